Source: an optimization exercise on an open RTL-to-GDS flow (aim: small area, a short achievable clock period and few clock cycles per item). Production flows keep margins and buffers that such runs may drop. At most, simulation tests tie the RTL to the original design; equivalence was not proved. Order is by start time. A run may have started before the one above it ended, and the first run may already hold edits. Some runs may be left out. An edit can pass the tests and still lose a function that they never use. For run 7, only the layout was checked, not whether the RTL still works. The flow treats the clock pin as an ideal source, which a real chip does not have. Power is estimated from default activity; no workload was simulated.

--- design/flow/config.mk ---
export PLATFORM = sky130hd
export DESIGN_NAME = traj_eval
export DESIGN_NICKNAME = traj_eval
export VERILOG_FILES = /design/flow/design.v
export SDC_FILE = /design/flow/constraint.sdc
export NUM_CORES = 4
export LEC_CHECK = 0
export CAP_MARGIN = 20
export CORE_MARGIN = 2
export CORE_UTILIZATION = 40
export SLEW_MARGIN = 20
--- design/flow/constraint.sdc ---
create_clock -name core_clock -period 14.0 [get_ports {clk}]
set_input_delay 2.8000 -clock core_clock [delete_from_list [all_inputs] [get_ports {clk}]]
set_output_delay 2.8000 -clock core_clock [all_outputs]
set_load 0.01 [all_outputs]
--- design/flow/design.v ---
module traj_eval (
    input             clk,
    input             rst,
    input             in_valid,
    output            in_ready,
    input      [63:0] t,
    input      [63:0] s,
    input      [31:0] dur,
    input      [31:0] p0,
    input      [31:0] c1,
    input      [31:0] c2,
    input      [31:0] c3,
    output reg        out_valid,
    output reg [31:0] p_cmd
);
    localparam [1:0] ST_IDLE = 2'd0,
                     ST_DIV  = 2'd1,
                     ST_MUL  = 2'd2;
    reg  [1:0]  state;
    reg  [4:0]  div_cnt;
    reg  [1:0]  mul_step;
    reg  [31:0] d_r;
    reg  [31:0] p0_r;
    reg  [31:0] c1_r;
    reg  [31:0] c2_r;
    reg  [31:0] c3_r;
    reg  [32:0] rem;
    reg  [23:0] u_r;
    reg  signed [81:0] acc;
    assign in_ready = (state == ST_IDLE);
    wire [63:0] diff      = t - s;
    wire        early    = diff[63];                   
    wire        after_end = (diff >= {32'd0, dur});     
    wire [33:0] rem_sh  = {rem, 1'b0};
    wire [33:0] rem_sub = rem_sh - {2'b00, d_r};
    wire        q_bit   = ~rem_sub[33];
    reg  signed [81:0]  mul_a;
    wire signed [24:0]  mul_b = {1'b0, u_r};
    wire signed [106:0] prod  = mul_a * mul_b;
    always @(*) begin
        if (mul_step == 2'd0)
            mul_a = {{50{c3_r[31]}}, c3_r};
        else
            mul_a = acc;
    end
    wire signed [81:0] c2_term = {{26{c2_r[31]}}, c2_r, 24'd0};
    wire signed [81:0] c1_term = {{2{c1_r[31]}}, c1_r, 48'd0};
    always @(posedge clk) begin
        if (rst) begin
            state     <= ST_IDLE;
            out_valid <= 1'b0;
            div_cnt   <= 5'd0;
            mul_step  <= 2'd0;
        end else begin
            out_valid <= 1'b0;
            case (state)
                ST_IDLE: begin
                    if (in_valid) begin
                        d_r      <= dur;
                        p0_r     <= p0;
                        c1_r     <= c1;
                        c2_r     <= c2;
                        c3_r     <= c3;
                        mul_step <= 2'd0;
                        if (dur == 32'd0 || early) begin
                            u_r   <= 24'd0;
                            state <= ST_MUL;
                        end else if (after_end) begin
                            u_r   <= 24'hFFFFFF;
                            state <= ST_MUL;
                        end else begin
                            rem     <= {1'b0, diff[31:0]};
                            u_r     <= 24'd0;
                            div_cnt <= 5'd23;
                            state   <= ST_DIV;
                        end
                    end
                end
                ST_DIV: begin
                    if (q_bit)
                        rem <= rem_sub[32:0];
                    else
                        rem <= rem_sh[32:0];
                    u_r <= {u_r[22:0], q_bit};
                    if (div_cnt == 5'd0)
                        state <= ST_MUL;
                    else
                        div_cnt <= div_cnt - 5'd1;
                end
                ST_MUL: begin
                    case (mul_step)
                        2'd0: begin
                            acc      <= prod[81:0] + c2_term;
                            mul_step <= 2'd1;
                        end
                        2'd1: begin
                            acc      <= prod[81:0] + c1_term;
                            mul_step <= 2'd2;
                        end
                        default: begin
                            p_cmd     <= p0_r + prod[103:72];
                            out_valid <= 1'b1;
                            state     <= ST_IDLE;
                        end
                    endcase
                end
                default: state <= ST_IDLE;
            endcase
        end
    end
endmodule
--- design/flow/run.sh ---
#!/bin/bash
# synth_recipe.tcl (not shown) runs the flow's synth.tcl, then flattens the netlist and writes it again
# the make line also repeats each setting of config.mk as NAME=value (left out here)
make -C /OpenROAD-flow-scripts/flow DESIGN_CONFIG=/design/flow/config.mk WORK_HOME=/design/flow/orfs CLKGATE_MAP_FILE= SYNTH_SCRIPT=/design/flow/synth_recipe.tcl finish
==> metrics list, run 1 <==
- The floorplan has between 150 and 200 rows.
* Worst Setup Slack post-DPL: -0.167 ns
* Final wirelength: ~250 mm
* Endpoints failing setup: 0
* Count of boundary I/O pins: 325
* H-tree levels: 2
- Headroom to the max-slew limit came out at between 20 and 25%.
- Routed len/inst: between 20 and 25 um
- Adder-Cell Fraction of Synth Area: approximately 50%
- Count of mapped cells out of synthesis: roughly 9600
- From left edge to right edge, the die measures roughly 470 um.
- The tightest hold path in the finished design has a slack of 0.527 ns.
- The global routing stage identified its most utilized layer as met2.
- Clock tree synthesis found a total of 341 sinks.
- Yosys mapped the design onto 92 distinct sky130hd cell types.
- Vias in the first global route: 71633
* Starting DRC count in detailed routing: 3962
- The top cell type by area accounts for between 40% and 50% of the synthesized area.
* Hold Path End: div_cnt[1]
- The initial antenna violation count was 27.
- Slowest cell on the critical path: sky130_fd_sc_hd__fa_1
- In the global route stage, met1 resource usage came out at around 31%.
- Maximum operating frequency: between 0.07 and 0.08 GHz
- Drt first pass iters: 8
* Met2 demand-to-capacity share in global routing: 38.9%
- The die covers between 0.2 and 0.25 mm^2.
* Total global routing track utilization: between 20% and 30%
- For the final database, setup skew stands at 0.0956 ns.
- Clock-pin slew was measured on the worst setup and hold paths at roughly 0.06 ns.
- CTS Buf Count: 46
- TritonCTS built the clock tree.
- The setup check on the worst reg-to-reg path leaves a slack of approximately 0.7 ns.
- In the final layout, the multi-input gates occupy ~0.069 mm^2.
* Flip-flop cell with the highest count after synthesis: sky130_fd_sc_hd__edfxtp_1
- Critical Path Sink Type: flip-flop
- Using the TritonRoute via totals, the vias-per-cell ratio works out to slightly above 5.
- First-pass GRT wire length: between 400 and 500 mm
- At the worst endpoint, the arrival time is 13.74 ns.
* Setup tns final: 0 ns
- Post-synthesis async set-or-reset flop share: 0%
- Share of the clock period used by the worst path: a little over nine tenths
* End of the worst register-to-register path: p_cmd[28]
* Count of input and output buffers: around 320
- Data on the critical path is required at its endpoint by roughly 14 ns.
* Cell at the root of the clock tree: sky130_fd_sc_hd__clkbuf_16
- Initial Utilization: ~40%
- Average footprint of a synthesized cell: 9.17 um^2
- From synthesis to final layout, the design area changed by 9.63%.
* Leading cell types by count after synthesis: 2086 x sky130_fd_sc_hd__inv_1, 1866 x sky130_fd_sc_hd__fa_1, 1210 x sky130_fd_sc_hd__nand2_1, 1094 x sky130_fd_sc_hd__and2_1, 510 x sky130_fd_sc_hd__ha_1
- Counting flops with a built-in enable in the synthesized netlist gives 331.
* Vias post-DR: 65369
- The synthesized netlist devotes 16.3% of its cell area to simple gates.
- Yosys top cell by area: sky130_fd_sc_hd__fa_1
* Routability Congestion: around 0.92
- Result of the run: no timing/DRC/antenna violations
* Post-synthesis mux area share: less than 1%
- For this run, the number of Yosys warnings is 1.
- Summing the areas of all compound-gate instances in the mapped netlist gives ~8.4% of the synthesized area.
- Slowest cell delay on critical path: 0.56 ns
* Y dimension of the die: between 400 and 500 um
- Logic depth of the worst register-to-register path: 46
- The synthesized netlist devotes a little under 3% of its cell area to XOR and XNOR gates.
- Count of state elements after synthesis: 341
* NumNets Final: 12390
- Share of post-route cells with drive strength above 1: under 10%
- The filler cells instantiated in the layout total about 21000.
* Residual DRC: 0
- Dominant cell by count in the synthesized netlist: sky130_fd_sc_hd__inv_1
- Pin count of the biggest net entering global routing: 84
- Startpoint-to-endpoint class of the critical path: reg2reg
* Largest buffer count on any clock path: 3
- Global routing consumed, on the met3 layer, 4.23% of the routing resources.
* Actual transition at the worst max-transition pin: approximately 1.1 ns
- The worst hold path begins at div_cnt[1].
- The worst hold path was traced through 2 stages.
- Critical Path Most Common Cell: sky130_fd_sc_hd__fa_1
* Largest family of logic cells by synthesized area: adder cells
- The startpoint identified for the worst register-to-register timing path is mul_step[1].
- Share of synthesized area occupied by flip-flops and latches: around 12%
- The tool flagged a number of max-cap violations equal to 0.
* Area taken by flip-flops and latches: slightly above 0.01 mm^2
- The number of pins with negative max-slew slack in the final report came to 0.
- Total global routing overflow: 0
* Core area: approximately 0.22 mm^2
- Biggest fanout along the worst timing path: 47
- Class of the worst hold path: reg2reg
* Skew-Pair Late Insertion Delay: between 0.7 and 0.8 ns
* Estimated wirelength of the detail-placed design: about 200 mm
- Ranked by total cell area, the synthesized netlist is headed by sky130_fd_sc_hd__fa_1 42%, sky130_fd_sc_hd__edfxtp_1 11%, sky130_fd_sc_hd__inv_1 8.9%, sky130_fd_sc_hd__and2_1 7.8%, sky130_fd_sc_hd__ha_1 7.2%.
* Number of failing hold endpoints at the final stage: 0
- Sort of element at the start of the critical path: flip-flop
* Number of routed nets with antenna violations: 0
- The mapped netlist covers 0.0881 mm^2.
- Crit path setup slack, layout: roughly 0.69 ns
- The clock period could shrink to 13.31 ns.
per-layer routing:
metal | part of all wire [%] | vias up
li1 | - | 29294
met1 | 42 | 33598
met2 | 48 | 2039
met3 | 7.0 | 394
met4 | 2.7 | 44
met5 | 0.12 | -
kinds of logic after synthesis:
kind of cell	count (synthesis)
AND/OR/NAND/NOR	2874
buffers and inverters	2560
adder cells (fa/ha/maj)	2376
AO/OA/AOI/OAI	1133
flip-flops	341
XOR/XNOR	296
multiplexers	29
how the worst max path moves through the flow:
| stage | from | to | slack [ns] | depth (start not counted) |
|---|---|---|---|---|
| finish | mul_step[1] | p_cmd[28] | 0.69 | 46 |
| global route | mul_step[1] | p_cmd[28] | -0.06 | 47 |
| CTS | mul_step[0] | p_cmd[29] | 0.07 | 43 |
| detailed placement | mul_step[0] | p_cmd[29] | -0.17 | 44 |
| global placement | mul_step[0] | p_cmd[29] | -0.61 | 43 |
| floorplan | rst | acc[0] | 1.82 | 2 |
stage by stage:
| step | util, % | cell area, um^2 | cells |
|---|---|---|---|
| floorplan | - | 88100 | 9609 |
| global placement | 43.3 | 94900 | 12540 |
| detailed placement | 43.3 | 94900 | 12541 |
| CTS | 44.0 | 96400 | 12627 |
| global route | 44.1 | 96600 | 12633 |
| finish | 44.1 | 96600 | 12636 |
flip-flops by register name, summed over array words and instances, names as in the netlist:
name       flops
p_cmd         32
state          2
mul_step       2
c1_r          32
div_cnt        5
rem           33
p0_r          32
out_valid      1
c2_r          32
c3_r          32
acc           82
d_r           32
u_r           24
worst max-delay path: cells and delay by family (launching register included):
family	cells	cell delay [ns]
compound gates	15	3.85
buf+inv	11	1.92
flops	1	0.53
xor+xnor	2	0.40
fa+ha+maj	9	4.20
simple gates	9	2.04
final cells by class:
class                           count  area share [%]
Sequential cell                   341            10.5
Clock buffer                       63            1.29
Clock inverter                     23           0.234
Tap cell                         2871            3.72
Inverter                         2086            8.10
Multi-Input combinational cell   6709            71.0
Timing Repair Buffer              539            5.15
Antenna cell                        4          0.0104
cell usage in the layout (no fill, tap or decap), types with 9 or more instances in the layout:
master	instances
sky130_fd_sc_hd__o21ai_0	227
sky130_fd_sc_hd__clkbuf_16	46
sky130_fd_sc_hd__dfxtp_1	9
sky130_fd_sc_hd__fa_1	1866
sky130_fd_sc_hd__nand2b_1	40
sky130_fd_sc_hd__a211o_1	9
sky130_fd_sc_hd__a21boi_0	18
sky130_fd_sc_hd__a21o_1	246
sky130_fd_sc_hd__nand3_1	73
sky130_fd_sc_hd__buf_4	205
sky130_fd_sc_hd__ha_1	510
sky130_fd_sc_hd__mux2i_1	28
sky130_fd_sc_hd__a21o_2	14
sky130_fd_sc_hd__clkdlybuf4s50_1	324
sky130_fd_sc_hd__nor4_1	13
sky130_fd_sc_hd__and2_1	1093
sky130_fd_sc_hd__and3_1	32
sky130_fd_sc_hd__o31ai_1	14
sky130_fd_sc_hd__nand2_1	1209
sky130_fd_sc_hd__or3_1	12
sky130_fd_sc_hd__edfxtp_1	331
sky130_fd_sc_hd__clkbuf_1	14
sky130_fd_sc_hd__nand4_1	44
sky130_fd_sc_hd__o21a_1	47
sky130_fd_sc_hd__nor3_1	41
sky130_fd_sc_hd__o31a_1	9
sky130_fd_sc_hd__xnor2_1	198
sky130_fd_sc_hd__a31oi_1	40
sky130_fd_sc_hd__o211ai_1	18
sky130_fd_sc_hd__a211oi_1	38
sky130_fd_sc_hd__inv_1	2086
sky130_fd_sc_hd__xor2_1	95
sky130_fd_sc_hd__a21oi_1	298
sky130_fd_sc_hd__nor2b_1	41
sky130_fd_sc_hd__o21bai_1	49
sky130_fd_sc_hd__or2_2	12
sky130_fd_sc_hd__nor2_1	212
repair_timing:
| item | CTS | global route |
|---|---|---|
| setup endpoints to repair | 6 | 12 |
| setup buffers | 0 | 3 |
| cloned | 0 | 1 |
| pin swaps | 0 | 3 |
| gates resized for setup | 9 | 16 |
| hold buffers | 0 | 0 |
Testbench counts, summed over its fixed seeds: cycles 89,608, items 3,200.
Power of run 1 is left out: the tool's default activity adds up to more than one toggle a clock period on the data nets, which glitch-free logic cannot reach.
==> inputs of run 2 (changes only) <==
==> design/flow/design.v (replaced) <==
module traj_eval (
    input             clk,
    input             rst,
    input             in_valid,
    output            in_ready,
    input      [63:0] t,
    input      [63:0] s,
    input      [31:0] dur,
    input      [31:0] p0,
    input      [31:0] c1,
    input      [31:0] c2,
    input      [31:0] c3,
    output reg        out_valid,
    output     [31:0] p_cmd
);
    reg         ready_r;
    assign in_ready = ready_r;
    wire        accept = in_valid & ready_r;
    localparam [2:0] F_IDLE = 3'd0,
                     F_C1   = 3'd1,
                     F_C2   = 3'd2,
                     F_DIV  = 3'd3,
                     F_DONE = 3'd4;
    reg  [2:0]  fst;
    reg  [3:0]  dcnt;
    reg  [63:0] dch;
    reg  [7:0]  gch;
    reg  [31:0] dur_r;
    integer     ci;
    always @(posedge clk) begin
        for (ci = 0; ci < 8; ci = ci + 1) begin
            dch[8*ci +: 8] <= t[8*ci +: 8] - s[8*ci +: 8];
            gch[ci]        <= t[8*ci +: 8] < s[8*ci +: 8];
        end
        dur_r <= dur;
    end
    reg  [63:0] diff;
    reg  [8:0]  bch;
    integer     cj;
    always @(*) begin
        bch[0] = 1'b0;
        for (cj = 0; cj < 8; cj = cj + 1) begin
            diff[8*cj +: 8] = dch[8*cj +: 8] - {7'd0, bch[cj]};
            bch[cj+1]       = gch[cj] | ((dch[8*cj +: 8] == 8'd0) & bch[cj]);
        end
    end
    reg         early_r;    
    reg         hz_r;       
    reg  [32:0] r;          
    reg  [23:0] q;          
    wire [33:0] r2x   = {r, 1'b0};
    wire [33:0] dx    = {2'b00, dur_r};
    wire [33:0] s1    = r[32] ? (r2x + dx) : (r2x - dx);
    wire [33:0] r1x   = {s1[32:0], 1'b0};
    wire [33:0] s2    = s1[32] ? (r1x + dx) : (r1x - dx);
    wire        ge    = (r[31:0] >= dur_r);
    wire        dz    = (dur_r == 32'd0);
    wire        force0 = dz | early_r;
    wire        force1 = ~hz_r | ge;
    wire        f_last = (fst == F_DIV) && (dcnt == 4'd11);
    wire        f_done_next = ~rst & in_valid &
                              (((fst == F_DONE) & ~accept) |
                               ((fst == F_C2) & (force0 | force1)) |
                               f_last);
    always @(posedge clk) begin
        if (rst || !in_valid) begin
            fst <= F_IDLE;
        end else begin
            case (fst)
                F_IDLE: fst <= F_C1;
                F_C1: begin
                    r       <= {1'b0, diff[31:0]};
                    early_r <= diff[63];
                    hz_r    <= (diff[63:32] == 32'd0);
                    fst     <= F_C2;
                end
                F_C2: begin
                    dcnt <= 4'd0;
                    if (force0) begin
                        q   <= 24'd0;
                        fst <= F_DONE;
                    end else if (force1) begin
                        q   <= 24'hFFFFFF;
                        fst <= F_DONE;
                    end else begin
                        fst <= F_DIV;
                    end
                end
                F_DIV: begin
                    r    <= s2[32:0];
                    q    <= {q[21:0], ~s1[32], ~s2[32]};
                    dcnt <= dcnt + 4'd1;
                    if (dcnt == 4'd11)
                        fst <= F_DONE;
                end
                F_DONE: begin
                    if (accept)
                        fst <= F_IDLE;
                end
                default: fst <= F_IDLE;
            endcase
        end
    end
    reg         busy;
    reg  [4:0]  bcnt;           
    reg  [23:0] bu;
    reg  [31:0] k3, k2, k1, k0;  
    always @(posedge clk) begin
        if (ready_r) begin
            bu <= q;
            k3 <= c3;
            k2 <= c2;
            k1 <= c1;
            k0 <= p0;
        end
    end
    wire        busy_next = rst ? 1'b0 :
                            accept ? 1'b1 :
                            (busy & (bcnt != 5'd16));
    wire [4:0]  bcnt_next = accept ? 5'd0 : (bcnt + 5'd1);
    wire        free_next = ~busy_next | (bcnt_next == 5'd16);
    always @(posedge clk) begin
        busy    <= busy_next;
        bcnt    <= bcnt_next;
        ready_r <= f_done_next & free_next;
    end
    reg  [15:0] sl0, sl1, sl2, sl3, sl4, sl5;
    reg         sgn;
    wire        c_s1   = (bcnt <= 5'd3);
    wire        c_clr  = (bcnt == 5'd0) | (bcnt == 5'd4) | (bcnt == 5'd10);
    wire        c_sx   = (bcnt == 5'd8) | (bcnt == 5'd9) | (bcnt == 5'd16);
    reg  [15:0] d;
    always @(*) begin
        case (bcnt)
            5'd0:        d = k3[15:0];
            5'd1:        d = k3[31:16];
            5'd2, 5'd3:  d = {16{k3[31]}};
            default:     d = c_sx ? {16{sgn}} : sl0;
        endcase
    end
    reg  [15:0] cdig;
    always @(*) begin
        case (bcnt)
            5'd1:    cdig = {k2[7:0], 8'h00};
            5'd2:    cdig = k2[23:8];
            5'd3:    cdig = {{8{k2[31]}}, k2[31:24]};
            5'd7:    cdig = k1[15:0];
            5'd8:    cdig = k1[31:16];
            5'd9:    cdig = {16{k1[31]}};
            5'd14:   cdig = {k0[7:0], 8'h00};
            5'd15:   cdig = k0[23:8];
            5'd16:   cdig = {8'h00, k0[31:24]};
            default: cdig = 16'h0000;
        endcase
    end
    reg  [24:0] acc_s, acc_c;
    wire [24:0] am_s = c_clr ? 25'd0 : acc_s;
    wire [24:0] am_c = c_clr ? 25'd0 : acc_c;
    wire [23:0] pp0 = {24{d[0]}} & bu;
    wire [23:0] pp1 = {24{d[1]}} & bu;
    wire [23:0] pp2 = {24{d[2]}} & bu;
    wire [23:0] pp3 = {24{d[3]}} & bu;
    wire [23:0] pp4 = {24{d[4]}} & bu;
    wire [23:0] pp5 = {24{d[5]}} & bu;
    wire [23:0] pp6 = {24{d[6]}} & bu;
    wire [23:0] pp7 = {24{d[7]}} & bu;
    wire [23:0] pp8 = {24{d[8]}} & bu;
    wire [23:0] pp9 = {24{d[9]}} & bu;
    wire [23:0] pp10 = {24{d[10]}} & bu;
    wire [23:0] pp11 = {24{d[11]}} & bu;
    wire [23:0] pp12 = {24{d[12]}} & bu;
    wire [23:0] pp13 = {24{d[13]}} & bu;
    wire [23:0] pp14 = {24{d[14]}} & bu;
    wire [23:0] pp15 = {24{d[15]}} & bu;
    wire [40:0] ts, tc;
    wire w1, w2;
    assign w1 = am_s[10] ^ am_c[10];
    assign w2 = am_s[10] & am_c[10];
    wire w3, w4;
    assign w3 = am_s[11] ^ am_c[11] ^ cdig[11];
    assign w4 = (am_s[11] & am_c[11]) | (am_s[11] & cdig[11]) | (am_c[11] & cdig[11]);
    wire w5, w6;
    assign w5 = pp0[11] ^ pp1[10];
    assign w6 = pp0[11] & pp1[10];
    wire w7, w8;
    assign w7 = am_s[12] ^ am_c[12] ^ cdig[12];
    assign w8 = (am_s[12] & am_c[12]) | (am_s[12] & cdig[12]) | (am_c[12] & cdig[12]);
    wire w9, w10;
    assign w9 = pp0[12] ^ pp1[11] ^ pp2[10];
    assign w10 = (pp0[12] & pp1[11]) | (pp0[12] & pp2[10]) | (pp1[11] & pp2[10]);
    wire w11, w12;
    assign w11 = pp3[9] ^ pp4[8];
    assign w12 = pp3[9] & pp4[8];
    wire w13, w14;
    assign w13 = am_s[13] ^ am_c[13] ^ cdig[13];
    assign w14 = (am_s[13] & am_c[13]) | (am_s[13] & cdig[13]) | (am_c[13] & cdig[13]);
    wire w15, w16;
    assign w15 = pp0[13] ^ pp1[12] ^ pp2[11];
    assign w16 = (pp0[13] & pp1[12]) | (pp0[13] & pp2[11]) | (pp1[12] & pp2[11]);
    wire w17, w18;
    assign w17 = pp3[10] ^ pp4[9] ^ pp5[8];
    assign w18 = (pp3[10] & pp4[9]) | (pp3[10] & pp5[8]) | (pp4[9] & pp5[8]);
    wire w19, w20;
    assign w19 = pp6[7] ^ pp7[6];
    assign w20 = pp6[7] & pp7[6];
    wire w21, w22;
    assign w21 = am_s[14] ^ am_c[14] ^ cdig[14];
    assign w22 = (am_s[14] & am_c[14]) | (am_s[14] & cdig[14]) | (am_c[14] & cdig[14]);
    wire w23, w24;
    assign w23 = pp0[14] ^ pp1[13] ^ pp2[12];
    assign w24 = (pp0[14] & pp1[13]) | (pp0[14] & pp2[12]) | (pp1[13] & pp2[12]);
    wire w25, w26;
    assign w25 = pp3[11] ^ pp4[10] ^ pp5[9];
    assign w26 = (pp3[11] & pp4[10]) | (pp3[11] & pp5[9]) | (pp4[10] & pp5[9]);
    wire w27, w28;
    assign w27 = pp6[8] ^ pp7[7] ^ pp8[6];
    assign w28 = (pp6[8] & pp7[7]) | (pp6[8] & pp8[6]) | (pp7[7] & pp8[6]);
    wire w29, w30;
    assign w29 = pp9[5] ^ pp10[4];
    assign w30 = pp9[5] & pp10[4];
    wire w31, w32;
    assign w31 = am_s[15] ^ am_c[15] ^ cdig[15];
    assign w32 = (am_s[15] & am_c[15]) | (am_s[15] & cdig[15]) | (am_c[15] & cdig[15]);
    wire w33, w34;
    assign w33 = pp0[15] ^ pp1[14] ^ pp2[13];
    assign w34 = (pp0[15] & pp1[14]) | (pp0[15] & pp2[13]) | (pp1[14] & pp2[13]);
    wire w35, w36;
    assign w35 = pp3[12] ^ pp4[11] ^ pp5[10];
    assign w36 = (pp3[12] & pp4[11]) | (pp3[12] & pp5[10]) | (pp4[11] & pp5[10]);
    wire w37, w38;
    assign w37 = pp6[9] ^ pp7[8] ^ pp8[7];
    assign w38 = (pp6[9] & pp7[8]) | (pp6[9] & pp8[7]) | (pp7[8] & pp8[7]);
    wire w39, w40;
    assign w39 = pp9[6] ^ pp10[5] ^ pp11[4];
    assign w40 = (pp9[6] & pp10[5]) | (pp9[6] & pp11[4]) | (pp10[5] & pp11[4]);
    wire w41, w42;
    assign w41 = pp12[3] ^ pp13[2];
    assign w42 = pp12[3] & pp13[2];
    wire w43, w44;
    assign w43 = am_s[16] ^ am_c[16] ^ pp0[16];
    assign w44 = (am_s[16] & am_c[16]) | (am_s[16] & pp0[16]) | (am_c[16] & pp0[16]);
    wire w45, w46;
    assign w45 = pp1[15] ^ pp2[14] ^ pp3[13];
    assign w46 = (pp1[15] & pp2[14]) | (pp1[15] & pp3[13]) | (pp2[14] & pp3[13]);
    wire w47, w48;
    assign w47 = pp4[12] ^ pp5[11] ^ pp6[10];
    assign w48 = (pp4[12] & pp5[11]) | (pp4[12] & pp6[10]) | (pp5[11] & pp6[10]);
    wire w49, w50;
    assign w49 = pp7[9] ^ pp8[8] ^ pp9[7];
    assign w50 = (pp7[9] & pp8[8]) | (pp7[9] & pp9[7]) | (pp8[8] & pp9[7]);
    wire w51, w52;
    assign w51 = pp10[6] ^ pp11[5] ^ pp12[4];
    assign w52 = (pp10[6] & pp11[5]) | (pp10[6] & pp12[4]) | (pp11[5] & pp12[4]);
    wire w53, w54;
    assign w53 = pp13[3] ^ pp14[2];
    assign w54 = pp13[3] & pp14[2];
    wire w55, w56;
    assign w55 = am_s[17] ^ am_c[17] ^ pp0[17];
    assign w56 = (am_s[17] & am_c[17]) | (am_s[17] & pp0[17]) | (am_c[17] & pp0[17]);
    wire w57, w58;
    assign w57 = pp1[16] ^ pp2[15] ^ pp3[14];
    assign w58 = (pp1[16] & pp2[15]) | (pp1[16] & pp3[14]) | (pp2[15] & pp3[14]);
    wire w59, w60;
    assign w59 = pp4[13] ^ pp5[12] ^ pp6[11];
    assign w60 = (pp4[13] & pp5[12]) | (pp4[13] & pp6[11]) | (pp5[12] & pp6[11]);
    wire w61, w62;
    assign w61 = pp7[10] ^ pp8[9] ^ pp9[8];
    assign w62 = (pp7[10] & pp8[9]) | (pp7[10] & pp9[8]) | (pp8[9] & pp9[8]);
    wire w63, w64;
    assign w63 = pp10[7] ^ pp11[6] ^ pp12[5];
    assign w64 = (pp10[7] & pp11[6]) | (pp10[7] & pp12[5]) | (pp11[6] & pp12[5]);
    wire w65, w66;
    assign w65 = pp13[4] ^ pp14[3];
    assign w66 = pp13[4] & pp14[3];
    wire w67, w68;
    assign w67 = am_s[18] ^ am_c[18] ^ pp0[18];
    assign w68 = (am_s[18] & am_c[18]) | (am_s[18] & pp0[18]) | (am_c[18] & pp0[18]);
    wire w69, w70;
    assign w69 = pp1[17] ^ pp2[16] ^ pp3[15];
    assign w70 = (pp1[17] & pp2[16]) | (pp1[17] & pp3[15]) | (pp2[16] & pp3[15]);
    wire w71, w72;
    assign w71 = pp4[14] ^ pp5[13] ^ pp6[12];
    assign w72 = (pp4[14] & pp5[13]) | (pp4[14] & pp6[12]) | (pp5[13] & pp6[12]);
    wire w73, w74;
    assign w73 = pp7[11] ^ pp8[10] ^ pp9[9];
    assign w74 = (pp7[11] & pp8[10]) | (pp7[11] & pp9[9]) | (pp8[10] & pp9[9]);
    wire w75, w76;
    assign w75 = pp10[8] ^ pp11[7] ^ pp12[6];
    assign w76 = (pp10[8] & pp11[7]) | (pp10[8] & pp12[6]) | (pp11[7] & pp12[6]);
    wire w77, w78;
    assign w77 = pp13[5] ^ pp14[4];
    assign w78 = pp13[5] & pp14[4];
    wire w79, w80;
    assign w79 = am_s[19] ^ am_c[19] ^ pp0[19];
    assign w80 = (am_s[19] & am_c[19]) | (am_s[19] & pp0[19]) | (am_c[19] & pp0[19]);
    wire w81, w82;
    assign w81 = pp1[18] ^ pp2[17] ^ pp3[16];
    assign w82 = (pp1[18] & pp2[17]) | (pp1[18] & pp3[16]) | (pp2[17] & pp3[16]);
    wire w83, w84;
    assign w83 = pp4[15] ^ pp5[14] ^ pp6[13];
    assign w84 = (pp4[15] & pp5[14]) | (pp4[15] & pp6[13]) | (pp5[14] & pp6[13]);
    wire w85, w86;
    assign w85 = pp7[12] ^ pp8[11] ^ pp9[10];
    assign w86 = (pp7[12] & pp8[11]) | (pp7[12] & pp9[10]) | (pp8[11] & pp9[10]);
    wire w87, w88;
    assign w87 = pp10[9] ^ pp11[8] ^ pp12[7];
    assign w88 = (pp10[9] & pp11[8]) | (pp10[9] & pp12[7]) | (pp11[8] & pp12[7]);
    wire w89, w90;
    assign w89 = pp13[6] ^ pp14[5];
    assign w90 = pp13[6] & pp14[5];
    wire w91, w92;
    assign w91 = am_s[20] ^ am_c[20] ^ pp0[20];
    assign w92 = (am_s[20] & am_c[20]) | (am_s[20] & pp0[20]) | (am_c[20] & pp0[20]);
    wire w93, w94;
    assign w93 = pp1[19] ^ pp2[18] ^ pp3[17];
    assign w94 = (pp1[19] & pp2[18]) | (pp1[19] & pp3[17]) | (pp2[18] & pp3[17]);
    wire w95, w96;
    assign w95 = pp4[16] ^ pp5[15] ^ pp6[14];
    assign w96 = (pp4[16] & pp5[15]) | (pp4[16] & pp6[14]) | (pp5[15] & pp6[14]);
    wire w97, w98;
    assign w97 = pp7[13] ^ pp8[12] ^ pp9[11];
    assign w98 = (pp7[13] & pp8[12]) | (pp7[13] & pp9[11]) | (pp8[12] & pp9[11]);
    wire w99, w100;
    assign w99 = pp10[10] ^ pp11[9] ^ pp12[8];
    assign w100 = (pp10[10] & pp11[9]) | (pp10[10] & pp12[8]) | (pp11[9] & pp12[8]);
    wire w101, w102;
    assign w101 = pp13[7] ^ pp14[6];
    assign w102 = pp13[7] & pp14[6];
    wire w103, w104;
    assign w103 = am_s[21] ^ am_c[21] ^ pp0[21];
    assign w104 = (am_s[21] & am_c[21]) | (am_s[21] & pp0[21]) | (am_c[21] & pp0[21]);
    wire w105, w106;
    assign w105 = pp1[20] ^ pp2[19] ^ pp3[18];
    assign w106 = (pp1[20] & pp2[19]) | (pp1[20] & pp3[18]) | (pp2[19] & pp3[18]);
    wire w107, w108;
    assign w107 = pp4[17] ^ pp5[16] ^ pp6[15];
    assign w108 = (pp4[17] & pp5[16]) | (pp4[17] & pp6[15]) | (pp5[16] & pp6[15]);
    wire w109, w110;
    assign w109 = pp7[14] ^ pp8[13] ^ pp9[12];
    assign w110 = (pp7[14] & pp8[13]) | (pp7[14] & pp9[12]) | (pp8[13] & pp9[12]);
    wire w111, w112;
    assign w111 = pp10[11] ^ pp11[10] ^ pp12[9];
    assign w112 = (pp10[11] & pp11[10]) | (pp10[11] & pp12[9]) | (pp11[10] & pp12[9]);
    wire w113, w114;
    assign w113 = pp13[8] ^ pp14[7];
    assign w114 = pp13[8] & pp14[7];
    wire w115, w116;
    assign w115 = am_s[22] ^ am_c[22] ^ pp0[22];
    assign w116 = (am_s[22] & am_c[22]) | (am_s[22] & pp0[22]) | (am_c[22] & pp0[22]);
    wire w117, w118;
    assign w117 = pp1[21] ^ pp2[20] ^ pp3[19];
    assign w118 = (pp1[21] & pp2[20]) | (pp1[21] & pp3[19]) | (pp2[20] & pp3[19]);
    wire w119, w120;
    assign w119 = pp4[18] ^ pp5[17] ^ pp6[16];
    assign w120 = (pp4[18] & pp5[17]) | (pp4[18] & pp6[16]) | (pp5[17] & pp6[16]);
    wire w121, w122;
    assign w121 = pp7[15] ^ pp8[14] ^ pp9[13];
    assign w122 = (pp7[15] & pp8[14]) | (pp7[15] & pp9[13]) | (pp8[14] & pp9[13]);
    wire w123, w124;
    assign w123 = pp10[12] ^ pp11[11] ^ pp12[10];
    assign w124 = (pp10[12] & pp11[11]) | (pp10[12] & pp12[10]) | (pp11[11] & pp12[10]);
    wire w125, w126;
    assign w125 = pp13[9] ^ pp14[8];
    assign w126 = pp13[9] & pp14[8];
    wire w127, w128;
    assign w127 = am_s[23] ^ am_c[23] ^ pp0[23];
    assign w128 = (am_s[23] & am_c[23]) | (am_s[23] & pp0[23]) | (am_c[23] & pp0[23]);
    wire w129, w130;
    assign w129 = pp1[22] ^ pp2[21] ^ pp3[20];
    assign w130 = (pp1[22] & pp2[21]) | (pp1[22] & pp3[20]) | (pp2[21] & pp3[20]);
    wire w131, w132;
    assign w131 = pp4[19] ^ pp5[18] ^ pp6[17];
    assign w132 = (pp4[19] & pp5[18]) | (pp4[19] & pp6[17]) | (pp5[18] & pp6[17]);
    wire w133, w134;
    assign w133 = pp7[16] ^ pp8[15] ^ pp9[14];
    assign w134 = (pp7[16] & pp8[15]) | (pp7[16] & pp9[14]) | (pp8[15] & pp9[14]);
    wire w135, w136;
    assign w135 = pp10[13] ^ pp11[12] ^ pp12[11];
    assign w136 = (pp10[13] & pp11[12]) | (pp10[13] & pp12[11]) | (pp11[12] & pp12[11]);
    wire w137, w138;
    assign w137 = pp13[10] ^ pp14[9];
    assign w138 = pp13[10] & pp14[9];
    wire w139, w140;
    assign w139 = am_s[24] ^ am_c[24] ^ pp1[23];
    assign w140 = (am_s[24] & am_c[24]) | (am_s[24] & pp1[23]) | (am_c[24] & pp1[23]);
    wire w141, w142;
    assign w141 = pp2[22] ^ pp3[21] ^ pp4[20];
    assign w142 = (pp2[22] & pp3[21]) | (pp2[22] & pp4[20]) | (pp3[21] & pp4[20]);
    wire w143, w144;
    assign w143 = pp5[19] ^ pp6[18] ^ pp7[17];
    assign w144 = (pp5[19] & pp6[18]) | (pp5[19] & pp7[17]) | (pp6[18] & pp7[17]);
    wire w145, w146;
    assign w145 = pp8[16] ^ pp9[15] ^ pp10[14];
    assign w146 = (pp8[16] & pp9[15]) | (pp8[16] & pp10[14]) | (pp9[15] & pp10[14]);
    wire w147, w148;
    assign w147 = pp11[13] ^ pp12[12] ^ pp13[11];
    assign w148 = (pp11[13] & pp12[12]) | (pp11[13] & pp13[11]) | (pp12[12] & pp13[11]);
    wire w149, w150;
    assign w149 = pp2[23] ^ pp3[22] ^ pp4[21];
    assign w150 = (pp2[23] & pp3[22]) | (pp2[23] & pp4[21]) | (pp3[22] & pp4[21]);
    wire w151, w152;
    assign w151 = pp5[20] ^ pp6[19] ^ pp7[18];
    assign w152 = (pp5[20] & pp6[19]) | (pp5[20] & pp7[18]) | (pp6[19] & pp7[18]);
    wire w153, w154;
    assign w153 = pp8[17] ^ pp9[16] ^ pp10[15];
    assign w154 = (pp8[17] & pp9[16]) | (pp8[17] & pp10[15]) | (pp9[16] & pp10[15]);
    wire w155, w156;
    assign w155 = pp3[23] ^ pp4[22] ^ pp5[21];
    assign w156 = (pp3[23] & pp4[22]) | (pp3[23] & pp5[21]) | (pp4[22] & pp5[21]);
    wire w157, w158;
    assign w157 = pp6[20] ^ pp7[19];
    assign w158 = pp6[20] & pp7[19];
    wire w159, w160;
    assign w159 = pp4[23] ^ pp5[22];
    assign w160 = pp4[23] & pp5[22];
    wire w161, w162;
    assign w161 = am_s[6] ^ am_c[6];
    assign w162 = am_s[6] & am_c[6];
    wire w163, w164;
    assign w163 = am_s[7] ^ am_c[7] ^ cdig[7];
    assign w164 = (am_s[7] & am_c[7]) | (am_s[7] & cdig[7]) | (am_c[7] & cdig[7]);
    wire w165, w166;
    assign w165 = pp0[7] ^ pp1[6];
    assign w166 = pp0[7] & pp1[6];
    wire w167, w168;
    assign w167 = am_s[8] ^ am_c[8] ^ cdig[8];
    assign w168 = (am_s[8] & am_c[8]) | (am_s[8] & cdig[8]) | (am_c[8] & cdig[8]);
    wire w169, w170;
    assign w169 = pp0[8] ^ pp1[7] ^ pp2[6];
    assign w170 = (pp0[8] & pp1[7]) | (pp0[8] & pp2[6]) | (pp1[7] & pp2[6]);
    wire w171, w172;
    assign w171 = pp3[5] ^ pp4[4];
    assign w172 = pp3[5] & pp4[4];
    wire w173, w174;
    assign w173 = am_s[9] ^ am_c[9] ^ cdig[9];
    assign w174 = (am_s[9] & am_c[9]) | (am_s[9] & cdig[9]) | (am_c[9] & cdig[9]);
    wire w175, w176;
    assign w175 = pp0[9] ^ pp1[8] ^ pp2[7];
    assign w176 = (pp0[9] & pp1[8]) | (pp0[9] & pp2[7]) | (pp1[8] & pp2[7]);
    wire w177, w178;
    assign w177 = pp3[6] ^ pp4[5] ^ pp5[4];
    assign w178 = (pp3[6] & pp4[5]) | (pp3[6] & pp5[4]) | (pp4[5] & pp5[4]);
    wire w179, w180;
    assign w179 = pp6[3] ^ pp7[2];
    assign w180 = pp6[3] & pp7[2];
    wire w181, w182;
    assign w181 = cdig[10] ^ w1 ^ pp0[10];
    assign w182 = (cdig[10] & w1) | (cdig[10] & pp0[10]) | (w1 & pp0[10]);
    wire w183, w184;
    assign w183 = pp1[9] ^ pp2[8] ^ pp3[7];
    assign w184 = (pp1[9] & pp2[8]) | (pp1[9] & pp3[7]) | (pp2[8] & pp3[7]);
    wire w185, w186;
    assign w185 = pp4[6] ^ pp5[5] ^ pp6[4];
    assign w186 = (pp4[6] & pp5[5]) | (pp4[6] & pp6[4]) | (pp5[5] & pp6[4]);
    wire w187, w188;
    assign w187 = pp7[3] ^ pp8[2] ^ pp9[1];
    assign w188 = (pp7[3] & pp8[2]) | (pp7[3] & pp9[1]) | (pp8[2] & pp9[1]);
    wire w189, w190;
    assign w189 = w2 ^ pp2[9] ^ pp3[8];
    assign w190 = (w2 & pp2[9]) | (w2 & pp3[8]) | (pp2[9] & pp3[8]);
    wire w191, w192;
    assign w191 = pp4[7] ^ pp5[6] ^ pp6[5];
    assign w192 = (pp4[7] & pp5[6]) | (pp4[7] & pp6[5]) | (pp5[6] & pp6[5]);
    wire w193, w194;
    assign w193 = pp7[4] ^ pp8[3] ^ pp9[2];
    assign w194 = (pp7[4] & pp8[3]) | (pp7[4] & pp9[2]) | (pp8[3] & pp9[2]);
    wire w195, w196;
    assign w195 = pp10[1] ^ pp11[0] ^ w3;
    assign w196 = (pp10[1] & pp11[0]) | (pp10[1] & w3) | (pp11[0] & w3);
    wire w197, w198;
    assign w197 = pp5[7] ^ pp6[6] ^ pp7[5];
    assign w198 = (pp5[7] & pp6[6]) | (pp5[7] & pp7[5]) | (pp6[6] & pp7[5]);
    wire w199, w200;
    assign w199 = pp8[4] ^ pp9[3] ^ pp10[2];
    assign w200 = (pp8[4] & pp9[3]) | (pp8[4] & pp10[2]) | (pp9[3] & pp10[2]);
    wire w201, w202;
    assign w201 = pp11[1] ^ pp12[0] ^ w4;
    assign w202 = (pp11[1] & pp12[0]) | (pp11[1] & w4) | (pp12[0] & w4);
    wire w203, w204;
    assign w203 = w7 ^ w6 ^ w11;
    assign w204 = (w7 & w6) | (w7 & w11) | (w6 & w11);
    wire w205, w206;
    assign w205 = pp8[5] ^ pp9[4] ^ pp10[3];
    assign w206 = (pp8[5] & pp9[4]) | (pp8[5] & pp10[3]) | (pp9[4] & pp10[3]);
    wire w207, w208;
    assign w207 = pp11[2] ^ pp12[1] ^ pp13[0];
    assign w208 = (pp11[2] & pp12[1]) | (pp11[2] & pp13[0]) | (pp12[1] & pp13[0]);
    wire w209, w210;
    assign w209 = w8 ^ w13 ^ w12;
    assign w210 = (w8 & w13) | (w8 & w12) | (w13 & w12);
    wire w211, w212;
    assign w211 = w19 ^ w10 ^ w15;
    assign w212 = (w19 & w10) | (w19 & w15) | (w10 & w15);
    wire w213, w214;
    assign w213 = pp11[3] ^ pp12[2] ^ pp13[1];
    assign w214 = (pp11[3] & pp12[2]) | (pp11[3] & pp13[1]) | (pp12[2] & pp13[1]);
    wire w215, w216;
    assign w215 = pp14[0] ^ w14 ^ w21;
    assign w216 = (pp14[0] & w14) | (pp14[0] & w21) | (w14 & w21);
    wire w217, w218;
    assign w217 = w20 ^ w29 ^ w16;
    assign w218 = (w20 & w29) | (w20 & w16) | (w29 & w16);
    wire w219, w220;
    assign w219 = w18 ^ w23 ^ w25;
    assign w220 = (w18 & w23) | (w18 & w25) | (w23 & w25);
    wire w221, w222;
    assign w221 = pp14[1] ^ pp15[0] ^ w22;
    assign w222 = (pp14[1] & pp15[0]) | (pp14[1] & w22) | (pp15[0] & w22);
    wire w223, w224;
    assign w223 = w31 ^ w30 ^ w41;
    assign w224 = (w31 & w30) | (w31 & w41) | (w30 & w41);
    wire w225, w226;
    assign w225 = w24 ^ w26 ^ w28;
    assign w226 = (w24 & w26) | (w24 & w28) | (w26 & w28);
    wire w227, w228;
    assign w227 = w33 ^ w35 ^ w37;
    assign w228 = (w33 & w35) | (w33 & w37) | (w35 & w37);
    wire w229, w230;
    assign w229 = pp15[1] ^ w32 ^ w42;
    assign w230 = (pp15[1] & w32) | (pp15[1] & w42) | (w32 & w42);
    wire w231, w232;
    assign w231 = w53 ^ w34 ^ w36;
    assign w232 = (w53 & w34) | (w53 & w36) | (w34 & w36);
    wire w233, w234;
    assign w233 = w38 ^ w40 ^ w43;
    assign w234 = (w38 & w40) | (w38 & w43) | (w40 & w43);
    wire w235, w236;
    assign w235 = w45 ^ w47 ^ w49;
    assign w236 = (w45 & w47) | (w45 & w49) | (w47 & w49);
    wire w237, w238;
    assign w237 = pp15[2] ^ w54 ^ w65;
    assign w238 = (pp15[2] & w54) | (pp15[2] & w65) | (w54 & w65);
    wire w239, w240;
    assign w239 = w44 ^ w46 ^ w48;
    assign w240 = (w44 & w46) | (w44 & w48) | (w46 & w48);
    wire w241, w242;
    assign w241 = w50 ^ w52 ^ w55;
    assign w242 = (w50 & w52) | (w50 & w55) | (w52 & w55);
    wire w243, w244;
    assign w243 = w57 ^ w59 ^ w61;
    assign w244 = (w57 & w59) | (w57 & w61) | (w59 & w61);
    wire w245, w246;
    assign w245 = pp15[3] ^ w66 ^ w77;
    assign w246 = (pp15[3] & w66) | (pp15[3] & w77) | (w66 & w77);
    wire w247, w248;
    assign w247 = w56 ^ w58 ^ w60;
    assign w248 = (w56 & w58) | (w56 & w60) | (w58 & w60);
    wire w249, w250;
    assign w249 = w62 ^ w64 ^ w67;
    assign w250 = (w62 & w64) | (w62 & w67) | (w64 & w67);
    wire w251, w252;
    assign w251 = w69 ^ w71 ^ w73;
    assign w252 = (w69 & w71) | (w69 & w73) | (w71 & w73);
    wire w253, w254;
    assign w253 = pp15[4] ^ w78 ^ w89;
    assign w254 = (pp15[4] & w78) | (pp15[4] & w89) | (w78 & w89);
    wire w255, w256;
    assign w255 = w68 ^ w70 ^ w72;
    assign w256 = (w68 & w70) | (w68 & w72) | (w70 & w72);
    wire w257, w258;
    assign w257 = w74 ^ w76 ^ w79;
    assign w258 = (w74 & w76) | (w74 & w79) | (w76 & w79);
    wire w259, w260;
    assign w259 = w81 ^ w83 ^ w85;
    assign w260 = (w81 & w83) | (w81 & w85) | (w83 & w85);
    wire w261, w262;
    assign w261 = pp15[5] ^ w90 ^ w101;
    assign w262 = (pp15[5] & w90) | (pp15[5] & w101) | (w90 & w101);
    wire w263, w264;
    assign w263 = w80 ^ w82 ^ w84;
    assign w264 = (w80 & w82) | (w80 & w84) | (w82 & w84);
    wire w265, w266;
    assign w265 = w86 ^ w88 ^ w91;
    assign w266 = (w86 & w88) | (w86 & w91) | (w88 & w91);
    wire w267, w268;
    assign w267 = w93 ^ w95 ^ w97;
    assign w268 = (w93 & w95) | (w93 & w97) | (w95 & w97);
    wire w269, w270;
    assign w269 = pp15[6] ^ w102 ^ w113;
    assign w270 = (pp15[6] & w102) | (pp15[6] & w113) | (w102 & w113);
    wire w271, w272;
    assign w271 = w92 ^ w94 ^ w96;
    assign w272 = (w92 & w94) | (w92 & w96) | (w94 & w96);
    wire w273, w274;
    assign w273 = w98 ^ w100 ^ w103;
    assign w274 = (w98 & w100) | (w98 & w103) | (w100 & w103);
    wire w275, w276;
    assign w275 = w105 ^ w107 ^ w109;
    assign w276 = (w105 & w107) | (w105 & w109) | (w107 & w109);
    wire w277, w278;
    assign w277 = pp15[7] ^ w114 ^ w125;
    assign w278 = (pp15[7] & w114) | (pp15[7] & w125) | (w114 & w125);
    wire w279, w280;
    assign w279 = w104 ^ w106 ^ w108;
    assign w280 = (w104 & w106) | (w104 & w108) | (w106 & w108);
    wire w281, w282;
    assign w281 = w110 ^ w112 ^ w115;
    assign w282 = (w110 & w112) | (w110 & w115) | (w112 & w115);
    wire w283, w284;
    assign w283 = w117 ^ w119 ^ w121;
    assign w284 = (w117 & w119) | (w117 & w121) | (w119 & w121);
    wire w285, w286;
    assign w285 = pp15[8] ^ w126 ^ w137;
    assign w286 = (pp15[8] & w126) | (pp15[8] & w137) | (w126 & w137);
    wire w287, w288;
    assign w287 = w116 ^ w118 ^ w120;
    assign w288 = (w116 & w118) | (w116 & w120) | (w118 & w120);
    wire w289, w290;
    assign w289 = w122 ^ w124 ^ w127;
    assign w290 = (w122 & w124) | (w122 & w127) | (w124 & w127);
    wire w291, w292;
    assign w291 = w129 ^ w131 ^ w133;
    assign w292 = (w129 & w131) | (w129 & w133) | (w131 & w133);
    wire w293, w294;
    assign w293 = pp14[10] ^ pp15[9] ^ w138;
    assign w294 = (pp14[10] & pp15[9]) | (pp14[10] & w138) | (pp15[9] & w138);
    wire w295, w296;
    assign w295 = w128 ^ w130 ^ w132;
    assign w296 = (w128 & w130) | (w128 & w132) | (w130 & w132);
    wire w297, w298;
    assign w297 = w134 ^ w136 ^ w139;
    assign w298 = (w134 & w136) | (w134 & w139) | (w136 & w139);
    wire w299, w300;
    assign w299 = w141 ^ w143 ^ w145;
    assign w300 = (w141 & w143) | (w141 & w145) | (w143 & w145);
    wire w301, w302;
    assign w301 = pp11[14] ^ pp12[13] ^ pp13[12];
    assign w302 = (pp11[14] & pp12[13]) | (pp11[14] & pp13[12]) | (pp12[13] & pp13[12]);
    wire w303, w304;
    assign w303 = pp14[11] ^ pp15[10] ^ w140;
    assign w304 = (pp14[11] & pp15[10]) | (pp14[11] & w140) | (pp15[10] & w140);
    wire w305, w306;
    assign w305 = w142 ^ w144 ^ w146;
    assign w306 = (w142 & w144) | (w142 & w146) | (w144 & w146);
    wire w307, w308;
    assign w307 = w148 ^ w149 ^ w151;
    assign w308 = (w148 & w149) | (w148 & w151) | (w149 & w151);
    wire w309, w310;
    assign w309 = pp8[18] ^ pp9[17] ^ pp10[16];
    assign w310 = (pp8[18] & pp9[17]) | (pp8[18] & pp10[16]) | (pp9[17] & pp10[16]);
    wire w311, w312;
    assign w311 = pp11[15] ^ pp12[14] ^ pp13[13];
    assign w312 = (pp11[15] & pp12[14]) | (pp11[15] & pp13[13]) | (pp12[14] & pp13[13]);
    wire w313, w314;
    assign w313 = pp14[12] ^ pp15[11] ^ w157;
    assign w314 = (pp14[12] & pp15[11]) | (pp14[12] & w157) | (pp15[11] & w157);
    wire w315, w316;
    assign w315 = w150 ^ w152 ^ w154;
    assign w316 = (w150 & w152) | (w150 & w154) | (w152 & w154);
    wire w317, w318;
    assign w317 = pp6[21] ^ pp7[20] ^ pp8[19];
    assign w318 = (pp6[21] & pp7[20]) | (pp6[21] & pp8[19]) | (pp7[20] & pp8[19]);
    wire w319, w320;
    assign w319 = pp9[18] ^ pp10[17] ^ pp11[16];
    assign w320 = (pp9[18] & pp10[17]) | (pp9[18] & pp11[16]) | (pp10[17] & pp11[16]);
    wire w321, w322;
    assign w321 = pp12[15] ^ pp13[14] ^ pp14[13];
    assign w322 = (pp12[15] & pp13[14]) | (pp12[15] & pp14[13]) | (pp13[14] & pp14[13]);
    wire w323, w324;
    assign w323 = pp15[12] ^ w158 ^ w159;
    assign w324 = (pp15[12] & w158) | (pp15[12] & w159) | (w158 & w159);
    wire w325, w326;
    assign w325 = pp5[23] ^ pp6[22] ^ pp7[21];
    assign w326 = (pp5[23] & pp6[22]) | (pp5[23] & pp7[21]) | (pp6[22] & pp7[21]);
    wire w327, w328;
    assign w327 = pp8[20] ^ pp9[19] ^ pp10[18];
    assign w328 = (pp8[20] & pp9[19]) | (pp8[20] & pp10[18]) | (pp9[19] & pp10[18]);
    wire w329, w330;
    assign w329 = pp11[17] ^ pp12[16] ^ pp13[15];
    assign w330 = (pp11[17] & pp12[16]) | (pp11[17] & pp13[15]) | (pp12[16] & pp13[15]);
    wire w331, w332;
    assign w331 = pp14[14] ^ pp15[13];
    assign w332 = pp14[14] & pp15[13];
    wire w333, w334;
    assign w333 = pp6[23] ^ pp7[22] ^ pp8[21];
    assign w334 = (pp6[23] & pp7[22]) | (pp6[23] & pp8[21]) | (pp7[22] & pp8[21]);
    wire w335, w336;
    assign w335 = pp9[20] ^ pp10[19] ^ pp11[18];
    assign w336 = (pp9[20] & pp10[19]) | (pp9[20] & pp11[18]) | (pp10[19] & pp11[18]);
    wire w337, w338;
    assign w337 = pp12[17] ^ pp13[16];
    assign w338 = pp12[17] & pp13[16];
    wire w339, w340;
    assign w339 = pp7[23] ^ pp8[22] ^ pp9[21];
    assign w340 = (pp7[23] & pp8[22]) | (pp7[23] & pp9[21]) | (pp8[22] & pp9[21]);
    wire w341, w342;
    assign w341 = pp10[20] ^ pp11[19];
    assign w342 = pp10[20] & pp11[19];
    wire w343, w344;
    assign w343 = pp8[23] ^ pp9[22];
    assign w344 = pp8[23] & pp9[22];
    wire w345, w346;
    assign w345 = am_s[3] ^ am_c[3];
    assign w346 = am_s[3] & am_c[3];
    wire w347, w348;
    assign w347 = am_s[4] ^ am_c[4] ^ cdig[4];
    assign w348 = (am_s[4] & am_c[4]) | (am_s[4] & cdig[4]) | (am_c[4] & cdig[4]);
    wire w349, w350;
    assign w349 = pp0[4] ^ pp1[3];
    assign w350 = pp0[4] & pp1[3];
    wire w351, w352;
    assign w351 = am_s[5] ^ am_c[5] ^ cdig[5];
    assign w352 = (am_s[5] & am_c[5]) | (am_s[5] & cdig[5]) | (am_c[5] & cdig[5]);
    wire w353, w354;
    assign w353 = pp0[5] ^ pp1[4] ^ pp2[3];
    assign w354 = (pp0[5] & pp1[4]) | (pp0[5] & pp2[3]) | (pp1[4] & pp2[3]);
    wire w355, w356;
    assign w355 = pp3[2] ^ pp4[1];
    assign w356 = pp3[2] & pp4[1];
    wire w357, w358;
    assign w357 = cdig[6] ^ w161 ^ pp0[6];
    assign w358 = (cdig[6] & w161) | (cdig[6] & pp0[6]) | (w161 & pp0[6]);
    wire w359, w360;
    assign w359 = pp1[5] ^ pp2[4] ^ pp3[3];
    assign w360 = (pp1[5] & pp2[4]) | (pp1[5] & pp3[3]) | (pp2[4] & pp3[3]);
    wire w361, w362;
    assign w361 = pp4[2] ^ pp5[1] ^ pp6[0];
    assign w362 = (pp4[2] & pp5[1]) | (pp4[2] & pp6[0]) | (pp5[1] & pp6[0]);
    wire w363, w364;
    assign w363 = w162 ^ pp2[5] ^ pp3[4];
    assign w364 = (w162 & pp2[5]) | (w162 & pp3[4]) | (pp2[5] & pp3[4]);
    wire w365, w366;
    assign w365 = pp4[3] ^ pp5[2] ^ pp6[1];
    assign w366 = (pp4[3] & pp5[2]) | (pp4[3] & pp6[1]) | (pp5[2] & pp6[1]);
    wire w367, w368;
    assign w367 = pp7[0] ^ w163 ^ w165;
    assign w368 = (pp7[0] & w163) | (pp7[0] & w165) | (w163 & w165);
    wire w369, w370;
    assign w369 = pp5[3] ^ pp6[2] ^ pp7[1];
    assign w370 = (pp5[3] & pp6[2]) | (pp5[3] & pp7[1]) | (pp6[2] & pp7[1]);
    wire w371, w372;
    assign w371 = pp8[0] ^ w164 ^ w167;
    assign w372 = (pp8[0] & w164) | (pp8[0] & w167) | (w164 & w167);
    wire w373, w374;
    assign w373 = w166 ^ w171 ^ w169;
    assign w374 = (w166 & w171) | (w166 & w169) | (w171 & w169);
    wire w375, w376;
    assign w375 = pp8[1] ^ pp9[0] ^ w168;
    assign w376 = (pp8[1] & pp9[0]) | (pp8[1] & w168) | (pp9[0] & w168);
    wire w377, w378;
    assign w377 = w173 ^ w172 ^ w179;
    assign w378 = (w173 & w172) | (w173 & w179) | (w172 & w179);
    wire w379, w380;
    assign w379 = w170 ^ w175 ^ w177;
    assign w380 = (w170 & w175) | (w170 & w177) | (w175 & w177);
    wire w381, w382;
    assign w381 = pp10[0] ^ w174 ^ w180;
    assign w382 = (pp10[0] & w174) | (pp10[0] & w180) | (w174 & w180);
    wire w383, w384;
    assign w383 = w176 ^ w178 ^ w181;
    assign w384 = (w176 & w178) | (w176 & w181) | (w178 & w181);
    wire w385, w386;
    assign w385 = w183 ^ w185 ^ w187;
    assign w386 = (w183 & w185) | (w183 & w187) | (w185 & w187);
    wire w387, w388;
    assign w387 = w5 ^ w182 ^ w184;
    assign w388 = (w5 & w182) | (w5 & w184) | (w182 & w184);
    wire w389, w390;
    assign w389 = w186 ^ w188 ^ w189;
    assign w390 = (w186 & w188) | (w186 & w189) | (w188 & w189);
    wire w391, w392;
    assign w391 = w191 ^ w193 ^ w195;
    assign w392 = (w191 & w193) | (w191 & w195) | (w193 & w195);
    wire w393, w394;
    assign w393 = w190 ^ w192 ^ w194;
    assign w394 = (w190 & w192) | (w190 & w194) | (w192 & w194);
    wire w395, w396;
    assign w395 = w197 ^ w199 ^ w9;
    assign w396 = (w197 & w199) | (w197 & w9) | (w199 & w9);
    wire w397, w398;
    assign w397 = w196 ^ w201 ^ w203;
    assign w398 = (w196 & w201) | (w196 & w203) | (w201 & w203);
    wire w399, w400;
    assign w399 = w198 ^ w200 ^ w205;
    assign w400 = (w198 & w200) | (w198 & w205) | (w200 & w205);
    wire w401, w402;
    assign w401 = w207 ^ w17 ^ w202;
    assign w402 = (w207 & w17) | (w207 & w202) | (w17 & w202);
    wire w403, w404;
    assign w403 = w204 ^ w209 ^ w211;
    assign w404 = (w204 & w209) | (w204 & w211) | (w209 & w211);
    wire w405, w406;
    assign w405 = w206 ^ w208 ^ w213;
    assign w406 = (w206 & w208) | (w206 & w213) | (w208 & w213);
    wire w407, w408;
    assign w407 = w27 ^ w215 ^ w210;
    assign w408 = (w27 & w215) | (w27 & w210) | (w215 & w210);
    wire w409, w410;
    assign w409 = w212 ^ w217 ^ w219;
    assign w410 = (w212 & w217) | (w212 & w219) | (w217 & w219);
    wire w411, w412;
    assign w411 = w214 ^ w39 ^ w216;
    assign w412 = (w214 & w39) | (w214 & w216) | (w39 & w216);
    wire w413, w414;
    assign w413 = w221 ^ w223 ^ w218;
    assign w414 = (w221 & w223) | (w221 & w218) | (w223 & w218);
    wire w415, w416;
    assign w415 = w220 ^ w225 ^ w227;
    assign w416 = (w220 & w225) | (w220 & w227) | (w225 & w227);
    wire w417, w418;
    assign w417 = w51 ^ w222 ^ w224;
    assign w418 = (w51 & w222) | (w51 & w224) | (w222 & w224);
    wire w419, w420;
    assign w419 = w229 ^ w226 ^ w228;
    assign w420 = (w229 & w226) | (w229 & w228) | (w226 & w228);
    wire w421, w422;
    assign w421 = w231 ^ w233 ^ w235;
    assign w422 = (w231 & w233) | (w231 & w235) | (w233 & w235);
    wire w423, w424;
    assign w423 = w63 ^ w230 ^ w237;
    assign w424 = (w63 & w230) | (w63 & w237) | (w230 & w237);
    wire w425, w426;
    assign w425 = w232 ^ w234 ^ w236;
    assign w426 = (w232 & w234) | (w232 & w236) | (w234 & w236);
    wire w427, w428;
    assign w427 = w239 ^ w241 ^ w243;
    assign w428 = (w239 & w241) | (w239 & w243) | (w241 & w243);
    wire w429, w430;
    assign w429 = w75 ^ w238 ^ w245;
    assign w430 = (w75 & w238) | (w75 & w245) | (w238 & w245);
    wire w431, w432;
    assign w431 = w240 ^ w242 ^ w244;
    assign w432 = (w240 & w242) | (w240 & w244) | (w242 & w244);
    wire w433, w434;
    assign w433 = w247 ^ w249 ^ w251;
    assign w434 = (w247 & w249) | (w247 & w251) | (w249 & w251);
    wire w435, w436;
    assign w435 = w87 ^ w246 ^ w253;
    assign w436 = (w87 & w246) | (w87 & w253) | (w246 & w253);
    wire w437, w438;
    assign w437 = w248 ^ w250 ^ w252;
    assign w438 = (w248 & w250) | (w248 & w252) | (w250 & w252);
    wire w439, w440;
    assign w439 = w255 ^ w257 ^ w259;
    assign w440 = (w255 & w257) | (w255 & w259) | (w257 & w259);
    wire w441, w442;
    assign w441 = w99 ^ w254 ^ w261;
    assign w442 = (w99 & w254) | (w99 & w261) | (w254 & w261);
    wire w443, w444;
    assign w443 = w256 ^ w258 ^ w260;
    assign w444 = (w256 & w258) | (w256 & w260) | (w258 & w260);
    wire w445, w446;
    assign w445 = w263 ^ w265 ^ w267;
    assign w446 = (w263 & w265) | (w263 & w267) | (w265 & w267);
    wire w447, w448;
    assign w447 = w111 ^ w262 ^ w269;
    assign w448 = (w111 & w262) | (w111 & w269) | (w262 & w269);
    wire w449, w450;
    assign w449 = w264 ^ w266 ^ w268;
    assign w450 = (w264 & w266) | (w264 & w268) | (w266 & w268);
    wire w451, w452;
    assign w451 = w271 ^ w273 ^ w275;
    assign w452 = (w271 & w273) | (w271 & w275) | (w273 & w275);
    wire w453, w454;
    assign w453 = w123 ^ w270 ^ w277;
    assign w454 = (w123 & w270) | (w123 & w277) | (w270 & w277);
    wire w455, w456;
    assign w455 = w272 ^ w274 ^ w276;
    assign w456 = (w272 & w274) | (w272 & w276) | (w274 & w276);
    wire w457, w458;
    assign w457 = w279 ^ w281 ^ w283;
    assign w458 = (w279 & w281) | (w279 & w283) | (w281 & w283);
    wire w459, w460;
    assign w459 = w135 ^ w278 ^ w285;
    assign w460 = (w135 & w278) | (w135 & w285) | (w278 & w285);
    wire w461, w462;
    assign w461 = w280 ^ w282 ^ w284;
    assign w462 = (w280 & w282) | (w280 & w284) | (w282 & w284);
    wire w463, w464;
    assign w463 = w287 ^ w289 ^ w291;
    assign w464 = (w287 & w289) | (w287 & w291) | (w289 & w291);
    wire w465, w466;
    assign w465 = w147 ^ w286 ^ w293;
    assign w466 = (w147 & w286) | (w147 & w293) | (w286 & w293);
    wire w467, w468;
    assign w467 = w288 ^ w290 ^ w292;
    assign w468 = (w288 & w290) | (w288 & w292) | (w290 & w292);
    wire w469, w470;
    assign w469 = w295 ^ w297 ^ w299;
    assign w470 = (w295 & w297) | (w295 & w299) | (w297 & w299);
    wire w471, w472;
    assign w471 = w301 ^ w153 ^ w294;
    assign w472 = (w301 & w153) | (w301 & w294) | (w153 & w294);
    wire w473, w474;
    assign w473 = w296 ^ w298 ^ w300;
    assign w474 = (w296 & w298) | (w296 & w300) | (w298 & w300);
    wire w475, w476;
    assign w475 = w303 ^ w305 ^ w307;
    assign w476 = (w303 & w305) | (w303 & w307) | (w305 & w307);
    wire w477, w478;
    assign w477 = w302 ^ w309 ^ w311;
    assign w478 = (w302 & w309) | (w302 & w311) | (w309 & w311);
    wire w479, w480;
    assign w479 = w155 ^ w313 ^ w304;
    assign w480 = (w155 & w313) | (w155 & w304) | (w313 & w304);
    wire w481, w482;
    assign w481 = w306 ^ w308 ^ w315;
    assign w482 = (w306 & w308) | (w306 & w315) | (w308 & w315);
    wire w483, w484;
    assign w483 = w310 ^ w312 ^ w317;
    assign w484 = (w310 & w312) | (w310 & w317) | (w312 & w317);
    wire w485, w486;
    assign w485 = w319 ^ w321 ^ w156;
    assign w486 = (w319 & w321) | (w319 & w156) | (w321 & w156);
    wire w487, w488;
    assign w487 = w314 ^ w323 ^ w316;
    assign w488 = (w314 & w323) | (w314 & w316) | (w323 & w316);
    wire w489, w490;
    assign w489 = w331 ^ w160 ^ w318;
    assign w490 = (w331 & w160) | (w331 & w318) | (w160 & w318);
    wire w491, w492;
    assign w491 = w320 ^ w322 ^ w325;
    assign w492 = (w320 & w322) | (w320 & w325) | (w322 & w325);
    wire w493, w494;
    assign w493 = w327 ^ w329 ^ w324;
    assign w494 = (w327 & w329) | (w327 & w324) | (w329 & w324);
    wire w495, w496;
    assign w495 = pp14[15] ^ pp15[14] ^ w332;
    assign w496 = (pp14[15] & pp15[14]) | (pp14[15] & w332) | (pp15[14] & w332);
    wire w497, w498;
    assign w497 = w337 ^ w326 ^ w328;
    assign w498 = (w337 & w326) | (w337 & w328) | (w326 & w328);
    wire w499, w500;
    assign w499 = w330 ^ w333 ^ w335;
    assign w500 = (w330 & w333) | (w330 & w335) | (w333 & w335);
    wire w501, w502;
    assign w501 = pp12[18] ^ pp13[17] ^ pp14[16];
    assign w502 = (pp12[18] & pp13[17]) | (pp12[18] & pp14[16]) | (pp13[17] & pp14[16]);
    wire w503, w504;
    assign w503 = pp15[15] ^ w338 ^ w341;
    assign w504 = (pp15[15] & w338) | (pp15[15] & w341) | (w338 & w341);
    wire w505, w506;
    assign w505 = w334 ^ w336 ^ w339;
    assign w506 = (w334 & w336) | (w334 & w339) | (w336 & w339);
    wire w507, w508;
    assign w507 = pp10[21] ^ pp11[20] ^ pp12[19];
    assign w508 = (pp10[21] & pp11[20]) | (pp10[21] & pp12[19]) | (pp11[20] & pp12[19]);
    wire w509, w510;
    assign w509 = pp13[18] ^ pp14[17] ^ pp15[16];
    assign w510 = (pp13[18] & pp14[17]) | (pp13[18] & pp15[16]) | (pp14[17] & pp15[16]);
    wire w511, w512;
    assign w511 = w342 ^ w343 ^ w340;
    assign w512 = (w342 & w343) | (w342 & w340) | (w343 & w340);
    wire w513, w514;
    assign w513 = pp9[23] ^ pp10[22] ^ pp11[21];
    assign w514 = (pp9[23] & pp10[22]) | (pp9[23] & pp11[21]) | (pp10[22] & pp11[21]);
    wire w515, w516;
    assign w515 = pp12[20] ^ pp13[19] ^ pp14[18];
    assign w516 = (pp12[20] & pp13[19]) | (pp12[20] & pp14[18]) | (pp13[19] & pp14[18]);
    wire w517, w518;
    assign w517 = pp15[17] ^ w344;
    assign w518 = pp15[17] & w344;
    wire w519, w520;
    assign w519 = pp10[23] ^ pp11[22] ^ pp12[21];
    assign w520 = (pp10[23] & pp11[22]) | (pp10[23] & pp12[21]) | (pp11[22] & pp12[21]);
    wire w521, w522;
    assign w521 = pp13[20] ^ pp14[19];
    assign w522 = pp13[20] & pp14[19];
    wire w523, w524;
    assign w523 = pp11[23] ^ pp12[22];
    assign w524 = pp11[23] & pp12[22];
    wire w525, w526;
    assign w525 = am_s[1] ^ am_c[1];
    assign w526 = am_s[1] & am_c[1];
    wire w527, w528;
    assign w527 = am_s[2] ^ am_c[2] ^ cdig[2];
    assign w528 = (am_s[2] & am_c[2]) | (am_s[2] & cdig[2]) | (am_c[2] & cdig[2]);
    wire w529, w530;
    assign w529 = pp0[2] ^ pp1[1];
    assign w530 = pp0[2] & pp1[1];
    wire w531, w532;
    assign w531 = cdig[3] ^ w345 ^ pp0[3];
    assign w532 = (cdig[3] & w345) | (cdig[3] & pp0[3]) | (w345 & pp0[3]);
    wire w533, w534;
    assign w533 = pp1[2] ^ pp2[1] ^ pp3[0];
    assign w534 = (pp1[2] & pp2[1]) | (pp1[2] & pp3[0]) | (pp2[1] & pp3[0]);
    wire w535, w536;
    assign w535 = w346 ^ pp2[2] ^ pp3[1];
    assign w536 = (w346 & pp2[2]) | (w346 & pp3[1]) | (pp2[2] & pp3[1]);
    wire w537, w538;
    assign w537 = pp4[0] ^ w347 ^ w349;
    assign w538 = (pp4[0] & w347) | (pp4[0] & w349) | (w347 & w349);
    wire w539, w540;
    assign w539 = pp5[0] ^ w348 ^ w351;
    assign w540 = (pp5[0] & w348) | (pp5[0] & w351) | (w348 & w351);
    wire w541, w542;
    assign w541 = w350 ^ w355 ^ w353;
    assign w542 = (w350 & w355) | (w350 & w353) | (w355 & w353);
    wire w543, w544;
    assign w543 = w352 ^ w356 ^ w354;
    assign w544 = (w352 & w356) | (w352 & w354) | (w356 & w354);
    wire w545, w546;
    assign w545 = w357 ^ w359 ^ w361;
    assign w546 = (w357 & w359) | (w357 & w361) | (w359 & w361);
    wire w547, w548;
    assign w547 = w358 ^ w360 ^ w362;
    assign w548 = (w358 & w360) | (w358 & w362) | (w360 & w362);
    wire w549, w550;
    assign w549 = w363 ^ w365 ^ w367;
    assign w550 = (w363 & w365) | (w363 & w367) | (w365 & w367);
    wire w551, w552;
    assign w551 = w364 ^ w366 ^ w369;
    assign w552 = (w364 & w366) | (w364 & w369) | (w366 & w369);
    wire w553, w554;
    assign w553 = w371 ^ w368 ^ w373;
    assign w554 = (w371 & w368) | (w371 & w373) | (w368 & w373);
    wire w555, w556;
    assign w555 = w370 ^ w372 ^ w375;
    assign w556 = (w370 & w372) | (w370 & w375) | (w372 & w375);
    wire w557, w558;
    assign w557 = w377 ^ w374 ^ w379;
    assign w558 = (w377 & w374) | (w377 & w379) | (w374 & w379);
    wire w559, w560;
    assign w559 = w376 ^ w378 ^ w381;
    assign w560 = (w376 & w378) | (w376 & w381) | (w378 & w381);
    wire w561, w562;
    assign w561 = w380 ^ w383 ^ w385;
    assign w562 = (w380 & w383) | (w380 & w385) | (w383 & w385);
    wire w563, w564;
    assign w563 = w382 ^ w384 ^ w386;
    assign w564 = (w382 & w384) | (w382 & w386) | (w384 & w386);
    wire w565, w566;
    assign w565 = w387 ^ w389 ^ w391;
    assign w566 = (w387 & w389) | (w387 & w391) | (w389 & w391);
    wire w567, w568;
    assign w567 = w388 ^ w390 ^ w393;
    assign w568 = (w388 & w390) | (w388 & w393) | (w390 & w393);
    wire w569, w570;
    assign w569 = w395 ^ w392 ^ w397;
    assign w570 = (w395 & w392) | (w395 & w397) | (w392 & w397);
    wire w571, w572;
    assign w571 = w394 ^ w396 ^ w399;
    assign w572 = (w394 & w396) | (w394 & w399) | (w396 & w399);
    wire w573, w574;
    assign w573 = w401 ^ w398 ^ w403;
    assign w574 = (w401 & w398) | (w401 & w403) | (w398 & w403);
    wire w575, w576;
    assign w575 = w400 ^ w405 ^ w402;
    assign w576 = (w400 & w405) | (w400 & w402) | (w405 & w402);
    wire w577, w578;
    assign w577 = w407 ^ w404 ^ w409;
    assign w578 = (w407 & w404) | (w407 & w409) | (w404 & w409);
    wire w579, w580;
    assign w579 = w406 ^ w411 ^ w408;
    assign w580 = (w406 & w411) | (w406 & w408) | (w411 & w408);
    wire w581, w582;
    assign w581 = w410 ^ w413 ^ w415;
    assign w582 = (w410 & w413) | (w410 & w415) | (w413 & w415);
    wire w583, w584;
    assign w583 = w412 ^ w417 ^ w414;
    assign w584 = (w412 & w417) | (w412 & w414) | (w417 & w414);
    wire w585, w586;
    assign w585 = w416 ^ w419 ^ w421;
    assign w586 = (w416 & w419) | (w416 & w421) | (w419 & w421);
    wire w587, w588;
    assign w587 = w418 ^ w423 ^ w420;
    assign w588 = (w418 & w423) | (w418 & w420) | (w423 & w420);
    wire w589, w590;
    assign w589 = w422 ^ w425 ^ w427;
    assign w590 = (w422 & w425) | (w422 & w427) | (w425 & w427);
    wire w591, w592;
    assign w591 = w424 ^ w429 ^ w426;
    assign w592 = (w424 & w429) | (w424 & w426) | (w429 & w426);
    wire w593, w594;
    assign w593 = w428 ^ w431 ^ w433;
    assign w594 = (w428 & w431) | (w428 & w433) | (w431 & w433);
    wire w595, w596;
    assign w595 = w430 ^ w435 ^ w432;
    assign w596 = (w430 & w435) | (w430 & w432) | (w435 & w432);
    wire w597, w598;
    assign w597 = w434 ^ w437 ^ w439;
    assign w598 = (w434 & w437) | (w434 & w439) | (w437 & w439);
    wire w599, w600;
    assign w599 = w436 ^ w441 ^ w438;
    assign w600 = (w436 & w441) | (w436 & w438) | (w441 & w438);
    wire w601, w602;
    assign w601 = w440 ^ w443 ^ w445;
    assign w602 = (w440 & w443) | (w440 & w445) | (w443 & w445);
    wire w603, w604;
    assign w603 = w442 ^ w447 ^ w444;
    assign w604 = (w442 & w447) | (w442 & w444) | (w447 & w444);
    wire w605, w606;
    assign w605 = w446 ^ w449 ^ w451;
    assign w606 = (w446 & w449) | (w446 & w451) | (w449 & w451);
    wire w607, w608;
    assign w607 = w448 ^ w453 ^ w450;
    assign w608 = (w448 & w453) | (w448 & w450) | (w453 & w450);
    wire w609, w610;
    assign w609 = w452 ^ w455 ^ w457;
    assign w610 = (w452 & w455) | (w452 & w457) | (w455 & w457);
    wire w611, w612;
    assign w611 = w454 ^ w459 ^ w456;
    assign w612 = (w454 & w459) | (w454 & w456) | (w459 & w456);
    wire w613, w614;
    assign w613 = w458 ^ w461 ^ w463;
    assign w614 = (w458 & w461) | (w458 & w463) | (w461 & w463);
    wire w615, w616;
    assign w615 = w460 ^ w465 ^ w462;
    assign w616 = (w460 & w465) | (w460 & w462) | (w465 & w462);
    wire w617, w618;
    assign w617 = w464 ^ w467 ^ w469;
    assign w618 = (w464 & w467) | (w464 & w469) | (w467 & w469);
    wire w619, w620;
    assign w619 = w466 ^ w471 ^ w468;
    assign w620 = (w466 & w471) | (w466 & w468) | (w471 & w468);
    wire w621, w622;
    assign w621 = w470 ^ w473 ^ w475;
    assign w622 = (w470 & w473) | (w470 & w475) | (w473 & w475);
    wire w623, w624;
    assign w623 = w477 ^ w472 ^ w474;
    assign w624 = (w477 & w472) | (w477 & w474) | (w472 & w474);
    wire w625, w626;
    assign w625 = w476 ^ w479 ^ w481;
    assign w626 = (w476 & w479) | (w476 & w481) | (w479 & w481);
    wire w627, w628;
    assign w627 = w478 ^ w483 ^ w485;
    assign w628 = (w478 & w483) | (w478 & w485) | (w483 & w485);
    wire w629, w630;
    assign w629 = w480 ^ w482 ^ w487;
    assign w630 = (w480 & w482) | (w480 & w487) | (w482 & w487);
    wire w631, w632;
    assign w631 = w484 ^ w486 ^ w489;
    assign w632 = (w484 & w486) | (w484 & w489) | (w486 & w489);
    wire w633, w634;
    assign w633 = w491 ^ w493 ^ w488;
    assign w634 = (w491 & w493) | (w491 & w488) | (w493 & w488);
    wire w635, w636;
    assign w635 = w495 ^ w490 ^ w492;
    assign w636 = (w495 & w490) | (w495 & w492) | (w490 & w492);
    wire w637, w638;
    assign w637 = w497 ^ w499 ^ w494;
    assign w638 = (w497 & w499) | (w497 & w494) | (w499 & w494);
    wire w639, w640;
    assign w639 = w501 ^ w496 ^ w503;
    assign w640 = (w501 & w496) | (w501 & w503) | (w496 & w503);
    wire w641, w642;
    assign w641 = w498 ^ w500 ^ w505;
    assign w642 = (w498 & w500) | (w498 & w505) | (w500 & w505);
    wire w643, w644;
    assign w643 = w502 ^ w507 ^ w509;
    assign w644 = (w502 & w507) | (w502 & w509) | (w507 & w509);
    wire w645, w646;
    assign w645 = w504 ^ w506 ^ w511;
    assign w646 = (w504 & w506) | (w504 & w511) | (w506 & w511);
    wire w647, w648;
    assign w647 = w508 ^ w510 ^ w513;
    assign w648 = (w508 & w510) | (w508 & w513) | (w510 & w513);
    wire w649, w650;
    assign w649 = w515 ^ w517 ^ w512;
    assign w650 = (w515 & w517) | (w515 & w512) | (w517 & w512);
    wire w651, w652;
    assign w651 = pp15[18] ^ w521 ^ w514;
    assign w652 = (pp15[18] & w521) | (pp15[18] & w514) | (w521 & w514);
    wire w653, w654;
    assign w653 = w516 ^ w519 ^ w518;
    assign w654 = (w516 & w519) | (w516 & w518) | (w519 & w518);
    wire w655, w656;
    assign w655 = pp13[21] ^ pp14[20] ^ pp15[19];
    assign w656 = (pp13[21] & pp14[20]) | (pp13[21] & pp15[19]) | (pp14[20] & pp15[19]);
    wire w657, w658;
    assign w657 = w522 ^ w523 ^ w520;
    assign w658 = (w522 & w523) | (w522 & w520) | (w523 & w520);
    wire w659, w660;
    assign w659 = pp12[23] ^ pp13[22] ^ pp14[21];
    assign w660 = (pp12[23] & pp13[22]) | (pp12[23] & pp14[21]) | (pp13[22] & pp14[21]);
    wire w661, w662;
    assign w661 = pp15[20] ^ w524;
    assign w662 = pp15[20] & w524;
    wire w663, w664;
    assign w663 = pp13[23] ^ pp14[22];
    assign w664 = pp13[23] & pp14[22];
    wire w665, w666;
    assign w665 = am_s[0] ^ am_c[0];
    assign w666 = am_s[0] & am_c[0];
    wire w667, w668;
    assign w667 = cdig[1] ^ w525 ^ pp0[1];
    assign w668 = (cdig[1] & w525) | (cdig[1] & pp0[1]) | (w525 & pp0[1]);
    wire w669, w670;
    assign w669 = w526 ^ pp2[0] ^ w527;
    assign w670 = (w526 & pp2[0]) | (w526 & w527) | (pp2[0] & w527);
    wire w671, w672;
    assign w671 = w528 ^ w530 ^ w531;
    assign w672 = (w528 & w530) | (w528 & w531) | (w530 & w531);
    wire w673, w674;
    assign w673 = w532 ^ w534 ^ w535;
    assign w674 = (w532 & w534) | (w532 & w535) | (w534 & w535);
    wire w675, w676;
    assign w675 = w536 ^ w539 ^ w538;
    assign w676 = (w536 & w539) | (w536 & w538) | (w539 & w538);
    wire w677, w678;
    assign w677 = w540 ^ w542 ^ w543;
    assign w678 = (w540 & w542) | (w540 & w543) | (w542 & w543);
    wire w679, w680;
    assign w679 = w544 ^ w546 ^ w547;
    assign w680 = (w544 & w546) | (w544 & w547) | (w546 & w547);
    wire w681, w682;
    assign w681 = w548 ^ w551 ^ w550;
    assign w682 = (w548 & w551) | (w548 & w550) | (w551 & w550);
    wire w683, w684;
    assign w683 = w552 ^ w555 ^ w554;
    assign w684 = (w552 & w555) | (w552 & w554) | (w555 & w554);
    wire w685, w686;
    assign w685 = w556 ^ w559 ^ w558;
    assign w686 = (w556 & w559) | (w556 & w558) | (w559 & w558);
    wire w687, w688;
    assign w687 = w560 ^ w562 ^ w563;
    assign w688 = (w560 & w562) | (w560 & w563) | (w562 & w563);
    wire w689, w690;
    assign w689 = w564 ^ w567 ^ w566;
    assign w690 = (w564 & w567) | (w564 & w566) | (w567 & w566);
    wire w691, w692;
    assign w691 = w568 ^ w571 ^ w570;
    assign w692 = (w568 & w571) | (w568 & w570) | (w571 & w570);
    wire w693, w694;
    assign w693 = w572 ^ w575 ^ w574;
    assign w694 = (w572 & w575) | (w572 & w574) | (w575 & w574);
    wire w695, w696;
    assign w695 = w576 ^ w579 ^ w578;
    assign w696 = (w576 & w579) | (w576 & w578) | (w579 & w578);
    wire w697, w698;
    assign w697 = w580 ^ w582 ^ w583;
    assign w698 = (w580 & w582) | (w580 & w583) | (w582 & w583);
    wire w699, w700;
    assign w699 = w584 ^ w586 ^ w587;
    assign w700 = (w584 & w586) | (w584 & w587) | (w586 & w587);
    wire w701, w702;
    assign w701 = w588 ^ w590 ^ w591;
    assign w702 = (w588 & w590) | (w588 & w591) | (w590 & w591);
    wire w703, w704;
    assign w703 = w592 ^ w594 ^ w595;
    assign w704 = (w592 & w594) | (w592 & w595) | (w594 & w595);
    wire w705, w706;
    assign w705 = w596 ^ w598 ^ w599;
    assign w706 = (w596 & w598) | (w596 & w599) | (w598 & w599);
    wire w707, w708;
    assign w707 = w600 ^ w602 ^ w603;
    assign w708 = (w600 & w602) | (w600 & w603) | (w602 & w603);
    wire w709, w710;
    assign w709 = w604 ^ w606 ^ w607;
    assign w710 = (w604 & w606) | (w604 & w607) | (w606 & w607);
    wire w711, w712;
    assign w711 = w608 ^ w610 ^ w611;
    assign w712 = (w608 & w610) | (w608 & w611) | (w610 & w611);
    wire w713, w714;
    assign w713 = w612 ^ w614 ^ w615;
    assign w714 = (w612 & w614) | (w612 & w615) | (w614 & w615);
    wire w715, w716;
    assign w715 = w616 ^ w618 ^ w619;
    assign w716 = (w616 & w618) | (w616 & w619) | (w618 & w619);
    wire w717, w718;
    assign w717 = w620 ^ w622 ^ w623;
    assign w718 = (w620 & w622) | (w620 & w623) | (w622 & w623);
    wire w719, w720;
    assign w719 = w627 ^ w624 ^ w626;
    assign w720 = (w627 & w624) | (w627 & w626) | (w624 & w626);
    wire w721, w722;
    assign w721 = w628 ^ w631 ^ w630;
    assign w722 = (w628 & w631) | (w628 & w630) | (w631 & w630);
    wire w723, w724;
    assign w723 = w632 ^ w635 ^ w637;
    assign w724 = (w632 & w635) | (w632 & w637) | (w635 & w637);
    wire w725, w726;
    assign w725 = w639 ^ w636 ^ w641;
    assign w726 = (w639 & w636) | (w639 & w641) | (w636 & w641);
    wire w727, w728;
    assign w727 = w643 ^ w640 ^ w642;
    assign w728 = (w643 & w640) | (w643 & w642) | (w640 & w642);
    wire w729, w730;
    assign w729 = w644 ^ w647 ^ w646;
    assign w730 = (w644 & w647) | (w644 & w646) | (w647 & w646);
    wire w731, w732;
    assign w731 = w648 ^ w651 ^ w653;
    assign w732 = (w648 & w651) | (w648 & w653) | (w651 & w653);
    wire w733, w734;
    assign w733 = w655 ^ w652 ^ w657;
    assign w734 = (w655 & w652) | (w655 & w657) | (w652 & w657);
    wire w735, w736;
    assign w735 = w656 ^ w659 ^ w661;
    assign w736 = (w656 & w659) | (w656 & w661) | (w659 & w661);
    wire w737, w738;
    assign w737 = pp15[21] ^ w663 ^ w660;
    assign w738 = (pp15[21] & w663) | (pp15[21] & w660) | (w663 & w660);
    wire w739, w740;
    assign w739 = pp14[23] ^ pp15[22];
    assign w740 = pp14[23] & pp15[22];
    wire w741, w742;
    assign w741 = cdig[0] ^ w665;
    assign w742 = cdig[0] & w665;
    wire w743, w744;
    assign w743 = w666 ^ pp1[0] ^ w667;
    assign w744 = (w666 & pp1[0]) | (w666 & w667) | (pp1[0] & w667);
    wire w745, w746;
    assign w745 = w529 ^ w668 ^ w669;
    assign w746 = (w529 & w668) | (w529 & w669) | (w668 & w669);
    wire w747, w748;
    assign w747 = w533 ^ w670 ^ w671;
    assign w748 = (w533 & w670) | (w533 & w671) | (w670 & w671);
    wire w749, w750;
    assign w749 = w537 ^ w672 ^ w673;
    assign w750 = (w537 & w672) | (w537 & w673) | (w672 & w673);
    wire w751, w752;
    assign w751 = w674 ^ w541 ^ w675;
    assign w752 = (w674 & w541) | (w674 & w675) | (w541 & w675);
    wire w753, w754;
    assign w753 = w545 ^ w676 ^ w677;
    assign w754 = (w545 & w676) | (w545 & w677) | (w676 & w677);
    wire w755, w756;
    assign w755 = w549 ^ w678 ^ w679;
    assign w756 = (w549 & w678) | (w549 & w679) | (w678 & w679);
    wire w757, w758;
    assign w757 = w680 ^ w553 ^ w681;
    assign w758 = (w680 & w553) | (w680 & w681) | (w553 & w681);
    wire w759, w760;
    assign w759 = w557 ^ w682 ^ w683;
    assign w760 = (w557 & w682) | (w557 & w683) | (w682 & w683);
    wire w761, w762;
    assign w761 = w561 ^ w684 ^ w685;
    assign w762 = (w561 & w684) | (w561 & w685) | (w684 & w685);
    wire w763, w764;
    assign w763 = w565 ^ w686 ^ w687;
    assign w764 = (w565 & w686) | (w565 & w687) | (w686 & w687);
    wire w765, w766;
    assign w765 = w569 ^ w688 ^ w689;
    assign w766 = (w569 & w688) | (w569 & w689) | (w688 & w689);
    wire w767, w768;
    assign w767 = w573 ^ w690 ^ w691;
    assign w768 = (w573 & w690) | (w573 & w691) | (w690 & w691);
    wire w769, w770;
    assign w769 = w577 ^ w692 ^ w693;
    assign w770 = (w577 & w692) | (w577 & w693) | (w692 & w693);
    wire w771, w772;
    assign w771 = w581 ^ w694 ^ w695;
    assign w772 = (w581 & w694) | (w581 & w695) | (w694 & w695);
    wire w773, w774;
    assign w773 = w585 ^ w696 ^ w697;
    assign w774 = (w585 & w696) | (w585 & w697) | (w696 & w697);
    wire w775, w776;
    assign w775 = w589 ^ w698 ^ w699;
    assign w776 = (w589 & w698) | (w589 & w699) | (w698 & w699);
    wire w777, w778;
    assign w777 = w593 ^ w700 ^ w701;
    assign w778 = (w593 & w700) | (w593 & w701) | (w700 & w701);
    wire w779, w780;
    assign w779 = w597 ^ w702 ^ w703;
    assign w780 = (w597 & w702) | (w597 & w703) | (w702 & w703);
    wire w781, w782;
    assign w781 = w601 ^ w704 ^ w705;
    assign w782 = (w601 & w704) | (w601 & w705) | (w704 & w705);
    wire w783, w784;
    assign w783 = w605 ^ w706 ^ w707;
    assign w784 = (w605 & w706) | (w605 & w707) | (w706 & w707);
    wire w785, w786;
    assign w785 = w609 ^ w708 ^ w709;
    assign w786 = (w609 & w708) | (w609 & w709) | (w708 & w709);
    wire w787, w788;
    assign w787 = w613 ^ w710 ^ w711;
    assign w788 = (w613 & w710) | (w613 & w711) | (w710 & w711);
    wire w789, w790;
    assign w789 = w617 ^ w712 ^ w713;
    assign w790 = (w617 & w712) | (w617 & w713) | (w712 & w713);
    wire w791, w792;
    assign w791 = w621 ^ w714 ^ w715;
    assign w792 = (w621 & w714) | (w621 & w715) | (w714 & w715);
    wire w793, w794;
    assign w793 = w625 ^ w716 ^ w717;
    assign w794 = (w625 & w716) | (w625 & w717) | (w716 & w717);
    wire w795, w796;
    assign w795 = w629 ^ w718 ^ w719;
    assign w796 = (w629 & w718) | (w629 & w719) | (w718 & w719);
    wire w797, w798;
    assign w797 = w633 ^ w720 ^ w721;
    assign w798 = (w633 & w720) | (w633 & w721) | (w720 & w721);
    wire w799, w800;
    assign w799 = w634 ^ w723 ^ w722;
    assign w800 = (w634 & w723) | (w634 & w722) | (w723 & w722);
    wire w801, w802;
    assign w801 = w638 ^ w725 ^ w724;
    assign w802 = (w638 & w725) | (w638 & w724) | (w725 & w724);
    wire w803, w804;
    assign w803 = w645 ^ w726 ^ w727;
    assign w804 = (w645 & w726) | (w645 & w727) | (w726 & w727);
    wire w805, w806;
    assign w805 = w649 ^ w728 ^ w729;
    assign w806 = (w649 & w728) | (w649 & w729) | (w728 & w729);
    wire w807, w808;
    assign w807 = w650 ^ w731 ^ w730;
    assign w808 = (w650 & w731) | (w650 & w730) | (w731 & w730);
    wire w809, w810;
    assign w809 = w654 ^ w733 ^ w732;
    assign w810 = (w654 & w733) | (w654 & w732) | (w733 & w732);
    wire w811, w812;
    assign w811 = w658 ^ w735 ^ w734;
    assign w812 = (w658 & w735) | (w658 & w734) | (w735 & w734);
    wire w813, w814;
    assign w813 = w662 ^ w737 ^ w736;
    assign w814 = (w662 & w737) | (w662 & w736) | (w737 & w736);
    wire w815, w816;
    assign w815 = w739 ^ w664 ^ w738;
    assign w816 = (w739 & w664) | (w739 & w738) | (w664 & w738);
    wire w817, w818;
    assign w817 = pp15[23] ^ w740;
    assign w818 = pp15[23] & w740;
    assign ts[0] = w741;
    assign tc[0] = pp0[0];
    assign ts[1] = w742;
    assign tc[1] = w743;
    assign ts[2] = w744;
    assign tc[2] = w745;
    assign ts[3] = w746;
    assign tc[3] = w747;
    assign ts[4] = w748;
    assign tc[4] = w749;
    assign ts[5] = w750;
    assign tc[5] = w751;
    assign ts[6] = w752;
    assign tc[6] = w753;
    assign ts[7] = w754;
    assign tc[7] = w755;
    assign ts[8] = w756;
    assign tc[8] = w757;
    assign ts[9] = w758;
    assign tc[9] = w759;
    assign ts[10] = w760;
    assign tc[10] = w761;
    assign ts[11] = w762;
    assign tc[11] = w763;
    assign ts[12] = w764;
    assign tc[12] = w765;
    assign ts[13] = w766;
    assign tc[13] = w767;
    assign ts[14] = w768;
    assign tc[14] = w769;
    assign ts[15] = w770;
    assign tc[15] = w771;
    assign ts[16] = w772;
    assign tc[16] = w773;
    assign ts[17] = w774;
    assign tc[17] = w775;
    assign ts[18] = w776;
    assign tc[18] = w777;
    assign ts[19] = w778;
    assign tc[19] = w779;
    assign ts[20] = w780;
    assign tc[20] = w781;
    assign ts[21] = w782;
    assign tc[21] = w783;
    assign ts[22] = w784;
    assign tc[22] = w785;
    assign ts[23] = w786;
    assign tc[23] = w787;
    assign ts[24] = w788;
    assign tc[24] = w789;
    assign ts[25] = w790;
    assign tc[25] = w791;
    assign ts[26] = w792;
    assign tc[26] = w793;
    assign ts[27] = w794;
    assign tc[27] = w795;
    assign ts[28] = w796;
    assign tc[28] = w797;
    assign ts[29] = w798;
    assign tc[29] = w799;
    assign ts[30] = w800;
    assign tc[30] = w801;
    assign ts[31] = w802;
    assign tc[31] = w803;
    assign ts[32] = w804;
    assign tc[32] = w805;
    assign ts[33] = w806;
    assign tc[33] = w807;
    assign ts[34] = w808;
    assign tc[34] = w809;
    assign ts[35] = w810;
    assign tc[35] = w811;
    assign ts[36] = w812;
    assign tc[36] = w813;
    assign ts[37] = w814;
    assign tc[37] = w815;
    assign ts[38] = w816;
    assign tc[38] = w817;
    assign ts[39] = w818;
    assign tc[39] = 1'b0;
    assign ts[40] = 1'b0;
    assign tc[40] = 1'b0;
    reg  [15:0] lo_s, lo_c;
    reg         cy;
    reg         w_first, w_last, w_valid;
    reg  [1:0]  w_step;
    wire [16:0] dsum = {1'b0, lo_s} + {1'b0, lo_c} + {16'd0, cy & ~w_first};
    wire [15:0] dig  = dsum[15:0];
    always @(posedge clk) begin
        acc_s   <= ts[40:16];
        acc_c   <= tc[40:16];
        lo_s    <= ts[15:0];
        lo_c    <= tc[15:0];
        w_first <= c_clr;
        w_step  <= c_s1 ? 2'd1 : (bcnt <= 5'd9) ? 2'd2 : 2'd3;
        if (!c_sx && !c_s1)
            sgn <= sl0[15];
        cy      <= dsum[16];
        sl0     <= sl1;
        sl1     <= sl2;
        sl2     <= (w_step == 2'd1) ? dig : sl3;
        sl3     <= sl4;
        sl4     <= (w_step == 2'd2) ? dig : sl5;
        sl5     <= dig;
    end
    always @(posedge clk) begin
        if (rst) begin
            w_valid   <= 1'b0;
            w_last    <= 1'b0;
            out_valid <= 1'b0;
        end else begin
            w_valid   <= busy;
            w_last    <= busy & (bcnt == 5'd16);
            out_valid <= w_valid & w_last;
        end
    end
    assign p_cmd = {sl5[7:0], sl4, sl3[15:8]};
endmodule
==> run 2 against run 1 <==
Die area decreased by 56%; first-iteration DRC count fell by 56%; routed wire length fell by 59%; critical path depth shrank 30; core utilization up 3.0 points; critical endpoint is now acc_c[10]; register-to-register slack improved by 6.8 ns; sequential share of layout area rose by 17 points; global-route usage decreased by 1.9 points; hold slack worse by 0.20 ns; count of clock-buffer cells in the layout is 7 higher; highest routed layer unchanged.
==> metrics list, run 2 <==
- The flow ran to the end and the layout has no timing, DRC or antenna violations.
- Once the floorplan was initialized, standard cells occupied 40.2% of the core.
- Synthesis inferred 511 register bits.
- First-pass GRT wire length: between 150 and 200 mm
- Across the routed clock network, the largest skew measured is a little under 0.05 ns.
- Largest registers: dch x64, r x33
* Y dimension of the die: 312 um
* Count of mapped cells out of synthesis: 3858
* Std cell rows: between 100 and 150
- At the end of the flow, the number of nets in the layout was around 5100.
- Core area: between 0.09 and 0.1 mm^2
- Setup repair after global routing left no endpoint under its margin.
- The top cell types in the final layout, fill and taps aside, are 679 x sky130_fd_sc_hd__inv_1, 381 x sky130_fd_sc_hd__fa_1, 324 x sky130_fd_sc_hd__clkdlybuf4s50_1.
- Once placement completed, the tool counted placed cells totaling around 5300.
- EDFF count, synth: 216
* Mapped cell area: between 0.03 and 0.04 mm^2
- Top post-synthesis cells by area: sky130_fd_sc_hd__fa_1 20%, sky130_fd_sc_hd__edfxtp_1 17%, sky130_fd_sc_hd__dfxtp_1 16%, sky130_fd_sc_hd__ha_1 9.6%, sky130_fd_sc_hd__inv_1 6.7%
- On the critical path, the stage with the largest delay is an instance of sky130_fd_sc_hd__a211oi_2.
* Yosys top cell by area: sky130_fd_sc_hd__fa_1
- In the routed layout, each cell is associated on average with a via count of between 5 and 6.
* Post-synthesis async set-or-reset flop share: 0%
- Number of antenna violations at the first check in global routing: 2
- The area growth from synthesis to layout is 17.1%.
- Hold-fix buffers, CTS: 0
- The register with the most flip-flops in the layout has 64 of them.
* Total global routing overflow: 0
- STA classifies the critical path endpoint as a flip-flop.
* Final wirelength: 103 mm
- Cell at the root of the clock tree: sky130_fd_sc_hd__clkbuf_16
- Logic depth of the worst register-to-register path: 16
- Counting stages on the worst path, the most repeated cell is sky130_fd_sc_hd__fa_1.
- Post-CTS Setup Inserts: 0
- For this run, the number of standard cells in the final layout without fillers is between 5000 and 6000.
* Pin count of the biggest net entering global routing: between 70 and 80
* Setup tns final: 0 ns
* Residual DRC: 0
- Setup violations remaining at the end of the flow were counted as 0.
- Routability Congestion: 0.876
- Dominant cell by count in the synthesized netlist: sky130_fd_sc_hd__inv_1
- Total length of routed met3 wires: 4.96 mm
* Vias in the first global route: around 28000
- Total global routing track utilization: about a fifth
* Worst slew margin relative to its limit: roughly a quarter
* Worst EP arrival: 6.99 ns
- Count of boundary I/O pins: 325
* Flip-flop cell with the highest count after synthesis: sky130_fd_sc_hd__dfxtp_1
- Fill cells in the final layout number 8946.
* Most common cell after layout, fill and taps aside: sky130_fd_sc_hd__inv_1
- Along the worst path, the maximum fanout reaches 24.
- Worst hold path depth: 0
- Drt first pass iters: 6
- Summed over all nets, wire length on met2 after detailed routing comes to approximately 50 mm.
- Vias post-DR: ~27000
- Die outline area: just under 0.1 mm^2
- Clock-pin slew was measured on the worst setup and hold paths at about 0.060 ns.
* Routed len/inst: ~19 um
- Routed signal wires occupy layers up through met5.
- Count of input and output buffers: 324
- Worst path cell trace: nor3_1 -> and2_1 -> or3_1 -> a211oi_2 -> o21ai_0 -> nand3_2 -> nand2_1 -> fa_1 -> fa_1 -> inv_1 -> fa_1 -> inv_1 -> fa_1 -> fa_1 -> inv_1 -> fa_1
- The critical path in this run is classified as reg2reg.
* Share of post-route cells with drive strength above 1: between 4 and 5%
- Of the post-synthesis cell area, the dominant cell type holds between 20% and 30%.
- The largest single stage delay on the critical path is roughly 0.68 ns.
* Class of the worst hold path: reg2reg
- Largest reg by FF count: dch
* Share of synthesized area occupied by flip-flops and latches: 32.6%
* Actual transition at the worst max-transition pin: ~1.1 ns
- In this run, the number of DRC markers left after iteration 0 of detailed routing was ~1800.
* Time the final worst path needs with I/O delays and setup: 6.48 ns
* Number of warnings printed during yosys synthesis: 1
- The H-tree was split into 2 levels.
- The final-report hold violation count was 0.
- For the worst setup path, the data required time is 14.51 ns.
- CTS-repair resized insts: 0
* Sinks on Clock Net: roughly 510
- Pins over their slew limit: 0
* Number of routed nets with antenna violations: 0
- Skew-Pair Late Insertion Delay: around 0.7 ns
- The clock passes through at most 3 buffers.
- TritonCTS built the clock tree.
- Max Cap Violations: 0
- Average footprint of a synthesized cell: between 9 and 10 um^2
* Chip Width: ~310 um
* Maximum operating frequency: 0.154 GHz
* Sort of element at the start of the critical path: flip-flop
- The detailed router put a total of approximately 44 mm of wire on met1.
* Share of the clock period used by the worst path: approximately 46%
- The number of different library cells used by synthesis comes to 83.
- Leading cell types by count after synthesis: 679 x sky130_fd_sc_hd__inv_1, 381 x sky130_fd_sc_hd__fa_1, 296 x sky130_fd_sc_hd__and2_1, 295 x sky130_fd_sc_hd__dfxtp_1, 292 x sky130_fd_sc_hd__ha_1
- Estimated wirelength of the detail-placed design: a little under 80 mm
- Buffers inserted during clock tree synthesis total 58.
[run 2: changes by cell type after synthesis, moves of 90 or more]
cell / delta
sky130_fd_sc_hd__a21o_1: -172
sky130_fd_sc_hd__fa_1: -1485
sky130_fd_sc_hd__nand2_1: -922
sky130_fd_sc_hd__inv_1: -1407
sky130_fd_sc_hd__xnor2_1: -90
sky130_fd_sc_hd__clkbuf_1: -335
sky130_fd_sc_hd__edfxtp_1: -115
sky130_fd_sc_hd__dfxtp_1: +285
sky130_fd_sc_hd__ha_1: -218
sky130_fd_sc_hd__a21oi_1: -131
sky130_fd_sc_hd__and2_1: -798
[run 2: per-layer routing]
layer / up-vias / global-route usage (%)
met3: 149 / 2.58
met4: 2 / 6.70
met1: 13403 / 27.6
li1: 13038 / -
met2: 730 / 36.9
met5: - / 0
[run 2: per-stage QoR]
stage | area (um^2) | util, % | worst slack (ns) | hold WS [ns]
CTS | 44500 | 47.1 | 7.41 | 0.303
floorplan | 38000 | - | 7.44 | 0.310
finish | 44500 | 47.1 | 7.52 | 0.325
global placement | 42400 | 44.9 | 7.54 | 0.311
global route | 44500 | 47.1 | 7.09 | 0.308
detailed placement | 42400 | 44.9 | 7.46 | 0.314
[run 2: cell type report]
type	count	area (um^2)	area share, %
well taps	1265	1580	3.55
flip-flops and latches	511	12400	27.8
clock inverters	40	529	1.19
diodes	1	2.50	0.00562
multi-input cells	2506	22400	50.3
inverters	679	2550	5.72
clock buffers	70	1550	3.47
repair buffers	359	3510	7.89
[run 2: final timing paths]
kind                             endpoint  slack (ns)     from
worst min-delay path               sl0[5]        0.33   sl1[5]
worst max-delay path            acc_c[10]        7.52  bcnt[3]
worst min register to register     sl0[5]        0.33   sl1[5]
worst max register to register  acc_c[10]        7.52  bcnt[3]
[run 2: critical path, delay by kind of cell, from the launching register on]
kind | cells | cell delay [ns]
AO/OA/AOI/OAI | 2 | 0.93
adder cells (fa/ha/maj) | 6 | 2.78
buffers and inverters | 3 | 0.15
flip-flops | 1 | 0.62
AND/OR/NAND/NOR | 5 | 1.80
[run 2: kinds of logic after synthesis]
family / share of synthesized area (%)
fa+ha+maj: 29.7
buf+inv: 8.57
flops: 32.6
simple gates: 13.5
mux: 1.01
xor+xnor: 3.62
compound gates: 11.0
Testbench counts for the RTL of run 2, summed over its fixed seeds: cycles 54,544, items 3,200.
Power of run 2 is left out for the same reason.
==> inputs of run 3 (changes only) <==
==> design/flow/design.v (replaced) <==
module traj_eval (
    input             clk,
    input             rst,
    input             in_valid,
    output            in_ready,
    input      [63:0] t,
    input      [63:0] s,
    input      [31:0] dur,
    input      [31:0] p0,
    input      [31:0] c1,
    input      [31:0] c2,
    input      [31:0] c3,
    output reg        out_valid,
    output     [31:0] p_cmd
);
    reg         ready_r;
    assign in_ready = ready_r;
    wire        accept = in_valid & ready_r;
    localparam [2:0] F_IDLE = 3'd0,
                     F_C1   = 3'd1,
                     F_C2   = 3'd2,
                     F_DIV  = 3'd3,
                     F_DONE = 3'd4;
    reg  [2:0]  fst;
    reg  [3:0]  dcnt;
    reg  [31:0] dlo;
    reg  [3:0]  glo;
    reg  [3:0]  phi;
    reg  [2:0]  ghi;
    reg  [3:0]  z1p;
    reg         m0, m1;
    reg  [31:0] dur_r;
    wire [31:0] th = t[63:32];
    wire [31:0] sh = s[63:32];
    wire [31:0] z1b;
    genvar      gz;
    generate
        for (gz = 0; gz < 32; gz = gz + 1) begin : g_z1
            if (gz == 0) begin : g_b0
                assign z1b[gz] = th[0] ^ sh[0];
            end else begin : g_bi
                assign z1b[gz] = (th[gz] ~^ sh[gz]) ~^ (th[gz-1] | ~sh[gz-1]);
            end
        end
    endgenerate
    integer     ci;
    always @(posedge clk) begin
        for (ci = 0; ci < 4; ci = ci + 1) begin
            dlo[8*ci +: 8] <= t[8*ci +: 8] - s[8*ci +: 8];
            glo[ci]        <= t[8*ci +: 8] < s[8*ci +: 8];
            phi[ci]        <= th[8*ci +: 8] == sh[8*ci +: 8];
            z1p[ci]        <= &z1b[8*ci +: 8];
        end
        for (ci = 0; ci < 3; ci = ci + 1)
            ghi[ci] <= th[8*ci +: 8] < sh[8*ci +: 8];
        m0    <= th[31] ^ sh[31] ^ (th[30:24] <  sh[30:24]);
        m1    <= th[31] ^ sh[31] ^ (th[30:24] <= sh[30:24]);
        dur_r <= dur;
    end
    reg  [31:0] dlow;
    reg  [4:0]  bch;
    integer     cj;
    always @(*) begin
        bch[0] = 1'b0;
        for (cj = 0; cj < 4; cj = cj + 1) begin
            dlow[8*cj +: 8] = dlo[8*cj +: 8] - {7'd0, bch[cj]};
            bch[cj+1]       = glo[cj] | ((dlo[8*cj +: 8] == 8'd0) & bch[cj]);
        end
    end
    wire        b5 = ghi[0] | (phi[0] & bch[4]);
    wire        b6 = ghi[1] | (phi[1] & b5);
    wire        b7 = ghi[2] | (phi[2] & b6);
    wire        early_c = b7 ? m1 : m0;
    wire        hz_c    = bch[4] ? (&z1p) : (&phi);
    reg         early_r;    
    reg         hz_r;       
    reg  [32:0] r;          
    reg  [23:0] q;          
    wire [33:0] dx    = {2'b00, dur_r};
    wire [33:0] r2x   = {r, 1'b0};
    wire [33:0] s1    = r2x + (r[32] ? dx : ~dx) + {33'd0, ~r[32]};
    wire [33:0] r1x   = {s1[32:0], 1'b0};
    wire [33:0] s2    = r1x + (s1[32] ? dx : ~dx) + {33'd0, ~s1[32]};
    wire        ge    = (r[31:0] >= dur_r);
    wire        dz    = (dur_r == 32'd0);
    wire        force0 = dz | early_r;
    wire        force1 = ~hz_r | ge;
    wire        f_last = (fst == F_DIV) && (dcnt == 4'd11);
    wire        f_done_soon = (fst == F_DONE) | ((fst == F_C2) & (force0 | force1)) | f_last;
    always @(posedge clk) begin
        if (rst || !in_valid) begin
            fst <= F_IDLE;
        end else begin
            case (fst)
                F_IDLE: fst <= F_C1;
                F_C1:   fst <= F_C2;
                F_C2:   fst <= (force0 | force1) ? F_DONE : F_DIV;
                F_DIV:  if (dcnt == 4'd11) fst <= F_DONE;
                F_DONE: if (accept) fst <= F_IDLE;
                default: fst <= F_IDLE;
            endcase
        end
    end
    always @(posedge clk) begin
        case (fst)
            F_C1: begin
                r       <= {1'b0, dlow};
                early_r <= early_c;
                hz_r    <= hz_c;
            end
            F_C2: begin
                dcnt <= 4'd0;
                if (force0)
                    q <= 24'd0;
                else if (force1)
                    q <= 24'hFFFFFF;
            end
            F_DIV: begin
                r    <= s2[32:0];
                q    <= {q[21:0], ~s1[32], ~s2[32]};
                dcnt <= dcnt + 4'd1;
            end
            default: ;
        endcase
    end
    reg         busy;
    reg  [4:0]  bcnt;           
    reg  [23:0] bu;
    reg  [31:0] k2, k1, k0;     
    reg         ld;             
    always @(posedge clk) begin
        if (ld) begin
            bu <= q;
            k2 <= c2;
            k1 <= c1;
            k0 <= p0;
        end
    end
    wire        busy_next = rst ? 1'b0 :
                            accept ? 1'b1 :
                            (busy & (bcnt != 5'd16));
    wire [4:0]  bcnt_next = accept ? 5'd0 : (bcnt + 5'd1);
    wire        free_soon = ~busy | (bcnt == 5'd15) | (bcnt == 5'd16);
    wire        load_next = ~rst & ~ready_r & f_done_soon & free_soon;
    reg         c_clr;      
    reg         c_sx;       
    reg  [8:0]  c_k;        
    reg  [1:0]  c_step;
    always @(posedge clk) begin
        busy    <= busy_next;
        bcnt    <= bcnt_next;
        ready_r <= load_next & in_valid;
        ld      <= load_next;
        c_clr   <= (bcnt_next == 5'd0) | (bcnt_next == 5'd4) | (bcnt_next == 5'd10);
        c_sx    <= (bcnt_next == 5'd2) | (bcnt_next == 5'd3) | (bcnt_next == 5'd8) |
                   (bcnt_next == 5'd9) | (bcnt_next == 5'd16);
        c_k[0]  <= (bcnt_next == 5'd1);
        c_k[1]  <= (bcnt_next == 5'd2);
        c_k[2]  <= (bcnt_next == 5'd3);
        c_k[3]  <= (bcnt_next == 5'd7);
        c_k[4]  <= (bcnt_next == 5'd8);
        c_k[5]  <= (bcnt_next == 5'd9);
        c_k[6]  <= (bcnt_next == 5'd14);
        c_k[7]  <= (bcnt_next == 5'd15);
        c_k[8]  <= (bcnt_next == 5'd16);
        c_step  <= (bcnt_next <= 5'd3) ? 2'd1 : (bcnt_next <= 5'd9) ? 2'd2 : 2'd3;
    end
    reg  [15:0] sl0, sl1, sl2, sl3, sl4, sl5;
    reg         sgn;
    wire [15:0] d = c_sx ? {16{sgn}} : sl0;
    wire [15:0] cdig = ({16{c_k[0]}} & {k2[7:0], 8'h00}) |
                       ({16{c_k[1]}} & k2[23:8]) |
                       ({16{c_k[2]}} & {{8{k2[31]}}, k2[31:24]}) |
                       ({16{c_k[3]}} & k1[15:0]) |
                       ({16{c_k[4]}} & k1[31:16]) |
                       ({16{c_k[5]}} & {16{k1[31]}}) |
                       ({16{c_k[6]}} & {k0[7:0], 8'h00}) |
                       ({16{c_k[7]}} & k0[23:8]) |
                       ({16{c_k[8]}} & {8'h00, k0[31:24]});
    wire [15:0] cdig_n = ~cdig;
    reg  [24:0] acc_s_n, acc_c_n;
    wire [24:0] am_s_n = acc_s_n | {25{c_clr}};
    wire [24:0] am_c_n = acc_c_n | {25{c_clr}};
    wire [23:0] pp_n0 = ~({24{d[0]}} & bu);
    wire [23:0] pp_n1 = ~({24{d[1]}} & bu);
    wire [23:0] pp_n2 = ~({24{d[2]}} & bu);
    wire [23:0] pp_n3 = ~({24{d[3]}} & bu);
    wire [23:0] pp_n4 = ~({24{d[4]}} & bu);
    wire [23:0] pp_n5 = ~({24{d[5]}} & bu);
    wire [23:0] pp_n6 = ~({24{d[6]}} & bu);
    wire [23:0] pp_n7 = ~({24{d[7]}} & bu);
    wire [23:0] pp_n8 = ~({24{d[8]}} & bu);
    wire [23:0] pp_n9 = ~({24{d[9]}} & bu);
    wire [23:0] pp_n10 = ~({24{d[10]}} & bu);
    wire [23:0] pp_n11 = ~({24{d[11]}} & bu);
    wire [23:0] pp_n12 = ~({24{d[12]}} & bu);
    wire [23:0] pp_n13 = ~({24{d[13]}} & bu);
    wire [23:0] pp_n14 = ~({24{d[14]}} & bu);
    wire [23:0] pp_n15 = ~({24{d[15]}} & bu);
    wire [40:0] ts_n, tc_n;
    wire w1, w2;
    assign w1 = ~(am_s_n[10] ^ am_c_n[10]);
    assign w2 = am_s_n[10] | am_c_n[10];
    wire w3, w4;
    traj_fa u_w3 (.a(am_s_n[11]), .b(am_c_n[11]), .c(cdig_n[11]), .s(w3), .co(w4));
    wire w5, w6;
    assign w5 = ~(pp_n0[11] ^ pp_n1[10]);
    assign w6 = pp_n0[11] | pp_n1[10];
    wire w7, w8;
    traj_fa u_w7 (.a(am_s_n[12]), .b(am_c_n[12]), .c(cdig_n[12]), .s(w7), .co(w8));
    wire w9, w10;
    traj_fa u_w9 (.a(pp_n0[12]), .b(pp_n1[11]), .c(pp_n2[10]), .s(w9), .co(w10));
    wire w11, w12;
    assign w11 = ~(pp_n3[9] ^ pp_n4[8]);
    assign w12 = pp_n3[9] | pp_n4[8];
    wire w13, w14;
    traj_fa u_w13 (.a(am_s_n[13]), .b(am_c_n[13]), .c(cdig_n[13]), .s(w13), .co(w14));
    wire w15, w16;
    traj_fa u_w15 (.a(pp_n0[13]), .b(pp_n1[12]), .c(pp_n2[11]), .s(w15), .co(w16));
    wire w17, w18;
    traj_fa u_w17 (.a(pp_n3[10]), .b(pp_n4[9]), .c(pp_n5[8]), .s(w17), .co(w18));
    wire w19, w20;
    assign w19 = ~(pp_n6[7] ^ pp_n7[6]);
    assign w20 = pp_n6[7] | pp_n7[6];
    wire w21, w22;
    traj_fa u_w21 (.a(am_s_n[14]), .b(am_c_n[14]), .c(cdig_n[14]), .s(w21), .co(w22));
    wire w23, w24;
    traj_fa u_w23 (.a(pp_n0[14]), .b(pp_n1[13]), .c(pp_n2[12]), .s(w23), .co(w24));
    wire w25, w26;
    traj_fa u_w25 (.a(pp_n3[11]), .b(pp_n4[10]), .c(pp_n5[9]), .s(w25), .co(w26));
    wire w27, w28;
    traj_fa u_w27 (.a(pp_n6[8]), .b(pp_n7[7]), .c(pp_n8[6]), .s(w27), .co(w28));
    wire w29, w30;
    assign w29 = ~(pp_n9[5] ^ pp_n10[4]);
    assign w30 = pp_n9[5] | pp_n10[4];
    wire w31, w32;
    traj_fa u_w31 (.a(am_s_n[15]), .b(am_c_n[15]), .c(cdig_n[15]), .s(w31), .co(w32));
    wire w33, w34;
    traj_fa u_w33 (.a(pp_n0[15]), .b(pp_n1[14]), .c(pp_n2[13]), .s(w33), .co(w34));
    wire w35, w36;
    traj_fa u_w35 (.a(pp_n3[12]), .b(pp_n4[11]), .c(pp_n5[10]), .s(w35), .co(w36));
    wire w37, w38;
    traj_fa u_w37 (.a(pp_n6[9]), .b(pp_n7[8]), .c(pp_n8[7]), .s(w37), .co(w38));
    wire w39, w40;
    traj_fa u_w39 (.a(pp_n9[6]), .b(pp_n10[5]), .c(pp_n11[4]), .s(w39), .co(w40));
    wire w41, w42;
    assign w41 = ~(pp_n12[3] ^ pp_n13[2]);
    assign w42 = pp_n12[3] | pp_n13[2];
    wire w43, w44;
    traj_fa u_w43 (.a(am_s_n[16]), .b(am_c_n[16]), .c(pp_n0[16]), .s(w43), .co(w44));
    wire w45, w46;
    traj_fa u_w45 (.a(pp_n1[15]), .b(pp_n2[14]), .c(pp_n3[13]), .s(w45), .co(w46));
    wire w47, w48;
    traj_fa u_w47 (.a(pp_n4[12]), .b(pp_n5[11]), .c(pp_n6[10]), .s(w47), .co(w48));
    wire w49, w50;
    traj_fa u_w49 (.a(pp_n7[9]), .b(pp_n8[8]), .c(pp_n9[7]), .s(w49), .co(w50));
    wire w51, w52;
    traj_fa u_w51 (.a(pp_n10[6]), .b(pp_n11[5]), .c(pp_n12[4]), .s(w51), .co(w52));
    wire w53, w54;
    assign w53 = ~(pp_n13[3] ^ pp_n14[2]);
    assign w54 = pp_n13[3] | pp_n14[2];
    wire w55, w56;
    traj_fa u_w55 (.a(am_s_n[17]), .b(am_c_n[17]), .c(pp_n0[17]), .s(w55), .co(w56));
    wire w57, w58;
    traj_fa u_w57 (.a(pp_n1[16]), .b(pp_n2[15]), .c(pp_n3[14]), .s(w57), .co(w58));
    wire w59, w60;
    traj_fa u_w59 (.a(pp_n4[13]), .b(pp_n5[12]), .c(pp_n6[11]), .s(w59), .co(w60));
    wire w61, w62;
    traj_fa u_w61 (.a(pp_n7[10]), .b(pp_n8[9]), .c(pp_n9[8]), .s(w61), .co(w62));
    wire w63, w64;
    traj_fa u_w63 (.a(pp_n10[7]), .b(pp_n11[6]), .c(pp_n12[5]), .s(w63), .co(w64));
    wire w65, w66;
    assign w65 = ~(pp_n13[4] ^ pp_n14[3]);
    assign w66 = pp_n13[4] | pp_n14[3];
    wire w67, w68;
    traj_fa u_w67 (.a(am_s_n[18]), .b(am_c_n[18]), .c(pp_n0[18]), .s(w67), .co(w68));
    wire w69, w70;
    traj_fa u_w69 (.a(pp_n1[17]), .b(pp_n2[16]), .c(pp_n3[15]), .s(w69), .co(w70));
    wire w71, w72;
    traj_fa u_w71 (.a(pp_n4[14]), .b(pp_n5[13]), .c(pp_n6[12]), .s(w71), .co(w72));
    wire w73, w74;
    traj_fa u_w73 (.a(pp_n7[11]), .b(pp_n8[10]), .c(pp_n9[9]), .s(w73), .co(w74));
    wire w75, w76;
    traj_fa u_w75 (.a(pp_n10[8]), .b(pp_n11[7]), .c(pp_n12[6]), .s(w75), .co(w76));
    wire w77, w78;
    assign w77 = ~(pp_n13[5] ^ pp_n14[4]);
    assign w78 = pp_n13[5] | pp_n14[4];
    wire w79, w80;
    traj_fa u_w79 (.a(am_s_n[19]), .b(am_c_n[19]), .c(pp_n0[19]), .s(w79), .co(w80));
    wire w81, w82;
    traj_fa u_w81 (.a(pp_n1[18]), .b(pp_n2[17]), .c(pp_n3[16]), .s(w81), .co(w82));
    wire w83, w84;
    traj_fa u_w83 (.a(pp_n4[15]), .b(pp_n5[14]), .c(pp_n6[13]), .s(w83), .co(w84));
    wire w85, w86;
    traj_fa u_w85 (.a(pp_n7[12]), .b(pp_n8[11]), .c(pp_n9[10]), .s(w85), .co(w86));
    wire w87, w88;
    traj_fa u_w87 (.a(pp_n10[9]), .b(pp_n11[8]), .c(pp_n12[7]), .s(w87), .co(w88));
    wire w89, w90;
    assign w89 = ~(pp_n13[6] ^ pp_n14[5]);
    assign w90 = pp_n13[6] | pp_n14[5];
    wire w91, w92;
    traj_fa u_w91 (.a(am_s_n[20]), .b(am_c_n[20]), .c(pp_n0[20]), .s(w91), .co(w92));
    wire w93, w94;
    traj_fa u_w93 (.a(pp_n1[19]), .b(pp_n2[18]), .c(pp_n3[17]), .s(w93), .co(w94));
    wire w95, w96;
    traj_fa u_w95 (.a(pp_n4[16]), .b(pp_n5[15]), .c(pp_n6[14]), .s(w95), .co(w96));
    wire w97, w98;
    traj_fa u_w97 (.a(pp_n7[13]), .b(pp_n8[12]), .c(pp_n9[11]), .s(w97), .co(w98));
    wire w99, w100;
    traj_fa u_w99 (.a(pp_n10[10]), .b(pp_n11[9]), .c(pp_n12[8]), .s(w99), .co(w100));
    wire w101, w102;
    assign w101 = ~(pp_n13[7] ^ pp_n14[6]);
    assign w102 = pp_n13[7] | pp_n14[6];
    wire w103, w104;
    traj_fa u_w103 (.a(am_s_n[21]), .b(am_c_n[21]), .c(pp_n0[21]), .s(w103), .co(w104));
    wire w105, w106;
    traj_fa u_w105 (.a(pp_n1[20]), .b(pp_n2[19]), .c(pp_n3[18]), .s(w105), .co(w106));
    wire w107, w108;
    traj_fa u_w107 (.a(pp_n4[17]), .b(pp_n5[16]), .c(pp_n6[15]), .s(w107), .co(w108));
    wire w109, w110;
    traj_fa u_w109 (.a(pp_n7[14]), .b(pp_n8[13]), .c(pp_n9[12]), .s(w109), .co(w110));
    wire w111, w112;
    traj_fa u_w111 (.a(pp_n10[11]), .b(pp_n11[10]), .c(pp_n12[9]), .s(w111), .co(w112));
    wire w113, w114;
    assign w113 = ~(pp_n13[8] ^ pp_n14[7]);
    assign w114 = pp_n13[8] | pp_n14[7];
    wire w115, w116;
    traj_fa u_w115 (.a(am_s_n[22]), .b(am_c_n[22]), .c(pp_n0[22]), .s(w115), .co(w116));
    wire w117, w118;
    traj_fa u_w117 (.a(pp_n1[21]), .b(pp_n2[20]), .c(pp_n3[19]), .s(w117), .co(w118));
    wire w119, w120;
    traj_fa u_w119 (.a(pp_n4[18]), .b(pp_n5[17]), .c(pp_n6[16]), .s(w119), .co(w120));
    wire w121, w122;
    traj_fa u_w121 (.a(pp_n7[15]), .b(pp_n8[14]), .c(pp_n9[13]), .s(w121), .co(w122));
    wire w123, w124;
    traj_fa u_w123 (.a(pp_n10[12]), .b(pp_n11[11]), .c(pp_n12[10]), .s(w123), .co(w124));
    wire w125, w126;
    assign w125 = ~(pp_n13[9] ^ pp_n14[8]);
    assign w126 = pp_n13[9] | pp_n14[8];
    wire w127, w128;
    traj_fa u_w127 (.a(am_s_n[23]), .b(am_c_n[23]), .c(pp_n0[23]), .s(w127), .co(w128));
    wire w129, w130;
    traj_fa u_w129 (.a(pp_n1[22]), .b(pp_n2[21]), .c(pp_n3[20]), .s(w129), .co(w130));
    wire w131, w132;
    traj_fa u_w131 (.a(pp_n4[19]), .b(pp_n5[18]), .c(pp_n6[17]), .s(w131), .co(w132));
    wire w133, w134;
    traj_fa u_w133 (.a(pp_n7[16]), .b(pp_n8[15]), .c(pp_n9[14]), .s(w133), .co(w134));
    wire w135, w136;
    traj_fa u_w135 (.a(pp_n10[13]), .b(pp_n11[12]), .c(pp_n12[11]), .s(w135), .co(w136));
    wire w137, w138;
    assign w137 = ~(pp_n13[10] ^ pp_n14[9]);
    assign w138 = pp_n13[10] | pp_n14[9];
    wire w139, w140;
    traj_fa u_w139 (.a(am_s_n[24]), .b(am_c_n[24]), .c(pp_n1[23]), .s(w139), .co(w140));
    wire w141, w142;
    traj_fa u_w141 (.a(pp_n2[22]), .b(pp_n3[21]), .c(pp_n4[20]), .s(w141), .co(w142));
    wire w143, w144;
    traj_fa u_w143 (.a(pp_n5[19]), .b(pp_n6[18]), .c(pp_n7[17]), .s(w143), .co(w144));
    wire w145, w146;
    traj_fa u_w145 (.a(pp_n8[16]), .b(pp_n9[15]), .c(pp_n10[14]), .s(w145), .co(w146));
    wire w147, w148;
    traj_fa u_w147 (.a(pp_n11[13]), .b(pp_n12[12]), .c(pp_n13[11]), .s(w147), .co(w148));
    wire w149, w150;
    traj_fa u_w149 (.a(pp_n2[23]), .b(pp_n3[22]), .c(pp_n4[21]), .s(w149), .co(w150));
    wire w151, w152;
    traj_fa u_w151 (.a(pp_n5[20]), .b(pp_n6[19]), .c(pp_n7[18]), .s(w151), .co(w152));
    wire w153, w154;
    traj_fa u_w153 (.a(pp_n8[17]), .b(pp_n9[16]), .c(pp_n10[15]), .s(w153), .co(w154));
    wire w155, w156;
    traj_fa u_w155 (.a(pp_n3[23]), .b(pp_n4[22]), .c(pp_n5[21]), .s(w155), .co(w156));
    wire w157, w158;
    assign w157 = ~(pp_n6[20] ^ pp_n7[19]);
    assign w158 = pp_n6[20] | pp_n7[19];
    wire w159, w160;
    assign w159 = ~(pp_n4[23] ^ pp_n5[22]);
    assign w160 = pp_n4[23] | pp_n5[22];
    wire w161, w162;
    assign w161 = ~(am_s_n[6] ^ am_c_n[6]);
    assign w162 = am_s_n[6] | am_c_n[6];
    wire w163, w164;
    traj_fa u_w163 (.a(am_s_n[7]), .b(am_c_n[7]), .c(cdig_n[7]), .s(w163), .co(w164));
    wire w165, w166;
    assign w165 = ~(pp_n0[7] ^ pp_n1[6]);
    assign w166 = pp_n0[7] | pp_n1[6];
    wire w167, w168;
    traj_fa u_w167 (.a(am_s_n[8]), .b(am_c_n[8]), .c(cdig_n[8]), .s(w167), .co(w168));
    wire w169, w170;
    traj_fa u_w169 (.a(pp_n0[8]), .b(pp_n1[7]), .c(pp_n2[6]), .s(w169), .co(w170));
    wire w171, w172;
    assign w171 = ~(pp_n3[5] ^ pp_n4[4]);
    assign w172 = pp_n3[5] | pp_n4[4];
    wire w173, w174;
    traj_fa u_w173 (.a(am_s_n[9]), .b(am_c_n[9]), .c(cdig_n[9]), .s(w173), .co(w174));
    wire w175, w176;
    traj_fa u_w175 (.a(pp_n0[9]), .b(pp_n1[8]), .c(pp_n2[7]), .s(w175), .co(w176));
    wire w177, w178;
    traj_fa u_w177 (.a(pp_n3[6]), .b(pp_n4[5]), .c(pp_n5[4]), .s(w177), .co(w178));
    wire w179, w180;
    assign w179 = ~(pp_n6[3] ^ pp_n7[2]);
    assign w180 = pp_n6[3] | pp_n7[2];
    wire w181, w182;
    traj_fa u_w181 (.a(cdig_n[10]), .b(w1), .c(pp_n0[10]), .s(w181), .co(w182));
    wire w183, w184;
    traj_fa u_w183 (.a(pp_n1[9]), .b(pp_n2[8]), .c(pp_n3[7]), .s(w183), .co(w184));
    wire w185, w186;
    traj_fa u_w185 (.a(pp_n4[6]), .b(pp_n5[5]), .c(pp_n6[4]), .s(w185), .co(w186));
    wire w187, w188;
    traj_fa u_w187 (.a(pp_n7[3]), .b(pp_n8[2]), .c(pp_n9[1]), .s(w187), .co(w188));
    wire w189, w190;
    traj_fa u_w189 (.a(w2), .b(pp_n2[9]), .c(pp_n3[8]), .s(w189), .co(w190));
    wire w191, w192;
    traj_fa u_w191 (.a(pp_n4[7]), .b(pp_n5[6]), .c(pp_n6[5]), .s(w191), .co(w192));
    wire w193, w194;
    traj_fa u_w193 (.a(pp_n7[4]), .b(pp_n8[3]), .c(pp_n9[2]), .s(w193), .co(w194));
    wire w195, w196;
    traj_fa u_w195 (.a(pp_n10[1]), .b(pp_n11[0]), .c(w3), .s(w195), .co(w196));
    wire w197, w198;
    traj_fa u_w197 (.a(pp_n5[7]), .b(pp_n6[6]), .c(pp_n7[5]), .s(w197), .co(w198));
    wire w199, w200;
    traj_fa u_w199 (.a(pp_n8[4]), .b(pp_n9[3]), .c(pp_n10[2]), .s(w199), .co(w200));
    wire w201, w202;
    traj_fa u_w201 (.a(pp_n11[1]), .b(pp_n12[0]), .c(w4), .s(w201), .co(w202));
    wire w203, w204;
    traj_fa u_w203 (.a(w7), .b(w6), .c(w11), .s(w203), .co(w204));
    wire w205, w206;
    traj_fa u_w205 (.a(pp_n8[5]), .b(pp_n9[4]), .c(pp_n10[3]), .s(w205), .co(w206));
    wire w207, w208;
    traj_fa u_w207 (.a(pp_n11[2]), .b(pp_n12[1]), .c(pp_n13[0]), .s(w207), .co(w208));
    wire w209, w210;
    traj_fa u_w209 (.a(w8), .b(w13), .c(w12), .s(w209), .co(w210));
    wire w211, w212;
    traj_fa u_w211 (.a(w19), .b(w10), .c(w15), .s(w211), .co(w212));
    wire w213, w214;
    traj_fa u_w213 (.a(pp_n11[3]), .b(pp_n12[2]), .c(pp_n13[1]), .s(w213), .co(w214));
    wire w215, w216;
    traj_fa u_w215 (.a(pp_n14[0]), .b(w14), .c(w21), .s(w215), .co(w216));
    wire w217, w218;
    traj_fa u_w217 (.a(w20), .b(w29), .c(w16), .s(w217), .co(w218));
    wire w219, w220;
    traj_fa u_w219 (.a(w18), .b(w23), .c(w25), .s(w219), .co(w220));
    wire w221, w222;
    traj_fa u_w221 (.a(pp_n14[1]), .b(pp_n15[0]), .c(w22), .s(w221), .co(w222));
    wire w223, w224;
    traj_fa u_w223 (.a(w31), .b(w30), .c(w41), .s(w223), .co(w224));
    wire w225, w226;
    traj_fa u_w225 (.a(w24), .b(w26), .c(w28), .s(w225), .co(w226));
    wire w227, w228;
    traj_fa u_w227 (.a(w33), .b(w35), .c(w37), .s(w227), .co(w228));
    wire w229, w230;
    traj_fa u_w229 (.a(pp_n15[1]), .b(w32), .c(w42), .s(w229), .co(w230));
    wire w231, w232;
    traj_fa u_w231 (.a(w53), .b(w34), .c(w36), .s(w231), .co(w232));
    wire w233, w234;
    traj_fa u_w233 (.a(w38), .b(w40), .c(w43), .s(w233), .co(w234));
    wire w235, w236;
    traj_fa u_w235 (.a(w45), .b(w47), .c(w49), .s(w235), .co(w236));
    wire w237, w238;
    traj_fa u_w237 (.a(pp_n15[2]), .b(w54), .c(w65), .s(w237), .co(w238));
    wire w239, w240;
    traj_fa u_w239 (.a(w44), .b(w46), .c(w48), .s(w239), .co(w240));
    wire w241, w242;
    traj_fa u_w241 (.a(w50), .b(w52), .c(w55), .s(w241), .co(w242));
    wire w243, w244;
    traj_fa u_w243 (.a(w57), .b(w59), .c(w61), .s(w243), .co(w244));
    wire w245, w246;
    traj_fa u_w245 (.a(pp_n15[3]), .b(w66), .c(w77), .s(w245), .co(w246));
    wire w247, w248;
    traj_fa u_w247 (.a(w56), .b(w58), .c(w60), .s(w247), .co(w248));
    wire w249, w250;
    traj_fa u_w249 (.a(w62), .b(w64), .c(w67), .s(w249), .co(w250));
    wire w251, w252;
    traj_fa u_w251 (.a(w69), .b(w71), .c(w73), .s(w251), .co(w252));
    wire w253, w254;
    traj_fa u_w253 (.a(pp_n15[4]), .b(w78), .c(w89), .s(w253), .co(w254));
    wire w255, w256;
    traj_fa u_w255 (.a(w68), .b(w70), .c(w72), .s(w255), .co(w256));
    wire w257, w258;
    traj_fa u_w257 (.a(w74), .b(w76), .c(w79), .s(w257), .co(w258));
    wire w259, w260;
    traj_fa u_w259 (.a(w81), .b(w83), .c(w85), .s(w259), .co(w260));
    wire w261, w262;
    traj_fa u_w261 (.a(pp_n15[5]), .b(w90), .c(w101), .s(w261), .co(w262));
    wire w263, w264;
    traj_fa u_w263 (.a(w80), .b(w82), .c(w84), .s(w263), .co(w264));
    wire w265, w266;
    traj_fa u_w265 (.a(w86), .b(w88), .c(w91), .s(w265), .co(w266));
    wire w267, w268;
    traj_fa u_w267 (.a(w93), .b(w95), .c(w97), .s(w267), .co(w268));
    wire w269, w270;
    traj_fa u_w269 (.a(pp_n15[6]), .b(w102), .c(w113), .s(w269), .co(w270));
    wire w271, w272;
    traj_fa u_w271 (.a(w92), .b(w94), .c(w96), .s(w271), .co(w272));
    wire w273, w274;
    traj_fa u_w273 (.a(w98), .b(w100), .c(w103), .s(w273), .co(w274));
    wire w275, w276;
    traj_fa u_w275 (.a(w105), .b(w107), .c(w109), .s(w275), .co(w276));
    wire w277, w278;
    traj_fa u_w277 (.a(pp_n15[7]), .b(w114), .c(w125), .s(w277), .co(w278));
    wire w279, w280;
    traj_fa u_w279 (.a(w104), .b(w106), .c(w108), .s(w279), .co(w280));
    wire w281, w282;
    traj_fa u_w281 (.a(w110), .b(w112), .c(w115), .s(w281), .co(w282));
    wire w283, w284;
    traj_fa u_w283 (.a(w117), .b(w119), .c(w121), .s(w283), .co(w284));
    wire w285, w286;
    traj_fa u_w285 (.a(pp_n15[8]), .b(w126), .c(w137), .s(w285), .co(w286));
    wire w287, w288;
    traj_fa u_w287 (.a(w116), .b(w118), .c(w120), .s(w287), .co(w288));
    wire w289, w290;
    traj_fa u_w289 (.a(w122), .b(w124), .c(w127), .s(w289), .co(w290));
    wire w291, w292;
    traj_fa u_w291 (.a(w129), .b(w131), .c(w133), .s(w291), .co(w292));
    wire w293, w294;
    traj_fa u_w293 (.a(pp_n14[10]), .b(pp_n15[9]), .c(w138), .s(w293), .co(w294));
    wire w295, w296;
    traj_fa u_w295 (.a(w128), .b(w130), .c(w132), .s(w295), .co(w296));
    wire w297, w298;
    traj_fa u_w297 (.a(w134), .b(w136), .c(w139), .s(w297), .co(w298));
    wire w299, w300;
    traj_fa u_w299 (.a(w141), .b(w143), .c(w145), .s(w299), .co(w300));
    wire w301, w302;
    traj_fa u_w301 (.a(pp_n11[14]), .b(pp_n12[13]), .c(pp_n13[12]), .s(w301), .co(w302));
    wire w303, w304;
    traj_fa u_w303 (.a(pp_n14[11]), .b(pp_n15[10]), .c(w140), .s(w303), .co(w304));
    wire w305, w306;
    traj_fa u_w305 (.a(w142), .b(w144), .c(w146), .s(w305), .co(w306));
    wire w307, w308;
    traj_fa u_w307 (.a(w148), .b(w149), .c(w151), .s(w307), .co(w308));
    wire w309, w310;
    traj_fa u_w309 (.a(pp_n8[18]), .b(pp_n9[17]), .c(pp_n10[16]), .s(w309), .co(w310));
    wire w311, w312;
    traj_fa u_w311 (.a(pp_n11[15]), .b(pp_n12[14]), .c(pp_n13[13]), .s(w311), .co(w312));
    wire w313, w314;
    traj_fa u_w313 (.a(pp_n14[12]), .b(pp_n15[11]), .c(w157), .s(w313), .co(w314));
    wire w315, w316;
    traj_fa u_w315 (.a(w150), .b(w152), .c(w154), .s(w315), .co(w316));
    wire w317, w318;
    traj_fa u_w317 (.a(pp_n6[21]), .b(pp_n7[20]), .c(pp_n8[19]), .s(w317), .co(w318));
    wire w319, w320;
    traj_fa u_w319 (.a(pp_n9[18]), .b(pp_n10[17]), .c(pp_n11[16]), .s(w319), .co(w320));
    wire w321, w322;
    traj_fa u_w321 (.a(pp_n12[15]), .b(pp_n13[14]), .c(pp_n14[13]), .s(w321), .co(w322));
    wire w323, w324;
    traj_fa u_w323 (.a(pp_n15[12]), .b(w158), .c(w159), .s(w323), .co(w324));
    wire w325, w326;
    traj_fa u_w325 (.a(pp_n5[23]), .b(pp_n6[22]), .c(pp_n7[21]), .s(w325), .co(w326));
    wire w327, w328;
    traj_fa u_w327 (.a(pp_n8[20]), .b(pp_n9[19]), .c(pp_n10[18]), .s(w327), .co(w328));
    wire w329, w330;
    traj_fa u_w329 (.a(pp_n11[17]), .b(pp_n12[16]), .c(pp_n13[15]), .s(w329), .co(w330));
    wire w331, w332;
    assign w331 = ~(pp_n14[14] ^ pp_n15[13]);
    assign w332 = pp_n14[14] | pp_n15[13];
    wire w333, w334;
    traj_fa u_w333 (.a(pp_n6[23]), .b(pp_n7[22]), .c(pp_n8[21]), .s(w333), .co(w334));
    wire w335, w336;
    traj_fa u_w335 (.a(pp_n9[20]), .b(pp_n10[19]), .c(pp_n11[18]), .s(w335), .co(w336));
    wire w337, w338;
    assign w337 = ~(pp_n12[17] ^ pp_n13[16]);
    assign w338 = pp_n12[17] | pp_n13[16];
    wire w339, w340;
    traj_fa u_w339 (.a(pp_n7[23]), .b(pp_n8[22]), .c(pp_n9[21]), .s(w339), .co(w340));
    wire w341, w342;
    assign w341 = ~(pp_n10[20] ^ pp_n11[19]);
    assign w342 = pp_n10[20] | pp_n11[19];
    wire w343, w344;
    assign w343 = ~(pp_n8[23] ^ pp_n9[22]);
    assign w344 = pp_n8[23] | pp_n9[22];
    wire w345, w346;
    assign w345 = ~(am_s_n[3] ^ am_c_n[3]);
    assign w346 = am_s_n[3] | am_c_n[3];
    wire w347, w348;
    traj_fa u_w347 (.a(am_s_n[4]), .b(am_c_n[4]), .c(cdig_n[4]), .s(w347), .co(w348));
    wire w349, w350;
    assign w349 = ~(pp_n0[4] ^ pp_n1[3]);
    assign w350 = pp_n0[4] | pp_n1[3];
    wire w351, w352;
    traj_fa u_w351 (.a(am_s_n[5]), .b(am_c_n[5]), .c(cdig_n[5]), .s(w351), .co(w352));
    wire w353, w354;
    traj_fa u_w353 (.a(pp_n0[5]), .b(pp_n1[4]), .c(pp_n2[3]), .s(w353), .co(w354));
    wire w355, w356;
    assign w355 = ~(pp_n3[2] ^ pp_n4[1]);
    assign w356 = pp_n3[2] | pp_n4[1];
    wire w357, w358;
    traj_fa u_w357 (.a(cdig_n[6]), .b(w161), .c(pp_n0[6]), .s(w357), .co(w358));
    wire w359, w360;
    traj_fa u_w359 (.a(pp_n1[5]), .b(pp_n2[4]), .c(pp_n3[3]), .s(w359), .co(w360));
    wire w361, w362;
    traj_fa u_w361 (.a(pp_n4[2]), .b(pp_n5[1]), .c(pp_n6[0]), .s(w361), .co(w362));
    wire w363, w364;
    traj_fa u_w363 (.a(w162), .b(pp_n2[5]), .c(pp_n3[4]), .s(w363), .co(w364));
    wire w365, w366;
    traj_fa u_w365 (.a(pp_n4[3]), .b(pp_n5[2]), .c(pp_n6[1]), .s(w365), .co(w366));
    wire w367, w368;
    traj_fa u_w367 (.a(pp_n7[0]), .b(w163), .c(w165), .s(w367), .co(w368));
    wire w369, w370;
    traj_fa u_w369 (.a(pp_n5[3]), .b(pp_n6[2]), .c(pp_n7[1]), .s(w369), .co(w370));
    wire w371, w372;
    traj_fa u_w371 (.a(pp_n8[0]), .b(w164), .c(w167), .s(w371), .co(w372));
    wire w373, w374;
    traj_fa u_w373 (.a(w166), .b(w171), .c(w169), .s(w373), .co(w374));
    wire w375, w376;
    traj_fa u_w375 (.a(pp_n8[1]), .b(pp_n9[0]), .c(w168), .s(w375), .co(w376));
    wire w377, w378;
    traj_fa u_w377 (.a(w173), .b(w172), .c(w179), .s(w377), .co(w378));
    wire w379, w380;
    traj_fa u_w379 (.a(w170), .b(w175), .c(w177), .s(w379), .co(w380));
    wire w381, w382;
    traj_fa u_w381 (.a(pp_n10[0]), .b(w174), .c(w180), .s(w381), .co(w382));
    wire w383, w384;
    traj_fa u_w383 (.a(w176), .b(w178), .c(w181), .s(w383), .co(w384));
    wire w385, w386;
    traj_fa u_w385 (.a(w183), .b(w185), .c(w187), .s(w385), .co(w386));
    wire w387, w388;
    traj_fa u_w387 (.a(w5), .b(w182), .c(w184), .s(w387), .co(w388));
    wire w389, w390;
    traj_fa u_w389 (.a(w186), .b(w188), .c(w189), .s(w389), .co(w390));
    wire w391, w392;
    traj_fa u_w391 (.a(w191), .b(w193), .c(w195), .s(w391), .co(w392));
    wire w393, w394;
    traj_fa u_w393 (.a(w190), .b(w192), .c(w194), .s(w393), .co(w394));
    wire w395, w396;
    traj_fa u_w395 (.a(w197), .b(w199), .c(w9), .s(w395), .co(w396));
    wire w397, w398;
    traj_fa u_w397 (.a(w196), .b(w201), .c(w203), .s(w397), .co(w398));
    wire w399, w400;
    traj_fa u_w399 (.a(w198), .b(w200), .c(w205), .s(w399), .co(w400));
    wire w401, w402;
    traj_fa u_w401 (.a(w207), .b(w17), .c(w202), .s(w401), .co(w402));
    wire w403, w404;
    traj_fa u_w403 (.a(w204), .b(w209), .c(w211), .s(w403), .co(w404));
    wire w405, w406;
    traj_fa u_w405 (.a(w206), .b(w208), .c(w213), .s(w405), .co(w406));
    wire w407, w408;
    traj_fa u_w407 (.a(w27), .b(w215), .c(w210), .s(w407), .co(w408));
    wire w409, w410;
    traj_fa u_w409 (.a(w212), .b(w217), .c(w219), .s(w409), .co(w410));
    wire w411, w412;
    traj_fa u_w411 (.a(w214), .b(w39), .c(w216), .s(w411), .co(w412));
    wire w413, w414;
    traj_fa u_w413 (.a(w221), .b(w223), .c(w218), .s(w413), .co(w414));
    wire w415, w416;
    traj_fa u_w415 (.a(w220), .b(w225), .c(w227), .s(w415), .co(w416));
    wire w417, w418;
    traj_fa u_w417 (.a(w51), .b(w222), .c(w224), .s(w417), .co(w418));
    wire w419, w420;
    traj_fa u_w419 (.a(w229), .b(w226), .c(w228), .s(w419), .co(w420));
    wire w421, w422;
    traj_fa u_w421 (.a(w231), .b(w233), .c(w235), .s(w421), .co(w422));
    wire w423, w424;
    traj_fa u_w423 (.a(w63), .b(w230), .c(w237), .s(w423), .co(w424));
    wire w425, w426;
    traj_fa u_w425 (.a(w232), .b(w234), .c(w236), .s(w425), .co(w426));
    wire w427, w428;
    traj_fa u_w427 (.a(w239), .b(w241), .c(w243), .s(w427), .co(w428));
    wire w429, w430;
    traj_fa u_w429 (.a(w75), .b(w238), .c(w245), .s(w429), .co(w430));
    wire w431, w432;
    traj_fa u_w431 (.a(w240), .b(w242), .c(w244), .s(w431), .co(w432));
    wire w433, w434;
    traj_fa u_w433 (.a(w247), .b(w249), .c(w251), .s(w433), .co(w434));
    wire w435, w436;
    traj_fa u_w435 (.a(w87), .b(w246), .c(w253), .s(w435), .co(w436));
    wire w437, w438;
    traj_fa u_w437 (.a(w248), .b(w250), .c(w252), .s(w437), .co(w438));
    wire w439, w440;
    traj_fa u_w439 (.a(w255), .b(w257), .c(w259), .s(w439), .co(w440));
    wire w441, w442;
    traj_fa u_w441 (.a(w99), .b(w254), .c(w261), .s(w441), .co(w442));
    wire w443, w444;
    traj_fa u_w443 (.a(w256), .b(w258), .c(w260), .s(w443), .co(w444));
    wire w445, w446;
    traj_fa u_w445 (.a(w263), .b(w265), .c(w267), .s(w445), .co(w446));
    wire w447, w448;
    traj_fa u_w447 (.a(w111), .b(w262), .c(w269), .s(w447), .co(w448));
    wire w449, w450;
    traj_fa u_w449 (.a(w264), .b(w266), .c(w268), .s(w449), .co(w450));
    wire w451, w452;
    traj_fa u_w451 (.a(w271), .b(w273), .c(w275), .s(w451), .co(w452));
    wire w453, w454;
    traj_fa u_w453 (.a(w123), .b(w270), .c(w277), .s(w453), .co(w454));
    wire w455, w456;
    traj_fa u_w455 (.a(w272), .b(w274), .c(w276), .s(w455), .co(w456));
    wire w457, w458;
    traj_fa u_w457 (.a(w279), .b(w281), .c(w283), .s(w457), .co(w458));
    wire w459, w460;
    traj_fa u_w459 (.a(w135), .b(w278), .c(w285), .s(w459), .co(w460));
    wire w461, w462;
    traj_fa u_w461 (.a(w280), .b(w282), .c(w284), .s(w461), .co(w462));
    wire w463, w464;
    traj_fa u_w463 (.a(w287), .b(w289), .c(w291), .s(w463), .co(w464));
    wire w465, w466;
    traj_fa u_w465 (.a(w147), .b(w286), .c(w293), .s(w465), .co(w466));
    wire w467, w468;
    traj_fa u_w467 (.a(w288), .b(w290), .c(w292), .s(w467), .co(w468));
    wire w469, w470;
    traj_fa u_w469 (.a(w295), .b(w297), .c(w299), .s(w469), .co(w470));
    wire w471, w472;
    traj_fa u_w471 (.a(w301), .b(w153), .c(w294), .s(w471), .co(w472));
    wire w473, w474;
    traj_fa u_w473 (.a(w296), .b(w298), .c(w300), .s(w473), .co(w474));
    wire w475, w476;
    traj_fa u_w475 (.a(w303), .b(w305), .c(w307), .s(w475), .co(w476));
    wire w477, w478;
    traj_fa u_w477 (.a(w302), .b(w309), .c(w311), .s(w477), .co(w478));
    wire w479, w480;
    traj_fa u_w479 (.a(w155), .b(w313), .c(w304), .s(w479), .co(w480));
    wire w481, w482;
    traj_fa u_w481 (.a(w306), .b(w308), .c(w315), .s(w481), .co(w482));
    wire w483, w484;
    traj_fa u_w483 (.a(w310), .b(w312), .c(w317), .s(w483), .co(w484));
    wire w485, w486;
    traj_fa u_w485 (.a(w319), .b(w321), .c(w156), .s(w485), .co(w486));
    wire w487, w488;
    traj_fa u_w487 (.a(w314), .b(w323), .c(w316), .s(w487), .co(w488));
    wire w489, w490;
    traj_fa u_w489 (.a(w331), .b(w160), .c(w318), .s(w489), .co(w490));
    wire w491, w492;
    traj_fa u_w491 (.a(w320), .b(w322), .c(w325), .s(w491), .co(w492));
    wire w493, w494;
    traj_fa u_w493 (.a(w327), .b(w329), .c(w324), .s(w493), .co(w494));
    wire w495, w496;
    traj_fa u_w495 (.a(pp_n14[15]), .b(pp_n15[14]), .c(w332), .s(w495), .co(w496));
    wire w497, w498;
    traj_fa u_w497 (.a(w337), .b(w326), .c(w328), .s(w497), .co(w498));
    wire w499, w500;
    traj_fa u_w499 (.a(w330), .b(w333), .c(w335), .s(w499), .co(w500));
    wire w501, w502;
    traj_fa u_w501 (.a(pp_n12[18]), .b(pp_n13[17]), .c(pp_n14[16]), .s(w501), .co(w502));
    wire w503, w504;
    traj_fa u_w503 (.a(pp_n15[15]), .b(w338), .c(w341), .s(w503), .co(w504));
    wire w505, w506;
    traj_fa u_w505 (.a(w334), .b(w336), .c(w339), .s(w505), .co(w506));
    wire w507, w508;
    traj_fa u_w507 (.a(pp_n10[21]), .b(pp_n11[20]), .c(pp_n12[19]), .s(w507), .co(w508));
    wire w509, w510;
    traj_fa u_w509 (.a(pp_n13[18]), .b(pp_n14[17]), .c(pp_n15[16]), .s(w509), .co(w510));
    wire w511, w512;
    traj_fa u_w511 (.a(w342), .b(w343), .c(w340), .s(w511), .co(w512));
    wire w513, w514;
    traj_fa u_w513 (.a(pp_n9[23]), .b(pp_n10[22]), .c(pp_n11[21]), .s(w513), .co(w514));
    wire w515, w516;
    traj_fa u_w515 (.a(pp_n12[20]), .b(pp_n13[19]), .c(pp_n14[18]), .s(w515), .co(w516));
    wire w517, w518;
    assign w517 = ~(pp_n15[17] ^ w344);
    assign w518 = pp_n15[17] | w344;
    wire w519, w520;
    traj_fa u_w519 (.a(pp_n10[23]), .b(pp_n11[22]), .c(pp_n12[21]), .s(w519), .co(w520));
    wire w521, w522;
    assign w521 = ~(pp_n13[20] ^ pp_n14[19]);
    assign w522 = pp_n13[20] | pp_n14[19];
    wire w523, w524;
    assign w523 = ~(pp_n11[23] ^ pp_n12[22]);
    assign w524 = pp_n11[23] | pp_n12[22];
    wire w525, w526;
    assign w525 = ~(am_s_n[1] ^ am_c_n[1]);
    assign w526 = am_s_n[1] | am_c_n[1];
    wire w527, w528;
    traj_fa u_w527 (.a(am_s_n[2]), .b(am_c_n[2]), .c(cdig_n[2]), .s(w527), .co(w528));
    wire w529, w530;
    assign w529 = ~(pp_n0[2] ^ pp_n1[1]);
    assign w530 = pp_n0[2] | pp_n1[1];
    wire w531, w532;
    traj_fa u_w531 (.a(cdig_n[3]), .b(w345), .c(pp_n0[3]), .s(w531), .co(w532));
    wire w533, w534;
    traj_fa u_w533 (.a(pp_n1[2]), .b(pp_n2[1]), .c(pp_n3[0]), .s(w533), .co(w534));
    wire w535, w536;
    traj_fa u_w535 (.a(w346), .b(pp_n2[2]), .c(pp_n3[1]), .s(w535), .co(w536));
    wire w537, w538;
    traj_fa u_w537 (.a(pp_n4[0]), .b(w347), .c(w349), .s(w537), .co(w538));
    wire w539, w540;
    traj_fa u_w539 (.a(pp_n5[0]), .b(w348), .c(w351), .s(w539), .co(w540));
    wire w541, w542;
    traj_fa u_w541 (.a(w350), .b(w355), .c(w353), .s(w541), .co(w542));
    wire w543, w544;
    traj_fa u_w543 (.a(w352), .b(w356), .c(w354), .s(w543), .co(w544));
    wire w545, w546;
    traj_fa u_w545 (.a(w357), .b(w359), .c(w361), .s(w545), .co(w546));
    wire w547, w548;
    traj_fa u_w547 (.a(w358), .b(w360), .c(w362), .s(w547), .co(w548));
    wire w549, w550;
    traj_fa u_w549 (.a(w363), .b(w365), .c(w367), .s(w549), .co(w550));
    wire w551, w552;
    traj_fa u_w551 (.a(w364), .b(w366), .c(w369), .s(w551), .co(w552));
    wire w553, w554;
    traj_fa u_w553 (.a(w371), .b(w368), .c(w373), .s(w553), .co(w554));
    wire w555, w556;
    traj_fa u_w555 (.a(w370), .b(w372), .c(w375), .s(w555), .co(w556));
    wire w557, w558;
    traj_fa u_w557 (.a(w377), .b(w374), .c(w379), .s(w557), .co(w558));
    wire w559, w560;
    traj_fa u_w559 (.a(w376), .b(w378), .c(w381), .s(w559), .co(w560));
    wire w561, w562;
    traj_fa u_w561 (.a(w380), .b(w383), .c(w385), .s(w561), .co(w562));
    wire w563, w564;
    traj_fa u_w563 (.a(w382), .b(w384), .c(w386), .s(w563), .co(w564));
    wire w565, w566;
    traj_fa u_w565 (.a(w387), .b(w389), .c(w391), .s(w565), .co(w566));
    wire w567, w568;
    traj_fa u_w567 (.a(w388), .b(w390), .c(w393), .s(w567), .co(w568));
    wire w569, w570;
    traj_fa u_w569 (.a(w395), .b(w392), .c(w397), .s(w569), .co(w570));
    wire w571, w572;
    traj_fa u_w571 (.a(w394), .b(w396), .c(w399), .s(w571), .co(w572));
    wire w573, w574;
    traj_fa u_w573 (.a(w401), .b(w398), .c(w403), .s(w573), .co(w574));
    wire w575, w576;
    traj_fa u_w575 (.a(w400), .b(w405), .c(w402), .s(w575), .co(w576));
    wire w577, w578;
    traj_fa u_w577 (.a(w407), .b(w404), .c(w409), .s(w577), .co(w578));
    wire w579, w580;
    traj_fa u_w579 (.a(w406), .b(w411), .c(w408), .s(w579), .co(w580));
    wire w581, w582;
    traj_fa u_w581 (.a(w410), .b(w413), .c(w415), .s(w581), .co(w582));
    wire w583, w584;
    traj_fa u_w583 (.a(w412), .b(w417), .c(w414), .s(w583), .co(w584));
    wire w585, w586;
    traj_fa u_w585 (.a(w416), .b(w419), .c(w421), .s(w585), .co(w586));
    wire w587, w588;
    traj_fa u_w587 (.a(w418), .b(w423), .c(w420), .s(w587), .co(w588));
    wire w589, w590;
    traj_fa u_w589 (.a(w422), .b(w425), .c(w427), .s(w589), .co(w590));
    wire w591, w592;
    traj_fa u_w591 (.a(w424), .b(w429), .c(w426), .s(w591), .co(w592));
    wire w593, w594;
    traj_fa u_w593 (.a(w428), .b(w431), .c(w433), .s(w593), .co(w594));
    wire w595, w596;
    traj_fa u_w595 (.a(w430), .b(w435), .c(w432), .s(w595), .co(w596));
    wire w597, w598;
    traj_fa u_w597 (.a(w434), .b(w437), .c(w439), .s(w597), .co(w598));
    wire w599, w600;
    traj_fa u_w599 (.a(w436), .b(w441), .c(w438), .s(w599), .co(w600));
    wire w601, w602;
    traj_fa u_w601 (.a(w440), .b(w443), .c(w445), .s(w601), .co(w602));
    wire w603, w604;
    traj_fa u_w603 (.a(w442), .b(w447), .c(w444), .s(w603), .co(w604));
    wire w605, w606;
    traj_fa u_w605 (.a(w446), .b(w449), .c(w451), .s(w605), .co(w606));
    wire w607, w608;
    traj_fa u_w607 (.a(w448), .b(w453), .c(w450), .s(w607), .co(w608));
    wire w609, w610;
    traj_fa u_w609 (.a(w452), .b(w455), .c(w457), .s(w609), .co(w610));
    wire w611, w612;
    traj_fa u_w611 (.a(w454), .b(w459), .c(w456), .s(w611), .co(w612));
    wire w613, w614;
    traj_fa u_w613 (.a(w458), .b(w461), .c(w463), .s(w613), .co(w614));
    wire w615, w616;
    traj_fa u_w615 (.a(w460), .b(w465), .c(w462), .s(w615), .co(w616));
    wire w617, w618;
    traj_fa u_w617 (.a(w464), .b(w467), .c(w469), .s(w617), .co(w618));
    wire w619, w620;
    traj_fa u_w619 (.a(w466), .b(w471), .c(w468), .s(w619), .co(w620));
    wire w621, w622;
    traj_fa u_w621 (.a(w470), .b(w473), .c(w475), .s(w621), .co(w622));
    wire w623, w624;
    traj_fa u_w623 (.a(w477), .b(w472), .c(w474), .s(w623), .co(w624));
    wire w625, w626;
    traj_fa u_w625 (.a(w476), .b(w479), .c(w481), .s(w625), .co(w626));
    wire w627, w628;
    traj_fa u_w627 (.a(w478), .b(w483), .c(w485), .s(w627), .co(w628));
    wire w629, w630;
    traj_fa u_w629 (.a(w480), .b(w482), .c(w487), .s(w629), .co(w630));
    wire w631, w632;
    traj_fa u_w631 (.a(w484), .b(w486), .c(w489), .s(w631), .co(w632));
    wire w633, w634;
    traj_fa u_w633 (.a(w491), .b(w493), .c(w488), .s(w633), .co(w634));
    wire w635, w636;
    traj_fa u_w635 (.a(w495), .b(w490), .c(w492), .s(w635), .co(w636));
    wire w637, w638;
    traj_fa u_w637 (.a(w497), .b(w499), .c(w494), .s(w637), .co(w638));
    wire w639, w640;
    traj_fa u_w639 (.a(w501), .b(w496), .c(w503), .s(w639), .co(w640));
    wire w641, w642;
    traj_fa u_w641 (.a(w498), .b(w500), .c(w505), .s(w641), .co(w642));
    wire w643, w644;
    traj_fa u_w643 (.a(w502), .b(w507), .c(w509), .s(w643), .co(w644));
    wire w645, w646;
    traj_fa u_w645 (.a(w504), .b(w506), .c(w511), .s(w645), .co(w646));
    wire w647, w648;
    traj_fa u_w647 (.a(w508), .b(w510), .c(w513), .s(w647), .co(w648));
    wire w649, w650;
    traj_fa u_w649 (.a(w515), .b(w517), .c(w512), .s(w649), .co(w650));
    wire w651, w652;
    traj_fa u_w651 (.a(pp_n15[18]), .b(w521), .c(w514), .s(w651), .co(w652));
    wire w653, w654;
    traj_fa u_w653 (.a(w516), .b(w519), .c(w518), .s(w653), .co(w654));
    wire w655, w656;
    traj_fa u_w655 (.a(pp_n13[21]), .b(pp_n14[20]), .c(pp_n15[19]), .s(w655), .co(w656));
    wire w657, w658;
    traj_fa u_w657 (.a(w522), .b(w523), .c(w520), .s(w657), .co(w658));
    wire w659, w660;
    traj_fa u_w659 (.a(pp_n12[23]), .b(pp_n13[22]), .c(pp_n14[21]), .s(w659), .co(w660));
    wire w661, w662;
    assign w661 = ~(pp_n15[20] ^ w524);
    assign w662 = pp_n15[20] | w524;
    wire w663, w664;
    assign w663 = ~(pp_n13[23] ^ pp_n14[22]);
    assign w664 = pp_n13[23] | pp_n14[22];
    wire w665, w666;
    assign w665 = ~(am_s_n[0] ^ am_c_n[0]);
    assign w666 = am_s_n[0] | am_c_n[0];
    wire w667, w668;
    traj_fa u_w667 (.a(cdig_n[1]), .b(w525), .c(pp_n0[1]), .s(w667), .co(w668));
    wire w669, w670;
    traj_fa u_w669 (.a(w526), .b(pp_n2[0]), .c(w527), .s(w669), .co(w670));
    wire w671, w672;
    traj_fa u_w671 (.a(w528), .b(w530), .c(w531), .s(w671), .co(w672));
    wire w673, w674;
    traj_fa u_w673 (.a(w532), .b(w534), .c(w535), .s(w673), .co(w674));
    wire w675, w676;
    traj_fa u_w675 (.a(w536), .b(w539), .c(w538), .s(w675), .co(w676));
    wire w677, w678;
    traj_fa u_w677 (.a(w540), .b(w542), .c(w543), .s(w677), .co(w678));
    wire w679, w680;
    traj_fa u_w679 (.a(w544), .b(w546), .c(w547), .s(w679), .co(w680));
    wire w681, w682;
    traj_fa u_w681 (.a(w548), .b(w551), .c(w550), .s(w681), .co(w682));
    wire w683, w684;
    traj_fa u_w683 (.a(w552), .b(w555), .c(w554), .s(w683), .co(w684));
    wire w685, w686;
    traj_fa u_w685 (.a(w556), .b(w559), .c(w558), .s(w685), .co(w686));
    wire w687, w688;
    traj_fa u_w687 (.a(w560), .b(w562), .c(w563), .s(w687), .co(w688));
    wire w689, w690;
    traj_fa u_w689 (.a(w564), .b(w567), .c(w566), .s(w689), .co(w690));
    wire w691, w692;
    traj_fa u_w691 (.a(w568), .b(w571), .c(w570), .s(w691), .co(w692));
    wire w693, w694;
    traj_fa u_w693 (.a(w572), .b(w575), .c(w574), .s(w693), .co(w694));
    wire w695, w696;
    traj_fa u_w695 (.a(w576), .b(w579), .c(w578), .s(w695), .co(w696));
    wire w697, w698;
    traj_fa u_w697 (.a(w580), .b(w582), .c(w583), .s(w697), .co(w698));
    wire w699, w700;
    traj_fa u_w699 (.a(w584), .b(w586), .c(w587), .s(w699), .co(w700));
    wire w701, w702;
    traj_fa u_w701 (.a(w588), .b(w590), .c(w591), .s(w701), .co(w702));
    wire w703, w704;
    traj_fa u_w703 (.a(w592), .b(w594), .c(w595), .s(w703), .co(w704));
    wire w705, w706;
    traj_fa u_w705 (.a(w596), .b(w598), .c(w599), .s(w705), .co(w706));
    wire w707, w708;
    traj_fa u_w707 (.a(w600), .b(w602), .c(w603), .s(w707), .co(w708));
    wire w709, w710;
    traj_fa u_w709 (.a(w604), .b(w606), .c(w607), .s(w709), .co(w710));
    wire w711, w712;
    traj_fa u_w711 (.a(w608), .b(w610), .c(w611), .s(w711), .co(w712));
    wire w713, w714;
    traj_fa u_w713 (.a(w612), .b(w614), .c(w615), .s(w713), .co(w714));
    wire w715, w716;
    traj_fa u_w715 (.a(w616), .b(w618), .c(w619), .s(w715), .co(w716));
    wire w717, w718;
    traj_fa u_w717 (.a(w620), .b(w622), .c(w623), .s(w717), .co(w718));
    wire w719, w720;
    traj_fa u_w719 (.a(w627), .b(w624), .c(w626), .s(w719), .co(w720));
    wire w721, w722;
    traj_fa u_w721 (.a(w628), .b(w631), .c(w630), .s(w721), .co(w722));
    wire w723, w724;
    traj_fa u_w723 (.a(w632), .b(w635), .c(w637), .s(w723), .co(w724));
    wire w725, w726;
    traj_fa u_w725 (.a(w639), .b(w636), .c(w641), .s(w725), .co(w726));
    wire w727, w728;
    traj_fa u_w727 (.a(w643), .b(w640), .c(w642), .s(w727), .co(w728));
    wire w729, w730;
    traj_fa u_w729 (.a(w644), .b(w647), .c(w646), .s(w729), .co(w730));
    wire w731, w732;
    traj_fa u_w731 (.a(w648), .b(w651), .c(w653), .s(w731), .co(w732));
    wire w733, w734;
    traj_fa u_w733 (.a(w655), .b(w652), .c(w657), .s(w733), .co(w734));
    wire w735, w736;
    traj_fa u_w735 (.a(w656), .b(w659), .c(w661), .s(w735), .co(w736));
    wire w737, w738;
    traj_fa u_w737 (.a(pp_n15[21]), .b(w663), .c(w660), .s(w737), .co(w738));
    wire w739, w740;
    assign w739 = ~(pp_n14[23] ^ pp_n15[22]);
    assign w740 = pp_n14[23] | pp_n15[22];
    wire w741, w742;
    assign w741 = ~(cdig_n[0] ^ w665);
    assign w742 = cdig_n[0] | w665;
    wire w743, w744;
    traj_fa u_w743 (.a(w666), .b(pp_n1[0]), .c(w667), .s(w743), .co(w744));
    wire w745, w746;
    traj_fa u_w745 (.a(w529), .b(w668), .c(w669), .s(w745), .co(w746));
    wire w747, w748;
    traj_fa u_w747 (.a(w533), .b(w670), .c(w671), .s(w747), .co(w748));
    wire w749, w750;
    traj_fa u_w749 (.a(w537), .b(w672), .c(w673), .s(w749), .co(w750));
    wire w751, w752;
    traj_fa u_w751 (.a(w674), .b(w541), .c(w675), .s(w751), .co(w752));
    wire w753, w754;
    traj_fa u_w753 (.a(w545), .b(w676), .c(w677), .s(w753), .co(w754));
    wire w755, w756;
    traj_fa u_w755 (.a(w549), .b(w678), .c(w679), .s(w755), .co(w756));
    wire w757, w758;
    traj_fa u_w757 (.a(w680), .b(w553), .c(w681), .s(w757), .co(w758));
    wire w759, w760;
    traj_fa u_w759 (.a(w557), .b(w682), .c(w683), .s(w759), .co(w760));
    wire w761, w762;
    traj_fa u_w761 (.a(w561), .b(w684), .c(w685), .s(w761), .co(w762));
    wire w763, w764;
    traj_fa u_w763 (.a(w565), .b(w686), .c(w687), .s(w763), .co(w764));
    wire w765, w766;
    traj_fa u_w765 (.a(w569), .b(w688), .c(w689), .s(w765), .co(w766));
    wire w767, w768;
    traj_fa u_w767 (.a(w573), .b(w690), .c(w691), .s(w767), .co(w768));
    wire w769, w770;
    traj_fa u_w769 (.a(w577), .b(w692), .c(w693), .s(w769), .co(w770));
    wire w771, w772;
    traj_fa u_w771 (.a(w581), .b(w694), .c(w695), .s(w771), .co(w772));
    wire w773, w774;
    traj_fa u_w773 (.a(w585), .b(w696), .c(w697), .s(w773), .co(w774));
    wire w775, w776;
    traj_fa u_w775 (.a(w589), .b(w698), .c(w699), .s(w775), .co(w776));
    wire w777, w778;
    traj_fa u_w777 (.a(w593), .b(w700), .c(w701), .s(w777), .co(w778));
    wire w779, w780;
    traj_fa u_w779 (.a(w597), .b(w702), .c(w703), .s(w779), .co(w780));
    wire w781, w782;
    traj_fa u_w781 (.a(w601), .b(w704), .c(w705), .s(w781), .co(w782));
    wire w783, w784;
    traj_fa u_w783 (.a(w605), .b(w706), .c(w707), .s(w783), .co(w784));
    wire w785, w786;
    traj_fa u_w785 (.a(w609), .b(w708), .c(w709), .s(w785), .co(w786));
    wire w787, w788;
    traj_fa u_w787 (.a(w613), .b(w710), .c(w711), .s(w787), .co(w788));
    wire w789, w790;
    traj_fa u_w789 (.a(w617), .b(w712), .c(w713), .s(w789), .co(w790));
    wire w791, w792;
    traj_fa u_w791 (.a(w621), .b(w714), .c(w715), .s(w791), .co(w792));
    wire w793, w794;
    traj_fa u_w793 (.a(w625), .b(w716), .c(w717), .s(w793), .co(w794));
    wire w795, w796;
    traj_fa u_w795 (.a(w629), .b(w718), .c(w719), .s(w795), .co(w796));
    wire w797, w798;
    traj_fa u_w797 (.a(w633), .b(w720), .c(w721), .s(w797), .co(w798));
    wire w799, w800;
    traj_fa u_w799 (.a(w634), .b(w723), .c(w722), .s(w799), .co(w800));
    wire w801, w802;
    traj_fa u_w801 (.a(w638), .b(w725), .c(w724), .s(w801), .co(w802));
    wire w803, w804;
    traj_fa u_w803 (.a(w645), .b(w726), .c(w727), .s(w803), .co(w804));
    wire w805, w806;
    traj_fa u_w805 (.a(w649), .b(w728), .c(w729), .s(w805), .co(w806));
    wire w807, w808;
    traj_fa u_w807 (.a(w650), .b(w731), .c(w730), .s(w807), .co(w808));
    wire w809, w810;
    traj_fa u_w809 (.a(w654), .b(w733), .c(w732), .s(w809), .co(w810));
    wire w811, w812;
    traj_fa u_w811 (.a(w658), .b(w735), .c(w734), .s(w811), .co(w812));
    wire w813, w814;
    traj_fa u_w813 (.a(w662), .b(w737), .c(w736), .s(w813), .co(w814));
    wire w815, w816;
    traj_fa u_w815 (.a(w739), .b(w664), .c(w738), .s(w815), .co(w816));
    wire w817, w818;
    assign w817 = ~(pp_n15[23] ^ w740);
    assign w818 = pp_n15[23] | w740;
    assign ts_n[0] = w741;
    assign tc_n[0] = pp_n0[0];
    assign ts_n[1] = w742;
    assign tc_n[1] = w743;
    assign ts_n[2] = w744;
    assign tc_n[2] = w745;
    assign ts_n[3] = w746;
    assign tc_n[3] = w747;
    assign ts_n[4] = w748;
    assign tc_n[4] = w749;
    assign ts_n[5] = w750;
    assign tc_n[5] = w751;
    assign ts_n[6] = w752;
    assign tc_n[6] = w753;
    assign ts_n[7] = w754;
    assign tc_n[7] = w755;
    assign ts_n[8] = w756;
    assign tc_n[8] = w757;
    assign ts_n[9] = w758;
    assign tc_n[9] = w759;
    assign ts_n[10] = w760;
    assign tc_n[10] = w761;
    assign ts_n[11] = w762;
    assign tc_n[11] = w763;
    assign ts_n[12] = w764;
    assign tc_n[12] = w765;
    assign ts_n[13] = w766;
    assign tc_n[13] = w767;
    assign ts_n[14] = w768;
    assign tc_n[14] = w769;
    assign ts_n[15] = w770;
    assign tc_n[15] = w771;
    assign ts_n[16] = w772;
    assign tc_n[16] = w773;
    assign ts_n[17] = w774;
    assign tc_n[17] = w775;
    assign ts_n[18] = w776;
    assign tc_n[18] = w777;
    assign ts_n[19] = w778;
    assign tc_n[19] = w779;
    assign ts_n[20] = w780;
    assign tc_n[20] = w781;
    assign ts_n[21] = w782;
    assign tc_n[21] = w783;
    assign ts_n[22] = w784;
    assign tc_n[22] = w785;
    assign ts_n[23] = w786;
    assign tc_n[23] = w787;
    assign ts_n[24] = w788;
    assign tc_n[24] = w789;
    assign ts_n[25] = w790;
    assign tc_n[25] = w791;
    assign ts_n[26] = w792;
    assign tc_n[26] = w793;
    assign ts_n[27] = w794;
    assign tc_n[27] = w795;
    assign ts_n[28] = w796;
    assign tc_n[28] = w797;
    assign ts_n[29] = w798;
    assign tc_n[29] = w799;
    assign ts_n[30] = w800;
    assign tc_n[30] = w801;
    assign ts_n[31] = w802;
    assign tc_n[31] = w803;
    assign ts_n[32] = w804;
    assign tc_n[32] = w805;
    assign ts_n[33] = w806;
    assign tc_n[33] = w807;
    assign ts_n[34] = w808;
    assign tc_n[34] = w809;
    assign ts_n[35] = w810;
    assign tc_n[35] = w811;
    assign ts_n[36] = w812;
    assign tc_n[36] = w813;
    assign ts_n[37] = w814;
    assign tc_n[37] = w815;
    assign ts_n[38] = w816;
    assign tc_n[38] = w817;
    assign ts_n[39] = w818;
    assign tc_n[39] = 1'b1;
    assign ts_n[40] = 1'b1;
    assign tc_n[40] = 1'b1;
    reg  [15:0] lo_s_n, lo_c_n;
    reg         cy;
    reg         w_first, w_last, w_valid;
    reg  [1:0]  w_step;
    wire [16:0] dsum_n = {1'b0, lo_s_n} + {1'b0, lo_c_n} + {16'd0, ~(cy & ~w_first)};
    wire [15:0] dig    = ~dsum_n[15:0];
    always @(posedge clk) begin
        acc_s_n <= ts_n[40:16];
        acc_c_n <= tc_n[40:16];
        lo_s_n  <= ts_n[15:0];
        lo_c_n  <= tc_n[15:0];
        w_first <= c_clr;
        w_step  <= c_step;
        if (!c_sx)
            sgn <= sl0[15];
        cy      <= ~dsum_n[16];
        sl0     <= ld ? c3[15:0]  : sl1;
        sl1     <= ld ? c3[31:16] : sl2;
        sl2     <= (w_step == 2'd1) ? dig : sl3;
        sl3     <= sl4;
        sl4     <= (w_step == 2'd2) ? dig : sl5;
        sl5     <= dig;
    end
    always @(posedge clk) begin
        if (rst) begin
            w_valid   <= 1'b0;
            w_last    <= 1'b0;
            out_valid <= 1'b0;
        end else begin
            w_valid   <= busy;
            w_last    <= busy & (bcnt == 5'd16);
            out_valid <= w_valid & w_last;
        end
    end
    assign p_cmd = {sl5[7:0], sl4, sl3[15:8]};
endmodule
module traj_fa (
    input  a,
    input  b,
    input  c,
    output s,
    output co
);
    assign s  = a ^ b ^ c;
    assign co = (a & b) | (a & c) | (b & c);
endmodule
--- a/design/flow/config.mk
+++ b/design/flow/config.mk
@@ -11 +11,2 @@
 export SLEW_MARGIN = 20
+export SYNTH_HIERARCHICAL = 1
==> run 3 against run 2 <==
Via count shrank 17%; still clean on timing, DRC and antenna; sequential cell count shrank 40; count of clock-buffer cells in the layout grew 2; clock skew shrank 0.031 ns; critical path type unchanged; routed wire length shrank 17%; global-route usage shrank 1.0 points.
==> metrics list, run 3 <==
* Crit. Startpoint: r[32]
- Post-synthesis async set-or-reset flop share: 0%
- Starting DRC count in detailed routing: approximately 1300
* End of the worst register-to-register path: q[0]
* Die outline area: ~0.084 mm^2
- Result of the run: no timing/DRC/antenna violations
- CTS Buf Count: 53
- Relative to the synthesized area, the layout overhead comes to 18.7%.
- Row generation in the floorplan step produced around 110 rows.
- Top post-synthesis cells by area: sky130_fd_sc_hd__fa_1 23%, sky130_fd_sc_hd__dfxtp_1 17%, sky130_fd_sc_hd__edfxtp_1 17%, sky130_fd_sc_hd__ha_1 9.6%, sky130_fd_sc_hd__nand2_1 5.0%
- After synthesis the cells add up to about 0.033 mm^2.
- Total global routing track utilization: 20.2%
- Required time reported for the critical path endpoint: around 14 ns
- In the post-synthesis netlist, the cell with the most instances is sky130_fd_sc_hd__nand2_1.
* Leading cell types by count after synthesis: 438 x sky130_fd_sc_hd__nand2_1, 379 x sky130_fd_sc_hd__fa_1, 287 x sky130_fd_sc_hd__dfxtp_1, 279 x sky130_fd_sc_hd__inv_1, 252 x sky130_fd_sc_hd__ha_1
* Routed len/inst: ~19 um
- Hold-fix buffers, CTS: 0
- Grouping stages by cell kind, the critical path spends the most delay in compound AO/OA/AOI/OAI gates.
- Counting every instance in the synthesized netlist gives ~3100.
- Routability Congestion: between 0.8 and 0.9
- Most common cell after layout, fill and taps aside: sky130_fd_sc_hd__nand2_1
- Based on the critical path, the design can be clocked at up to roughly 0.15 GHz.
* Slowest cell on the critical path: sky130_fd_sc_hd__o31ai_1
- The share of synthesized area in the top cell type comes to 23.1%.
* Slowest cell delay on critical path: slightly above 0.6 ns
- Worst hold path depth: 0
- After synthesis, flip-flops and latches occupy between 30 and 40% of the total area.
- Time the final worst path needs with I/O delays and setup: 6.65 ns
- In this run, post-CTS repair resized a total of 0 instances.
- Vias in the first global route: about 24000
- The root buffer cell chosen for the clock tree is sky130_fd_sc_hd__clkbuf_16.
* Number of warnings printed during yosys synthesis: 7
* Yosys top cell by area: sky130_fd_sc_hd__fa_1
* Clock Skews: around 0.017 ns
- After detailed routing, the number of remaining DRC violations is 0.
- Vias post-DR: 22607
* Initial Utilization: roughly 40%
* Estimated wirelength of the detail-placed design: 63.3 mm
- Data arrives at the worst endpoint at 7.02 ns.
- In this run the worst hold path is classified as reg2reg.
- EDFF count, synth: 184
- Setup repair after global routing left no endpoint under its margin.
- Measured along the x axis, the die boundary spans 291 um.
- Of the cells placed in the final design, the portion with a size suffix greater than 1 is 6.03%.
- Post-CTS Setup Inserts: 0
* Biggest fanout along the worst timing path: 34
- TritonCTS built the clock tree.
- Count of boundary I/O pins: approximately 330
- Endpoints failing setup: 0
- Sinks on Clock Net: 471
- The path with the worst hold slack has its endpoint at w_step[1].
- Largest buffer count on any clock path: 3
- The register with the most flip-flops in the layout has 33 of them.
- Count of state elements after synthesis: between 400 and 500
- The initial antenna violation count was 3.
- The routed design has approximately 85 mm of wire.
- Reg clk slew, reported paths: roughly 0.060 ns
- Setup tns final: 0 ns
- At the pin with the least slew margin, the transition time is 1.08 ns.
* Skew-Pair Late Insertion Delay: ~0.61 ns
- Top library cells by usage in the layout, fill and taps aside: 437 x sky130_fd_sc_hd__nand2_1, 379 x sky130_fd_sc_hd__fa_1, 324 x sky130_fd_sc_hd__clkdlybuf4s50_1
- First-pass GRT wire length: between 100 and 150 mm
- Buffering stage count on the worst path with inverters included: 3
* Per-cell via count in the routed design: ~5
- Total global routing overflow: 0
- Share of the clock period used by the worst path: a little under half
- The first detailed-routing pass took 5 iterations.
* Count of unique library cells instantiated by Yosys: between 60 and 70
* Largest reg by FF count: r
* Reg-to-reg setup timing slack: 7.35 ns
* Worst slew margin relative to its limit: between 20% and 30%
* Pin count of the biggest net entering global routing: 70
- Once detail routing completed, the nets flagged for antenna violations numbered 0.
* Startpoint of the tightest hold check path: c_step[1]
- The die is between 200 and 300 um tall.
- The clock tree synthesis step divided the H-tree into 2 levels.
- Pins over their slew limit: 0
- The region available for standard cell placement spans about 0.08 mm^2.
- Flip-flop cell with the highest count after synthesis: sky130_fd_sc_hd__dfxtp_1
- Max-cap violations in this run came to 0.
- Count of fill cells added during filler insertion: 7571
- Startpoint-to-endpoint class of the critical path: reg2reg
- NumNets Final: approximately 4300
* Count of input and output buffers: around 320
- A synthesized cell averages ~11 um^2.
* Logic depth of the worst register-to-register path: 23
- Worst path cell trace: buf_4 -> inv_1 -> ha_1 -> fa_1 -> a211oi_2 -> o21ai_0 -> nand3_1 -> a21oi_1 -> o2111ai_1 -> nand3_1 -> xnor2_4 -> buf_4 -> xnor2_1 -> ha_1 -> o21a_1 -> nor2_1 -> o21ai_0 -> nand2_1 -> o31ai_1 -> a31o_2 -> a21oi_1 -> xnor3_1 -> o21a_1
- Number of failing hold endpoints at the final stage: 0
- The worst setup path is launched from a flip-flop.
- The worst setup path is captured at a flip-flop.
- Launch instance of the worst register-to-register path: r[32]
## run 3: cell count changes after synthesis, moves of 24 or more
cell	delta
sky130_fd_sc_hd__or2_2	+36
sky130_fd_sc_hd__o21bai_1	-24
sky130_fd_sc_hd__edfxtp_1	-32
sky130_fd_sc_hd__o21ai_0	-31
sky130_fd_sc_hd__ha_1	-40
sky130_fd_sc_hd__inv_1	-400
sky130_fd_sc_hd__nand2_1	+150
sky130_fd_sc_hd__nor2_1	-32
sky130_fd_sc_hd__xor2_1	+32
sky130_fd_sc_hd__mux2_2	+30
sky130_fd_sc_hd__and2_1	-225
sky130_fd_sc_hd__a21oi_1	-64
sky130_fd_sc_hd__mux2i_1	-27
## run 3: through the flow
step	worst slack (ns)	cell area (um^2)	utilization, %	std cells	hold WS, ns
2_1_floorplan	7.96	32900	-	3084	0.310
3_3_place_gp	7.43	37200	45.5	4368	0.315
3_5_place_dp	7.37	37200	45.5	4368	0.314
4_1_cts	7.36	39000	47.7	4468	0.323
5_1_grt	6.93	39000	47.7	4469	0.327
6_report	7.35	39000	47.7	4469	0.325
## run 3: worst max-delay path by stage
stage | endpoint | slack, ns | depth (start not counted)
after floorplan | q[0] | 7.96 | 25
after global placement | q[0] | 7.43 | 23
after CTS | q[0] | 7.36 | 23
after global routing | q[0] | 6.93 | 23
after detailed placement | q[0] | 7.37 | 23
final | q[0] | 7.35 | 23
## run 3: area by class of cell
| type | instances | area [um^2] | area share, % |
|---|---|---|---|
| Antenna cell | 1 | 2.50 | 0.00642 |
| Multi-Input combinational cell | 2197 | 20100 | 51.5 |
| Sequential cell | 471 | 11300 | 28.9 |
| Clock buffer | 72 | 1450 | 3.71 |
| Tap cell | 1070 | 1340 | 3.43 |
| Inverter | 279 | 1050 | 2.69 |
| Timing Repair Buffer | 351 | 3450 | 8.84 |
| Clock inverter | 28 | 367 | 0.940 |
## run 3: cell families after synthesis
logic type	Yosys count	synth area share, %
simple gates	853	12.0
fa+ha+maj	631	32.7
flops	471	34.3
compound gates	461	9.00
buf+inv	416	4.96
xor+xnor	208	5.64
mux	41	1.37
other cells	1	0.0114
## run 3: per-layer routing
layer	share of wire [%]	routed length, um	track usage (%)
met1	42	35500	25.3
met2	50	42100	35.4
met3	5.2	4440	3.18
met4	3.5	3010	7.33
met5	0.022	19	0
## run 3: per-module statistics from Yosys, one instance, submodules excluded
module	copies in the design	cells inside
traj_eval	1	2711
traj_fa	371	1
Testbench counts for the RTL of run 3, summed over its fixed seeds: cycles 54,544, items 3,200.
Power of run 3 is not shown: the default activity estimate is doubtful for this run.
==> inputs of run 4 (changes only) <==
--- a/design/flow/design.v
+++ b/design/flow/design.v
@@ -18,8 +18,7 @@
     wire        accept = in_valid & ready_r;
-    localparam [2:0] F_IDLE = 3'd0,
-                     F_C1   = 3'd1,
-                     F_C2   = 3'd2,
-                     F_DIV  = 3'd3,
-                     F_DONE = 3'd4;
-    reg  [2:0]  fst;
+    localparam [1:0] F_IDLE = 2'd0,
+                     F_C1   = 2'd1,
+                     F_DIV  = 2'd2,
+                     F_DONE = 2'd3;
+    reg  [1:0]  fst;
     reg  [3:0]  dcnt;
@@ -76,15 +75,22 @@
     reg         hz_r;       
-    reg  [32:0] r;          
-    reg  [23:0] q;          
-    wire [33:0] dx    = {2'b00, dur_r};
-    wire [33:0] r2x   = {r, 1'b0};
-    wire [33:0] s1    = r2x + (r[32] ? dx : ~dx) + {33'd0, ~r[32]};
-    wire [33:0] r1x   = {s1[32:0], 1'b0};
-    wire [33:0] s2    = r1x + (s1[32] ? dx : ~dx) + {33'd0, ~s1[32]};
-    wire        ge    = (r[31:0] >= dur_r);
-    wire        dz    = (dur_r == 32'd0);
+    reg  [33:0] r;          
+    reg  [25:0] q;          
+    reg  [34:0] d3;         
+    wire [35:0] dd    = {3'b000, dur_r, 1'b0};
+    wire [35:0] dd3   = {1'b0, d3};
+    wire        n0    = r[33];
+    wire [35:0] r2    = {r[33], r, 1'b0};
+    wire [35:0] r4    = {r, 2'b00};
+    wire [35:0] sa    = r2 + (n0 ? dd  : ~dd)  + {35'd0, ~n0};     
+    wire [35:0] sx    = r4 + (n0 ? dd  : ~dd3) + {35'd0, ~n0};     
+    wire [35:0] sy    = r4 + (n0 ? dd3 : ~dd)  + {35'd0, ~n0};     
+    wire        n1    = sa[35];
+    wire [35:0] sb    = n1 ? sy : sx;
+    wire [34:0] d3n = {1'b0, dur_r, 2'b00} + {2'b00, dur_r, 1'b0};
+    wire        dz     = (dur_r == 32'd0);
     wire        force0 = dz | early_r;
-    wire        force1 = ~hz_r | ge;
-    wire        f_last = (fst == F_DIV) && (dcnt == 4'd11);
-    wire        f_done_soon = (fst == F_DONE) | ((fst == F_C2) & (force0 | force1)) | f_last;
+    wire        force1 = ~hz_r | q[25];
+    wire [23:0] u_fin  = force0 ? 24'd0 : force1 ? 24'hFFFFFF : q[24:1];
+    wire        f_last = (fst == F_DIV) && (dcnt == 4'd12);
+    wire        f_done_soon = (fst == F_DONE) | f_last;
     always @(posedge clk) begin
@@ -95,5 +101,4 @@
                 F_IDLE: fst <= F_C1;
-                F_C1:   fst <= F_C2;
-                F_C2:   fst <= (force0 | force1) ? F_DONE : F_DIV;
-                F_DIV:  if (dcnt == 4'd11) fst <= F_DONE;
+                F_C1:   fst <= F_DIV;
+                F_DIV:  if (dcnt == 4'd12) fst <= F_DONE;
                 F_DONE: if (accept) fst <= F_IDLE;
@@ -104,18 +109,13 @@
     always @(posedge clk) begin
+        d3 <= d3n;
         case (fst)
             F_C1: begin
-                r       <= {1'b0, dlow};
+                r       <= {2'b00, dlow};
                 early_r <= early_c;
                 hz_r    <= hz_c;
-            end
-            F_C2: begin
-                dcnt <= 4'd0;
-                if (force0)
-                    q <= 24'd0;
-                else if (force1)
-                    q <= 24'hFFFFFF;
+                dcnt    <= 4'd0;
             end
             F_DIV: begin
-                r    <= s2[32:0];
-                q    <= {q[21:0], ~s1[32], ~s2[32]};
+                r    <= sb[33:0];
+                q    <= {q[23:0], ~n1, ~sb[35]};
                 dcnt <= dcnt + 4'd1;
@@ -132,3 +132,3 @@
         if (ld) begin
-            bu <= q;
+            bu <= u_fin;
             k2 <= c2;
==> run 4 against run 3 <==
Core utilization fell by 0.11 points; global-route usage up 0.40 points; setup slack better by 1.7 ns; via count grew 12%; die area up 9.1%; design area up 8.2%; synthesized cell count is 11% higher; critical path depth down 13; synthesized area increased by 9.2%; non-clock buffer count up 2; fmax increased by 34%; first-iteration DRC count grew 25%.
==> metrics list, run 4 <==
- After detailed routing, the number of vias per cell comes to a little over 5.
* Reg clk slew, reported paths: 0.07 ns
* Most common cell after layout, fill and taps aside: sky130_fd_sc_hd__nand2_1
* Area share of the largest cell type after synthesis: 21.1%
* Largest registers: d3 x34, r x34
- Sorting the synthesized cells by area gives the leading types as sky130_fd_sc_hd__fa_1 21%, sky130_fd_sc_hd__dfxtp_1 18%, sky130_fd_sc_hd__edfxtp_1 16%, sky130_fd_sc_hd__ha_1 11%, sky130_fd_sc_hd__nand2_1 4.7%.
- For this run, asynchronously set or reset flops after synthesis account for 0%.
- Between clock sinks in the finished design, the worst skew comes to ~0.054 ns.
- RSZ-0062 raised after global routing: no
- The flow ran to the end and the layout has no timing, DRC or antenna violations.
- After detailed routing, the number of remaining DRC violations is 0.
* Number of routed nets with antenna violations: 0
- Total global routing overflow: 0
- Required time reported for the critical path endpoint: approximately 15 ns
- Post-CTS repair changed the size of 0 cells.
- The commonest cells after synthesis are 449 x sky130_fd_sc_hd__nand2_1, 378 x sky130_fd_sc_hd__fa_1, 320 x sky130_fd_sc_hd__dfxtp_1, 310 x sky130_fd_sc_hd__ha_1, 276 x sky130_fd_sc_hd__inv_1.
- 0 antenna diodes ended up in the layout.
- Before antenna repair, the detailed router went through 7 iterations.
- Entering global routing, the biggest net connects 77 pins.
- Traced cell by cell, the critical path runs through nand2_1 -> o21ai_1 -> buf_4 -> nand2_1 -> fa_1 -> fa_1 -> fa_1 -> fa_1 -> fa_1 -> fa_1.
- The initial antenna violation count is 0.
- Routability-driven placement finished with a final weighted congestion of 0.851.
* Time the final worst path needs with I/O delays and setup: just under 5 ns
* Biggest fanout along the worst timing path: 24
- Detailed routing inserted a total of 25382 vias.
- Skew-Pair Late Insertion Delay: approximately 0.66 ns
- After the last flow step, the layout net total stands at 4662.
- Share of the clock period used by the worst path: ~36%
- Once the floorplan was initialized, standard cells occupied 40.5% of the core.
- Share of post-route cells with drive strength above 1: roughly 6.2%
- Maximum operating frequency: between 0.2 and 0.25 GHz
- Pins over their slew limit: 0
- The tightest min-delay check is of the reg2reg type.
- Count of input and output buffers: between 300 and 400
- CTS Buf Count: 57
- Die outline area: roughly 0.092 mm^2
- Worst slew margin relative to its limit: 28.9%
* Hold-fix buffers, CTS: 0
* Post-CTS Setup Inserts: 0
- In this run the deepest clock path goes through 3 buffers.
- Count of fill cells added during filler insertion: between 8000 and 9000
* Estimated wirelength of the detail-placed design: around 72 mm
* Count of unique library cells instantiated by Yosys: between 80 and 90
- Average footprint of a synthesized cell: between 10 and 15 um^2
* Setup tns final: 0 ns
- Share of synthesized area occupied by flip-flops and latches: approximately 33%
* Slowest cell on the critical path: sky130_fd_sc_hd__dfxtp_1
- Routed len/inst: between 15 and 20 um
* Number of failing hold endpoints at the final stage: 0
* Buffering stage count on the worst path with inverters included: 1
- The core region is 0.0886 mm^2.
- Placed inst area: about 0.040 mm^2
- H-tree levels: 2
* Growth of design area from synthesis to finish: 17.6%
- Mapped cell area: 0.0359 mm^2
* First-pass GRT wire length: around 150 mm
- The tightest hold path in the finished design has a slack of around 0.34 ns.
- 325 I/O pins were placed.
- The worst setup path is launched from a flip-flop.
- Among the stages of the critical path, the cell type that occurs most often is sky130_fd_sc_hd__fa_1.
- Broken down by cell family, the worst path's largest delay share belongs to adder cells.
- Summing all non-filler instances in the final layout gives an area of 0.0422 mm^2.
- Global routing used approximately 21% of the available tracks across all layers.
* Sinks on Clock Net: about 510
* Chip Width: roughly 300 um
* Actual transition at the worst max-transition pin: roughly 1.1 ns
- Setup violations remaining at the end of the flow were counted as 0.
* Non-Filler Instances: 4897
- Startpoint-to-endpoint class of the critical path: reg2reg
- Worst EP arrival: around 5.5 ns
- Vias in the first global route: 26200
- Flip-flop cell with the highest count after synthesis: sky130_fd_sc_hd__dfxtp_1
- Count of mapped cells out of synthesis: roughly 3400
- Leaving out fill and tap cells, the most frequent cells in the layout are 449 x sky130_fd_sc_hd__nand2_1, 378 x sky130_fd_sc_hd__fa_1, 324 x sky130_fd_sc_hd__clkdlybuf4s50_1.
* Slowest cell delay on critical path: about 0.7 ns
* Std cell rows: around 110
* Final wirelength: roughly 95 mm
* Y dimension of the die: ~300 um
* Critical Path Sink Type: flip-flop
- After detailed placement, the design holds a cell count of about 4800.
* Dominant cell by count in the synthesized netlist: sky130_fd_sc_hd__nand2_1
- During synthesis, Yosys emitted a total of 7 warnings.
* Starting DRC count in detailed routing: 1607
- Max-cap violations in this run came to 0.
- Yosys top cell by area: sky130_fd_sc_hd__fa_1
- Count of state elements after synthesis: approximately 510
- CTS placed an instance of sky130_fd_sc_hd__clkbuf_16 at the clock tree root.
* EDFF count, synth: ~190
- CTS tree: done
-- run 4: cell types whose count changed after synthesis, sizes merged, moves of 13 or more --
cell	delta
a21oi	+37
dfxtp	+33
ha	+58
mux2i	+32
nor2	+34
nor3	+13
o21a	+28
o21ai	+29
-- run 4: metal layers --
metal  share of wire (%)  wire (um)  track usage, %
met5                   0          0               0
met2                  50      47000            36.2
met4                 2.4       2320            5.47
met3                 5.3       5060            2.67
met1                  43      40400            26.8
-- run 4: per-module statistics from Yosys (local to each module, per instance) --
| module | cells inside | area [um^2] | flops+latches | copies in the design |
|---|---|---|---|---|
| traj_fa | 1 | 20.0 | 0 | 371 |
| traj_eval | 3049 | 28500 | 507 | 1 |
-- run 4: worst register-to-register path, delay by kind of cell (launching register included) --
kind	cells	cell delay [ns]
and+or+nand+nor	2	0.59
adders and majority gates	6	2.95
DFF	1	0.69
AOI/OAI and AO/OA	1	0.22
buffers and inverters	1	0.39
-- run 4: cell type report --
class                           count  area (um^2)  share of cell area [%]
Clock inverter                     41          468                    1.11
Inverter                          278         1040                    2.47
Clock buffer                       67         1550                    3.66
Multi-Input combinational cell   2486        22200                    52.6
Sequential cell                   507        12000                    28.5
Timing Repair Buffer              353         3460                    8.20
Tap cell                         1165         1460                    3.45
-- run 4: cells by family (layout without fill, tap and decap cells) --
group	Yosys count	count (layout)	share of synthesized area [%]
other	1	3	0.0104
multiplexers	79	79	2.34
buffers and inverters	429	739	4.66
flip-flops	507	507	33.5
XOR/XNOR	203	203	4.95
AND/OR/NAND/NOR	933	933	12.1
AO/OA/AOI/OAI	580	580	10.5
adder cells (fa/ha/maj)	688	688	31.9
-- run 4: stage by stage --
step | setup slack [ns] | util, %
detailed placement | 8.94 | 45.3
finish | 9.03 | 47.6
global route | 8.79 | 47.6
global placement | 8.90 | 45.3
CTS | 9.07 | 47.6
floorplan | 9.64 | -
-- run 4: final timing paths --
kind,cells after the start,startpoint,end,slack (ns)
worst min register to register,0,c_step[1],w_step[1],0.34
worst max register to register,10,c_sx,acc_c_n[8],9.03
worst max-delay path,10,c_sx,acc_c_n[8],9.03
worst min-delay path,0,c_step[1],w_step[1],0.34
Testbench counts for the RTL of run 4, summed over its fixed seeds: cycles 54,544, items 3,200.
Power of run 4 is not shown: the default activity estimate is doubtful for this run.
==> inputs of run 5 (changes only) <==
--- a/design/flow/config.mk
+++ b/design/flow/config.mk
@@ -9,3 +9,3 @@
 export CORE_MARGIN = 2
-export CORE_UTILIZATION = 40
+export CORE_UTILIZATION = 60
 export SLEW_MARGIN = 20
==> run 5 against run 4 <==
Synthesized cell count did not move; still clean; largest cell class unchanged; sequential share of layout area up 0.28 points; first-iteration DRC count increased by 16%; routed wire length grew 1.3%; global-route usage up 11 points; core utilization rose by 23 points; clock skew increased by 0.0065 ns; critical path type unchanged; synthesized area unchanged.
==> metrics list, run 5 <==
- The initial antenna violation count is 9.
- CTS-repair resized insts: 0
- In this run the deepest clock path goes through 3 buffers.
* Vias in the first global route: between 20000 and 30000
- The library cells used most frequently in the layout, excluding fill and tap cells, are 449 x sky130_fd_sc_hd__nand2_1, 378 x sky130_fd_sc_hd__fa_1, 324 x sky130_fd_sc_hd__clkdlybuf4s50_1.
* Std cell rows: 89
* Number of failing hold endpoints at the final stage: 0
- Maximum operating frequency: just under 0.2 GHz
- The total area inside the core boundary comes to around 0.059 mm^2.
- 325 I/O pins were placed.
- At the end of routability-driven placement, the weighted congestion stood at 0.933.
- Top post-synthesis cells by area: sky130_fd_sc_hd__fa_1 21%, sky130_fd_sc_hd__dfxtp_1 18%, sky130_fd_sc_hd__edfxtp_1 16%, sky130_fd_sc_hd__ha_1 11%, sky130_fd_sc_hd__nand2_1 4.7%
* Most common cell after layout, fill and taps aside: sky130_fd_sc_hd__nand2_1
* Worst hold margin: ~0.33 ns
- After technology mapping, the gate count stands at 3420.
- Die outline area: between 0.06 and 0.07 mm^2
- Headroom to the max-slew limit came out at between 30% and 40%.
- Routed len/inst: 21.3 um
- The number of pins with negative max-slew slack in the final report was 0.
* Required time reported for the critical path endpoint: around 14 ns
- The path class of the tightest hold or removal check is reg2reg.
- Share of the clock period used by the worst path: a little under two fifths
* Hold-fix buffers, CTS: 0
- Vias post-DR: 26208
* Mapped cell area: between 0.03 and 0.04 mm^2
- Leading cell types by count after synthesis: 449 x sky130_fd_sc_hd__nand2_1, 378 x sky130_fd_sc_hd__fa_1, 320 x sky130_fd_sc_hd__dfxtp_1, 310 x sky130_fd_sc_hd__ha_1, 276 x sky130_fd_sc_hd__inv_1
- Initial Utilization: 60.7%
* Average footprint of a synthesized cell: between 10 and 15 um^2
* Number of warnings printed during yosys synthesis: 7
- Across the routed clock network, the largest skew measured is about 0.061 ns.
- The first detailed-routing pass took 7 iterations.
- In the final layout, the registers with the most flip-flops are d3 x34, r x34.
* Yosys top cell by area: sky130_fd_sc_hd__fa_1
- The die is around 250 um tall.
- The tree is rooted in a sky130_fd_sc_hd__clkbuf_16.
- Entering global routing, the biggest net connects roughly 80 pins.
* CTS Buf Count: 55
* Setup tns final: 0 ns
- STA classifies the critical path endpoint as a flip-flop.
- The flow ran to the end and the layout has no timing, DRC or antenna violations.
- Finished Cell Area: around 0.042 mm^2
- Per-cell via count in the routed design: between 5 and 6
- Launch instance of the worst register-to-register path: r[33]
* Actual transition at the worst max-transition pin: 1.03 ns
- The detailed router put a total of ~36 mm of wire on met1.
- Setup repair after global routing left no endpoint under its margin.
- Share of synthesized area occupied by flip-flops and latches: 33.5%
* Total global routing overflow: 0
- Detailed routing placed a total of around 50 mm of wire on met2.
- In this run the tool buffered the top-level ports with 324 buffer cells.
- By instance count, the leading cell after synthesis is sky130_fd_sc_hd__nand2_1.
- TritonCTS built the clock tree.
* Starting DRC count in detailed routing: roughly 1900
- Count of state elements after synthesis: just over 500
- Max Cap Violations: 0
- Skew-Pair Late Insertion Delay: roughly 0.66 ns
* Total global routing track utilization: a little under a third
* Share of post-route cells with drive strength above 1: ~6%
- The startpoint identified for the worst hold timing path is c_step[1].
- The net count of the finished layout is ~4700.
- Time the final worst path needs with I/O delays and setup: ~5.2 ns
- Growth of design area from synthesis to finish: 16.5%
- EDFF count, synth: around 190
- In this run, distinct cell masters in the synthesized netlist total 86.
* Top Metal Used: met4
* Chip Width: around 250 um
* Total length of routed met3 wires: approximately 6.2 mm
- Sinks on Clock Net: approximately 500
- STA puts the critical path data arrival time at between 5 and 6 ns.
* Crit. Startpoint: r[33]
- Startpoint-to-endpoint class of the critical path: reg2reg
- Estimated wirelength of the detail-placed design: 71.7 mm
- Number of routed nets with antenna violations: 0
* Flip-flop cell with the highest count after synthesis: sky130_fd_sc_hd__dfxtp_1
- Setup violations remaining at the end of the flow were counted as 0.
* Biggest fanout along the worst timing path: 40
* Final Util: a little over 70%
- In this run the cell area measured after placement is between 0.03 and 0.04 mm^2.
- Final wirelength: 96.0 mm
* Post-CTS Setup Inserts: 0
- The H-tree generated during clock tree synthesis spans 2 levels.
- Summed over its instances, the top area cell type makes up about a fifth of the synthesized netlist area.
- After detailed routing, the number of remaining DRC violations is 0.
- Clock-pin slew was measured on the worst setup and hold paths at roughly 0.06 ns.
- The first global-routing pass estimated between 150 and 200 mm of wire.
- Post-synthesis async set-or-reset flop share: 0%
* Sort of element at the start of the critical path: flip-flop
## run 5: cell counts after synthesis
Identical to the previous run, type by type.
## run 5: cell families after synthesis
group | synth area share [%]
compound gates | 10.5
xor+xnor | 4.95
fa+ha+maj | 31.9
buf+inv | 4.66
flops | 33.5
mux | 2.34
other cells | 0.0104
simple gates | 12.1
## run 5: Yosys stat by module, one instance, submodules excluded
| module | flip-flops and latches | area, um^2 | times used | cells |
|---|---|---|---|---|
| traj_eval | 507 | 28500 | 1 | 3049 |
| traj_fa | 0 | 20.0 | 371 | 1 |
## run 5: layout make-up
type | instances | area (um^2)
timing repair buffer | 351 | 3450
inverter | 278 | 1040
fill | 4361 | 17300
antenna | 9 | 22.5
multi-input combinational | 2486 | 22200
sequential | 507 | 12000
tap | 773 | 967
clock inverter | 39 | 508
clock buffer | 65 | 1580
## run 5: metal layers
layer,track usage [%],vias up
li1,-,12008
met1,37.0,12875
met2,56.7,1067
met3,4.48,258
met4,13.8,0
met5,0,-
## run 5: critical path, cell delays in order (launching register included)
cell and delay [ns]:
sky130_fd_sc_hd__edfxtp_1 0.35, sky130_fd_sc_hd__buf_4 0.27, sky130_fd_sc_hd__inv_2 0.41, sky130_fd_sc_hd__buf_4 0.46, sky130_fd_sc_hd__mux2_2 0.39, sky130_fd_sc_hd__ha_1 0.35
sky130_fd_sc_hd__a211oi_1 0.37, sky130_fd_sc_hd__o21ai_1 0.15, sky130_fd_sc_hd__nand4_1 0.12, sky130_fd_sc_hd__nand2_1 0.13, sky130_fd_sc_hd__a31oi_1 0.48, sky130_fd_sc_hd__o21ai_1 0.23
sky130_fd_sc_hd__a21oi_1 0.49, sky130_fd_sc_hd__mux2i_1 0.24, sky130_fd_sc_hd__o311ai_1 0.11, sky130_fd_sc_hd__a221oi_1 0.37
## run 5: per-stage QoR
stage | std cells | setup slack, ns
floorplan | 3422 | 9.64
global placement | 4395 | 8.96
detailed placement | 4395 | 8.90
CTS | 4499 | 8.87
global route | 4508 | 8.53
finish | 4508 | 8.81
## run 5: path summary, 6_finish.rpt
kind                            depth (start not counted)  slack (ns)         to
worst min register to register                          0        0.33  w_step[1]
worst max-delay path                                   15        8.81      r[30]
worst max register to register                         15        8.81      r[30]
worst min-delay path                                    0        0.33  w_step[1]
Power of run 5 is not shown: the default activity estimate is doubtful for this run.
==> inputs of run 6 (changes only) <==
==> design/flow/design.v (replaced) <==
module traj_eval (
    input             clk,
    input             rst,
    input             in_valid,
    output            in_ready,
    input      [63:0] t,
    input      [63:0] s,
    input      [31:0] dur,
    input      [31:0] p0,
    input      [31:0] c1,
    input      [31:0] c2,
    input      [31:0] c3,
    output reg        out_valid,
    output     [31:0] p_cmd
);
    reg         ready_r;
    assign in_ready = ready_r;
    wire        accept = in_valid & ready_r;
    localparam [1:0] F_IDLE = 2'd0,
                     F_C1   = 2'd1,
                     F_DIV  = 2'd2,
                     F_DONE = 2'd3;
    reg  [1:0]  fst;
    reg  [3:0]  dcnt;
    reg  [31:0] dlo;
    reg  [7:0]  glo;
    reg  [7:0]  phi;
    reg  [6:0]  ghi;
    reg  [7:0]  z1p;
    reg         m0, m1;
    reg  [31:0] dur_r;
    wire [31:0] th = t[63:32];
    wire [31:0] sh = s[63:32];
    wire [31:0] z1b;
    genvar      gz;
    generate
        for (gz = 0; gz < 32; gz = gz + 1) begin : g_z1
            if (gz == 0) begin : g_b0
                assign z1b[gz] = th[0] ^ sh[0];
            end else begin : g_bi
                assign z1b[gz] = (th[gz] ~^ sh[gz]) ~^ (th[gz-1] | ~sh[gz-1]);
            end
        end
    endgenerate
    integer     ci;
    always @(posedge clk) begin
        for (ci = 0; ci < 8; ci = ci + 1) begin
            dlo[4*ci +: 4] <= t[4*ci +: 4] - s[4*ci +: 4];
            glo[ci]        <= t[4*ci +: 4] < s[4*ci +: 4];
            phi[ci]        <= th[4*ci +: 4] == sh[4*ci +: 4];
            z1p[ci]        <= &z1b[4*ci +: 4];
        end
        for (ci = 0; ci < 7; ci = ci + 1)
            ghi[ci] <= th[4*ci +: 4] < sh[4*ci +: 4];
        m0    <= th[31] ^ sh[31] ^ (th[30:28] <  sh[30:28]);
        m1    <= th[31] ^ sh[31] ^ (th[30:28] <= sh[30:28]);
        dur_r <= dur;
    end
    reg  [31:0] dlow;
    reg  [8:0]  bch;
    reg  [7:0]  bhi;
    integer     cj;
    always @(*) begin
        bch[0] = 1'b0;
        for (cj = 0; cj < 8; cj = cj + 1) begin
            dlow[4*cj +: 4] = dlo[4*cj +: 4] - {3'd0, bch[cj]};
            bch[cj+1]       = glo[cj] | ((dlo[4*cj +: 4] == 4'd0) & bch[cj]);
        end
        bhi[0] = bch[8];
        for (cj = 0; cj < 7; cj = cj + 1)
            bhi[cj+1] = ghi[cj] | (phi[cj] & bhi[cj]);
    end
    wire        early_c = bhi[7] ? m1 : m0;
    wire        hz_c    = bch[8] ? (&z1p) : (&phi);
    reg         early_r;    
    reg         hz_r;       
    reg  [33:0] r;          
    reg  [25:0] q;          
    reg  [34:0] d3;         
    wire [35:0] dd    = {3'b000, dur_r, 1'b0};
    wire [35:0] dd3   = {1'b0, d3};
    reg         n0x, n0y_n;
    wire        n0    = r[33];
    wire [35:0] r2    = {r[33], r, 1'b0};
    wire [35:0] r4    = {r, 2'b00};
    wire [35:0] sa    = r2 + (n0 ? dd  : ~dd)  + {35'd0, ~n0};        
    wire [35:0] sx    = r4 + (n0x ? dd  : ~dd3) + {35'd0, ~n0x};     
    wire [35:0] sy    = r4 + (~n0y_n ? dd3 : ~dd) + {35'd0, n0y_n};  
    wire        n1    = sa[35];
    wire [35:0] sb    = n1 ? sy : sx;
    wire [34:0] d3n = {1'b0, dur_r, 2'b00} + {2'b00, dur_r, 1'b0};
    wire        dz     = (dur_r == 32'd0);
    wire        force0 = dz | early_r;
    wire        force1 = ~hz_r | q[25];
    wire [23:0] u_fin  = force0 ? 24'd0 : force1 ? 24'hFFFFFF : q[24:1];
    wire        f_last = (fst == F_DIV) && (dcnt == 4'd12);
    wire        f_done_soon = (fst == F_DONE) | f_last;
    always @(posedge clk) begin
        if (rst || !in_valid) begin
            fst <= F_IDLE;
        end else begin
            case (fst)
                F_IDLE: fst <= F_C1;
                F_C1:   fst <= F_DIV;
                F_DIV:  if (dcnt == 4'd12) fst <= F_DONE;
                F_DONE: if (accept) fst <= F_IDLE;
                default: fst <= F_IDLE;
            endcase
        end
    end
    always @(posedge clk) begin
        d3    <= d3n;
        n0x   <= (fst == F_DIV) & sb[35];
        n0y_n <= ~((fst == F_DIV) & sb[35]);
        case (fst)
            F_C1: begin
                r       <= {2'b00, dlow};
                early_r <= early_c;
                hz_r    <= hz_c;
                dcnt    <= 4'd0;
            end
            F_DIV: begin
                r    <= sb[33:0];
                q    <= {q[23:0], ~n1, ~sb[35]};
                dcnt <= dcnt + 4'd1;
            end
            default: ;
        endcase
    end
    reg         busy;
    reg  [4:0]  bcnt;           
    reg  [23:0] bu;             
    reg  [25:0] bu3;            
    reg  [31:0] k2, k1, k0;     
    reg         ld;             
    always @(posedge clk) begin
        if (ld) begin
            bu  <= u_fin;
            bu3 <= {2'b00, u_fin} + {1'b0, u_fin, 1'b0};
            k2 <= c2;
            k1 <= c1;
            k0 <= p0;
        end
    end
    wire        busy_next = rst ? 1'b0 :
                            accept ? 1'b1 :
                            (busy & (bcnt != 5'd16));
    wire [4:0]  bcnt_next = ld ? 5'd0 : (bcnt + 5'd1);
    wire        free_soon = ~busy | (bcnt == 5'd15) | (bcnt == 5'd16);
    wire        load_next = ~rst & ~ready_r & f_done_soon & free_soon;
    reg         c_clr;      
    reg         c_sx;       
    reg  [8:0]  c_k;        
    reg  [1:0]  c_step;
    always @(posedge clk) begin
        busy    <= busy_next;
        bcnt    <= bcnt_next;
        ready_r <= load_next & in_valid;
        ld      <= load_next;
        c_clr   <= (bcnt_next == 5'd0) | (bcnt_next == 5'd4) | (bcnt_next == 5'd10);
        c_sx    <= sx_nx;
        c_k[0]  <= (bcnt_next == 5'd1);
        c_k[1]  <= (bcnt_next == 5'd2);
        c_k[2]  <= (bcnt_next == 5'd3);
        c_k[3]  <= (bcnt_next == 5'd7);
        c_k[4]  <= (bcnt_next == 5'd8);
        c_k[5]  <= (bcnt_next == 5'd9);
        c_k[6]  <= (bcnt_next == 5'd14);
        c_k[7]  <= (bcnt_next == 5'd15);
        c_k[8]  <= (bcnt_next == 5'd16);
        c_step  <= (bcnt_next <= 5'd3) ? 2'd1 : (bcnt_next <= 5'd9) ? 2'd2 : 2'd3;
    end
    reg  [15:0] sl0, sl1, sl2, sl3, sl4, sl5;
    reg         sgn;
    wire        sx_nx  = (bcnt_next == 5'd2) | (bcnt_next == 5'd3) | (bcnt_next == 5'd8) |
                         (bcnt_next == 5'd9) | (bcnt_next == 5'd16);
    wire        sgn_nx = c_sx ? sgn : sl0[15];
    wire [15:0] sl0_nx = ld ? c3[15:0] : sl1;
    wire [15:0] d_nx   = sx_nx ? {16{sgn_nx}} : sl0_nx;
    reg  [7:0]  ps_a, ps_b, ps_c;    
    integer     cp;
    always @(posedge clk) begin
        for (cp = 0; cp < 8; cp = cp + 1) begin
            ps_a[cp] <= d_nx[2*cp] & ~d_nx[2*cp+1];
            ps_b[cp] <= ~d_nx[2*cp] & d_nx[2*cp+1];
            ps_c[cp] <= d_nx[2*cp] & d_nx[2*cp+1];
        end
    end
    wire [15:0] cdig = ({16{c_k[0]}} & {k2[7:0], 8'h00}) |
                       ({16{c_k[1]}} & k2[23:8]) |
                       ({16{c_k[2]}} & {{8{k2[31]}}, k2[31:24]}) |
                       ({16{c_k[3]}} & k1[15:0]) |
                       ({16{c_k[4]}} & k1[31:16]) |
                       ({16{c_k[5]}} & {16{k1[31]}}) |
                       ({16{c_k[6]}} & {k0[7:0], 8'h00}) |
                       ({16{c_k[7]}} & k0[23:8]) |
                       ({16{c_k[8]}} & {8'h00, k0[31:24]});
    wire [15:0] cdig_n = ~cdig;
    reg  [24:0] acc_s_n, acc_c_n;
    wire [24:0] am_s_n = acc_s_n | {25{c_clr}};
    wire [24:0] am_c_n = acc_c_n | {25{c_clr}};
    wire [25:0] bu1 = {2'b00, bu};
    wire [25:0] bu2 = {1'b0, bu, 1'b0};
    wire [25:0] pp_n0 = ~(({26{ps_a[0]}} & bu1) | ({26{ps_b[0]}} & bu2) | ({26{ps_c[0]}} & bu3));
    wire [25:0] pp_n1 = ~(({26{ps_a[1]}} & bu1) | ({26{ps_b[1]}} & bu2) | ({26{ps_c[1]}} & bu3));
    wire [25:0] pp_n2 = ~(({26{ps_a[2]}} & bu1) | ({26{ps_b[2]}} & bu2) | ({26{ps_c[2]}} & bu3));
    wire [25:0] pp_n3 = ~(({26{ps_a[3]}} & bu1) | ({26{ps_b[3]}} & bu2) | ({26{ps_c[3]}} & bu3));
    wire [25:0] pp_n4 = ~(({26{ps_a[4]}} & bu1) | ({26{ps_b[4]}} & bu2) | ({26{ps_c[4]}} & bu3));
    wire [25:0] pp_n5 = ~(({26{ps_a[5]}} & bu1) | ({26{ps_b[5]}} & bu2) | ({26{ps_c[5]}} & bu3));
    wire [25:0] pp_n6 = ~(({26{ps_a[6]}} & bu1) | ({26{ps_b[6]}} & bu2) | ({26{ps_c[6]}} & bu3));
    wire [25:0] pp_n7 = ~(({26{ps_a[7]}} & bu1) | ({26{ps_b[7]}} & bu2) | ({26{ps_c[7]}} & bu3));
    wire [40:0] ts_n, tc_n;
    wire w1, w2;
    assign w1 = ~(am_s_n[12] ^ am_c_n[12]);
    assign w2 = am_s_n[12] | am_c_n[12];
    wire w3, w4;
    traj_fa u_w3 (.a(am_s_n[13]), .b(am_c_n[13]), .c(cdig_n[13]), .s(w3), .co(w4));
    wire w5, w6;
    traj_fa u_w5 (.a(am_s_n[14]), .b(am_c_n[14]), .c(cdig_n[14]), .s(w5), .co(w6));
    wire w7, w8;
    assign w7 = ~(pp_n0[14] ^ pp_n1[12]);
    assign w8 = pp_n0[14] | pp_n1[12];
    wire w9, w10;
    traj_fa u_w9 (.a(am_s_n[15]), .b(am_c_n[15]), .c(cdig_n[15]), .s(w9), .co(w10));
    wire w11, w12;
    traj_fa u_w11 (.a(pp_n0[15]), .b(pp_n1[13]), .c(pp_n2[11]), .s(w11), .co(w12));
    wire w13, w14;
    traj_fa u_w13 (.a(am_s_n[16]), .b(am_c_n[16]), .c(pp_n0[16]), .s(w13), .co(w14));
    wire w15, w16;
    assign w15 = ~(pp_n1[14] ^ pp_n2[12]);
    assign w16 = pp_n1[14] | pp_n2[12];
    wire w17, w18;
    traj_fa u_w17 (.a(am_s_n[17]), .b(am_c_n[17]), .c(pp_n0[17]), .s(w17), .co(w18));
    wire w19, w20;
    assign w19 = ~(pp_n1[15] ^ pp_n2[13]);
    assign w20 = pp_n1[15] | pp_n2[13];
    wire w21, w22;
    traj_fa u_w21 (.a(am_s_n[18]), .b(am_c_n[18]), .c(pp_n0[18]), .s(w21), .co(w22));
    wire w23, w24;
    assign w23 = ~(pp_n1[16] ^ pp_n2[14]);
    assign w24 = pp_n1[16] | pp_n2[14];
    wire w25, w26;
    traj_fa u_w25 (.a(am_s_n[19]), .b(am_c_n[19]), .c(pp_n0[19]), .s(w25), .co(w26));
    wire w27, w28;
    assign w27 = ~(pp_n1[17] ^ pp_n2[15]);
    assign w28 = pp_n1[17] | pp_n2[15];
    wire w29, w30;
    traj_fa u_w29 (.a(am_s_n[20]), .b(am_c_n[20]), .c(pp_n0[20]), .s(w29), .co(w30));
    wire w31, w32;
    assign w31 = ~(pp_n1[18] ^ pp_n2[16]);
    assign w32 = pp_n1[18] | pp_n2[16];
    wire w33, w34;
    traj_fa u_w33 (.a(am_s_n[21]), .b(am_c_n[21]), .c(pp_n0[21]), .s(w33), .co(w34));
    wire w35, w36;
    assign w35 = ~(pp_n1[19] ^ pp_n2[17]);
    assign w36 = pp_n1[19] | pp_n2[17];
    wire w37, w38;
    traj_fa u_w37 (.a(am_s_n[22]), .b(am_c_n[22]), .c(pp_n0[22]), .s(w37), .co(w38));
    wire w39, w40;
    assign w39 = ~(pp_n1[20] ^ pp_n2[18]);
    assign w40 = pp_n1[20] | pp_n2[18];
    wire w41, w42;
    traj_fa u_w41 (.a(am_s_n[23]), .b(am_c_n[23]), .c(pp_n0[23]), .s(w41), .co(w42));
    wire w43, w44;
    assign w43 = ~(pp_n1[21] ^ pp_n2[19]);
    assign w44 = pp_n1[21] | pp_n2[19];
    wire w45, w46;
    traj_fa u_w45 (.a(am_s_n[24]), .b(am_c_n[24]), .c(pp_n0[24]), .s(w45), .co(w46));
    wire w47, w48;
    assign w47 = ~(pp_n1[22] ^ pp_n2[20]);
    assign w48 = pp_n1[22] | pp_n2[20];
    wire w49, w50;
    assign w49 = ~(pp_n0[25] ^ pp_n1[23]);
    assign w50 = pp_n0[25] | pp_n1[23];
    wire w51, w52;
    assign w51 = ~(am_s_n[6] ^ am_c_n[6]);
    assign w52 = am_s_n[6] | am_c_n[6];
    wire w53, w54;
    traj_fa u_w53 (.a(am_s_n[7]), .b(am_c_n[7]), .c(cdig_n[7]), .s(w53), .co(w54));
    wire w55, w56;
    traj_fa u_w55 (.a(am_s_n[8]), .b(am_c_n[8]), .c(cdig_n[8]), .s(w55), .co(w56));
    wire w57, w58;
    assign w57 = ~(pp_n0[8] ^ pp_n1[6]);
    assign w58 = pp_n0[8] | pp_n1[6];
    wire w59, w60;
    traj_fa u_w59 (.a(am_s_n[9]), .b(am_c_n[9]), .c(cdig_n[9]), .s(w59), .co(w60));
    wire w61, w62;
    traj_fa u_w61 (.a(pp_n0[9]), .b(pp_n1[7]), .c(pp_n2[5]), .s(w61), .co(w62));
    wire w63, w64;
    traj_fa u_w63 (.a(am_s_n[10]), .b(am_c_n[10]), .c(cdig_n[10]), .s(w63), .co(w64));
    wire w65, w66;
    traj_fa u_w65 (.a(pp_n0[10]), .b(pp_n1[8]), .c(pp_n2[6]), .s(w65), .co(w66));
    wire w67, w68;
    assign w67 = ~(pp_n3[4] ^ pp_n4[2]);
    assign w68 = pp_n3[4] | pp_n4[2];
    wire w69, w70;
    traj_fa u_w69 (.a(am_s_n[11]), .b(am_c_n[11]), .c(cdig_n[11]), .s(w69), .co(w70));
    wire w71, w72;
    traj_fa u_w71 (.a(pp_n0[11]), .b(pp_n1[9]), .c(pp_n2[7]), .s(w71), .co(w72));
    wire w73, w74;
    traj_fa u_w73 (.a(pp_n3[5]), .b(pp_n4[3]), .c(pp_n5[1]), .s(w73), .co(w74));
    wire w75, w76;
    traj_fa u_w75 (.a(cdig_n[12]), .b(w1), .c(pp_n0[12]), .s(w75), .co(w76));
    wire w77, w78;
    traj_fa u_w77 (.a(pp_n1[10]), .b(pp_n2[8]), .c(pp_n3[6]), .s(w77), .co(w78));
    wire w79, w80;
    traj_fa u_w79 (.a(pp_n4[4]), .b(pp_n5[2]), .c(pp_n6[0]), .s(w79), .co(w80));
    wire w81, w82;
    traj_fa u_w81 (.a(w2), .b(pp_n0[13]), .c(pp_n1[11]), .s(w81), .co(w82));
    wire w83, w84;
    traj_fa u_w83 (.a(pp_n2[9]), .b(pp_n3[7]), .c(pp_n4[5]), .s(w83), .co(w84));
    wire w85, w86;
    traj_fa u_w85 (.a(pp_n5[3]), .b(pp_n6[1]), .c(w3), .s(w85), .co(w86));
    wire w87, w88;
    traj_fa u_w87 (.a(pp_n2[10]), .b(pp_n3[8]), .c(pp_n4[6]), .s(w87), .co(w88));
    wire w89, w90;
    traj_fa u_w89 (.a(pp_n5[4]), .b(pp_n6[2]), .c(pp_n7[0]), .s(w89), .co(w90));
    wire w91, w92;
    traj_fa u_w91 (.a(w4), .b(w5), .c(w7), .s(w91), .co(w92));
    wire w93, w94;
    traj_fa u_w93 (.a(pp_n3[9]), .b(pp_n4[7]), .c(pp_n5[5]), .s(w93), .co(w94));
    wire w95, w96;
    traj_fa u_w95 (.a(pp_n6[3]), .b(pp_n7[1]), .c(w6), .s(w95), .co(w96));
    wire w97, w98;
    traj_fa u_w97 (.a(w9), .b(w8), .c(w11), .s(w97), .co(w98));
    wire w99, w100;
    traj_fa u_w99 (.a(pp_n3[10]), .b(pp_n4[8]), .c(pp_n5[6]), .s(w99), .co(w100));
    wire w101, w102;
    traj_fa u_w101 (.a(pp_n6[4]), .b(pp_n7[2]), .c(w10), .s(w101), .co(w102));
    wire w103, w104;
    traj_fa u_w103 (.a(w15), .b(w12), .c(w13), .s(w103), .co(w104));
    wire w105, w106;
    traj_fa u_w105 (.a(pp_n3[11]), .b(pp_n4[9]), .c(pp_n5[7]), .s(w105), .co(w106));
    wire w107, w108;
    traj_fa u_w107 (.a(pp_n6[5]), .b(pp_n7[3]), .c(w16), .s(w107), .co(w108));
    wire w109, w110;
    traj_fa u_w109 (.a(w19), .b(w14), .c(w17), .s(w109), .co(w110));
    wire w111, w112;
    traj_fa u_w111 (.a(pp_n3[12]), .b(pp_n4[10]), .c(pp_n5[8]), .s(w111), .co(w112));
    wire w113, w114;
    traj_fa u_w113 (.a(pp_n6[6]), .b(pp_n7[4]), .c(w20), .s(w113), .co(w114));
    wire w115, w116;
    traj_fa u_w115 (.a(w23), .b(w18), .c(w21), .s(w115), .co(w116));
    wire w117, w118;
    traj_fa u_w117 (.a(pp_n3[13]), .b(pp_n4[11]), .c(pp_n5[9]), .s(w117), .co(w118));
    wire w119, w120;
    traj_fa u_w119 (.a(pp_n6[7]), .b(pp_n7[5]), .c(w24), .s(w119), .co(w120));
    wire w121, w122;
    traj_fa u_w121 (.a(w27), .b(w22), .c(w25), .s(w121), .co(w122));
    wire w123, w124;
    traj_fa u_w123 (.a(pp_n3[14]), .b(pp_n4[12]), .c(pp_n5[10]), .s(w123), .co(w124));
    wire w125, w126;
    traj_fa u_w125 (.a(pp_n6[8]), .b(pp_n7[6]), .c(w28), .s(w125), .co(w126));
    wire w127, w128;
    traj_fa u_w127 (.a(w31), .b(w26), .c(w29), .s(w127), .co(w128));
    wire w129, w130;
    traj_fa u_w129 (.a(pp_n3[15]), .b(pp_n4[13]), .c(pp_n5[11]), .s(w129), .co(w130));
    wire w131, w132;
    traj_fa u_w131 (.a(pp_n6[9]), .b(pp_n7[7]), .c(w32), .s(w131), .co(w132));
    wire w133, w134;
    traj_fa u_w133 (.a(w35), .b(w30), .c(w33), .s(w133), .co(w134));
    wire w135, w136;
    traj_fa u_w135 (.a(pp_n3[16]), .b(pp_n4[14]), .c(pp_n5[12]), .s(w135), .co(w136));
    wire w137, w138;
    traj_fa u_w137 (.a(pp_n6[10]), .b(pp_n7[8]), .c(w36), .s(w137), .co(w138));
    wire w139, w140;
    traj_fa u_w139 (.a(w39), .b(w34), .c(w37), .s(w139), .co(w140));
    wire w141, w142;
    traj_fa u_w141 (.a(pp_n3[17]), .b(pp_n4[15]), .c(pp_n5[13]), .s(w141), .co(w142));
    wire w143, w144;
    traj_fa u_w143 (.a(pp_n6[11]), .b(pp_n7[9]), .c(w40), .s(w143), .co(w144));
    wire w145, w146;
    traj_fa u_w145 (.a(w43), .b(w38), .c(w41), .s(w145), .co(w146));
    wire w147, w148;
    traj_fa u_w147 (.a(pp_n3[18]), .b(pp_n4[16]), .c(pp_n5[14]), .s(w147), .co(w148));
    wire w149, w150;
    traj_fa u_w149 (.a(pp_n6[12]), .b(pp_n7[10]), .c(w44), .s(w149), .co(w150));
    wire w151, w152;
    traj_fa u_w151 (.a(w47), .b(w42), .c(w45), .s(w151), .co(w152));
    wire w153, w154;
    traj_fa u_w153 (.a(pp_n2[21]), .b(pp_n3[19]), .c(pp_n4[17]), .s(w153), .co(w154));
    wire w155, w156;
    traj_fa u_w155 (.a(pp_n5[15]), .b(pp_n6[13]), .c(pp_n7[11]), .s(w155), .co(w156));
    wire w157, w158;
    traj_fa u_w157 (.a(w48), .b(w49), .c(w46), .s(w157), .co(w158));
    wire w159, w160;
    traj_fa u_w159 (.a(pp_n1[24]), .b(pp_n2[22]), .c(pp_n3[20]), .s(w159), .co(w160));
    wire w161, w162;
    traj_fa u_w161 (.a(pp_n4[18]), .b(pp_n5[16]), .c(pp_n6[14]), .s(w161), .co(w162));
    wire w163, w164;
    assign w163 = ~(pp_n7[12] ^ w50);
    assign w164 = pp_n7[12] | w50;
    wire w165, w166;
    traj_fa u_w165 (.a(pp_n1[25]), .b(pp_n2[23]), .c(pp_n3[21]), .s(w165), .co(w166));
    wire w167, w168;
    traj_fa u_w167 (.a(pp_n4[19]), .b(pp_n5[17]), .c(pp_n6[15]), .s(w167), .co(w168));
    wire w169, w170;
    traj_fa u_w169 (.a(pp_n2[24]), .b(pp_n3[22]), .c(pp_n4[20]), .s(w169), .co(w170));
    wire w171, w172;
    assign w171 = ~(pp_n2[25] ^ pp_n3[23]);
    assign w172 = pp_n2[25] | pp_n3[23];
    wire w173, w174;
    assign w173 = ~(am_s_n[2] ^ am_c_n[2]);
    assign w174 = am_s_n[2] | am_c_n[2];
    wire w175, w176;
    traj_fa u_w175 (.a(am_s_n[3]), .b(am_c_n[3]), .c(cdig_n[3]), .s(w175), .co(w176));
    wire w177, w178;
    traj_fa u_w177 (.a(am_s_n[4]), .b(am_c_n[4]), .c(cdig_n[4]), .s(w177), .co(w178));
    wire w179, w180;
    assign w179 = ~(pp_n0[4] ^ pp_n1[2]);
    assign w180 = pp_n0[4] | pp_n1[2];
    wire w181, w182;
    traj_fa u_w181 (.a(am_s_n[5]), .b(am_c_n[5]), .c(cdig_n[5]), .s(w181), .co(w182));
    wire w183, w184;
    traj_fa u_w183 (.a(pp_n0[5]), .b(pp_n1[3]), .c(pp_n2[1]), .s(w183), .co(w184));
    wire w185, w186;
    traj_fa u_w185 (.a(cdig_n[6]), .b(w51), .c(pp_n0[6]), .s(w185), .co(w186));
    wire w187, w188;
    traj_fa u_w187 (.a(pp_n1[4]), .b(pp_n2[2]), .c(pp_n3[0]), .s(w187), .co(w188));
    wire w189, w190;
    traj_fa u_w189 (.a(w52), .b(pp_n0[7]), .c(pp_n1[5]), .s(w189), .co(w190));
    wire w191, w192;
    traj_fa u_w191 (.a(pp_n2[3]), .b(pp_n3[1]), .c(w53), .s(w191), .co(w192));
    wire w193, w194;
    traj_fa u_w193 (.a(pp_n2[4]), .b(pp_n3[2]), .c(pp_n4[0]), .s(w193), .co(w194));
    wire w195, w196;
    traj_fa u_w195 (.a(w54), .b(w55), .c(w57), .s(w195), .co(w196));
    wire w197, w198;
    traj_fa u_w197 (.a(pp_n3[3]), .b(pp_n4[1]), .c(w56), .s(w197), .co(w198));
    wire w199, w200;
    traj_fa u_w199 (.a(w59), .b(w58), .c(w61), .s(w199), .co(w200));
    wire w201, w202;
    traj_fa u_w201 (.a(pp_n5[0]), .b(w60), .c(w63), .s(w201), .co(w202));
    wire w203, w204;
    traj_fa u_w203 (.a(w67), .b(w62), .c(w65), .s(w203), .co(w204));
    wire w205, w206;
    traj_fa u_w205 (.a(w64), .b(w69), .c(w68), .s(w205), .co(w206));
    wire w207, w208;
    traj_fa u_w207 (.a(w66), .b(w71), .c(w73), .s(w207), .co(w208));
    wire w209, w210;
    traj_fa u_w209 (.a(w70), .b(w72), .c(w74), .s(w209), .co(w210));
    wire w211, w212;
    traj_fa u_w211 (.a(w75), .b(w77), .c(w79), .s(w211), .co(w212));
    wire w213, w214;
    traj_fa u_w213 (.a(w76), .b(w78), .c(w80), .s(w213), .co(w214));
    wire w215, w216;
    traj_fa u_w215 (.a(w81), .b(w83), .c(w85), .s(w215), .co(w216));
    wire w217, w218;
    traj_fa u_w217 (.a(w82), .b(w84), .c(w87), .s(w217), .co(w218));
    wire w219, w220;
    traj_fa u_w219 (.a(w89), .b(w86), .c(w91), .s(w219), .co(w220));
    wire w221, w222;
    traj_fa u_w221 (.a(w88), .b(w90), .c(w93), .s(w221), .co(w222));
    wire w223, w224;
    traj_fa u_w223 (.a(w95), .b(w92), .c(w97), .s(w223), .co(w224));
    wire w225, w226;
    traj_fa u_w225 (.a(w94), .b(w99), .c(w96), .s(w225), .co(w226));
    wire w227, w228;
    traj_fa u_w227 (.a(w101), .b(w98), .c(w103), .s(w227), .co(w228));
    wire w229, w230;
    traj_fa u_w229 (.a(w100), .b(w105), .c(w102), .s(w229), .co(w230));
    wire w231, w232;
    traj_fa u_w231 (.a(w107), .b(w104), .c(w109), .s(w231), .co(w232));
    wire w233, w234;
    traj_fa u_w233 (.a(w106), .b(w111), .c(w108), .s(w233), .co(w234));
    wire w235, w236;
    traj_fa u_w235 (.a(w113), .b(w110), .c(w115), .s(w235), .co(w236));
    wire w237, w238;
    traj_fa u_w237 (.a(w112), .b(w117), .c(w114), .s(w237), .co(w238));
    wire w239, w240;
    traj_fa u_w239 (.a(w119), .b(w116), .c(w121), .s(w239), .co(w240));
    wire w241, w242;
    traj_fa u_w241 (.a(w118), .b(w123), .c(w120), .s(w241), .co(w242));
    wire w243, w244;
    traj_fa u_w243 (.a(w125), .b(w122), .c(w127), .s(w243), .co(w244));
    wire w245, w246;
    traj_fa u_w245 (.a(w124), .b(w129), .c(w126), .s(w245), .co(w246));
    wire w247, w248;
    traj_fa u_w247 (.a(w131), .b(w128), .c(w133), .s(w247), .co(w248));
    wire w249, w250;
    traj_fa u_w249 (.a(w130), .b(w135), .c(w132), .s(w249), .co(w250));
    wire w251, w252;
    traj_fa u_w251 (.a(w137), .b(w134), .c(w139), .s(w251), .co(w252));
    wire w253, w254;
    traj_fa u_w253 (.a(w136), .b(w141), .c(w138), .s(w253), .co(w254));
    wire w255, w256;
    traj_fa u_w255 (.a(w143), .b(w140), .c(w145), .s(w255), .co(w256));
    wire w257, w258;
    traj_fa u_w257 (.a(w142), .b(w147), .c(w144), .s(w257), .co(w258));
    wire w259, w260;
    traj_fa u_w259 (.a(w149), .b(w146), .c(w151), .s(w259), .co(w260));
    wire w261, w262;
    traj_fa u_w261 (.a(w148), .b(w153), .c(w155), .s(w261), .co(w262));
    wire w263, w264;
    traj_fa u_w263 (.a(w150), .b(w152), .c(w157), .s(w263), .co(w264));
    wire w265, w266;
    traj_fa u_w265 (.a(w154), .b(w156), .c(w159), .s(w265), .co(w266));
    wire w267, w268;
    traj_fa u_w267 (.a(w161), .b(w163), .c(w158), .s(w267), .co(w268));
    wire w269, w270;
    traj_fa u_w269 (.a(pp_n7[13]), .b(w160), .c(w162), .s(w269), .co(w270));
    wire w271, w272;
    traj_fa u_w271 (.a(w165), .b(w167), .c(w164), .s(w271), .co(w272));
    wire w273, w274;
    traj_fa u_w273 (.a(pp_n5[18]), .b(pp_n6[16]), .c(pp_n7[14]), .s(w273), .co(w274));
    wire w275, w276;
    traj_fa u_w275 (.a(w166), .b(w168), .c(w169), .s(w275), .co(w276));
    wire w277, w278;
    traj_fa u_w277 (.a(pp_n4[21]), .b(pp_n5[19]), .c(pp_n6[17]), .s(w277), .co(w278));
    wire w279, w280;
    traj_fa u_w279 (.a(pp_n7[15]), .b(w171), .c(w170), .s(w279), .co(w280));
    wire w281, w282;
    traj_fa u_w281 (.a(pp_n3[24]), .b(pp_n4[22]), .c(pp_n5[20]), .s(w281), .co(w282));
    wire w283, w284;
    traj_fa u_w283 (.a(pp_n6[18]), .b(pp_n7[16]), .c(w172), .s(w283), .co(w284));
    wire w285, w286;
    traj_fa u_w285 (.a(pp_n3[25]), .b(pp_n4[23]), .c(pp_n5[21]), .s(w285), .co(w286));
    wire w287, w288;
    assign w287 = ~(pp_n6[19] ^ pp_n7[17]);
    assign w288 = pp_n6[19] | pp_n7[17];
    wire w289, w290;
    traj_fa u_w289 (.a(pp_n4[24]), .b(pp_n5[22]), .c(pp_n6[20]), .s(w289), .co(w290));
    wire w291, w292;
    assign w291 = ~(pp_n4[25] ^ pp_n5[23]);
    assign w292 = pp_n4[25] | pp_n5[23];
    wire w293, w294;
    assign w293 = ~(am_s_n[0] ^ am_c_n[0]);
    assign w294 = am_s_n[0] | am_c_n[0];
    wire w295, w296;
    traj_fa u_w295 (.a(am_s_n[1]), .b(am_c_n[1]), .c(cdig_n[1]), .s(w295), .co(w296));
    wire w297, w298;
    traj_fa u_w297 (.a(cdig_n[2]), .b(w173), .c(pp_n0[2]), .s(w297), .co(w298));
    wire w299, w300;
    traj_fa u_w299 (.a(w174), .b(pp_n0[3]), .c(pp_n1[1]), .s(w299), .co(w300));
    wire w301, w302;
    traj_fa u_w301 (.a(pp_n2[0]), .b(w176), .c(w177), .s(w301), .co(w302));
    wire w303, w304;
    traj_fa u_w303 (.a(w178), .b(w181), .c(w180), .s(w303), .co(w304));
    wire w305, w306;
    traj_fa u_w305 (.a(w182), .b(w184), .c(w185), .s(w305), .co(w306));
    wire w307, w308;
    traj_fa u_w307 (.a(w186), .b(w188), .c(w189), .s(w307), .co(w308));
    wire w309, w310;
    traj_fa u_w309 (.a(w190), .b(w193), .c(w192), .s(w309), .co(w310));
    wire w311, w312;
    traj_fa u_w311 (.a(w194), .b(w197), .c(w196), .s(w311), .co(w312));
    wire w313, w314;
    traj_fa u_w313 (.a(w198), .b(w201), .c(w200), .s(w313), .co(w314));
    wire w315, w316;
    traj_fa u_w315 (.a(w202), .b(w205), .c(w204), .s(w315), .co(w316));
    wire w317, w318;
    traj_fa u_w317 (.a(w206), .b(w208), .c(w209), .s(w317), .co(w318));
    wire w319, w320;
    traj_fa u_w319 (.a(w210), .b(w212), .c(w213), .s(w319), .co(w320));
    wire w321, w322;
    traj_fa u_w321 (.a(w214), .b(w217), .c(w216), .s(w321), .co(w322));
    wire w323, w324;
    traj_fa u_w323 (.a(w218), .b(w221), .c(w220), .s(w323), .co(w324));
    wire w325, w326;
    traj_fa u_w325 (.a(w222), .b(w225), .c(w224), .s(w325), .co(w326));
    wire w327, w328;
    traj_fa u_w327 (.a(w226), .b(w229), .c(w228), .s(w327), .co(w328));
    wire w329, w330;
    traj_fa u_w329 (.a(w230), .b(w233), .c(w232), .s(w329), .co(w330));
    wire w331, w332;
    traj_fa u_w331 (.a(w234), .b(w237), .c(w236), .s(w331), .co(w332));
    wire w333, w334;
    traj_fa u_w333 (.a(w238), .b(w241), .c(w240), .s(w333), .co(w334));
    wire w335, w336;
    traj_fa u_w335 (.a(w242), .b(w245), .c(w244), .s(w335), .co(w336));
    wire w337, w338;
    traj_fa u_w337 (.a(w246), .b(w249), .c(w248), .s(w337), .co(w338));
    wire w339, w340;
    traj_fa u_w339 (.a(w250), .b(w253), .c(w252), .s(w339), .co(w340));
    wire w341, w342;
    traj_fa u_w341 (.a(w254), .b(w257), .c(w256), .s(w341), .co(w342));
    wire w343, w344;
    traj_fa u_w343 (.a(w261), .b(w258), .c(w260), .s(w343), .co(w344));
    wire w345, w346;
    traj_fa u_w345 (.a(w262), .b(w265), .c(w264), .s(w345), .co(w346));
    wire w347, w348;
    traj_fa u_w347 (.a(w266), .b(w269), .c(w271), .s(w347), .co(w348));
    wire w349, w350;
    traj_fa u_w349 (.a(w273), .b(w270), .c(w275), .s(w349), .co(w350));
    wire w351, w352;
    traj_fa u_w351 (.a(w274), .b(w277), .c(w276), .s(w351), .co(w352));
    wire w353, w354;
    traj_fa u_w353 (.a(w278), .b(w281), .c(w283), .s(w353), .co(w354));
    wire w355, w356;
    traj_fa u_w355 (.a(w287), .b(w282), .c(w285), .s(w355), .co(w356));
    wire w357, w358;
    traj_fa u_w357 (.a(pp_n7[18]), .b(w288), .c(w286), .s(w357), .co(w358));
    wire w359, w360;
    traj_fa u_w359 (.a(pp_n6[21]), .b(pp_n7[19]), .c(w291), .s(w359), .co(w360));
    wire w361, w362;
    traj_fa u_w361 (.a(pp_n5[24]), .b(pp_n6[22]), .c(pp_n7[20]), .s(w361), .co(w362));
    wire w363, w364;
    assign w363 = ~(pp_n5[25] ^ pp_n6[23]);
    assign w364 = pp_n5[25] | pp_n6[23];
    wire w365, w366;
    assign w365 = ~(cdig_n[0] ^ w293);
    assign w366 = cdig_n[0] | w293;
    wire w367, w368;
    traj_fa u_w367 (.a(w294), .b(pp_n0[1]), .c(w295), .s(w367), .co(w368));
    wire w369, w370;
    traj_fa u_w369 (.a(pp_n1[0]), .b(w296), .c(w297), .s(w369), .co(w370));
    wire w371, w372;
    traj_fa u_w371 (.a(w175), .b(w298), .c(w299), .s(w371), .co(w372));
    wire w373, w374;
    traj_fa u_w373 (.a(w179), .b(w300), .c(w301), .s(w373), .co(w374));
    wire w375, w376;
    traj_fa u_w375 (.a(w183), .b(w302), .c(w303), .s(w375), .co(w376));
    wire w377, w378;
    traj_fa u_w377 (.a(w187), .b(w304), .c(w305), .s(w377), .co(w378));
    wire w379, w380;
    traj_fa u_w379 (.a(w191), .b(w306), .c(w307), .s(w379), .co(w380));
    wire w381, w382;
    traj_fa u_w381 (.a(w195), .b(w308), .c(w309), .s(w381), .co(w382));
    wire w383, w384;
    traj_fa u_w383 (.a(w199), .b(w310), .c(w311), .s(w383), .co(w384));
    wire w385, w386;
    traj_fa u_w385 (.a(w203), .b(w312), .c(w313), .s(w385), .co(w386));
    wire w387, w388;
    traj_fa u_w387 (.a(w207), .b(w314), .c(w315), .s(w387), .co(w388));
    wire w389, w390;
    traj_fa u_w389 (.a(w211), .b(w316), .c(w317), .s(w389), .co(w390));
    wire w391, w392;
    traj_fa u_w391 (.a(w215), .b(w318), .c(w319), .s(w391), .co(w392));
    wire w393, w394;
    traj_fa u_w393 (.a(w219), .b(w320), .c(w321), .s(w393), .co(w394));
    wire w395, w396;
    traj_fa u_w395 (.a(w223), .b(w322), .c(w323), .s(w395), .co(w396));
    wire w397, w398;
    traj_fa u_w397 (.a(w227), .b(w324), .c(w325), .s(w397), .co(w398));
    wire w399, w400;
    traj_fa u_w399 (.a(w231), .b(w326), .c(w327), .s(w399), .co(w400));
    wire w401, w402;
    traj_fa u_w401 (.a(w235), .b(w328), .c(w329), .s(w401), .co(w402));
    wire w403, w404;
    traj_fa u_w403 (.a(w239), .b(w330), .c(w331), .s(w403), .co(w404));
    wire w405, w406;
    traj_fa u_w405 (.a(w243), .b(w332), .c(w333), .s(w405), .co(w406));
    wire w407, w408;
    traj_fa u_w407 (.a(w247), .b(w334), .c(w335), .s(w407), .co(w408));
    wire w409, w410;
    traj_fa u_w409 (.a(w251), .b(w336), .c(w337), .s(w409), .co(w410));
    wire w411, w412;
    traj_fa u_w411 (.a(w255), .b(w338), .c(w339), .s(w411), .co(w412));
    wire w413, w414;
    traj_fa u_w413 (.a(w259), .b(w340), .c(w341), .s(w413), .co(w414));
    wire w415, w416;
    traj_fa u_w415 (.a(w263), .b(w342), .c(w343), .s(w415), .co(w416));
    wire w417, w418;
    traj_fa u_w417 (.a(w267), .b(w344), .c(w345), .s(w417), .co(w418));
    wire w419, w420;
    traj_fa u_w419 (.a(w268), .b(w347), .c(w346), .s(w419), .co(w420));
    wire w421, w422;
    traj_fa u_w421 (.a(w272), .b(w349), .c(w348), .s(w421), .co(w422));
    wire w423, w424;
    traj_fa u_w423 (.a(w279), .b(w350), .c(w351), .s(w423), .co(w424));
    wire w425, w426;
    traj_fa u_w425 (.a(w280), .b(w353), .c(w352), .s(w425), .co(w426));
    wire w427, w428;
    traj_fa u_w427 (.a(w284), .b(w355), .c(w354), .s(w427), .co(w428));
    wire w429, w430;
    traj_fa u_w429 (.a(w289), .b(w356), .c(w357), .s(w429), .co(w430));
    wire w431, w432;
    traj_fa u_w431 (.a(w290), .b(w359), .c(w358), .s(w431), .co(w432));
    wire w433, w434;
    traj_fa u_w433 (.a(w292), .b(w361), .c(w360), .s(w433), .co(w434));
    wire w435, w436;
    traj_fa u_w435 (.a(pp_n7[21]), .b(w363), .c(w362), .s(w435), .co(w436));
    wire w437, w438;
    traj_fa u_w437 (.a(pp_n6[24]), .b(pp_n7[22]), .c(w364), .s(w437), .co(w438));
    wire w439, w440;
    assign w439 = ~(pp_n6[25] ^ pp_n7[23]);
    assign w440 = pp_n6[25] | pp_n7[23];
    assign ts_n[0] = w365;
    assign tc_n[0] = pp_n0[0];
    assign ts_n[1] = w366;
    assign tc_n[1] = w367;
    assign ts_n[2] = w368;
    assign tc_n[2] = w369;
    assign ts_n[3] = w370;
    assign tc_n[3] = w371;
    assign ts_n[4] = w372;
    assign tc_n[4] = w373;
    assign ts_n[5] = w374;
    assign tc_n[5] = w375;
    assign ts_n[6] = w376;
    assign tc_n[6] = w377;
    assign ts_n[7] = w378;
    assign tc_n[7] = w379;
    assign ts_n[8] = w380;
    assign tc_n[8] = w381;
    assign ts_n[9] = w382;
    assign tc_n[9] = w383;
    assign ts_n[10] = w384;
    assign tc_n[10] = w385;
    assign ts_n[11] = w386;
    assign tc_n[11] = w387;
    assign ts_n[12] = w388;
    assign tc_n[12] = w389;
    assign ts_n[13] = w390;
    assign tc_n[13] = w391;
    assign ts_n[14] = w392;
    assign tc_n[14] = w393;
    assign ts_n[15] = w394;
    assign tc_n[15] = w395;
    assign ts_n[16] = w396;
    assign tc_n[16] = w397;
    assign ts_n[17] = w398;
    assign tc_n[17] = w399;
    assign ts_n[18] = w400;
    assign tc_n[18] = w401;
    assign ts_n[19] = w402;
    assign tc_n[19] = w403;
    assign ts_n[20] = w404;
    assign tc_n[20] = w405;
    assign ts_n[21] = w406;
    assign tc_n[21] = w407;
    assign ts_n[22] = w408;
    assign tc_n[22] = w409;
    assign ts_n[23] = w410;
    assign tc_n[23] = w411;
    assign ts_n[24] = w412;
    assign tc_n[24] = w413;
    assign ts_n[25] = w414;
    assign tc_n[25] = w415;
    assign ts_n[26] = w416;
    assign tc_n[26] = w417;
    assign ts_n[27] = w418;
    assign tc_n[27] = w419;
    assign ts_n[28] = w420;
    assign tc_n[28] = w421;
    assign ts_n[29] = w422;
    assign tc_n[29] = w423;
    assign ts_n[30] = w424;
    assign tc_n[30] = w425;
    assign ts_n[31] = w426;
    assign tc_n[31] = w427;
    assign ts_n[32] = w428;
    assign tc_n[32] = w429;
    assign ts_n[33] = w430;
    assign tc_n[33] = w431;
    assign ts_n[34] = w432;
    assign tc_n[34] = w433;
    assign ts_n[35] = w434;
    assign tc_n[35] = w435;
    assign ts_n[36] = w436;
    assign tc_n[36] = w437;
    assign ts_n[37] = w438;
    assign tc_n[37] = w439;
    assign ts_n[38] = w440;
    assign tc_n[38] = pp_n7[24];
    assign ts_n[39] = pp_n7[25];
    assign tc_n[39] = 1'b1;
    assign ts_n[40] = 1'b1;
    assign tc_n[40] = 1'b1;
    reg  [15:0] lo_s_n, lo_c_n;
    reg         cy;
    reg         w_first, w_last, w_valid;
    reg  [1:0]  w_step;
    wire [16:0] dsum_n = {1'b0, lo_s_n} + {1'b0, lo_c_n} + {16'd0, ~(cy & ~w_first)};
    wire [15:0] dig    = ~dsum_n[15:0];
    always @(posedge clk) begin
        acc_s_n <= ts_n[40:16];
        acc_c_n <= tc_n[40:16];
        lo_s_n  <= ts_n[15:0];
        lo_c_n  <= tc_n[15:0];
        w_first <= c_clr;
        w_step  <= c_step;
        sgn     <= sgn_nx;
        cy      <= ~dsum_n[16];
        sl0     <= sl0_nx;
        sl1     <= ld ? c3[31:16] : sl2;
        sl2     <= (w_step == 2'd1) ? dig : sl3;
        sl3     <= sl4;
        sl4     <= (w_step == 2'd2) ? dig : sl5;
        sl5     <= dig;
    end
    always @(posedge clk) begin
        if (rst) begin
            w_valid   <= 1'b0;
            w_last    <= 1'b0;
            out_valid <= 1'b0;
        end else begin
            w_valid   <= busy;
            w_last    <= busy & (bcnt == 5'd16);
            out_valid <= w_valid & w_last;
        end
    end
    assign p_cmd = {sl5[7:0], sl4, sl3[15:8]};
endmodule
module traj_fa (
    input  a,
    input  b,
    input  c,
    output s,
    output co
);
    assign s  = a ^ b ^ c;
    assign co = (a & b) | (a & c) | (b & c);
endmodule
--- a/design/flow/config.mk
+++ b/design/flow/config.mk
@@ -9,3 +9,3 @@
 export CORE_MARGIN = 2
-export CORE_UTILIZATION = 60
+export CORE_UTILIZATION = 40
 export SLEW_MARGIN = 20
==> run 6 against run 5 <==
Still clean; critical path depth grew 5; sequential share of layout area grew 2.9 points; fmax grew 3.1%; die area grew 47%; final cell count grew 5.8%; register-to-register slack gained 0.16 ns; global-route usage shrank 9.5 points; clock skew shrank 0.018 ns; hold slack gained 0.0029 ns; core utilization shrank 23 points; largest cell class unchanged.
==> metrics list, run 6 <==
- CTS Buf Count: 67
- Residual DRC: 0
* Time the final worst path needs with I/O delays and setup: around 5.0 ns
- Area taken by flip-flops and latches: roughly 0.013 mm^2
* Routability Congestion: roughly 0.9
* CP Capture Point: bu3[23]
* Estimated wirelength of the detail-placed design: roughly 74 mm
* Routed len/inst: approximately 21 um
- Post-synthesis mux area share: 2.94%
- After detailed routing, the total wire length is ~100 mm.
- The critical path goes through inv_1 -> ha_1 -> nand4_1 -> nor4_1 -> nor2_1 -> buf_4 -> o21ai_0 -> inv_1 -> ha_1 -> inv_1 -> fa_1 -> nor2b_1 -> o21ai_1 -> a21boi_0 -> o41ai_1 -> a211oi_1 -> o2111ai_1 -> a31oi_1 -> mux2i_1 -> a2111oi_2.
- Summed over all nets, the switching power comes to approximately 0.0041 W.
- At the pin with the least slew margin, the transition time is roughly 1.3 ns.
- Dividing the detail-routed via count by the number of cells gives around 5.5.
* Required time reported for the critical path endpoint: between 10 and 15 ns
- Setup violations remaining at the end of the flow were counted as 0.
* Cell at the root of the clock tree: sky130_fd_sc_hd__clkbuf_16
- Slowest cell on the critical path: sky130_fd_sc_hd__o41ai_1
* Worst-case vdd ir drop: around 180 uV
* Class of the worst hold path: reg2reg
* Count of mapped cells out of synthesis: about 3300
- TritonCTS built the clock tree.
- Internal power comes to around 0.0059 W.
- After filler insertion, the fill cell instance count of the layout stands at around 8200.
- For this configuration, the core starts out at a cell density of between 40% and 50%.
- Post-synthesis xor/xnor area fraction: 5.17%
- The largest registers in the layout are d3 x34, r x34.
- The biggest area contributor in the post-synthesis netlist is sky130_fd_sc_hd__dfxtp_1.
- In this run the remaining antenna-violating nets after routing total 0.
* Worst slew margin relative to its limit: 15.7%
- CTS-repair resized insts: 0
- Setup slack closes at roughly 9 ns.
- Number of antenna violations at the first check in global routing: 7
* Top post-synthesis cells by area: sky130_fd_sc_hd__dfxtp_1 20%, sky130_fd_sc_hd__edfxtp_1 18%, sky130_fd_sc_hd__fa_1 12%, sky130_fd_sc_hd__ha_1 12%, sky130_fd_sc_hd__a222oi_1 5.2%
- Core area: 0.0881 mm^2
* Area share of the largest cell type after synthesis: 19.7%
- The tool flagged a number of max-cap violations equal to 0.
- Top library cells by usage in the layout, fill and taps aside: 344 x sky130_fd_sc_hd__dfxtp_1, 336 x sky130_fd_sc_hd__inv_1, 327 x sky130_fd_sc_hd__ha_1
* Logic depth of the worst register-to-register path: 20
* Dominant cell by count in the synthesized netlist: sky130_fd_sc_hd__dfxtp_1
- Counting flops with a built-in enable in the synthesized netlist gives approximately 210.
* Sort of element at the start of the critical path: flip-flop
- The post-route netlist has under 10% of its cells at a drive strength greater than 1.
- Input and output buffers added on the ports amount to about 320.
- End of the worst register-to-register path: bu3[23]
- The first global-routing pass estimated 154 mm of wire.
- The final-report hold violation count is 0.
- The floorplan has approximately 110 rows.
* Adder-Cell Fraction of Synth Area: a little under a quarter
* Y dimension of the die: between 300 and 400 um
- The number of different library cells used by synthesis comes to between 90 and 100.
- The share of total power dissipated in combinational logic is between 50% and 60%.
- For this run, the register share of the synthesized area comes to between 30% and 40%.
- Clock-pin slew was measured on the worst setup and hold paths at about 0.06 ns.
- Number of warnings printed during yosys synthesis: 7
* Pins over their slew limit: 0
- Launch instance of the worst register-to-register path: dur_r[29]
* NumNets Final: approximately 4400
- A synthesized cell averages ~11 um^2.
- Final Util: 47.8%
- Summing every instance area after synthesis gives 0.0354 mm^2.
- Startpoint-to-endpoint class of the critical path: reg2reg
- Clock tree synthesis found a total of about 560 sinks.
- The synthesized netlist devotes 16.8% of its cell area to compound gates.
- After synthesis, the most frequently instantiated cells are 348 x sky130_fd_sc_hd__dfxtp_1, 336 x sky130_fd_sc_hd__inv_1, 329 x sky130_fd_sc_hd__ha_1, 211 x sky130_fd_sc_hd__edfxtp_1, 207 x sky130_fd_sc_hd__fa_1.
* Simple logic cell fraction of the synthesized area: around 8.5%
- After synthesis, the largest family of logic cells by area is adder cells.
- After global routing the overflow that remains totals 0.
- The H-tree was split into 3 levels.
- Critical Path Sink Type: flip-flop
* Post-CTS Setup Inserts: 0
- Summed over all cells, the static leakage comes to ~17 nW.
- Die outline area: 0.0909 mm^2
* Chip Width: roughly 300 um
* Number of logic stages on the critical path including buffering: 20
* Share of the clock period used by the worst path: 36.0%
- Flip-flop cell with the highest count after synthesis: sky130_fd_sc_hd__dfxtp_1
* Vias post-DR: 26455
- Timing would allow up to a little under 0.2 GHz.
- The clock reaches the later pin of the worst-skew pair after 0.65 ns.
- Hold-fix buffers, CTS: 0
- Data arrives at the worst endpoint at approximately 5.5 ns.
- Before CTS, the worst setup slack after placement is approximately 9.1 ns.
- Buffering stage count on the worst path with inverters included: 4
- Result of the run: no timing/DRC/antenna violations
* Clock power frac: a little under a fifth
- The detailed router finished its first iteration with about 3400 violations.
* Number of placed cells counting well taps: 4645
* Setup tns final: 0 ns
* Top Family by Delay on Critical Path: compound AO/OA/AOI/OAI gates
- The synthesized design contains ~560 register bits.
- Net switching is between 40% and 50% of the power.
- The clock passes through at most 3 buffers.
- By instance count, the cell type seen most on the critical path is sky130_fd_sc_hd__inv_1.
- In this run the register-to-register setup slack is 8.97 ns.
- Clock Skews: ~0.043 ns
* Vias in the first global route: 26805
* Most common cell after layout, fill and taps aside: sky130_fd_sc_hd__dfxtp_1
- Non-Filler Instances: between 4000 and 5000
- In the synthesized netlist the async set-or-reset flop fraction comes to 0%.
* Count of boundary I/O pins: ~330
- Crit. Startpoint: dur_r[29]
- Per report_power, the sequential group accounts for around a quarter of the total.
* Drt first pass iters: 15
* Pin count of the biggest net entering global routing: 90
- Total global routing track utilization: between 20 and 25%
- Multi-input logic area: around 0.020 mm^2
* Pwr/cell area: around 240 mW/mm^2
* RSZ-0062 raised after global routing: no
- Of all nets on the critical path, the largest fanout is 24.
- For this run, the slowest stage of the critical path takes approximately 0.76 ns.
- From synthesis to final layout, the design area changed by 18.8%.
==> run 6: cell types whose count changed in the layout (fill, tap and decap cells not counted), moves of 39 or more <==
cell	previous run	this run
sky130_fd_sc_hd__nand2_1	449	138
sky130_fd_sc_hd__a222oi_1	3	185
sky130_fd_sc_hd__fa_1	378	207
sky130_fd_sc_hd__and2_1	76	12
sky130_fd_sc_hd__inv_1	276	336
sky130_fd_sc_hd__o21ai_1	49	5
sky130_fd_sc_hd__xnor2_1	118	157
==> run 6: area by class of cell <==
class,count,share of cell area [%]
Sequential cell,559,31.6
Multi-Input combinational cell,2218,47.8
Inverter,336,3.00
Tap cell,1165,3.46
Clock buffer,84,4.31
Antenna cell,3,0.0178
Timing Repair Buffer,367,8.48
Clock inverter,39,1.31
==> run 6: worst min-delay path by stage <==
stage                     depth (start not counted)       from        end  slack (ns)
after global routing                              0  c_step[1]  w_step[1]        0.34
after detailed placement                          0  c_step[1]  w_step[1]        0.32
after floorplan                                   0  c_step[0]  w_step[0]        0.31
after global placement                            0  c_step[0]  w_step[0]        0.31
final                                             0  c_step[1]  w_step[1]        0.33
after CTS                                         0  c_step[1]  w_step[1]        0.33
==> run 6: cells by family after synthesis <==
family	count (synthesis)
mux	97
compound gates	776
buf+inv	523
xor+xnor	209
flops	559
other cells	1
fa+ha+maj	536
simple gates	597
==> run 6: power by group through the flow <==
stage	Combinational (W)	Sequential (W)	Clock (W)
6_report	0.00572	0.00246	0.00185
5_1_grt	0.00640	0.00250	0.00195
4_1_cts	0.00571	0.00246	0.00189
3_5_place_dp	0.00568	0.00249	0
3_3_place_gp	0.00558	0.00249	0
2_1_floorplan	0.00395	0.00239	0
==> run 6: Yosys stat by module, one instance, submodules excluded <==
module | flip-flops and latches | cell area, um^2 | copies in the design | cells
traj_eval | 559 | 31500 | 1 | 3103
traj_fa | 0 | 20.0 | 195 | 1
==> run 6: metrics by stage <==
step	total power [W]	cell area, um^2	hold slack (ns)
2_1_floorplan	0.00634	35400	0.310
3_3_place_gp	0.00807	39700	0.314
3_5_place_dp	0.00817	39700	0.316
4_1_cts	0.0101	42100	0.329
5_1_grt	0.0108	42100	0.343
6_report	0.0100	42100	0.329
==> run 6: per-layer routing <==
layer | global-route usage [%] | vias to the layer above | wire, um
met5 | 0 | - | 14
met4 | 7.84 | 2 | 3560
met3 | 4.55 | 264 | 7880
met2 | 37.3 | 1097 | 48900
met1 | 27.2 | 12637 | 40600
li1 | - | 12455 | -
Testbench counts for the RTL of run 6, summed over its fixed seeds: cycles 54,544, items 3,200.
==> inputs of run 7 (changes only) <==
==> design/flow/design.v (replaced) <==
module traj_eval (
    input             clk,
    input             rst,
    input             in_valid,
    output            in_ready,
    input      [63:0] t,
    input      [63:0] s,
    input      [31:0] dur,
    input      [31:0] p0,
    input      [31:0] c1,
    input      [31:0] c2,
    input      [31:0] c3,
    output reg        out_valid,
    output     [31:0] p_cmd
);
    reg         ready_r;
    assign in_ready = ready_r;
    wire        accept = in_valid & ready_r;
    localparam [1:0] F_IDLE = 2'd0,
                     F_C1   = 2'd1,
                     F_DIV  = 2'd2,
                     F_DONE = 2'd3;
    reg  [1:0]  fst;
    reg  [3:0]  dcnt;
    reg  [31:0] dlo;
    reg  [7:0]  glo;
    reg  [7:0]  phi;
    reg  [6:0]  ghi;
    reg  [7:0]  z1p;
    reg         m0, m1;
    reg  [31:0] dur_r;
    wire [31:0] th = t[63:32];
    wire [31:0] sh = s[63:32];
    wire [31:0] z1b;
    genvar      gz;
    generate
        for (gz = 0; gz < 32; gz = gz + 1) begin : g_z1
            if (gz == 0) begin : g_b0
                assign z1b[gz] = th[0] ^ sh[0];
            end else begin : g_bi
                assign z1b[gz] = (th[gz] ~^ sh[gz]) ~^ (th[gz-1] | ~sh[gz-1]);
            end
        end
    endgenerate
    integer     ci;
    always @(posedge clk) begin
        for (ci = 0; ci < 8; ci = ci + 1) begin
            dlo[4*ci +: 4] <= t[4*ci +: 4] - s[4*ci +: 4];
            glo[ci]        <= t[4*ci +: 4] < s[4*ci +: 4];
            phi[ci]        <= th[4*ci +: 4] == sh[4*ci +: 4];
            z1p[ci]        <= &z1b[4*ci +: 4];
        end
        for (ci = 0; ci < 7; ci = ci + 1)
            ghi[ci] <= th[4*ci +: 4] < sh[4*ci +: 4];
        m0    <= th[31] ^ sh[31] ^ (th[30:28] <  sh[30:28]);
        m1    <= th[31] ^ sh[31] ^ (th[30:28] <= sh[30:28]);
        dur_r <= dur;
    end
    reg  [31:0] dlow;
    reg  [8:0]  bch;
    reg  [7:0]  bhi;
    integer     cj;
    always @(*) begin
        bch[0] = 1'b0;
        for (cj = 0; cj < 8; cj = cj + 1) begin
            dlow[4*cj +: 4] = dlo[4*cj +: 4] - {3'd0, bch[cj]};
            bch[cj+1]       = glo[cj] | ((dlo[4*cj +: 4] == 4'd0) & bch[cj]);
        end
        bhi[0] = bch[8];
        for (cj = 0; cj < 7; cj = cj + 1)
            bhi[cj+1] = ghi[cj] | (phi[cj] & bhi[cj]);
    end
    wire        early_c = bhi[7] ? m1 : m0;
    wire        hz_c    = bch[8] ? (&z1p) : (&phi);
    reg         early_r;    
    reg         hz_r;       
    reg         ge_r;       
    reg  [32:0] r;          
    reg  [23:0] q;          
    reg  [33:0] d3;         
    wire [34:0] dd    = {3'b000, dur_r};
    wire [34:0] dd3   = {1'b0, d3};
    reg         n0x, n0y_n;
    wire        n0    = r[32];
    wire [34:0] r2    = {r[32], r, 1'b0};
    wire [34:0] r4    = {r, 2'b00};
    wire [34:0] sa    = r2 + (n0 ? dd  : ~dd)  + {34'd0, ~n0};        
    wire [34:0] sx    = r4 + (n0x ? dd  : ~dd3) + {34'd0, ~n0x};     
    wire [34:0] sy    = r4 + (~n0y_n ? dd3 : ~dd) + {34'd0, n0y_n};  
    wire        n1    = sa[34];
    wire [34:0] sb    = n1 ? sy : sx;
    wire [33:0] d3n = {1'b0, dur_r, 1'b0} + {2'b00, dur_r};
    wire        dz     = (dur_r == 32'd0);
    wire        force0 = dz | early_r;
    wire        force1 = ~hz_r | ge_r;
    wire [23:0] u_fin  = force0 ? 24'd0 : force1 ? 24'hFFFFFF : q;
    wire        f_last = (fst == F_DIV) && (dcnt == 4'd11);
    wire        f_done_soon = (fst == F_DONE) | f_last;
    always @(posedge clk) begin
        if (rst || !in_valid) begin
            fst <= F_IDLE;
        end else begin
            case (fst)
                F_IDLE: fst <= F_C1;
                F_C1:   fst <= F_DIV;
                F_DIV:  if (dcnt == 4'd11) fst <= F_DONE;
                F_DONE: if (accept) fst <= F_IDLE;
                default: fst <= F_IDLE;
            endcase
        end
    end
    always @(posedge clk) begin
        d3    <= d3n;
        n0x   <= (fst == F_DIV) & sb[34];
        n0y_n <= ~((fst == F_DIV) & sb[34]);
        case (fst)
            F_C1: begin
                r       <= {1'b0, dlow};
                early_r <= early_c;
                hz_r    <= hz_c;
                dcnt    <= 4'd0;
            end
            F_DIV: begin
                if (dcnt == 4'd0)
                    ge_r <= (r[31:0] >= dur_r);
                r    <= sb[32:0];
                q    <= {q[21:0], ~n1, ~sb[34]};
                dcnt <= dcnt + 4'd1;
            end
            default: ;
        endcase
    end
    reg         busy;
    reg  [3:0]  bcnt;           
    reg  [23:0] bu;             
    reg  [25:0] bu3;            
    reg  [7:0]  bun;            
    reg  [31:0] k2, k1, k0;     
    reg         ld;             
    always @(posedge clk) begin
        if (ld) begin
            bu  <= u_fin;
            bu3 <= {2'b00, u_fin} + {1'b0, u_fin, 1'b0};
            bun <= 8'd0 - u_fin[7:0];
            k2  <= c2;
            k1  <= c1;
            k0  <= p0;
        end
    end
    wire        busy_next = rst ? 1'b0 :
                            accept ? 1'b1 :
                            (busy & (bcnt != 4'd14));
    wire [3:0]  bcnt_next = ld ? 4'd0 : (bcnt + 4'd1);
    wire        free_soon = ~busy | (bcnt == 4'd13) | (bcnt == 4'd14);
    wire        load_next = ~rst & ~ready_r & f_done_soon & free_soon;
    reg         c_clr;      
    reg         c_sx;       
    reg  [8:0]  c_k;        
    reg         c_n;        
    reg  [1:0]  c_step;
    reg         c_wide;     
    reg  [15:0] sl0, sl1, sl2, sl3, sl4;
    reg  [7:0]  sl5;
    reg         sgn;
    wire        sx_nx  = (bcnt_next == 4'd2) | (bcnt_next == 4'd3) | (bcnt_next == 4'd8);
    wire        sgn_nx = c_sx ? sgn : sl0[15];
    wire [15:0] sl0_nx = ld ? c3[15:0] : sl1;
    wire [15:0] d_nx   = sx_nx ? {16{sgn_nx}} : sl0_nx;
    reg  [7:0]  ps_a, ps_b, ps_c;    
    integer     cp;
    always @(posedge clk) begin
        for (cp = 0; cp < 8; cp = cp + 1) begin
            ps_a[cp] <= d_nx[2*cp] & ~d_nx[2*cp+1];
            ps_b[cp] <= ~d_nx[2*cp] & d_nx[2*cp+1];
            ps_c[cp] <= d_nx[2*cp] & d_nx[2*cp+1];
        end
    end
    always @(posedge clk) begin
        busy    <= busy_next;
        bcnt    <= bcnt_next;
        ready_r <= load_next & in_valid;
        ld      <= load_next;
        c_clr   <= (bcnt_next == 4'd0) | (bcnt_next == 4'd4) | (bcnt_next == 4'd9);
        c_sx    <= sx_nx;
        c_k[0]  <= (bcnt_next == 4'd1);
        c_k[1]  <= (bcnt_next == 4'd2);
        c_k[2]  <= (bcnt_next == 4'd3);
        c_k[3]  <= (bcnt_next == 4'd7);
        c_k[4]  <= (bcnt_next == 4'd8);
        c_k[5]  <= (bcnt_next == 4'd8);
        c_k[6]  <= (bcnt_next == 4'd13);
        c_k[7]  <= (bcnt_next == 4'd14);
        c_k[8]  <= (bcnt_next == 4'd14);
        c_n     <= ((bcnt_next == 4'd8) | (bcnt_next == 4'd14)) & d_nx[15];
        c_step  <= (bcnt_next <= 4'd3) ? 2'd1 : (bcnt_next <= 4'd8) ? 2'd2 : 2'd3;
        c_wide  <= (bcnt_next == 4'd8) | (bcnt_next == 4'd14);
    end
    wire [23:0] cdig = ({24{c_k[0]}} & {8'h00, k2[7:0], 8'h00}) |
                       ({24{c_k[1]}} & {8'h00, k2[23:8]}) |
                       ({24{c_k[2]}} & {8'h00, {8{k2[31]}}, k2[31:24]}) |
                       ({24{c_k[3]}} & {8'h00, k1[15:0]}) |
                       ({24{c_k[4]}} & {8'h00, k1[31:16]}) |
                       ({24{c_k[5]}} & {{8{k1[31]}}, 16'h0000}) |
                       ({24{c_k[6]}} & {8'h00, k0[7:0], 8'h00}) |
                       ({24{c_k[7]}} & {8'h00, k0[23:8]}) |
                       ({24{c_k[8]}} & {k0[31:24], 16'h0000});
    wire [23:0] cdig_n = ~cdig;
    wire [7:0]  nrow_n = ~({8{c_n}} & bun);
    reg  [24:0] acc_s_n, acc_c_n;
    wire [24:0] am_s_n = acc_s_n | {25{c_clr}};
    wire [24:0] am_c_n = acc_c_n | {25{c_clr}};
    wire [25:0] bu1 = {2'b00, bu};
    wire [25:0] bu2 = {1'b0, bu, 1'b0};
    wire [25:0] pp_n0 = ~(({26{ps_a[0]}} & bu1) | ({26{ps_b[0]}} & bu2) | ({26{ps_c[0]}} & bu3));
    wire [25:0] pp_n1 = ~(({26{ps_a[1]}} & bu1) | ({26{ps_b[1]}} & bu2) | ({26{ps_c[1]}} & bu3));
    wire [25:0] pp_n2 = ~(({26{ps_a[2]}} & bu1) | ({26{ps_b[2]}} & bu2) | ({26{ps_c[2]}} & bu3));
    wire [25:0] pp_n3 = ~(({26{ps_a[3]}} & bu1) | ({26{ps_b[3]}} & bu2) | ({26{ps_c[3]}} & bu3));
    wire [25:0] pp_n4 = ~(({26{ps_a[4]}} & bu1) | ({26{ps_b[4]}} & bu2) | ({26{ps_c[4]}} & bu3));
    wire [25:0] pp_n5 = ~(({26{ps_a[5]}} & bu1) | ({26{ps_b[5]}} & bu2) | ({26{ps_c[5]}} & bu3));
    wire [25:0] pp_n6 = ~(({26{ps_a[6]}} & bu1) | ({26{ps_b[6]}} & bu2) | ({26{ps_c[6]}} & bu3));
    wire [25:0] pp_n7 = ~(({26{ps_a[7]}} & bu1) | ({26{ps_b[7]}} & bu2) | ({26{ps_c[7]}} & bu3));
    wire [40:0] ts_n, tc_n;
    wire w1, w2;
    assign w1 = ~(am_s_n[12] ^ am_c_n[12]);
    assign w2 = am_s_n[12] | am_c_n[12];
    wire w3, w4;
    traj_fa u_w3 (.a(am_s_n[13]), .b(am_c_n[13]), .c(cdig_n[13]), .s(w3), .co(w4));
    wire w5, w6;
    traj_fa u_w5 (.a(am_s_n[14]), .b(am_c_n[14]), .c(cdig_n[14]), .s(w5), .co(w6));
    wire w7, w8;
    assign w7 = ~(pp_n0[14] ^ pp_n1[12]);
    assign w8 = pp_n0[14] | pp_n1[12];
    wire w9, w10;
    traj_fa u_w9 (.a(am_s_n[15]), .b(am_c_n[15]), .c(cdig_n[15]), .s(w9), .co(w10));
    wire w11, w12;
    traj_fa u_w11 (.a(pp_n0[15]), .b(pp_n1[13]), .c(pp_n2[11]), .s(w11), .co(w12));
    wire w13, w14;
    traj_fa u_w13 (.a(am_s_n[16]), .b(am_c_n[16]), .c(cdig_n[16]), .s(w13), .co(w14));
    wire w15, w16;
    traj_fa u_w15 (.a(nrow_n[0]), .b(pp_n0[16]), .c(pp_n1[14]), .s(w15), .co(w16));
    wire w17, w18;
    assign w17 = ~(pp_n2[12] ^ pp_n3[10]);
    assign w18 = pp_n2[12] | pp_n3[10];
    wire w19, w20;
    traj_fa u_w19 (.a(am_s_n[17]), .b(am_c_n[17]), .c(cdig_n[17]), .s(w19), .co(w20));
    wire w21, w22;
    traj_fa u_w21 (.a(nrow_n[1]), .b(pp_n0[17]), .c(pp_n1[15]), .s(w21), .co(w22));
    wire w23, w24;
    traj_fa u_w23 (.a(pp_n2[13]), .b(pp_n3[11]), .c(pp_n4[9]), .s(w23), .co(w24));
    wire w25, w26;
    traj_fa u_w25 (.a(am_s_n[18]), .b(am_c_n[18]), .c(cdig_n[18]), .s(w25), .co(w26));
    wire w27, w28;
    traj_fa u_w27 (.a(nrow_n[2]), .b(pp_n0[18]), .c(pp_n1[16]), .s(w27), .co(w28));
    wire w29, w30;
    traj_fa u_w29 (.a(pp_n2[14]), .b(pp_n3[12]), .c(pp_n4[10]), .s(w29), .co(w30));
    wire w31, w32;
    traj_fa u_w31 (.a(am_s_n[19]), .b(am_c_n[19]), .c(cdig_n[19]), .s(w31), .co(w32));
    wire w33, w34;
    traj_fa u_w33 (.a(nrow_n[3]), .b(pp_n0[19]), .c(pp_n1[17]), .s(w33), .co(w34));
    wire w35, w36;
    traj_fa u_w35 (.a(pp_n2[15]), .b(pp_n3[13]), .c(pp_n4[11]), .s(w35), .co(w36));
    wire w37, w38;
    traj_fa u_w37 (.a(am_s_n[20]), .b(am_c_n[20]), .c(cdig_n[20]), .s(w37), .co(w38));
    wire w39, w40;
    traj_fa u_w39 (.a(nrow_n[4]), .b(pp_n0[20]), .c(pp_n1[18]), .s(w39), .co(w40));
    wire w41, w42;
    traj_fa u_w41 (.a(pp_n2[16]), .b(pp_n3[14]), .c(pp_n4[12]), .s(w41), .co(w42));
    wire w43, w44;
    traj_fa u_w43 (.a(am_s_n[21]), .b(am_c_n[21]), .c(cdig_n[21]), .s(w43), .co(w44));
    wire w45, w46;
    traj_fa u_w45 (.a(nrow_n[5]), .b(pp_n0[21]), .c(pp_n1[19]), .s(w45), .co(w46));
    wire w47, w48;
    traj_fa u_w47 (.a(pp_n2[17]), .b(pp_n3[15]), .c(pp_n4[13]), .s(w47), .co(w48));
    wire w49, w50;
    traj_fa u_w49 (.a(am_s_n[22]), .b(am_c_n[22]), .c(cdig_n[22]), .s(w49), .co(w50));
    wire w51, w52;
    traj_fa u_w51 (.a(nrow_n[6]), .b(pp_n0[22]), .c(pp_n1[20]), .s(w51), .co(w52));
    wire w53, w54;
    traj_fa u_w53 (.a(pp_n2[18]), .b(pp_n3[16]), .c(pp_n4[14]), .s(w53), .co(w54));
    wire w55, w56;
    traj_fa u_w55 (.a(am_s_n[23]), .b(am_c_n[23]), .c(cdig_n[23]), .s(w55), .co(w56));
    wire w57, w58;
    traj_fa u_w57 (.a(nrow_n[7]), .b(pp_n0[23]), .c(pp_n1[21]), .s(w57), .co(w58));
    wire w59, w60;
    traj_fa u_w59 (.a(pp_n2[19]), .b(pp_n3[17]), .c(pp_n4[15]), .s(w59), .co(w60));
    wire w61, w62;
    traj_fa u_w61 (.a(am_s_n[24]), .b(am_c_n[24]), .c(pp_n0[24]), .s(w61), .co(w62));
    wire w63, w64;
    traj_fa u_w63 (.a(pp_n1[22]), .b(pp_n2[20]), .c(pp_n3[18]), .s(w63), .co(w64));
    wire w65, w66;
    assign w65 = ~(pp_n0[25] ^ pp_n1[23]);
    assign w66 = pp_n0[25] | pp_n1[23];
    wire w67, w68;
    assign w67 = ~(am_s_n[6] ^ am_c_n[6]);
    assign w68 = am_s_n[6] | am_c_n[6];
    wire w69, w70;
    traj_fa u_w69 (.a(am_s_n[7]), .b(am_c_n[7]), .c(cdig_n[7]), .s(w69), .co(w70));
    wire w71, w72;
    traj_fa u_w71 (.a(am_s_n[8]), .b(am_c_n[8]), .c(cdig_n[8]), .s(w71), .co(w72));
    wire w73, w74;
    assign w73 = ~(pp_n0[8] ^ pp_n1[6]);
    assign w74 = pp_n0[8] | pp_n1[6];
    wire w75, w76;
    traj_fa u_w75 (.a(am_s_n[9]), .b(am_c_n[9]), .c(cdig_n[9]), .s(w75), .co(w76));
    wire w77, w78;
    traj_fa u_w77 (.a(pp_n0[9]), .b(pp_n1[7]), .c(pp_n2[5]), .s(w77), .co(w78));
    wire w79, w80;
    traj_fa u_w79 (.a(am_s_n[10]), .b(am_c_n[10]), .c(cdig_n[10]), .s(w79), .co(w80));
    wire w81, w82;
    traj_fa u_w81 (.a(pp_n0[10]), .b(pp_n1[8]), .c(pp_n2[6]), .s(w81), .co(w82));
    wire w83, w84;
    assign w83 = ~(pp_n3[4] ^ pp_n4[2]);
    assign w84 = pp_n3[4] | pp_n4[2];
    wire w85, w86;
    traj_fa u_w85 (.a(am_s_n[11]), .b(am_c_n[11]), .c(cdig_n[11]), .s(w85), .co(w86));
    wire w87, w88;
    traj_fa u_w87 (.a(pp_n0[11]), .b(pp_n1[9]), .c(pp_n2[7]), .s(w87), .co(w88));
    wire w89, w90;
    traj_fa u_w89 (.a(pp_n3[5]), .b(pp_n4[3]), .c(pp_n5[1]), .s(w89), .co(w90));
    wire w91, w92;
    traj_fa u_w91 (.a(cdig_n[12]), .b(w1), .c(pp_n0[12]), .s(w91), .co(w92));
    wire w93, w94;
    traj_fa u_w93 (.a(pp_n1[10]), .b(pp_n2[8]), .c(pp_n3[6]), .s(w93), .co(w94));
    wire w95, w96;
    traj_fa u_w95 (.a(pp_n4[4]), .b(pp_n5[2]), .c(pp_n6[0]), .s(w95), .co(w96));
    wire w97, w98;
    traj_fa u_w97 (.a(w2), .b(pp_n0[13]), .c(pp_n1[11]), .s(w97), .co(w98));
    wire w99, w100;
    traj_fa u_w99 (.a(pp_n2[9]), .b(pp_n3[7]), .c(pp_n4[5]), .s(w99), .co(w100));
    wire w101, w102;
    traj_fa u_w101 (.a(pp_n5[3]), .b(pp_n6[1]), .c(w3), .s(w101), .co(w102));
    wire w103, w104;
    traj_fa u_w103 (.a(pp_n2[10]), .b(pp_n3[8]), .c(pp_n4[6]), .s(w103), .co(w104));
    wire w105, w106;
    traj_fa u_w105 (.a(pp_n5[4]), .b(pp_n6[2]), .c(pp_n7[0]), .s(w105), .co(w106));
    wire w107, w108;
    traj_fa u_w107 (.a(w4), .b(w5), .c(w7), .s(w107), .co(w108));
    wire w109, w110;
    traj_fa u_w109 (.a(pp_n3[9]), .b(pp_n4[7]), .c(pp_n5[5]), .s(w109), .co(w110));
    wire w111, w112;
    traj_fa u_w111 (.a(pp_n6[3]), .b(pp_n7[1]), .c(w6), .s(w111), .co(w112));
    wire w113, w114;
    traj_fa u_w113 (.a(w9), .b(w8), .c(w11), .s(w113), .co(w114));
    wire w115, w116;
    traj_fa u_w115 (.a(pp_n4[8]), .b(pp_n5[6]), .c(pp_n6[4]), .s(w115), .co(w116));
    wire w117, w118;
    traj_fa u_w117 (.a(pp_n7[2]), .b(w10), .c(w13), .s(w117), .co(w118));
    wire w119, w120;
    traj_fa u_w119 (.a(w17), .b(w12), .c(w15), .s(w119), .co(w120));
    wire w121, w122;
    traj_fa u_w121 (.a(pp_n5[7]), .b(pp_n6[5]), .c(pp_n7[3]), .s(w121), .co(w122));
    wire w123, w124;
    traj_fa u_w123 (.a(w14), .b(w19), .c(w18), .s(w123), .co(w124));
    wire w125, w126;
    traj_fa u_w125 (.a(w16), .b(w21), .c(w23), .s(w125), .co(w126));
    wire w127, w128;
    traj_fa u_w127 (.a(pp_n5[8]), .b(pp_n6[6]), .c(pp_n7[4]), .s(w127), .co(w128));
    wire w129, w130;
    traj_fa u_w129 (.a(w20), .b(w25), .c(w22), .s(w129), .co(w130));
    wire w131, w132;
    traj_fa u_w131 (.a(w24), .b(w27), .c(w29), .s(w131), .co(w132));
    wire w133, w134;
    traj_fa u_w133 (.a(pp_n5[9]), .b(pp_n6[7]), .c(pp_n7[5]), .s(w133), .co(w134));
    wire w135, w136;
    traj_fa u_w135 (.a(w26), .b(w31), .c(w28), .s(w135), .co(w136));
    wire w137, w138;
    traj_fa u_w137 (.a(w30), .b(w33), .c(w35), .s(w137), .co(w138));
    wire w139, w140;
    traj_fa u_w139 (.a(pp_n5[10]), .b(pp_n6[8]), .c(pp_n7[6]), .s(w139), .co(w140));
    wire w141, w142;
    traj_fa u_w141 (.a(w32), .b(w37), .c(w34), .s(w141), .co(w142));
    wire w143, w144;
    traj_fa u_w143 (.a(w36), .b(w39), .c(w41), .s(w143), .co(w144));
    wire w145, w146;
    traj_fa u_w145 (.a(pp_n5[11]), .b(pp_n6[9]), .c(pp_n7[7]), .s(w145), .co(w146));
    wire w147, w148;
    traj_fa u_w147 (.a(w38), .b(w43), .c(w40), .s(w147), .co(w148));
    wire w149, w150;
    traj_fa u_w149 (.a(w42), .b(w45), .c(w47), .s(w149), .co(w150));
    wire w151, w152;
    traj_fa u_w151 (.a(pp_n5[12]), .b(pp_n6[10]), .c(pp_n7[8]), .s(w151), .co(w152));
    wire w153, w154;
    traj_fa u_w153 (.a(w44), .b(w49), .c(w46), .s(w153), .co(w154));
    wire w155, w156;
    traj_fa u_w155 (.a(w48), .b(w51), .c(w53), .s(w155), .co(w156));
    wire w157, w158;
    traj_fa u_w157 (.a(pp_n5[13]), .b(pp_n6[11]), .c(pp_n7[9]), .s(w157), .co(w158));
    wire w159, w160;
    traj_fa u_w159 (.a(w50), .b(w55), .c(w52), .s(w159), .co(w160));
    wire w161, w162;
    traj_fa u_w161 (.a(w54), .b(w57), .c(w59), .s(w161), .co(w162));
    wire w163, w164;
    traj_fa u_w163 (.a(pp_n4[16]), .b(pp_n5[14]), .c(pp_n6[12]), .s(w163), .co(w164));
    wire w165, w166;
    traj_fa u_w165 (.a(pp_n7[10]), .b(w56), .c(w58), .s(w165), .co(w166));
    wire w167, w168;
    traj_fa u_w167 (.a(w60), .b(w61), .c(w63), .s(w167), .co(w168));
    wire w169, w170;
    traj_fa u_w169 (.a(pp_n2[21]), .b(pp_n3[19]), .c(pp_n4[17]), .s(w169), .co(w170));
    wire w171, w172;
    traj_fa u_w171 (.a(pp_n5[15]), .b(pp_n6[13]), .c(pp_n7[11]), .s(w171), .co(w172));
    wire w173, w174;
    traj_fa u_w173 (.a(w65), .b(w62), .c(w64), .s(w173), .co(w174));
    wire w175, w176;
    traj_fa u_w175 (.a(pp_n1[24]), .b(pp_n2[22]), .c(pp_n3[20]), .s(w175), .co(w176));
    wire w177, w178;
    traj_fa u_w177 (.a(pp_n4[18]), .b(pp_n5[16]), .c(pp_n6[14]), .s(w177), .co(w178));
    wire w179, w180;
    assign w179 = ~(pp_n7[12] ^ w66);
    assign w180 = pp_n7[12] | w66;
    wire w181, w182;
    traj_fa u_w181 (.a(pp_n1[25]), .b(pp_n2[23]), .c(pp_n3[21]), .s(w181), .co(w182));
    wire w183, w184;
    traj_fa u_w183 (.a(pp_n4[19]), .b(pp_n5[17]), .c(pp_n6[15]), .s(w183), .co(w184));
    wire w185, w186;
    traj_fa u_w185 (.a(pp_n2[24]), .b(pp_n3[22]), .c(pp_n4[20]), .s(w185), .co(w186));
    wire w187, w188;
    assign w187 = ~(pp_n2[25] ^ pp_n3[23]);
    assign w188 = pp_n2[25] | pp_n3[23];
    wire w189, w190;
    assign w189 = ~(am_s_n[2] ^ am_c_n[2]);
    assign w190 = am_s_n[2] | am_c_n[2];
    wire w191, w192;
    traj_fa u_w191 (.a(am_s_n[3]), .b(am_c_n[3]), .c(cdig_n[3]), .s(w191), .co(w192));
    wire w193, w194;
    traj_fa u_w193 (.a(am_s_n[4]), .b(am_c_n[4]), .c(cdig_n[4]), .s(w193), .co(w194));
    wire w195, w196;
    assign w195 = ~(pp_n0[4] ^ pp_n1[2]);
    assign w196 = pp_n0[4] | pp_n1[2];
    wire w197, w198;
    traj_fa u_w197 (.a(am_s_n[5]), .b(am_c_n[5]), .c(cdig_n[5]), .s(w197), .co(w198));
    wire w199, w200;
    traj_fa u_w199 (.a(pp_n0[5]), .b(pp_n1[3]), .c(pp_n2[1]), .s(w199), .co(w200));
    wire w201, w202;
    traj_fa u_w201 (.a(cdig_n[6]), .b(w67), .c(pp_n0[6]), .s(w201), .co(w202));
    wire w203, w204;
    traj_fa u_w203 (.a(pp_n1[4]), .b(pp_n2[2]), .c(pp_n3[0]), .s(w203), .co(w204));
    wire w205, w206;
    traj_fa u_w205 (.a(w68), .b(pp_n0[7]), .c(pp_n1[5]), .s(w205), .co(w206));
    wire w207, w208;
    traj_fa u_w207 (.a(pp_n2[3]), .b(pp_n3[1]), .c(w69), .s(w207), .co(w208));
    wire w209, w210;
    traj_fa u_w209 (.a(pp_n2[4]), .b(pp_n3[2]), .c(pp_n4[0]), .s(w209), .co(w210));
    wire w211, w212;
    traj_fa u_w211 (.a(w70), .b(w71), .c(w73), .s(w211), .co(w212));
    wire w213, w214;
    traj_fa u_w213 (.a(pp_n3[3]), .b(pp_n4[1]), .c(w72), .s(w213), .co(w214));
    wire w215, w216;
    traj_fa u_w215 (.a(w75), .b(w74), .c(w77), .s(w215), .co(w216));
    wire w217, w218;
    traj_fa u_w217 (.a(pp_n5[0]), .b(w76), .c(w79), .s(w217), .co(w218));
    wire w219, w220;
    traj_fa u_w219 (.a(w83), .b(w78), .c(w81), .s(w219), .co(w220));
    wire w221, w222;
    traj_fa u_w221 (.a(w80), .b(w85), .c(w84), .s(w221), .co(w222));
    wire w223, w224;
    traj_fa u_w223 (.a(w82), .b(w87), .c(w89), .s(w223), .co(w224));
    wire w225, w226;
    traj_fa u_w225 (.a(w86), .b(w88), .c(w90), .s(w225), .co(w226));
    wire w227, w228;
    traj_fa u_w227 (.a(w91), .b(w93), .c(w95), .s(w227), .co(w228));
    wire w229, w230;
    traj_fa u_w229 (.a(w92), .b(w94), .c(w96), .s(w229), .co(w230));
    wire w231, w232;
    traj_fa u_w231 (.a(w97), .b(w99), .c(w101), .s(w231), .co(w232));
    wire w233, w234;
    traj_fa u_w233 (.a(w98), .b(w100), .c(w103), .s(w233), .co(w234));
    wire w235, w236;
    traj_fa u_w235 (.a(w105), .b(w102), .c(w107), .s(w235), .co(w236));
    wire w237, w238;
    traj_fa u_w237 (.a(w104), .b(w106), .c(w109), .s(w237), .co(w238));
    wire w239, w240;
    traj_fa u_w239 (.a(w111), .b(w108), .c(w113), .s(w239), .co(w240));
    wire w241, w242;
    traj_fa u_w241 (.a(w110), .b(w115), .c(w112), .s(w241), .co(w242));
    wire w243, w244;
    traj_fa u_w243 (.a(w117), .b(w114), .c(w119), .s(w243), .co(w244));
    wire w245, w246;
    traj_fa u_w245 (.a(w116), .b(w121), .c(w118), .s(w245), .co(w246));
    wire w247, w248;
    traj_fa u_w247 (.a(w123), .b(w120), .c(w125), .s(w247), .co(w248));
    wire w249, w250;
    traj_fa u_w249 (.a(w122), .b(w127), .c(w124), .s(w249), .co(w250));
    wire w251, w252;
    traj_fa u_w251 (.a(w126), .b(w129), .c(w131), .s(w251), .co(w252));
    wire w253, w254;
    traj_fa u_w253 (.a(w128), .b(w133), .c(w130), .s(w253), .co(w254));
    wire w255, w256;
    traj_fa u_w255 (.a(w132), .b(w135), .c(w137), .s(w255), .co(w256));
    wire w257, w258;
    traj_fa u_w257 (.a(w134), .b(w139), .c(w136), .s(w257), .co(w258));
    wire w259, w260;
    traj_fa u_w259 (.a(w138), .b(w141), .c(w143), .s(w259), .co(w260));
    wire w261, w262;
    traj_fa u_w261 (.a(w140), .b(w145), .c(w142), .s(w261), .co(w262));
    wire w263, w264;
    traj_fa u_w263 (.a(w144), .b(w147), .c(w149), .s(w263), .co(w264));
    wire w265, w266;
    traj_fa u_w265 (.a(w146), .b(w151), .c(w148), .s(w265), .co(w266));
    wire w267, w268;
    traj_fa u_w267 (.a(w150), .b(w153), .c(w155), .s(w267), .co(w268));
    wire w269, w270;
    traj_fa u_w269 (.a(w152), .b(w157), .c(w154), .s(w269), .co(w270));
    wire w271, w272;
    traj_fa u_w271 (.a(w156), .b(w159), .c(w161), .s(w271), .co(w272));
    wire w273, w274;
    traj_fa u_w273 (.a(w158), .b(w163), .c(w160), .s(w273), .co(w274));
    wire w275, w276;
    traj_fa u_w275 (.a(w162), .b(w165), .c(w167), .s(w275), .co(w276));
    wire w277, w278;
    traj_fa u_w277 (.a(w164), .b(w169), .c(w171), .s(w277), .co(w278));
    wire w279, w280;
    traj_fa u_w279 (.a(w166), .b(w168), .c(w173), .s(w279), .co(w280));
    wire w281, w282;
    traj_fa u_w281 (.a(w170), .b(w172), .c(w175), .s(w281), .co(w282));
    wire w283, w284;
    traj_fa u_w283 (.a(w177), .b(w179), .c(w174), .s(w283), .co(w284));
    wire w285, w286;
    traj_fa u_w285 (.a(pp_n7[13]), .b(w176), .c(w178), .s(w285), .co(w286));
    wire w287, w288;
    traj_fa u_w287 (.a(w181), .b(w183), .c(w180), .s(w287), .co(w288));
    wire w289, w290;
    traj_fa u_w289 (.a(pp_n5[18]), .b(pp_n6[16]), .c(pp_n7[14]), .s(w289), .co(w290));
    wire w291, w292;
    traj_fa u_w291 (.a(w182), .b(w184), .c(w185), .s(w291), .co(w292));
    wire w293, w294;
    traj_fa u_w293 (.a(pp_n4[21]), .b(pp_n5[19]), .c(pp_n6[17]), .s(w293), .co(w294));
    wire w295, w296;
    traj_fa u_w295 (.a(pp_n7[15]), .b(w187), .c(w186), .s(w295), .co(w296));
    wire w297, w298;
    traj_fa u_w297 (.a(pp_n3[24]), .b(pp_n4[22]), .c(pp_n5[20]), .s(w297), .co(w298));
    wire w299, w300;
    traj_fa u_w299 (.a(pp_n6[18]), .b(pp_n7[16]), .c(w188), .s(w299), .co(w300));
    wire w301, w302;
    traj_fa u_w301 (.a(pp_n3[25]), .b(pp_n4[23]), .c(pp_n5[21]), .s(w301), .co(w302));
    wire w303, w304;
    assign w303 = ~(pp_n6[19] ^ pp_n7[17]);
    assign w304 = pp_n6[19] | pp_n7[17];
    wire w305, w306;
    traj_fa u_w305 (.a(pp_n4[24]), .b(pp_n5[22]), .c(pp_n6[20]), .s(w305), .co(w306));
    wire w307, w308;
    assign w307 = ~(pp_n4[25] ^ pp_n5[23]);
    assign w308 = pp_n4[25] | pp_n5[23];
    wire w309, w310;
    assign w309 = ~(am_s_n[0] ^ am_c_n[0]);
    assign w310 = am_s_n[0] | am_c_n[0];
    wire w311, w312;
    traj_fa u_w311 (.a(am_s_n[1]), .b(am_c_n[1]), .c(cdig_n[1]), .s(w311), .co(w312));
    wire w313, w314;
    traj_fa u_w313 (.a(cdig_n[2]), .b(w189), .c(pp_n0[2]), .s(w313), .co(w314));
    wire w315, w316;
    traj_fa u_w315 (.a(w190), .b(pp_n0[3]), .c(pp_n1[1]), .s(w315), .co(w316));
    wire w317, w318;
    traj_fa u_w317 (.a(pp_n2[0]), .b(w192), .c(w193), .s(w317), .co(w318));
    wire w319, w320;
    traj_fa u_w319 (.a(w194), .b(w197), .c(w196), .s(w319), .co(w320));
    wire w321, w322;
    traj_fa u_w321 (.a(w198), .b(w200), .c(w201), .s(w321), .co(w322));
    wire w323, w324;
    traj_fa u_w323 (.a(w202), .b(w204), .c(w205), .s(w323), .co(w324));
    wire w325, w326;
    traj_fa u_w325 (.a(w206), .b(w209), .c(w208), .s(w325), .co(w326));
    wire w327, w328;
    traj_fa u_w327 (.a(w210), .b(w213), .c(w212), .s(w327), .co(w328));
    wire w329, w330;
    traj_fa u_w329 (.a(w214), .b(w217), .c(w216), .s(w329), .co(w330));
    wire w331, w332;
    traj_fa u_w331 (.a(w218), .b(w221), .c(w220), .s(w331), .co(w332));
    wire w333, w334;
    traj_fa u_w333 (.a(w222), .b(w224), .c(w225), .s(w333), .co(w334));
    wire w335, w336;
    traj_fa u_w335 (.a(w226), .b(w228), .c(w229), .s(w335), .co(w336));
    wire w337, w338;
    traj_fa u_w337 (.a(w230), .b(w233), .c(w232), .s(w337), .co(w338));
    wire w339, w340;
    traj_fa u_w339 (.a(w234), .b(w237), .c(w236), .s(w339), .co(w340));
    wire w341, w342;
    traj_fa u_w341 (.a(w238), .b(w241), .c(w240), .s(w341), .co(w342));
    wire w343, w344;
    traj_fa u_w343 (.a(w242), .b(w245), .c(w244), .s(w343), .co(w344));
    wire w345, w346;
    traj_fa u_w345 (.a(w246), .b(w249), .c(w248), .s(w345), .co(w346));
    wire w347, w348;
    traj_fa u_w347 (.a(w250), .b(w252), .c(w253), .s(w347), .co(w348));
    wire w349, w350;
    traj_fa u_w349 (.a(w254), .b(w256), .c(w257), .s(w349), .co(w350));
    wire w351, w352;
    traj_fa u_w351 (.a(w258), .b(w260), .c(w261), .s(w351), .co(w352));
    wire w353, w354;
    traj_fa u_w353 (.a(w262), .b(w264), .c(w265), .s(w353), .co(w354));
    wire w355, w356;
    traj_fa u_w355 (.a(w266), .b(w268), .c(w269), .s(w355), .co(w356));
    wire w357, w358;
    traj_fa u_w357 (.a(w270), .b(w272), .c(w273), .s(w357), .co(w358));
    wire w359, w360;
    traj_fa u_w359 (.a(w277), .b(w274), .c(w276), .s(w359), .co(w360));
    wire w361, w362;
    traj_fa u_w361 (.a(w278), .b(w281), .c(w280), .s(w361), .co(w362));
    wire w363, w364;
    traj_fa u_w363 (.a(w282), .b(w285), .c(w287), .s(w363), .co(w364));
    wire w365, w366;
    traj_fa u_w365 (.a(w289), .b(w286), .c(w291), .s(w365), .co(w366));
    wire w367, w368;
    traj_fa u_w367 (.a(w290), .b(w293), .c(w292), .s(w367), .co(w368));
    wire w369, w370;
    traj_fa u_w369 (.a(w294), .b(w297), .c(w299), .s(w369), .co(w370));
    wire w371, w372;
    traj_fa u_w371 (.a(w303), .b(w298), .c(w301), .s(w371), .co(w372));
    wire w373, w374;
    traj_fa u_w373 (.a(pp_n7[18]), .b(w304), .c(w302), .s(w373), .co(w374));
    wire w375, w376;
    traj_fa u_w375 (.a(pp_n6[21]), .b(pp_n7[19]), .c(w307), .s(w375), .co(w376));
    wire w377, w378;
    traj_fa u_w377 (.a(pp_n5[24]), .b(pp_n6[22]), .c(pp_n7[20]), .s(w377), .co(w378));
    wire w379, w380;
    assign w379 = ~(pp_n5[25] ^ pp_n6[23]);
    assign w380 = pp_n5[25] | pp_n6[23];
    wire w381, w382;
    assign w381 = ~(cdig_n[0] ^ w309);
    assign w382 = cdig_n[0] | w309;
    wire w383, w384;
    traj_fa u_w383 (.a(w310), .b(pp_n0[1]), .c(w311), .s(w383), .co(w384));
    wire w385, w386;
    traj_fa u_w385 (.a(pp_n1[0]), .b(w312), .c(w313), .s(w385), .co(w386));
    wire w387, w388;
    traj_fa u_w387 (.a(w191), .b(w314), .c(w315), .s(w387), .co(w388));
    wire w389, w390;
    traj_fa u_w389 (.a(w195), .b(w316), .c(w317), .s(w389), .co(w390));
    wire w391, w392;
    traj_fa u_w391 (.a(w199), .b(w318), .c(w319), .s(w391), .co(w392));
    wire w393, w394;
    traj_fa u_w393 (.a(w203), .b(w320), .c(w321), .s(w393), .co(w394));
    wire w395, w396;
    traj_fa u_w395 (.a(w207), .b(w322), .c(w323), .s(w395), .co(w396));
    wire w397, w398;
    traj_fa u_w397 (.a(w211), .b(w324), .c(w325), .s(w397), .co(w398));
    wire w399, w400;
    traj_fa u_w399 (.a(w215), .b(w326), .c(w327), .s(w399), .co(w400));
    wire w401, w402;
    traj_fa u_w401 (.a(w219), .b(w328), .c(w329), .s(w401), .co(w402));
    wire w403, w404;
    traj_fa u_w403 (.a(w223), .b(w330), .c(w331), .s(w403), .co(w404));
    wire w405, w406;
    traj_fa u_w405 (.a(w227), .b(w332), .c(w333), .s(w405), .co(w406));
    wire w407, w408;
    traj_fa u_w407 (.a(w231), .b(w334), .c(w335), .s(w407), .co(w408));
    wire w409, w410;
    traj_fa u_w409 (.a(w235), .b(w336), .c(w337), .s(w409), .co(w410));
    wire w411, w412;
    traj_fa u_w411 (.a(w239), .b(w338), .c(w339), .s(w411), .co(w412));
    wire w413, w414;
    traj_fa u_w413 (.a(w243), .b(w340), .c(w341), .s(w413), .co(w414));
    wire w415, w416;
    traj_fa u_w415 (.a(w247), .b(w342), .c(w343), .s(w415), .co(w416));
    wire w417, w418;
    traj_fa u_w417 (.a(w251), .b(w344), .c(w345), .s(w417), .co(w418));
    wire w419, w420;
    traj_fa u_w419 (.a(w255), .b(w346), .c(w347), .s(w419), .co(w420));
    wire w421, w422;
    traj_fa u_w421 (.a(w259), .b(w348), .c(w349), .s(w421), .co(w422));
    wire w423, w424;
    traj_fa u_w423 (.a(w263), .b(w350), .c(w351), .s(w423), .co(w424));
    wire w425, w426;
    traj_fa u_w425 (.a(w267), .b(w352), .c(w353), .s(w425), .co(w426));
    wire w427, w428;
    traj_fa u_w427 (.a(w271), .b(w354), .c(w355), .s(w427), .co(w428));
    wire w429, w430;
    traj_fa u_w429 (.a(w275), .b(w356), .c(w357), .s(w429), .co(w430));
    wire w431, w432;
    traj_fa u_w431 (.a(w279), .b(w358), .c(w359), .s(w431), .co(w432));
    wire w433, w434;
    traj_fa u_w433 (.a(w283), .b(w360), .c(w361), .s(w433), .co(w434));
    wire w435, w436;
    traj_fa u_w435 (.a(w284), .b(w363), .c(w362), .s(w435), .co(w436));
    wire w437, w438;
    traj_fa u_w437 (.a(w288), .b(w365), .c(w364), .s(w437), .co(w438));
    wire w439, w440;
    traj_fa u_w439 (.a(w295), .b(w366), .c(w367), .s(w439), .co(w440));
    wire w441, w442;
    traj_fa u_w441 (.a(w296), .b(w369), .c(w368), .s(w441), .co(w442));
    wire w443, w444;
    traj_fa u_w443 (.a(w300), .b(w371), .c(w370), .s(w443), .co(w444));
    wire w445, w446;
    traj_fa u_w445 (.a(w305), .b(w372), .c(w373), .s(w445), .co(w446));
    wire w447, w448;
    traj_fa u_w447 (.a(w306), .b(w375), .c(w374), .s(w447), .co(w448));
    wire w449, w450;
    traj_fa u_w449 (.a(w308), .b(w377), .c(w376), .s(w449), .co(w450));
    wire w451, w452;
    traj_fa u_w451 (.a(pp_n7[21]), .b(w379), .c(w378), .s(w451), .co(w452));
    wire w453, w454;
    traj_fa u_w453 (.a(pp_n6[24]), .b(pp_n7[22]), .c(w380), .s(w453), .co(w454));
    wire w455, w456;
    assign w455 = ~(pp_n6[25] ^ pp_n7[23]);
    assign w456 = pp_n6[25] | pp_n7[23];
    assign ts_n[0] = w381;
    assign tc_n[0] = pp_n0[0];
    assign ts_n[1] = w382;
    assign tc_n[1] = w383;
    assign ts_n[2] = w384;
    assign tc_n[2] = w385;
    assign ts_n[3] = w386;
    assign tc_n[3] = w387;
    assign ts_n[4] = w388;
    assign tc_n[4] = w389;
    assign ts_n[5] = w390;
    assign tc_n[5] = w391;
    assign ts_n[6] = w392;
    assign tc_n[6] = w393;
    assign ts_n[7] = w394;
    assign tc_n[7] = w395;
    assign ts_n[8] = w396;
    assign tc_n[8] = w397;
    assign ts_n[9] = w398;
    assign tc_n[9] = w399;
    assign ts_n[10] = w400;
    assign tc_n[10] = w401;
    assign ts_n[11] = w402;
    assign tc_n[11] = w403;
    assign ts_n[12] = w404;
    assign tc_n[12] = w405;
    assign ts_n[13] = w406;
    assign tc_n[13] = w407;
    assign ts_n[14] = w408;
    assign tc_n[14] = w409;
    assign ts_n[15] = w410;
    assign tc_n[15] = w411;
    assign ts_n[16] = w412;
    assign tc_n[16] = w413;
    assign ts_n[17] = w414;
    assign tc_n[17] = w415;
    assign ts_n[18] = w416;
    assign tc_n[18] = w417;
    assign ts_n[19] = w418;
    assign tc_n[19] = w419;
    assign ts_n[20] = w420;
    assign tc_n[20] = w421;
    assign ts_n[21] = w422;
    assign tc_n[21] = w423;
    assign ts_n[22] = w424;
    assign tc_n[22] = w425;
    assign ts_n[23] = w426;
    assign tc_n[23] = w427;
    assign ts_n[24] = w428;
    assign tc_n[24] = w429;
    assign ts_n[25] = w430;
    assign tc_n[25] = w431;
    assign ts_n[26] = w432;
    assign tc_n[26] = w433;
    assign ts_n[27] = w434;
    assign tc_n[27] = w435;
    assign ts_n[28] = w436;
    assign tc_n[28] = w437;
    assign ts_n[29] = w438;
    assign tc_n[29] = w439;
    assign ts_n[30] = w440;
    assign tc_n[30] = w441;
    assign ts_n[31] = w442;
    assign tc_n[31] = w443;
    assign ts_n[32] = w444;
    assign tc_n[32] = w445;
    assign ts_n[33] = w446;
    assign tc_n[33] = w447;
    assign ts_n[34] = w448;
    assign tc_n[34] = w449;
    assign ts_n[35] = w450;
    assign tc_n[35] = w451;
    assign ts_n[36] = w452;
    assign tc_n[36] = w453;
    assign ts_n[37] = w454;
    assign tc_n[37] = w455;
    assign ts_n[38] = w456;
    assign tc_n[38] = pp_n7[24];
    assign ts_n[39] = pp_n7[25];
    assign tc_n[39] = 1'b1;
    assign ts_n[40] = 1'b1;
    assign tc_n[40] = 1'b1;
    reg  [15:0] lo_s_n, lo_c_n;
    reg         cy;
    reg         w_first, w_last, w_valid, w_wide;
    reg  [1:0]  w_step;
    wire [24:0] dsum_n = {1'b0, acc_s_n[7:0] | {8{~w_wide}}, lo_s_n} +
                         {1'b0, acc_c_n[7:0] | {8{~w_wide}}, lo_c_n} +
                         {24'd0, ~(cy & ~w_first)};
    wire [23:0] dig    = ~dsum_n[23:0];
    always @(posedge clk) begin
        acc_s_n <= ts_n[40:16];
        acc_c_n <= tc_n[40:16];
        lo_s_n  <= ts_n[15:0];
        lo_c_n  <= tc_n[15:0];
        w_first <= c_clr;
        w_step  <= c_step;
        w_wide  <= c_wide;
        sgn     <= sgn_nx;
        cy      <= ~dsum_n[16];
        sl0     <= sl0_nx;
        sl1     <= ld ? c3[31:16] : sl2;
        sl2     <= (w_step == 2'd1) ? dig[15:0] : sl3;
        sl3     <= (w_step == 2'd2) ? dig[15:0] : sl4;
        sl4     <= (w_step == 2'd3) ? dig[15:0] :
                   w_wide ? {{8{dig[23]}}, dig[23:16]} : {{8{sl5[7]}}, sl5};
        sl5     <= dig[23:16];
    end
    always @(posedge clk) begin
        if (rst) begin
            w_valid   <= 1'b0;
            w_last    <= 1'b0;
            out_valid <= 1'b0;
        end else begin
            w_valid   <= busy;
            w_last    <= busy & (bcnt == 4'd14);
            out_valid <= w_valid & w_last;
        end
    end
    assign p_cmd = {sl5, sl4, sl3[15:8]};
endmodule
module traj_fa (
    input  a,
    input  b,
    input  c,
    output s,
    output co
);
    assign s  = a ^ b ^ c;
    assign co = (a & b) | (a & c) | (b & c);
endmodule
==> design/flow/flow/run.sh (new file) <==
#!/bin/bash
# The standard layout (standard.sh), run unchanged apart from the
# timing-repair margin: repair_timing treats every path with less than
# SETUP_SLACK_MARGIN ns of slack as one to improve, so the flow works
# towards a shorter period than the 14 ns clock without changing the
# constraints. Each tool's output stays in ORFS's own log files under orfs/.
cp standard.sh standard_sh.txt
cp config.mk config_mk.txt
export SETUP_SLACK_MARGIN=9.7
bash standard.sh > standard.log 2>&1
==> design/flow/standard.sh (new file) <==
#!/bin/bash
# synth_recipe.tcl (not shown) runs the flow's synth.tcl, then flattens the netlist and writes it again
# the make line also repeats each setting of config.mk as NAME=value (left out here)
make -C /OpenROAD-flow-scripts/flow DESIGN_CONFIG=/design/flow/config.mk WORK_HOME=/design/flow/orfs CLKGATE_MAP_FILE= SYNTH_SCRIPT=/design/flow/synth_recipe.tcl "${@:-finish}"
removed: design/flow/run.sh
==> run 7 against run 6 <==
Fmax is 19% higher; clock skew is 0.016 ns lower; sequential share of layout area decreased by 1.2 points; register-to-register slack better by 0.89 ns; die area is 4.0% higher; clock power is 3% lower; largest power group unchanged; non-clock buffer count rose by 2; sequential power about the same; hold slack worse by 0.0020 ns.
==> metrics list, run 7 <==
- The run finished with no timing, DRC or antenna violations.
- The share of total power dissipated in the clock network is 17.1%.
- The post-route netlist has under 10% of its cells at a drive strength greater than 1.
* Class of the worst hold path: reg2reg
- Number of routed nets with antenna violations: 0
* Worst-case vdd ir drop: ~270 uV
- The setup check on the worst reg-to-reg path leaves a slack of 9.86 ns.
- Count of fill cells added during filler insertion: approximately 8500
- Counting I/O delays and the setup requirement, the final critical path takes around 4.2 ns.
- Setup repair after global routing could not meet its margin everywhere.
* Sinks on Clock Net: 554
* Vias in the first global route: roughly 29000
* Largest reg by FF count: d3
- In the global route stage, overall resource usage came out at roughly 23%.
- Static leakage: between 15 and 20 nW
- Share of the clock period used by the worst path: a little under a third
- H-tree levels: 3
- Chip Width: between 300 and 400 um
- EDFF count, synth: 215
- The signal on the critical path passes through dlygate4sd2_1.
- Yosys top cell by area: sky130_fd_sc_hd__dfxtp_1
- Initial Utilization: about two fifths
* Slowest cell on the critical path: sky130_fd_sc_hd__dfxtp_1
* Pwr/cell area: 241 mW/mm^2
* Max Cap Violations: 0
- Count of unique library cells instantiated by Yosys: 90
- Proportion of power drawn by flip-flops and latches: 23.6%
- The most common cell in the synthesized netlist is sky130_fd_sc_hd__ha_1.
* Count of mapped cells out of synthesis: between 3000 and 4000
- Routability Congestion: between 0.9 and 1
- Leaving out fill and tap cells, the most frequent cells in the layout are 362 x sky130_fd_sc_hd__ha_1, 324 x sky130_fd_sc_hd__dfxtp_1, 290 x sky130_fd_sc_hd__clkdlybuf4s50_1.
- The number of pins with negative max-slew slack in the final report came to 0.
- Leaving out fill and tap cells, the most frequent cell in the layout is sky130_fd_sc_hd__ha_1.
- Clock Skews: 0.0273 ns
* Worst slew margin relative to its limit: 18.4%
- Count of boundary I/O pins: around 330
* Cell at the root of the clock tree: sky130_fd_sc_hd__clkbuf_16
- Counting flops and latches in the post-synthesis netlist gives 554.
* Area taken by flip-flops and latches: between 0.01 and 0.015 mm^2
- Residual DRC: 0
- Slowest cell delay on critical path: approximately 0.47 ns
- The share of the Yosys chip area taken by registers is 35.9%.
- The routed layout has around 29000 vias.
- Counting instances in the post-synthesis netlist gives the leading cell types as 365 x sky130_fd_sc_hd__ha_1, 339 x sky130_fd_sc_hd__dfxtp_1, 299 x sky130_fd_sc_hd__inv_1, 223 x sky130_fd_sc_hd__fa_1, 215 x sky130_fd_sc_hd__edfxtp_1.
- For this run, the number of Yosys warnings is 7.
* Final wirelength: roughly 110 mm
- Y dimension of the die: just over 300 um
- The largest registers in the layout are d3 x34, r x33.
* Fraction of power spent switching nets: between 40% and 50%
- Count of input and output buffers: 324
* Buffering stage count on the worst path with inverters included: 1
- The first detailed-routing pass ran for 17 iterations.
- Starting DRC count in detailed routing: 3481
* Reg clk slew, reported paths: roughly 0.060 ns
- By area the synthesized netlist is led by sky130_fd_sc_hd__dfxtp_1 18%, sky130_fd_sc_hd__edfxtp_1 18%, sky130_fd_sc_hd__ha_1 12%, sky130_fd_sc_hd__fa_1 12%, sky130_fd_sc_hd__a222oi_1 5.2%.
* Flip-flop cell with the highest count after synthesis: sky130_fd_sc_hd__dfxtp_1
- At the later pin of the worst-skew pair, clock insertion delay measures about 0.63 ns.
- Power Internal: between 0.005 and 0.006 W
* Startpoint-to-endpoint class of the critical path: reg2out
* Area share of the largest cell type after synthesis: between 10% and 20%
* Std cell rows: around 110
* Actual transition at the worst max-transition pin: 1.22 ns
- Average footprint of a synthesized cell: 10.5 um^2
* Maximum operating frequency: between 0.2 and 0.25 GHz
- The completed layout was analyzed and its total power is roughly 0.011 W.
- The total overflow left after global routing is 0.
- The die covers 0.0946 mm^2.
- Of all nets on the critical path, the largest fanout is 1.
* Top Family by Delay on Critical Path: flip-flops
* Mapped cell area: 0.0368 mm^2
- The floorplan step defined a core boundary enclosing approximately 0.09 mm^2.
- Per-cell via count in the routed design: 5.69
- The final-report hold violation count was 0.
- The area growth from synthesis to layout is 18.4%.
- Sort of element at the start of the critical path: flip-flop
- Combinational cells account for between 50% and 60% of the total power.
* Critical Path Sink Type: output port
* Worst EP arrival: between 1 and 1.5 ns
- Summed over all failing endpoints, the final setup total negative slack is 0 ns.
* Net switching power figure: 0.00453 W
- After detailed routing, the average wire length per cell comes to between 20 and 25 um.
- Detailed placement ended at an HPWL of approximately 82 mm.
- Largest buffer count on any clock path: 3
- Buffers inserted during clock tree synthesis total 67.
* Pin count of the biggest net entering global routing: 164
- Counting flops with an async set or reset pin after synthesis yields a share of 0%.
- Max reg flops: 34
- The first global-routing pass estimated 168 mm of wire.
- Required time reported for the critical path endpoint: approximately 11 ns
* Endpoints failing setup: 0
- TritonCTS built the clock tree.
- The final layout contains roughly 4700 nets.
* Number of antenna violations at the first check in global routing: 5
- Multi-input logic area: 0.0219 mm^2
run 7: repair_timing:
| item | in CTS | in global routing |
|---|---|---|
| cloned | 0 | 1 |
| pin swaps | 6 | 12 |
| setup endpoints to repair | 75 | 23 |
| endpoints found under the hold margin | 0 | 0 |
| gates resized for setup | 58 | 36 |
| hold buffers | 0 | 0 |
| setup buffers | 1 | 8 |
run 7: cells by family (layout without fill, tap and decap cells):
kind of cell,after synthesis,count (layout),synth area share [%]
AO/OA/AOI/OAI,910,910,17.9
AND/OR/NAND/NOR,671,671,8.91
adder cells (fa/ha/maj),588,588,24.5
flip-flops,554,554,35.9
buffers and inverters,488,795,5.08
XOR/XNOR,224,224,5.32
multiplexers,80,80,2.34
other,1,6,0.0102
run 7: final cells by class:
cell class	instances	share of cell area [%]
Multi-Input combinational cell	2476	50.2
Sequential cell	554	30.4
Timing Repair Buffer	369	8.21
Clock buffer	98	4.44
Tap cell	1186	3.40
Inverter	303	2.61
Clock inverter	25	0.766
Antenna cell	3	0.0172
run 7: path summary, 6_finish.rpt:
kind,startpoint,to,cells past startpoint
worst min-delay path,c_step[0],w_step[0],0
worst max register to register,n0y_n,r[27],15
worst max-delay path,out_valid,out_valid,1
worst min register to register,c_step[0],w_step[0],0
run 7: modules after synthesis (local to each module, per instance):
| module | flip-flops and latches | times used | area, um^2 | cells |
|---|---|---|---|---|
| traj_eval | 554 | 1 | 32600 | 3305 |
| traj_fa | 0 | 211 | 20.0 | 1 |
run 7: power by group through the flow:
stage | sequential [W] | clock (W) | combinational (W)
floorplan | 0.00235 | 0 | 0.00405
global placement | 0.00251 | 0 | 0.00611
detailed placement | 0.00251 | 0 | 0.00618
CTS | 0.00248 | 0.00184 | 0.00621
global route | 0.00252 | 0.00190 | 0.00685
finish | 0.00248 | 0.00180 | 0.00625
run 7: routing by layer:
layer / vias to the layer above / wire length (um) / track usage (%)
met5: - / 13 / 0
met3: 223 / 8560 / 4.11
met1: 13660 / 45800 / 29.8
li1: 13319 / - / -
met4: 2 / 3730 / 7.56
met2: 1310 / 51300 / 38.0
run 7: stage by stage:
step | std cells | instance area, um^2 | hold WS [ns] | setup WS (ns) | utilization, %
3_3_place_gp | 4877 | 41100 | 0.311 | 9.02 | 44.9
3_5_place_dp | 4877 | 41100 | 0.313 | 8.97 | 44.9
5_1_grt | 5013 | 43600 | 0.329 | 9.65 | 47.7
2_1_floorplan | 3518 | 36900 | 0.310 | 10.04 | -
6_report | 5014 | 43600 | 0.327 | 9.76 | 47.7
4_1_cts | 5001 | 43400 | 0.328 | 9.65 | 47.5
==> inputs of run 8 (changes only) <==
--- a/design/flow/design.v
+++ b/design/flow/design.v
@@ -76,3 +76,2 @@
     reg         hz_r;       
-    reg         ge_r;       
     reg  [32:0] r;          
@@ -92,6 +91,6 @@
     wire [33:0] d3n = {1'b0, dur_r, 1'b0} + {2'b00, dur_r};
-    wire        dz     = (dur_r == 32'd0);
-    wire        force0 = dz | early_r;
-    wire        force1 = ~hz_r | ge_r;
+    reg         force0, force1;
     wire [23:0] u_fin  = force0 ? 24'd0 : force1 ? 24'hFFFFFF : q;
+    wire [25:0] q3     = {2'b00, q} + {1'b0, q, 1'b0};
+    wire [25:0] u3_fin = force0 ? 26'd0 : force1 ? 26'h2FFFFFD : q3;
     wire        f_last = (fst == F_DIV) && (dcnt == 4'd11);
@@ -123,4 +122,6 @@
             F_DIV: begin
-                if (dcnt == 4'd0)
-                    ge_r <= (r[31:0] >= dur_r);
+                if (dcnt == 4'd0) begin
+                    force0 <= (dur_r == 32'd0) | early_r;
+                    force1 <= ~hz_r | (r[31:0] >= dur_r);
+                end
                 r    <= sb[32:0];
@@ -142,3 +143,3 @@
             bu  <= u_fin;
-            bu3 <= {2'b00, u_fin} + {1'b0, u_fin, 1'b0};
+            bu3 <= u3_fin;
             bun <= 8'd0 - u_fin[7:0];
==> design/flow/run.sh (new file) <==
#!/bin/bash
# synth_recipe.tcl (not shown) runs the flow's synth.tcl, then flattens the netlist and writes it again
# the make line also repeats each setting of config.mk as NAME=value (left out here)
make -C /OpenROAD-flow-scripts/flow DESIGN_CONFIG=/design/flow/config.mk WORK_HOME=/design/flow/orfs CLKGATE_MAP_FILE= SYNTH_SCRIPT=/design/flow/synth_recipe.tcl finish
removed: design/flow/flow/run.sh
removed: design/flow/standard.sh
==> run 8 against run 7 <==
Clock power increased by 3%; count of clock-buffer cells in the layout is 4 lower; routed wire length increased by 0.84%; die area rose by 1.1%; core utilization grew 0.072 points; register-to-register slack worse by 0.36 ns; sequential cell count increased by 3; fmax down 7.0%; critical path depth unchanged; sequential share of layout area barely moved; hold slack worse by 0.00081 ns; global-route usage grew 0.23 points; largest cell class unchanged.
==> metrics list, run 8 <==
- Dominant cell by count in the synthesized netlist: sky130_fd_sc_hd__ha_1
* Max Cap Violations: 0
- The worst hold path begins at c_wide.
- The path class of the tightest hold or removal check is reg2reg.
- Counting flops with an async set or reset pin after synthesis yields a share of 0%.
- Number of antenna violations at the first check in global routing: 5
- The tree is rooted in a sky130_fd_sc_hd__clkbuf_16.
- The die covers between 0.09 and 0.1 mm^2.
- Per-cell via count in the routed design: approximately 5.6
- Top library cells by usage in the layout, fill and taps aside: 358 x sky130_fd_sc_hd__ha_1, 331 x sky130_fd_sc_hd__dfxtp_1, 324 x sky130_fd_sc_hd__clkdlybuf4s50_1
- In the final design database the tool counted between 4000 and 5000 nets.
- Std cell rows: around 110
- Fraction of power spent switching nets: 41.8%
- First-pass GRT wire length: about 170 mm
- TritonCTS built the clock tree.
* Initial Utilization: between 40% and 50%
- Setup tns final: 0 ns
- Of all cell types, the one taking the most synthesized area is sky130_fd_sc_hd__dfxtp_1.
- The final route contains around 29000 vias.
* Y dimension of the die: 309 um
- The clock net in this run drives a total of ~560 sinks.
- Clock Skews: 0.0213 ns
- The final-report hold violation count came to 0.
- Share of the clock period used by the worst path: between 30 and 40%
* Count of mapped cells out of synthesis: 3591
* Max reg flops: 34
* Startpoint-to-endpoint class of the critical path: reg2out
- Core area: 0.0919 mm^2
- Hold Path End: w_wide
- Pwr/cell area: about 230 mW/mm^2
- After synthesis the netlist holds a flip-flop and latch count of between 500 and 600.
* Buffering stage count on the worst path with inverters included: 1
- Part of the power in combinational logic: 56.6%
- Including well taps, the total number of placed cells is approximately 5000.
- For the pin with the worst max-slew slack, the measured transition is roughly 1.2 ns.
- Post-CTS Setup Inserts: 0
- For this design, the CTS-stage hold fixing added 0 buffers.
- Count of input and output buffers: 324
- After clock tree synthesis, the clock-pin slew on the worst setup and hold paths is ~0.060 ns.
* Slowest cell on the critical path: sky130_fd_sc_hd__clkdlybuf4s50_1
- For this run, the register share of the synthesized area comes to a little over a third.
- Endpoints failing setup: 0
- In this run, post-CTS repair resized a total of 0 instances.
- Grouping stages by cell kind, the critical path spends the most delay in buffers and inverters.
* Vias in the first global route: between 20000 and 30000
- The clock network is responsible for 18.5% of the overall power.
- The worst path needs approximately 4.6 ns of the cycle, external delays included.
- End of the worst register-to-register path: r[31]
- Count of boundary I/O pins: roughly 330
- Chip Width: about 300 um
* Worst EP arrival: 1.76 ns
- Skew-Pair Late Insertion Delay: around 0.63 ns
- Global routing consumed, over all layers together, between 20% and 30% of the routing resources.
* Launch instance of the worst register-to-register path: n0x
- Worst-case vdd ir drop: approximately 220 uV
* Worst hold path depth: 0
- Registers are responsible for about 25% of the overall power.
- Sort of element at the start of the critical path: flip-flop
* Residual DRC: 0
* Non-Filler Instances: 5120
- Static leakage: between 15 and 20 nW
- Count of unique library cells instantiated by Yosys: 90
- H-tree levels: 3
* Share of post-route cells with drive strength above 1: about 7%
- Wires add up to 110 mm.
* Total global routing overflow: 0
- Worst path cell trace: clkdlybuf4s50_1
- From synthesis to final layout, the design area changed by 17.8%.
- STA classifies the critical path endpoint as an output port.
- Estimated wirelength of the detail-placed design: between 80 and 90 mm
* Logic depth of the worst register-to-register path: 12
- Post-route total power: 0.0100 W
* Leading cell types by count after synthesis: 360 x sky130_fd_sc_hd__ha_1, 339 x sky130_fd_sc_hd__dfxtp_1, 301 x sky130_fd_sc_hd__inv_1, 236 x sky130_fd_sc_hd__nor2_1, 223 x sky130_fd_sc_hd__fa_1
- For this block, the initial DRC count from the detailed router was about 3500.
- Counting the fill cells in the layout gives ~8600.
- Before antenna repair, the detailed router went through 14 iterations.
- Net switching power figure: roughly 0.0042 W
- The Yosys step of the flow raised 7 warnings.
* CTS Buf Count: 67
- The number of pins with negative max-slew slack in the final report is 0.
- The synthesized netlist occupies a cell area of around 0.037 mm^2.
- Reg-to-reg setup timing slack: about 9.5 ns
- The largest single stage delay on the critical path is ~0.61 ns.
- Top post-synthesis cells by area: sky130_fd_sc_hd__dfxtp_1 18%, sky130_fd_sc_hd__edfxtp_1 18%, sky130_fd_sc_hd__ha_1 12%, sky130_fd_sc_hd__fa_1 12%, sky130_fd_sc_hd__a222oi_1 5.2%
- After synthesis, the mean cell area works out to about 10 um^2.
- Routability Congestion: about 0.92
* Routed len/inst: roughly 22 um
- Area share of the largest cell type after synthesis: between 10% and 20%
* Result of the run: no timing/DRC/antenna violations
* Required time reported for the critical path endpoint: between 10 and 15 ns
- Number of routed nets with antenna violations: 0
- Along the worst path, the maximum fanout reaches 1.
- Leaving out fill and tap cells, the most frequent cell in the layout is sky130_fd_sc_hd__ha_1.
- Power Internal: between 0.005 and 0.006 W
- Entering global routing, the biggest net connects around 180 pins.
- Maximum operating frequency: 0.219 GHz
* Largest buffer count on any clock path: 3
- Worst slew margin relative to its limit: around 17%
- Largest registers: d3 x34, r x33
- EDFF count, synth: 218
* Largest reg by FF count: d3
- In the synthesized netlist the dominant register cell turns out to be sky130_fd_sc_hd__dfxtp_1.
- Setup repair after global routing left no endpoint under its margin.
[run 8: kinds of logic (layout without fill, tap and decap cells)]
kind of cell    Yosys count  count (layout)  share of synthesized area, %
compound gates          924             924                          17.9
simple gates            719             719                          9.36
fa+ha+maj               583             583                          24.1
flops                   557             557                          35.8
buf+inv                 498             781                          5.20
xor+xnor                227             227                          5.34
mux                      82              82                          2.35
other cells               1               4                        0.0101
[run 8: per-stage QoR]
step,instance area [um^2],utilization (%),worst slack [ns],hold slack [ns]
5_1_grt,43900,47.7,9.26,0.340
3_5_place_dp,41500,45.2,9.52,0.312
6_report,43900,47.7,9.44,0.326
2_1_floorplan,37300,-,8.29,0.310
4_1_cts,43900,47.7,9.35,0.326
3_3_place_gp,41500,45.2,9.50,0.312
[run 8: power by group through the flow]
stage | registers, W | clock network [W] | logic (W)
5_1_grt | 0.00253 | 0.00197 | 0.00635
2_1_floorplan | 0.00234 | 0 | 0.00386
4_1_cts | 0.00249 | 0.00191 | 0.00570
3_3_place_gp | 0.00252 | 0 | 0.00557
6_report | 0.00250 | 0.00186 | 0.00568
3_5_place_dp | 0.00252 | 0 | 0.00568
[run 8: metal layers]
layer / global-route usage (%) / up-vias / share of wire [%]
met4: 8.06 / 8 / 4.0
li1: - / 13515 / -
met1: 29.7 / 13754 / 41
met5: 0 / - / 0.051
met3: 4.34 / 246 / 7.7
met2: 38.5 / 1240 / 47
[run 8: worst max path at each step]
stage / startpoint / endpoint / slack [ns] / depth (start not counted)
after global routing: n0x / r[29] / 9.26 / 12
after detailed placement: t[61] / m1 / 9.52 / 8
after floorplan: ld / ps_a[0] / 8.29 / 6
final: out_valid / out_valid / 9.44 / 1
after global placement: t[61] / m1 / 9.50 / 8
after CTS: out_valid / out_valid / 9.35 / 1
[run 8: per-module statistics from Yosys, one instance, submodules excluded]
module,cells,flip-flops and latches
traj_fa,1,0
traj_eval,3380,557
[run 8: layout make-up]
cell class                 count  area [um^2]  area share [%]
inverter                     303         1140            2.59
tap                         1243         1560            3.54
antenna                        1         2.50         0.00570
multi-input combinational   2538        22000            50.1
timing repair buffer         356         3500            7.96
clock buffer                  94         1950            4.45
clock inverter                28          408           0.929
sequential                   557        13300            30.4
Testbench counts for the RTL of run 8, summed over its fixed seeds: cycles 48,136, items 3,200.
==> inputs of run 9 (changes only) <==
==> design/flow/flow/run.sh (new file) <==
#!/bin/bash
# The standard layout (standard.sh), run unchanged apart from two
# settings passed through the environment:
#  - SETUP_SLACK_MARGIN: repair_timing treats every path with less than
#    this many ns of slack as one to improve, so the flow works towards a
#    shorter period than the 14 ns clock without changing the constraints;
#  - BUFFER_PORTS_ARGS: every input and output port still gets its own
#    buffer, a plain buf_2 instead of the delay cell buffer_ports picks.
# Each tool's output stays in ORFS's own log files under orfs/logs.
export SETUP_SLACK_MARGIN=9.9
export BUFFER_PORTS_ARGS="-buffer_cell sky130_fd_sc_hd__buf_2"
bash standard.sh > standard.log 2>&1
==> design/flow/standard.sh (new file) <==
#!/bin/bash
# synth_recipe.tcl (not shown) runs the flow's synth.tcl, then flattens the netlist and writes it again
# the make line also repeats each setting of config.mk as NAME=value (left out here)
make -C /OpenROAD-flow-scripts/flow DESIGN_CONFIG=/design/flow/config.mk WORK_HOME=/design/flow/orfs CLKGATE_MAP_FILE= SYNTH_SCRIPT=/design/flow/synth_recipe.tcl "${@:-finish}"
--- a/design/flow/config.mk
+++ b/design/flow/config.mk
@@ -10,2 +10,3 @@
 export CORE_UTILIZATION = 40
+export PLACE_DENSITY = 0.5
 export SLEW_MARGIN = 20
removed: design/flow/run.sh
==> run 9 against run 8 <==
Non-clock buffer count rose by 13; setup slack improved by 0.54 ns; clock skew rose by 0.020 ns; critical path depth rose by 5; first-iteration DRC count fell by 8.2%; synthesized cell count did not move; highest routed layer unchanged; critical path type is now reg2reg; sequential cell count did not move; routed wire length rose by 3.8%; fmax rose by 13%; global-route usage rose by 0.73 points; largest power group unchanged; total power barely moved; synthesized area did not move.
==> metrics list, run 9 <==
- Final Util: a little under half
- Die outline area: ~0.096 mm^2
- The register with the most flip-flops in the layout has 34 of them.
* Result of the run: no timing/DRC/antenna violations
- Count of mapped cells out of synthesis: about 3600
- Worst EP arrival: around 4.5 ns
* Reg clk slew, reported paths: around 0.060 ns
- Setup repair after global routing left no endpoint under its margin.
* Count of state elements after synthesis: around 560
* Number of warnings printed during yosys synthesis: 7
- Sinks on Clock Net: about 560
* Power Internal: 0.00581 W
* Proportion of power drawn by flip-flops and latches: roughly 24%
- TritonCTS built the clock tree.
- Per-cell via count in the routed design: between 5 and 6
* Time the final worst path needs with I/O delays and setup: roughly 4.0 ns
* Number of antenna violations at the first check in global routing: 6
- Summed over all layers, the routed wires come to 115 mm.
- Cell at the root of the clock tree: sky130_fd_sc_hd__clkbuf_16
* Skew-Pair Late Insertion Delay: about 0.66 ns
- Count of input and output buffers: around 320
- In this run, the clock network consumes between 10% and 20% of the power.
* Largest registers: d3 x34, r x33
- Ranked by instance count, the synthesized netlist is headed by 360 x sky130_fd_sc_hd__ha_1, 339 x sky130_fd_sc_hd__dfxtp_1, 301 x sky130_fd_sc_hd__inv_1, 236 x sky130_fd_sc_hd__nor2_1, 223 x sky130_fd_sc_hd__fa_1.
- The path class of the tightest hold or removal check is reg2reg.
- Dominant cell by count in the synthesized netlist: sky130_fd_sc_hd__ha_1
* First-pass GRT wire length: 174 mm
- After the last flow step, the layout net total stands at around 4700.
* Initial Utilization: a little over 40%
- Max Cap Violations: 0
- Summed over all cells, the static leakage comes to 17.6 nW.
- Share of synthesized area occupied by flip-flops and latches: between 30% and 40%
- Yosys mapped a number of flops with a built-in enable equal to approximately 220.
- Pins over their slew limit: 0
- In the routed design, unresolved DRC markers number 0.
* Biggest fanout along the worst timing path: 24
- Growth of design area from synthesis to finish: 14.4%
* H-tree levels: 3
* Flip-flop cell with the highest count after synthesis: sky130_fd_sc_hd__dfxtp_1
- Headroom to the max-slew limit came out at approximately 16%.
- A synthesized cell averages roughly 10 um^2.
- Largest reg by FF count: d3
- Count of unique library cells instantiated by Yosys: 90
- Number of placed cells counting well taps: between 5000 and 6000
- Yosys top cell by area: sky130_fd_sc_hd__dfxtp_1
* Chip Width: roughly 310 um
- Post-synthesis async set-or-reset flop share: 0%
- The worst setup path is captured at a flip-flop.
- Reg-to-reg setup timing slack: ~10 ns
- Fraction of power spent switching nets: a little over two fifths
* Worst hold margin: between 0.3 and 0.4 ns
- Fill cells in the final layout number 8889.
- The final-report hold violation count is 0.
* Finished Cell Area: approximately 0.043 mm^2
- For this run the aggregate overflow at the end of global routing stands at 0.
- Number of routed nets with antenna violations: 0
* Actual transition at the worst max-transition pin: approximately 1.3 ns
- Routability-driven placement finished with a final weighted congestion of approximately 0.87.
* Y dimension of the die: about 300 um
- Net switching power figure: roughly 0.0042 W
- Mapped cell area: about 0.037 mm^2
* CTS Buf Count: between 60 and 70
- Total global routing track utilization: a little under a quarter
- Dividing the detail-routed wire length by the instance count gives roughly 22 um.
- Std cell rows: between 100 and 150
- Drt first pass iters: 17
* Maximum operating frequency: 0.248 GHz
- Area share of the largest cell type after synthesis: 18.2%
- The longest clock path from root to sink contains 3 buffers.
- Share of post-route cells with drive strength above 1: between 10% and 20%
* Estimated wirelength of the detail-placed design: ~86 mm
- Between clock sinks in the finished design, the worst skew comes to between 0.04 and 0.05 ns.
* Worst-case vdd ir drop: between 150 and 200 uV
- Starting DRC count in detailed routing: 3240
* Setup tns final: 0 ns
- Hold-fix buffers, CTS: 0
* Count of boundary I/O pins: roughly 330
* Non-Filler Instances: ~5100
- The placed instances occupy a cell area of ~0.040 mm^2.
* Pin count of the biggest net entering global routing: 91
* Core area: approximately 0.092 mm^2
- Part of the power in combinational logic: a little under three fifths
- Top library cells by usage in the layout, fill and taps aside: 358 x sky130_fd_sc_hd__ha_1, 331 x sky130_fd_sc_hd__dfxtp_1, 324 x sky130_fd_sc_hd__buf_2
- The number of global-route vias before repair came to 28802.
- Most common cell after layout, fill and taps aside: sky130_fd_sc_hd__ha_1
- Share of the clock period used by the worst path: 28.8%
- Startpoint-to-endpoint class of the critical path: reg2reg
* Vias post-DR: about 29000
* Pwr/cell area: approximately 240 mW/mm^2
- Required time reported for the critical path endpoint: 14.48 ns
* Top post-synthesis cells by area: sky130_fd_sc_hd__dfxtp_1 18%, sky130_fd_sc_hd__edfxtp_1 18%, sky130_fd_sc_hd__ha_1 12%, sky130_fd_sc_hd__fa_1 12%, sky130_fd_sc_hd__a222oi_1 5.2%
- Setup violations remaining at the end of the flow were counted as 0.
* Sort of element at the start of the critical path: flip-flop
## run 9: kinds of logic after synthesis
logic type | after synthesis | share of synthesized area (%)
and+or+nand+nor | 719 | 9.36
xor gates and xnor gates | 227 | 5.34
muxes | 82 | 2.35
other | 1 | 0.0101
DFF | 557 | 35.8
AOI/OAI and AO/OA | 924 | 17.9
adders and majority gates | 583 | 24.1
buffers and inverters | 498 | 5.20
## run 9: cell type report
| cell class | instances | area (um^2) | area share (%) |
|---|---|---|---|
| Antenna cell | 2 | 5.00 | 0.0117 |
| Clock buffer | 94 | 2030 | 4.76 |
| Clock inverter | 33 | 465 | 1.09 |
| Inverter | 303 | 1140 | 2.68 |
| Multi-Input combinational cell | 2538 | 22100 | 51.8 |
| Sequential cell | 557 | 13400 | 31.3 |
| Tap cell | 1243 | 1560 | 3.65 |
| Timing Repair Buffer | 369 | 2020 | 4.73 |
## run 9: Yosys stat by module, one instance, submodules excluded
module | copies in the design | flip-flops and latches | area (um^2)
traj_fa | 211 | 0 | 20.0
traj_eval | 1 | 557 | 33000
## run 9: metrics by stage
step | power [W] | worst slack, ns
2_1_floorplan | 0.00620 | 10.12
3_3_place_gp | 0.00804 | 8.73
3_5_place_dp | 0.00810 | 8.70
4_1_cts | 0.0101 | 9.93
5_1_grt | 0.0109 | 9.90
6_report | 0.0100 | 9.97
## run 9: path summary, 6_finish.rpt
| path | to | startpoint | cells after the start |
|---|---|---|---|
| max | acc_c_n[10] | ps_a[2] | 6 |
| min | w_wide | c_wide | 0 |
| max reg2reg | acc_c_n[10] | ps_a[2] | 6 |
| min reg2reg | w_wide | c_wide | 0 |
## run 9: layer usage
layer  global-route usage, %  wire, um  up-vias
met2                    41.0     56300     1032
met3                    3.94      7110      186
met5                       0        51        -
met1                    29.9     47200    13833
li1                        -         -    13557
met4                    8.43      3870        8
## run 9: critical path, cell delays in order, from the launching register on
cell and delay (ns):
sky130_fd_sc_hd__dfxtp_1 1.15, sky130_fd_sc_hd__a222oi_1 0.25, sky130_fd_sc_hd__fa_1 0.53, sky130_fd_sc_hd__fa_1 0.47, sky130_fd_sc_hd__fa_1 0.42, sky130_fd_sc_hd__fa_1 0.53
sky130_fd_sc_hd__fa_1 0.51
## run 9: power by group through the flow
stage,clock network (W),registers (W),logic (W)
floorplan,0,0.00234,0.00386
global placement,0,0.00248,0.00557
detailed placement,0,0.00247,0.00563
CTS,0.00200,0.00244,0.00567
global route,0.00206,0.00248,0.00632
finish,0.00195,0.00244,0.00565
## run 9: timing repair
item                       4_1_cts  5_1_grt
setup endpoints to repair       40       25
setup buffers                    2        2
gates cloned                     0        1
gates resized for setup         15       19
==> inputs of run 10 (changes only) <==
--- a/design/flow/flow/run.sh
+++ b/design/flow/flow/run.sh
@@ -9,3 +9,3 @@
 # Each tool's output stays in ORFS's own log files under orfs/logs.
-export SETUP_SLACK_MARGIN=9.9
+export SETUP_SLACK_MARGIN=10.15
 export BUFFER_PORTS_ARGS="-buffer_cell sky130_fd_sc_hd__buf_2"
==> run 10 against run 9 <==
Fmax increased by 2.8%; final cell count rose by 0.49%; setup slack better by 0.11 ns; die area unchanged; routed wire length is 0.94% higher; clock power shrank 6%; total power up 0.10%; sequential cell count is the same; sequential share of layout area decreased by 0.25 points; critical endpoint is now p_cmd[28].
==> metrics list, run 10 <==
- Biggest fanout along the worst timing path: 2
- After filler insertion, the fill cell instance count of the layout stands at between 8000 and 9000.
* Post-synthesis async set-or-reset flop share: 0%
* Std cell rows: about 110
* Dominant cell by count in the synthesized netlist: sky130_fd_sc_hd__ha_1
* Reg clk slew, reported paths: around 0.060 ns
- The tool flagged a number of max-cap violations equal to 0.
- Largest registers: d3 x34, r x33
- Endpoints failing setup: 0
* Class of the worst hold path: reg2reg
- The multi-input combinational cells in the finished layout cover a total of roughly 0.022 mm^2.
* Count of mapped cells out of synthesis: 3591
- Startpoint-to-endpoint class of the critical path: reg2out
* Top post-synthesis cells by area: sky130_fd_sc_hd__dfxtp_1 18%, sky130_fd_sc_hd__edfxtp_1 18%, sky130_fd_sc_hd__ha_1 12%, sky130_fd_sc_hd__fa_1 12%, sky130_fd_sc_hd__a222oi_1 5.2%
- On the critical path the largest part of the delay comes from flip-flops.
- Post-route total power: between 0.01 and 0.015 W
* NumNets Final: 4736
- The synthesized design contains 557 register bits.
- The number of pins with negative max-slew slack in the final report was 0.
* Placed inst area: 0.0399 mm^2
- d3 holds more flip-flops than any other register.
- Of the available clock period, the critical path in the final layout requires about 28%.
- Result of the run: no timing/DRC/antenna violations
- Counting along the longest clock path gives a buffer depth of 3.
* Share of synthesized area occupied by flip-flops and latches: between 30% and 40%
- Count of input and output buffers: around 320
* Final wirelength: ~120 mm
* Count of unique library cells instantiated by Yosys: 90
- Number of warnings printed during yosys synthesis: 7
* Pwr/cell area: between 200 and 250 mW/mm^2
* H-tree levels: 3
- At the worst endpoint, the arrival time is 1.12 ns.
* Routed len/inst: 22.4 um
* Clock Skews: 0.0400 ns
- The initial antenna violation count was 8.
- Buffering stage count on the worst path with inverters included: 1
* Proportion of power drawn by flip-flops and latches: roughly a quarter
* CTS tree: done
- For this design, the sink count on the clock tree is around 560.
* Sort of element at the start of the critical path: flip-flop
* Count of boundary I/O pins: about 330
- The biggest area contributor in the post-synthesis netlist is sky130_fd_sc_hd__dfxtp_1.
- The final-report hold violation count is 0.
- EDFF count, synth: 218
* Cell at the root of the clock tree: sky130_fd_sc_hd__clkbuf_16
- Share of post-route cells with drive strength above 1: between 10% and 20%
- In this run the horizontal extent of the chip is about 310 um.
* Top library cells by usage in the layout, fill and taps aside: 356 x sky130_fd_sc_hd__ha_1, 300 x sky130_fd_sc_hd__inv_1, 291 x sky130_fd_sc_hd__dfxtp_1, 291 x sky130_fd_sc_hd__buf_2, 235 x sky130_fd_sc_hd__nor2_1
* Total global routing track utilization: approximately 24%
* Net switching power figure: ~0.0043 W
- The initial utilization of the core area, before any placement, comes to 40.5%.
* Skew-Pair Late Insertion Delay: 0.66 ns
* Y dimension of the die: 309 um
- The number of global-route vias before repair came to between 20000 and 30000.
- Power Internal: 0.00579 W
- Most common cell after layout, fill and taps aside: sky130_fd_sc_hd__ha_1
- Required time reported for the critical path endpoint: roughly 11 ns
- After clock tree synthesis, the flow added hold-fix buffers numbering 0.
- Per-cell via count in the routed design: approximately 5.6
- For this run, the slowest stage of the critical path takes between 0.3 and 0.4 ns.
- Measured against its own limit, the worst slew margin works out to a little over a quarter.
* Static leakage: 17.8 nW
- Core area: 0.0919 mm^2
- Routability Congestion: 0.881
- Before antenna repair, the detailed router went through 12 iterations.
- The routed layout has just under 30000 vias.
* Area taken by flip-flops and latches: between 0.01 and 0.015 mm^2
- Fraction of power spent switching nets: a little over two fifths
- The smallest clock period supported by the final layout is computed as ~3.9 ns.
- Setup repair after global routing could not meet its margin everywhere.
- Die outline area: 0.0956 mm^2
* Clock power frac: a little under a fifth
- The detail route stage leaves a number of antenna-violating nets equal to 0.
- At the pin with the least slew margin, the transition time is around 1.1 ns.
- Area share of the largest cell type after synthesis: a little under a fifth
* Slowest cell on the critical path: sky130_fd_sc_hd__dfxtp_4
- Summed over all layers, the global routing overflow is 0.
* Residual DRC: 0
- In the synthesized netlist, the cells that appear most often are 360 x sky130_fd_sc_hd__ha_1, 339 x sky130_fd_sc_hd__dfxtp_1, 301 x sky130_fd_sc_hd__inv_1, 236 x sky130_fd_sc_hd__nor2_1, 223 x sky130_fd_sc_hd__fa_1.
- Setup tns final: 0 ns
* Average footprint of a synthesized cell: roughly 10 um^2
- Worst-case vdd ir drop: about 150 uV
- Growth of design area from synthesis to finish: 15.8%
- First-pass GRT wire length: 175 mm
* Maximum operating frequency: 0.255 GHz
* Estimated wirelength of the detail-placed design: between 80 and 90 mm
* Flip-flop cell with the highest count after synthesis: sky130_fd_sc_hd__dfxtp_1
* Reg-to-reg setup timing slack: 10.22 ns
* Pin count of the biggest net entering global routing: 189
- Counting the buffers created by CTS gives between 60 and 70.
- Max reg flops: 34
- Mapped cell area: roughly 0.037 mm^2
- After the first detailed-routing iteration, the DRC count stood at 3433.
- Critical Path Sink Type: output port
* Worst path cell trace: buf_6
* Part of the power in combinational logic: a little under three fifths
- After routing the design area is 0.0432 mm^2.
[run 10: cell counts after synthesis]
No cell type changed its count.
[run 10: final cells by class]
type | count | area share (%)
antenna | 2 | 0.0116
clock buffer | 96 | 4.47
clock inverter | 32 | 0.986
inverter | 303 | 2.64
multi-input combinational | 2538 | 51.5
sequential | 557 | 31.1
tap | 1243 | 3.60
timing repair buffer | 392 | 5.65
timing repair inverter | 1 | 0.0174
[run 10: per-module statistics from Yosys, one instance, submodules excluded]
module / copies in the design / flip-flops and latches / cell area [um^2]
traj_eval: 1 / 557 / 33000
traj_fa: 211 / 0 / 20.0
[run 10: final timing paths]
kind          start         end  cells after the start
max reg2reg  bu[21]  acc_c_n[8]                      6
max          sl5[4]   p_cmd[28]                      1
min reg2reg  c_wide      w_wide                      0
min          c_wide      w_wide                      0
[run 10: power groups by stage]
| stage | clock network (W) | registers (W) | logic (W) |
|---|---|---|---|
| 6_report | 0.00183 | 0.00248 | 0.00574 |
| 5_1_grt | 0.00195 | 0.00251 | 0.00642 |
| 2_1_floorplan | 0 | 0.00234 | 0.00386 |
| 3_3_place_gp | 0 | 0.00250 | 0.00561 |
| 3_5_place_dp | 0 | 0.00250 | 0.00566 |
| 4_1_cts | 0.00189 | 0.00248 | 0.00577 |
[run 10: cells by family after synthesis]
| kind of cell | count (synthesis) | share of synthesized area, % |
|---|---|---|
| buffers and inverters | 498 | 5.20 |
| XOR/XNOR | 227 | 5.34 |
| AO/OA/AOI/OAI | 924 | 17.9 |
| other | 1 | 0.0101 |
| adder cells (fa/ha/maj) | 583 | 24.1 |
| multiplexers | 82 | 2.35 |
| AND/OR/NAND/NOR | 719 | 9.36 |
| flip-flops | 557 | 35.8 |
[run 10: metrics by stage]
stage | hold WS [ns] | util, % | setup WS (ns) | cells
after global routing | 0.328 | 46.9 | 10.04 | 5164
after floorplan | 0.310 | - | 10.18 | 3593
after CTS | 0.326 | 46.6 | 10.04 | 5144
after global placement | 0.310 | 43.4 | 8.66 | 5000
final | 0.325 | 46.9 | 10.08 | 5164
after detailed placement | 0.314 | 43.4 | 8.60 | 5000
[run 10: what timing repair did]
action | in CTS | in global routing
endpoints found under the hold margin | 0 | 0
resized for setup | 120 | 34
pin swaps | 0 | 7
endpoints found under the setup margin | 103 | 79
gates cloned | 1 | 1
setup buffers | 15 | 17
[run 10: metal layers]
layer / wire, um / global-route usage, % / vias up
met5: 80 / 0 / -
met4: 3240 / 6.92 / 12
met3: 7390 / 4.12 / 193
met2: 56700 / 41.6 / 1053
met1: 48200 / 30.8 / 13975
li1: - / - / 13605
==> inputs of run 11 (changes only) <==
--- a/design/flow/flow/run.sh
+++ b/design/flow/flow/run.sh
@@ -7,6 +7,6 @@
 #  - BUFFER_PORTS_ARGS: every input and output port still gets its own
-#    buffer, a plain buf_2 instead of the delay cell buffer_ports picks.
+#    buffer, a plain buf_1 instead of the delay cell buffer_ports picks.
 # Each tool's output stays in ORFS's own log files under orfs/logs.
 export SETUP_SLACK_MARGIN=10.15
-export BUFFER_PORTS_ARGS="-buffer_cell sky130_fd_sc_hd__buf_2"
+export BUFFER_PORTS_ARGS="-buffer_cell sky130_fd_sc_hd__buf_1"
 bash standard.sh > standard.log 2>&1
--- a/design/flow/config.mk
+++ b/design/flow/config.mk
@@ -9,4 +9,4 @@
 export CORE_MARGIN = 2
-export CORE_UTILIZATION = 40
-export PLACE_DENSITY = 0.5
+export CORE_UTILIZATION = 50
+export PLACE_DENSITY = 0.55
 export SLEW_MARGIN = 20
==> run 11 against run 10 <==
Register-to-register slack got worse by 0.02 ns; core utilization is 10 points higher; combinational power up 4.5%; design area is 1.9% lower; sequential power barely moved; first-iteration DRC count grew 5.3%; global-route usage rose by 5.8 points; fmax is 0.39% higher; total power rose by 2.5%; critical path depth unchanged; largest cell class unchanged; highest routed layer unchanged.
==> metrics list, run 11 <==
* Sort of element at the start of the critical path: flip-flop
* Vias post-DR: 29724
- Count of mapped cells out of synthesis: between 3000 and 4000
- Top post-synthesis cells by area: sky130_fd_sc_hd__dfxtp_1 18%, sky130_fd_sc_hd__edfxtp_1 18%, sky130_fd_sc_hd__ha_1 12%, sky130_fd_sc_hd__fa_1 12%, sky130_fd_sc_hd__a222oi_1 5.2%
- Starting DRC count in detailed routing: approximately 3600
* Growth of design area from synthesis to finish: 13.6%
- Count of unique library cells instantiated by Yosys: 90
- H-tree levels: 3
- The signal on the critical path passes through buf_6.
* Largest family of logic cells by synthesized area: adder cells
- The cell sitting at the root of the clock tree is a sky130_fd_sc_hd__clkbuf_16.
- Largest buffer count on any clock path: 3
* Most common cell after layout, fill and taps aside: sky130_fd_sc_hd__ha_1
- Chip Width: 277 um
* Biggest fanout along the worst timing path: 3
- Total global routing overflow: 0
- Top Family by Delay on Critical Path: flip-flops
- From bottom edge to top edge, the die measures about 280 um.
- Setup violations remaining at the end of the flow were counted as 0.
* Number of failing hold endpoints at the final stage: 0
- CTS tree: done
- Of the cells placed in the final design, the portion with a size suffix greater than 1 is between 10% and 20%.
- Count of boundary I/O pins: 325
- Post-synthesis xor/xnor area fraction: about 5.3%
- Max reg flops: 34
* Finished Cell Area: 0.0423 mm^2
* Largest reg by FF count: d3
- Pin count of the biggest net entering global routing: 85
- Residual DRC: 0
* Post-synthesis async set-or-reset flop share: 0%
- Die outline area: about 0.077 mm^2
- Post-synthesis mux area share: roughly 2.4%
- Global routing used 29.9% of the available tracks.
- Initial Utilization: 50.3%
- EDFF count, synth: 218
* Class of the worst hold path: reg2reg
- Worst-case vdd ir drop: 192 uV
- The number of buffers and inverters on the critical path is 1.
* Vias in the first global route: ~30000
- The flow ran to the end and the layout has no timing, DRC or antenna violations.
* Routability Congestion: around 0.94
- In this run the static leakage power is 17.0 nW.
- For the worst setup path, the data arrival time is approximately 1.1 ns.
* Adder-Cell Fraction of Synth Area: around 24%
- First-pass GRT wire length: 177 mm
- Setup repair after global routing could not meet its margin everywhere.
- Wires add up to between 100 and 150 mm.
* Number of routed nets with antenna violations: 0
- The worst setup path is captured at an output port.
- Mapped cell area: 0.0373 mm^2
- Drt first pass iters: 14
* Std cell rows: 100
- Clock tree synthesis found a total of between 500 and 600 sinks.
- The initial antenna violation count was 6.
- Buffers inserted during clock tree synthesis total 66.
- The Yosys step of the flow raised 7 warnings.
- Clock Skews: around 0.05 ns
- The most used flip-flop cell after synthesis is sky130_fd_sc_hd__dfxtp_1.
* Pwr/cell area: ~240 mW/mm^2
* Estimated wirelength of the detail-placed design: 87.3 mm
- For this design, the slowest cell found on the critical path is sky130_fd_sc_hd__dfxtp_4.
- Using the TritonRoute via totals, the vias-per-cell ratio works out to 6.09.
* Worst slew margin relative to its limit: between 30% and 40%
- The largest single stage delay on the critical path is 0.36 ns.
- The count of buffers added on input and output ports is 324.
- The average instance in the mapped netlist occupies 10.4 um^2.
* Largest registers: d3 x34, r x33
- Max Cap Violations: 0
- NumNets Final: 4729
- After Yosys synthesis, and, or, nand and nor cells account for 9.36% of the synthesized area.
- Setup tns final: 0 ns
- The clock period could shrink to roughly 3.9 ns.
* Skew-Pair Late Insertion Delay: between 0.6 and 0.7 ns
* Core area: 0.0741 mm^2
- The worst setup path is of the reg2out kind.
- Yosys top cell by area: sky130_fd_sc_hd__dfxtp_1
- Hold-fix buffers, CTS: 0
- Area fraction in compound gates after synthesis: 17.9%
- Required time reported for the critical path endpoint: roughly 11 ns
* Actual transition at the worst max-transition pin: 1.04 ns
- Reg clk slew, reported paths: around 0.060 ns
- Maximum operating frequency: between 0.2 and 0.3 GHz
- Count of state elements after synthesis: about 560
- Share of the clock period used by the worst path: between 20 and 30%
* Leading cell types by count after synthesis: 360 x sky130_fd_sc_hd__ha_1, 339 x sky130_fd_sc_hd__dfxtp_1, 301 x sky130_fd_sc_hd__inv_1, 236 x sky130_fd_sc_hd__nor2_1, 223 x sky130_fd_sc_hd__fa_1
- Area share of the largest cell type after synthesis: 18.2%
- Placed inst area: about 0.04 mm^2
- Pins over their slew limit: 0
* Routed len/inst: roughly 24 um
- The library cells used most frequently in the layout, excluding fill and tap cells, are 357 x sky130_fd_sc_hd__ha_1, 301 x sky130_fd_sc_hd__inv_1, 292 x sky130_fd_sc_hd__dfxtp_1.
- Among all cell types in the netlist, the one instantiated most often is sky130_fd_sc_hd__ha_1.
- Share of synthesized area occupied by flip-flops and latches: between 30% and 40%
-- run 11: timing repair --
item	in CTS	in global routing
setup endpoints to repair	88	70
hold endpoints to repair	0	0
pin swaps	0	8
cloned	0	1
setup buffers	6	19
resized for setup	133	41
-- run 11: power breakdown --
| part | leakage [nW] | internal, W | switching (W) |
|---|---|---|---|
| clock network | 1.14 | 0.00111 | 0.000737 |
| registers | 4.83 | 0.00218 | 0.000273 |
| logic | 11.0 | 0.00259 | 0.00341 |
-- run 11: metal layers --
metal  share of wire, %  GRT usage, %  vias up  wire length (um)
li1                   -             -    13593                 -
met1                 39          37.2    14533             45900
met2                 49          51.4     1296             57600
met3                7.3          5.16      296              8520
met4                4.4          12.4        6              5190
met5              0.034             0        -                40
-- run 11: final cells by class --
cell class	instances	area (um^2)
Inverter	303	1140
Sequential cell	557	13400
Fill cell	6415	31700
Clock inverter	31	455
Antenna cell	3	7.51
Timing Repair Buffer	389	2030
Multi-Input combinational cell	2538	22200
Clock buffer	89	1890
Tap cell	969	1210
-- run 11: metrics by stage --
step	setup WS (ns)	total power [W]	util [%]	hold WS, ns	std cells
2_1_floorplan	10.18	0.00620	-	0.310	3593
3_3_place_gp	9.17	0.00822	52.9	0.315	4730
3_5_place_dp	9.18	0.00827	52.9	0.312	4730
4_1_cts	10.06	0.0103	56.7	0.325	4856
5_1_grt	10.02	0.0110	57.2	0.342	4878
6_report	10.10	0.0103	57.2	0.325	4879
-- run 11: per-module statistics from Yosys, one instance, submodules excluded --
module     flip-flops and latches  times used  cell area [um^2]
traj_eval                     557           1             33000
traj_fa                         0         211              20.0
-- run 11: kinds of logic (layout without fill, tap and decap cells) --
group	after synthesis	count (layout)
AOI/OAI and AO/OA	924	924
and+or+nand+nor	719	719
adders and majority gates	583	583
DFF	557	557
buffers and inverters	498	812
xor gates and xnor gates	227	227
muxes	82	82
other	1	6
-- run 11: path summary, 6_finish.rpt --
path / start / endpoint / slack, ns / depth (start not counted)
hold / removal: c_wide / w_wide / 0.32 / 0
hold reg to reg: c_wide / w_wide / 0.32 / 0
setup reg to reg: bu[8] / acc_c_n[3] / 10.20 / 6
setup / recovery: sl5[0] / p_cmd[24] / 10.10 / 1
==> inputs of run 12 (changes only) <==
==> design/flow/flow/run.sh (replaced) <==
#!/bin/bash
# The standard layout (standard.sh), run unchanged apart from settings
# passed through the environment:
#  - SETUP_SLACK_MARGIN: repair_timing treats every path with less than
#    this many ns of slack as one to improve, so the flow works towards a
#    shorter period than the 14 ns clock without changing the constraints;
#  - BUFFER_PORTS_ARGS: every input and output port still gets its own
#    buffer, a plain buf_2 instead of the delay cell buffer_ports picks;
#  - CTS_ARGS: ORFS's clock_tree_synthesis arguments, with larger sink
#    clusters and without dummy loads (fewer clock buffers).
# Each tool's output stays in ORFS's own log files under orfs/logs.
export SETUP_SLACK_MARGIN=10.1
export BUFFER_PORTS_ARGS="-buffer_cell sky130_fd_sc_hd__buf_2"
export CTS_ARGS="-sink_clustering_enable -repair_clock_nets -dont_use_dummy_load -sink_clustering_size 24"
bash standard.sh > standard.log 2>&1
--- a/design/flow/config.mk
+++ b/design/flow/config.mk
@@ -9,4 +9,4 @@
 export CORE_MARGIN = 2
-export CORE_UTILIZATION = 50
-export PLACE_DENSITY = 0.55
+export CORE_UTILIZATION = 40
+export PLACE_DENSITY = 0.5
 export SLEW_MARGIN = 20
==> run 12 against run 11 <==
Still clean on timing, DRC and antenna; first-iteration DRC count shrank 11%; die area increased by 25%; count of clock-buffer cells in the layout shrank 20; core utilization shrank 11 points; synthesized cell count did not move; critical path type unchanged; critical endpoint is now p_cmd[14]; largest power group unchanged; highest routed layer unchanged.
==> metrics list, run 12 <==
- The flow ran to the end and the layout has no timing, DRC or antenna violations.
- Largest family of logic cells by synthesized area: adder cells
- Count of input and output buffers: about 320
* Number of routed nets with antenna violations: 0
- Skew-Pair Late Insertion Delay: 0.63 ns
- Worst slew margin relative to its limit: around a quarter
- Slowest cell on the critical path: sky130_fd_sc_hd__dfxtp_2
- Of the post-synthesis cell area, the dominant cell type holds around 18%.
* Maximum operating frequency: roughly 0.26 GHz
- After detailed routing, the average wire length per cell comes to ~23 um.
- The post-route netlist has 16.6% of its cells at a drive strength greater than 1.
- Clock tree synthesis found a total of 557 sinks.
* Count of unique library cells instantiated by Yosys: 90
- Reg clk slew, reported paths: 0.06 ns
- Startpoint-to-endpoint class of the critical path: reg2out
- The Yosys step of the flow raised 7 warnings.
- Top Family by Delay on Critical Path: flip-flops
- Most common cell after layout, fill and taps aside: sky130_fd_sc_hd__ha_1
- After synthesis, the mean cell area works out to about 10 um^2.
- Buffers inserted during clock tree synthesis total between 60 and 70.
- Measured on the finished design, the core utilization comes to between 40% and 50%.
* Count of boundary I/O pins: 325
- The worst setup path is launched from a flip-flop.
- In the final timing run, aggregate negative setup slack is 0 ns.
- Clock Skews: roughly 0.06 ns
* Count of mapped cells out of synthesis: about 3600
* Estimated wirelength of the detail-placed design: roughly 86 mm
* Total global routing track utilization: around a quarter
- Vias in the first global route: between 20000 and 30000
- Mapped cell area: between 0.03 and 0.04 mm^2
- STA puts the critical path data arrival time at roughly 1.1 ns.
* Number of failing hold endpoints at the final stage: 0
* NumNets Final: roughly 4700
* Endpoints failing setup: 0
* Share of the clock period used by the worst path: between 20% and 30%
* Max Cap Violations: 0
* Share of synthesized area occupied by flip-flops and latches: 35.8%
* Post-synthesis xor/xnor area fraction: 5.34%
- Die outline area: approximately 0.096 mm^2
- Core area: 0.0919 mm^2
- Of the total synthesized cell area, the portion taken by AND, OR, NAND and NOR gates is 9.36%.
* Per-cell via count in the routed design: between 5 and 6
* Pwr/cell area: between 200 and 250 mW/mm^2
- The finished cells cover between 0.04 and 0.05 mm^2.
* Critical Path Sink Type: output port
- After synthesis, the share of cell area in mux cells is 2.35%.
* Chip Width: about 310 um
- Std cell rows: 111
- The congestion estimate from routability-driven global placement came to 0.871.
- The initial antenna violation count came to 4.
- Leading cell types by count after synthesis: 360 x sky130_fd_sc_hd__ha_1, 339 x sky130_fd_sc_hd__dfxtp_1, 301 x sky130_fd_sc_hd__inv_1, 236 x sky130_fd_sc_hd__nor2_1, 223 x sky130_fd_sc_hd__fa_1
- Of the total synthesized cell area, the portion taken by full adders, half adders and majority gates is between 20% and 30%.
* Static leakage: 17.5 nW
- The largest registers in the layout are d3 x34, r x33.
- In this run the cell area measured after placement is approximately 0.04 mm^2.
- IR analysis of the VDD net gives a maximum drop of between 150 and 200 uV.
- Worst path cell trace: buf_6
- Dominant cell by count in the synthesized netlist: sky130_fd_sc_hd__ha_1
- Buffering stage count on the worst path with inverters included: 1
* Actual transition at the worst max-transition pin: roughly 1.1 ns
- Class of the worst hold path: reg2reg
- Summing the areas of all compound-gate instances in the mapped netlist gives between 10% and 20% of the synthesized area.
* Initial Utilization: around 41%
* Biggest fanout along the worst timing path: 2
* Count of state elements after synthesis: 557
- Pins over their slew limit: 0
- Total global routing overflow: 0
- Largest reg by FF count: d3
- In this run the vertical extent of the chip is approximately 310 um.
* Flip-flop cell with the highest count after synthesis: sky130_fd_sc_hd__dfxtp_1
- Growth of design area from synthesis to finish: 13.7%
- Entering global routing, the biggest net connects 91 pins.
* Residual DRC: 0
- After synthesis, the share of flip-flops with an asynchronous set or reset is 0%.
- 0 antenna diodes ended up in the layout.
- Top post-synthesis cells by area: sky130_fd_sc_hd__dfxtp_1 18%, sky130_fd_sc_hd__edfxtp_1 18%, sky130_fd_sc_hd__ha_1 12%, sky130_fd_sc_hd__fa_1 12%, sky130_fd_sc_hd__a222oi_1 5.2%
- Starting DRC count in detailed routing: ~3200
* Final wirelength: approximately 110 mm
* Yosys top cell by area: sky130_fd_sc_hd__dfxtp_1
- Worst hold margin: ~0.32 ns
- Drt first pass iters: 14
- TritonCTS built the clock tree.
- The first global-routing pass estimated approximately 170 mm of wire.
- The register with the most flip-flops in the layout has 34 of them.
- EDFF count, synth: around 220
- Slowest cell delay on critical path: roughly 0.35 ns
* Top library cells by usage in the layout, fill and taps aside: 358 x sky130_fd_sc_hd__ha_1, 300 x sky130_fd_sc_hd__inv_1, 294 x sky130_fd_sc_hd__dfxtp_1
* Post-route total power: approximately 0.0097 W
- Required time reported for the critical path endpoint: ~11 ns
- Summing over every cut layer, the via total after detailed routing is between 20000 and 30000.
- RSZ-0062 raised after global routing: yes
- Time the final worst path needs with I/O delays and setup: 3.89 ns
run 12: cell counts after synthesis:
Identical to the previous run, type by type.
run 12: power by group:
part | internal, W | total [W] | leakage, nW | switching (W)
sequential | 0.00218 | 0.00246 | 4.83 | 0.000282
combinational | 0.00252 | 0.00572 | 11.8 | 0.00320
clock | 0.000861 | 0.00151 | 0.850 | 0.000646
total | 0.00556 | 0.00969 | 17.5 | 0.00413
run 12: modules after synthesis, one instance, submodules excluded:
module     area [um^2]  times used  flip-flops and latches  cells
traj_eval        33000           1                     557   3380
traj_fa           20.0         211                       0      1
run 12: cells by family after synthesis:
| logic type | count (synthesis) |
|---|---|
| AOI/OAI and AO/OA | 924 |
| and+or+nand+nor | 719 |
| adders and majority gates | 583 |
| DFF | 557 |
| buffers and inverters | 498 |
| xor gates and xnor gates | 227 |
| muxes | 82 |
| other | 1 |
run 12: final timing paths:
path	start	to	slack, ns	cells past startpoint
max	sl4[6]	p_cmd[14]	10.11	1
max reg2reg	bu[18]	acc_s_n[7]	10.20	6
min reg2reg	c_wide	w_wide	0.32	0
min	c_wide	w_wide	0.32	0
run 12: timing repair:
item / CTS / global route
pin swaps: 1 / 4
gates cloned: 1 / 0
endpoints found under the setup margin: 95 / 70
hold buffers: 0 / 0
gates resized for setup: 115 / 24
setup buffers: 9 / 10
run 12: final cells by class:
class / count / area (um^2)
Fill cell: 8918 / 49600
Multi-Input combinational cell: 2538 / 22100
Sequential cell: 557 / 13400
Timing Repair Buffer: 384 / 2400
Clock buffer: 69 / 1730
Tap cell: 1243 / 1560
Inverter: 303 / 1140
run 12: routing by layer:
metal  part of all wire, %  vias to the layer above  track usage, %
met1                    41                    13811            29.9
met5                 0.040                        -               0
li1                      -                    13521               -
met2                    49                      970            41.1
met4                   3.6                        8            8.53
met3                   6.2                      208            4.09
run 12: through the flow:
step | instances | setup WS, ns
floorplan | 3593 | 10.12
global placement | 5005 | 8.73
detailed placement | 5005 | 8.70
CTS | 5084 | 10.07
global route | 5094 | 10.05
finish | 5094 | 10.11
==> inputs of run 13 (changes only) <==
--- a/design/flow/flow/run.sh
+++ b/design/flow/flow/run.sh
@@ -7,3 +7,3 @@
 #  - BUFFER_PORTS_ARGS: every input and output port still gets its own
-#    buffer, a plain buf_2 instead of the delay cell buffer_ports picks;
+#    buffer, a plain buf_1 instead of the delay cell buffer_ports picks;
 #  - CTS_ARGS: ORFS's clock_tree_synthesis arguments, with larger sink
@@ -11,4 +11,4 @@
 # Each tool's output stays in ORFS's own log files under orfs/logs.
-export SETUP_SLACK_MARGIN=10.1
-export BUFFER_PORTS_ARGS="-buffer_cell sky130_fd_sc_hd__buf_2"
+export SETUP_SLACK_MARGIN=10.15
+export BUFFER_PORTS_ARGS="-buffer_cell sky130_fd_sc_hd__buf_1"
 export CTS_ARGS="-sink_clustering_enable -repair_clock_nets -dont_use_dummy_load -sink_clustering_size 24"
--- a/design/flow/config.mk
+++ b/design/flow/config.mk
@@ -9,4 +9,4 @@
 export CORE_MARGIN = 2
-export CORE_UTILIZATION = 40
-export PLACE_DENSITY = 0.5
+export CORE_UTILIZATION = 50
+export PLACE_DENSITY = 0.55
 export SLEW_MARGIN = 20
==> run 13 against run 12 <==
Global-route usage grew 6.0 points; non-clock buffer count increased by 4; synthesized cell count did not move; die area fell by 20%; still clean; sequential cell count unchanged; fmax fell by 0.24%; count of clock-buffer cells in the layout is 3 lower; register-to-register slack worse by 0.03 ns; critical endpoint is now p_cmd[24]; routed wire length is 1.9% higher; sequential share of layout area grew 0.56 points.
==> metrics list, run 13 <==
* Non-Filler Instances: between 4000 and 5000
- Final wirelength: 117 mm
* Routing usage on met3: 5.18%
- The post-route netlist has 9.27% of its cells at a drive strength greater than 1.
- Dividing total power by cell area gives a power density of ~240 mW/mm^2.
- Biggest fanout along the worst timing path: 3
- Largest reg by FF count: d3
- TritonCTS built the clock tree.
- At the end of the flow the core is filled with cells to 56.2%.
- Worst EP arrival: roughly 1.1 ns
* First-pass GRT wire length: ~180 mm
* Clock power frac: about 15%
- For this run, asynchronously set or reset flops after synthesis account for 0%.
- In the synthesized netlist, the cells that appear most often are 360 x sky130_fd_sc_hd__ha_1, 339 x sky130_fd_sc_hd__dfxtp_1, 301 x sky130_fd_sc_hd__inv_1, 236 x sky130_fd_sc_hd__nor2_1, 223 x sky130_fd_sc_hd__fa_1.
* Required time reported for the critical path endpoint: approximately 11 ns
* Dominant cell by count in the synthesized netlist: sky130_fd_sc_hd__ha_1
- Class of the worst hold path: reg2reg
- Growth of design area from synthesis to finish: 11.8%
- Total global routing overflow: 0
* Time the final worst path needs with I/O delays and setup: roughly 3.9 ns
* Critical Path Sink Type: output port
- Static leakage: 16.6 nW
- The cell count after synthesis came out at approximately 3600.
- The die is 277 um tall.
* Startpoint-to-endpoint class of the critical path: reg2out
- After synthesis, flip-flops and latches occupy 35.8% of the total area.
- Power Internal: approximately 0.0056 W
- The worst pin sits at a relative slew slack of a little under a third.
- Top post-synthesis cells by area: sky130_fd_sc_hd__dfxtp_1 18%, sky130_fd_sc_hd__edfxtp_1 18%, sky130_fd_sc_hd__ha_1 12%, sky130_fd_sc_hd__fa_1 12%, sky130_fd_sc_hd__a222oi_1 5.2%
- Count of unique library cells instantiated by Yosys: 90
- Core area: around 0.074 mm^2
- For this run, design rule violations remaining after detail routing come to 0.
- In this run the mean area of a mapped cell was just over 10 um^2.
* Net switching power figure: 0.00430 W
- Leaving out fill and tap cells, the most frequent cells in the layout are 357 x sky130_fd_sc_hd__ha_1, 301 x sky130_fd_sc_hd__inv_1, 292 x sky130_fd_sc_hd__dfxtp_1.
- Initial Utilization: between 50% and 60%
- Sort of element at the start of the critical path: flip-flop
* Number of antenna violations at the first check in global routing: 6
* Slowest cell on the critical path: sky130_fd_sc_hd__dfxtp_4
- The Yosys step of the flow raised 7 warnings.
- Global-route layer with the greatest usage: met2
- After floorplanning, the core was divided into 100 placement rows.
- Endpoints failing setup: 0
- The floorplan step set the die width to ~280 um.
- At the end of routability-driven placement, the weighted congestion stood at 0.937.
* Number of failing hold endpoints at the final stage: 0
- Starting DRC count in detailed routing: 3724
* Largest registers: d3 x34, r x33
- The biggest area contributor in the post-synthesis netlist is sky130_fd_sc_hd__dfxtp_1.
- Fraction of met1 tracks used by global routing: 37.1%
- After clock tree synthesis, the clock-pin slew on the worst setup and hold paths is roughly 0.060 ns.
- Together, buffers and inverters on the worst path number 1.
* Per-cell via count in the routed design: approximately 6.1
- The flow ran to the end and the layout has no timing, DRC or antenna violations.
- The detailed router placed 29590 vias in this run.
- Proportion of power drawn by flip-flops and latches: between 20 and 25%
* Die outline area: around 0.077 mm^2
- Most common cell after layout, fill and taps aside: sky130_fd_sc_hd__ha_1
- Estimated wirelength of the detail-placed design: 87.3 mm
- Max Cap Violations: 0
* Met2 demand-to-capacity share in global routing: between 50% and 60%
* Vias in the first global route: ~30000
- For the pin with the worst max-slew slack, the measured transition is 1.03 ns.
- Entering global routing, the biggest net connects 85 pins.
* Number of routed nets with antenna violations: 0
- Total global routing track utilization: 29.8%
- Overall power consumption after layout is estimated at ~0.01 W.
- Of the total power, the share spent switching nets is 43.4%.
* Count of boundary I/O pins: about 330
- Sinks on Clock Net: about 560
- Count of state elements after synthesis: approximately 560
- The largest single stage delay on the critical path is roughly 0.36 ns.
- Number of placed cells counting well taps: 4730
- Part of the power in combinational logic: 60.5%
- Setup repair after global routing could not meet its margin everywhere.
- The register with the most flip-flops in the layout has 34 of them.
- The pre-antenna-repair detailed-routing pass consisted of 15 iterations.
* Setup tns final: 0 ns
* Top Family by Delay on Critical Path: flip-flops
* EDFF count, synth: ~220
- The synthesized netlist occupies a cell area of approximately 0.037 mm^2.
- During placement, the flow inserted port buffers numbering about 320.
- The final critical path takes up between 20% and 30% of the cycle.
- For this run, the post-layout net count is 4728.
- VDD sags by at most 182 uV.
- CTS Buf Count: between 60 and 70
- Routed len/inst: 24.3 um
* Skew-Pair Late Insertion Delay: roughly 0.6 ns
- The number of pins with negative max-slew slack in the final report is 0.
- For this run, the leading register cell type out of synthesis is sky130_fd_sc_hd__dfxtp_1.
- Clock Skews: around 0.074 ns
- Based on the critical path, the design can be clocked at up to ~0.26 GHz.
- Area share of the largest cell type after synthesis: between 10% and 20%
- Traced cell by cell, the critical path runs through buf_6.
-- run 13: cell count changes in the layout (fill, tap and decap cells not counted), sizes merged --
cell	before	now
clkbuf	69	67
buf	383	387
diode	0	2
bufbuf	1	0
inv	300	301
clkinvlp	1	0
-- run 13: final timing paths --
| check | from | endpoint | slack (ns) | cells after the start |
|---|---|---|---|---|
| setup reg to reg | bu[8] | acc_c_n[3] | 10.17 | 6 |
| setup / recovery | sl5[0] | p_cmd[24] | 10.10 | 1 |
| hold / removal | c_wide | w_wide | 0.32 | 0 |
| hold reg to reg | c_wide | w_wide | 0.32 | 0 |
-- run 13: stage by stage --
step,area [um^2],hold slack [ns],worst slack (ns)
final,41600,0.324,10.10
after global routing,41600,0.341,10.05
after CTS,41300,0.325,10.06
after detailed placement,39200,0.312,9.18
after global placement,39200,0.315,9.17
after floorplan,37300,0.310,10.18
-- run 13: timing repair --
| item | CTS | global route |
|---|---|---|
| cloned | 0 | 1 |
| setup buffers | 6 | 18 |
| resized for setup | 133 | 40 |
| endpoints found under the hold margin | 0 | 0 |
| endpoints found under the setup margin | 93 | 70 |
| hold buffers | 0 | 0 |
| pin swaps | 0 | 9 |
-- run 13: final cells by class --
cell class / instances / area (um^2)
clock buffer: 66 / 1650
sequential: 557 / 13400
multi-input combinational: 2538 / 22200
fill: 6481 / 32400
antenna: 2 / 5.00
timing repair buffer: 388 / 2030
inverter: 303 / 1140
tap: 969 / 1210
-- run 13: power groups by stage --
stage | Clock [W] | Combinational, W | Sequential (W)
6_report | 0.00145 | 0.00598 | 0.00246
5_1_grt | 0.00155 | 0.00657 | 0.00248
4_1_cts | 0.00149 | 0.00594 | 0.00246
3_5_place_dp | 0 | 0.00580 | 0.00247
3_3_place_gp | 0 | 0.00576 | 0.00247
2_1_floorplan | 0 | 0.00386 | 0.00234
-- run 13: layer usage --
| layer | wire (um) | part of all wire, % | vias to the layer above |
|---|---|---|---|
| li1 | - | - | 13539 |
| met1 | 46200 | 39 | 14487 |
| met2 | 57500 | 49 | 1296 |
| met3 | 8170 | 7.0 | 262 |
| met4 | 5100 | 4.4 | 6 |
| met5 | 38 | 0.032 | - |
-- run 13: per-module statistics from Yosys (local to each module, per instance) --
module,times used,flip-flops and latches,cells inside
traj_eval,1,557,3380
traj_fa,211,0,1
-- run 13: kinds of logic after synthesis --
logic type               count (synthesis)  synth area share (%)
flip-flops                             557                  35.8
AO/OA/AOI/OAI                          924                  17.9
XOR/XNOR                               227                  5.34
buffers and inverters                  498                  5.20
other                                    1                0.0101
AND/OR/NAND/NOR                        719                  9.36
multiplexers                            82                  2.35
adder cells (fa/ha/maj)                583                  24.1

static timing again, ports no longer ideal:
The flow's constraints put no driver on any port. The routed layouts listed below were extracted and timed again, unchanged, in two steps.
Step 1 sets driving cells, clkbuf_16 on the clock port and buf_2 on the other inputs (assumed; they add their load-dependent delay and slew).
Step 2 adds t to the input delays and takes it off the output delays; t is the mean of the earliest and latest rising clock arrival at the registers after step 1. Input paths then give back, and output paths get back, about the clock's delay inside the block.
a / b / c = no drivers / after step 1 / after step 2; a / b = the first two.
run | t (ns) | setup slack, ns | worst data-port slew with drivers (ns)
run 1 | 0.771 | 0.689 / 0.689 / 0.689 | 0.14
run 2 | 0.711 | 7.520 / 7.520 / 7.520 | 0.14
run 3 | 0.665 | 7.345 / 7.345 / 7.345 | 0.10
run 4 | 0.699 | 9.025 / 9.025 / 8.898 | 0.09
run 5 | 0.689 | 8.810 / 8.810 / 8.810 | 0.10
run 6 | 0.692 | 8.965 / 8.965 / 8.965 | 0.11
run 7 | 0.686 | 9.759 / 9.688 / 9.432 | 0.14
run 8 | 0.677 | 9.439 / 9.374 / 9.492 | 0.14
run 9 | 0.710 | 9.974 / 9.961 / 9.885 | 0.13
run 10 | 0.705 | 10.082 / 10.017 / 9.927 | 0.12
run 11 | 0.677 | 10.098 / 10.031 / 9.905 | 0.15
run 12 | 0.666 | 10.107 / 10.039 / 9.908 | 0.12
run 13 | 0.641 | 10.098 / 10.031 / 9.916 | 0.13
After both steps setup and hold are still met in every run listed. For run 7, which loses most, drivers alone change the setup slack by -0.071 ns; drivers and shift together by -0.327 ns.
